Background: an optimization exercise with open tools, aiming at small area, a short achievable clock period and few clock cycles. Do not read the settings as production practice. Where RTL was checked, it was by simulation tests only, not by an equivalence proof against the original. The runs stand in the order in which they began. Some may have run side by side, so a run need not build on the results above it, and the first need not be the original design. Some runs may be left out. An edit can pass the tests and still lose a function that they never use. For runs 2 to 14, 26 to 28, 30 to 34, 38 to 40 and 44, only the layout was checked, not whether the RTL still works. No activity file was given, so power comes from the tool's default toggle rates.

### design/flow/constraint.sdc
create_clock -name core_clock -period 19.0 [get_ports {clk}]
set_input_delay 3.8000 -clock core_clock [delete_from_list [all_inputs] [get_ports {clk}]]
set_output_delay 3.8000 -clock core_clock [all_outputs]
set_load 0.01 [all_outputs]
### design/flow/config.mk
export PLATFORM = sky130hd
export DESIGN_NAME = pq_engine
export DESIGN_NICKNAME = pq_engine
export VERILOG_FILES = /design/flow/design.v
export SDC_FILE = /design/flow/constraint.sdc
export NUM_CORES = 8
export LEC_CHECK = 0
export CAP_MARGIN = 20
export CORE_MARGIN = 2
export CORE_UTILIZATION = 40
export SETUP_SLACK_MARGIN = 2.0
export SLEW_MARGIN = 20
### design/flow/design.v
module pq_engine (
    input  wire         clk,
    input  wire         rst,
    input  wire         cmd_valid,
    output wire         cmd_ready,
    input  wire [4:0]   cmd_k,
    input  wire [4:0]   cmd_x,
    input  wire [4:0]   cmd_y,
    input  wire         cmd_two,
    input  wire         in_valid,
    output wire         in_ready,
    input  wire [127:0] in_data,
    output wire         out_valid,
    input  wire         out_ready,
    output wire [127:0] out_data,
    output wire [4:0]   out_pos
);
    localparam LANES = 16;
    localparam [1:0] S_IDLE = 2'd0,
                     S_LOAD = 2'd1,
                     S_CALC = 2'd2,
                     S_OUT  = 2'd3;
    function [7:0] gf_mul2;
        input [7:0] a;
        begin
            gf_mul2 = {a[6:0], 1'b0} ^ (a[7] ? 8'h1D : 8'h00);
        end
    endfunction
    function [7:0] gf_mul;
        input [7:0] a;
        input [7:0] b;
        integer i;
        reg [7:0] p;
        reg [7:0] t;
        begin
            p = 8'h00;
            t = a;
            for (i = 0; i < 8; i = i + 1) begin
                if (b[i])
                    p = p ^ t;
                t = gf_mul2(t);
            end
            gf_mul = p;
        end
    endfunction
    function [7:0] gf_pow2;
        input [4:0] e;
        integer i;
        reg [7:0] p;
        begin
            p = 8'h01;
            for (i = 0; i < 31; i = i + 1)
                if (i < e)
                    p = gf_mul2(p);
            gf_pow2 = p;
        end
    endfunction
    function [7:0] gf_inv;
        input [7:0] a;
        integer i;
        reg [7:0] sq;
        reg [7:0] p;
        begin
            sq = gf_mul(a, a);
            p  = sq;
            for (i = 0; i < 6; i = i + 1) begin
                sq = gf_mul(sq, sq);
                p  = gf_mul(p, sq);
            end
            gf_inv = p;
        end
    endfunction
    function [127:0] slice_mul;
        input [127:0] d;
        input [7:0]   f;
        integer l;
        begin
            for (l = 0; l < LANES; l = l + 1)
                slice_mul[8*l +: 8] = gf_mul(d[8*l +: 8], f);
        end
    endfunction
    reg [1:0]   state;
    reg [4:0]   k_r, x_r, y_r;
    reg         two_r;
    reg [4:0]   pos;           
    reg [127:0] s_acc;         
    reg [127:0] sq_acc;        
    reg [127:0] p_r;           
    reg [127:0] q_r;           
    reg [127:0] res0, res1;    
    reg         out_sel;       
    function is_missing;
        input [4:0] p;
        input [4:0] x;
        input [4:0] y;
        input       two;
        begin
            is_missing = (p == x) || (two && (p == y));
        end
    endfunction
    function [5:0] next_present;
        input [5:0] p;
        input [4:0] x;
        input [4:0] y;
        input       two;
        reg [5:0] n;
        begin
            n = p + 6'd1;
            if (n < 6'd32 && is_missing(n[4:0], x, y, two)) n = n + 6'd1;
            if (n < 6'd32 && is_missing(n[4:0], x, y, two)) n = n + 6'd1;
            next_present = n;
        end
    endfunction
    wire cmd_fire = cmd_valid && cmd_ready;
    wire in_fire  = in_valid && in_ready;
    wire out_fire = out_valid && out_ready;
    assign cmd_ready = (state == S_IDLE);
    assign in_ready  = (state == S_LOAD);
    assign out_valid = (state == S_OUT);
    assign out_data  = out_sel ? res1 : res0;
    assign out_pos   = out_sel ? y_r : x_r;
    wire [5:0] first_pos = is_missing(5'd0, cmd_x, cmd_y, cmd_two) ?
                           next_present(6'd0, cmd_x, cmd_y, cmd_two) : 6'd0;
    wire [5:0] pos_next  = next_present({1'b0, pos}, x_r, y_r, two_r);
    wire [5:0] last_pos  = {1'b0, k_r} + 6'd1;
    wire       last_beat = (pos_next > last_pos);
    wire [7:0] gx       = gf_pow2(x_r);
    wire [7:0] gy       = gf_pow2(y_r);
    wire [7:0] g_inv_x  = gf_inv(gx);
    wire [7:0] inv_den  = gf_inv(gx ^ gy);
    wire x_is_data = (x_r < k_r);
    wire y_is_p    = (y_r == k_r);
    wire [127:0] a_syn = p_r ^ s_acc;      
    wire [127:0] b_syn = q_r ^ sq_acc;     
    wire [127:0] dd_x  = slice_mul(b_syn ^ slice_mul(a_syn, gy), inv_den);
    wire [127:0] dd_y  = a_syn ^ dd_x;
    wire [127:0] dp_x  = slice_mul(b_syn, g_inv_x);
    wire [127:0] dp_p  = s_acc ^ dp_x;
    wire [127:0] dq_x  = a_syn;
    wire [127:0] dq_q  = sq_acc ^ slice_mul(dq_x, gx);
    reg [127:0] calc0, calc1;
    always @(*) begin
        calc0 = 128'd0;
        calc1 = 128'd0;
        if (!x_is_data) begin
            calc0 = (x_r == k_r) ? s_acc : sq_acc;
            calc1 = sq_acc;
        end else if (!two_r) begin
            calc0 = dq_x;
        end else if (y_r < k_r) begin
            calc0 = dd_x;
            calc1 = dd_y;
        end else if (y_is_p) begin
            calc0 = dp_x;
            calc1 = dp_p;
        end else begin
            calc0 = dq_x;
            calc1 = dq_q;
        end
    end
    always @(posedge clk) begin
        if (rst) begin
            state   <= S_IDLE;
            out_sel <= 1'b0;
        end else begin
            case (state)
                S_IDLE: begin
                    if (cmd_fire) begin
                        k_r     <= cmd_k;
                        x_r     <= cmd_x;
                        y_r     <= cmd_y;
                        two_r   <= cmd_two;
                        pos     <= first_pos[4:0];
                        s_acc   <= 128'd0;
                        sq_acc  <= 128'd0;
                        p_r     <= 128'd0;
                        q_r     <= 128'd0;
                        state   <= S_LOAD;
                    end
                end
                S_LOAD: begin
                    if (in_fire) begin
                        if (pos < k_r) begin
                            s_acc  <= s_acc ^ in_data;
                            sq_acc <= sq_acc ^ slice_mul(in_data, gf_pow2(pos));
                        end else if (pos == k_r) begin
                            p_r <= in_data;
                        end else begin
                            q_r <= in_data;
                        end
                        pos <= pos_next[4:0];
                        if (last_beat)
                            state <= S_CALC;
                    end
                end
                S_CALC: begin
                    res0    <= calc0;
                    res1    <= calc1;
                    out_sel <= 1'b0;
                    state   <= S_OUT;
                end
                S_OUT: begin
                    if (out_fire) begin
                        if (two_r && !out_sel) begin
                            out_sel <= 1'b1;
                        end else begin
                            out_sel <= 1'b0;
                            state   <= S_IDLE;
                        end
                    end
                end
            endcase
        end
    end
endmodule
### design/flow/run.sh
#!/bin/bash
# synth_recipe.tcl (not shown) runs the flow's synth.tcl, then flattens the netlist and writes it again
# the make line also repeats each setting of config.mk as NAME=value (left out here)
make -C /OpenROAD-flow-scripts/flow DESIGN_CONFIG=/design/flow/config.mk WORK_HOME=/design/flow/orfs CLKGATE_MAP_FILE= SYNTH_SCRIPT=/design/flow/synth_recipe.tcl finish
==> results of run 1 <==
synthesized netlist by cell type, types with 333 or more instances:
cell type	n	area (µm²)
o22ai_1	795	4970
mux2i_1	371	3710
xnor2_1	5379	47100
nor2_1	3648	13700
edfxtp_1	789	23700
a21oi_1	1931	9660
xor2_1	1252	11000
o21ai_0	982	4910
nor3_1	376	1880
nand2_1	2314	8690
buf_1	333	1250
clkbuf_1	1414	5310
worst paths after layout:
| kind | start | end | slack, ns |
|---|---|---|---|
| max reg2reg | x_r[0]$_DFFE_PP_ | res1[58]$_DFFE_PP_ | 2.22 |
| min | state[1]$_SDFFE_PP0P_ | state[1]$_SDFFE_PP0P_ | 0.57 |
| max | x_r[0]$_DFFE_PP_ | res1[58]$_DFFE_PP_ | 2.22 |
| min reg2reg | state[1]$_SDFFE_PP0P_ | state[1]$_SDFFE_PP0P_ | 0.57 |
per-layer routing:
metal / up-vias / global-route usage, % / wire length (µm)
met1: 83700 / 47.6 / 314000
met4: 50 / 23.0 / 62100
met2: 11900 / 51.0 / 323000
met5: - / 0 / 959
met3: 2285 / 12.7 / 122000
li1: 78300 / - / -
area by class of cell:
cell class	count	share of cell area, %
multi-input combinational	20200	73.2
sequential	792	12.5
timing repair buffer	1806	8.44
tap	5497	3.62
clock buffer	108	1.36
clock inverter	81	0.443
inverter	178	0.368
antenna	34	0.0448
cells by family after synthesis:
group,Yosys count
and+or+nand+nor,7529
AOI/OAI and AO/OA,5070
buffers and inverters,2277
muxes,571
adders and majority gates,45
xor gates and xnor gates,6993
DFF,792
per-stage QoR:
step	setup slack, ns	utilization (%)	area (µm²)
2_1_floorplan	1.93	-	168000
3_5_place_dp	0.0566	43.0	179000
5_1_grt	1.80	45.5	190000
3_3_place_gp	0.00910	43.0	179000
6_report	2.22	45.5	190000
4_1_cts	2.00	44.5	186000
worst min-delay path: stages, from the launching register on:
cell,delay (ns)
dfxtp_1,0.34
mux2i_1,0.13
nor2_1,0.05
registers in the layout, indices dropped and copies added, names as in the netlist:
signal / count
out_sel: 1
res1: 128
q_r: 128
y_r: 5
pos: 5
state: 2
two_r: 1
k_r: 5
x_r: 5
p_r: 128
s_acc: 128
res0: 128
sq_acc: 128
repair_timing:
action	CTS	global route
setup buffers	139	221
pin swaps	86	201
resized for setup	245	380
cloned	9	12
setup endpoints to repair	256	256
==> out/qor_table.md, run 1 <==
| Quantity | This run | Unit |
| --- | --- | --- |
| Worst-case reg-to-reg path depth | 62 | - |
| Placeable core area | 417,000 | µm² |
| CP Max Fanout | 23 | - |
| Mux share of post-synthesis cell area | 3.56 | % |
| Worst Hold Slack | 0.569 | ns |
| # fillers | 41.8k | - |
| Critical path data required time | 19.49 | ns |
| Antenna violations before repair | 66 | - |
| DP Cell Count | 28.1k | - |
| Number of flops mapped to enable cells by yosys | 789 | - |
| Overall die width | 651 | µm |
| Status | complete, no violations | - |
| Kind of start point of the critical path | register | - |
| Hold path depth | 2 | - |
| Proportion of synthesized flip-flops having asynchronous set or reset | 0 | % |
| Setup TNS Final | 0 | ns |
| Routed wire length | 822,000 | µm |
| Endpoint class of the critical path | register | - |
| Post-synthesis compound-gate area fraction | 18.2 | % |
| Global-route total usage across every layer | 36.5 | % |
| Total die area | 424,000 | µm² |
| Final hold viol count | 0 | - |
| Yosys warning total | 1 | - |
| Input/output buffers | 284 | - |
| Buffers from clock root to sink, at most | 3 | - |
| Syn avg cell area | 7.20 | µm² |
| Instance count on the critical path | 62 | - |
| Stage delay of the slowest cell on the critical path | 0.56 | ns |
| XOR/XNOR share of the synthesized area | 39.4 | % |
| Worst path bufs/invs | 16 | - |
| Antenna Violating Nets Remaining | 0 | - |
| Initial core utilization | 40.2 | % |
| Most frequent standard cell in the layout excluding fill and tap cells | xnor2_1 | - |
| Iteration-0 DRC count of the detailed router | 27.5k | - |
| Maxcap violations | 0 | - |
| Final setup viols | 0 | - |
| Sequential cell area in the final layout | 23,800 | µm² |
| Post-Layout Cell Count | 28.7k | - |
| Root buffer cell | clkbuf_16 | - |
| Cell family contributing the most delay on the critical path | XOR/XNOR gates | - |
| Hold crit path type | register to register | - |
| Post-Synthesis Cells | 23.3k | - |
| Net count of the finished layout | 23.3k | - |
| Count of distinct cell types in the synthesized netlist | 117 | - |
| CP max stage cell | xor3_2 | - |
| Grt total ovfl | 0 | - |
| Highest-count cells in the layout ignoring fill and taps | 5,157 x xnor2_1, 3,620 x nor2_1, 2,298 x nand2_1, 1,922 x a21oi_1, 1,351 x buf_4 | - |
| Number of remaining DRC errors | 0 | - |
| Top-Level Pins | 285 | - |
| Number of global-route vias before repair | 157k | - |
| Global-route wire length before repair | 1,150,000 | µm |
| Number of max-slew violations in the final report | 0 | - |
| First-pass DRT Iterations | 10 | - |
| Simple-gate portion of the synthesized area | 18.8 | % |
| TritonCTS Buffers | 101 | - |
| Multi-input gate area | 139,000 | µm² |
| Via count | 176k | - |
| Area share of fa/ha/maj cells after synthesis | 0.336 | % |
| Synthesized cell area | 168,000 | µm² |
| Die height | 651 | µm |
| Primary flip-flop cell chosen by synthesis mapping | edfxtp_1 | - |
| Combinational family with the most area after synthesis | XOR/XNOR gates | - |
| RSZ-0062 raised after global routing | yes | - |
| Fin crit period | 16.78 | ns |
| Ratio of cells with drive above 1 in the final layout | 11.5 | % |
| Routed vias/inst | 6.14 | - |
| Sinks on the clock net | 792 | - |
| Post-synthesis register bit count | 792 | - |
| Final clock period utilization by the worst path | 88.3 | % |
| Routed length per instance | 28.6 | µm |
| # H-tree levels | 3 | - |
| Clock latency on the worst-skew pair | 0.81 | ns |
| Number of buffers inserted for hold repair after clock tree synthesis | 0 | - |
| Worst setup path class | register to register | - |
| Estimated wirelength of the detail-placed design | 582,000 | µm |
| Remaining max-slew budget at the tightest pin | 15.9 | % |
| TritonCTS clock tree | built | - |
| Max Clock Freq | 0.0596 | GHz |
| Final weighted congestion of routability-driven global placement | 1.03 | - |
| Worst endpoint data arrival time | 17.28 | ns |
| Sequential element share of the synthesized area | 14.2 | % |
| Clock Skew | 0.0684 | ns |
| Slew at the pin closest to its max-slew limit | 1.26 | ns |
| Pin count of the biggest net entering global routing | 133 | - |
| Standard-cell row count | 237 | - |
| Register clock-pin slew on the reported worst setup and hold paths | 0.07 | ns |
| Layout area overhead | 13.3 | % |
Testbench counts, summed over its fixed seeds: cycles 9,425.
Power of run 1 is left out: the tool's default activity adds up to more than one toggle a clock period on the data nets, which glitch-free logic cannot reach.
==> inputs of run 2 (changes only) <==
==> design/flow/design.v (replaced) <==
module pq_engine (
    input  wire         clk,
    input  wire         rst,
    input  wire         cmd_valid,
    output wire         cmd_ready,
    input  wire [4:0]   cmd_k,
    input  wire [4:0]   cmd_x,
    input  wire [4:0]   cmd_y,
    input  wire         cmd_two,
    input  wire         in_valid,
    output wire         in_ready,
    input  wire [127:0] in_data,
    output wire         out_valid,
    input  wire         out_ready,
    output wire [127:0] out_data,
    output wire [4:0]   out_pos
);
    localparam LANES = 16;
    localparam [1:0] S_IDLE = 2'd0,
                     S_LOAD = 2'd1,
                     S_OUT1 = 2'd2,
                     S_OUT2 = 2'd3;
    function [7:0] gf_mul2;
        input [7:0] a;
        begin
            gf_mul2 = {a[6:0], 1'b0} ^ (a[7] ? 8'h1D : 8'h00);
        end
    endfunction
    function [7:0] gf_mul;
        input [7:0] a;
        input [7:0] b;
        integer i;
        reg [7:0] p;
        reg [7:0] t;
        begin
            p = 8'h00;
            t = a;
            for (i = 0; i < 8; i = i + 1) begin
                if (b[i])
                    p = p ^ t;
                t = gf_mul2(t);
            end
            gf_mul = p;
        end
    endfunction
    function [7:0] t_gpow;
        input [4:0] i;
        begin
            case (i)
            5'd0: t_gpow = 8'h01;
            5'd1: t_gpow = 8'h02;
            5'd2: t_gpow = 8'h04;
            5'd3: t_gpow = 8'h08;
            5'd4: t_gpow = 8'h10;
            5'd5: t_gpow = 8'h20;
            5'd6: t_gpow = 8'h40;
            5'd7: t_gpow = 8'h80;
            5'd8: t_gpow = 8'h1d;
            5'd9: t_gpow = 8'h3a;
            5'd10: t_gpow = 8'h74;
            5'd11: t_gpow = 8'he8;
            5'd12: t_gpow = 8'hcd;
            5'd13: t_gpow = 8'h87;
            5'd14: t_gpow = 8'h13;
            5'd15: t_gpow = 8'h26;
            5'd16: t_gpow = 8'h4c;
            5'd17: t_gpow = 8'h98;
            5'd18: t_gpow = 8'h2d;
            5'd19: t_gpow = 8'h5a;
            5'd20: t_gpow = 8'hb4;
            5'd21: t_gpow = 8'h75;
            5'd22: t_gpow = 8'hea;
            5'd23: t_gpow = 8'hc9;
            5'd24: t_gpow = 8'h8f;
            5'd25: t_gpow = 8'h03;
            5'd26: t_gpow = 8'h06;
            5'd27: t_gpow = 8'h0c;
            5'd28: t_gpow = 8'h18;
            5'd29: t_gpow = 8'h30;
            5'd30: t_gpow = 8'h60;
            5'd31: t_gpow = 8'hc0;
            default: t_gpow = 8'h00;
            endcase
        end
    endfunction
    function [7:0] t_ginv;
        input [4:0] i;
        begin
            case (i)
            5'd0: t_ginv = 8'h01;
            5'd1: t_ginv = 8'h8e;
            5'd2: t_ginv = 8'h47;
            5'd3: t_ginv = 8'had;
            5'd4: t_ginv = 8'hd8;
            5'd5: t_ginv = 8'h6c;
            5'd6: t_ginv = 8'h36;
            5'd7: t_ginv = 8'h1b;
            5'd8: t_ginv = 8'h83;
            5'd9: t_ginv = 8'hcf;
            5'd10: t_ginv = 8'he9;
            5'd11: t_ginv = 8'hfa;
            5'd12: t_ginv = 8'h7d;
            5'd13: t_ginv = 8'hb0;
            5'd14: t_ginv = 8'h58;
            5'd15: t_ginv = 8'h2c;
            5'd16: t_ginv = 8'h16;
            5'd17: t_ginv = 8'h0b;
            5'd18: t_ginv = 8'h8b;
            5'd19: t_ginv = 8'hcb;
            5'd20: t_ginv = 8'heb;
            5'd21: t_ginv = 8'hfb;
            5'd22: t_ginv = 8'hf3;
            5'd23: t_ginv = 8'hf7;
            5'd24: t_ginv = 8'hf5;
            5'd25: t_ginv = 8'hf4;
            5'd26: t_ginv = 8'h7a;
            5'd27: t_ginv = 8'h3d;
            5'd28: t_ginv = 8'h90;
            5'd29: t_ginv = 8'h48;
            5'd30: t_ginv = 8'h24;
            5'd31: t_ginv = 8'h12;
            default: t_ginv = 8'h00;
            endcase
        end
    endfunction
    function [7:0] t_zinv;
        input [4:0] i;
        begin
            case (i)
            5'd0: t_zinv = 8'h00;
            5'd1: t_zinv = 8'hf4;
            5'd2: t_zinv = 8'ha7;
            5'd3: t_zinv = 8'h9d;
            5'd4: t_zinv = 8'h72;
            5'd5: t_zinv = 8'hed;
            5'd6: t_zinv = 8'h5f;
            5'd7: t_zinv = 8'h54;
            5'd8: t_zinv = 8'ha0;
            5'd9: t_zinv = 8'ha9;
            5'd10: t_zinv = 8'hfb;
            5'd11: t_zinv = 8'h74;
            5'd12: t_zinv = 8'h85;
            5'd13: t_zinv = 8'he4;
            5'd14: t_zinv = 8'hc0;
            5'd15: t_zinv = 8'h8a;
            5'd16: t_zinv = 8'h67;
            5'd17: t_zinv = 8'hdc;
            5'd18: t_zinv = 8'h26;
            5'd19: t_zinv = 8'h63;
            5'd20: t_zinv = 8'hf2;
            5'd21: t_zinv = 8'he9;
            5'd22: t_zinv = 8'hb4;
            5'd23: t_zinv = 8'hd2;
            5'd24: t_zinv = 8'h02;
            5'd25: t_zinv = 8'h8e;
            5'd26: t_zinv = 8'hba;
            5'd27: t_zinv = 8'haa;
            5'd28: t_zinv = 8'hde;
            5'd29: t_zinv = 8'h89;
            5'd30: t_zinv = 8'h57;
            5'd31: t_zinv = 8'h59;
            default: t_zinv = 8'h00;
            endcase
        end
    endfunction
    reg         cb_v;
    reg [4:0]   cb_k, cb_x, cb_y;
    reg         cb_two;
    assign cmd_ready = ~cb_v;
    wire cmd_fire = cmd_valid & ~cb_v;
    wire [4:0] cb_k1   = cb_k + 5'd1;
    wire       cx_data = (cb_x < cb_k);
    wire       c_dd    = cx_data & cb_two & (cb_y < cb_k);
    wire       c_dp    = cx_data & cb_two & (cb_y == cb_k);
    wire       c_dq    = cx_data & cb_two & (cb_y == cb_k1);
    wire       c_qa    = (cb_x == cb_k1);
    wire       c_pq    = cb_two & (cb_x == cb_k);
    wire [7:0] c_zi    = t_zinv(cb_y - cb_x);
    wire [7:0] c_gi    = t_ginv(cb_x);
    wire [7:0] c_gp    = t_gpow(cb_x);
    wire [7:0] c_c     = c_dd ? gf_mul(c_zi, c_gi) : (c_dp ? c_gi : 8'h01);
    wire [7:0] c_e     = c_pq ? 8'h01 :
                         c_dq ? (c_gp ^ 8'h01) :
                         c_dd ? (c_zi ^ 8'h01) : 8'h00;
    wire       c_m0    = (cb_x == 5'd0);
    wire       c_m1    = cb_two & (cb_y == 5'd1);
    wire [4:0] c_p0    = c_m0 ? (c_m1 ? 5'd2 : 5'd1) : 5'd0;
    wire [7:0] c_cw0   = c_m0 ? (c_m1 ? gf_mul2(gf_mul2(c_c)) : gf_mul2(c_c)) : c_c;
    wire       c_qmiss = c_qa | (cb_two & (cb_y == cb_k1));
    wire       c_pmiss = (cb_x == cb_k) | (cb_two & (cb_y == cb_k));
    wire [4:0] c_lp    = c_qmiss ? (c_pmiss ? cb_k - 5'd1 : cb_k) : cb_k1;
    wire [7:0] c_w0    = (c_p0 == cb_k) ? c_e : (c_cw0 ^ c_e);
    reg [1:0]   state;
    reg [4:0]   k_r, x_r, y_r, lp_r;
    reg         two_r;
    reg         ua1;           
    reg [4:0]   pos;           
    reg [7:0]   c_r, e_r;
    reg [7:0]   cw;            
    reg [7:0]   w_r;           
    reg         aen_r;         
    reg         last_r;        
    reg         first;         
    reg [127:0] acc_a, acc_x;
    reg         ir_v;
    reg [127:0] ir_d;
    wire consume = (state == S_LOAD) & ir_v;
    assign in_ready = ~ir_v | (state == S_LOAD);
    wire in_fire = in_valid & in_ready;
    wire out2 = (state == S_OUT2);
    assign out_valid = state[1];
    wire out_fire = out_valid & out_ready;
    wire res_done = out_fire & (out2 | ~two_r);
    wire load_row = cb_v & ((state == S_IDLE) | res_done);
    wire sa = out2 | ua1;
    wire sx = out2 | ~ua1;
    assign out_data = (acc_a & {128{sa}}) ^ (acc_x & {128{sx}});
    assign out_pos  = out2 ? y_r : x_r;
    function is_missing;
        input [4:0] p;
        input [4:0] x;
        input [4:0] y;
        input       two;
        begin
            is_missing = (p == x) || (two && (p == y));
        end
    endfunction
    wire [4:0] pos1 = pos + 5'd1;
    wire [4:0] pos2 = pos + 5'd2;
    wire       m1   = is_missing(pos1, x_r, y_r, two_r);
    wire       m2   = is_missing(pos2, x_r, y_r, two_r);
    wire [4:0] pn   = m1 ? (m2 ? pos + 5'd3 : pos2) : pos1;
    wire [7:0] cw1  = gf_mul2(cw);
    wire [7:0] cw2  = gf_mul2(cw1);
    wire [7:0] cwn  = m1 ? (m2 ? gf_mul2(cw2) : cw2) : cw1;
    wire       pn_q = (pn == k_r + 5'd1);
    wire       pn_p = (pn == k_r);
    wire [7:0] wn   = pn_q ? c_r : (pn_p ? e_r : (cwn ^ e_r));
    wire [7:0] we = consume ? w_r : 8'h00;
    wire [7:0] wm [0:7];
    assign wm[0] = we;
    genvar gb, gl;
    generate
        for (gb = 1; gb < 8; gb = gb + 1) begin : g_wm
            assign wm[gb] = gf_mul2(wm[gb-1]);
        end
    endgenerate
    wire [127:0] prod;
    generate
        for (gl = 0; gl < LANES; gl = gl + 1) begin : g_lane
            wire [7:0] d = ir_d[8*gl +: 8];
            assign prod[8*gl +: 8] =
                ({8{d[0]}} & wm[0]) ^ ({8{d[1]}} & wm[1]) ^
                ({8{d[2]}} & wm[2]) ^ ({8{d[3]}} & wm[3]) ^
                ({8{d[4]}} & wm[4]) ^ ({8{d[5]}} & wm[5]) ^
                ({8{d[6]}} & wm[6]) ^ ({8{d[7]}} & wm[7]);
        end
    endgenerate
    wire add_a = consume & aen_r;
    always @(posedge clk) begin
        acc_a <= (acc_a & {128{~first}}) ^ (ir_d & {128{add_a}});
        acc_x <= (acc_x & {128{~first}}) ^ prod;
        if (in_ready)
            ir_d <= in_data;
        if (cmd_fire) begin
            cb_k   <= cmd_k;
            cb_x   <= cmd_x;
            cb_y   <= cmd_y;
            cb_two <= cmd_two;
        end
        if (load_row) begin
            k_r    <= cb_k;
            x_r    <= cb_x;
            y_r    <= cb_y;
            two_r  <= cb_two;
            lp_r   <= c_lp;
            ua1    <= ~(c_qa | c_dp | c_dd);
            c_r    <= c_c;
            e_r    <= c_e;
            pos    <= c_p0;
            cw     <= c_cw0;
            w_r    <= c_w0;
            aen_r  <= 1'b1;
            last_r <= (c_p0 == c_lp);
        end else if (consume) begin
            pos    <= pn;
            cw     <= cwn;
            w_r    <= wn;
            aen_r  <= ~pn_q;
            last_r <= (pn == lp_r);
        end
        if (rst) begin
            state <= S_IDLE;
            cb_v  <= 1'b0;
            ir_v  <= 1'b0;
            first <= 1'b0;
        end else begin
            if (in_ready)
                ir_v <= in_valid;
            if (cmd_fire)
                cb_v <= 1'b1;
            else if (load_row)
                cb_v <= 1'b0;
            if (load_row)
                first <= 1'b1;
            else if (consume)
                first <= 1'b0;
            case (state)
                S_IDLE: if (cb_v) state <= S_LOAD;
                S_LOAD: if (consume && last_r) state <= S_OUT1;
                S_OUT1: if (out_fire) state <= two_r ? S_OUT2 : (cb_v ? S_LOAD : S_IDLE);
                S_OUT2: if (out_fire) state <= cb_v ? S_LOAD : S_IDLE;
            endcase
        end
    end
endmodule
==> run 2 against run 1 <==
  * Non-clock buffer count down 1475
  * Fmax up 82%
  * Flip-flop and latch count down 310
  * Clock skew down 0.052 ns
  * Still clean
  * Critical path depth down 55
  * First-iteration DRC count down 90%
  * Utilization up 0.79 points
  * Synthesized area down 77%
  * Final area down 77%
  * Setup slack better by 7.6 ns
  * Die area down 77%
  * Critical path type is now register to primary output
==> out/qor_table.md, run 2 <==
| Quantity | This run | Unit | vs previous |
| --- | --- | --- | --- |
| Max Clock Freq | 0.108 | GHz | was 0.0596 GHz |
| Worst endpoint data arrival time | 5.43 | ns | was 17.28 ns |
| Total die area | 98,800 | µm² | was 424,000 µm² |
| Register clock-pin slew on the reported worst setup and hold paths | 0.06 | ns | was 0.07 ns |
| Endpoint class of the critical path | primary output | - | was register |
| Ratio of cells with drive above 1 in the final layout | 4.58 | % | was 11.5% |
| # fillers | 9,187 | - | was 41.8k |
| Number of instances resized during post-cts repair | 0 | - | was 245 |
| PD cells | 122 | nW/µm² |  |
| Dominant cell by count in the synthesized netlist | nand2_1 | - | was xnor2_1 |
| Root buffer cell | clkbuf_16 | - | unchanged |
| Final clock period utilization by the worst path | 48.6 | % | was 88.3% |
| CP Max Fanout | 80 | - | was 23 |
| Antenna Violating Nets Remaining | 0 | - | unchanged |
| Part of the power in registers | 32.8 | % |  |
| Pin count of the biggest net entering global routing | 83 | - | was 133 |
| Number of flops mapped to enable cells by yosys | 204 | - | was 789 |
| Die height | 314 | µm | was 651 µm |
| Final weighted congestion of routability-driven global placement | 0.879 | - | was 1.03 |
| Standard-cell row count | 113 | - | was 237 |
| Total setup buffers inserted after CTS | 0 | - | was 139 |
| Initial core utilization | 40.5 | % | was 40.2% |
| Buffers from clock root to sink, at most | 3 | - | unchanged |
| Syn avg cell area | 7.89 | µm² | was 7.20 µm² |
| Sinks on the clock net | 482 | - | was 792 |
| Leakage power figure | 14.2 | nW |  |
| Layout area overhead | 14.5 | % | was 13.3% |
| Setup TNS Final | 0 | ns | unchanged |
| Placeable core area | 95,200 | µm² | was 417,000 µm² |
| Setup slack of the critical path after layout | 9.77 | ns | was 2.22 ns |
| Iteration-0 DRC count of the detailed router | 2,619 | - | was 27.5k |
| Cell Int Power | 3.25 | mW |  |
| Number of global-route vias before repair | 31.2k | - | was 157k |
| Cell types occupying the most area after synthesis | xnor2_1 24%, edfxtp_1 16%, dfxtp_1 14% | - | was xnor2_1 28%, edfxtp_1 14%, nor2_1 8.2% |
| Final hold viol count | 0 | - | unchanged |
| Critical path data required time | 15.20 | ns | was 19.49 ns |
| First-pass DRT Iterations | 5 | - | was 10 |
| Synth area leader | xnor2_1 | - | unchanged |
| Post-Synthesis Cells | 4,883 | - | was 23.3k |
| Switching component of the power | 2.12 | mW |  |
| Remaining max-slew budget at the tightest pin | 27.9 | % | was 15.9% |
| Antenna violations before repair | 2 | - | was 66 |
| Most frequent standard cell in the layout excluding fill and tap cells | nand2_1 | - | was xnor2_1 |
| Maxcap violations | 0 | - | unchanged |
| Hold crit path type | register to register | - | unchanged |
| Number of max-slew violations in the final report | 0 | - | unchanged |
| Number of buffers inserted for hold repair after clock tree synthesis | 0 | - | unchanged |
| Overall die width | 314 | µm | was 651 µm |
| Clock latency on the worst-skew pair | 0.67 | ns | was 0.81 ns |
| Proportion of synthesized flip-flops having asynchronous set or reset | 0 | % | unchanged |
| Area share of the largest cell type after synthesis | 23.9 | % | was 28.1% |
| Status | complete, no violations | - | unchanged |
| TritonCTS Buffers | 59 | - | was 101 |
| Gate power share | 45.7 | % |  |
| Clk network pwr share | 21.5 | % |  |
| Input/output buffers | 284 | - | unchanged |
| TritonCTS clock tree | built | - | unchanged |
| Synthesized cell area | 38,500 | µm² | was 168,000 µm² |
| Leading registers by flop count | acc_a (128), acc_x (128), ir_d (128) | - |  |
| Clock Skew | 0.0166 | ns | was 0.0684 ns |
| Worst setup path class | register to primary output | - | was register to register |
| Yosys warning total | 1 | - | unchanged |
| Worst Setup Slack post-DPL | 10.57 | ns | was 0.0566 ns |
| Slew at the pin closest to its max-slew limit | 1.08 | ns | was 1.26 ns |
| Estimated wirelength of the detail-placed design | 82,000 | µm | was 582,000 µm |
| Routed vias/inst | 5.34 | - | was 6.14 |
| Routed length per instance | 20.4 | µm | was 28.6 µm |
| Number of remaining DRC errors | 0 | - | unchanged |
| Top-Level Pins | 285 | - | unchanged |
| Net count of the finished layout | 5,072 | - | was 23.3k |
| Peak supply drop | 0.0000742 | V |  |
| Grt total ovfl | 0 | - | unchanged |
| Kind of start point of the critical path | register | - | unchanged |
| Count of distinct cell types in the synthesized netlist | 87 | - | was 117 |
| Primary flip-flop cell chosen by synthesis mapping | dfxtp_1 | - | was edfxtp_1 |
| Commonest cells in the synthesized netlist | 1,241 x nand2_1, 1,052 x xnor2_1, 340 x clkbuf_1, 278 x dfxtp_1, 241 x nor2_1 | - | was 5,379 x xnor2_1, 3,648 x nor2_1, 2,314 x nand2_1, 1,931 x a21oi_1, 1,414 x clkbuf_1 |
| Routed wire length | 127,000 | µm | was 822,000 µm |
| Fin crit period | 9.23 | ns | was 16.78 ns |
| RSZ-0062 raised after global routing | no | - | was yes |
| # H-tree levels | 2 | - | was 3 |
| Sw Ratio | 39.5 | % |  |
| Post-synthesis register bit count | 482 | - | was 792 |
| Total inserted antenna cells | 0 | - | was 34 |
| Highest-count cells in the layout ignoring fill and taps | 1,237 x nand2_1, 1,050 x xnor2_1, 284 x clkdlybuf4s50_1, 277 x dfxtp_1, 234 x nor2_1 | - | was 5,157 x xnor2_1, 3,620 x nor2_1, 2,298 x nand2_1, 1,922 x a21oi_1, 1,351 x buf_4 |
| Sequential element share of the synthesized area | 30.4 | % | was 14.2% |
| Global-route wire length before repair | 194,000 | µm | was 1,150,000 µm |
| Final setup viols | 0 | - | unchanged |
| Via count | 33.1k | - | was 176k |
| Global-route total usage across every layer | 25.1 | % | was 36.5% |
run 2: cell type report:
cell class,count,area (µm²),area share (%)
multi-input combinational,3962,25500,57.9
sequential,482,11700,26.5
timing repair buffer,331,3200,7.25
clock buffer,74,1580,3.59
tap,1265,1580,3.59
clock inverter,38,349,0.792
inverter,46,173,0.392
run 2: worst paths after layout:
kind                             end  depth (start not counted)             startpoint  slack (ns)
hold reg to reg   aen_r$_SDFFE_PP1P_                          2     aen_r$_SDFFE_PP1P_        0.48
setup reg to reg    w_r[4]$_DFFE_PP_                         20      cb_y[0]$_DFFE_PP_       12.16
setup / recovery        out_data[35]                          7  state[1]$_SDFFE_PP0P_        9.77
hold / removal    aen_r$_SDFFE_PP1P_                          2     aen_r$_SDFFE_PP1P_        0.48
run 2: critical path: stages, from the launching register on:
cell	delay [ns]
dfxtp_1	0.44
and2_4	0.77
buf_4	0.69
or2_4	0.67
buf_4	0.71
a21oi_1	0.15
a311oi_1	0.31
clkdlybuf4s50_1	0.59
run 2: cell families after synthesis:
logic type | after synthesis | share of synthesized area (%)
simple gates | 1912 | 21.3
fa+ha+maj | 41 | 1.35
mux | 36 | 1.03
buf+inv | 439 | 4.41
flops | 482 | 30.4
compound gates | 714 | 12.5
xor+xnor | 1259 | 29.1
run 2: routing by layer:
metal / GRT usage, % / up-vias / share of wire (%)
li1: - / 16000 / -
met1: 34.3 / 15800 / 45
met2: 41.4 / 1145 / 47
met3: 3.11 / 228 / 6.1
met4: 7.30 / 0 / 2.5
met5: 0 / - / 0
run 2: power groups by stage:
| stage | clock network (mW) | registers [mW] | logic [mW] |
|---|---|---|---|
| after floorplan | 0 | 1.54 | 1.96 |
| after global placement | 0 | 1.78 | 2.40 |
| final | 1.15 | 1.76 | 2.46 |
| after detailed placement | 0 | 1.78 | 2.44 |
| after global routing | 1.22 | 1.80 | 2.69 |
| after CTS | 1.18 | 1.76 | 2.46 |
run 2: per-stage QoR:
step | util, % | cells | power [mW] | instance area [µm²] | hold WS, ns
after floorplan | - | 4883 | 3.51 | 38500 | 0.424
after global placement | 44.3 | 6086 | 4.18 | 42200 | 0.473
after detailed placement | 44.3 | 6086 | 4.22 | 42200 | 0.477
after CTS | 46.3 | 6198 | 5.40 | 44100 | 0.491
after global routing | 46.3 | 6198 | 5.70 | 44100 | 0.526
final | 46.3 | 6198 | 5.37 | 44100 | 0.485
==> inputs of run 3 (changes only) <==
==> design/flow/design.v (replaced) <==
module pq_engine (
    input  wire         clk,
    input  wire         rst,
    input  wire         cmd_valid,
    output wire         cmd_ready,
    input  wire [4:0]   cmd_k,
    input  wire [4:0]   cmd_x,
    input  wire [4:0]   cmd_y,
    input  wire         cmd_two,
    input  wire         in_valid,
    output wire         in_ready,
    input  wire [127:0] in_data,
    output wire         out_valid,
    input  wire         out_ready,
    output wire [127:0] out_data,
    output wire [4:0]   out_pos
);
    localparam LANES = 16;
    localparam [1:0] S_IDLE = 2'd0,
                     S_LOAD = 2'd1,
                     S_OUT1 = 2'd2,
                     S_OUT2 = 2'd3;
    function [7:0] gf_mul2;
        input [7:0] a;
        begin
            gf_mul2 = {a[6:0], 1'b0} ^ (a[7] ? 8'h1D : 8'h00);
        end
    endfunction
    function [7:0] gf_mul;
        input [7:0] a;
        input [7:0] b;
        integer i;
        reg [7:0] p;
        reg [7:0] t;
        begin
            p = 8'h00;
            t = a;
            for (i = 0; i < 8; i = i + 1) begin
                if (b[i])
                    p = p ^ t;
                t = gf_mul2(t);
            end
            gf_mul = p;
        end
    endfunction
    localparam [255:0] T_GPOW = 256'hc06030180c06038fc9ea75b45a2d984c261387cde8743a1d8040201008040201;
    localparam [255:0] T_GINV = 256'h122448903d7af4f5f7f3fbebcb8b0b162c58b07dfae9cf831b366cd8ad478e01;
    localparam [255:0] T_ZINV = 256'h595789deaaba8e02d2b4e9f26326dc678ac0e48574fba9a0545fed729da7f400;
    reg         cb_v;          
    reg         cb_p;          
    reg         cmd_rdy;
    reg [4:0]   cb_k, cb_x, cb_y;
    reg         cb_two;
    assign cmd_ready = cmd_rdy;
    wire cmd_fire = cmd_valid & cmd_rdy;
    wire [4:0] cb_k1   = cb_k + 5'd1;
    wire       cx_data = (cb_x < cb_k);
    wire [4:0] cb_d    = cb_y - cb_x;
    wire       cb_m0   = (cb_x == 5'd0);
    wire       cb_m1   = cb_two & (cb_y == 5'd1);
    wire       cb_qm   = (cb_x == cb_k1) | (cb_two & (cb_y == cb_k1));
    wire       cb_pm   = (cb_x == cb_k) | (cb_two & (cb_y == cb_k));
    reg         p_dd, p_dp, p_dq, p_pq, p_ua1;
    reg [7:0]   p_gx, p_gix, p_z;
    reg [1:0]   p_p0;          
    reg         p_p0p;         
    reg [4:0]   p_lp;          
    reg [4:0]   p_k, p_x, p_y;
    reg         p_two;
    always @(posedge clk) begin
        p_dd  <= cx_data & cb_two & (cb_y < cb_k);
        p_dp  <= cx_data & cb_two & (cb_y == cb_k);
        p_dq  <= cx_data & cb_two & (cb_y == cb_k1);
        p_pq  <= cb_two & (cb_x == cb_k);
        p_ua1 <= ~((cb_x == cb_k1) | (cx_data & cb_two & (cb_y <= cb_k)));
        p_gx  <= T_GPOW[8*cb_x +: 8];
        p_gix <= T_GINV[8*cb_x +: 8];
        p_z   <= T_ZINV[8*cb_d +: 8];
        p_p0  <= cb_m0 ? (cb_m1 ? 2'd2 : 2'd1) : 2'd0;
        p_p0p <= cb_m0 & cb_m1 & (cb_k == 5'd2);
        p_lp  <= cb_qm ? (cb_pm ? cb_k - 5'd1 : cb_k) : cb_k1;
        p_k   <= cb_k;
        p_x   <= cb_x;
        p_y   <= cb_y;
        p_two <= cb_two;
    end
    wire [7:0] l_c   = p_dd ? gf_mul(p_z, p_gix) : (p_dp ? p_gix : 8'h01);
    wire [7:0] l_e   = p_pq ? 8'h01 :
                       p_dq ? (p_gx ^ 8'h01) :
                       p_dd ? (p_z ^ 8'h01) : 8'h00;
    wire [7:0] l_c1  = gf_mul2(l_c);
    wire [7:0] l_cw0 = (p_p0 == 2'd0) ? l_c : (p_p0 == 2'd1) ? l_c1 : gf_mul2(l_c1);
    wire [7:0] l_w0  = p_p0p ? l_e : (l_cw0 ^ l_e);
    reg [1:0]   state;
    reg         in_rdy;
    reg [4:0]   opos;          
    reg [4:0]   k_r, x_r, y_r, lp_r;
    reg         two_r;
    reg         ua1;           
    reg [4:0]   pos;           
    reg [7:0]   c_r, e_r;
    reg [7:0]   cw;            
    reg [7:0]   w_r;           
    reg         aen_r;         
    reg         last_r;        
    reg         first;         
    reg [127:0] acc_a, acc_x;
    reg         ir_v;
    reg [127:0] ir_d;
    assign in_ready  = in_rdy;
    assign out_valid = state[1];
    assign out_data  = acc_a;
    assign out_pos   = opos;
    wire consume  = (state == S_LOAD) & ir_v;
    wire out_fire = state[1] & out_ready;
    wire shift    = out_fire & (state == S_OUT1) & two_r;
    wire res_done = out_fire & ((state == S_OUT2) | ~two_r);
    wire load_row = cb_p & ((state == S_IDLE) | res_done);
    reg [1:0] state_n;
    always @(*) begin
        state_n = state;
        case (state)
            S_IDLE: if (cb_p) state_n = S_LOAD;
            S_LOAD: if (consume && last_r) state_n = S_OUT1;
            S_OUT1: if (out_ready) state_n = two_r ? S_OUT2 : (cb_p ? S_LOAD : S_IDLE);
            S_OUT2: if (out_ready) state_n = cb_p ? S_LOAD : S_IDLE;
        endcase
    end
    wire ir_v_n = in_rdy ? in_valid : ir_v;
    wire cb_v_n = cmd_fire | (cb_v & ~load_row);
    function is_missing;
        input [4:0] p;
        input [4:0] x;
        input [4:0] y;
        input       two;
        begin
            is_missing = (p == x) || (two && (p == y));
        end
    endfunction
    wire [4:0] pos1 = pos + 5'd1;
    wire [4:0] pos2 = pos + 5'd2;
    wire       m1   = is_missing(pos1, x_r, y_r, two_r);
    wire       m2   = is_missing(pos2, x_r, y_r, two_r);
    wire [4:0] pn   = m1 ? (m2 ? pos + 5'd3 : pos2) : pos1;
    wire [7:0] cw1  = gf_mul2(cw);
    wire [7:0] cw2  = gf_mul2(cw1);
    wire [7:0] cwn  = m1 ? (m2 ? gf_mul2(cw2) : cw2) : cw1;
    wire       pn_q = (pn == k_r + 5'd1);
    wire       pn_p = (pn == k_r);
    wire [7:0] wn   = pn_q ? c_r : (pn_p ? e_r : (cwn ^ e_r));
    wire [7:0] we = consume ? w_r : 8'h00;
    wire [7:0] wm [0:7];
    assign wm[0] = we;
    genvar gb, gl;
    generate
        for (gb = 1; gb < 8; gb = gb + 1) begin : g_wm
            assign wm[gb] = gf_mul2(wm[gb-1]);
        end
    endgenerate
    wire [127:0] prod;
    generate
        for (gl = 0; gl < LANES; gl = gl + 1) begin : g_lane
            wire [7:0] d = ir_d[8*gl +: 8];
            assign prod[8*gl +: 8] =
                ({8{d[0]}} & wm[0]) ^ ({8{d[1]}} & wm[1]) ^
                ({8{d[2]}} & wm[2]) ^ ({8{d[3]}} & wm[3]) ^
                ({8{d[4]}} & wm[4]) ^ ({8{d[5]}} & wm[5]) ^
                ({8{d[6]}} & wm[6]) ^ ({8{d[7]}} & wm[7]);
        end
    endgenerate
    wire         add_a = consume & aen_r;
    wire         lastc = consume & last_r;
    wire         selx  = lastc & ~ua1;
    wire [127:0] a_f   = (acc_a & {128{~first}}) ^ (ir_d & {128{add_a}});
    wire [127:0] x_f   = (acc_x & {128{~first}}) ^ prod;
    always @(posedge clk) begin
        acc_a <= shift ? acc_x : (selx ? x_f : a_f);
        acc_x <= x_f ^ (a_f & {128{lastc}});
        if (in_rdy)
            ir_d <= in_data;
        if (cmd_fire) begin
            cb_k   <= cmd_k;
            cb_x   <= cmd_x;
            cb_y   <= cmd_y;
            cb_two <= cmd_two;
        end
        if (load_row) begin
            k_r    <= p_k;
            x_r    <= p_x;
            y_r    <= p_y;
            two_r  <= p_two;
            lp_r   <= p_lp;
            ua1    <= p_ua1;
            c_r    <= l_c;
            e_r    <= l_e;
            pos    <= {3'd0, p_p0};
            cw     <= l_cw0;
            w_r    <= l_w0;
            aen_r  <= 1'b1;
            last_r <= ({3'd0, p_p0} == p_lp);
            opos   <= p_x;
        end else begin
            if (consume) begin
                pos    <= pn;
                cw     <= cwn;
                w_r    <= wn;
                aen_r  <= ~pn_q;
                last_r <= (pn == lp_r);
            end
            if (shift)
                opos <= y_r;
        end
        if (rst) begin
            state   <= S_IDLE;
            cb_v    <= 1'b0;
            cb_p    <= 1'b0;
            cmd_rdy <= 1'b0;
            ir_v    <= 1'b0;
            in_rdy  <= 1'b0;
            first   <= 1'b0;
        end else begin
            state   <= state_n;
            cb_v    <= cb_v_n;
            cb_p    <= cb_v & ~load_row;
            cmd_rdy <= ~cb_v_n;
            ir_v    <= ir_v_n;
            in_rdy  <= ~ir_v_n | (state_n == S_LOAD);
            if (load_row)
                first <= 1'b1;
            else if (consume)
                first <= 1'b0;
        end
    end
endmodule
==> run 3 against run 2 <==
  * Still clean on timing, DRC and antenna
  * Via count grew 1.5%
  * Final area grew 5.7%
  * Global-route usage is 0.30 points higher
  * Total power is 13% lower
  * Clock skew grew 0.021 ns
  * Highest routed layer unchanged
==> out/qor_table.md, run 3 <==
| Quantity | This run | Unit | vs previous |
| --- | --- | --- | --- |
| Net count of the finished layout | 5,213 | - | was 5,072 |
| Worst setup path class | input pin to register | - | was register to primary output |
| TritonCTS Buffers | 67 | - | was 59 |
| Antenna Violating Nets Remaining | 0 | - | unchanged |
| Worst setup path endpoint | acc_a[122]$_DFF_P_ | - | was out_data[35] |
| Setup slack of the critical path after layout | 12.40 | ns | was 9.77 ns |
| # fillers | 9,828 | - | was 9,187 |
| Pin count of the biggest net entering global routing | 219 | - | was 83 |
| Area share of the largest cell type after synthesis | 24.9 | % | was 23.9% |
| Register clock-pin slew on the reported worst setup and hold paths | 0.06 | ns | about the same |
| Input/output buffers | 284 | - | unchanged |
| Launching instance or port of the critical path | out_ready | - | was state[1]$_SDFFE_PP0P_ |
| Number of buffers inserted for hold repair after clock tree synthesis | 0 | - | unchanged |
| Stage delay of the slowest cell on the critical path | 0.87 | ns | was 0.77 ns |
| Dominant cell by count in the synthesized netlist | nand2_1 | - | unchanged |
| Leakage power figure | 15.8 | nW | was 14.2 nW |
| Final setup viols | 0 | - | unchanged |
| Status | complete, no violations | - | unchanged |
| Routed wire length | 135,000 | µm | was 127,000 µm |
| Worst-case reg-to-reg path depth | 13 | - | was 20 |
| Primary flip-flop cell chosen by synthesis mapping | dfxtp_1 | - | unchanged |
| Number of global-route vias before repair | 32.5k | - | was 31.2k |
| Root buffer cell | clkbuf_16 | - | unchanged |
| Final weighted congestion of routability-driven global placement | 0.854 | - | was 0.879 |
| Proportion of synthesized flip-flops having asynchronous set or reset | 0 | % | unchanged |
| Sequential element share of the synthesized area | 30.8 | % | was 30.4% |
| Clock Skew | 0.0372 | ns | was 0.0166 ns |
| Synth area leader | xnor2_1 | - | unchanged |
| Ratio of cells with drive above 1 in the final layout | 6.41 | % | was 4.58% |
| Fin crit period | 6.60 | ns | was 9.23 ns |
| Maxcap violations | 0 | - | unchanged |
| Estimated wirelength of the detail-placed design | 83,000 | µm | was 82,000 µm |
| Layout area overhead | 13.9 | % | was 14.5% |
| CP max stage cell | buf_4 | - | was and2_4 |
| Highest-count cells in the layout ignoring fill and taps | 1,340 x nand2_1, 1,162 x xnor2_1, 319 x dfxtp_1, 284 x clkdlybuf4s50_1, 243 x nor2_1 | - | was 1,237 x nand2_1, 1,050 x xnor2_1, 284 x clkdlybuf4s50_1, 277 x dfxtp_1, 234 x nor2_1 |
| Final core utilization | 45.9 | % | was 46.3% |
| Count of distinct cell types in the synthesized netlist | 96 | - | was 87 |
| Setup TNS Final | 0 | ns | unchanged |
| CP cell instances | clkdlybuf4s50_1, nand2_1, or3_4, buf_4, buf_4, mux2_2 | - | was and2_4, buf_4, or2_4, buf_4, a21oi_1, a311oi_1, clkdlybuf4s50_1 |
| Cell family contributing the most delay on the critical path | buffers and inverters | - | unchanged |
| Antenna violations before repair | 2 | - | unchanged |
| Critical path data required time | 19.52 | ns | was 15.20 ns |
| Cell types occupying the most area after synthesis | xnor2_1 25%, dfxtp_1 16%, edfxtp_1 15% | - | was xnor2_1 24%, edfxtp_1 16%, dfxtp_1 14% |
| Total setup buffers inserted after CTS | 0 | - | unchanged |
| Final clock period utilization by the worst path | 34.7 | % | was 48.6% |
| Clock latency on the worst-skew pair | 0.64 | ns | was 0.67 ns |
| Overall die width | 324 | µm | was 314 µm |
| Leading registers by flop count | acc_a (128), acc_x (128), ir_d (128) | - | unchanged |
| DP Cell Count | 6,320 | - | was 6,086 |
| Crit-path most repeated cell | buf_4 | - | unchanged |
| Commonest cells in the synthesized netlist | 1,342 x nand2_1, 1,163 x xnor2_1, 321 x dfxtp_1, 316 x clkbuf_1, 245 x nor2_1 | - | was 1,241 x nand2_1, 1,052 x xnor2_1, 340 x clkbuf_1, 278 x dfxtp_1, 241 x nor2_1 |
| Peak supply drop | 0.0000619 | V | was 0.0000742 V |
| Number of max-slew violations in the final report | 0 | - | unchanged |
| Worst R2R Setup Slack | 13.30 | ns | was 12.16 ns |
| Worst endpoint data arrival time | 7.11 | ns | was 5.43 ns |
| PD cells | 99.8 | nW/µm² | was 122 nW/µm² |
| Global-route total usage across every layer | 25.4 | % | was 25.1% |
| Worst R2R Start | state[1]$_SDFF_PP0_ | - | was cb_y[0]$_DFFE_PP_ |
| Yosys warning total | 1 | - | unchanged |
| Syn avg cell area | 8.16 | µm² | was 7.89 µm² |
| Power Total | 4.65 | mW | was 5.37 mW |
| Routed length per instance | 21.0 | µm | was 20.4 µm |
| RSZ-0062 raised after global routing | no | - | unchanged |
| TritonCTS clock tree | built | - | unchanged |
| Buffers from clock root to sink, at most | 3 | - | unchanged |
| Endpoint class of the critical path | register | - | was primary output |
| Synthesized cell area | 40,900 | µm² | was 38,500 µm² |
| Worst path bufs/invs | 3 | - | unchanged |
| Global-route wire length before repair | 203,000 | µm | was 194,000 µm |
| Number of flops mapped to enable cells by yosys | 206 | - | was 204 |
| Remaining max-slew budget at the tightest pin | 23.3 | % | was 27.9% |
==> run 3: cell types whose count changed after synthesis, moves of 16 or more <==
cell	before	now
a22oi_1	74	45
mux2i_1	16	117
a21oi_1	187	92
nand2b_1	130	235
dfxtp_1	278	321
buf_2	9	29
xnor2_1	1052	1163
xor2_1	195	219
a311oi_1	131	2
mux2_2	19	107
o21ai_0	162	146
clkbuf_1	340	316
nand2_1	1241	1342
nor2b_1	143	38
==> run 3: cell type report <==
cell class,instances,area (µm²),area share [%]
antenna,1,2.50,0.00537
clock buffer,88,1870,4.01
sequential,527,12600,27.1
tap,1368,1710,3.67
inverter,39,146,0.314
timing repair buffer,338,3270,7.02
multi-input combinational,4048,26700,57.2
clock inverter,32,303,0.650
==> run 3: worst min-delay path by stage <==
stage / slack, ns / cells past startpoint / startpoint / endpoint
after floorplan: 0.35 / 0 / cb_k[2]$_DFFE_PP_ / p_k[2]$_DFF_P_
after global placement: 0.39 / 0 / p_y[3]$_DFF_P_ / y_r[3]$_DFFE_PP_
after detailed placement: 0.39 / 0 / p_k[1]$_DFF_P_ / k_r[1]$_DFFE_PP_
after CTS: 0.40 / 0 / p_k[3]$_DFF_P_ / k_r[3]$_DFFE_PP_
after global routing: 0.41 / 0 / p_k[0]$_DFF_P_ / k_r[0]$_DFFE_PP_
final: 0.40 / 0 / cb_y[0]$_DFFE_PP_ / p_y[0]$_DFF_P_
==> run 3: worst reg2reg max path, stage by stage, from the launching register on <==
cell and delay, ns:
dfxtp_1 0.46, nand3b_1 0.15, buf_4 0.44, or3_1 0.21, buf_4 0.54, and2_1 0.91
nand2_1 0.65, nand2_2 1.01, nand2_1 0.18, xor2_1 0.21, xnor2_1 0.15, xnor2_1 0.29
mux2i_1 0.12, mux2_2 0.28
==> run 3: where the power goes <==
| part | internal (mW) | total, mW | switching (mW) | leakage, nW |
|---|---|---|---|---|
| combinational | 0.905 | 1.69 | 0.782 | 10.2 |
| sequential | 1.42 | 1.67 | 0.248 | 4.59 |
| clock | 0.763 | 1.30 | 0.532 | 1.07 |
==> run 3: metal layers <==
metal  routed length (µm)  GRT usage [%]  up-vias
met1                58000           33.4    16200
li1                     -              -    15900
met3                 9990           3.95      254
met5                    0              0        -
met4                 4860           9.12        0
met2                62400           42.1     1265
==> run 3: cell families (layout without fill, tap and decap cells) <==
logic type      Yosys count  count (layout)  synth area share [%]
simple gates           1973            1973                  20.5
mux                     226             226                  5.92
fa+ha+maj                43              43                  1.33
flops                   527             527                  30.8
compound gates          395             395                  6.12
other cells               0               1                     0
buf+inv                 439             497                  4.26
xor+xnor               1411            1411                  31.1
==> run 3: stage by stage <==
stage	area, µm²	hold slack (ns)
after floorplan	40900	0.346
after global placement	44400	0.387
after detailed placement	44400	0.389
after CTS	46600	0.403
after global routing	46600	0.409
final	46600	0.400
==> inputs of run 4 (changes only) <==
--- a/design/flow/config.mk
+++ b/design/flow/config.mk
@@ -5,8 +5,8 @@
 export SDC_FILE = /design/flow/constraint.sdc
 export NUM_CORES = 8
 export LEC_CHECK = 0
-export CAP_MARGIN = 20
+export CAP_MARGIN = 50
 export CORE_MARGIN = 2
 export CORE_UTILIZATION = 40
 export SETUP_SLACK_MARGIN = 2.0
-export SLEW_MARGIN = 20
+export SLEW_MARGIN = 70
==> run 4 against run 3 <==
  * Non-clock buffer count up 157
  * Register-to-register slack better by 1.4 ns
  * Fmax is 14% higher
  * Critical path type unchanged
  * Critical path depth rose by 3
  * Global-route usage up 0.22 points
  * Routed wire length increased by 0.59%
  * Total power increased by 2.6%
  * Sequential power is essentially flat
  * Flip-flop and latch count stayed put
  * Combinational power increased by 4%
  * Clock power up 5%
  * Die area unchanged
==> out/qor_table.md, run 4 <==
| Quantity | This run | Unit | vs previous |
| --- | --- | --- | --- |
| # H-tree levels | 3 | - | unchanged |
| Net count of the finished layout | 5,370 | - | was 5,213 |
| Overall die width | 324 | µm | unchanged |
| Fin crit period | 5.79 | ns | was 6.60 ns |
| Clock latency on the worst-skew pair | 0.65 | ns | was 0.64 ns |
| Most frequent standard cell in the layout excluding fill and tap cells | nand2_1 | - | unchanged |
| # fillers | 9,728 | - | was 9,828 |
| Gate power share | 36.9 | % | was 36.3% |
| Via count | 34.2k | - | was 33.6k |
| Buffers from clock root to sink, at most | 3 | - | unchanged |
| Count of distinct cell types in the synthesized netlist | 96 | - | unchanged |
| Number of flops mapped to enable cells by yosys | 206 | - | unchanged |
| Sequential element share of the synthesized area | 30.8 | % | unchanged |
| Number of remaining DRC errors | 0 | - | unchanged |
| Register clock-pin slew on the reported worst setup and hold paths | 0.06 | ns | about the same |
| Highest-count cells in the layout ignoring fill and taps | 1,339 x nand2_1, 1,159 x xnor2_1, 299 x dfxtp_1, 284 x clkdlybuf4s50_1, 241 x nor2_1 | - | was 1,340 x nand2_1, 1,162 x xnor2_1, 319 x dfxtp_1, 284 x clkdlybuf4s50_1, 243 x nor2_1 |
| Commonest cells in the synthesized netlist | 1,342 x nand2_1, 1,163 x xnor2_1, 321 x dfxtp_1, 316 x clkbuf_1, 245 x nor2_1 | - | unchanged |
| Global-route total usage across every layer | 25.6 | % | was 25.4% |
| Hold crit path type | register to register | - | unchanged |
| Total die area | 105,000 | µm² | unchanged |
| Setup TNS Final | 0 | ns | unchanged |
| Grt total ovfl | 0 | - | unchanged |
| Routed wire length | 136,000 | µm | was 135,000 µm |
| RSZ-0062 raised after global routing | no | - | unchanged |
| Standard-cell row count | 117 | - | unchanged |
| First-pass DRT Iterations | 6 | - | was 5 |
| Final clock period utilization by the worst path | 30.5 | % | was 34.7% |
| Top-Level Pins | 285 | - | unchanged |
| Status | complete, no violations | - | unchanged |
| Number of buffers inserted for hold repair after clock tree synthesis | 0 | - | unchanged |
| CP Max Fanout | 38 | - | was 65 |
| Final setup viols | 0 | - | unchanged |
| Leading registers by flop count | acc_a (128), acc_x (128), ir_d (128) | - | unchanged |
| Number of instances resized during post-cts repair | 0 | - | unchanged |
| Worst setup path class | input pin to register | - | unchanged |
| Cell types occupying the most area after synthesis | xnor2_1 25%, dfxtp_1 16%, edfxtp_1 15% | - | unchanged |
| Yosys warning total | 1 | - | unchanged |
| TritonCTS Buffers | 67 | - | unchanged |
| Switching component of the power | 1.59 | mW | was 1.56 mW |
| Post-Layout Cell Count | 6,597 | - | was 6,441 |
| Pin count of the biggest net entering global routing | 69 | - | was 219 |
| Ratio of cells with drive above 1 in the final layout | 10.3 | % | was 6.41% |
| Area share of the largest cell type after synthesis | 24.9 | % | unchanged |
| Number of max-slew violations in the final report | 0 | - | unchanged |
| Total inserted antenna cells | 0 | - | was 1 |
| Kind of start point of the critical path | input pin | - | unchanged |
| Max Clock Freq | 0.173 | GHz | was 0.152 GHz |
| DP Cell Count | 6,442 | - | was 6,320 |
| Synth area leader | xnor2_1 | - | unchanged |
| Synthesized cell area | 40,900 | µm² | unchanged |
| Part of the power in registers | 34.3 | % | was 35.9% |
| Clock Skew | 0.0395 | ns | was 0.0372 ns |
| Sw Ratio | 33.3 | % | was 33.6% |
| Input/output buffers | 284 | - | unchanged |
| Antenna violations before repair | 5 | - | was 2 |
| Primary flip-flop cell chosen by synthesis mapping | dfxtp_1 | - | unchanged |
| Worst endpoint data arrival time | 6.30 | ns | was 7.11 ns |
| Clk network pwr share | 28.7 | % | was 27.9% |
| Worst Hold Slack | 0.400 | ns | about the same |
| Total setup buffers inserted after CTS | 0 | - | unchanged |
| Leakage power figure | 16.9 | nW | was 15.8 nW |
| Critical path data required time | 19.52 | ns | about the same |
| Iteration-0 DRC count of the detailed router | 2,824 | - | was 3,086 |
| Placeable core area | 102,000 | µm² | unchanged |
| Maxcap violations | 0 | - | unchanged |
| Worst R2R Setup Slack | 14.72 | ns | was 13.30 ns |
| Power Total | 4.77 | mW | was 4.65 mW |
| Routed vias/inst | 5.18 | - | was 5.22 |
| Antenna Violating Nets Remaining | 0 | - | unchanged |
| Proportion of synthesized flip-flops having asynchronous set or reset | 0 | % | unchanged |
| Post-Synthesis Cells | 5,014 | - | unchanged |
-- run 4: cell count changes in the layout (fill, tap and decap cells not counted), moves of 6 or more --
cell      before  now
buf_12         2   19
buf_16         0   13
buf_2          0   69
buf_4         52   59
buf_6          0   16
buf_8          0   19
clkbuf_1      14    8
clkbuf_4       0    9
dfxtp_1      319  299
dfxtp_2        0   20
-- run 4: layer usage --
layer	global-route usage, %	part of all wire (%)	wire length, µm	up-vias
li1	-	-	-	16200
met1	33.3	43	58400	16400
met5	0	0.0088	12	-
met4	10.2	3.9	5340	2
met2	42.2	46	62700	1267
met3	4.40	7.1	9680	293
-- run 4: worst paths after layout --
check / startpoint / end / cells after the start
worst max-delay path: out_ready / acc_a[47]$_DFF_P_ / 9
worst min-delay path: p_k[3]$_DFF_P_ / k_r[3]$_DFFE_PP_ / 0
worst max register to register: pos[0]$_DFFE_PP_ / w_r[7]$_DFFE_PP_ / 13
worst min register to register: p_k[3]$_DFF_P_ / k_r[3]$_DFFE_PP_ / 0
-- run 4: logic make-up after synthesis --
logic type	Yosys count	synth area share, %
AOI/OAI and AO/OA	395	6.12
buffers and inverters	439	4.26
adders and majority gates	43	1.33
and+or+nand+nor	1973	20.5
xor gates and xnor gates	1411	31.1
DFF	527	30.8
muxes	226	5.92
-- run 4: worst max-delay path, stage by stage --
cell and delay (ns):
clkdlybuf4s50_1 0.45, nand2_1 0.11, or3_4 0.22, buf_16 0.19, buf_16 0.18, buf_8 0.35
buf_8 0.33, buf_12 0.28, mux2_2 0.37
-- run 4: area by class of cell --
cell class                 count  share of cell area, %
tap                         1368                   3.52
clock buffer                  83                   3.87
timing repair buffer         495                   10.2
sequential                   527                   26.0
clock inverter                37                  0.908
inverter                      39                  0.309
multi-input combinational   4048                   55.3
-- run 4: through the flow --
| stage | setup slack, ns | instance area [µm²] |
|---|---|---|
| detailed placement | 12.58 | 46000 |
| floorplan | 12.03 | 40900 |
| global route | 13.11 | 48700 |
| global placement | 11.84 | 44400 |
| CTS | 13.26 | 48300 |
| finish | 13.21 | 48700 |
-- run 4: power groups by stage --
stage / logic (mW) / registers [mW] / clock network [mW]
5_1_grt: 1.92 / 1.66 / 1.44
6_report: 1.76 / 1.64 / 1.37
2_1_floorplan: 1.36 / 1.56 / 0
4_1_cts: 1.74 / 1.65 / 1.40
3_5_place_dp: 1.73 / 1.67 / 0
3_3_place_gp: 1.65 / 1.69 / 0
==> inputs of run 5 (changes only) <==
==> design/flow/flow/run.sh (new file) <==
#!/bin/bash
# Standard ORFS layout, with timing repair aimed well below the clock period.
set -euo pipefail
bash standard.sh finish SETUP_SLACK_MARGIN=13.5 \
  "BUFFER_PORTS_ARGS=-buffer_cell sky130_fd_sc_hd__buf_4" > orfs_finish.log 2>&1
==> design/flow/standard.sh (new file) <==
#!/bin/bash
# synth_recipe.tcl (not shown) runs the flow's synth.tcl, then flattens the netlist and writes it again
# the make line also repeats each setting of config.mk as NAME=value (left out here)
make -C /OpenROAD-flow-scripts/flow DESIGN_CONFIG=/design/flow/config.mk WORK_HOME=/design/flow/orfs CLKGATE_MAP_FILE= SYNTH_SCRIPT=/design/flow/synth_recipe.tcl "${@:-finish}"
==> design/flow/config.mk (replaced) <==
export PLATFORM = sky130hd
export DESIGN_NAME = pq_engine
export DESIGN_NICKNAME = pq_engine
export VERILOG_FILES = /design/flow/design.v
export SDC_FILE = /design/flow/constraint.sdc
export NUM_CORES = 8
export LEC_CHECK = 0
export CAP_MARGIN = 20
export CORE_MARGIN = 2
export CORE_UTILIZATION = 40
export SLEW_MARGIN = 20
removed: design/flow/run.sh
==> run 5 against run 4 <==
  * Worst hold slack worse by 0.0068 ns
  * Critical endpoint is now acc_a[12]$_DFF_P_
  * Critical path depth up 3
  * Utilization down 2.7 points
  * Final cell count down 2.4%
  * Synthesized cell count unchanged
  * Critical path type is now register to register
  * Die area unchanged
  * Routed wire length down 0.97%
  * Non-clock buffer count down 152
  * Sequential share of layout area up 1.5 points
  * Still clean
  * Global-route usage down 0.47 points
==> out/qor_table.md, run 5 <==
| Quantity | This run | Unit | vs previous |
| --- | --- | --- | --- |
| Layout area overhead | 12.3 | % | was 18.9% |
| Antenna Violating Nets Remaining | 0 | - | unchanged |
| Pin count of the biggest net entering global routing | 86 | - | was 69 |
| Mux share of post-synthesis cell area | 5.92 | % | unchanged |
| Overall die width | 324 | µm | unchanged |
| Routed vias/inst | 5.21 | - | was 5.18 |
| Net count of the finished layout | 5,212 | - | was 5,370 |
| Proportion of synthesized flip-flops having asynchronous set or reset | 0 | % | unchanged |
| Top-Level Pins | 285 | - | unchanged |
| Placeable core area | 102,000 | µm² | unchanged |
| Clock latency on the worst-skew pair | 0.69 | ns | was 0.65 ns |
| RSZ-0062 raised after global routing | no | - | unchanged |
| Global-route wire length before repair | 202,000 | µm | was 206,000 µm |
| Ratio of cells with drive above 1 in the final layout | 12.2 | % | was 10.3% |
| Area share of the largest cell type after synthesis | 24.9 | % | unchanged |
| Sinks on the clock net | 527 | - | unchanged |
| Final setup viols | 0 | - | unchanged |
| Most frequent standard cell in the layout excluding fill and tap cells | nand2_1 | - | unchanged |
| Number of global-route vias before repair | 32.7k | - | was 33.2k |
| Power Total | 4.65 | mW | was 4.77 mW |
| Final hold viol count | 0 | - | unchanged |
| TritonCTS Buffers | 61 | - | was 67 |
| XOR/XNOR share of the synthesized area | 31.1 | % | unchanged |
| Root buffer cell | clkbuf_16 | - | unchanged |
| Post-synthesis compound-gate area fraction | 6.12 | % | unchanged |
| Total inserted antenna cells | 0 | - | unchanged |
| First-pass DRT Iterations | 6 | - | unchanged |
| Remaining max-slew budget at the tightest pin | 23.2 | % | was 67.9% |
| Number of remaining DRC errors | 0 | - | unchanged |
| Total die area | 105,000 | µm² | unchanged |
| Count of distinct cell types in the synthesized netlist | 96 | - | unchanged |
| Hold crit path type | register to register | - | unchanged |
| Register clock-pin slew on the reported worst setup and hold paths | 0.06 | ns | about the same |
| TritonCTS clock tree | built | - | unchanged |
| Leading registers by flop count | acc_a (128), acc_x (128), ir_d (128) | - | unchanged |
| Highest-count cells in the layout ignoring fill and taps | 1,340 x nand2_1, 1,162 x xnor2_1, 340 x buf_4, 319 x dfxtp_1, 243 x nor2_1 | - | was 1,339 x nand2_1, 1,159 x xnor2_1, 299 x dfxtp_1, 284 x clkdlybuf4s50_1, 241 x nor2_1 |
| Routed wire length | 135,000 | µm | was 136,000 µm |
| Final weighted congestion of routability-driven global placement | 0.851 | - | was 0.854 |
| Sequential element share of the synthesized area | 30.8 | % | unchanged |
| Fin crit period | 5.37 | ns | was 5.79 ns |
| Setup TNS Final | 0 | ns | unchanged |
| Die height | 324 | µm | unchanged |
| DP Cell Count | 6,322 | - | was 6,442 |
| Worst setup path class | register to register | - | was input pin to register |
| Peak supply drop | 0.0000775 | V | was 0.0000640 V |
| Initial core utilization | 40.3 | % | unchanged |
| Antenna violations before repair | 4 | - | was 5 |
| Standard-cell row count | 117 | - | unchanged |
| Grt total ovfl | 0 | - | unchanged |
| Primary flip-flop cell chosen by synthesis mapping | dfxtp_1 | - | unchanged |
| Input/output buffers | 284 | - | unchanged |
| Worst endpoint data arrival time | 5.89 | ns | was 6.30 ns |
| Syn avg cell area | 8.16 | µm² | unchanged |
| Worst Hold Slack | 0.393 | ns | was 0.400 ns |
| Routed length per instance | 20.9 | µm | was 20.6 µm |
| Post-Synthesis Cells | 5,014 | - | unchanged |
| Simple-gate portion of the synthesized area | 20.5 | % | unchanged |
| PD cells | 101 | nW/µm² | was 98.0 nW/µm² |
| Endpoint class of the critical path | register | - | unchanged |
| Dominant cell by count in the synthesized netlist | nand2_1 | - | unchanged |
| Post-synthesis register bit count | 527 | - | unchanged |
| Area share of fa/ha/maj cells after synthesis | 1.33 | % | unchanged |
| Number of max-slew violations in the final report | 0 | - | unchanged |
| Iteration-0 DRC count of the detailed router | 3,035 | - | was 2,824 |
| Kind of start point of the critical path | register | - | was input pin |
| Buffers from clock root to sink, at most | 3 | - | unchanged |
| Synthesized cell area | 40,900 | µm² | unchanged |
| Number of buffers inserted for hold repair after clock tree synthesis | 0 | - | unchanged |
| Status | complete, no violations | - | unchanged |
| Number of flops mapped to enable cells by yosys | 206 | - | unchanged |
| Combinational family with the most area after synthesis | XOR/XNOR gates | - | unchanged |
| Clock Skew | 0.0597 | ns | was 0.0395 ns |
| Post-Layout Cell Count | 6,440 | - | was 6,597 |
| Final core utilization | 45.2 | % | was 47.9% |
| Cell types occupying the most area after synthesis | xnor2_1 25%, dfxtp_1 16%, edfxtp_1 15% | - | unchanged |
| Commonest cells in the synthesized netlist | 1,342 x nand2_1, 1,163 x xnor2_1, 321 x dfxtp_1, 316 x clkbuf_1, 245 x nor2_1 | - | unchanged |
| # H-tree levels | 2 | - | was 3 |
| Slew at the pin closest to its max-slew limit | 1.15 | ns | was 0.481 ns |
| Via count | 33.6k | - | was 34.2k |
| Leakage power figure | 16.3 | nW | was 16.9 nW |
| Yosys warning total | 1 | - | unchanged |
| Maxcap violations | 0 | - | unchanged |
| Final clock period utilization by the worst path | 28.3 | % | was 30.5% |
| Synth area leader | xnor2_1 | - | unchanged |
| Critical path data required time | 19.52 | ns | about the same |
| Global-route total usage across every layer | 25.2 | % | was 25.6% |
| CP Max Fanout | 40 | - | was 38 |
| Max Clock Freq | 0.186 | GHz | was 0.173 GHz |
| Estimated wirelength of the detail-placed design | 83,500 | µm | was 90,800 µm |
## run 5: path summary, 6_finish.rpt
path         depth (start not counted)  slack [ns]                 to                 from
max reg2reg                         12       13.63  acc_a[12]$_DFF_P_  state[0]$_SDFF_PP0_
min reg2reg                          0        0.39     p_y[0]$_DFF_P_    cb_y[0]$_DFFE_PP_
max                                 12       13.63  acc_a[12]$_DFF_P_  state[0]$_SDFF_PP0_
min                                  0        0.39     p_y[0]$_DFF_P_    cb_y[0]$_DFFE_PP_
## run 5: timing repair
action,in CTS,in global routing
resized for setup,1,2
pin swaps,0,2
setup buffers,0,3
endpoints found under the setup margin,12,38
## run 5: stage by stage
step / instance area [µm²] / setup slack, ns
floorplan: 40900 / 13.38
global placement: 43700 / 12.89
detailed placement: 43700 / 12.87
CTS: 45900 / 13.53
global route: 46000 / 13.51
finish: 46000 / 13.63
## run 5: layout make-up
cell class                 instances  area (µm²)
tap                             1368        1710
sequential                       527       12600
clock buffer                      71        1630
clock inverter                    44         594
inverter                          39         146
multi-input combinational       4048       26700
timing repair buffer             343        2590
fill                            9961       55600
## run 5: worst max-delay path, cell delays in order, from the launching register on
cell and delay, ns:
dfxtp_1 0.44, and3b_1 0.20, buf_4 0.45, and2_2 0.59, xor2_4 0.84, xor2_4 0.80, buf_4 0.70, nand2_1 0.14
xor2_1 0.17, xnor2_1 0.14, xnor2_1 0.28, mux2i_1 0.11, mux2_2 0.30
## run 5: layer usage
| layer | GRT usage, % | vias to the layer above | part of all wire (%) |
|---|---|---|---|
| li1 | - | 15900 | - |
| met1 | 32.4 | 16100 | 41 |
| met5 | 0 | - | 0.030 |
| met3 | 4.71 | 285 | 8.3 |
| met4 | 9.75 | 6 | 4.0 |
| met2 | 41.6 | 1291 | 46 |
## run 5: cell families after synthesis
group           Yosys count
buf+inv                 439
fa+ha+maj                43
simple gates           1973
mux                     226
flops                   527
compound gates          395
xor+xnor               1411
## run 5: where the power goes
group	switching, mW	internal, mW	total (mW)	leakage (nW)
sequential	0.245	1.42	1.66	4.59
clock	0.533	0.791	1.32	1.07
combinational	0.787	0.873	1.66	10.6
==> inputs of run 6 (changes only) <==
==> design/flow/flow/run.sh (replaced) <==
#!/bin/bash
set -euo pipefail
bash standard.sh finish SETUP_SLACK_MARGIN=14.5 \
  "BUFFER_PORTS_ARGS=-buffer_cell sky130_fd_sc_hd__buf_4" > orfs_finish.log 2>&1
==> run 6 against run 5 <==
  * Final cell count up 1.4%
  * Routed wire length up 4.6%
  * Synthesized cell count unchanged
  * Clock-buffer cell count is 21 higher
  * Highest routed layer unchanged
==> out/qor_table.md, run 6 <==
| Quantity | This run | Unit | vs previous |
| --- | --- | --- | --- |
| Worst path bufs/invs | 1 | - | was 2 |
| Count of distinct cell types in the synthesized netlist | 96 | - | unchanged |
| Pin count of the biggest net entering global routing | 82 | - | was 86 |
| Standard-cell row count | 117 | - | unchanged |
| Part of the power in registers | 35.5 | % | was 35.8% |
| Final hold viol count | 0 | - | unchanged |
| Primary flip-flop cell chosen by synthesis mapping | dfxtp_1 | - | unchanged |
| Gate power share | 36.0 | % | was 35.7% |
| Ratio of cells with drive above 1 in the final layout | 16.9 | % | was 12.2% |
| Number of buffers inserted for hold repair after clock tree synthesis | 0 | - | unchanged |
| Setup slack of the critical path after layout | 13.98 | ns | was 13.63 ns |
| Peak supply drop | 0.0000710 | V | was 0.0000775 V |
| Number of max-slew violations in the final report | 0 | - | unchanged |
| CP Max Fanout | 1 | - | was 40 |
| Via count | 34.5k | - | was 33.6k |
| Cell family contributing the most delay on the critical path | flip-flops | - | was XOR/XNOR gates |
| Clk network pwr share | 28.5 | % | about the same |
| Yosys warning total | 1 | - | unchanged |
| Number of remaining DRC errors | 0 | - | unchanged |
| CP max stage cell | edfxtp_1 | - | was xor2_4 |
| Endpoint class of the critical path | primary output | - | was register |
| Area share of the largest cell type after synthesis | 24.9 | % | unchanged |
| Critical path data required time | 15.20 | ns | was 19.52 ns |
| Overall die width | 324 | µm | unchanged |
| Number of flops mapped to enable cells by yosys | 206 | - | unchanged |
| Cell Int Power | 3.18 | mW | was 3.08 mW |
| Switching component of the power | 1.61 | mW | was 1.57 mW |
| Register clock-pin slew on the reported worst setup and hold paths | 0.06 | ns | about the same |
| Grt total ovfl | 0 | - | unchanged |
| Commonest cells in the synthesized netlist | 1,342 x nand2_1, 1,163 x xnor2_1, 321 x dfxtp_1, 316 x clkbuf_1, 245 x nor2_1 | - | unchanged |
| Net count of the finished layout | 5,295 | - | was 5,212 |
| Top-Level Pins | 285 | - | unchanged |
| Most frequent standard cell in the layout excluding fill and tap cells | nand2_1 | - | unchanged |
| Stage delay of the slowest cell on the critical path | 0.43 | ns | was 0.84 ns |
| Number of global-route vias before repair | 33.1k | - | was 32.7k |
| PD cells | 99.3 | nW/µm² | was 101 nW/µm² |
| Final setup viols | 0 | - | unchanged |
| Proportion of synthesized flip-flops having asynchronous set or reset | 0 | % | unchanged |
| Antenna violations before repair | 7 | - | was 4 |
| Initial core utilization | 40.3 | % | unchanged |
| Cell types occupying the most area after synthesis | xnor2_1 25%, dfxtp_1 16%, edfxtp_1 15% | - | unchanged |
| Placeable core area | 102,000 | µm² | unchanged |
| Final core utilization | 47.5 | % | was 45.2% |
| Maxcap violations | 0 | - | unchanged |
| Worst Hold Slack | 0.382 | ns | was 0.393 ns |
| Post-synthesis register bit count | 527 | - | unchanged |
| Slew at the pin closest to its max-slew limit | 1.17 | ns | was 1.15 ns |
| Status | complete, no violations | - | unchanged |
| Global-route total usage across every layer | 26.2 | % | was 25.2% |
| Worst endpoint data arrival time | 1.22 | ns | was 5.89 ns |
| Post-Synthesis Cells | 5,014 | - | unchanged |
| Synthesized cell area | 40,900 | µm² | unchanged |
| Worst R2R Start | state[0]$_SDFF_PP0_ | - | unchanged |
| Kind of start point of the critical path | register | - | unchanged |
| Global-route wire length before repair | 208,000 | µm | was 202,000 µm |
| Routed wire length | 141,000 | µm | was 135,000 µm |
| Leading registers by flop count | acc_a (128), acc_x (128), ir_d (128) | - | unchanged |
| Sequential element share of the synthesized area | 30.8 | % | unchanged |
| Hold crit path type | register to register | - | unchanged |
| Fin crit period | 5.02 | ns | was 5.37 ns |
| Leakage power figure | 17.2 | nW | was 16.3 nW |
| Routed length per instance | 21.6 | µm | was 20.9 µm |
| # H-tree levels | 3 | - | was 2 |
| Worst Setup Slack post-DPL | 12.13 | ns | was 12.87 ns |
| Final weighted congestion of routability-driven global placement | 0.859 | - | was 0.851 |
| Input/output buffers | 284 | - | unchanged |
| Hold Path Origin | cb_y[0]$_DFFE_PP_ | - | unchanged |
| TritonCTS Buffers | 68 | - | was 61 |
| Sw Ratio | 33.6 | % | was 33.7% |
| Iteration-0 DRC count of the detailed router | 2,725 | - | was 3,035 |
| Routed vias/inst | 5.28 | - | was 5.21 |
| TritonCTS clock tree | built | - | unchanged |
| First-pass DRT Iterations | 8 | - | was 6 |
| Estimated wirelength of the detail-placed design | 83,300 | µm | was 83,500 µm |
| Dominant cell by count in the synthesized netlist | nand2_1 | - | unchanged |
| Remaining max-slew budget at the tightest pin | 21.7 | % | was 23.2% |
| Clock Skew | 0.0385 | ns | was 0.0597 ns |
| Worst setup path class | register to primary output | - | was register to register |
| RSZ-0062 raised after global routing | yes | - | was no |
| Layout area overhead | 17.9 | % | was 12.3% |
| Total die area | 105,000 | µm² | unchanged |
| Syn avg cell area | 8.16 | µm² | unchanged |
| Die height | 324 | µm | unchanged |
| Setup TNS Final | 0 | ns | unchanged |
| Synth area leader | xnor2_1 | - | unchanged |
| Antenna Violating Nets Remaining | 0 | - | unchanged |
| Highest-count cells in the layout ignoring fill and taps | 1,328 x nand2_1, 1,161 x xnor2_1, 236 x nor2_1, 235 x nand2b_1, 235 x buf_4 | - | was 1,340 x nand2_1, 1,162 x xnor2_1, 340 x buf_4, 319 x dfxtp_1, 243 x nor2_1 |
| Clock latency on the worst-skew pair | 0.65 | ns | was 0.69 ns |
| Launching instance or port of the critical path | opos[1]$_DFFE_PP_ | - | was state[0]$_SDFF_PP0_ |
| Buffers from clock root to sink, at most | 3 | - | unchanged |
| Max Clock Freq | 0.199 | GHz | was 0.186 GHz |
| Root buffer cell | clkbuf_16 | - | unchanged |
| CP cell instances | buf_6 | - | was and3b_1, buf_4, and2_2, xor2_4, xor2_4, buf_4, nand2_1, xor2_1, xnor2_1, xnor2_1, mux2i_1, mux2_2 |
| Final clock period utilization by the worst path | 26.4 | % | was 28.3% |
| Sinks on the clock net | 527 | - | unchanged |
## run 6: layer usage
layer / track usage [%] / share of wire (%) / vias to the layer above
met5: 0 / 0.045 / -
met4: 10.9 / 4.6 / 10
met3: 5.19 / 8.5 / 367
met2: 43.3 / 46 / 1415
met1: 33.3 / 41 / 16600
li1: - / - / 16100
## run 6: path summary, 6_finish.rpt
path	to	slack (ns)	depth (start not counted)
setup / recovery	out_pos[1]	13.98	1
hold / removal	p_y[0]$_DFF_P_	0.38	0
setup reg to reg	acc_a[46]$_DFF_P_	14.57	12
hold reg to reg	p_y[0]$_DFF_P_	0.38	0
## run 6: area by class of cell
cell class | count | area [µm²]
Antenna cell | 1 | 2.50
Clock buffer | 92 | 1970
Clock inverter | 34 | 375
Fill cell | 9805 | 53300
Inverter | 39 | 168
Multi-Input combinational cell | 4054 | 27000
Sequential cell | 527 | 12900
Tap cell | 1368 | 1710
Timing Repair Buffer | 411 | 4100
Timing Repair inverter | 2 | 17.5
## run 6: stage by stage
stage	area, µm²	instances	power [mW]
final	48300	6528	4.79
after detailed placement	43800	6315	3.34
after global placement	43800	6315	3.31
after floorplan	41200	5014	2.93
after CTS	47800	6500	4.80
after global routing	48300	6527	5.05
## run 6: what timing repair did
| item | in CTS | in global routing |
|---|---|---|
| resized for setup | 345 | 44 |
| gates cloned | 19 | 2 |
| setup endpoints to repair | 390 | 274 |
| setup buffers | 40 | 25 |
| pin swaps | 12 | 7 |
## run 6: logic make-up (layout without fill, tap and decap cells)
kind of cell               Yosys count  after routing  synth area share, %
and+or+nand+nor                   1973           1977                 20.5
xor gates and xnor gates          1411           1413                 31.1
DFF                                527            527                 30.8
buffers and inverters              439            578                 4.26
AOI/OAI and AO/OA                  395            395                 6.12
muxes                              226            226                 5.92
adders and majority gates           43             43                 1.33
other                                0              1                    0
## run 6: power by group through the flow
stage	sequential, mW	combinational (mW)	clock [mW]
floorplan	1.56	1.37	0
detailed placement	1.69	1.65	0
finish	1.70	1.73	1.37
global placement	1.69	1.62	0
global route	1.73	1.89	1.44
CTS	1.69	1.71	1.39
==> inputs of run 7 (changes only) <==
--- a/design/flow/design.v
+++ b/design/flow/design.v
@@ -60,34 +60,30 @@
     wire       cb_m1   = cb_two & (cb_y == 5'd1);
     wire       cb_qm   = (cb_x == cb_k1) | (cb_two & (cb_y == cb_k1));
     wire       cb_pm   = (cb_x == cb_k) | (cb_two & (cb_y == cb_k));
-    reg         p_dd, p_dp, p_dq, p_pq, p_ua1;
-    reg [7:0]   p_gx, p_gix, p_z;
+    wire       cb_dd   = cx_data & cb_two & (cb_y < cb_k);
+    wire       cb_dp   = cx_data & cb_two & (cb_y == cb_k);
+    wire       cb_dq   = cx_data & cb_two & (cb_y == cb_k1);
+    wire       cb_pq   = cb_two & (cb_x == cb_k);
+    wire [7:0] cb_gx   = T_GPOW[8*cb_x +: 8];
+    wire [7:0] cb_gix  = T_GINV[8*cb_x +: 8];
+    wire [7:0] cb_z    = T_ZINV[8*cb_d +: 8];
+    reg [7:0]   p_c, p_e;
+    reg         p_ua1;
     reg [1:0]   p_p0;          
     reg         p_p0p;         
     reg [4:0]   p_lp;          
-    reg [4:0]   p_k, p_x, p_y;
-    reg         p_two;
     always @(posedge clk) begin
-        p_dd  <= cx_data & cb_two & (cb_y < cb_k);
-        p_dp  <= cx_data & cb_two & (cb_y == cb_k);
-        p_dq  <= cx_data & cb_two & (cb_y == cb_k1);
-        p_pq  <= cb_two & (cb_x == cb_k);
+        p_c   <= cb_dd ? gf_mul(cb_z, cb_gix) : (cb_dp ? cb_gix : 8'h01);
+        p_e   <= cb_pq ? 8'h01 :
+                 cb_dq ? (cb_gx ^ 8'h01) :
+                 cb_dd ? (cb_z ^ 8'h01) : 8'h00;
         p_ua1 <= ~((cb_x == cb_k1) | (cx_data & cb_two & (cb_y <= cb_k)));
-        p_gx  <= T_GPOW[8*cb_x +: 8];
-        p_gix <= T_GINV[8*cb_x +: 8];
-        p_z   <= T_ZINV[8*cb_d +: 8];
         p_p0  <= cb_m0 ? (cb_m1 ? 2'd2 : 2'd1) : 2'd0;
         p_p0p <= cb_m0 & cb_m1 & (cb_k == 5'd2);
         p_lp  <= cb_qm ? (cb_pm ? cb_k - 5'd1 : cb_k) : cb_k1;
-        p_k   <= cb_k;
-        p_x   <= cb_x;
-        p_y   <= cb_y;
-        p_two <= cb_two;
     end
-    wire [7:0] l_c   = p_dd ? gf_mul(p_z, p_gix) : (p_dp ? p_gix : 8'h01);
-    wire [7:0] l_e   = p_pq ? 8'h01 :
-                       p_dq ? (p_gx ^ 8'h01) :
-                       p_dd ? (p_z ^ 8'h01) : 8'h00;
+    wire [7:0] l_c   = p_c;
+    wire [7:0] l_e   = p_e;
     wire [7:0] l_c1  = gf_mul2(l_c);
     wire [7:0] l_cw0 = (p_p0 == 2'd0) ? l_c : (p_p0 == 2'd1) ? l_c1 : gf_mul2(l_c1);
     wire [7:0] l_w0  = p_p0p ? l_e : (l_cw0 ^ l_e);
@@ -105,13 +101,11 @@
     reg         last_r;        
     reg         first;         
     reg [127:0] acc_a, acc_x;
-    reg         ir_v;
-    reg [127:0] ir_d;
     assign in_ready  = in_rdy;
     assign out_valid = state[1];
     assign out_data  = acc_a;
     assign out_pos   = opos;
-    wire consume  = (state == S_LOAD) & ir_v;
+    wire consume  = in_valid & in_rdy;
     wire out_fire = state[1] & out_ready;
     wire shift    = out_fire & (state == S_OUT1) & two_r;
     wire res_done = out_fire & ((state == S_OUT2) | ~two_r);
@@ -126,7 +120,6 @@
             S_OUT2: if (out_ready) state_n = cb_p ? S_LOAD : S_IDLE;
         endcase
     end
-    wire ir_v_n = in_rdy ? in_valid : ir_v;
     wire cb_v_n = cmd_fire | (cb_v & ~load_row);
     function is_missing;
         input [4:0] p;
@@ -148,9 +141,8 @@
     wire       pn_q = (pn == k_r + 5'd1);
     wire       pn_p = (pn == k_r);
     wire [7:0] wn   = pn_q ? c_r : (pn_p ? e_r : (cwn ^ e_r));
-    wire [7:0] we = consume ? w_r : 8'h00;
     wire [7:0] wm [0:7];
-    assign wm[0] = we;
+    assign wm[0] = w_r;
     genvar gb, gl;
     generate
         for (gb = 1; gb < 8; gb = gb + 1) begin : g_wm
@@ -160,7 +152,7 @@
     wire [127:0] prod;
     generate
         for (gl = 0; gl < LANES; gl = gl + 1) begin : g_lane
-            wire [7:0] d = ir_d[8*gl +: 8];
+            wire [7:0] d = in_data[8*gl +: 8];
             assign prod[8*gl +: 8] =
                 ({8{d[0]}} & wm[0]) ^ ({8{d[1]}} & wm[1]) ^
                 ({8{d[2]}} & wm[2]) ^ ({8{d[3]}} & wm[3]) ^
@@ -171,13 +163,12 @@
     wire         add_a = consume & aen_r;
     wire         lastc = consume & last_r;
     wire         selx  = lastc & ~ua1;
-    wire [127:0] a_f   = (acc_a & {128{~first}}) ^ (ir_d & {128{add_a}});
+    wire [127:0] a_f   = (acc_a & {128{~first}}) ^ (in_data & {128{add_a}});
     wire [127:0] x_f   = (acc_x & {128{~first}}) ^ prod;
     always @(posedge clk) begin
         acc_a <= shift ? acc_x : (selx ? x_f : a_f);
-        acc_x <= x_f ^ (a_f & {128{lastc}});
-        if (in_rdy)
-            ir_d <= in_data;
+        if (consume)
+            acc_x <= x_f ^ (a_f & {128{last_r}});
         if (cmd_fire) begin
             cb_k   <= cmd_k;
             cb_x   <= cmd_x;
@@ -185,10 +176,10 @@
             cb_two <= cmd_two;
         end
         if (load_row) begin
-            k_r    <= p_k;
-            x_r    <= p_x;
-            y_r    <= p_y;
-            two_r  <= p_two;
+            k_r    <= cb_k;
+            x_r    <= cb_x;
+            y_r    <= cb_y;
+            two_r  <= cb_two;
             lp_r   <= p_lp;
             ua1    <= p_ua1;
             c_r    <= l_c;
@@ -198,7 +189,7 @@
             w_r    <= l_w0;
             aen_r  <= 1'b1;
             last_r <= ({3'd0, p_p0} == p_lp);
-            opos   <= p_x;
+            opos   <= cb_x;
         end else begin
             if (consume) begin
                 pos    <= pn;
@@ -215,7 +206,6 @@
             cb_v    <= 1'b0;
             cb_p    <= 1'b0;
             cmd_rdy <= 1'b0;
-            ir_v    <= 1'b0;
             in_rdy  <= 1'b0;
             first   <= 1'b0;
         end else begin
@@ -223,8 +213,7 @@
             cb_v    <= cb_v_n;
             cb_p    <= cb_v & ~load_row;
             cmd_rdy <= ~cb_v_n;
-            ir_v    <= ir_v_n;
-            in_rdy  <= ~ir_v_n | (state_n == S_LOAD);
+            in_rdy  <= (state_n == S_LOAD);
             if (load_row)
                 first <= 1'b1;
             else if (consume)
==> run 7 against run 6 <==
  * Still clean on timing, DRC and antenna
  * Synthesized cell count rose by 0.84%
  * Synthesized area fell by 7.6%
  * Non-clock buffer count rose by 302
  * Combinational power rose by 46%
  * Clock-buffer cell count fell by 15
  * Sequential share of layout area fell by 9.3 points
  * Final cell count rose by 2.9%
  * Register-to-register slack got worse by 0.18 ns
  * Total power fell by 3.1%
  * Clock skew rose by 0.00076 ns
  * Setup slack got worse by 0.018 ns
  * Critical path type unchanged
  * Critical endpoint is now out_pos[3]
==> out/qor_table.md, run 7 <==
| Quantity | This run | Unit | vs previous |
| --- | --- | --- | --- |
| Status | complete, no violations | - | unchanged |
| Cell types occupying the most area after synthesis | xnor2_1 26%, edfxtp_1 16%, nand2_1 14% | - | was xnor2_1 25%, dfxtp_1 16%, edfxtp_1 15% |
| Most frequent standard cell in the layout excluding fill and tap cells | nand2_1 | - | unchanged |
| Post-Layout Cell Count | 6,715 | - | was 6,528 |
| Post-synthesis register bit count | 370 | - | was 527 |
| Slew at the pin closest to its max-slew limit | 1.12 | ns | was 1.17 ns |
| Final clock period utilization by the worst path | 26.5 | % | was 26.4% |
| Power Total | 4.65 | mW | was 4.79 mW |
| Fin crit period | 5.04 | ns | was 5.02 ns |
| Final weighted congestion of routability-driven global placement | 0.876 | - | was 0.859 |
| Peak supply drop | 0.0000731 | V | was 0.0000710 V |
| Global-route total usage across every layer | 31.2 | % | was 26.2% |
| CP Max Fanout | 1 | - | unchanged |
| Number of remaining DRC errors | 0 | - | unchanged |
| Routed length per instance | 24.1 | µm | was 21.6 µm |
| Leading registers by flop count | acc_a (128), acc_x (128) | - | was acc_a (128), acc_x (128), ir_d (128) |
| Max Clock Freq | 0.199 | GHz | about the same |
| Endpoint class of the critical path | primary output | - | unchanged |
| Worst setup path class | register to primary output | - | unchanged |
| Number of buffers inserted for hold repair after clock tree synthesis | 0 | - | unchanged |
| PD cells | 83.2 | nW/µm² | was 99.3 nW/µm² |
| Post-Synthesis Cells | 5,056 | - | was 5,014 |
| Stage delay of the slowest cell on the critical path | 0.42 | ns | was 0.43 ns |
| Primary flip-flop cell chosen by synthesis mapping | edfxtp_1 | - | was dfxtp_1 |
| Final setup viols | 0 | - | unchanged |
| Iteration-0 DRC count of the detailed router | 3,753 | - | was 2,725 |
| Synthesized cell area | 37,800 | µm² | was 40,900 µm² |
| Sequential element share of the synthesized area | 25.1 | % | was 30.8% |
| Instance count on the critical path | 1 | - | unchanged |
| Commonest cells in the synthesized netlist | 1,390 x nand2_1, 1,113 x xnor2_1, 353 x clkbuf_1, 280 x nor2_1, 260 x xor2_1 | - | was 1,342 x nand2_1, 1,163 x xnor2_1, 321 x dfxtp_1, 316 x clkbuf_1, 245 x nor2_1 |
| Root buffer cell | clkbuf_16 | - | unchanged |
| End of the worst register-to-register path | acc_a[36]$_DFF_P_ | - | was acc_a[46]$_DFF_P_ |
| Via count | 37.8k | - | was 34.5k |
| Register clock-pin slew on the reported worst setup and hold paths | 0.06 | ns | about the same |
| Routed vias/inst | 5.63 | - | was 5.28 |
| Yosys warning total | 1 | - | unchanged |
| Worst R2R Start | w_r[2]$_DFFE_PP_ | - | was state[0]$_SDFF_PP0_ |
| Setup TNS Final | 0 | ns | unchanged |
| Worst R2R Setup Slack | 14.39 | ns | was 14.57 ns |
| Total die area | 97,000 | µm² | was 105,000 µm² |
| Worst path bufs/invs | 1 | - | unchanged |
| Net count of the finished layout | 5,603 | - | was 5,295 |
| Pin count of the biggest net entering global routing | 147 | - | was 82 |
| # H-tree levels | 2 | - | was 3 |
| Final hold viol count | 0 | - | unchanged |
| First-pass DRT Iterations | 8 | - | unchanged |
| Ratio of cells with drive above 1 in the final layout | 35.7 | % | was 16.9% |
| Grt total ovfl | 0 | - | unchanged |
| Dominant cell by count in the synthesized netlist | nand2_1 | - | unchanged |
| Non-Filler Cell Area, Final | 55,900 | µm² | was 48,300 µm² |
| Buffers from clock root to sink, at most | 3 | - | unchanged |
| TritonCTS clock tree | built | - | unchanged |
| Cell family contributing the most delay on the critical path | flip-flops | - | unchanged |
| Top-Level Pins | 285 | - | unchanged |
| Input/output buffers | 284 | - | unchanged |
| Hold crit path type | register to register | - | unchanged |
| Leakage power figure | 22.7 | nW | was 17.2 nW |
| Worst setup path endpoint | out_pos[3] | - | was out_pos[1] |
| TritonCTS Buffers | 49 | - | was 68 |
| Setup slack of the critical path after layout | 13.96 | ns | was 13.98 ns |
| Overall die width | 311 | µm | was 324 µm |
| Number of global-route vias before repair | 36.0k | - | was 33.1k |
| Antenna Violating Nets Remaining | 0 | - | unchanged |
| Routed wire length | 162,000 | µm | was 141,000 µm |
| Initial core utilization | 40.4 | % | was 40.3% |
| Highest-count cells in the layout ignoring fill and taps | 1,055 x nand2_1, 784 x xnor2_1, 304 x xnor2_2, 287 x buf_4, 263 x nor2_1 | - | was 1,328 x nand2_1, 1,161 x xnor2_1, 236 x nor2_1, 235 x nand2b_1, 235 x buf_4 |
| Standard-cell row count | 112 | - | was 117 |
| Final core utilization | 59.8 | % | was 47.5% |
| CP max stage cell | edfxtp_1 | - | unchanged |
| Multi-input gate area | 33,200 | µm² | was 27,000 µm² |
| # fillers | 7,631 | - | was 9,805 |
[run 7: changes by cell type in the layout (fill, tap and decap cells not counted), moves of 99 or more]
cell and delta:
xnor2_2 +300, mux2i_1 -99, xnor2_1 -377, nand2_4 +188, nand2_2 +113, nor2b_1 +136
buf_12 +111, dfxtp_1 -157, nand2_1 -273, nand2b_1 -130
[run 7: how the worst min path moves through the flow]
stage	endpoint	slack, ns	start
detailed placement	lp_r[3]$_DFFE_PP_	0.43	p_lp[3]$_DFF_P_
global route	lp_r[3]$_DFFE_PP_	0.45	p_lp[3]$_DFF_P_
global placement	lp_r[4]$_DFFE_PP_	0.42	p_lp[4]$_DFF_P_
CTS	lp_r[3]$_DFFE_PP_	0.44	p_lp[3]$_DFF_P_
floorplan	ua1$_DFFE_PP_	0.39	p_ua1$_DFF_P_
finish	lp_r[3]$_DFFE_PP_	0.44	p_lp[3]$_DFF_P_
[run 7: cell families (layout without fill, tap and decap cells)]
kind of cell / after synthesis / count (layout) / share of synthesized area (%)
AO/OA/AOI/OAI: 655 / 655 / 10.3
XOR/XNOR: 1398 / 1399 / 33.1
adder cells (fa/ha/maj): 37 / 37 / 1.24
buffers and inverters: 443 / 840 / 4.57
flip-flops: 370 / 370 / 25.1
multiplexers: 84 / 84 / 2.50
other: 0 / 3 / 0
AND/OR/NAND/NOR: 2069 / 2073 / 23.2
[run 7: area by class of cell]
type	count	area share (%)
inverters	31	0.318
repair buffers	713	16.7
clock inverters	15	0.535
flip-flops and latches	370	17.4
diodes	3	0.0134
clock buffers	77	2.58
repair inverters	4	0.132
well taps	1254	2.81
multi-input cells	4248	59.5
[run 7: metal layers]
| layer | GRT usage, % | share of wire [%] | up-vias |
|---|---|---|---|
| met5 | 0 | 0 | - |
| met4 | 16.2 | 6.3 | 0 |
| met3 | 7.03 | 10 | 537 |
| met2 | 49.5 | 45 | 2012 |
| met1 | 39.7 | 39 | 18300 |
| li1 | - | - | 16900 |
[run 7: power breakdown]
part	internal (mW)	switching, mW	total [mW]
clock	0.606	0.419	1.03
sequential	1.01	0.0882	1.10
combinational	1.22	1.31	2.52
[run 7: timing repair]
action                     in CTS  in global routing
setup buffers                 208                106
setup endpoints to repair     454                457
gates cloned                   67                  5
pin swaps                     759                411
resized for setup            1102                474
==> inputs of run 8 (changes only) <==
==> design/flow/flow/run.sh (replaced) <==
#!/bin/bash
set -euo pipefail
bash standard.sh finish SETUP_SLACK_MARGIN=15.5 \
  "BUFFER_PORTS_ARGS=-buffer_cell sky130_fd_sc_hd__buf_4" > orfs_finish.log 2>&1
==> run 8 against run 7 <==
  * Synthesized cell count is the same
  * Critical path depth stayed put
  * Total power rose by 2.5%
  * Via count rose by 3.9%
  * Routed wire length is 3.4% higher
  * Critical endpoint unchanged
  * Setup slack improved by 0.035 ns
  * Worst hold slack got worse by 0.0093 ns
  * Synthesized area is the same
  * Final cell count increased by 2.5%
  * Still clean
  * Utilization rose by 3.6 points
  * Combinational power is 6% higher
  * Highest routed layer is now met5
  * First-iteration DRC count is 1.1% lower
==> out/qor_table.md, run 8 <==
| Quantity | This run | Unit | vs previous |
| --- | --- | --- | --- |
| Worst Hold Slack | 0.429 | ns | was 0.438 ns |
| Worst setup path class | register to primary output | - | unchanged |
| Highest metal layer used by the detailed router | met5 | - | was met4 |
| Most frequent standard cell in the layout excluding fill and tap cells | nand2_1 | - | unchanged |
| Commonest cells in the synthesized netlist | 1,390 x nand2_1, 1,113 x xnor2_1, 353 x clkbuf_1, 280 x nor2_1, 260 x xor2_1 | - | unchanged |
| Final clock period utilization by the worst path | 26.3 | % | was 26.5% |
| First-pass DRT Iterations | 6 | - | was 8 |
| CP max stage cell | edfxtp_1 | - | unchanged |
| RSZ-0062 raised after global routing | yes | - | unchanged |
| Sequential element share of the synthesized area | 25.1 | % | unchanged |
| # H-tree levels | 2 | - | unchanged |
| Peak supply drop | 0.0000748 | V | was 0.0000731 V |
| Pin count of the biggest net entering global routing | 100 | - | was 147 |
| Synth area leader | xnor2_1 | - | unchanged |
| Buffers from clock root to sink, at most | 3 | - | unchanged |
| Number of remaining DRC errors | 0 | - | unchanged |
| Leading registers by flop count | acc_a (128), acc_x (128) | - | unchanged |
| Top-Level Pins | 285 | - | unchanged |
| Post-synthesis register bit count | 370 | - | unchanged |
| Detailed-routing wirelength on met1 | 62,000 | µm | was 62,300 µm |
| Max Clock Freq | 0.200 | GHz | was 0.199 GHz |
| Leakage power figure | 24.5 | nW | was 22.7 nW |
| Clock latency on the worst-skew pair | 0.67 | ns | about the same |
| Kind of start point of the critical path | register | - | unchanged |
| TritonCTS clock tree | built | - | unchanged |
| Worst path bufs/invs | 1 | - | unchanged |
| Maxcap violations | 0 | - | unchanged |
| Hold Path Origin | p_lp[3]$_DFF_P_ | - | unchanged |
| Hold Path End | lp_r[3]$_DFFE_PP_ | - | unchanged |
| Routed length per instance | 24.3 | µm | was 24.1 µm |
| Iteration-0 DRC count of the detailed router | 3,712 | - | was 3,753 |
| Slew at the pin closest to its max-slew limit | 1.24 | ns | was 1.12 ns |
| Count of distinct cell types in the synthesized netlist | 92 | - | unchanged |
| # fillers | 7,240 | - | was 7,631 |
| Setup TNS Final | 0 | ns | unchanged |
| Clock Skew | 0.0279 | ns | was 0.0392 ns |
| Number of max-slew violations in the final report | 0 | - | unchanged |
| Routed vias/inst | 5.70 | - | was 5.63 |
| Sinks on the clock net | 370 | - | unchanged |
| Final hold viol count | 0 | - | unchanged |
| TritonCTS Buffers | 50 | - | was 49 |
| Worst-case reg-to-reg path depth | 12 | - | was 14 |
| Hold path depth | 0 | - | unchanged |
| Layout area overhead | 56.6 | % | was 47.8% |
| Net count of the finished layout | 5,771 | - | was 5,603 |
| Placeable core area | 93,500 | µm² | unchanged |
| Met2 WL post-DR | 76,600 | µm | was 72,500 µm |
| Synthesized cell area | 37,800 | µm² | unchanged |
| Number of flops mapped to enable cells by yosys | 206 | - | unchanged |
| Global-route wire length before repair | 241,000 | µm | was 232,000 µm |
| DP Cell Count | 6,238 | - | was 6,234 |
| Final weighted congestion of routability-driven global placement | 0.850 | - | was 0.876 |
| Worst R2R Start | w_r[1]$_DFFE_PP_ | - | was w_r[2]$_DFFE_PP_ |
| Initial core utilization | 40.4 | % | unchanged |
| Hold crit path type | register to register | - | unchanged |
| Global-route total usage across every layer | 32.3 | % | was 31.2% |
| Register clock-pin slew on the reported worst setup and hold paths | 0.06 | ns | about the same |
| Remaining max-slew budget at the tightest pin | 17.5 | % | was 25.4% |
| Dominant cell by count in the synthesized netlist | nand2_1 | - | unchanged |
| Highest-count cells in the layout ignoring fill and taps | 1,015 x nand2_1, 738 x xnor2_1, 352 x buf_4, 320 x xnor2_2, 246 x nor2_1 | - | was 1,055 x nand2_1, 784 x xnor2_1, 304 x xnor2_2, 287 x buf_4, 263 x nor2_1 |
| Primary flip-flop cell chosen by synthesis mapping | edfxtp_1 | - | unchanged |
| CP Max Fanout | 1 | - | unchanged |
| Worst endpoint data arrival time | 1.20 | ns | was 1.24 ns |
| Number of global-route vias before repair | 37.7k | - | was 36.0k |
| Die height | 311 | µm | unchanged |
| Root buffer cell | clkbuf_16 | - | unchanged |
| Overall die width | 311 | µm | unchanged |
| Cell types occupying the most area after synthesis | xnor2_1 26%, edfxtp_1 16%, nand2_1 14% | - | unchanged |
| Estimated wirelength of the detail-placed design | 81,400 | µm | was 79,900 µm |
| Status | complete, no violations | - | unchanged |
| Grt total ovfl | 0 | - | unchanged |
[run 8: worst reg2reg max path: stages (launching register included)]
cell and delay (ns):
edfxtp_1 0.32, buf_4 0.61, xor2_4 0.29, xor2_4 0.23
xor2_4 0.15, buf_4 0.59, buf_4 0.74, xor2_2 0.61
buf_4 0.40, nand2_1 0.12, xnor2_1 0.15, buf_4 0.16
xor2_1 0.14
[run 8: cell type report]
class	instances	area [µm²]	area share [%]
clock buffer	62	1390	2.35
sequential	370	9720	16.4
timing repair inverter	26	588	0.994
multi-input combinational	4249	34400	58.1
clock inverter	29	251	0.425
inverter	31	181	0.307
antenna	6	15.0	0.0254
tap	1254	1570	2.65
timing repair buffer	857	11100	18.8
[run 8: cells by family after synthesis]
logic type	count (synthesis)	synth area share, %
compound gates	655	10.3
xor+xnor	1398	33.1
fa+ha+maj	37	1.24
buf+inv	443	4.57
flops	370	25.1
mux	84	2.50
simple gates	2069	23.2
[run 8: where the power goes]
part / internal [mW] / leakage (nW) / switching (mW)
Combinational: 1.32 / 20.4 / 1.35
Clock: 0.550 / 0.815 / 0.436
Sequential: 1.01 / 3.28 / 0.0883
Total: 2.88 / 24.5 / 1.88
[run 8: worst max-delay path by stage]
stage	startpoint	slack, ns	cells past startpoint	to
after floorplan	in_data[104]	13.72	9	acc_x[108]$_DFFE_PP_
after global placement	in_valid	11.01	11	acc_a[90]$_DFF_P_
after detailed placement	in_valid	10.91	11	acc_a[92]$_DFF_P_
after CTS	opos[3]$_DFFE_PP_	13.95	1	out_pos[3]
after global routing	opos[3]$_DFFE_PP_	13.95	1	out_pos[3]
final	opos[3]$_DFFE_PP_	14.00	1	out_pos[3]
[run 8: per-layer routing]
| layer | track usage (%) | vias up |
|---|---|---|
| li1 | - | 17300 |
| met1 | 39.5 | 19000 |
| met2 | 52.8 | 2314 |
| met3 | 8.39 | 640 |
| met4 | 15.6 | 2 |
| met5 | 0 | - |
[run 8: timing repair]
item | in CTS | in global routing
cloned | 90 | 5
endpoints found under the hold margin | 0 | 0
resized for setup | 1207 | 513
setup endpoints to repair | 649 | 642
pin swaps | 992 | 593
setup buffers | 317 | 137
[run 8: through the flow]
step | utilization (%) | worst slack (ns) | area, µm² | total power [mW]
after floorplan | - | 13.72 | 42100 | 2.66
after global placement | 45.9 | 11.01 | 42900 | 3.08
after detailed placement | 45.9 | 10.91 | 42900 | 3.10
after CTS | 58.6 | 13.95 | 54800 | 4.45
after global routing | 63.3 | 13.95 | 59200 | 4.97
final | 63.3 | 14.00 | 59200 | 4.76
==> inputs of run 9 (changes only) <==
==> design/flow/flow/run.sh (replaced) <==
#!/bin/bash
set -euo pipefail
bash standard.sh finish SETUP_SLACK_MARGIN=14.0 \
  "BUFFER_PORTS_ARGS=-buffer_cell sky130_fd_sc_hd__buf_4" > orfs_finish.log 2>&1
==> run 9 against run 8 <==
  * Fmax about the same
  * First-iteration DRC count shrank 19%
  * Register-to-register slack got worse by 0.08 ns
  * Total power is 15% lower
  * Worst hold slack better by 0.00073 ns
  * Critical path depth unchanged
  * Combinational power is 24% lower
  * Global-route usage shrank 4.7 points
  * Sequential power is essentially flat
  * Largest cell class unchanged
  * Largest power group unchanged
==> out/qor_table.md, run 9 <==
| Quantity | This run | Unit | vs previous |
| --- | --- | --- | --- |
| Number of flops mapped to enable cells by yosys | 206 | - | unchanged |
| Antenna violations before repair | 15 | - | was 5 |
| Endpoint class of the critical path | primary output | - | unchanged |
| Clk network pwr share | 23.7 | % | was 20.7% |
| Cell Int Power | 2.49 | mW | was 2.88 mW |
| Peak supply drop | 0.0000699 | V | was 0.0000748 V |
| Simple-gate portion of the synthesized area | 23.2 | % | unchanged |
| Post-synthesis compound-gate area fraction | 10.3 | % | unchanged |
| PD cells | 90.9 | nW/µm² | was 80.4 nW/µm² |
| Slew at the pin closest to its max-slew limit | 1.08 | ns | was 1.24 ns |
| Synthesized cell area | 37,800 | µm² | unchanged |
| Power Total | 4.06 | mW | was 4.76 mW |
| Routed vias/inst | 5.39 | - | was 5.70 |
| Via count | 34.4k | - | was 39.3k |
| Number of global-route vias before repair | 32.9k | - | was 37.7k |
| Final clock period utilization by the worst path | 26.3 | % | about the same |
| Area share of the largest cell type after synthesis | 25.8 | % | unchanged |
| Fin crit period | 5.00 | ns | about the same |
| Remaining max-slew budget at the tightest pin | 28.0 | % | was 17.5% |
| Syn avg cell area | 7.48 | µm² | unchanged |
| Stage delay of the slowest cell on the critical path | 0.41 | ns | was 0.40 ns |
| Proportion of synthesized flip-flops having asynchronous set or reset | 0 | % | unchanged |
| Clock Skew | 0.0338 | ns | was 0.0279 ns |
| Net count of the finished layout | 5,264 | - | was 5,771 |
| Die height | 311 | µm | unchanged |
| Post-synthesis register bit count | 370 | - | unchanged |
| Post-Synthesis Cells | 5,056 | - | unchanged |
| CP max stage cell | edfxtp_1 | - | unchanged |
| Sw Ratio | 38.7 | % | was 39.5% |
| Global-route wire length before repair | 208,000 | µm | was 241,000 µm |
| XOR/XNOR share of the synthesized area | 33.1 | % | unchanged |
| Placeable core area | 93,500 | µm² | unchanged |
| Iteration-0 DRC count of the detailed router | 3,025 | - | was 3,712 |
| Leading registers by flop count | acc_a (128), acc_x (128) | - | unchanged |
| Yosys warning total | 1 | - | unchanged |
| Input/output buffers | 284 | - | unchanged |
| Status | complete, no violations | - | unchanged |
| Buffers from clock root to sink, at most | 3 | - | unchanged |
| Setup TNS Final | 0 | ns | unchanged |
| Switching component of the power | 1.57 | mW | was 1.88 mW |
| Part of the power in registers | 26.4 | % | was 23.0% |
| Count of distinct cell types in the synthesized netlist | 92 | - | unchanged |
| Final setup viols | 0 | - | unchanged |
| Routed length per instance | 21.8 | µm | was 24.3 µm |
| Kind of start point of the critical path | register | - | unchanged |
| TritonCTS Buffers | 49 | - | was 50 |
| Most frequent standard cell in the layout excluding fill and tap cells | nand2_1 | - | unchanged |
| Combinational family with the most area after synthesis | XOR/XNOR gates | - | unchanged |
| Commonest cells in the synthesized netlist | 1,390 x nand2_1, 1,113 x xnor2_1, 353 x clkbuf_1, 280 x nor2_1, 260 x xor2_1 | - | unchanged |
| Initial core utilization | 40.4 | % | unchanged |
| Number of max-slew violations in the final report | 0 | - | unchanged |
| Final hold viol count | 0 | - | unchanged |
| Routed wire length | 139,000 | µm | was 167,000 µm |
| TritonCTS clock tree | built | - | unchanged |
| Grt total ovfl | 0 | - | unchanged |
| Root buffer cell | clkbuf_16 | - | unchanged |
| Layout area overhead | 18.2 | % | was 56.6% |
| Number of buffers inserted for hold repair after clock tree synthesis | 0 | - | unchanged |
| CP cell instances | buf_6 | - | unchanged |
| Area share of fa/ha/maj cells after synthesis | 1.24 | % | unchanged |
| Worst endpoint data arrival time | 1.20 | ns | about the same |
| Standard-cell row count | 112 | - | unchanged |
| Leakage power figure | 16.6 | nW | was 24.5 nW |
| Worst setup path class | register to primary output | - | unchanged |
| Worst path bufs/invs | 1 | - | unchanged |
| Global-route total usage across every layer | 27.6 | % | was 32.3% |
| Cell types occupying the most area after synthesis | xnor2_1 26%, edfxtp_1 16%, nand2_1 14% | - | unchanged |
| Highest-count cells in the layout ignoring fill and taps | 1,305 x nand2_1, 1,046 x xnor2_1, 334 x buf_4, 278 x nor2_1, 248 x xor2_1 | - | was 1,015 x nand2_1, 738 x xnor2_1, 352 x buf_4, 320 x xnor2_2, 246 x nor2_1 |
| Total die area | 97,000 | µm² | unchanged |
| # H-tree levels | 2 | - | unchanged |
| Number of remaining DRC errors | 0 | - | unchanged |
| Synth area leader | xnor2_1 | - | unchanged |
| Register clock-pin slew on the reported worst setup and hold paths | 0.06 | ns | about the same |
| First-pass DRT Iterations | 6 | - | unchanged |
| Gate power share | 49.9 | % | was 56.3% |
| Clock latency on the worst-skew pair | 0.65 | ns | was 0.67 ns |
| Mux share of post-synthesis cell area | 2.50 | % | unchanged |
| Hold crit path type | register to register | - | unchanged |
| RSZ-0062 raised after global routing | yes | - | unchanged |
| Dominant cell by count in the synthesized netlist | nand2_1 | - | unchanged |
| Ratio of cells with drive above 1 in the final layout | 15.9 | % | was 39.0% |
| Estimated wirelength of the detail-placed design | 80,400 | µm | was 81,400 µm |
| Post-Layout Cell Count | 6,378 | - | was 6,884 |
| Antenna Violating Nets Remaining | 0 | - | unchanged |
| Cell family contributing the most delay on the critical path | flip-flops | - | unchanged |
| Overall die width | 311 | µm | unchanged |
| Pin count of the biggest net entering global routing | 100 | - | unchanged |
| Primary flip-flop cell chosen by synthesis mapping | edfxtp_1 | - | unchanged |
| Critical path data required time | 15.20 | ns | about the same |
| Top-Level Pins | 285 | - | unchanged |
| DP Cell Count | 6,237 | - | was 6,238 |
| Maxcap violations | 0 | - | unchanged |
| Max Clock Freq | 0.200 | GHz | about the same |
| Sinks on the clock net | 370 | - | unchanged |
| CP Max Fanout | 1 | - | unchanged |
| Sequential element share of the synthesized area | 25.1 | % | unchanged |
| Final weighted congestion of routability-driven global placement | 0.878 | - | was 0.850 |
==> run 9: power by group through the flow <==
stage	registers, mW	clock network [mW]	logic (mW)
floorplan	1.07	0	1.53
finish	1.07	0.962	2.03
global placement	1.09	0	1.94
detailed placement	1.09	0	1.96
global route	1.08	1.00	2.20
CTS	1.08	0.979	2.00
==> run 9: final timing paths <==
path / start / end / slack [ns] / cells past startpoint
hold / removal: cb_v$_SDFF_PP0_ / cb_p$_SDFF_PP0_ / 0.43 / 2
setup / recovery: opos[2]$_DFFE_PP_ / out_pos[2] / 14.00 / 1
setup reg to reg: w_r[1]$_DFFE_PP_ / acc_a[99]$_DFF_P_ / 14.15 / 12
hold reg to reg: cb_v$_SDFF_PP0_ / cb_p$_SDFF_PP0_ / 0.43 / 2
==> run 9: cell families after synthesis <==
group           after synthesis
simple gates               2069
compound gates              655
mux                          84
xor+xnor                   1398
fa+ha+maj                    37
buf+inv                     443
flops                       370
==> run 9: routing by layer <==
layer	up-vias	track usage, %	share of wire [%]
li1	16300	-	-
met4	14	9.23	3.5
met3	265	5.42	8.5
met2	1332	46.3	47
met5	-	0	0.061
met1	16500	35.5	41
==> run 9: area by class of cell <==
class | count | area, µm²
Antenna cell | 7 | 17.5
Clock buffer | 81 | 1520
Clock inverter | 9 | 126
Fill cell | 9038 | 48800
Inverter | 31 | 149
Multi-Input combinational cell | 4243 | 28300
Sequential cell | 370 | 9560
Tap cell | 1254 | 1570
Timing Repair Buffer | 380 | 3390
Timing Repair inverter | 3 | 43.8
==> run 9: per-stage QoR <==
step	setup slack, ns	cell area (µm²)	utilization (%)	hold slack (ns)
floorplan	13.72	40500	-	0.386
global placement	12.26	41900	44.8	0.414
detailed placement	12.22	41900	44.8	0.421
CTS	13.97	44300	47.4	0.435
global route	13.97	44700	47.8	0.448
finish	14.00	44700	47.8	0.429
==> run 9: timing repair <==
item	in CTS	in global routing
resized for setup	98	24
gates cloned	10	4
setup endpoints to repair	336	179
pin swaps	5	19
setup buffers	19	10
==> inputs of run 10 (changes only) <==
==> design/flow/flow/run.sh (replaced) <==
#!/bin/bash
set -euo pipefail
bash standard.sh finish SETUP_SLACK_MARGIN=13.5 \
  "BUFFER_PORTS_ARGS=-buffer_cell sky130_fd_sc_hd__buf_4" > orfs_finish.log 2>&1
==> run 10 against run 9 <==
  * Still clean on timing, DRC and antenna
  * Flip-flop and latch count unchanged
  * Via count decreased by 1.2%
  * Critical path depth increased by 6
  * Register-to-register slack got worse by 0.35 ns
  * Final area decreased by 4.8%
  * Synthesized area unchanged
  * Largest power group unchanged
  * Worst hold slack improved by 0.0015 ns
  * Die area unchanged
  * Clock power increased by 2%
  * Combinational power decreased by 3%
==> out/qor_table.md, run 10 <==
| Quantity | This run | Unit | vs previous |
| --- | --- | --- | --- |
| Sequential element share of the synthesized area | 25.1 | % | unchanged |
| Routed length per instance | 20.6 | µm | was 21.8 µm |
| Top-Level Pins | 285 | - | unchanged |
| Max Clock Freq | 0.186 | GHz | was 0.200 GHz |
| Worst endpoint data arrival time | 5.75 | ns | was 1.20 ns |
| Die height | 311 | µm | unchanged |
| Hold crit path type | register to register | - | unchanged |
| Count of distinct cell types in the synthesized netlist | 92 | - | unchanged |
| Status | complete, no violations | - | unchanged |
| Met1 layer usage reported by global route | 33.6 | % | was 35.5% |
| # H-tree levels | 2 | - | unchanged |
| Fin crit period | 5.38 | ns | was 5.00 ns |
| Met2 WL post-DR | 60,300 | µm | was 64,600 µm |
| Final hold viol count | 0 | - | unchanged |
| Endpoint class of the critical path | register | - | was primary output |
| Standard-cell row count | 112 | - | unchanged |
| Sinks on the clock net | 370 | - | unchanged |
| Number of remaining DRC errors | 0 | - | unchanged |
| Global-route met3 utilization | 5.64 | % | was 5.42% |
| Dominant cell by count in the synthesized netlist | nand2_1 | - | unchanged |
| Number of global-route vias before repair | 32.6k | - | was 32.9k |
| Slew at the pin closest to its max-slew limit | 1.08 | ns | about the same |
| Primary flip-flop cell chosen by synthesis mapping | edfxtp_1 | - | unchanged |
| Highest metal layer used by the detailed router | met5 | - | unchanged |
| Hold path depth | 2 | - | unchanged |
| Maxcap violations | 0 | - | unchanged |
| Initial core utilization | 40.4 | % | unchanged |
| Antenna violations before repair | 19 | - | was 15 |
| TritonCTS Buffers | 49 | - | unchanged |
| GR peak layer | met2 | - | unchanged |
| First-pass DRT Iterations | 6 | - | unchanged |
| Worst R2R Setup Slack | 13.80 | ns | was 14.15 ns |
| Placeable core area | 93,500 | µm² | unchanged |
| Grt total ovfl | 0 | - | unchanged |
| End of the worst register-to-register path | p_c[4]$_DFF_P_ | - | was acc_a[99]$_DFF_P_ |
| Estimated wirelength of the detail-placed design | 79,900 | µm | was 80,400 µm |
| Post-Synthesis Cells | 5,056 | - | unchanged |
| RSZ-0062 raised after global routing | yes | - | unchanged |
| Net count of the finished layout | 5,237 | - | was 5,264 |
| Hold Path Origin | cb_v$_SDFF_PP0_ | - | unchanged |
| Post-synthesis register bit count | 370 | - | unchanged |
| Routed vias/inst | 5.35 | - | was 5.39 |
| Remaining max-slew budget at the tightest pin | 27.8 | % | was 28.0% |
| Commonest cells in the synthesized netlist | 1,390 x nand2_1, 1,113 x xnor2_1, 353 x clkbuf_1, 280 x nor2_1, 260 x xor2_1 | - | unchanged |
| Clock Skew | 0.0243 | ns | was 0.0338 ns |
| Leakage power figure | 15.6 | nW | was 16.6 nW |
| Pin count of the biggest net entering global routing | 189 | - | was 100 |
| CP Max Fanout | 64 | - | was 1 |
| Kind of start point of the critical path | input pin | - | was register |
| PD cells | 94.3 | nW/µm² | was 90.9 nW/µm² |
| Peak supply drop | 0.000104 | V | was 0.0000699 V |
| Syn avg cell area | 7.48 | µm² | unchanged |
| Routed wl met3 | 12,100 | µm | was 11,900 µm |
| Setup TNS Final | 0 | ns | unchanged |
| Ratio of cells with drive above 1 in the final layout | 11.1 | % | was 15.9% |
| Hold Path End | cb_p$_SDFF_PP0_ | - | unchanged |
| Clock latency on the worst-skew pair | 0.63 | ns | was 0.65 ns |
| Detailed-routing wirelength on met1 | 54,100 | µm | was 57,300 µm |
| Root buffer cell | clkbuf_16 | - | unchanged |
| Overall die width | 311 | µm | unchanged |
| Number of flops mapped to enable cells by yosys | 206 | - | unchanged |
| Worst-case reg-to-reg path depth | 15 | - | was 12 |
| Register clock-pin slew on the reported worst setup and hold paths | 0.06 | ns | about the same |
| Cell types occupying the most area after synthesis | xnor2_1 26%, edfxtp_1 16%, nand2_1 14% | - | unchanged |
| Final clock period utilization by the worst path | 28.3 | % | was 26.3% |
| Proportion of synthesized flip-flops having asynchronous set or reset | 0 | % | unchanged |
| Yosys warning total | 1 | - | unchanged |
| Via count | 34.0k | - | was 34.4k |
| Most frequent standard cell in the layout excluding fill and tap cells | nand2_1 | - | unchanged |
| Critical path data required time | 19.37 | ns | was 15.20 ns |
| Layout area overhead | 12.5 | % | was 18.2% |
run 10: cell count changes in the layout (fill, tap and decap cells not counted), moves of 21 or more:
cell     before   now
dfxtp_2      29     0
o21ai_0     155   233
a22oi_2      30     0
mux2_4       33     0
xnor2_2      69     7
nand2_2      23     2
nand2_4      57     1
xnor2_1    1046  1109
dfxtp_1     121   163
o21ai_1      94    16
mux2_2       30    63
nand2_1    1305  1388
a22oi_1      46    76
run 10: logic make-up (layout without fill, tap and decap cells):
logic type / after synthesis / in the layout / synth area share, %
adder cells (fa/ha/maj): 37 / 37 / 1.24
multiplexers: 84 / 84 / 2.50
other: 0 / 13 / 0
XOR/XNOR: 1398 / 1398 / 33.1
buffers and inverters: 443 / 479 / 4.57
flip-flops: 370 / 370 / 25.1
AO/OA/AOI/OAI: 655 / 655 / 10.3
AND/OR/NAND/NOR: 2069 / 2069 / 23.2
run 10: repair_timing:
| item | in CTS | in global routing |
|---|---|---|
| setup endpoints to repair | 135 | 137 |
| cloned | 2 | 1 |
| pin swaps | 0 | 2 |
| resized for setup | 11 | 10 |
| setup buffers | 0 | 9 |
run 10: power by group:
part | internal (mW) | total, mW | switching, mW
Combinational | 0.899 | 1.97 | 1.07
Clock | 0.572 | 0.981 | 0.409
Sequential | 0.993 | 1.07 | 0.0723
Total | 2.46 | 4.01 | 1.55
run 10: stage by stage:
stage	setup WS [ns]	area (µm²)	std cells	hold slack [ns]	power, mW
after floorplan	13.50	37800	5056	0.386	2.55
after global placement	12.53	40600	6241	0.414	3.00
after detailed placement	12.43	40600	6241	0.417	3.02
after CTS	13.43	42300	6335	0.429	4.02
after global routing	13.39	42500	6358	0.447	4.25
final	13.62	42500	6359	0.431	4.01
run 10: area by class of cell:
type / instances / area [µm²]
Fill cell: 9360 / 50900
Multi-Input combinational cell: 4243 / 26900
Sequential cell: 370 / 9470
Timing Repair Buffer: 355 / 2760
Tap cell: 1254 / 1570
Clock buffer: 74 / 1410
Clock inverter: 18 / 251
Inverter: 31 / 146
Antenna cell: 13 / 32.5
Timing Repair inverter: 1 / 16.3
run 10: how the worst max path moves through the flow:
stage	start	endpoint	slack (ns)	cells past startpoint
6_report	in_valid	acc_x[75]$_DFFE_PP_	13.62	7
5_1_grt	cb_x[2]$_DFFE_PP_	p_c[4]$_DFF_P_	13.39	15
4_1_cts	cb_x[2]$_DFFE_PP_	p_c[4]$_DFF_P_	13.43	15
3_5_place_dp	in_valid	acc_a[46]$_DFF_P_	12.43	9
3_3_place_gp	in_valid	acc_a[4]$_DFF_P_	12.53	8
2_1_floorplan	out_ready	cw[0]$_DFFE_PP_	13.50	6
run 10: critical path, stage by stage:
cell and delay, ns:
buf_4 0.10, and3_4 0.27, buf_4 0.73, nand2_1 0.15, xnor2_1 0.28, nand2_1 0.11
xor2_1 0.19
==> inputs of run 11 (changes only) <==
==> design/flow/flow/run.sh (replaced) <==
#!/bin/bash
# Standard ORFS layout; timing repair aimed below the clock period.
set -euo pipefail
bash standard.sh finish SETUP_SLACK_MARGIN=14.2 "BUFFER_PORTS_ARGS=-buffer_cell sky130_fd_sc_hd__buf_2" > orfs_finish.log 2>&1
--- a/design/flow/config.mk
+++ b/design/flow/config.mk
@@ -7,5 +7,7 @@
 export LEC_CHECK = 0
 export CAP_MARGIN = 20
 export CORE_MARGIN = 2
-export CORE_UTILIZATION = 40
+export CORE_UTILIZATION = 70
+export CTS_CLUSTER_DIAMETER = 60
+export CTS_CLUSTER_SIZE = 30
 export SLEW_MARGIN = 20
==> run 11 against run 10 <==
  * The flow now stops in 5_1_grt
  * Synthesized area is the same
  * Synthesized cell count is the same
==> out/qor_table.md, run 11 <==
| Quantity | This run | Unit | vs previous |
| --- | --- | --- | --- |
| Status | stopped before the end | - | was complete, no violations |
| Last flow stage reached | 5_1_grt | - |  |
| Error that halted the flow | [ERROR GRT-0232] Routing congestion too high. Check the congestion heatmap in the GUI. | - |  |
| Area share of the largest cell type after synthesis | 25.8 | % | unchanged |
| Synth area leader | xnor2_1 | - | unchanged |
| Die height | 236 | µm | was 311 µm |
| Post-synthesis register bit count | 370 | - | unchanged |
| Dominant cell by count in the synthesized netlist | nand2_1 | - | unchanged |
| Count of distinct cell types in the synthesized netlist | 92 | - | unchanged |
| Sequential element share of the synthesized area | 25.1 | % | unchanged |
| Input/output buffers | 284 | - | unchanged |
| # H-tree levels | 2 | - | unchanged |
| Grt total ovfl | 698 | - |  |
| Standard-cell row count | 85 | - | was 112 |
| Proportion of synthesized flip-flops having asynchronous set or reset | 0 | % | unchanged |
| Top-Level Pins | 285 | - | unchanged |
| Buffers from clock root to sink, at most | 3 | - | unchanged |
| Root buffer cell | clkbuf_16 | - | unchanged |
| Overall die width | 236 | µm | was 311 µm |
| Pin count of the biggest net entering global routing | 99 | - |  |
| Crit. endpoint post-GRT repair | out_pos[4] | - |  |
| Cell types occupying the most area after synthesis | xnor2_1 26%, edfxtp_1 16%, nand2_1 14% | - | unchanged |
| Syn avg cell area | 7.48 | µm² | unchanged |
| Synthesized cell area | 37,800 | µm² | unchanged |
| Sinks on the clock net | 370 | - | unchanged |
| Initial core utilization | 70.5 | % | was 40.4% |
| Antenna violations before repair | 31 | - |  |
| Global-route total usage across every layer | 93.3 | % |  |
| Final weighted congestion of routability-driven global placement | 0.956 | - | was 0.868 |
| TritonCTS Buffers | 40 | - | was 49 |
| Commonest cells in the synthesized netlist | 1,390 x nand2_1, 1,113 x xnor2_1, 353 x clkbuf_1, 280 x nor2_1, 260 x xor2_1 | - | unchanged |
| Post-Synthesis Cells | 5,056 | - | unchanged |
| Number of flops mapped to enable cells by yosys | 206 | - | unchanged |
| Estimated wirelength of the detail-placed design | 74,800 | µm | was 79,900 µm |
| Yosys warning total | 1 | - | unchanged |
| Pin category terminating the worst setup path after the last repair | primary output | - |  |
| Primary flip-flop cell chosen by synthesis mapping | edfxtp_1 | - | unchanged |
## run 11: cell counts after synthesis
Identical to the previous run, type by type.
## run 11: worst max path at each step
stage	startpoint	endpoint	cells after the start
CTS	opos[4]$_DFFE_PP_	out_pos[4]	1
detailed placement	out_ready	acc_a[99]$_DFF_P_	7
floorplan	in_data[104]	acc_x[108]$_DFFE_PP_	9
global placement	out_ready	acc_a[96]$_DFF_P_	6
## run 11: repair_timing
action / 4_1_cts
pin swaps: 195
hold buffers: 0
setup endpoints to repair: 447
setup buffers: 70
gates resized for setup: 554
cloned: 22
## run 11: kinds of logic after synthesis
logic type                 share of synthesized area [%]
xor gates and xnor gates                            33.1
and+or+nand+nor                                     23.2
muxes                                               2.50
buffers and inverters                               4.57
DFF                                                 25.1
AOI/OAI and AO/OA                                   10.3
adders and majority gates                           1.24
## run 11: routing by layer
metal	GRT overflow	track usage, %
met1	82	92.4
met2	295	100
met3	84	87.4
met4	233	94.7
met5	4	73.3
## run 11: metrics by stage
stage / utilization (%) / worst slack [ns] / hold slack, ns / area [µm²] / std cells
2_1_floorplan: - / 13.72 / 0.386 / 41600 / 5056
3_3_place_gp: 76.6 / 12.19 / 0.409 / 41000 / 5679
3_5_place_dp: 76.6 / 12.09 / 0.408 / 41000 / 5679
4_1_cts: 85.4 / 14.06 / 0.437 / 45800 / 5843
==> inputs of run 12 (changes only) <==
==> design/flow/flow/run.sh (replaced) <==
#!/bin/bash
# Standard ORFS layout; timing repair aimed below the clock period.
set -euo pipefail
bash standard.sh finish SETUP_SLACK_MARGIN=14.0 "BUFFER_PORTS_ARGS=-buffer_cell sky130_fd_sc_hd__buf_2" > orfs_finish.log 2>&1
--- a/design/flow/config.mk
+++ b/design/flow/config.mk
@@ -8,6 +8,4 @@
 export CAP_MARGIN = 20
 export CORE_MARGIN = 2
 export CORE_UTILIZATION = 70
-export CTS_CLUSTER_DIAMETER = 60
-export CTS_CLUSTER_SIZE = 30
 export SLEW_MARGIN = 20
==> run 12 against run 11 <==
  * The run now finishes clean
  * Synthesized area did not move
  * Synthesized cell count did not move
==> out/qor_table.md, run 12 <==
| Quantity | This run | Unit | vs previous |
| --- | --- | --- | --- |
| Setup TNS Final | 0 | ns |  |
| Clock latency on the worst-skew pair | 0.62 | ns |  |
| Peak supply drop | 0.0000936 | V |  |
| Overall die width | 236 | µm | unchanged |
| CP max stage cell | dfxtp_1 | - |  |
| Placeable core area | 53,600 | µm² |  |
| Cell family contributing the most delay on the critical path | flip-flops | - |  |
| Routed length per instance | 22.1 | µm |  |
| Routed wire length | 128,000 | µm |  |
| Final weighted congestion of routability-driven global placement | 0.972 | - | was 0.956 |
| Endpoint class of the critical path | primary output | - |  |
| Initial core utilization | 70.5 | % | unchanged |
| Routed vias/inst | 6.23 | - |  |
| Synth area leader | xnor2_1 | - | unchanged |
| First-pass DRT Iterations | 7 | - |  |
| Synthesized cell area | 37,800 | µm² | unchanged |
| Worst setup path class | register to primary output | - |  |
| Global-route wire length before repair | 193,000 | µm |  |
| Critical path data required time | 15.20 | ns |  |
| Die height | 236 | µm | unchanged |
| Sequential element share of the synthesized area | 25.1 | % | unchanged |
| Layout area overhead | 14.3 | % |  |
| Antenna Violating Nets Remaining | 0 | - |  |
| Grt total ovfl | 0 | - |  |
| Register clock-pin slew on the reported worst setup and hold paths | 0.06 | ns |  |
| Count of distinct cell types in the synthesized netlist | 92 | - | unchanged |
| Antenna violations before repair | 16 | - |  |
| Final setup viols | 0 | - |  |
| Final hold viol count | 0 | - |  |
| Clock Skew | 0.0112 | ns |  |
| Primary flip-flop cell chosen by synthesis mapping | edfxtp_1 | - | unchanged |
| Slew at the pin closest to its max-slew limit | 1.19 | ns |  |
| Iteration-0 DRC count of the detailed router | 4,017 | - |  |
| Final clock period utilization by the worst path | 26.3 | % |  |
| Number of remaining DRC errors | 0 | - |  |
| Number of global-route vias before repair | 33.9k | - |  |
| Number of buffers inserted for hold repair after clock tree synthesis | 0 | - | unchanged |
| Global-route total usage across every layer | 43.7 | % |  |
| Maxcap violations | 0 | - |  |
| Leading registers by flop count | acc_a (128), acc_x (128) | - |  |
| Syn avg cell area | 7.48 | µm² | unchanged |
| Remaining max-slew budget at the tightest pin | 20.6 | % |  |
| Stage delay of the slowest cell on the critical path | 0.42 | ns |  |
| Top-Level Pins | 285 | - | unchanged |
| PD cells | 92.8 | nW/µm² |  |
| Hold crit path type | register to register | - |  |
| Standard-cell row count | 85 | - | unchanged |
| Sinks on the clock net | 370 | - | unchanged |
| Yosys warning total | 1 | - | unchanged |
| Leakage power figure | 16.5 | nW |  |
| Cell types occupying the most area after synthesis | xnor2_1 26%, edfxtp_1 16%, nand2_1 14% | - | unchanged |
| Most frequent standard cell in the layout excluding fill and tap cells | nand2_1 | - |  |
| Dominant cell by count in the synthesized netlist | nand2_1 | - | unchanged |
| Highest-count cells in the layout ignoring fill and taps | 1,305 x nand2_1, 1,024 x xnor2_1, 278 x nor2_1, 260 x buf_2, 248 x xor2_1 | - |  |
| Final core utilization | 80.6 | % |  |
| Post-Synthesis Cells | 5,056 | - | unchanged |
| RSZ-0062 raised after global routing | yes | - |  |
| Status | complete, no violations | - | was stopped before the end |
| Worst endpoint data arrival time | 1.20 | ns |  |
| Estimated wirelength of the detail-placed design | 73,100 | µm | was 74,800 µm |
| Area share of the largest cell type after synthesis | 25.8 | % | unchanged |
| Post-synthesis register bit count | 370 | - | unchanged |
| Ratio of cells with drive above 1 in the final layout | 15.7 | % |  |
| CP cell instances | buf_2 | - |  |
| CP Max Fanout | 2 | - |  |
| TritonCTS Buffers | 46 | - | was 40 |
| Buffers from clock root to sink, at most | 3 | - | unchanged |
| TritonCTS clock tree | built | - |  |
| Pin count of the biggest net entering global routing | 185 | - |  |
| Root buffer cell | clkbuf_16 | - | unchanged |
| Fin crit period | 5.00 | ns |  |
| Kind of start point of the critical path | register | - |  |
| Max Clock Freq | 0.200 | GHz |  |
| Setup slack of the critical path after layout | 14.00 | ns |  |
| Worst Setup Slack post-DPL | 12.43 | ns | was 12.09 ns |
| # H-tree levels | 2 | - | unchanged |
| Worst path bufs/invs | 1 | - |  |
| Total die area | 55,900 | µm² |  |
| Proportion of synthesized flip-flops having asynchronous set or reset | 0 | % | unchanged |
| Commonest cells in the synthesized netlist | 1,390 x nand2_1, 1,113 x xnor2_1, 353 x clkbuf_1, 280 x nor2_1, 260 x xor2_1 | - | unchanged |
| Net count of the finished layout | 5,253 | - |  |
| Via count | 36.2k | - |  |
| Input/output buffers | 284 | - | unchanged |
| Number of flops mapped to enable cells by yosys | 206 | - | unchanged |
| Number of max-slew violations in the final report | 0 | - |  |
run 12: metal layers:
layer  wire length, µm  track usage (%)  up-vias
met1             46300             53.9    17000
met3             16200             10.6      591
li1                  -                -    16200
met5               101                0        -
met4              7730             23.2       16
met2             58000             70.6     2396
run 12: logic make-up (layout without fill, tap and decap cells):
group	count (synthesis)	after routing	share of synthesized area, %
xor+xnor	1398	1398	33.1
buf+inv	443	491	4.57
other cells	0	9	0
simple gates	2069	2070	23.2
flops	370	370	25.1
mux	84	84	2.50
compound gates	655	655	10.3
fa+ha+maj	37	37	1.24
run 12: area by class of cell:
| class | instances | area, µm² |
|---|---|---|
| Multi-Input combinational cell | 4244 | 28400 |
| Fill cell | 3787 | 10400 |
| Sequential cell | 370 | 9490 |
| Timing Repair Buffer | 372 | 2600 |
| Clock buffer | 59 | 1250 |
| Tap cell | 696 | 871 |
| Clock inverter | 27 | 322 |
| Inverter | 31 | 146 |
| Timing Repair inverter | 2 | 32.5 |
| Antenna cell | 9 | 22.5 |
run 12: final timing paths:
kind / startpoint / endpoint / slack, ns / depth (start not counted)
max: acc_a[91]$_DFF_P_ / out_data[91] / 14.00 / 1
min: p_lp[4]$_DFF_P_ / lp_r[4]$_DFFE_PP_ / 0.43 / 0
max reg2reg: cb_y[0]$_DFFE_PP_ / p_c[4]$_DFF_P_ / 14.14 / 16
min reg2reg: p_lp[4]$_DFF_P_ / lp_r[4]$_DFFE_PP_ / 0.43 / 0
run 12: report_power, final:
part / switching (mW) / total [mW] / internal [mW]
Combinational: 1.11 / 2.01 / 0.895
Sequential: 0.0720 / 1.07 / 0.994
Clock: 0.395 / 0.934 / 0.540
Total: 1.58 / 4.01 / 2.43
run 12: worst reg2reg max path, stage by stage, from the launching register on:
cell	delay [ns]
edfxtp_1	0.44
inv_1	0.19
ha_1	0.25
inv_1	0.09
fa_2	0.48
a211oi_2	0.41
nor3_4	0.12
buf_4	0.19
nor3_1	0.23
a2111oi_2	0.10
nor4_4	0.71
xor2_1	0.23
o311a_2	0.38
o21ai_1	0.21
xor2_1	0.19
xnor3_1	0.42
o22ai_1	0.13
run 12: what timing repair did:
item | CTS | global route
setup buffers | 9 | 5
endpoints found under the setup margin | 282 | 203
pin swaps | 4 | 51
gates resized for setup | 54 | 92
cloned | 11 | 5
run 12: metrics by stage:
| step | hold WS, ns | cells | area, µm² | power [mW] |
|---|---|---|---|---|
| floorplan | 0.386 | 5056 | 40500 | 2.60 |
| global placement | 0.416 | 5684 | 40500 | 2.94 |
| detailed placement | 0.415 | 5685 | 40500 | 2.98 |
| CTS | 0.429 | 5791 | 42600 | 3.93 |
| global route | 0.447 | 5807 | 43200 | 4.19 |
| finish | 0.430 | 5810 | 43200 | 4.01 |
==> inputs of run 13 (changes only) <==
--- a/design/flow/design.v
+++ b/design/flow/design.v
@@ -47,7 +47,6 @@
     localparam [255:0] T_GINV = 256'h122448903d7af4f5f7f3fbebcb8b0b162c58b07dfae9cf831b366cd8ad478e01;
     localparam [255:0] T_ZINV = 256'h595789deaaba8e02d2b4e9f26326dc678ac0e48574fba9a0545fed729da7f400;
     reg         cb_v;          
-    reg         cb_p;          
     reg         cmd_rdy;
     reg [4:0]   cb_k, cb_x, cb_y;
     reg         cb_two;
@@ -63,41 +62,28 @@
     wire       cb_dd   = cx_data & cb_two & (cb_y < cb_k);
     wire       cb_dp   = cx_data & cb_two & (cb_y == cb_k);
     wire       cb_dq   = cx_data & cb_two & (cb_y == cb_k1);
-    wire       cb_pq   = cb_two & (cb_x == cb_k);
+    wire       cb_qa   = (cb_x == cb_k1);
     wire [7:0] cb_gx   = T_GPOW[8*cb_x +: 8];
     wire [7:0] cb_gix  = T_GINV[8*cb_x +: 8];
     wire [7:0] cb_z    = T_ZINV[8*cb_d +: 8];
-    reg [7:0]   p_c, p_e;
-    reg         p_ua1;
-    reg [1:0]   p_p0;          
-    reg         p_p0p;         
-    reg [4:0]   p_lp;          
-    always @(posedge clk) begin
-        p_c   <= cb_dd ? gf_mul(cb_z, cb_gix) : (cb_dp ? cb_gix : 8'h01);
-        p_e   <= cb_pq ? 8'h01 :
-                 cb_dq ? (cb_gx ^ 8'h01) :
-                 cb_dd ? (cb_z ^ 8'h01) : 8'h00;
-        p_ua1 <= ~((cb_x == cb_k1) | (cx_data & cb_two & (cb_y <= cb_k)));
-        p_p0  <= cb_m0 ? (cb_m1 ? 2'd2 : 2'd1) : 2'd0;
-        p_p0p <= cb_m0 & cb_m1 & (cb_k == 5'd2);
-        p_lp  <= cb_qm ? (cb_pm ? cb_k - 5'd1 : cb_k) : cb_k1;
-    end
-    wire [7:0] l_c   = p_c;
-    wire [7:0] l_e   = p_e;
+    wire [7:0] l_c   = cb_dd ? gf_mul(cb_z, cb_gix) : (cb_dp ? cb_gix : 8'h01);
+    wire [7:0] l_e   = cb_dq ? cb_gx :
+                       cb_dd ? cb_z :
+                       (cb_dp | cb_qa) ? 8'h01 : 8'h00;
     wire [7:0] l_c1  = gf_mul2(l_c);
-    wire [7:0] l_cw0 = (p_p0 == 2'd0) ? l_c : (p_p0 == 2'd1) ? l_c1 : gf_mul2(l_c1);
-    wire [7:0] l_w0  = p_p0p ? l_e : (l_cw0 ^ l_e);
+    wire [4:0] l_p0  = cb_m0 ? (cb_m1 ? 5'd2 : 5'd1) : 5'd0;
+    wire [7:0] l_cw0 = cb_m0 ? (cb_m1 ? gf_mul2(l_c1) : l_c1) : l_c;
+    wire [4:0] l_lp  = cb_qm ? (cb_pm ? cb_k - 5'd1 : cb_k) : cb_k1;
     reg [1:0]   state;
     reg         in_rdy;
     reg [4:0]   opos;          
     reg [4:0]   k_r, x_r, y_r, lp_r;
     reg         two_r;
-    reg         ua1;           
+    reg         sx;            
     reg [4:0]   pos;           
     reg [7:0]   c_r, e_r;
     reg [7:0]   cw;            
-    reg [7:0]   w_r;           
-    reg         aen_r;         
+    reg         isp_r, isq_r;  
     reg         last_r;        
     reg         first;         
     reg [127:0] acc_a, acc_x;
@@ -109,15 +95,15 @@
     wire out_fire = state[1] & out_ready;
     wire shift    = out_fire & (state == S_OUT1) & two_r;
     wire res_done = out_fire & ((state == S_OUT2) | ~two_r);
-    wire load_row = cb_p & ((state == S_IDLE) | res_done);
+    wire load_row = cb_v & ((state == S_IDLE) | res_done);
     reg [1:0] state_n;
     always @(*) begin
         state_n = state;
         case (state)
-            S_IDLE: if (cb_p) state_n = S_LOAD;
+            S_IDLE: if (cb_v) state_n = S_LOAD;
             S_LOAD: if (consume && last_r) state_n = S_OUT1;
-            S_OUT1: if (out_ready) state_n = two_r ? S_OUT2 : (cb_p ? S_LOAD : S_IDLE);
-            S_OUT2: if (out_ready) state_n = cb_p ? S_LOAD : S_IDLE;
+            S_OUT1: if (out_ready) state_n = two_r ? S_OUT2 : (cb_v ? S_LOAD : S_IDLE);
+            S_OUT2: if (out_ready) state_n = cb_v ? S_LOAD : S_IDLE;
         endcase
     end
     wire cb_v_n = cmd_fire | (cb_v & ~load_row);
@@ -138,11 +124,9 @@
     wire [7:0] cw1  = gf_mul2(cw);
     wire [7:0] cw2  = gf_mul2(cw1);
     wire [7:0] cwn  = m1 ? (m2 ? gf_mul2(cw2) : cw2) : cw1;
-    wire       pn_q = (pn == k_r + 5'd1);
-    wire       pn_p = (pn == k_r);
-    wire [7:0] wn   = pn_q ? c_r : (pn_p ? e_r : (cwn ^ e_r));
+    wire [7:0] w = isq_r ? c_r : (isp_r ? e_r : (cw ^ e_r));
     wire [7:0] wm [0:7];
-    assign wm[0] = w_r;
+    assign wm[0] = w;
     genvar gb, gl;
     generate
         for (gb = 1; gb < 8; gb = gb + 1) begin : g_wm
@@ -160,15 +144,14 @@
                 ({8{d[6]}} & wm[6]) ^ ({8{d[7]}} & wm[7]);
         end
     endgenerate
-    wire         add_a = consume & aen_r;
-    wire         lastc = consume & last_r;
-    wire         selx  = lastc & ~ua1;
+    wire         add_a = consume & ~isq_r;
+    wire         selx  = consume & last_r & sx;
     wire [127:0] a_f   = (acc_a & {128{~first}}) ^ (in_data & {128{add_a}});
     wire [127:0] x_f   = (acc_x & {128{~first}}) ^ prod;
     always @(posedge clk) begin
-        acc_a <= shift ? acc_x : (selx ? x_f : a_f);
+        acc_a <= shift ? acc_x : (a_f ^ (x_f & {128{selx}}));
         if (consume)
-            acc_x <= x_f ^ (a_f & {128{last_r}});
+            acc_x <= x_f;
         if (cmd_fire) begin
             cb_k   <= cmd_k;
             cb_x   <= cmd_x;
@@ -180,22 +163,22 @@
             x_r    <= cb_x;
             y_r    <= cb_y;
             two_r  <= cb_two;
-            lp_r   <= p_lp;
-            ua1    <= p_ua1;
+            lp_r   <= l_lp;
+            sx     <= cb_qa | cb_dp | cb_dd;
             c_r    <= l_c;
             e_r    <= l_e;
-            pos    <= {3'd0, p_p0};
+            pos    <= l_p0;
             cw     <= l_cw0;
-            w_r    <= l_w0;
-            aen_r  <= 1'b1;
-            last_r <= ({3'd0, p_p0} == p_lp);
+            isp_r  <= (l_p0 == cb_k);
+            isq_r  <= 1'b0;
+            last_r <= (l_p0 == l_lp);
             opos   <= cb_x;
         end else begin
             if (consume) begin
                 pos    <= pn;
                 cw     <= cwn;
-                w_r    <= wn;
-                aen_r  <= ~pn_q;
+                isp_r  <= (pn == k_r);
+                isq_r  <= (pn == k_r + 5'd1);
                 last_r <= (pn == lp_r);
             end
             if (shift)
@@ -204,14 +187,12 @@
         if (rst) begin
             state   <= S_IDLE;
             cb_v    <= 1'b0;
-            cb_p    <= 1'b0;
             cmd_rdy <= 1'b0;
             in_rdy  <= 1'b0;
             first   <= 1'b0;
         end else begin
             state   <= state_n;
             cb_v    <= cb_v_n;
-            cb_p    <= cb_v & ~load_row;
             cmd_rdy <= ~cb_v_n;
             in_rdy  <= (state_n == S_LOAD);
             if (load_row)
--- a/design/flow/config.mk
+++ b/design/flow/config.mk
@@ -7,5 +7,5 @@
 export LEC_CHECK = 0
 export CAP_MARGIN = 20
 export CORE_MARGIN = 2
-export CORE_UTILIZATION = 70
+export CORE_UTILIZATION = 55
 export SLEW_MARGIN = 20
==> run 13 against run 12 <==
  * Via count down 8.7%
  * Combinational power up about 40%
  * Still clean on timing, DRC and antenna
  * First-iteration DRC count down 24%
  * Clock-buffer cell count up 6
  * Clock skew up 0.030 ns
  * Highest routed layer unchanged
  * Final area up 1.2%
  * Largest cell class unchanged
  * Worst hold slack better by 0.069 ns
  * Utilization down 13 points
  * Synthesized cell count down 6.0%
==> out/qor_table.md, run 13 <==
| Quantity | This run | Unit | vs previous |
| --- | --- | --- | --- |
| Number of buffers inserted for hold repair after clock tree synthesis | 0 | - | unchanged |
| # fillers | 5,601 | - | was 3,787 |
| Setup TNS Final | 0 | ns | unchanged |
| Standard-cell row count | 93 | - | was 85 |
| Register clock-pin slew on the reported worst setup and hold paths | 0.06 | ns | about the same |
| Synth area leader | xnor2_1 | - | unchanged |
| Status | complete, no violations | - | unchanged |
| Placeable core area | 64,200 | µm² | was 53,600 µm² |
| Root buffer cell | clkbuf_16 | - | unchanged |
| Slew at the pin closest to its max-slew limit | 0.982 | ns | was 1.19 ns |
| PD cells | 110 | nW/µm² | was 92.8 nW/µm² |
| Clock Skew | 0.0414 | ns | was 0.0112 ns |
| CP Max Fanout | 9 | - | was 2 |
| First-pass DRT Iterations | 6 | - | was 7 |
| Worst R2R Setup Slack | 13.88 | ns | was 14.14 ns |
| RSZ-0062 raised after global routing | yes | - | unchanged |
| Most frequent standard cell in the layout excluding fill and tap cells | nand2_1 | - | unchanged |
| Number of flops mapped to enable cells by yosys | 202 | - | was 206 |
| Hold crit path type | register to register | - | unchanged |
| Part of the power in registers | 22.7 | % | was 26.6% |
| Overall die width | 258 | µm | was 236 µm |
| Maxcap violations | 0 | - | unchanged |
| Input/output buffers | 284 | - | unchanged |
| Cell family contributing the most delay on the critical path | compound AO/OA/AOI/OAI gates | - | was flip-flops |
| Sequential element share of the synthesized area | 24.6 | % | was 25.1% |
| Number of global-route vias before repair | 30.7k | - | was 33.9k |
| Syn avg cell area | 7.49 | µm² | was 7.48 µm² |
| Final clock period utilization by the worst path | 27.0 | % | was 26.3% |
| Via count | 33.1k | - | was 36.2k |
| Sinks on the clock net | 337 | - | was 370 |
| Global-route total usage across every layer | 36.0 | % | was 43.7% |
| Iteration-0 DRC count of the detailed router | 3,044 | - | was 4,017 |
| Pin count of the biggest net entering global routing | 129 | - | was 185 |
| Peak supply drop | 0.0000646 | V | was 0.0000936 V |
| Stage delay of the slowest cell on the critical path | 0.65 | ns | was 0.42 ns |
| # H-tree levels | 2 | - | unchanged |
| Initial core utilization | 55.5 | % | was 70.5% |
| Sw Ratio | 41.5 | % | was 39.4% |
| Leakage power figure | 17.1 | nW | was 16.5 nW |
| Area share of the largest cell type after synthesis | 30.3 | % | was 25.8% |
| Post-Synthesis Cells | 4,755 | - | was 5,056 |
| Commonest cells in the synthesized netlist | 1,369 x nand2_1, 1,232 x xnor2_1, 298 x clkbuf_1, 225 x nor2_1, 209 x nand2b_1 | - | was 1,390 x nand2_1, 1,113 x xnor2_1, 353 x clkbuf_1, 280 x nor2_1, 260 x xor2_1 |
| Clk network pwr share | 18.9 | % | was 23.3% |
| Critical path data required time | 19.35 | ns | was 15.20 ns |
| TritonCTS Buffers | 45 | - | was 46 |
| TritonCTS clock tree | built | - | unchanged |
| Proportion of synthesized flip-flops having asynchronous set or reset | 0 | % | unchanged |
| Yosys warning total | 1 | - | unchanged |
| CP cell instances | clkinvlp_4, fa_2, buf_12, buf_4, ha_4, buf_4, buf_4, nor3_1, a311oi_1, a21oi_1, a31o_2, o22ai_2, nor2_1, xnor2_1, xnor2_1, xnor2_1, or3_1, nand3_1, a2111oi_1, a21oi_1 | - | was buf_2 |
| Non-Filler Cell Area, Final | 43,700 | µm² | was 43,200 µm² |
| Synthesized cell area | 35,600 | µm² | was 37,800 µm² |
| Remaining max-slew budget at the tightest pin | 34.5 | % | was 20.6% |
| Global-route wire length before repair | 187,000 | µm | was 193,000 µm |
| Power Total | 4.80 | mW | was 4.01 mW |
| Final setup viols | 0 | - | unchanged |
| Number of max-slew violations in the final report | 0 | - | unchanged |
| Layout area overhead | 22.6 | % | was 14.3% |
| Worst endpoint data arrival time | 5.48 | ns | was 1.20 ns |
| Leading registers by flop count | acc_a (128), acc_x (128) | - | unchanged |
| Switching component of the power | 1.99 | mW | was 1.58 mW |
| Endpoint class of the critical path | register | - | was primary output |
| Clock latency on the worst-skew pair | 0.61 | ns | was 0.62 ns |
| Estimated wirelength of the detail-placed design | 73,500 | µm | was 73,100 µm |
| Routed wire length | 126,000 | µm | was 128,000 µm |
| Number of remaining DRC errors | 0 | - | unchanged |
| Cell area after placement | 39,300 | µm² | was 40,500 µm² |
| Antenna Violating Nets Remaining | 0 | - | unchanged |
| Net count of the finished layout | 5,100 | - | was 5,253 |
| Final weighted congestion of routability-driven global placement | 0.900 | - | was 0.972 |
| Primary flip-flop cell chosen by synthesis mapping | edfxtp_1 | - | unchanged |
| Worst path bufs/invs | 5 | - | was 1 |
run 13: cell types whose count changed after synthesis, sizes merged, moves of 11 or more:
cell    previous run  this run
o21ai            250       118
xnor2           1117      1240
nand2b           108       209
nor2b            174        92
xor2             269       194
mux2              64         6
nor2             282       226
clkbuf           353       298
a22oi             76        29
dfxtp            164       135
buf               59        81
nand2           1391      1370
a21oi            217       198
nor3              17        28
run 13: metrics by stage:
step	setup WS [ns]	std cells	hold WS (ns)
final	13.88	5806	0.499
after global routing	13.83	5801	0.523
after CTS	13.93	5710	0.498
after detailed placement	11.99	5568	0.435
after global placement	12.08	5568	0.434
after floorplan	12.86	4755	0.426
run 13: area by class of cell:
cell class | instances | share of cell area [%]
multi-input cells | 4011 | 64.9
diodes | 7 | 0.0401
repair buffers | 480 | 8.59
clock buffers | 65 | 2.98
clock inverters | 18 | 0.561
inverters | 33 | 0.335
well taps | 855 | 2.45
flip-flops and latches | 337 | 20.2
run 13: cells by family after synthesis:
kind of cell	after synthesis	synth area share [%]
compound gates	479	8.26
xor+xnor	1439	36.0
fa+ha+maj	44	1.56
buf+inv	412	4.63
flops	337	24.6
mux	29	0.906
simple gates	2015	24.1
run 13: layer usage:
| layer | track usage [%] | wire length, µm |
|---|---|---|
| met5 | 0 | 78 |
| met4 | 13.1 | 5120 |
| met3 | 6.00 | 10700 |
| met2 | 60.4 | 59400 |
| met1 | 46.6 | 50800 |
run 13: path summary, 6_finish.rpt:
path | end | cells after the start | start
setup / recovery | cw[4]$_DFFE_PP_ | 20 | cb_x[1]$_DFFE_PP_
hold / removal | k_r[4]$_DFFE_PP_ | 0 | cb_k[4]$_DFFE_PP_
setup reg to reg | cw[4]$_DFFE_PP_ | 20 | cb_x[1]$_DFFE_PP_
hold reg to reg | k_r[4]$_DFFE_PP_ | 0 | cb_k[4]$_DFFE_PP_
run 13: power by group through the flow:
stage	registers (mW)	clock network (mW)	logic, mW
CTS	1.09	0.917	2.61
finish	1.09	0.907	2.81
global placement	1.10	0	2.48
detailed placement	1.10	0	2.51
global route	1.10	0.942	3.00
floorplan	1.10	0	1.96
run 13: timing repair:
| action | in CTS | in global routing |
|---|---|---|
| pin swaps | 24 | 183 |
| endpoints found under the setup margin | 318 | 135 |
| cloned | 8 | 4 |
| resized for setup | 127 | 233 |
| setup buffers | 51 | 85 |
==> inputs of run 14 (changes only) <==
==> design/flow/flow/run.sh (replaced) <==
#!/bin/bash
# Standard ORFS layout; timing repair aimed below the clock period.
set -euo pipefail
bash standard.sh finish SETUP_SLACK_MARGIN=14.2 "BUFFER_PORTS_ARGS=-buffer_cell sky130_fd_sc_hd__buf_2" > orfs_finish.log 2>&1
--- a/design/flow/config.mk
+++ b/design/flow/config.mk
@@ -8,4 +8,6 @@
 export CAP_MARGIN = 20
 export CORE_MARGIN = 2
 export CORE_UTILIZATION = 55
+export CTS_CLUSTER_DIAMETER = 50
+export CTS_CLUSTER_SIZE = 24
 export SLEW_MARGIN = 20
==> run 14 against run 13 <==
  * Clock skew is 0.00082 ns lower
  * Final area is 9.6% higher
  * Largest power group unchanged
  * Still clean on timing, DRC and antenna
  * Sequential share of layout area shrank 1.4 points
  * Synthesized area unchanged
==> out/qor_table.md, run 14 <==
| Quantity | This run | Unit | vs previous |
| --- | --- | --- | --- |
| Status | complete, no violations | - | unchanged |
| Multi-input gate area | 29,100 | µm² | was 28,300 µm² |
| Clock Skew | 0.0406 | ns | was 0.0414 ns |
| Endpoint class of the critical path | register | - | unchanged |
| PD cells | 113 | nW/µm² | was 110 nW/µm² |
| Post-Synthesis Cells | 4,755 | - | unchanged |
| Sinks on the clock net | 337 | - | unchanged |
| Kind of start point of the critical path | register | - | unchanged |
| Cell area after placement | 39,600 | µm² | was 39,300 µm² |
| Syn avg cell area | 7.49 | µm² | unchanged |
| Standard-cell row count | 93 | - | unchanged |
| Final hold viol count | 0 | - | unchanged |
| Iteration-0 DRC count of the detailed router | 3,186 | - | was 3,044 |
| Placeable core area | 64,200 | µm² | unchanged |
| Hold crit path type | register to register | - | unchanged |
| Sequential cell area in the final layout | 9010 | µm² | was 8810 µm² |
| Commonest cells in the synthesized netlist | 1,369 x nand2_1, 1,232 x xnor2_1, 298 x clkbuf_1, 225 x nor2_1, 209 x nand2b_1 | - | unchanged |
| Final clock period utilization by the worst path | 26.7 | % | was 27.0% |
| Routed vias/inst | 5.69 | - | about the same |
| TritonCTS Buffers | 57 | - | was 45 |
| Primary flip-flop cell chosen by synthesis mapping | edfxtp_1 | - | unchanged |
| Estimated wirelength of the detail-placed design | 73,400 | µm | was 73,500 µm |
| Total die area | 66,800 | µm² | unchanged |
| Dominant cell by count in the synthesized netlist | nand2_1 | - | unchanged |
| Via count | 33.9k | - | was 33.1k |
| Most frequent standard cell in the layout excluding fill and tap cells | nand2_1 | - | unchanged |
| Number of flops mapped to enable cells by yosys | 202 | - | unchanged |
| # fillers | 4,801 | - | was 5,601 |
| Initial core utilization | 55.5 | % | unchanged |
| Number of remaining DRC errors | 0 | - | unchanged |
| Gate power share | 58.3 | % | was 58.4% |
| Number of global-route vias before repair | 32.0k | - | was 30.7k |
| TritonCTS clock tree | built | - | unchanged |
| Max Clock Freq | 0.197 | GHz | was 0.195 GHz |
| Net count of the finished layout | 5,244 | - | was 5,100 |
| Remaining max-slew budget at the tightest pin | 33.8 | % | was 34.5% |
| Non-Filler Cell Area, Final | 47,900 | µm² | was 43,700 µm² |
| Routed length per instance | 22.1 | µm | was 21.7 µm |
| Yosys warning total | 1 | - | unchanged |
| Overall die width | 258 | µm | unchanged |
| Worst path bufs/invs | 7 | - | was 5 |
| Die height | 258 | µm | unchanged |
| Synth area leader | xnor2_1 | - | unchanged |
| Cell types occupying the most area after synthesis | xnor2_1 30%, edfxtp_1 17%, nand2_1 14% | - | unchanged |
| Synthesized cell area | 35,600 | µm² | unchanged |
| Setup TNS Final | 0 | ns | unchanged |
| Part of the power in registers | 21.0 | % | was 22.7% |
| Highest-count cells in the layout ignoring fill and taps | 1,134 x nand2_1, 1,068 x xnor2_1, 259 x buf_4, 221 x nor2_1, 208 x nand2b_1 | - | was 1,172 x nand2_1, 1,096 x xnor2_1, 224 x nor2_1, 223 x buf_2, 208 x nand2b_1 |
| Switching component of the power | 2.16 | mW | was 1.99 mW |
| Count of distinct cell types in the synthesized netlist | 88 | - | unchanged |
| Register clock-pin slew on the reported worst setup and hold paths | 0.07 | ns | was 0.06 ns |
| Leakage power figure | 18.8 | nW | was 17.1 nW |
| CP Max Fanout | 7 | - | was 9 |
| Antenna Violating Nets Remaining | 0 | - | unchanged |
| Fin crit period | 5.07 | ns | was 5.12 ns |
| Grt total ovfl | 0 | - | unchanged |
| Proportion of synthesized flip-flops having asynchronous set or reset | 0 | % | unchanged |
| Clk network pwr share | 20.7 | % | was 18.9% |
| Clock latency on the worst-skew pair | 0.65 | ns | was 0.61 ns |
| Final weighted congestion of routability-driven global placement | 0.903 | - | was 0.900 |
| Cell family contributing the most delay on the critical path | compound AO/OA/AOI/OAI gates | - | unchanged |
| Area share of the largest cell type after synthesis | 30.3 | % | unchanged |
| Root buffer cell | clkbuf_16 | - | unchanged |
| First-pass DRT Iterations | 6 | - | unchanged |
| Final setup viols | 0 | - | unchanged |
| Worst endpoint data arrival time | 5.46 | ns | was 5.48 ns |
| Pin count of the biggest net entering global routing | 143 | - | was 129 |
| CP cell instances | buf_8, ha_4, inv_2, fa_2, buf_4, buf_4, ha_4, buf_4, o2111a_1, a311oi_1, o211ai_1, buf_4, xnor2_1, a311oi_2, xnor2_1, xor2_1, xnor3_1, o22a_2, buf_4, xor2_1, mux2i_1, a21oi_1 | - | was clkinvlp_4, fa_2, buf_12, buf_4, ha_4, buf_4, buf_4, nor3_1, a311oi_1, a21oi_1, a31o_2, o22ai_2, nor2_1, xnor2_1, xnor2_1, xnor2_1, or3_1, nand3_1, a2111oi_1, a21oi_1 |
| Peak supply drop | 0.0000716 | V | was 0.0000646 V |
| RSZ-0062 raised after global routing | yes | - | unchanged |
| Post-synthesis register bit count | 337 | - | unchanged |
-- run 14: metal layers --
layer  up-vias  GRT usage, %  routed length (µm)
met5         -             0                  81
met4        12          13.7                5700
met3       403          6.10               11600
met2      1627          62.2               62700
met1     16200          47.2               51600
li1      15700             -                   -
-- run 14: area by class of cell --
class	count	share of cell area (%)
Inverter	33	0.355
Clock buffer	63	3.13
Clock inverter	45	1.12
Timing Repair Buffer	612	13.7
Tap cell	855	2.23
Sequential cell	337	18.8
Antenna cell	1	0.00522
Multi-Input combinational cell	4011	60.7
-- run 14: kinds of logic after synthesis --
logic type / count (synthesis) / share of synthesized area [%]
buffers and inverters: 412 / 4.63
AND/OR/NAND/NOR: 2015 / 24.1
XOR/XNOR: 1439 / 36.0
adder cells (fa/ha/maj): 44 / 1.56
flip-flops: 337 / 24.6
multiplexers: 29 / 0.906
AO/OA/AOI/OAI: 479 / 8.26
-- run 14: final timing paths --
kind / startpoint / endpoint / slack [ns] / cells after the start
setup / recovery: cb_x[0]$_DFFE_PP_ / cw[5]$_DFFE_PP_ / 13.93 / 22
setup reg to reg: cb_x[0]$_DFFE_PP_ / cw[5]$_DFFE_PP_ / 13.93 / 22
hold / removal: acc_x[22]$_DFFE_PP_ / acc_a[22]$_DFF_P_ / 0.51 / 2
hold reg to reg: acc_x[22]$_DFFE_PP_ / acc_a[22]$_DFF_P_ / 0.51 / 2
-- run 14: worst reg2reg max path, cell delays in order, from the launching register on --
cell	delay [ns]
edfxtp_1	0.40
buf_8	0.17
ha_4	0.17
inv_2	0.05
fa_2	0.50
buf_4	0.18
buf_4	0.14
ha_4	0.20
buf_4	0.16
o2111a_1	0.24
a311oi_1	0.33
o211ai_1	0.19
buf_4	0.19
xnor2_1	0.14
a311oi_2	0.32
xnor2_1	0.18
xor2_1	0.20
xnor3_1	0.27
o22a_2	0.23
buf_4	0.16
xor2_1	0.16
mux2i_1	0.14
a21oi_1	0.08
-- run 14: power groups by stage --
stage	clock network, mW	logic, mW	registers, mW
after global routing	1.15	3.34	1.14
after CTS	1.12	2.84	1.13
after detailed placement	0	2.52	1.09
after floorplan	0	1.97	1.10
final	1.11	3.14	1.13
after global placement	0	2.49	1.09
-- run 14: timing repair --
item	4_1_cts	5_1_grt
pin swaps	153	487
cloned	9	15
hold endpoints to repair	0	0
setup buffers	126	129
gates resized for setup	555	351
endpoints found under the setup margin	432	278
-- run 14: per-stage QoR --
step | power (mW) | util [%] | setup WS (ns) | hold WS [ns]
floorplan | 3.06 | - | 12.86 | 0.426
global placement | 3.58 | 61.6 | 12.53 | 0.449
detailed placement | 3.62 | 61.7 | 12.43 | 0.449
CTS | 5.10 | 70.1 | 13.97 | 0.490
global route | 5.63 | 74.6 | 13.73 | 0.530
finish | 5.39 | 74.6 | 13.93 | 0.508
==> inputs of run 15 (changes only) <==
--- a/design/flow/design.v
+++ b/design/flow/design.v
@@ -47,6 +47,7 @@
     localparam [255:0] T_GINV = 256'h122448903d7af4f5f7f3fbebcb8b0b162c58b07dfae9cf831b366cd8ad478e01;
     localparam [255:0] T_ZINV = 256'h595789deaaba8e02d2b4e9f26326dc678ac0e48574fba9a0545fed729da7f400;
     reg         cb_v;          
+    reg         cb_p;          
     reg         cmd_rdy;
     reg [4:0]   cb_k, cb_x, cb_y;
     reg         cb_two;
@@ -66,7 +67,10 @@
     wire [7:0] cb_gx   = T_GPOW[8*cb_x +: 8];
     wire [7:0] cb_gix  = T_GINV[8*cb_x +: 8];
     wire [7:0] cb_z    = T_ZINV[8*cb_d +: 8];
-    wire [7:0] l_c   = cb_dd ? gf_mul(cb_z, cb_gix) : (cb_dp ? cb_gix : 8'h01);
+    reg  [7:0] p_c;
+    always @(posedge clk)
+        p_c <= cb_dd ? gf_mul(cb_z, cb_gix) : (cb_dp ? cb_gix : 8'h01);
+    wire [7:0] l_c   = p_c;
     wire [7:0] l_e   = cb_dq ? cb_gx :
                        cb_dd ? cb_z :
                        (cb_dp | cb_qa) ? 8'h01 : 8'h00;
@@ -95,15 +99,15 @@
     wire out_fire = state[1] & out_ready;
     wire shift    = out_fire & (state == S_OUT1) & two_r;
     wire res_done = out_fire & ((state == S_OUT2) | ~two_r);
-    wire load_row = cb_v & ((state == S_IDLE) | res_done);
+    wire load_row = cb_p & ((state == S_IDLE) | res_done);
     reg [1:0] state_n;
     always @(*) begin
         state_n = state;
         case (state)
-            S_IDLE: if (cb_v) state_n = S_LOAD;
+            S_IDLE: if (cb_p) state_n = S_LOAD;
             S_LOAD: if (consume && last_r) state_n = S_OUT1;
-            S_OUT1: if (out_ready) state_n = two_r ? S_OUT2 : (cb_v ? S_LOAD : S_IDLE);
-            S_OUT2: if (out_ready) state_n = cb_v ? S_LOAD : S_IDLE;
+            S_OUT1: if (out_ready) state_n = two_r ? S_OUT2 : (cb_p ? S_LOAD : S_IDLE);
+            S_OUT2: if (out_ready) state_n = cb_p ? S_LOAD : S_IDLE;
         endcase
     end
     wire cb_v_n = cmd_fire | (cb_v & ~load_row);
@@ -187,12 +191,14 @@
         if (rst) begin
             state   <= S_IDLE;
             cb_v    <= 1'b0;
+            cb_p    <= 1'b0;
             cmd_rdy <= 1'b0;
             in_rdy  <= 1'b0;
             first   <= 1'b0;
         end else begin
             state   <= state_n;
             cb_v    <= cb_v_n;
+            cb_p    <= cb_v & ~load_row;
             cmd_rdy <= ~cb_v_n;
             in_rdy  <= (state_n == S_LOAD);
             if (load_row)
==> design/flow/flow/run.sh (replaced) <==
#!/bin/bash
# Standard ORFS layout; timing repair aimed below the clock period.
set -euo pipefail
bash standard.sh finish SETUP_SLACK_MARGIN=14.0 "BUFFER_PORTS_ARGS=-buffer_cell sky130_fd_sc_hd__buf_2" > orfs_finish.log 2>&1
==> design/flow/config.mk (replaced) <==
export PLATFORM = sky130hd
export DESIGN_NAME = pq_engine
export DESIGN_NICKNAME = pq_engine
export VERILOG_FILES = /design/flow/design.v
export SDC_FILE = /design/flow/constraint.sdc
export NUM_CORES = 8
export LEC_CHECK = 0
export ABC_CLOCK_PERIOD_IN_PS = 2000
export CAP_MARGIN = 20
export CORE_MARGIN = 2
export CORE_UTILIZATION = 60
export SLEW_MARGIN = 20
==> run 15 against run 14 <==
  * Sequential share of layout area grew 2.3 points
  * Setup slack gained 0.086 ns
  * Synthesized cell count shrank 2.2%
  * Final cell count shrank 6.9%
  * Largest power group unchanged
  * Critical path type is now register to primary output
  * Total power shrank 16%
  * Worst hold slack lost 0.079 ns
==> out/qor_table.md, run 15 <==
| Quantity | This run | Unit | vs previous |
| --- | --- | --- | --- |
| Proportion of synthesized flip-flops having asynchronous set or reset | 0 | % | unchanged |
| Worst-case reg-to-reg path depth | 14 | - | was 22 |
| Global-route total usage across every layer | 37.8 | % | was 36.8% |
| Primary flip-flop cell chosen by synthesis mapping | edfxtp_1 | - | unchanged |
| Die height | 248 | µm | was 258 µm |
| Antenna Violating Nets Remaining | 0 | - | unchanged |
| Pin count of the biggest net entering global routing | 205 | - | was 143 |
| Setup TNS Final | 0 | ns | unchanged |
| Remaining max-slew budget at the tightest pin | 21.9 | % | was 33.8% |
| Final core utilization | 72.1 | % | was 74.6% |
| Standard-cell row count | 89 | - | was 93 |
| CP cell instances | buf_2 | - | was buf_8, ha_4, inv_2, fa_2, buf_4, buf_4, ha_4, buf_4, o2111a_1, a311oi_1, o211ai_1, buf_4, xnor2_1, a311oi_2, xnor2_1, xor2_1, xnor3_1, o22a_2, buf_4, xor2_1, mux2i_1, a21oi_1 |
| Overall die width | 248 | µm | was 258 µm |
| Net count of the finished layout | 4,916 | - | was 5,244 |
| Max Clock Freq | 0.201 | GHz | was 0.197 GHz |
| Worst R2R Start | cw[7]$_DFFE_PP_ | - | was cb_x[0]$_DFFE_PP_ |
| Hold Path End | cb_p$_SDFF_PP0_ | - | was acc_a[22]$_DFF_P_ |
| Count of distinct cell types in the synthesized netlist | 82 | - | was 88 |
| Hold Path Origin | cb_v$_SDFF_PP0_ | - | was acc_x[22]$_DFFE_PP_ |
| Routed vias/inst | 5.84 | - | was 5.69 |
| PD cells | 107 | nW/µm² | was 113 nW/µm² |
| End of the worst register-to-register path | acc_a[61]$_DFF_P_ | - | was cw[5]$_DFFE_PP_ |
| Leading registers by flop count | acc_a (128), acc_x (128) | - | unchanged |
| DP Cell Count | 5,378 | - | was 5,569 |
| Top-Level Pins | 285 | - | unchanged |
| Kind of start point of the critical path | register | - | unchanged |
| RSZ-0062 raised after global routing | yes | - | unchanged |
| Area share of the largest cell type after synthesis | 28.5 | % | was 30.3% |
| Root buffer cell | clkbuf_16 | - | unchanged |
| Switching component of the power | 1.81 | mW | was 2.16 mW |
| Post-Layout Cell Count | 5,543 | - | was 5,957 |
| Dominant cell by count in the synthesized netlist | nand2_1 | - | unchanged |
| Number of flops mapped to enable cells by yosys | 202 | - | unchanged |
| Leakage power figure | 17.0 | nW | was 18.8 nW |
| Initial core utilization | 60.5 | % | was 55.5% |
| Status | complete, no violations | - | unchanged |
| Fin crit period | 4.99 | ns | was 5.07 ns |
| First-pass DRT Iterations | 5 | - | was 6 |
| Clock Skew | 0.0277 | ns | was 0.0406 ns |
| Number of buffers inserted for hold repair after clock tree synthesis | 0 | - | unchanged |
| Worst Hold Slack | 0.429 | ns | was 0.508 ns |
| Input/output buffers | 284 | - | unchanged |
| Final clock period utilization by the worst path | 26.2 | % | was 26.7% |
| Launching instance or port of the critical path | acc_a[0]$_DFF_P_ | - | was cb_x[0]$_DFFE_PP_ |
| Final setup viols | 0 | - | unchanged |
| # fillers | 4,829 | - | was 4,801 |
| Maxcap violations | 0 | - | unchanged |
| Sequential element share of the synthesized area | 25.1 | % | was 24.6% |
| Slew at the pin closest to its max-slew limit | 1.17 | ns | was 0.993 ns |
| Ratio of cells with drive above 1 in the final layout | 19.8 | % | was 27.8% |
| Final weighted congestion of routability-driven global placement | 0.912 | - | was 0.903 |
| CP Max Fanout | 2 | - | was 7 |
| Yosys warning total | 1 | - | unchanged |
| Worst path bufs/invs | 1 | - | was 7 |
| Antenna violations before repair | 7 | - | was 8 |
| Sw Ratio | 39.8 | % | was 40.0% |
| Worst setup path class | register to primary output | - | was register to register |
| Peak supply drop | 0.0000992 | V | was 0.0000716 V |
| Hold path depth | 2 | - | unchanged |
| Critical path data required time | 15.20 | ns | was 19.38 ns |
| Via count | 32.4k | - | was 33.9k |
| Commonest cells in the synthesized netlist | 1,320 x nand2_1, 1,161 x xnor2_1, 291 x clkbuf_1, 231 x nor2_1, 224 x nand2b_1 | - | was 1,369 x nand2_1, 1,232 x xnor2_1, 298 x clkbuf_1, 225 x nor2_1, 209 x nand2b_1 |
| Sinks on the clock net | 346 | - | was 337 |
| Routed length per instance | 21.5 | µm | was 22.1 µm |
| Highest-count cells in the layout ignoring fill and taps | 1,088 x nand2_1, 1,020 x xnor2_1, 230 x nor2_1, 224 x nand2b_1, 202 x edfxtp_1 | - | was 1,134 x nand2_1, 1,068 x xnor2_1, 259 x buf_4, 221 x nor2_1, 208 x nand2b_1 |
| Register clock-pin slew on the reported worst setup and hold paths | 0.06 | ns | was 0.07 ns |
| Most frequent standard cell in the layout excluding fill and tap cells | nand2_1 | - | unchanged |
| Global-route wire length before repair | 179,000 | µm | was 192,000 µm |
| Hold crit path type | register to register | - | unchanged |
| Setup slack of the critical path after layout | 14.01 | ns | was 13.93 ns |
| Endpoint class of the critical path | primary output | - | was register |
==> run 15: cell count changes in the layout (fill, tap and decap cells not counted), moves of 27 or more <==
cell,change
buf_4,-134
buf_2,+140
dfxtp_2,-84
buf_12,-27
clkbuf_4,+30
xnor2_1,-48
buf_6,-177
xnor3_1,+42
nand2_1,-46
dfxtp_4,-31
o21ai_0,+46
dfxtp_1,+124
==> run 15: cell type report <==
class / instances / area, µm² / share of cell area (%)
Antenna cell: 3 / 7.51 / 0.0177
Tap cell: 773 / 967 / 2.28
Sequential cell: 346 / 8970 / 21.1
Inverter: 28 / 136 / 0.321
Clock inverter: 17 / 169 / 0.398
Clock buffer: 66 / 1360 / 3.20
Timing Repair Buffer: 407 / 3070 / 7.23
Multi-Input combinational cell: 3903 / 27800 / 65.4
==> run 15: worst max-delay path by stage <==
stage | endpoint | slack (ns) | cells past startpoint
after global placement | acc_a[85]$_DFF_P_ | 12.07 | 9
after CTS | p_c[4]$_DFF_P_ | 14.00 | 15
after global routing | acc_a[58]$_DFF_P_ | 13.93 | 10
after detailed placement | acc_a[102]$_DFF_P_ | 11.99 | 9
after floorplan | acc_x[0]$_DFFE_PP_ | 12.86 | 2
final | out_data[0] | 14.01 | 1
==> run 15: kinds of logic (layout without fill, tap and decap cells) <==
group                      after synthesis  in the layout  share of synthesized area (%)
adders and majority gates               36             36                           1.29
AOI/OAI and AO/OA                      503            503                           8.47
xor gates and xnor gates              1380           1380                           36.2
muxes                                   38             38                           1.19
buffers and inverters                  405            518                           4.50
DFF                                    346            346                           25.1
other                                    0              3                              0
and+or+nand+nor                       1941           1946                           23.2
==> run 15: power groups by stage <==
stage | combinational (mW) | clock (mW) | sequential, mW
after CTS | 2.34 | 0.910 | 1.13
after global placement | 2.27 | 0 | 1.14
after floorplan | 1.81 | 0 | 1.14
after global routing | 2.68 | 0.937 | 1.14
final | 2.51 | 0.907 | 1.13
after detailed placement | 2.31 | 0 | 1.14
==> run 15: metal layers <==
metal / global-route usage, % / part of all wire, % / vias to the layer above
li1: - / - / 15000
met1: 50.3 / 40 / 15500
met2: 61.8 / 47 / 1595
met3: 6.07 / 9.5 / 270
met4: 14.7 / 3.5 / 8
met5: 0 / 0.035 / -
==> run 15: worst register-to-register path: cells and delay by family, from the launching register on <==
kind	cells	cell delay (ns)
flip-flops	1	0.58
AO/OA/AOI/OAI	2	0.25
buffers and inverters	2	1.32
AND/OR/NAND/NOR	3	0.48
XOR/XNOR	7	2.17
==> run 15: repair_timing <==
action	4_1_cts	5_1_grt
setup endpoints to repair	227	186
pin swaps	7	132
cloned	8	1
resized for setup	70	215
setup buffers	9	61
Testbench counts for the RTL of run 15, summed over its fixed seeds: cycles 8,497.
==> inputs of run 16 (changes only) <==
--- a/design/flow/config.mk
+++ b/design/flow/config.mk
@@ -5,7 +5,6 @@
 export SDC_FILE = /design/flow/constraint.sdc
 export NUM_CORES = 8
 export LEC_CHECK = 0
-export ABC_CLOCK_PERIOD_IN_PS = 2000
 export CAP_MARGIN = 20
 export CORE_MARGIN = 2
 export CORE_UTILIZATION = 60
==> run 16 against run 15 <==
  * Global-route usage is the same
  * Largest power group unchanged
  * Final area did not move
  * Setup slack is the same
  * Critical endpoint unchanged
  * Clock power hardly changed
  * First-iteration DRC count unchanged
  * Synthesized cell count stayed put
  * Sequential share of layout area unchanged
  * Routed wire length unchanged
  * Total power is the same
  * Synthesized area unchanged
  * Final cell count did not move
  * Flip-flop and latch count stayed put
==> out/qor_table.md, run 16 <==
| Quantity | This run | Unit | vs previous |
| --- | --- | --- | --- |
| Clock Skew | 0.0277 | ns | unchanged |
| Kind of start point of the critical path | register | - | unchanged |
| TritonCTS clock tree | built | - | unchanged |
| Post-Layout Cell Count | 5,543 | - | unchanged |
| Routed vias/inst | 5.84 | - | unchanged |
| Cell family contributing the most delay on the critical path | flip-flops | - | unchanged |
| PD cells | 107 | nW/µm² | unchanged |
| Fin crit period | 4.99 | ns | unchanged |
| Status | complete, no violations | - | unchanged |
| Power Total | 4.55 | mW | unchanged |
| Leakage power figure | 17.0 | nW | unchanged |
| Number of remaining DRC errors | 0 | - | unchanged |
| Setup TNS Final | 0 | ns | unchanged |
| DP Cell Count | 5,378 | - | unchanged |
| Via count | 32.4k | - | unchanged |
| CP Max Fanout | 2 | - | unchanged |
| Routed length per instance | 21.5 | µm | unchanged |
| Peak supply drop | 0.0000992 | V | unchanged |
| Count of distinct cell types in the synthesized netlist | 82 | - | unchanged |
| Part of the power in registers | 24.9 | % | about the same |
| Multi-input gate area | 27,800 | µm² | unchanged |
| Initial core utilization | 60.5 | % | unchanged |
| Estimated wirelength of the detail-placed design | 70,100 | µm | unchanged |
| Clk network pwr share | 20.0 | % | about the same |
| Worst endpoint data arrival time | 1.19 | ns | about the same |
| Synth area leader | xnor2_1 | - | unchanged |
| First-pass DRT Iterations | 5 | - | unchanged |
| # H-tree levels | 2 | - | unchanged |
| Leading registers by flop count | acc_a (128), acc_x (128) | - | unchanged |
| Number of global-route vias before repair | 29.8k | - | unchanged |
| Register clock-pin slew on the reported worst setup and hold paths | 0.06 | ns | about the same |
| Global-route total usage across every layer | 37.8 | % | unchanged |
| Top-Level Pins | 285 | - | unchanged |
| Max Clock Freq | 0.201 | GHz | unchanged |
| RSZ-0062 raised after global routing | yes | - | unchanged |
| Cell Int Power | 2.74 | mW | unchanged |
| Standard-cell row count | 89 | - | unchanged |
| TritonCTS Buffers | 45 | - | unchanged |
| Final clock period utilization by the worst path | 26.2 | % | unchanged |
| Synthesized cell area | 35,600 | µm² | unchanged |
| Post-Synthesis Cells | 4,649 | - | unchanged |
| Number of flops mapped to enable cells by yosys | 202 | - | unchanged |
| Number of max-slew violations in the final report | 0 | - | unchanged |
| Iteration-0 DRC count of the detailed router | 3,178 | - | unchanged |
| Root buffer cell | clkbuf_16 | - | unchanged |
| CP max stage cell | dfxtp_1 | - | unchanged |
| Post-synthesis register bit count | 346 | - | unchanged |
| Endpoint class of the critical path | primary output | - | unchanged |
| Area share of the largest cell type after synthesis | 28.5 | % | unchanged |
| Layout area overhead | 19.2 | % | unchanged |
| Maxcap violations | 0 | - | unchanged |
| Syn avg cell area | 7.66 | µm² | unchanged |
| Pin count of the biggest net entering global routing | 205 | - | unchanged |
| Final weighted congestion of routability-driven global placement | 0.912 | - | unchanged |
| Final hold viol count | 0 | - | unchanged |
| Global-route wire length before repair | 179,000 | µm | unchanged |
| Proportion of synthesized flip-flops having asynchronous set or reset | 0 | % | unchanged |
| Final setup viols | 0 | - | unchanged |
| Slew at the pin closest to its max-slew limit | 1.17 | ns | unchanged |
| Antenna Violating Nets Remaining | 0 | - | unchanged |
| Net count of the finished layout | 4,916 | - | unchanged |
| Input/output buffers | 284 | - | unchanged |
| Primary flip-flop cell chosen by synthesis mapping | edfxtp_1 | - | unchanged |
| Worst Hold Slack | 0.429 | ns | unchanged |
| Placeable core area | 58,900 | µm² | unchanged |
| Sequential cell area in the final layout | 8970 | µm² | unchanged |
| # fillers | 4,829 | - | unchanged |
| Critical path data required time | 15.20 | ns | about the same |
| Sw Ratio | 39.8 | % | unchanged |
| Hold crit path type | register to register | - | unchanged |
| Dominant cell by count in the synthesized netlist | nand2_1 | - | unchanged |
| Antenna violations before repair | 7 | - | unchanged |
| Stage delay of the slowest cell on the critical path | 0.42 | ns | about the same |
| Highest-count cells in the layout ignoring fill and taps | 1,088 x nand2_1, 1,020 x xnor2_1, 230 x nor2_1, 224 x nand2b_1, 202 x edfxtp_1 | - | unchanged |
| Number of buffers inserted for hold repair after clock tree synthesis | 0 | - | unchanged |
| Yosys warning total | 1 | - | unchanged |
| Cell types occupying the most area after synthesis | xnor2_1 29%, edfxtp_1 17%, nand2_1 14% | - | unchanged |
| CP cell instances | buf_2 | - | unchanged |
| Grt total ovfl | 0 | - | unchanged |
| Most frequent standard cell in the layout excluding fill and tap cells | nand2_1 | - | unchanged |
| Sinks on the clock net | 346 | - | unchanged |
| Routed wire length | 119,000 | µm | unchanged |
| Switching component of the power | 1.81 | mW | unchanged |
| Gate power share | 55.1 | % | about the same |
| Total die area | 61,300 | µm² | unchanged |
| Clock latency on the worst-skew pair | 0.61 | ns | about the same |
| Die height | 248 | µm | unchanged |
| Ratio of cells with drive above 1 in the final layout | 19.8 | % | unchanged |
| Worst path bufs/invs | 1 | - | unchanged |
| Commonest cells in the synthesized netlist | 1,320 x nand2_1, 1,161 x xnor2_1, 291 x clkbuf_1, 231 x nor2_1, 224 x nand2b_1 | - | unchanged |
| Remaining max-slew budget at the tightest pin | 21.9 | % | unchanged |
| Overall die width | 248 | µm | unchanged |
| Worst setup path class | register to primary output | - | unchanged |
| Sequential element share of the synthesized area | 25.1 | % | unchanged |
| Buffers from clock root to sink, at most | 3 | - | unchanged |
==> run 16: final cells by class <==
class	instances	share of cell area, %
Inverter	28	0.321
Tap cell	773	2.28
Multi-Input combinational cell	3903	65.4
Antenna cell	3	0.0177
Clock inverter	17	0.398
Sequential cell	346	21.1
Timing Repair Buffer	407	7.23
Clock buffer	66	3.20
==> run 16: metal layers <==
metal	vias up	global-route usage, %	wire (µm)
li1	15000	-	-
met1	15500	50.3	48200
met2	1595	61.8	55600
met3	270	6.07	11300
met4	8	14.7	4130
met5	-	0	42
==> run 16: through the flow <==
step / setup WS [ns] / utilization [%] / area, µm²
after floorplan: 12.86 / - / 39400
after global placement: 12.07 / 66.3 / 39100
after detailed placement: 11.99 / 66.4 / 39100
after CTS: 14.00 / 69.7 / 41100
after global routing: 13.93 / 72.1 / 42500
final: 14.01 / 72.1 / 42500
==> run 16: kinds of logic after synthesis <==
kind of cell	Yosys count	share of synthesized area, %
AOI/OAI and AO/OA	503	8.47
xor gates and xnor gates	1380	36.2
adders and majority gates	36	1.29
buffers and inverters	405	4.50
DFF	346	25.1
muxes	38	1.19
and+or+nand+nor	1941	23.2
==> run 16: final timing paths <==
path | endpoint | cells past startpoint | start | slack [ns]
worst max-delay path | out_data[0] | 1 | acc_a[0]$_DFF_P_ | 14.01
worst min-delay path | cb_p$_SDFF_PP0_ | 2 | cb_v$_SDFF_PP0_ | 0.43
worst max register to register | acc_a[61]$_DFF_P_ | 14 | cw[7]$_DFFE_PP_ | 14.07
worst min register to register | cb_p$_SDFF_PP0_ | 2 | cb_v$_SDFF_PP0_ | 0.43
==> run 16: what timing repair did <==
| action | in CTS | in global routing |
|---|---|---|
| endpoints found under the setup margin | 227 | 186 |
| pin swaps | 7 | 132 |
| setup buffers | 9 | 61 |
| gates cloned | 8 | 1 |
| resized for setup | 70 | 215 |
==> run 16: power groups by stage <==
stage / clock network, mW / logic (mW) / registers [mW]
floorplan: 0 / 1.81 / 1.14
global placement: 0 / 2.27 / 1.14
detailed placement: 0 / 2.31 / 1.14
CTS: 0.910 / 2.34 / 1.13
global route: 0.937 / 2.68 / 1.14
finish: 0.907 / 2.51 / 1.13
==> inputs of run 17 (changes only) <==
==> design/flow/flow/run.sh (replaced) <==
#!/bin/bash
# Standard ORFS layout in two calls: synthesis and floorplan with no timing
# repair margin, then placement to the end with timing repair aimed below the
# clock period. Each call's output goes to its own log.
set -euo pipefail
bash standard.sh synth floorplan SETUP_SLACK_MARGIN=0 > orfs_synth_floorplan.log 2>&1
bash standard.sh finish SETUP_SLACK_MARGIN=14.0 "BUFFER_PORTS_ARGS=-buffer_cell sky130_fd_sc_hd__buf_2"  > orfs_place_route.log 2>&1
==> run 17 against run 16 <==
  * Sequential power hardly changed
  * Flip-flop and latch count stayed put
  * Setup slack worse by 0.033 ns
  * Combinational power is 3% lower
  * Fmax is 0.65% lower
  * First-iteration DRC count is 0.79% lower
  * Clock-buffer cell count is 5 lower
  * Non-clock buffer count is 46 lower
  * Critical path depth is 9 higher
  * Largest power group unchanged
  * Highest routed layer unchanged
==> out/qor_table.md, run 17 <==
| Quantity | This run | Unit | vs previous |
| --- | --- | --- | --- |
| Fin crit period | 5.02 | ns | was 4.99 ns |
| Maxcap violations | 0 | - | unchanged |
| Grt total ovfl | 0 | - | unchanged |
| Total die area | 61,300 | µm² | unchanged |
| Critical path data required time | 19.47 | ns | was 15.20 ns |
| TritonCTS Buffers | 44 | - | was 45 |
| Number of flops mapped to enable cells by yosys | 202 | - | unchanged |
| Hold Path Origin | cb_v$_SDFF_PP0_ | - | unchanged |
| Ratio of cells with drive above 1 in the final layout | 12.5 | % | was 19.8% |
| Synth area leader | xnor2_1 | - | unchanged |
| Status | complete, no violations | - | unchanged |
| Net count of the finished layout | 4,867 | - | was 4,916 |
| Syn avg cell area | 7.66 | µm² | unchanged |
| Root buffer cell | clkbuf_16 | - | unchanged |
| First-pass DRT Iterations | 6 | - | was 5 |
| Standard-cell row count | 89 | - | unchanged |
| # H-tree levels | 2 | - | unchanged |
| Area share of the largest cell type after synthesis | 28.5 | % | unchanged |
| RSZ-0062 raised after global routing | yes | - | unchanged |
| Overall die width | 248 | µm | unchanged |
| Peak supply drop | 0.0000811 | V | was 0.0000992 V |
| Final clock period utilization by the worst path | 26.4 | % | was 26.2% |
| Worst R2R Start | cw[5]$_DFFE_PP_ | - | was cw[7]$_DFFE_PP_ |
| Count of distinct cell types in the synthesized netlist | 82 | - | unchanged |
| Post-Synthesis Cells | 4,649 | - | unchanged |
| Global-route wire length before repair | 174,000 | µm | was 179,000 µm |
| CP Max Fanout | 9 | - | was 2 |
| Highest-count cells in the layout ignoring fill and taps | 1,306 x nand2_1, 1,096 x xnor2_1, 229 x nor2_1, 224 x nand2b_1, 220 x buf_2 | - | was 1,088 x nand2_1, 1,020 x xnor2_1, 230 x nor2_1, 224 x nand2b_1, 202 x edfxtp_1 |
| Global-route total usage across every layer | 36.5 | % | was 37.8% |
| Cell types occupying the most area after synthesis | xnor2_1 29%, edfxtp_1 17%, nand2_1 14% | - | unchanged |
| Crit-path most repeated cell | xnor2_1 | - |  |
| Register clock-pin slew on the reported worst setup and hold paths | 0.06 | ns | about the same |
| Leading registers by flop count | acc_a (128), acc_x (128) | - | unchanged |
| Pin count of the biggest net entering global routing | 101 | - | was 205 |
| Routed vias/inst | 5.78 | - | was 5.84 |
| Routed length per instance | 21.2 | µm | was 21.5 µm |
| Clock latency on the worst-skew pair | 0.61 | ns | about the same |
| Kind of start point of the critical path | input pin | - | was register |
| Part of the power in registers | 25.5 | % | was 24.9% |
| Antenna Violating Nets Remaining | 0 | - | unchanged |
| Cell Int Power | 2.65 | mW | was 2.74 mW |
| CP cell instances | buf_6, nand2_1, xnor2_1, xnor2_1, xnor2_1, xnor3_1, xnor2_1, nand2_1, xnor2_1, a21oi_1 | - | was buf_2 |
| Hold crit path type | register to register | - | unchanged |
| Cell family contributing the most delay on the critical path | XOR/XNOR gates | - | was flip-flops |
| Slew at the pin closest to its max-slew limit | 1.22 | ns | was 1.17 ns |
| Clock Skew | 0.0337 | ns | was 0.0277 ns |
| CP max stage cell | xnor3_1 | - | was dfxtp_1 |
| Top-Level Pins | 285 | - | unchanged |
| Sinks on the clock net | 346 | - | unchanged |
| Post-synthesis register bit count | 346 | - | unchanged |
| Setup slack of the critical path after layout | 13.98 | ns | was 14.01 ns |
| Most frequent standard cell in the layout excluding fill and tap cells | nand2_1 | - | unchanged |
| Dominant cell by count in the synthesized netlist | nand2_1 | - | unchanged |
| Switching component of the power | 1.76 | mW | was 1.81 mW |
| # fillers | 5,119 | - | was 4,829 |
| Endpoint class of the critical path | register | - | was primary output |
| Initial core utilization | 60.5 | % | unchanged |
| Stage delay of the slowest cell on the critical path | 0.37 | ns | was 0.42 ns |
| Worst setup path class | input pin to register | - | was register to primary output |
| Simple-gate portion of the synthesized area | 23.2 | % | unchanged |
| Leakage power figure | 15.4 | nW | was 17.0 nW |
| Buffers from clock root to sink, at most | 3 | - | unchanged |
| Sequential element share of the synthesized area | 25.1 | % | unchanged |
| Cell area after placement | 37,100 | µm² | was 39,100 µm² |
| TritonCTS clock tree | built | - | unchanged |
| Worst Hold Slack | 0.436 | ns | was 0.429 ns |
| Launching instance or port of the critical path | in_data[96] | - | was acc_a[0]$_DFF_P_ |
| Worst-case reg-to-reg path depth | 12 | - | was 14 |
| Commonest cells in the synthesized netlist | 1,320 x nand2_1, 1,161 x xnor2_1, 291 x clkbuf_1, 231 x nor2_1, 224 x nand2b_1 | - | unchanged |
| Die height | 248 | µm | unchanged |
| Layout area overhead | 11.7 | % | was 19.2% |
[run 17: cell counts after synthesis]
Identical to the previous run, type by type.
[run 17: power by group through the flow]
stage	Combinational (mW)	Clock (mW)	Sequential, mW
4_1_cts	2.30	0.864	1.12
3_5_place_dp	2.27	0	1.14
2_1_floorplan	1.74	0	1.14
6_report	2.43	0.859	1.13
3_3_place_gp	2.25	0	1.14
5_1_grt	2.60	0.890	1.14
[run 17: area by class of cell]
cell class	count	area (µm²)	area share [%]
diodes	6	15.0	0.0377
clock buffers	61	1260	3.16
clock inverters	20	193	0.484
inverters	28	120	0.302
multi-input cells	3901	25800	64.9
flip-flops and latches	346	8960	22.5
well taps	773	967	2.43
repair buffers	361	2460	6.17
[run 17: worst paths after layout]
| check | endpoint | slack [ns] |
|---|---|---|
| worst min-delay path | cb_p$_SDFF_PP0_ | 0.44 |
| worst max register to register | acc_a[106]$_DFF_P_ | 14.20 |
| worst max-delay path | acc_a[98]$_DFF_P_ | 13.98 |
| worst min register to register | cb_p$_SDFF_PP0_ | 0.44 |
[run 17: cell families (layout without fill, tap and decap cells)]
logic type / count (synthesis) / after routing
adder cells (fa/ha/maj): 36 / 36
AO/OA/AOI/OAI: 503 / 503
XOR/XNOR: 1380 / 1380
other: 0 / 6
flip-flops: 346 / 346
buffers and inverters: 405 / 470
AND/OR/NAND/NOR: 1941 / 1944
multiplexers: 38 / 38
[run 17: per-stage QoR]
stage	utilization [%]	power, mW	cells
final	67.6	4.41	5496
after global routing	67.6	4.63	5494
after CTS	66.1	4.29	5471
after detailed placement	63.0	3.41	5381
after global placement	63.0	3.38	5381
after floorplan	-	2.88	4649
[run 17: worst min-delay path: cells and delay by family, from the launching register on]
kind          cells  cell delay, ns
flops             1            0.31
simple gates      2            0.08
[run 17: repair_timing]
item / in CTS / in global routing
endpoints found under the setup margin: 219 / 132
resized for setup: 59 / 159
pin swaps: 3 / 108
setup buffers: 2 / 17
gates cloned: 7 / 1
[run 17: routing by layer]
metal,GRT usage [%],up-vias,wire length [µm]
li1,-,14800,-
met1,48.3,15100,47300
met2,60.5,1544,54300
met3,5.55,267,10700
met4,13.1,10,3970
met5,0,-,72
==> inputs of run 18 (changes only) <==
==> design/flow/flow/run.sh (replaced) <==
#!/bin/bash
# Standard ORFS layout in two calls: synthesis and floorplan with no timing
# repair margin, then placement to the end with timing repair aimed below the
# clock period. Each call's output goes to its own log.
set -euo pipefail
bash standard.sh synth floorplan SETUP_SLACK_MARGIN=0 > orfs_synth_floorplan.log 2>&1
bash standard.sh finish SETUP_SLACK_MARGIN=14.3 "BUFFER_PORTS_ARGS=-buffer_cell sky130_fd_sc_hd__buf_2"  > orfs_place_route.log 2>&1
==> run 18 against run 17 <==
  * The layout now fails its checks (capacitance limit, slew limit)
  * Die area stayed put
  * Clock power hardly changed
  * Setup slack better by 0.067 ns
  * Sequential power is 5% higher
  * Final cell count is 3.9% higher
  * Via count is 7.8% higher
  * Final area is 17% higher
  * Combinational power is 21% higher
  * Global-route usage is 2.5 points higher
  * Critical path depth is 9 lower
  * Clock-buffer cell count stayed put
==> out/qor_table.md, run 18 <==
| Quantity | This run | Unit | vs previous |
| --- | --- | --- | --- |
| Status | complete, but fails checks | - | was complete, no violations |
| Reasons for failing layout checks | capacitance limit, slew limit | - |  |
| Count of distinct cell types in the synthesized netlist | 82 | - | unchanged |
| # fillers | 4,022 | - | was 5,119 |
| Global-route wire length before repair | 185,000 | µm | was 174,000 µm |
| Layout area overhead | 30.3 | % | was 11.7% |
| Fin crit period | 4.95 | ns | was 5.02 ns |
| Routed length per instance | 23.2 | µm | was 21.2 µm |
| Routed wire length | 133,000 | µm | was 116,000 µm |
| Launching instance or port of the critical path | opos[1]$_DFFE_PP_ | - | was in_data[96] |
| Worst Hold Slack | 0.434 | ns | was 0.436 ns |
| Worst R2R Start | isq_r$_SDFFE_PP0P_ | - | was cw[5]$_DFFE_PP_ |
| Kind of start point of the critical path | register | - | was input pin |
| Sequential cell area in the final layout | 9190 | µm² | was 8960 µm² |
| CP cell instances | buf_2 | - | was buf_6, nand2_1, xnor2_1, xnor2_1, xnor2_1, xnor3_1, xnor2_1, nand2_1, xnor2_1, a21oi_1 |
| Worst setup path class | register to primary output | - | was input pin to register |
| Max Clock Freq | 0.202 | GHz | was 0.199 GHz |
| Cell types occupying the most area after synthesis | xnor2_1 29%, edfxtp_1 17%, nand2_1 14% | - | unchanged |
| Iteration-0 DRC count of the detailed router | 3,954 | - | was 3,153 |
| Final clock period utilization by the worst path | 26.1 | % | was 26.4% |
| PD cells | 108 | nW/µm² | was 111 nW/µm² |
| Setup slack of the critical path after layout | 14.05 | ns | was 13.98 ns |
| Placeable core area | 58,900 | µm² | unchanged |
| Worst endpoint data arrival time | 1.15 | ns | was 5.49 ns |
| Area share of the largest cell type after synthesis | 28.5 | % | unchanged |
| CP Max Fanout | 1 | - | was 9 |
| Grt total ovfl | 0 | - | unchanged |
| Total die area | 61,300 | µm² | unchanged |
| Worst-case reg-to-reg path depth | 14 | - | was 12 |
| Antenna Violating Nets Remaining | 0 | - | unchanged |
| Hold Path Origin | cb_v$_SDFF_PP0_ | - | unchanged |
| TritonCTS Buffers | 44 | - | unchanged |
| # H-tree levels | 2 | - | unchanged |
| Final setup viols | 0 | - | unchanged |
| Primary flip-flop cell chosen by synthesis mapping | edfxtp_1 | - | unchanged |
| Ratio of cells with drive above 1 in the final layout | 25.4 | % | was 12.5% |
| Commonest cells in the synthesized netlist | 1,320 x nand2_1, 1,161 x xnor2_1, 291 x clkbuf_1, 231 x nor2_1, 224 x nand2b_1 | - | unchanged |
| Estimated wirelength of the detail-placed design | 68,900 | µm | unchanged |
| CP max stage cell | edfxtp_1 | - | was xnor3_1 |
| Critical path data required time | 15.20 | ns | was 19.47 ns |
| Antenna violations before repair | 2 | - | was 11 |
| Sinks on the clock net | 346 | - | unchanged |
| Top-Level Pins | 285 | - | unchanged |
| Worst Setup Slack post-DPL | 12.38 | ns | unchanged |
| Stage delay of the slowest cell on the critical path | 0.40 | ns | was 0.37 ns |
| Synthesized cell area | 35,600 | µm² | unchanged |
| Number of remaining DRC errors | 0 | - | unchanged |
| Input/output buffers | 284 | - | unchanged |
| Net count of the finished layout | 5,083 | - | was 4,867 |
| Setup TNS Final | 0 | ns | unchanged |
| Global-route total usage across every layer | 39.0 | % | was 36.5% |
| First-pass DRT Iterations | 8 | - | was 6 |
| TritonCTS clock tree | built | - | unchanged |
| Worst setup path endpoint | out_pos[1] | - | was acc_a[98]$_DFF_P_ |
| Post-synthesis register bit count | 346 | - | unchanged |
| Final weighted congestion of routability-driven global placement | 0.900 | - | unchanged |
| Maxcap violations | 1 | - | was 0 |
| Clock latency on the worst-skew pair | 0.61 | ns | about the same |
| Clock Skew | 0.0281 | ns | was 0.0337 ns |
| Proportion of synthesized flip-flops having asynchronous set or reset | 0 | % | unchanged |
| Root buffer cell | clkbuf_16 | - | unchanged |
| End of the worst register-to-register path | acc_a[110]$_DFF_P_ | - | was acc_a[106]$_DFF_P_ |
| Sequential element share of the synthesized area | 25.1 | % | unchanged |
| Non-Filler Cell Area, Final | 46,400 | µm² | was 39,800 µm² |
| Via count | 34.3k | - | was 31.8k |
| Dominant cell by count in the synthesized netlist | nand2_1 | - | unchanged |
| Number of global-route vias before repair | 31.0k | - | was 29.3k |
| Buffers from clock root to sink, at most | 3 | - | unchanged |
| Worst path bufs/invs | 1 | - | unchanged |
| Initial core utilization | 60.5 | % | unchanged |
| Number of max-slew violations in the final report | 65 | - | was 0 |
-- run 18: how the worst min path moves through the flow --
stage                                  end  slack [ns]  cells past startpoint
after floorplan           c_r[6]$_DFFE_PP_        0.41                      0
after global placement     cb_p$_SDFF_PP0_        0.42                      2
after detailed placement   cb_p$_SDFF_PP0_        0.43                      2
after CTS                  cb_p$_SDFF_PP0_        0.43                      2
after global routing       cb_p$_SDFF_PP0_        0.44                      2
final                      cb_p$_SDFF_PP0_        0.43                      2
-- run 18: area by class of cell --
cell class,count,area share (%)
antenna,2,0.0108
clock buffer,61,2.71
clock inverter,20,0.415
inverter,28,0.315
multi-input combinational,3905,60.5
sequential,346,19.8
tap,773,2.08
timing repair buffer,571,14.1
timing repair inverter,2,0.0377
-- run 18: kinds of logic after synthesis --
logic type | count (synthesis) | synth area share, %
DFF | 346 | 25.1
xor gates and xnor gates | 1380 | 36.2
and+or+nand+nor | 1941 | 23.2
buffers and inverters | 405 | 4.50
adders and majority gates | 36 | 1.29
AOI/OAI and AO/OA | 503 | 8.47
muxes | 38 | 1.19
-- run 18: layer usage --
layer	up-vias	routed length, µm	global-route usage, %
li1	15300	-	-
met1	16300	48700	50.7
met2	2217	61000	64.0
met3	520	15200	6.83
met4	2	7600	16.3
met5	-	13	0
-- run 18: timing repair --
item,4_1_cts,5_1_grt
pin swaps,423,680
setup buffers,98,108
resized for setup,729,568
cloned,21,17
hold buffers,0,0
setup endpoints to repair,404,347
-- run 18: stage by stage --
stage | std cells | total power, mW
after floorplan | 4649 | 2.88
after global placement | 5381 | 3.38
after detailed placement | 5381 | 3.41
after CTS | 5581 | 4.63
after global routing | 5707 | 5.20
final | 5708 | 5.00
-- run 18: report_power, final --
| part | internal (mW) | switching (mW) |
|---|---|---|
| Sequential | 1.05 | 0.140 |
| Clock | 0.492 | 0.370 |
| Combinational | 1.52 | 1.43 |
| Total | 3.06 | 1.94 |
==> inputs of run 19 (changes only) <==
==> design/flow/flow/run.sh (replaced) <==
#!/bin/bash
# Standard ORFS layout in two calls: synthesis and floorplan with no timing
# repair margin, then placement to the end with timing repair aimed below the
# clock period. Each call's output goes to its own log.
set -euo pipefail
bash standard.sh synth floorplan SETUP_SLACK_MARGIN=0 > orfs_synth_floorplan.log 2>&1
bash standard.sh finish SETUP_SLACK_MARGIN=14.0 "BUFFER_PORTS_ARGS=-buffer_cell sky130_fd_sc_hd__buf_2"  > orfs_place_route.log 2>&1
--- a/design/flow/config.mk
+++ b/design/flow/config.mk
@@ -5,6 +5,7 @@
 export SDC_FILE = /design/flow/constraint.sdc
 export NUM_CORES = 8
 export LEC_CHECK = 0
+export ABC_AREA = 1
 export CAP_MARGIN = 20
 export CORE_MARGIN = 2
 export CORE_UTILIZATION = 60
==> run 19 against run 18 <==
  * Now clean on timing, DRC and antenna
  * Clock power up 5.2%
  * Final area up 2.2%
  * Synthesized cell count up 47%
  * Critical path type is now input pin to register
  * Critical endpoint is now acc_a[17]$_DFF_P_
  * Largest power group unchanged
==> out/qor_table.md, run 19 <==
| Quantity | This run | Unit | vs previous |
| --- | --- | --- | --- |
| Launching instance or port of the critical path | in_data[18] | - | was opos[1]$_DFFE_PP_ |
| Post-synthesis register bit count | 346 | - | unchanged |
| Global-route total usage across every layer | 41.1 | % | was 39.0% |
| Final setup viols | 0 | - | unchanged |
| RSZ-0062 raised after global routing | yes | - | unchanged |
| Detailed-routing wirelength on met1 | 55,800 | µm | was 48,700 µm |
| Worst R2R Start | isq_r$_SDFFE_PP0P_ | - | unchanged |
| Power Total | 4.82 | mW | was 5.00 mW |
| Total die area | 69,400 | µm² | was 61,300 µm² |
| First-pass DRT Iterations | 7 | - | was 8 |
| Number of remaining DRC errors | 0 | - | unchanged |
| Worst setup path endpoint | acc_a[17]$_DFF_P_ | - | was out_pos[1] |
| Final weighted congestion of routability-driven global placement | 0.962 | - | was 0.900 |
| Proportion of synthesized flip-flops having asynchronous set or reset | 0 | % | unchanged |
| Post-synthesis compound-gate area fraction | 3.57 | % | was 8.47% |
| Remaining max-slew budget at the tightest pin | 24.6 | % | was -3.26% |
| Highest-count cells in the layout ignoring fill and taps | 2,473 x nand2_1, 695 x inv_1, 661 x nor2_1, 533 x nand3_1, 504 x xor2_1 | - | was 1,141 x nand2_1, 983 x xnor2_1, 227 x nor2_1, 224 x nand2b_1, 212 x buf_4 |
| Hold crit path type | register to register | - | unchanged |
| End of the worst register-to-register path | acc_a[37]$_DFF_P_ | - | was acc_a[110]$_DFF_P_ |
| Root buffer cell | clkbuf_16 | - | unchanged |
| Number of global-route vias before repair | 40.3k | - | was 31.0k |
| Status | complete, no violations | - | was complete, but fails checks |
| Register clock-pin slew on the reported worst setup and hold paths | 0.06 | ns | about the same |
| Input/output buffers | 284 | - | unchanged |
| Maxcap violations | 0 | - | was 1 |
| Cell types occupying the most area after synthesis | nand2_1 24%, edfxtp_1 15%, xor2_1 11% | - | was xnor2_1 29%, edfxtp_1 17%, nand2_1 14% |
| Highest metal layer used by the detailed router | met5 | - | unchanged |
| Final clock period utilization by the worst path | 26.7 | % | was 26.1% |
| Most frequent standard cell in the layout excluding fill and tap cells | nand2_1 | - | unchanged |
| Worst-case reg-to-reg path depth | 21 | - | was 14 |
| Antenna violations before repair | 9 | - | was 2 |
| Commonest cells in the synthesized netlist | 2,602 x nand2_1, 796 x nor2_1, 769 x inv_1, 573 x nand3_1, 522 x xor2_1 | - | was 1,320 x nand2_1, 1,161 x xnor2_1, 291 x clkbuf_1, 231 x nor2_1, 224 x nand2b_1 |
| Fin crit period | 5.08 | ns | was 4.95 ns |
| Simple-gate portion of the synthesized area | 44.2 | % | was 23.2% |
| Setup TNS Final | 0 | ns | unchanged |
| Hold Path Origin | cb_v$_SDFF_PP0_ | - | unchanged |
| Overall die width | 264 | µm | was 248 µm |
| Pin count of the biggest net entering global routing | 155 | - | was 101 |
| Buffers from clock root to sink, at most | 3 | - | unchanged |
| Clock Skew | 0.0337 | ns | was 0.0281 ns |
| XOR/XNOR share of the synthesized area | 18.2 | % | was 36.2% |
| Number of max-slew violations in the final report | 0 | - | was 65 |
| Area share of fa/ha/maj cells after synthesis | 1.13 | % | was 1.29% |
| Combinational family with the most area after synthesis | simple AND/OR/NAND/NOR gates | - | was XOR/XNOR gates |
| Routed vias/inst | 5.68 | - | was 6.00 |
| Post-Synthesis Cells | 6,814 | - | was 4,649 |
| Yosys warning total | 1 | - | unchanged |
| Global-route wire length before repair | 224,000 | µm | was 185,000 µm |
| Count of distinct cell types in the synthesized netlist | 61 | - | was 82 |
| Sinks on the clock net | 346 | - | unchanged |
| Dominant cell by count in the synthesized netlist | nand2_1 | - | unchanged |
| Syn avg cell area | 5.93 | µm² | was 7.66 µm² |
| Worst setup path class | input pin to register | - | was register to primary output |
| Met2 WL post-DR | 68,000 | µm | was 61,000 µm |
| TritonCTS Buffers | 44 | - | unchanged |
| Clock latency on the worst-skew pair | 0.63 | ns | was 0.61 ns |
| Area share of the largest cell type after synthesis | 24.2 | % | was 28.5% |
| Critical path data required time | 19.51 | ns | was 15.20 ns |
| Iteration-0 DRC count of the detailed router | 5,087 | - | was 3,954 |
| Grt total ovfl | 0 | - | unchanged |
| Synthesized cell area | 40,400 | µm² | was 35,600 µm² |
| Final hold viol count | 0 | - | unchanged |
| Sequential element share of the synthesized area | 22.1 | % | was 25.1% |
| Standard-cell row count | 95 | - | was 89 |
| Top-Level Pins | 285 | - | unchanged |
| Placeable core area | 66,900 | µm² | was 58,900 µm² |
| Layout area overhead | 17.5 | % | was 30.3% |
| Routed length per instance | 19.2 | µm | was 23.2 µm |
| CP Max Fanout | 4 | - | was 1 |
| # fillers | 5,950 | - | was 4,022 |
| Mux share of post-synthesis cell area | 0 | % | was 1.19% |
## run 19: changes by cell type after synthesis, sizes merged, moves of 189 or more
cell    before   now
nand3       26   585
nand2     1320  2643
inv         26   801
xnor2     1170   305
clkbuf     291   102
xor2       159   525
nand2b     224     5
nor2       232   835
## run 19: layout make-up
| type | count | area [µm²] | share of cell area [%] |
|---|---|---|---|
| multi-input combinational | 5413 | 28900 | 60.9 |
| sequential | 346 | 8970 | 18.9 |
| inverter | 816 | 3450 | 7.26 |
| timing repair buffer | 451 | 3420 | 7.21 |
| clock buffer | 57 | 1220 | 2.58 |
| tap | 873 | 1090 | 2.30 |
| clock inverter | 25 | 314 | 0.662 |
| timing repair inverter | 8 | 76.3 | 0.161 |
| antenna | 6 | 15.0 | 0.0316 |
## run 19: kinds of logic (layout without fill, tap and decap cells)
logic type      Yosys count  after routing
xor+xnor                832            832
simple gates           4293           4294
fa+ha+maj                36             36
flops                   346            346
other cells               0              6
compound gates          251            251
buf+inv                1056           1357
## run 19: repair_timing
item                                    in CTS  in global routing
pin swaps                                   44                327
gates resized for setup                    155                665
endpoints found under the setup margin     313                236
setup buffers                               34                 92
gates cloned                                12                  5
## run 19: worst max-delay path, stage by stage
cell and delay (ns):
buf_2 0.15, clkinvlp_4 0.14, nor2_1 0.18, xnor2_1 0.17, xnor2_1 0.16, xor2_1 0.20, xor2_1 0.25, inv_1 0.06
nand2_1 0.05, nand2_1 0.10, nand2_1 0.10, nand2_1 0.07, nand3_1 0.08, nand2_1 0.06
## run 19: metal layers
layer	vias up	GRT usage (%)
li1	21500	-
met1	20600	49.5
met2	2618	66.7
met3	694	8.84
met4	10	26.1
met5	-	0
## run 19: stage by stage
step	utilization (%)	cells	cell area [µm²]	setup WS (ns)	hold slack [ns]
after floorplan	-	6814	40400	11.12	0.406
after global placement	62.8	7764	42000	11.23	0.429
after detailed placement	62.8	7764	42000	11.13	0.432
after CTS	66.4	7892	44500	13.97	0.441
after global routing	70.9	7990	47400	13.79	0.462
final	70.9	7995	47500	13.92	0.439
## run 19: worst min-delay path by stage
stage | endpoint | slack, ns | cells after the start
2_1_floorplan | c_r[7]$_DFFE_PP_ | 0.41 | 0
3_3_place_gp | cb_p$_SDFF_PP0_ | 0.43 | 2
3_5_place_dp | cb_p$_SDFF_PP0_ | 0.43 | 2
4_1_cts | cb_p$_SDFF_PP0_ | 0.44 | 2
5_1_grt | cb_p$_SDFF_PP0_ | 0.46 | 2
6_report | cb_p$_SDFF_PP0_ | 0.44 | 2
## run 19: where the power goes
group	internal (mW)	leakage (nW)	switching (mW)	total, mW
sequential	0.991	3.03	0.110	1.10
combinational	0.955	20.0	1.86	2.81
clock	0.528	0.736	0.378	0.907
==> inputs of run 20 (changes only) <==
==> design/flow/flow/run.sh (replaced) <==
#!/bin/bash
# Standard ORFS layout in two calls: synthesis and floorplan with no timing
# repair margin, then placement to the end with timing repair aimed below the
# clock period. Each call's output goes to its own log.
set -euo pipefail
bash standard.sh synth floorplan SETUP_SLACK_MARGIN=0 > orfs_synth_floorplan.log 2>&1
bash standard.sh finish SETUP_SLACK_MARGIN=13.8 "BUFFER_PORTS_ARGS=-buffer_cell sky130_fd_sc_hd__buf_2"  > orfs_place_route.log 2>&1
--- a/design/flow/config.mk
+++ b/design/flow/config.mk
@@ -5,7 +5,6 @@
 export SDC_FILE = /design/flow/constraint.sdc
 export NUM_CORES = 8
 export LEC_CHECK = 0
-export ABC_AREA = 1
 export CAP_MARGIN = 20
 export CORE_MARGIN = 2
 export CORE_UTILIZATION = 60
==> run 20 against run 19 <==
  * Register-to-register slack better by 0.10 ns
  * Synthesized cell count decreased by 32%
  * Synthesized area shrank 12%
  * Die area down 12%
  * Worst hold slack lost 0.0052 ns
  * Final cell count is 31% lower
  * Largest cell class unchanged
  * Global-route usage shrank 5.1 points
  * Combinational power is 17% lower
  * Fmax shrank 1.0%
  * Sequential share of layout area grew 4.1 points
  * Flip-flop and latch count unchanged
  * Sequential power barely moved
==> out/qor_table.md, run 20 <==
| Quantity | This run | Unit | vs previous |
| --- | --- | --- | --- |
| Proportion of synthesized flip-flops having asynchronous set or reset | 0 | % | unchanged |
| Synthesized cell area | 35,600 | µm² | was 40,400 µm² |
| Cell types occupying the most area after synthesis | xnor2_1 29%, edfxtp_1 17%, nand2_1 14% | - | was nand2_1 24%, edfxtp_1 15%, xor2_1 11% |
| Ratio of cells with drive above 1 in the final layout | 10.6 | % | was 16.3% |
| Number of flops mapped to enable cells by yosys | 202 | - | unchanged |
| Synth area leader | xnor2_1 | - | was nand2_1 |
| Number of max-slew violations in the final report | 0 | - | unchanged |
| Critical path data required time | 19.44 | ns | was 19.51 ns |
| Net count of the finished layout | 4,849 | - | was 7,265 |
| Fin crit period | 5.13 | ns | was 5.08 ns |
| Number of remaining DRC errors | 0 | - | unchanged |
| Hold Path Origin | cb_v$_SDFF_PP0_ | - | unchanged |
| Post-synthesis compound-gate area fraction | 8.47 | % | was 3.57% |
| Number of buffers inserted for hold repair after clock tree synthesis | 0 | - | unchanged |
| Area share of fa/ha/maj cells after synthesis | 1.29 | % | was 1.13% |
| Final setup viols | 0 | - | unchanged |
| Post-Synthesis Cells | 4,649 | - | was 6,814 |
| Clock Skew | 0.0312 | ns | was 0.0337 ns |
| XOR/XNOR share of the synthesized area | 36.2 | % | was 18.2% |
| Final hold viol count | 0 | - | unchanged |
| Worst setup path class | input pin to register | - | unchanged |
| PD cells | 111 | nW/µm² | was 102 nW/µm² |
| Sinks on the clock net | 346 | - | unchanged |
| Worst R2R Start | cb_x[2]$_DFFE_PP_ | - | was isq_r$_SDFFE_PP0P_ |
| Hold crit path type | register to register | - | unchanged |
| Global-route total usage across every layer | 36.1 | % | was 41.1% |
| # H-tree levels | 2 | - | unchanged |
| Input/output buffers | 284 | - | unchanged |
| Leakage power figure | 14.9 | nW | was 23.7 nW |
| Routed vias/inst | 5.74 | - | was 5.68 |
| Standard-cell row count | 89 | - | was 95 |
| Clock latency on the worst-skew pair | 0.61 | ns | was 0.63 ns |
| Highest-count cells in the layout ignoring fill and taps | 1,319 x nand2_1, 1,140 x xnor2_1, 279 x buf_2, 230 x nor2_1, 224 x nand2b_1 | - | was 2,473 x nand2_1, 695 x inv_1, 661 x nor2_1, 533 x nand3_1, 504 x xor2_1 |
| Global-route wire length before repair | 172,000 | µm | was 224,000 µm |
| Top-Level Pins | 285 | - | unchanged |
| Simple-gate portion of the synthesized area | 23.2 | % | was 44.2% |
| Routed length per instance | 20.8 | µm | was 19.2 µm |
| Overall die width | 248 | µm | was 264 µm |
| Post-synthesis register bit count | 346 | - | unchanged |
| Worst-case reg-to-reg path depth | 15 | - | was 21 |
| Number of global-route vias before repair | 29.2k | - | was 40.3k |
| Slew at the pin closest to its max-slew limit | 1.15 | ns | was 1.13 ns |
| Most frequent standard cell in the layout excluding fill and tap cells | nand2_1 | - | unchanged |
| Syn avg cell area | 7.66 | µm² | was 5.93 µm² |
| Worst Hold Slack | 0.434 | ns | was 0.439 ns |
| Antenna violations before repair | 15 | - | was 9 |
| Die height | 248 | µm | was 264 µm |
| Leading registers by flop count | acc_a (128), acc_x (128) | - | unchanged |
| Worst endpoint data arrival time | 5.57 | ns | was 5.58 ns |
| Setup TNS Final | 0 | ns | unchanged |
| Sequential element share of the synthesized area | 25.1 | % | was 22.1% |
| Root buffer cell | clkbuf_16 | - | unchanged |
| Register clock-pin slew on the reported worst setup and hold paths | 0.06 | ns | about the same |
| Total die area | 61,300 | µm² | was 69,400 µm² |
| Remaining max-slew budget at the tightest pin | 23.6 | % | was 24.6% |
| Status | complete, no violations | - | unchanged |
| Endpoint class of the critical path | register | - | unchanged |
| Yosys warning total | 1 | - | unchanged |
| Area share of the largest cell type after synthesis | 28.5 | % | was 24.2% |
| Final weighted congestion of routability-driven global placement | 0.900 | - | was 0.962 |
| Peak supply drop | 0.0000817 | V | was 0.0000997 V |
| Final core utilization | 66.1 | % | was 70.9% |
| Primary flip-flop cell chosen by synthesis mapping | edfxtp_1 | - | unchanged |
| TritonCTS Buffers | 44 | - | unchanged |
| Buffers from clock root to sink, at most | 3 | - | unchanged |
| End of the worst register-to-register path | p_c[5]$_DFF_P_ | - | was acc_a[37]$_DFF_P_ |
| Maxcap violations | 0 | - | unchanged |
| Worst R2R Setup Slack | 14.06 | ns | was 13.96 ns |
| CP Max Fanout | 66 | - | was 4 |
| Dominant cell by count in the synthesized netlist | nand2_1 | - | unchanged |
| Max Clock Freq | 0.195 | GHz | was 0.197 GHz |
## run 20: changes by cell type in the layout (fill, tap and decap cells not counted), moves of 349 or more
cell,change
nand3_1,-508
nand2_1,-1154
nor2_1,-431
xor2_1,-349
inv_1,-671
xnor2_1,+884
## run 20: where the power goes
part | switching, mW | internal [mW] | total, mW
clock | 0.366 | 0.492 | 0.858
combinational | 1.25 | 1.09 | 2.34
sequential | 0.113 | 1.01 | 1.12
total | 1.73 | 2.60 | 4.33
## run 20: worst max-delay path, stage by stage
cell and delay (ns):
buf_2 0.09, nand2_1 0.18, nor2_4 0.17, buf_12 0.33, clkbuf_16 0.36, nand2_1 0.10, xnor2_1 0.21, xnor2_1 0.14
a21oi_1 0.08
## run 20: worst max path at each step
stage	slack [ns]	cells after the start	end	startpoint
3_5_place_dp	12.38	9	acc_a[119]$_DFF_P_	in_valid
6_report	13.87	9	acc_a[113]$_DFF_P_	in_valid
5_1_grt	13.73	15	p_c[4]$_DFF_P_	cb_x[2]$_DFFE_PP_
2_1_floorplan	11.96	4	isq_r$_SDFFE_PP0P_	in_valid
4_1_cts	13.84	6	acc_a[39]$_DFF_P_	in_valid
3_3_place_gp	12.46	9	acc_a[77]$_DFF_P_	in_valid
## run 20: cell type report
| class | count | area, µm² | share of cell area (%) |
|---|---|---|---|
| multi-input cells | 3901 | 25400 | 65.3 |
| flip-flops and latches | 346 | 8950 | 23.0 |
| repair buffers | 343 | 2020 | 5.19 |
| clock buffers | 61 | 1260 | 3.23 |
| well taps | 773 | 967 | 2.48 |
| clock inverters | 20 | 193 | 0.495 |
| inverters | 28 | 111 | 0.286 |
| diodes | 9 | 22.5 | 0.0578 |
## run 20: routing by layer
| layer | vias up | GRT usage (%) | wire length (µm) |
|---|---|---|---|
| met2 | 1401 | 60.1 | 53200 |
| li1 | 14800 | - | - |
| met5 | - | 0 | 96 |
| met1 | 15000 | 47.3 | 46900 |
| met4 | 14 | 13.0 | 3550 |
| met3 | 250 | 5.69 | 10200 |
## run 20: per-stage QoR
stage	setup slack (ns)	cell area (µm²)	power, mW
6_report	13.87	38900	4.33
5_1_grt	13.73	38900	4.55
4_1_cts	13.84	38700	4.28
3_5_place_dp	12.38	37100	3.41
3_3_place_gp	12.46	37100	3.38
2_1_floorplan	11.96	35600	2.88
## run 20: what timing repair did
item | 4_1_cts | 5_1_grt
endpoints found under the setup margin | 174 | 98
gates cloned | 4 | 1
gates resized for setup | 18 | 23
pin swaps | 2 | 3
setup buffers | 2 | 2
hold endpoints to repair | 0 | 0
==> inputs of run 21 (changes only) <==
==> design/flow/flow/run.sh (replaced) <==
#!/bin/bash
# Standard ORFS layout in two calls: synthesis and floorplan with no timing
# repair margin, then placement to the end with timing repair aimed below the
# clock period. Each call's output goes to its own log.
set -euo pipefail
bash standard.sh synth floorplan SETUP_SLACK_MARGIN=0 > orfs_synth_floorplan.log 2>&1
bash standard.sh finish SETUP_SLACK_MARGIN=14.0 "BUFFER_PORTS_ARGS=-buffer_cell sky130_fd_sc_hd__buf_2" TNS_END_PERCENT=5 > orfs_place_route.log 2>&1
==> run 21 against run 20 <==
  * Critical path depth fell by 8
  * Global-route usage rose by 0.23 points
  * Sequential share of layout area fell by 0.27 points
  * Die area did not move
  * First-iteration DRC count rose by 6.9%
  * Synthesized area did not move
  * Critical endpoint is now out_data[59]
==> out/qor_table.md, run 21 <==
| Quantity | This run | Unit | vs previous |
| --- | --- | --- | --- |
| Estimated wirelength of the detail-placed design | 68,900 | µm | unchanged |
| Leading registers by flop count | acc_a (128), acc_x (128) | - | unchanged |
| Root buffer cell | clkbuf_16 | - | unchanged |
| TritonCTS clock tree | built | - | unchanged |
| Instance count on the critical path | 1 | - | was 9 |
| Grt total ovfl | 0 | - | unchanged |
| # H-tree levels | 2 | - | unchanged |
| XOR/XNOR share of the synthesized area | 36.2 | % | unchanged |
| Final hold viol count | 0 | - | unchanged |
| Placeable core area | 58,900 | µm² | unchanged |
| RSZ-0062 raised after global routing | yes | - | unchanged |
| Sequential element share of the synthesized area | 25.1 | % | unchanged |
| Synth area leader | xnor2_1 | - | unchanged |
| Syn avg cell area | 7.66 | µm² | unchanged |
| Clock latency on the worst-skew pair | 0.61 | ns | about the same |
| Antenna violations before repair | 13 | - | was 15 |
| Worst setup path class | register to primary output | - | was input pin to register |
| Remaining max-slew budget at the tightest pin | 18.6 | % | was 23.6% |
| Slew at the pin closest to its max-slew limit | 1.22 | ns | was 1.15 ns |
| Area share of the largest cell type after synthesis | 28.5 | % | unchanged |
| Routed vias/inst | 5.75 | - | was 5.74 |
| Hold Path Origin | cb_v$_SDFF_PP0_ | - | unchanged |
| Layout area overhead | 10.6 | % | was 9.28% |
| Highest metal layer used by the detailed router | met5 | - | unchanged |
| Routed wl met3 | 10,900 | µm | was 10,200 µm |
| Number of flops mapped to enable cells by yosys | 202 | - | unchanged |
| Proportion of synthesized flip-flops having asynchronous set or reset | 0 | % | unchanged |
| Power Total | 4.37 | mW | was 4.33 mW |
| Ratio of cells with drive above 1 in the final layout | 11.5 | % | was 10.6% |
| Antenna Violating Nets Remaining | 0 | - | unchanged |
| Status | complete, no violations | - | unchanged |
| First-pass DRT Iterations | 6 | - | was 5 |
| Setup TNS Final | 0 | ns | unchanged |
| Final weighted congestion of routability-driven global placement | 0.900 | - | unchanged |
| Primary flip-flop cell chosen by synthesis mapping | edfxtp_1 | - | unchanged |
| Sequential cell area in the final layout | 8950 | µm² | unchanged |
| Critical path data required time | 15.20 | ns | was 19.44 ns |
| Input/output buffers | 284 | - | unchanged |
| Net count of the finished layout | 4,859 | - | was 4,849 |
| Mux share of post-synthesis cell area | 1.19 | % | unchanged |
| Worst path bufs/invs | 1 | - | was 3 |
| Worst setup path endpoint | out_data[59] | - | was acc_a[113]$_DFF_P_ |
| Cell types occupying the most area after synthesis | xnor2_1 29%, edfxtp_1 17%, nand2_1 14% | - | unchanged |
| Synthesized cell area | 35,600 | µm² | unchanged |
| Count of distinct cell types in the synthesized netlist | 82 | - | unchanged |
| Number of max-slew violations in the final report | 0 | - | unchanged |
| Global-route wire length before repair | 173,000 | µm | was 172,000 µm |
| Maxcap violations | 0 | - | unchanged |
| Leakage power figure | 15.2 | nW | was 14.9 nW |
| Final setup viols | 0 | - | unchanged |
| CP max stage cell | dfxtp_1 | - | was clkbuf_16 |
| Post-Synthesis Cells | 4,649 | - | unchanged |
| Iteration-0 DRC count of the detailed router | 3,155 | - | was 2,950 |
| End of the worst register-to-register path | p_c[4]$_DFF_P_ | - | was p_c[5]$_DFF_P_ |
| Final clock period utilization by the worst path | 26.7 | % | was 27.0% |
| Global-route total usage across every layer | 36.3 | % | was 36.1% |
| PD cells | 111 | nW/µm² | about the same |
| Overall die width | 248 | µm | unchanged |
| Sinks on the clock net | 346 | - | unchanged |
| Peak supply drop | 0.0000816 | V | was 0.0000817 V |
| Highest-count cells in the layout ignoring fill and taps | 1,311 x nand2_1, 1,118 x xnor2_1, 259 x buf_2, 229 x nor2_1, 224 x nand2b_1 | - | was 1,319 x nand2_1, 1,140 x xnor2_1, 279 x buf_2, 230 x nor2_1, 224 x nand2b_1 |
| Number of global-route vias before repair | 29.2k | - | about the same |
| CP Max Fanout | 2 | - | was 66 |
| Stage delay of the slowest cell on the critical path | 0.47 | ns | was 0.36 ns |
| Routed length per instance | 20.9 | µm | was 20.8 µm |
| Launching instance or port of the critical path | acc_a[59]$_DFF_P_ | - | was in_valid |
| CP cell instances | buf_2 | - | was buf_2, nand2_1, nor2_4, buf_12, clkbuf_16, nand2_1, xnor2_1, xnor2_1, a21oi_1 |
| Number of buffers inserted for hold repair after clock tree synthesis | 0 | - | unchanged |
| Simple-gate portion of the synthesized area | 23.2 | % | unchanged |
| Endpoint class of the critical path | primary output | - | was register |
| Max Clock Freq | 0.197 | GHz | was 0.195 GHz |
[run 21: routing by layer]
layer | vias up | global-route usage, %
met1 | 15000 | 47.8
met3 | 255 | 5.47
met5 | - | 0
met2 | 1503 | 60.4
met4 | 8 | 13.1
li1 | 14800 | -
[run 21: final cells by class]
class / count / share of cell area [%]
multi-input cells: 3901 / 65.1
clock buffers: 61 / 3.19
flip-flops and latches: 346 / 22.7
well taps: 773 / 2.45
repair buffers: 353 / 5.72
diodes: 11 / 0.0699
clock inverters: 20 / 0.489
inverters: 28 / 0.305
[run 21: per-stage QoR]
stage          std cells  hold WS [ns]  util, %  area, µm²  worst slack (ns)
2_1_floorplan       4649         0.406        -      35600             11.96
3_3_place_gp        5381         0.418     63.0      37100             12.46
3_5_place_dp        5381         0.426     63.0      37100             12.38
4_1_cts             5469         0.435     65.9      38800             13.91
5_1_grt             5488         0.444     66.9      39400             13.83
6_report            5493         0.434     66.9      39400             13.93
[run 21: kinds of logic (layout without fill, tap and decap cells)]
logic type               after synthesis  count (layout)
AO/OA/AOI/OAI                        503             503
XOR/XNOR                            1380            1380
adder cells (fa/ha/maj)               36              36
buffers and inverters                405             462
AND/OR/NAND/NOR                     1941            1944
other                                  0              11
flip-flops                           346             346
multiplexers                          38              38
[run 21: worst min path at each step]
stage / slack, ns / cells past startpoint / to
final: 0.43 / 2 / cb_p$_SDFF_PP0_
after global routing: 0.44 / 2 / cb_p$_SDFF_PP0_
after CTS: 0.43 / 2 / cb_p$_SDFF_PP0_
after detailed placement: 0.43 / 2 / cb_p$_SDFF_PP0_
after global placement: 0.42 / 2 / cb_p$_SDFF_PP0_
after floorplan: 0.41 / 0 / c_r[6]$_DFFE_PP_
[run 21: timing repair]
item	CTS	global route
resized for setup	25	97
endpoints found under the setup margin	219	218
gates cloned	6	1
pin swaps	2	55
setup buffers	1	11
[run 21: power breakdown]
| group | switching, mW | internal, mW |
|---|---|---|
| registers | 0.113 | 1.01 |
| clock network | 0.367 | 0.492 |
| logic | 1.26 | 1.12 |
| total | 1.74 | 2.62 |
==> inputs of run 22 (changes only) <==
==> design/flow/flow/run.sh (replaced) <==
#!/bin/bash
# Standard ORFS layout in two calls: synthesis and floorplan with no timing
# repair margin, then placement to the end with timing repair aimed below the
# clock period. Each call's output goes to its own log.
set -euo pipefail
bash standard.sh synth floorplan SETUP_SLACK_MARGIN=0 > orfs_synth_floorplan.log 2>&1
bash standard.sh finish SETUP_SLACK_MARGIN=14.0 "BUFFER_PORTS_ARGS=-buffer_cell sky130_fd_sc_hd__buf_2"  > orfs_place_route.log 2>&1
--- a/design/flow/config.mk
+++ b/design/flow/config.mk
@@ -7,5 +7,5 @@
 export LEC_CHECK = 0
 export CAP_MARGIN = 20
 export CORE_MARGIN = 2
-export CORE_UTILIZATION = 60
+export CORE_UTILIZATION = 70
 export SLEW_MARGIN = 20
==> run 22 against run 21 <==
  * Combinational power increased by 2%
  * Die area decreased by 14%
  * Setup slack improved by 0.059 ns
  * Clock-buffer cell count increased by 4
  * Register-to-register slack got worse by 0.07 ns
  * Clock skew increased by 0.0018 ns
  * Highest routed layer unchanged
  * Largest power group unchanged
  * Still clean
  * Worst hold slack improved by 0.014 ns
  * Synthesized area unchanged
  * Total power increased by 1.4%
  * Via count increased by 3.4%
  * Final cell count decreased by 1.7%
==> out/qor_table.md, run 22 <==
| Quantity | This run | Unit | vs previous |
| --- | --- | --- | --- |
| Sinks on the clock net | 346 | - | unchanged |
| Endpoint class of the critical path | primary output | - | unchanged |
| Hold Path Origin | cb_v$_SDFF_PP0_ | - | unchanged |
| Final weighted congestion of routability-driven global placement | 0.941 | - | was 0.900 |
| # H-tree levels | 2 | - | unchanged |
| Final setup viols | 0 | - | unchanged |
| Maxcap violations | 0 | - | unchanged |
| Number of flops mapped to enable cells by yosys | 202 | - | unchanged |
| Via count | 32.7k | - | was 31.6k |
| Worst R2R Start | cw[7]$_DFFE_PP_ | - | was cb_x[0]$_DFFE_PP_ |
| Remaining max-slew budget at the tightest pin | 20.3 | % | was 18.6% |
| Hold Path End | cb_p$_SDFF_PP0_ | - | unchanged |
| TritonCTS Buffers | 43 | - | was 44 |
| Global-route wire length before repair | 172,000 | µm | was 173,000 µm |
| Die height | 230 | µm | was 248 µm |
| Slew at the pin closest to its max-slew limit | 1.19 | ns | was 1.22 ns |
| Proportion of synthesized flip-flops having asynchronous set or reset | 0 | % | unchanged |
| Input/output buffers | 284 | - | unchanged |
| Met2 track utilization from global routing | 65.4 | % | was 60.4% |
| Final clock period utilization by the worst path | 26.4 | % | was 26.7% |
| Kind of start point of the critical path | register | - | unchanged |
| First-pass DRT Iterations | 6 | - | unchanged |
| Worst Hold Slack | 0.448 | ns | was 0.434 ns |
| Global-route total usage across every layer | 41.3 | % | was 36.3% |
| Standard-cell row count | 82 | - | was 89 |
| Root buffer cell | clkbuf_16 | - | unchanged |
| Placeable core area | 50,200 | µm² | was 58,900 µm² |
| Synthesized cell area | 35,600 | µm² | unchanged |
| Sw Ratio | 40.0 | % | about the same |
| Global-route met3 utilization | 9.30 | % | was 5.47% |
| Dominant cell by count in the synthesized netlist | nand2_1 | - | unchanged |
| Top-Level Pins | 285 | - | unchanged |
| Leading registers by flop count | acc_a (128), acc_x (128) | - | unchanged |
| Hold path depth | 2 | - | unchanged |
| Worst setup path class | register to primary output | - | unchanged |
| Ratio of cells with drive above 1 in the final layout | 12.6 | % | was 11.5% |
| Cell types occupying the most area after synthesis | xnor2_1 29%, edfxtp_1 17%, nand2_1 14% | - | unchanged |
| Cell family contributing the most delay on the critical path | flip-flops | - | unchanged |
| Met1 layer usage reported by global route | 53.1 | % | was 47.8% |
| CP max stage cell | dfxtp_1 | - | unchanged |
| Buffers from clock root to sink, at most | 3 | - | unchanged |
| TritonCTS clock tree | built | - | unchanged |
| CP Max Fanout | 2 | - | unchanged |
| # fillers | 3,640 | - | was 5,178 |
| Grt total ovfl | 0 | - | unchanged |
| Primary flip-flop cell chosen by synthesis mapping | edfxtp_1 | - | unchanged |
| Worst endpoint data arrival time | 1.21 | ns | was 1.27 ns |
| Highest-count cells in the layout ignoring fill and taps | 1,302 x nand2_1, 1,090 x xnor2_1, 230 x nor2_1, 224 x nand2b_1, 222 x buf_2 | - | was 1,311 x nand2_1, 1,118 x xnor2_1, 259 x buf_2, 229 x nor2_1, 224 x nand2b_1 |
| Worst path bufs/invs | 1 | - | unchanged |
| Antenna Violating Nets Remaining | 0 | - | unchanged |
| Overall die width | 230 | µm | was 248 µm |
| Pin count of the biggest net entering global routing | 223 | - | was 101 |
| Net count of the finished layout | 4,868 | - | was 4,859 |
| Clock latency on the worst-skew pair | 0.62 | ns | was 0.61 ns |
| Number of max-slew violations in the final report | 0 | - | unchanged |
| Routed length per instance | 21.3 | µm | was 20.9 µm |
| Routed wire length | 115,000 | µm | about the same |
| Post-Synthesis Cells | 4,649 | - | unchanged |
| Final hold viol count | 0 | - | unchanged |
| Sequential element share of the synthesized area | 25.1 | % | unchanged |
| Part of the power in registers | 25.5 | % | was 25.8% |
| Initial core utilization | 71.0 | % | was 60.5% |
| Switching component of the power | 1.77 | mW | was 1.74 mW |
| Status | complete, no violations | - | unchanged |
| Setup slack of the critical path after layout | 13.99 | ns | was 13.93 ns |
| Leakage power figure | 15.5 | nW | was 15.2 nW |
| Post-synthesis register bit count | 346 | - | unchanged |
| Worst-case reg-to-reg path depth | 14 | - | was 15 |
| Critical path data required time | 15.20 | ns | about the same |
| Worst R2R Setup Slack | 14.10 | ns | was 14.17 ns |
| Area share of the largest cell type after synthesis | 28.5 | % | unchanged |
[run 22: timing repair]
item                                   4_1_cts  5_1_grt
endpoints found under the hold margin        0        0
cloned                                       5        4
pin swaps                                   15      117
hold buffers                                 0        0
setup buffers                                7       14
setup endpoints to repair                  205      207
gates resized for setup                     59      167
[run 22: cell families (layout without fill, tap and decap cells)]
logic type                 Yosys count  after routing  synth area share (%)
and+or+nand+nor                   1941           1943                  23.2
xor gates and xnor gates          1380           1380                  36.2
AOI/OAI and AO/OA                  503            503                  8.47
buffers and inverters              405            471                  4.50
DFF                                346            346                  25.1
muxes                               38             38                  1.19
adders and majority gates           36             36                  1.29
other                                0              9                     0
[run 22: power groups by stage]
stage                     clock network [mW]  registers (mW)  logic, mW
after global routing                   0.896            1.14       2.59
after floorplan                            0            1.14       1.74
after CTS                              0.866            1.12       2.31
after global placement                     0            1.13       2.23
final                                  0.868            1.13       2.43
after detailed placement                   0            1.13       2.26
[run 22: worst min-delay path, cell delays in order (launching register included)]
cell     delay, ns
dfxtp_1       0.31
nand2_1       0.06
nor2_1        0.04
[run 22: worst max-delay path by stage]
stage,startpoint,end,slack (ns),depth (start not counted)
after floorplan,in_valid,isq_r$_SDFFE_PP0P_,11.96,4
after global placement,in_valid,acc_a[70]$_DFF_P_,12.52,9
after detailed placement,in_valid,acc_a[66]$_DFF_P_,12.45,9
after CTS,acc_a[5]$_DFF_P_,out_data[5],14.00,1
after global routing,in_data[33],acc_a[37]$_DFF_P_,13.84,10
final,acc_a[5]$_DFF_P_,out_data[5],13.99,1
[run 22: per-layer routing]
metal / vias to the layer above / wire length [µm]
met2: 2039 / 51800
li1: 14800 / -
met4: 12 / 6050
met1: 15400 / 43500
met3: 449 / 13500
met5: - / 61
[run 22: area by class of cell]
type | count | area [µm²] | share of cell area, %
clock buffer | 65 | 1250 | 3.15
inverter | 28 | 114 | 0.286
antenna | 9 | 22.5 | 0.0566
sequential | 346 | 8960 | 22.5
clock inverter | 14 | 190 | 0.478
multi-input combinational | 3900 | 25900 | 65.1
tap | 672 | 841 | 2.11
timing repair buffer | 364 | 2500 | 6.28
[run 22: stage by stage]
stage | cells | area, µm² | util, % | power [mW]
after CTS | 5371 | 38800 | 77.4 | 4.29
final | 5398 | 39800 | 79.3 | 4.42
after floorplan | 4649 | 35600 | - | 2.88
after detailed placement | 5280 | 37000 | 73.7 | 3.40
after global routing | 5393 | 39800 | 79.2 | 4.62
after global placement | 5280 | 37000 | 73.7 | 3.36
==> inputs of run 23 (changes only) <==
==> design/flow/flow/run.sh (replaced) <==
#!/bin/bash
# Standard ORFS layout in two calls: synthesis and floorplan with no timing
# repair margin, then placement to the end with timing repair aimed below the
# clock period. Each call's output goes to its own log.
set -euo pipefail
bash standard.sh synth floorplan SETUP_SLACK_MARGIN=0 REMOVE_ABC_BUFFERS=1 > orfs_synth_floorplan.log 2>&1
bash standard.sh finish SETUP_SLACK_MARGIN=14.0 "BUFFER_PORTS_ARGS=-buffer_cell sky130_fd_sc_hd__buf_1"  > orfs_place_route.log 2>&1
==> run 23 against run 22 <==
  * Via count fell by 0.56%
  * Combinational power barely moved
  * Final area fell by 0.25%
  * Clock-buffer cell count fell by 11
  * Routed wire length fell by 2.2%
  * Critical endpoint is now acc_a[123]$_DFF_P_
  * Synthesized area did not move
  * Total power fell by 1.6%
  * Die area did not move
  * Global-route usage fell by 0.55 points
  * Synthesized cell count did not move
==> out/qor_table.md, run 23 <==
| Quantity | This run | Unit | vs previous |
| --- | --- | --- | --- |
| Detailed-routing wirelength on met1 | 41,300 | µm | was 43,500 µm |
| Proportion of synthesized flip-flops having asynchronous set or reset | 0 | % | unchanged |
| Worst Hold Slack | 0.448 | ns | about the same |
| Clock latency on the worst-skew pair | 0.59 | ns | was 0.62 ns |
| RSZ-0062 raised after global routing | yes | - | unchanged |
| Fin crit period | 5.03 | ns | was 5.01 ns |
| Routed length per instance | 20.8 | µm | was 21.3 µm |
| Antenna Violating Nets Remaining | 0 | - | unchanged |
| Slew at the pin closest to its max-slew limit | 1.30 | ns | was 1.19 ns |
| Kind of start point of the critical path | input pin | - | was register |
| Remaining max-slew budget at the tightest pin | 13.4 | % | was 20.3% |
| TritonCTS Buffers | 43 | - | unchanged |
| Standard-cell row count | 82 | - | unchanged |
| Highest-count cells in the layout ignoring fill and taps | 1,298 x nand2_1, 1,078 x xnor2_1, 229 x nor2_1, 224 x nand2b_1, 202 x edfxtp_1 | - | was 1,302 x nand2_1, 1,090 x xnor2_1, 230 x nor2_1, 224 x nand2b_1, 222 x buf_2 |
| Clock Skew | 0.0217 | ns | was 0.0386 ns |
| Hold crit path type | register to register | - | unchanged |
| # H-tree levels | 2 | - | unchanged |
| Initial core utilization | 71.0 | % | unchanged |
| Total die area | 52,700 | µm² | unchanged |
| Estimated wirelength of the detail-placed design | 65,000 | µm | was 67,500 µm |
| CP Max Fanout | 10 | - | was 2 |
| PD cells | 110 | nW/µm² | was 111 nW/µm² |
| Yosys warning total | 1 | - | unchanged |
| Ratio of cells with drive above 1 in the final layout | 9.26 | % | was 12.6% |
| Peak supply drop | 0.0000834 | V | was 0.000104 V |
| Antenna violations before repair | 12 | - | was 13 |
| Via count | 32.5k | - | was 32.7k |
| Final setup viols | 0 | - | unchanged |
| Global-route total usage across every layer | 40.8 | % | was 41.3% |
| Number of flops mapped to enable cells by yosys | 202 | - | unchanged |
| Endpoint class of the critical path | register | - | was primary output |
| Layout area overhead | 11.3 | % | was 11.6% |
| Worst endpoint data arrival time | 5.46 | ns | was 1.21 ns |
| Post-Synthesis Cells | 4,649 | - | unchanged |
| Commonest cells in the synthesized netlist | 1,320 x nand2_1, 1,161 x xnor2_1, 291 x clkbuf_1, 231 x nor2_1, 224 x nand2b_1 | - | unchanged |
| Leakage power figure | 15.0 | nW | was 15.5 nW |
| Synth area leader | xnor2_1 | - | unchanged |
| Critical path data required time | 19.43 | ns | was 15.20 ns |
| Most frequent standard cell in the layout excluding fill and tap cells | nand2_1 | - | unchanged |
| Highest metal layer used by the detailed router | met5 | - | unchanged |
| Global-route wire length before repair | 170,000 | µm | was 172,000 µm |
| Buffers from clock root to sink, at most | 3 | - | unchanged |
| Synthesized cell area | 35,600 | µm² | unchanged |
| Sequential element share of the synthesized area | 25.1 | % | unchanged |
| Grt total ovfl | 0 | - | unchanged |
| Worst setup path class | input pin to register | - | was register to primary output |
| Cell types occupying the most area after synthesis | xnor2_1 29%, edfxtp_1 17%, nand2_1 14% | - | unchanged |
| Iteration-0 DRC count of the detailed router | 4,045 | - | was 4,044 |
| Die height | 230 | µm | unchanged |
| TritonCTS clock tree | built | - | unchanged |
| Status | complete, no violations | - | unchanged |
| Syn avg cell area | 7.66 | µm² | unchanged |
| Number of remaining DRC errors | 0 | - | unchanged |
| Root buffer cell | clkbuf_16 | - | unchanged |
| Dominant cell by count in the synthesized netlist | nand2_1 | - | unchanged |
| Routed wire length | 112,000 | µm | was 115,000 µm |
| Net count of the finished layout | 4,869 | - | was 4,868 |
| Number of buffers inserted for hold repair after clock tree synthesis | 0 | - | unchanged |
| Met2 WL post-DR | 50,700 | µm | was 51,800 µm |
| Number of global-route vias before repair | 30.1k | - | was 30.4k |
| Maxcap violations | 0 | - | unchanged |
| Overall die width | 230 | µm | unchanged |
| Final weighted congestion of routability-driven global placement | 0.935 | - | was 0.941 |
| Primary flip-flop cell chosen by synthesis mapping | edfxtp_1 | - | unchanged |
| Placeable core area | 50,200 | µm² | unchanged |
| Count of distinct cell types in the synthesized netlist | 82 | - | unchanged |
| Area share of the largest cell type after synthesis | 28.5 | % | unchanged |
| Routed wl met3 | 13,400 | µm | was 13,500 µm |
| First-pass DRT Iterations | 7 | - | was 6 |
| Leading registers by flop count | acc_a (128), acc_x (128) | - | unchanged |
| Register clock-pin slew on the reported worst setup and hold paths | 0.06 | ns | about the same |
| Number of max-slew violations in the final report | 0 | - | unchanged |
| Routed vias/inst | 6.02 | - | was 6.05 |
| Top-Level Pins | 285 | - | unchanged |
| Final hold viol count | 0 | - | unchanged |
| Setup TNS Final | 0 | ns | unchanged |
| Pin count of the biggest net entering global routing | 98 | - | was 223 |
| Input/output buffers | 284 | - | unchanged |
| Sinks on the clock net | 346 | - | unchanged |
| Post-synthesis register bit count | 346 | - | unchanged |
| Final clock period utilization by the worst path | 26.5 | % | was 26.4% |
| Max Clock Freq | 0.199 | GHz | was 0.200 GHz |
[run 23: final cells by class]
class	count	area (µm²)
multi-input combinational	3900	26000
fill	3699	10500
sequential	346	8960
timing repair buffer	365	2330
clock buffer	54	1190
tap	672	841
clock inverter	24	209
inverter	28	119
antenna	9	22.5
[run 23: worst paths after layout]
check                                     start                  to  slack [ns]  cells after the start
worst max-delay path               in_data[123]  acc_a[123]$_DFF_P_       13.97                      9
worst min-delay path            cb_v$_SDFF_PP0_     cb_p$_SDFF_PP0_        0.45                      2
worst max register to register  cw[7]$_DFFE_PP_  acc_a[115]$_DFF_P_       14.05                     14
worst min register to register  cb_v$_SDFF_PP0_     cb_p$_SDFF_PP0_        0.45                      2
[run 23: stage by stage]
step	setup slack, ns	utilization (%)	power [mW]	instances	cell area (µm²)
after floorplan	7.86	-	2.83	4272	34100
after global placement	12.51	73.0	3.31	5281	36600
after detailed placement	12.35	73.0	3.35	5281	36600
after CTS	14.00	76.8	4.21	5368	38500
after global routing	13.84	79.0	4.55	5395	39700
final	13.97	79.1	4.35	5398	39700
[run 23: power by group]
part	total, mW	switching (mW)	internal, mW
Clock	0.835	0.350	0.485
Sequential	1.12	0.110	1.01
Combinational	2.40	1.29	1.11
Total	4.35	1.75	2.60
[run 23: cells by family after synthesis]
group,after synthesis,share of synthesized area [%]
flops,346,25.1
simple gates,1941,23.2
xor+xnor,1380,36.2
fa+ha+maj,36,1.29
buf+inv,405,4.50
compound gates,503,8.47
mux,38,1.19
[run 23: repair_timing]
item | 4_1_cts | 5_1_grt
pin swaps | 8 | 151
setup endpoints to repair | 195 | 171
gates resized for setup | 148 | 229
gates cloned | 6 | 2
setup buffers | 3 | 19
[run 23: routing by layer]
layer,vias to the layer above,GRT usage (%)
li1,14800,-
met1,15100,51.6
met2,2059,65.2
met3,474,7.61
met4,8,23.8
met5,-,0
[run 23: worst max-delay path, cell delays in order]
cell and delay (ns):
buf_4 0.16, nand2_1 0.08, xor2_1 0.18, xnor2_1 0.18, xnor3_1 0.46, xnor2_2 0.22
nand2_1 0.10, xnor2_1 0.18, a21oi_1 0.10
==> inputs of run 24 (changes only) <==
==> design/flow/flow/run.sh (replaced) <==
#!/bin/bash
# Standard ORFS layout in two calls: synthesis and floorplan with no timing
# repair margin, then placement to the end with timing repair aimed below the
# clock period. Each call's output goes to its own log.
set -euo pipefail
bash standard.sh synth floorplan SETUP_SLACK_MARGIN=0 > orfs_synth_floorplan.log 2>&1
bash standard.sh finish SETUP_SLACK_MARGIN=14.0 "BUFFER_PORTS_ARGS=-buffer_cell sky130_fd_sc_hd__buf_2"  > orfs_place_route.log 2>&1
--- a/design/flow/config.mk
+++ b/design/flow/config.mk
@@ -5,6 +5,7 @@
 export SDC_FILE = /design/flow/constraint.sdc
 export NUM_CORES = 8
 export LEC_CHECK = 0
+export ABC_CLOCK_PERIOD_IN_PS = 600
 export CAP_MARGIN = 20
 export CORE_MARGIN = 2
 export CORE_UTILIZATION = 70
==> run 24 against run 23 <==
  * Fmax rose by 0.40%
  * Total power rose by 1.6%
  * Utilization rose by 0.20 points
  * Clock skew rose by 0.017 ns
  * Synthesized area did not move
  * Clock-buffer cell count rose by 11
  * Via count rose by 0.56%
  * First-iteration DRC count barely moved
  * Register-to-register slack improved by 0.05 ns
  * Largest cell class unchanged
  * Largest power group unchanged
==> out/qor_table.md, run 24 <==
| Quantity | This run | Unit | vs previous |
| --- | --- | --- | --- |
| Status | complete, no violations | - | unchanged |
| CP Max Fanout | 2 | - | was 10 |
| Sequential element share of the synthesized area | 25.1 | % | unchanged |
| Sequential cell area in the final layout | 8960 | µm² | about the same |
| Standard-cell row count | 82 | - | unchanged |
| Count of distinct cell types in the synthesized netlist | 82 | - | unchanged |
| Ratio of cells with drive above 1 in the final layout | 12.6 | % | was 9.26% |
| Routed wire length | 115,000 | µm | was 112,000 µm |
| Critical path data required time | 15.20 | ns | was 19.43 ns |
| Routed length per instance | 21.3 | µm | was 20.8 µm |
| Number of max-slew violations in the final report | 0 | - | unchanged |
| Final clock period utilization by the worst path | 26.4 | % | was 26.5% |
| Pin count of the biggest net entering global routing | 223 | - | was 98 |
| # H-tree levels | 2 | - | unchanged |
| Estimated wirelength of the detail-placed design | 67,500 | µm | was 65,000 µm |
| Via count | 32.7k | - | was 32.5k |
| Dominant cell by count in the synthesized netlist | nand2_1 | - | unchanged |
| Initial core utilization | 71.0 | % | unchanged |
| Slew at the pin closest to its max-slew limit | 1.19 | ns | was 1.30 ns |
| Worst path bufs/invs | 1 | - | unchanged |
| Final hold viol count | 0 | - | unchanged |
| Routed vias/inst | 6.05 | - | was 6.02 |
| Leakage power figure | 15.5 | nW | was 15.0 nW |
| Overall die width | 230 | µm | unchanged |
| TritonCTS clock tree | built | - | unchanged |
| Stage delay of the slowest cell on the critical path | 0.42 | ns | was 0.46 ns |
| Die height | 230 | µm | unchanged |
| Post-Synthesis Cells | 4,649 | - | unchanged |
| Most frequent standard cell in the layout excluding fill and tap cells | nand2_1 | - | unchanged |
| Hold crit path type | register to register | - | unchanged |
| Leading registers by flop count | acc_a (128), acc_x (128) | - | unchanged |
| Endpoint class of the critical path | primary output | - | was register |
| PD cells | 111 | nW/µm² | was 110 nW/µm² |
| Sinks on the clock net | 346 | - | unchanged |
| Antenna violations before repair | 13 | - | was 12 |
| Antenna Violating Nets Remaining | 0 | - | unchanged |
| # fillers | 3,640 | - | was 3,699 |
| Max Clock Freq | 0.200 | GHz | was 0.199 GHz |
| Commonest cells in the synthesized netlist | 1,320 x nand2_1, 1,161 x xnor2_1, 291 x clkbuf_1, 231 x nor2_1, 224 x nand2b_1 | - | unchanged |
| Final weighted congestion of routability-driven global placement | 0.941 | - | was 0.935 |
| Fin crit period | 5.01 | ns | was 5.03 ns |
| Clock latency on the worst-skew pair | 0.62 | ns | was 0.59 ns |
| Cell types occupying the most area after synthesis | xnor2_1 29%, edfxtp_1 17%, nand2_1 14% | - | unchanged |
| Post-synthesis register bit count | 346 | - | unchanged |
| Cell family contributing the most delay on the critical path | flip-flops | - | was XOR/XNOR gates |
| First-pass DRT Iterations | 6 | - | was 7 |
| Remaining max-slew budget at the tightest pin | 20.3 | % | was 13.4% |
| Placeable core area | 50,200 | µm² | unchanged |
| Cell area after placement | 37,000 | µm² | was 36,600 µm² |
| Buffers from clock root to sink, at most | 3 | - | unchanged |
| Synth area leader | xnor2_1 | - | unchanged |
| Setup TNS Final | 0 | ns | unchanged |
| Global-route wire length before repair | 172,000 | µm | was 170,000 µm |
| Global-route total usage across every layer | 41.3 | % | was 40.8% |
| Clock Skew | 0.0386 | ns | was 0.0217 ns |
| Non-Filler Cell Area, Final | 39,800 | µm² | was 39,700 µm² |
| Syn avg cell area | 7.66 | µm² | unchanged |
| Top-Level Pins | 285 | - | unchanged |
| Proportion of synthesized flip-flops having asynchronous set or reset | 0 | % | unchanged |
| CP max stage cell | dfxtp_1 | - | was xnor3_1 |
| Number of remaining DRC errors | 0 | - | unchanged |
| Register clock-pin slew on the reported worst setup and hold paths | 0.06 | ns | about the same |
| Yosys warning total | 1 | - | unchanged |
| Final setup viols | 0 | - | unchanged |
| Layout area overhead | 11.6 | % | was 11.3% |
| Power Total | 4.42 | mW | was 4.35 mW |
| Number of buffers inserted for hold repair after clock tree synthesis | 0 | - | unchanged |
| Input/output buffers | 284 | - | unchanged |
| Number of global-route vias before repair | 30.4k | - | was 30.1k |
| Area share of the largest cell type after synthesis | 28.5 | % | unchanged |
| TritonCTS Buffers | 43 | - | unchanged |
| RSZ-0062 raised after global routing | yes | - | unchanged |
| Peak supply drop | 0.000104 | V | was 0.0000834 V |
| Multi-input gate area | 25,900 | µm² | was 26,000 µm² |
| Iteration-0 DRC count of the detailed router | 4,044 | - | was 4,045 |
| Total die area | 52,700 | µm² | unchanged |
| Highest-count cells in the layout ignoring fill and taps | 1,302 x nand2_1, 1,090 x xnor2_1, 230 x nor2_1, 224 x nand2b_1, 222 x buf_2 | - | was 1,298 x nand2_1, 1,078 x xnor2_1, 229 x nor2_1, 224 x nand2b_1, 202 x edfxtp_1 |
| Maxcap violations | 0 | - | unchanged |
| CP cell instances | buf_2 | - | was buf_4, nand2_1, xor2_1, xnor2_1, xnor3_1, xnor2_2, nand2_1, xnor2_1, a21oi_1 |
| Net count of the finished layout | 4,868 | - | was 4,869 |
| Kind of start point of the critical path | register | - | was input pin |
| Grt total ovfl | 0 | - | unchanged |
| Primary flip-flop cell chosen by synthesis mapping | edfxtp_1 | - | unchanged |
| Worst endpoint data arrival time | 1.21 | ns | was 5.46 ns |
| Worst setup path class | register to primary output | - | was input pin to register |
| Number of flops mapped to enable cells by yosys | 202 | - | unchanged |
| Root buffer cell | clkbuf_16 | - | unchanged |
| Synthesized cell area | 35,600 | µm² | unchanged |
-- run 24: changes by cell type in the layout (fill, tap and decap cells not counted), sizes merged --
cell      before  now
clkinvlp       5    1
buf          317  322
clkinv        17    9
inv           27   28
bufinv         3    4
clkbuf       100  105
-- run 24: worst paths after layout --
path                                       start                to  slack (ns)  cells past startpoint
worst max-delay path            acc_a[5]$_DFF_P_       out_data[5]       13.99                      1
worst min-delay path             cb_v$_SDFF_PP0_   cb_p$_SDFF_PP0_        0.45                      2
worst max register to register   cw[7]$_DFFE_PP_  acc_a[2]$_DFF_P_       14.10                     14
worst min register to register   cb_v$_SDFF_PP0_   cb_p$_SDFF_PP0_        0.45                      2
-- run 24: cells by family after synthesis --
| family | count (synthesis) | share of synthesized area, % |
|---|---|---|
| buffers and inverters | 405 | 4.50 |
| xor gates and xnor gates | 1380 | 36.2 |
| DFF | 346 | 25.1 |
| adders and majority gates | 36 | 1.29 |
| muxes | 38 | 1.19 |
| AOI/OAI and AO/OA | 503 | 8.47 |
| and+or+nand+nor | 1941 | 23.2 |
-- run 24: cell type report --
cell class	count	area share [%]
multi-input cells	3900	65.1
diodes	9	0.0566
clock inverters	14	0.478
clock buffers	65	3.15
repair buffers	364	6.28
well taps	672	2.11
inverters	28	0.286
flip-flops and latches	346	22.5
-- run 24: metrics by stage --
stage          cells  setup WS, ns  hold slack (ns)  utilization [%]
2_1_floorplan   4649         11.96            0.406                -
3_3_place_gp    5280         12.52            0.418             73.7
3_5_place_dp    5280         12.45            0.444             73.7
4_1_cts         5371         14.00            0.452             77.4
5_1_grt         5393         13.84            0.473             79.2
6_report        5398         13.99            0.448             79.3
-- run 24: routing by layer --
layer	track usage (%)	vias to the layer above	routed length, µm
met4	21.0	12	6050
li1	-	14800	-
met1	53.1	15400	43500
met5	0	-	61
met3	9.30	449	13500
met2	65.4	2039	51800
-- run 24: power by group --
group	leakage [nW]	switching [mW]	total [mW]	internal, mW
sequential	3.03	0.113	1.13	1.01
combinational	11.8	1.30	2.43	1.13
clock	0.702	0.358	0.868	0.510
-- run 24: repair_timing --
action / 4_1_cts / 5_1_grt
setup buffers: 7 / 14
cloned: 5 / 4
pin swaps: 15 / 117
endpoints found under the setup margin: 205 / 207
gates resized for setup: 59 / 167
==> inputs of run 25 (changes only) <==
--- a/design/flow/config.mk
+++ b/design/flow/config.mk
@@ -5,8 +5,9 @@
 export SDC_FILE = /design/flow/constraint.sdc
 export NUM_CORES = 8
 export LEC_CHECK = 0
-export ABC_CLOCK_PERIOD_IN_PS = 600
 export CAP_MARGIN = 20
 export CORE_MARGIN = 2
 export CORE_UTILIZATION = 70
+export CTS_CLUSTER_DIAMETER = 100
+export CTS_CLUSTER_SIZE = 20
 export SLEW_MARGIN = 20
==> run 25 against run 24 <==
  * Critical path type is now input pin to register
  * Synthesized area unchanged
  * Still clean
  * Routed wire length shrank 1.3%
  * Largest cell class unchanged
  * Final cell count decreased by 0.76%
  * Register-to-register slack about the same
  * Critical path depth rose by 8
  * Clock power fell by 39%
  * Flip-flop and latch count unchanged
  * Total power down 7.7%
  * Worst hold slack gained 0.00084 ns
  * First-iteration DRC count decreased by 4.2%
  * Clock-buffer cell count decreased by 35
==> out/qor_table.md, run 25 <==
| Quantity | This run | Unit | vs previous |
| --- | --- | --- | --- |
| Status | complete, no violations | - | unchanged |
| Die height | 230 | µm | unchanged |
| Count of distinct cell types in the synthesized netlist | 82 | - | unchanged |
| Sinks on the clock net | 346 | - | unchanged |
| Total die area | 52,700 | µm² | unchanged |
| Remaining max-slew budget at the tightest pin | 18.6 | % | was 20.3% |
| PD cells | 105 | nW/µm² | was 111 nW/µm² |
| Post-Synthesis Cells | 4,649 | - | unchanged |
| Non-Filler Cell Area, Final | 39,100 | µm² | was 39,800 µm² |
| Overall die width | 230 | µm | unchanged |
| Top-Level Pins | 285 | - | unchanged |
| Worst path bufs/invs | 1 | - | unchanged |
| Iteration-0 DRC count of the detailed router | 3,875 | - | was 4,044 |
| Synth area leader | xnor2_1 | - | unchanged |
| Cell types occupying the most area after synthesis | xnor2_1 29%, edfxtp_1 17%, nand2_1 14% | - | unchanged |
| Number of max-slew violations in the final report | 0 | - | unchanged |
| Worst-case reg-to-reg path depth | 15 | - | was 14 |
| Input/output buffers | 284 | - | unchanged |
| Global-route total usage across every layer | 41.1 | % | was 41.3% |
| Hold Path Origin | cb_v$_SDFF_PP0_ | - | unchanged |
| Layout area overhead | 9.66 | % | was 11.6% |
| Maxcap violations | 0 | - | unchanged |
| Area share of the largest cell type after synthesis | 28.5 | % | unchanged |
| Estimated wirelength of the detail-placed design | 67,500 | µm | unchanged |
| Hold crit path type | register to register | - | unchanged |
| Initial core utilization | 71.0 | % | unchanged |
| Highest-count cells in the layout ignoring fill and taps | 1,305 x nand2_1, 1,090 x xnor2_1, 230 x nor2_1, 224 x nand2b_1, 219 x buf_2 | - | was 1,302 x nand2_1, 1,090 x xnor2_1, 230 x nor2_1, 224 x nand2b_1, 222 x buf_2 |
| Setup TNS Final | 0 | ns | unchanged |
| Fin crit period | 5.01 | ns | about the same |
| Number of remaining DRC errors | 0 | - | unchanged |
| CP max stage cell | xnor3_1 | - | was dfxtp_1 |
| Final clock period utilization by the worst path | 26.4 | % | about the same |
| Crit-path most repeated cell | xnor2_1 | - |  |
| # H-tree levels | 1 | - | was 2 |
| Final weighted congestion of routability-driven global placement | 0.941 | - | unchanged |
| Hold path depth | 2 | - | unchanged |
| Clock Skew | 0.0236 | ns | was 0.0386 ns |
| Antenna Violating Nets Remaining | 0 | - | unchanged |
| Placeable core area | 50,200 | µm² | unchanged |
| Most frequent standard cell in the layout excluding fill and tap cells | nand2_1 | - | unchanged |
| Dominant cell by count in the synthesized netlist | nand2_1 | - | unchanged |
| Clock latency on the worst-skew pair | 0.58 | ns | was 0.62 ns |
| Yosys warning total | 1 | - | unchanged |
| Leading registers by flop count | acc_a (128), acc_x (128) | - | unchanged |
| Number of global-route vias before repair | 30.1k | - | was 30.4k |
| Slew at the pin closest to its max-slew limit | 1.22 | ns | was 1.19 ns |
| Launching instance or port of the critical path | in_data[58] | - | was acc_a[5]$_DFF_P_ |
| First-pass DRT Iterations | 6 | - | unchanged |
| Final setup viols | 0 | - | unchanged |
| Worst endpoint data arrival time | 5.45 | ns | was 1.21 ns |
| Post-synthesis register bit count | 346 | - | unchanged |
| Number of buffers inserted for hold repair after clock tree synthesis | 0 | - | unchanged |
| Routed vias/inst | 6.04 | - | was 6.05 |
| Worst setup path class | input pin to register | - | was register to primary output |
| Critical path data required time | 19.44 | ns | was 15.20 ns |
| TritonCTS Buffers | 23 | - | was 43 |
| Instance count on the critical path | 9 | - | was 1 |
| Cell area after placement | 37,000 | µm² | unchanged |
| Routed length per instance | 21.2 | µm | was 21.3 µm |
| Number of flops mapped to enable cells by yosys | 202 | - | unchanged |
| Net count of the finished layout | 4,852 | - | was 4,868 |
| Power Total | 4.09 | mW | was 4.42 mW |
| Pin count of the biggest net entering global routing | 112 | - | was 223 |
| Antenna violations before repair | 10 | - | was 13 |
| Proportion of synthesized flip-flops having asynchronous set or reset | 0 | % | unchanged |
| Worst R2R Start | cb_x[2]$_DFFE_PP_ | - | was cw[7]$_DFFE_PP_ |
| Sequential element share of the synthesized area | 25.1 | % | unchanged |
| Syn avg cell area | 7.66 | µm² | unchanged |
| CP cell instances | clkbuf_4, nand2_1, xnor2_1, xnor2_1, xnor3_1, xnor2_2, nand2_1, xnor2_1, a21oi_1 | - | was buf_2 |
| Peak supply drop | 0.0000998 | V | was 0.000104 V |
| Ratio of cells with drive above 1 in the final layout | 12.0 | % | was 12.6% |
-- run 25: cell type report --
cell class	instances	area, µm²
multi-input combinational	3900	25900
clock inverter	8	68.8
sequential	346	8960
timing repair buffer	368	2560
antenna	5	12.5
tap	672	841
fill	3741	11100
clock buffer	30	612
inverter	28	119
-- run 25: worst register-to-register path, delay by kind of cell (launching register included) --
kind | cells | cell delay [ns]
compound gates | 5 | 1.06
xor+xnor | 2 | 0.64
fa+ha+maj | 1 | 0.50
buf+inv | 2 | 0.71
flops | 1 | 0.33
simple gates | 5 | 1.50
-- run 25: through the flow --
step / hold slack [ns] / cells / worst slack (ns) / utilization (%)
6_report: 0.449 / 5357 / 13.99 / 77.9
3_3_place_gp: 0.418 / 5280 / 12.52 / 73.7
3_5_place_dp: 0.444 / 5280 / 12.45 / 73.7
2_1_floorplan: 0.406 / 4649 / 11.96 / -
4_1_cts: 0.455 / 5332 / 14.00 / 76.0
5_1_grt: 0.477 / 5355 / 13.85 / 77.9
-- run 25: cells by family after synthesis --
kind of cell / Yosys count / share of synthesized area [%]
buffers and inverters: 405 / 4.50
AO/OA/AOI/OAI: 503 / 8.47
adder cells (fa/ha/maj): 36 / 1.29
AND/OR/NAND/NOR: 1941 / 23.2
flip-flops: 346 / 25.1
XOR/XNOR: 1380 / 36.2
multiplexers: 38 / 1.19
-- run 25: power breakdown --
group	leakage, nW	total [mW]	switching [mW]	internal [mW]
sequential	3.03	1.12	0.112	1.01
clock	0.336	0.529	0.296	0.233
combinational	11.8	2.43	1.29	1.14
total	15.2	4.09	1.70	2.38
-- run 25: what timing repair did --
action | in CTS | in global routing
setup buffers | 7 | 18
pin swaps | 12 | 130
resized for setup | 53 | 184
endpoints found under the setup margin | 199 | 133
cloned | 7 | 2
-- run 25: layer usage --
layer | GRT usage [%] | wire [µm] | up-vias
li1 | - | - | 14800
met1 | 53.6 | 42800 | 15200
met2 | 65.7 | 51000 | 2006
met3 | 8.40 | 13800 | 414
met4 | 18.9 | 5680 | 12
met5 | 0 | 69 | -
-- run 25: path summary, 6_finish.rpt --
kind | to | slack, ns
max | acc_a[58]$_DFF_P_ | 13.99
min | cb_p$_SDFF_PP0_ | 0.45
max reg2reg | p_c[4]$_DFF_P_ | 14.11
min reg2reg | cb_p$_SDFF_PP0_ | 0.45
==> inputs of run 26 (changes only) <==
--- a/design/flow/design.v
+++ b/design/flow/design.v
@@ -80,8 +80,7 @@
     wire [4:0] l_lp  = cb_qm ? (cb_pm ? cb_k - 5'd1 : cb_k) : cb_k1;
     reg [1:0]   state;
     reg         in_rdy;
-    reg [4:0]   opos;          
-    reg [4:0]   k_r, x_r, y_r, lp_r;
+    reg [4:0]   k_r, x_r, y_r, lp_r;  
     reg         two_r;
     reg         sx;            
     reg [4:0]   pos;           
@@ -94,7 +93,7 @@
     assign in_ready  = in_rdy;
     assign out_valid = state[1];
     assign out_data  = acc_a;
-    assign out_pos   = opos;
+    assign out_pos   = x_r;
     wire consume  = in_valid & in_rdy;
     wire out_fire = state[1] & out_ready;
     wire shift    = out_fire & (state == S_OUT1) & two_r;
@@ -176,7 +175,6 @@
             isp_r  <= (l_p0 == cb_k);
             isq_r  <= 1'b0;
             last_r <= (l_p0 == l_lp);
-            opos   <= cb_x;
         end else begin
             if (consume) begin
                 pos    <= pn;
@@ -186,7 +184,7 @@
                 last_r <= (pn == lp_r);
             end
             if (shift)
-                opos <= y_r;
+                x_r <= y_r;
         end
         if (rst) begin
             state   <= S_IDLE;
--- a/design/flow/config.mk
+++ b/design/flow/config.mk
@@ -8,6 +8,4 @@
 export CAP_MARGIN = 20
 export CORE_MARGIN = 2
 export CORE_UTILIZATION = 70
-export CTS_CLUSTER_DIAMETER = 100
-export CTS_CLUSTER_SIZE = 20
 export SLEW_MARGIN = 20
==> run 26 against run 25 <==
  * Clock-buffer cell count up 29
  * Total power up 10%
  * Final cell count up 1.2%
  * Clock skew down 0.0032 ns
  * Synthesized area down 0.47%
  * Fmax down 0.63%
  * Critical path type unchanged
  * Largest power group unchanged
  * Highest routed layer unchanged
==> out/qor_table.md, run 26 <==
| Quantity | This run | Unit | vs previous |
| --- | --- | --- | --- |
| Area share of the largest cell type after synthesis | 27.4 | % | was 28.5% |
| Instance count on the critical path | 10 | - | was 9 |
| Max Clock Freq | 0.198 | GHz | was 0.200 GHz |
| Slew at the pin closest to its max-slew limit | 1.23 | ns | was 1.22 ns |
| Highest-count cells in the layout ignoring fill and taps | 1,309 x nand2_1, 1,013 x xnor2_1, 223 x nor2_1, 211 x buf_2, 203 x nand2b_1 | - | was 1,305 x nand2_1, 1,090 x xnor2_1, 230 x nor2_1, 224 x nand2b_1, 219 x buf_2 |
| Synthesized cell area | 35,500 | µm² | was 35,600 µm² |
| Hold Path End | cb_p$_SDFF_PP0_ | - | unchanged |
| Gate power share | 55.5 | % | was 59.6% |
| Leading registers by flop count | acc_a (128), acc_x (128) | - | unchanged |
| Worst path bufs/invs | 1 | - | unchanged |
| Worst Setup Slack post-DPL | 12.33 | ns | was 12.45 ns |
| Worst R2R Start | cw[6]$_DFFE_PP_ | - | was cb_x[2]$_DFFE_PP_ |
| # H-tree levels | 2 | - | was 1 |
| Proportion of synthesized flip-flops having asynchronous set or reset | 0 | % | unchanged |
| Syn avg cell area | 7.62 | µm² | was 7.66 µm² |
| Post-Layout Cell Count | 5,422 | - | was 5,357 |
| Commonest cells in the synthesized netlist | 1,330 x nand2_1, 1,111 x xnor2_1, 317 x clkbuf_1, 224 x nor2_1, 206 x nand2b_1 | - | was 1,320 x nand2_1, 1,161 x xnor2_1, 291 x clkbuf_1, 231 x nor2_1, 224 x nand2b_1 |
| Peak supply drop | 0.000117 | V | was 0.0000998 V |
| Hold crit path type | register to register | - | unchanged |
| Cell Int Power | 2.72 | mW | was 2.38 mW |
| Final hold viol count | 0 | - | unchanged |
| Remaining max-slew budget at the tightest pin | 17.7 | % | was 18.6% |
| Via count | 33.3k | - | was 32.4k |
| Top-Level Pins | 285 | - | unchanged |
| Die height | 229 | µm | was 230 µm |
| CP max stage cell | xnor3_1 | - | unchanged |
| Dominant cell by count in the synthesized netlist | nand2_1 | - | unchanged |
| Switching component of the power | 1.77 | mW | was 1.70 mW |
| First-pass DRT Iterations | 6 | - | unchanged |
| Post-Synthesis Cells | 4,651 | - | was 4,649 |
| Post-synthesis register bit count | 341 | - | was 346 |
| CP cell instances | buf_12, nand2_4, xnor2_2, xnor2_1, xnor2_1, xnor3_1, xnor2_2, nand2_1, xnor2_1, a21oi_1 | - | was clkbuf_4, nand2_1, xnor2_1, xnor2_1, xnor3_1, xnor2_2, nand2_1, xnor2_1, a21oi_1 |
| Number of max-slew violations in the final report | 0 | - | unchanged |
| Routed wire length | 116,000 | µm | was 113,000 µm |
| Primary flip-flop cell chosen by synthesis mapping | edfxtp_1 | - | unchanged |
| CP Max Fanout | 8 | - | was 9 |
| Final weighted congestion of routability-driven global placement | 0.934 | - | was 0.941 |
| Number of flops mapped to enable cells by yosys | 197 | - | was 202 |
| Buffers from clock root to sink, at most | 3 | - | unchanged |
| Number of global-route vias before repair | 30.9k | - | was 30.1k |
| Total die area | 52,500 | µm² | was 52,700 µm² |
| Register clock-pin slew on the reported worst setup and hold paths | 0.06 | ns | was 0.09 ns |
| Overall die width | 229 | µm | was 230 µm |
| DP Cell Count | 5,280 | - | unchanged |
| Stage delay of the slowest cell on the critical path | 0.45 | ns | was 0.38 ns |
| Worst setup path class | input pin to register | - | unchanged |
| Status | complete, no violations | - | unchanged |
| Cell types occupying the most area after synthesis | xnor2_1 27%, edfxtp_1 17%, nand2_1 14% | - | was xnor2_1 29%, edfxtp_1 17%, nand2_1 14% |
| Placeable core area | 50,100 | µm² | was 50,200 µm² |
| Crit-path most repeated cell | xnor2_1 | - | unchanged |
| Global-route wire length before repair | 172,000 | µm | about the same |
| Final clock period utilization by the worst path | 26.5 | % | was 26.4% |
| Standard-cell row count | 82 | - | unchanged |
| Synth area leader | xnor2_1 | - | unchanged |
| Clk network pwr share | 19.8 | % | was 13.0% |
| Part of the power in registers | 24.7 | % | was 27.5% |
| Leakage power figure | 15.9 | nW | was 15.2 nW |
| TritonCTS clock tree | built | - | unchanged |
| Hold path depth | 2 | - | unchanged |
| Antenna violations before repair | 16 | - | was 10 |
| Iteration-0 DRC count of the detailed router | 4,323 | - | was 3,875 |
| Sinks on the clock net | 341 | - | was 346 |
| Clock latency on the worst-skew pair | 0.60 | ns | was 0.58 ns |
| Worst-case reg-to-reg path depth | 15 | - | unchanged |
| Sequential element share of the synthesized area | 24.8 | % | was 25.1% |
| End of the worst register-to-register path | acc_a[114]$_DFF_P_ | - | was p_c[4]$_DFF_P_ |
| Grt total ovfl | 0 | - | unchanged |
| Global-route total usage across every layer | 41.4 | % | was 41.1% |
| Final setup viols | 0 | - | unchanged |
| Kind of start point of the critical path | input pin | - | unchanged |
| Maxcap violations | 0 | - | unchanged |
-- run 26: kinds of logic after synthesis --
family	synth area share, %
buf+inv	4.49
compound gates	8.60
fa+ha+maj	1.29
mux	0.755
simple gates	23.7
xor+xnor	36.3
flops	24.8
-- run 26: routing by layer --
| metal | global-route usage [%] | wire length [µm] | share of wire [%] |
|---|---|---|---|
| met5 | 0 | 106 | 0.091 |
| met4 | 21.8 | 7080 | 6.1 |
| met3 | 8.33 | 15400 | 13 |
| met2 | 66.5 | 51100 | 44 |
| met1 | 52.6 | 42300 | 37 |
-- run 26: worst reg2reg max path, cell delays in order, from the launching register on --
cell and delay, ns:
edfxtp_1 0.58, nor2b_1 0.27, xnor2_2 0.18, o21ai_4 0.22
buf_8 0.42, xnor3_1 0.61, xor2_4 0.16, buf_6 0.40
buf_8 0.41, xor2_2 0.32, buf_4 0.38, nand2_1 0.16
xnor2_2 0.21, nand2_1 0.09, xnor2_1 0.20, a21oi_1 0.12
-- run 26: stage by stage --
stage / instance area, µm² / power (mW) / util, % / hold WS [ns]
finish: 40400 / 4.50 / 80.6 / 0.437
global route: 40400 / 4.69 / 80.6 / 0.472
CTS: 38800 / 4.26 / 77.4 / 0.437
detailed placement: 36900 / 3.34 / 73.6 / 0.435
global placement: 36900 / 3.30 / 73.6 / 0.439
floorplan: 35500 / 2.83 / - / 0.406
-- run 26: worst max-delay path by stage --
stage / startpoint / endpoint / slack (ns)
floorplan: in_valid / isq_r$_SDFFE_PP0P_ / 11.96
finish: in_data[24] / acc_a[27]$_DFF_P_ / 13.96
global route: in_data[40] / acc_a[42]$_DFF_P_ / 13.89
detailed placement: in_valid / acc_a[28]$_DFF_P_ / 12.33
global placement: in_valid / acc_a[70]$_DFF_P_ / 12.45
CTS: cb_x[1]$_DFFE_PP_ / p_c[4]$_DFF_P_ / 13.94
-- run 26: timing repair --
item | in CTS | in global routing
hold buffers | 0 | 0
gates cloned | 5 | 7
endpoints found under the setup margin | 304 | 131
resized for setup | 65 | 274
setup buffers | 11 | 36
pin swaps | 4 | 232
-- run 26: layout make-up --
class                      count  area (µm²)
clock inverter                17         300
fill                        3528        9700
antenna                        7        17.5
sequential                   341        8810
clock buffer                  59        1180
multi-input combinational   3906       26200
inverter                      30         140
timing repair buffer         390        2840
tap                          672         841
-- run 26: power groups by stage --
stage	combinational, mW	clock [mW]	sequential (mW)
4_1_cts	2.26	0.890	1.11
3_5_place_dp	2.22	0	1.12
5_1_grt	2.66	0.917	1.12
2_1_floorplan	1.70	0	1.13
3_3_place_gp	2.18	0	1.12
6_report	2.50	0.889	1.11
==> inputs of run 27 (changes only) <==
--- a/design/flow/config.mk
+++ b/design/flow/config.mk
@@ -8,4 +8,6 @@
 export CAP_MARGIN = 20
 export CORE_MARGIN = 2
 export CORE_UTILIZATION = 70
+export CTS_CLUSTER_DIAMETER = 100
+export CTS_CLUSTER_SIZE = 20
 export SLEW_MARGIN = 20
==> run 27 against run 26 <==
  * Non-clock buffer count increased by 1
  * Utilization fell by 1.7 points
  * Die area unchanged
  * Synthesized cell count did not move
  * Critical endpoint is now acc_a[102]$_DFF_P_
  * Total power shrank 8.2%
  * First-iteration DRC count down 8.0%
  * Still clean
  * Synthesized area is the same
  * Flip-flop and latch count stayed put
  * Routed wire length fell by 2.1%
  * Combinational power barely moved
==> out/qor_table.md, run 27 <==
| Quantity | This run | Unit | vs previous |
| --- | --- | --- | --- |
| Status | complete, no violations | - | unchanged |
| Dominant cell by count in the synthesized netlist | nand2_1 | - | unchanged |
| Top-Level Pins | 285 | - | unchanged |
| Root buffer cell | clkbuf_16 | - | unchanged |
| Number of remaining DRC errors | 0 | - | unchanged |
| Worst R2R Start | cw[5]$_DFFE_PP_ | - | was cw[6]$_DFFE_PP_ |
| Area share of the largest cell type after synthesis | 27.4 | % | unchanged |
| Final setup viols | 0 | - | unchanged |
| Routed vias/inst | 6.13 | - | was 6.14 |
| Remaining max-slew budget at the tightest pin | 20.4 | % | was 17.7% |
| Worst-case reg-to-reg path depth | 16 | - | was 15 |
| Die height | 229 | µm | unchanged |
| Number of flops mapped to enable cells by yosys | 197 | - | unchanged |
| Worst R2R Setup Slack | 14.12 | ns | was 14.11 ns |
| Worst Setup Slack post-DPL | 12.33 | ns | unchanged |
| Slew at the pin closest to its max-slew limit | 1.19 | ns | was 1.23 ns |
| Endpoint class of the critical path | register | - | unchanged |
| Antenna Violating Nets Remaining | 0 | - | unchanged |
| PD cells | 105 | nW/µm² | was 111 nW/µm² |
| Synth area leader | xnor2_1 | - | unchanged |
| # fillers | 3,735 | - | was 3,528 |
| Final hold viol count | 0 | - | unchanged |
| Hold Path End | cb_p$_SDFF_PP0_ | - | unchanged |
| Fin crit period | 5.02 | ns | was 5.04 ns |
| Setup slack of the critical path after layout | 13.98 | ns | was 13.96 ns |
| Buffers from clock root to sink, at most | 3 | - | unchanged |
| Hold Path Origin | cb_v$_SDFF_PP0_ | - | unchanged |
| Input/output buffers | 284 | - | unchanged |
| Sinks on the clock net | 341 | - | unchanged |
| Kind of start point of the critical path | input pin | - | unchanged |
| Standard-cell row count | 82 | - | unchanged |
| Worst endpoint data arrival time | 5.46 | ns | was 5.49 ns |
| Clock latency on the worst-skew pair | 0.58 | ns | was 0.60 ns |
| Non-Filler Cell Area, Final | 39,500 | µm² | was 40,400 µm² |
| Post-Synthesis Cells | 4,651 | - | unchanged |
| Launching instance or port of the critical path | in_data[98] | - | was in_data[24] |
| Overall die width | 229 | µm | unchanged |
| Number of global-route vias before repair | 30.6k | - | was 30.9k |
| Leakage power figure | 15.5 | nW | was 15.9 nW |
| Count of distinct cell types in the synthesized netlist | 90 | - | unchanged |
| Total die area | 52,500 | µm² | unchanged |
| Commonest cells in the synthesized netlist | 1,330 x nand2_1, 1,111 x xnor2_1, 317 x clkbuf_1, 224 x nor2_1, 206 x nand2b_1 | - | unchanged |
| Most frequent standard cell in the layout excluding fill and tap cells | nand2_1 | - | unchanged |
| Global-route wire length before repair | 171,000 | µm | was 172,000 µm |
| Critical path data required time | 19.44 | ns | was 19.45 ns |
| Peak supply drop | 0.0000749 | V | was 0.000117 V |
| Syn avg cell area | 7.62 | µm² | unchanged |
| Leading registers by flop count | acc_a (128), acc_x (128) | - | unchanged |
| TritonCTS Buffers | 22 | - | was 41 |
| TritonCTS clock tree | built | - | unchanged |
| Hold crit path type | register to register | - | unchanged |
| Primary flip-flop cell chosen by synthesis mapping | edfxtp_1 | - | unchanged |
| Routed wire length | 114,000 | µm | was 116,000 µm |
| Routed length per instance | 21.1 | µm | was 21.4 µm |
| Layout area overhead | 11.4 | % | was 13.8% |
| # H-tree levels | 1 | - | was 2 |
| Antenna violations before repair | 10 | - | was 16 |
| Maxcap violations | 0 | - | unchanged |
| Estimated wirelength of the detail-placed design | 66,800 | µm | unchanged |
| Multi-input gate area | 26,200 | µm² | about the same |
| Iteration-0 DRC count of the detailed router | 3,976 | - | was 4,323 |
| Final clock period utilization by the worst path | 26.4 | % | was 26.5% |
| Cell area after placement | 36,900 | µm² | unchanged |
| Placeable core area | 50,100 | µm² | unchanged |
| Hold path depth | 2 | - | unchanged |
| Setup TNS Final | 0 | ns | unchanged |
| CP Max Fanout | 9 | - | was 8 |
| Final weighted congestion of routability-driven global placement | 0.934 | - | unchanged |
| Sequential cell area in the final layout | 8810 | µm² | about the same |
| Synthesized cell area | 35,500 | µm² | unchanged |
| Worst setup path class | input pin to register | - | unchanged |
-- run 27: cell counts after synthesis --
No cell type changed its count.
-- run 27: stage by stage --
step                power (mW)  cells  hold WS [ns]
finish                    4.13   5383         0.450
global route              4.32   5380         0.470
CTS                       3.90   5333         0.447
detailed placement        3.34   5280         0.435
global placement          3.30   5280         0.439
floorplan                 2.83   4651         0.406
-- run 27: repair_timing --
action,4_1_cts,5_1_grt
cloned,5,5
endpoints found under the setup margin,295,137
hold endpoints to repair,0,0
pin swaps,8,220
setup buffers,9,41
gates resized for setup,60,269
hold buffers,0,0
-- run 27: per-layer routing --
layer / part of all wire, % / wire, µm / vias to the layer above / GRT usage (%)
li1: - / - / 14800 / -
met1: 37 / 42500 / 15500 / 52.5
met2: 45 / 50600 / 2198 / 65.8
met3: 12 / 14000 / 473 / 7.76
met4: 5.6 / 6410 / 14 / 19.8
met5: 0.085 / 96 / - / 0
-- run 27: report_power, final --
part | switching (mW) | total [mW] | internal [mW] | leakage [nW]
Sequential | 0.115 | 1.11 | 0.996 | 2.98
Combinational | 1.30 | 2.47 | 1.18 | 12.2
Clock | 0.291 | 0.543 | 0.252 | 0.339
-- run 27: worst max-delay path, cell delays in order --
cell and delay, ns:
buf_8 0.11, nand2_1 0.08, xor2_1 0.26, xnor2_1 0.17
xor2_1 0.23, xnor2_1 0.14, xnor2_1 0.30, nand2_1 0.11
xnor2_1 0.17, a21oi_1 0.08
-- run 27: cell families (layout without fill, tap and decap cells) --
kind of cell             Yosys count  after routing  share of synthesized area, %
XOR/XNOR                        1372           1374                          36.3
flip-flops                       341            341                          24.8
AO/OA/AOI/OAI                    497            498                          8.60
buffers and inverters            409            460                          4.49
other                              0              4                             0
adder cells (fa/ha/maj)           36             36                          1.29
AND/OR/NAND/NOR                 1972           1974                          23.7
multiplexers                      24             24                         0.755
-- run 27: area by class of cell --
type	instances	area share, %
clock inverter	4	0.162
timing repair buffer	391	7.15
inverter	30	0.355
antenna	4	0.0253
clock buffer	35	1.63
multi-input combinational	3906	66.2
tap	672	2.13
sequential	341	22.3
-- run 27: worst max-delay path by stage --
stage | to | cells after the start
2_1_floorplan | isq_r$_SDFFE_PP0P_ | 4
3_3_place_gp | acc_a[70]$_DFF_P_ | 9
3_5_place_dp | acc_a[28]$_DFF_P_ | 9
4_1_cts | p_c[4]$_DFF_P_ | 14
5_1_grt | acc_a[27]$_DFF_P_ | 9
6_report | acc_a[102]$_DFF_P_ | 10
==> inputs of run 28 (changes only) <==
--- a/design/flow/design.v
+++ b/design/flow/design.v
@@ -82,6 +82,7 @@
     reg         in_rdy;
     reg [4:0]   k_r, x_r, y_r, lp_r;  
     reg         two_r;
+    reg         sh_r;          
     reg         sx;            
     reg [4:0]   pos;           
     reg [7:0]   c_r, e_r;
@@ -96,7 +97,7 @@
     assign out_pos   = x_r;
     wire consume  = in_valid & in_rdy;
     wire out_fire = state[1] & out_ready;
-    wire shift    = out_fire & (state == S_OUT1) & two_r;
+    wire shift    = out_ready & sh_r;
     wire res_done = out_fire & ((state == S_OUT2) | ~two_r);
     wire load_row = cb_p & ((state == S_IDLE) | res_done);
     reg [1:0] state_n;
@@ -140,11 +141,17 @@
     generate
         for (gl = 0; gl < LANES; gl = gl + 1) begin : g_lane
             wire [7:0] d = in_data[8*gl +: 8];
-            assign prod[8*gl +: 8] =
-                ({8{d[0]}} & wm[0]) ^ ({8{d[1]}} & wm[1]) ^
-                ({8{d[2]}} & wm[2]) ^ ({8{d[3]}} & wm[3]) ^
-                ({8{d[4]}} & wm[4]) ^ ({8{d[5]}} & wm[5]) ^
-                ({8{d[6]}} & wm[6]) ^ ({8{d[7]}} & wm[7]);
+            genvar gj;
+            for (gj = 0; gj < 8; gj = gj + 1) begin : g_bit
+                wire t0, t1, t2, t3, u0, u1;
+                pq_and_xor2 i_t0 (.a0(d[0]), .b0(wm[0][gj]), .a1(d[1]), .b1(wm[1][gj]), .y(t0));
+                pq_and_xor2 i_t1 (.a0(d[2]), .b0(wm[2][gj]), .a1(d[3]), .b1(wm[3][gj]), .y(t1));
+                pq_and_xor2 i_t2 (.a0(d[4]), .b0(wm[4][gj]), .a1(d[5]), .b1(wm[5][gj]), .y(t2));
+                pq_and_xor2 i_t3 (.a0(d[6]), .b0(wm[6][gj]), .a1(d[7]), .b1(wm[7][gj]), .y(t3));
+                pq_xor2 i_u0 (.a(t0), .b(t1), .y(u0));
+                pq_xor2 i_u1 (.a(t2), .b(t3), .y(u1));
+                pq_xor2 i_p  (.a(u0), .b(u1), .y(prod[8*gl + gj]));
+            end
         end
     endgenerate
     wire         add_a = consume & ~isq_r;
@@ -188,6 +195,7 @@
         end
         if (rst) begin
             state   <= S_IDLE;
+            sh_r    <= 1'b0;
             cb_v    <= 1'b0;
             cb_p    <= 1'b0;
             cmd_rdy <= 1'b0;
@@ -195,6 +203,7 @@
             first   <= 1'b0;
         end else begin
             state   <= state_n;
+            sh_r    <= (state_n == S_OUT1) & two_r;
             cb_v    <= cb_v_n;
             cb_p    <= cb_v & ~load_row;
             cmd_rdy <= ~cb_v_n;
@@ -206,3 +215,19 @@
         end
     end
 endmodule
+module pq_and_xor2 (
+    input  wire a0,
+    input  wire b0,
+    input  wire a1,
+    input  wire b1,
+    output wire y
+);
+    assign y = (a0 & b0) ^ (a1 & b1);
+endmodule
+module pq_xor2 (
+    input  wire a,
+    input  wire b,
+    output wire y
+);
+    assign y = a ^ b;
+endmodule
--- a/design/flow/config.mk
+++ b/design/flow/config.mk
@@ -11,3 +11,4 @@
 export CTS_CLUSTER_DIAMETER = 100
 export CTS_CLUSTER_SIZE = 20
 export SLEW_MARGIN = 20
+export SYNTH_HIERARCHICAL = 1
==> run 28 against run 27 <==
  * Routed wire length fell by 10%
  * Total power rose by 13%
  * Via count fell by 4.4%
  * Largest cell class unchanged
  * Largest power group unchanged
==> out/qor_table.md, run 28 <==
| Quantity | This run | Unit | vs previous |
| --- | --- | --- | --- |
| Post-Layout Cell Count | 5,307 | - | was 5,383 |
| Sinks on the clock net | 342 | - | was 341 |
| Number of flops mapped to enable cells by yosys | 197 | - | unchanged |
| Maxcap violations | 0 | - | unchanged |
| Final setup viols | 0 | - | unchanged |
| Pin count of the biggest net entering global routing | 258 | - | was 196 |
| Most frequent standard cell in the layout excluding fill and tap cells | nand2_1 | - | unchanged |
| Slew at the pin closest to its max-slew limit | 1.18 | ns | was 1.19 ns |
| Routed vias/inst | 5.94 | - | was 6.13 |
| Die height | 225 | µm | was 229 µm |
| Final weighted congestion of routability-driven global placement | 0.934 | - | about the same |
| Final core utilization | 79.1 | % | was 78.9% |
| Placeable core area | 48,600 | µm² | was 50,100 µm² |
| Worst endpoint data arrival time | 5.53 | ns | was 5.46 ns |
| DP Cell Count | 5,218 | - | was 5,280 |
| Critical path data required time | 19.42 | ns | was 19.44 ns |
| Peak supply drop | 0.000113 | V | was 0.0000749 V |
| Total die area | 50,700 | µm² | was 52,500 µm² |
| Worst setup path class | input pin to register | - | unchanged |
| # fillers | 3,659 | - | was 3,735 |
| GR peak layer | met2 | - | unchanged |
| Iteration-0 DRC count of the detailed router | 3,631 | - | was 3,976 |
| Area share of the largest cell type after synthesis | 24.1 | % | was 27.4% |
| Clock Skew | 0.0200 | ns | was 0.0312 ns |
| Cell types occupying the most area after synthesis | xor2_1 24%, edfxtp_1 17%, nand2_1 15% | - | was xnor2_1 27%, edfxtp_1 17%, nand2_1 14% |
| Post-synthesis register bit count | 342 | - | was 341 |
| Met2 track utilization from global routing | 62.1 | % | was 65.8% |
| Antenna violations before repair | 4 | - | was 10 |
| Top-Level Pins | 285 | - | unchanged |
| Yosys warning total | 7 | - | was 1 |
| Count of distinct cell types in the synthesized netlist | 89 | - | was 90 |
| Number of max-slew violations in the final report | 0 | - | unchanged |
| Cell Int Power | 2.57 | mW | was 2.42 mW |
| Post-Synthesis Cells | 4,429 | - | was 4,651 |
| First-pass DRT Iterations | 6 | - | was 8 |
| Routed wire length | 102,000 | µm | was 114,000 µm |
| Status | complete, no violations | - | unchanged |
| Overall die width | 225 | µm | was 229 µm |
| Max Clock Freq | 0.196 | GHz | was 0.199 GHz |
| Part of the power in registers | 24.9 | % | was 26.9% |
| Proportion of synthesized flip-flops having asynchronous set or reset | 0 | % | unchanged |
| Buffers from clock root to sink, at most | 3 | - | unchanged |
| Grt total ovfl | 0 | - | unchanged |
| Endpoint class of the critical path | register | - | unchanged |
| Hold path depth | 2 | - | unchanged |
| Estimated wirelength of the detail-placed design | 62,200 | µm | was 66,800 µm |
| Root buffer cell | clkbuf_16 | - | unchanged |
| Layout area overhead | 12.5 | % | was 11.4% |
| Non-Filler Cell Area, Final | 38,500 | µm² | was 39,500 µm² |
| PD cells | 122 | nW/µm² | was 105 nW/µm² |
| Gate power share | 64.3 | % | was 59.9% |
| RSZ-0062 raised after global routing | yes | - | unchanged |
| TritonCTS clock tree | built | - | unchanged |
| Synth area leader | xor2_1 | - | was xnor2_1 |
| Met1 layer usage reported by global route | 50.6 | % | was 52.5% |
| Input/output buffers | 284 | - | unchanged |
| Routed length per instance | 19.3 | µm | was 21.1 µm |
| Kind of start point of the critical path | input pin | - | unchanged |
| Number of global-route vias before repair | 29.3k | - | was 30.6k |
| Setup TNS Final | 0 | ns | unchanged |
| Fin crit period | 5.11 | ns | was 5.02 ns |
| Highest-count cells in the layout ignoring fill and taps | 1,338 x nand2_1, 912 x xor2_1, 485 x xnor2_1, 268 x nand2b_1, 197 x edfxtp_1 | - | was 1,304 x nand2_1, 1,023 x xnor2_1, 223 x nor2_1, 213 x buf_2, 203 x nand2b_1 |
| Register clock-pin slew on the reported worst setup and hold paths | 0.09 | ns | was 0.08 ns |
| Cell area after placement | 36,300 | µm² | was 36,900 µm² |
| Sequential element share of the synthesized area | 25.8 | % | was 24.8% |
| CP Max Fanout | 9 | - | unchanged |
| Primary flip-flop cell chosen by synthesis mapping | edfxtp_1 | - | unchanged |
| Via count | 31.5k | - | was 33.0k |
| Commonest cells in the synthesized netlist | 1,370 x nand2_1, 942 x xor2_1, 501 x xnor2_1, 268 x nand2b_1, 197 x edfxtp_1 | - | was 1,330 x nand2_1, 1,111 x xnor2_1, 317 x clkbuf_1, 224 x nor2_1, 206 x nand2b_1 |
| Ratio of cells with drive above 1 in the final layout | 11.5 | % | was 12.9% |
| Number of remaining DRC errors | 0 | - | unchanged |
## run 28: changes by cell type in the layout (fill, tap and decap cells not counted), moves of 76 or more
cell	previous run	this run
a21oi_1	195	61
nand3_1	36	156
nor2_1	223	87
nor2b_1	94	18
xnor2_1	1023	485
xor2_1	191	912
## run 28: cell families after synthesis
group	count (synthesis)	synth area share, %
muxes	28	0.826
buffers and inverters	208	2.59
DFF	342	25.8
adders and majority gates	36	1.34
AOI/OAI and AO/OA	379	6.69
xor gates and xnor gates	1456	37.7
and+or+nand+nor	1980	25.1
## run 28: power groups by stage
stage                     Sequential, mW  Combinational, mW  Clock, mW
final                               1.17               3.01      0.504
after CTS                           1.16               2.81      0.510
after global routing                1.18               3.24      0.531
after global placement              1.18               2.72          0
after detailed placement            1.18               2.78          0
after floorplan                     1.19               2.08          0
## run 28: final timing paths
| kind | startpoint | end | slack, ns |
|---|---|---|---|
| setup / recovery | in_data[80] | acc_a[82]$_DFF_P_ | 13.89 |
| hold / removal | cb_v$_SDFF_PP0_ | cb_p$_SDFF_PP0_ | 0.44 |
| setup reg to reg | cw[5]$_DFFE_PP_ | acc_a[108]$_DFF_P_ | 14.15 |
| hold reg to reg | cb_v$_SDFF_PP0_ | cb_p$_SDFF_PP0_ | 0.44 |
## run 28: area by class of cell
type	count	area, µm²	share of cell area, %
Inverter	44	201	0.523
Tap cell	622	778	2.02
Clock inverter	5	76.3	0.198
Timing Repair Buffer	376	2860	7.43
Clock buffer	31	563	1.46
Antenna cell	6	15.0	0.0390
Sequential cell	342	8820	22.9
Multi-Input combinational cell	3881	25200	65.4
## run 28: per-stage QoR
step	hold slack [ns]	worst slack, ns	power [mW]
after global placement	0.420	12.82	3.90
after CTS	0.437	13.84	4.48
after detailed placement	0.424	12.71	3.95
after floorplan	0.406	9.35	3.28
after global routing	0.484	13.89	4.95
final	0.437	13.89	4.68
## run 28: critical path: stages
cell and delay (ns):
buf_8 0.11, nand2_2 0.08, xor2_2 0.20, xor2_1 0.20, xor2_1 0.26, xnor2_1 0.22
nand3_1 0.23, xnor2_2 0.35, o21ai_2 0.09
## run 28: what timing repair did
item,CTS,global route
resized for setup,39,338
endpoints found under the setup margin,233,195
hold buffers,0,0
gates cloned,0,6
pin swaps,10,243
setup buffers,7,34
## run 28: modules after synthesis (local to each module, per instance)
module / flops+latches / cells / times used / cell area [µm²]
pq_xor2: 0 / 1 / 384 / 8.76
pq_and_xor2: 0 / 3 / 512 / 16.3
pq_engine: 342 / 2509 / 1 / 22500
## run 28: metal layers
layer  vias to the layer above  wire (µm)
li1                      14700          -
met1                     14900      41100
met2                      1671      46800
met3                       320      10000
met4                         4       4150
met5                         -         23
==> inputs of run 29 (changes only) <==
--- a/design/flow/design.v
+++ b/design/flow/design.v
@@ -82,7 +82,6 @@
     reg         in_rdy;
     reg [4:0]   k_r, x_r, y_r, lp_r;  
     reg         two_r;
-    reg         sh_r;          
     reg         sx;            
     reg [4:0]   pos;           
     reg [7:0]   c_r, e_r;
@@ -97,7 +96,7 @@
     assign out_pos   = x_r;
     wire consume  = in_valid & in_rdy;
     wire out_fire = state[1] & out_ready;
-    wire shift    = out_ready & sh_r;
+    wire shift    = out_fire & (state == S_OUT1) & two_r;
     wire res_done = out_fire & ((state == S_OUT2) | ~two_r);
     wire load_row = cb_p & ((state == S_IDLE) | res_done);
     reg [1:0] state_n;
@@ -195,7 +194,6 @@
         end
         if (rst) begin
             state   <= S_IDLE;
-            sh_r    <= 1'b0;
             cb_v    <= 1'b0;
             cb_p    <= 1'b0;
             cmd_rdy <= 1'b0;
@@ -203,7 +201,6 @@
             first   <= 1'b0;
         end else begin
             state   <= state_n;
-            sh_r    <= (state_n == S_OUT1) & two_r;
             cb_v    <= cb_v_n;
             cb_p    <= cb_v & ~load_row;
             cmd_rdy <= ~cb_v_n;
==> run 29 against run 28 <==
  * Register-to-register slack better by 0.09 ns
  * Die area increased by 0.93%
  * First-iteration DRC count decreased by 12%
  * Setup slack better by 0.12 ns
  * Clock power shrank 3%
  * Synthesized cell count up 0.41%
  * Routed wire length up 1.2%
  * Final area fell by 1.2%
  * Fmax is 2.4% higher
  * Non-clock buffer count decreased by 23
  * Clock-buffer cell count grew 3
  * Critical path type is now register to primary output
  * Largest cell class unchanged
==> out/qor_table.md, run 29 <==
| Quantity | This run | Unit | vs previous |
| --- | --- | --- | --- |
| CP cell instances | buf_2 | - | was buf_8, nand2_2, xor2_2, xor2_1, xor2_1, xnor2_1, nand3_1, xnor2_2, o21ai_2 |
| Area share of the largest cell type after synthesis | 23.9 | % | was 24.1% |
| RSZ-0062 raised after global routing | yes | - | unchanged |
| Simple-gate portion of the synthesized area | 25.5 | % | was 25.1% |
| Antenna Violating Nets Remaining | 0 | - | unchanged |
| Peak supply drop | 0.0000835 | V | was 0.000113 V |
| Setup TNS Final | 0 | ns | unchanged |
| Worst R2R Setup Slack | 14.24 | ns | was 14.15 ns |
| Highest-count cells in the layout ignoring fill and taps | 1,250 x nand2_1, 926 x xor2_1, 478 x xnor2_1, 394 x nand2b_1, 266 x buf_2 | - | was 1,338 x nand2_1, 912 x xor2_1, 485 x xnor2_1, 268 x nand2b_1, 197 x edfxtp_1 |
| Total die area | 51,100 | µm² | was 50,700 µm² |
| DP Cell Count | 5,289 | - | was 5,218 |
| Number of global-route vias before repair | 29.3k | - | about the same |
| Global-route total usage across every layer | 39.0 | % | was 38.2% |
| # fillers | 3,725 | - | was 3,659 |
| Antenna violations before repair | 14 | - | was 4 |
| Worst endpoint data arrival time | 1.19 | ns | was 5.53 ns |
| Yosys warning total | 7 | - | unchanged |
| Final weighted congestion of routability-driven global placement | 0.944 | - | was 0.934 |
| Count of distinct cell types in the synthesized netlist | 90 | - | was 89 |
| Synthesized cell area | 34,500 | µm² | was 34,200 µm² |
| PD cells | 121 | nW/µm² | was 122 nW/µm² |
| Syn avg cell area | 7.77 | µm² | was 7.73 µm² |
| TritonCTS clock tree | built | - | unchanged |
| Worst Setup Slack post-DPL | 12.21 | ns | was 12.71 ns |
| Worst path bufs/invs | 1 | - | unchanged |
| Post-synthesis compound-gate area fraction | 7.40 | % | was 6.69% |
| Leakage power figure | 15.5 | nW | was 15.3 nW |
| Number of remaining DRC errors | 0 | - | unchanged |
| Iteration-0 DRC count of the detailed router | 3,198 | - | was 3,631 |
| TritonCTS Buffers | 21 | - | unchanged |
| Pin count of the biggest net entering global routing | 109 | - | was 258 |
| Standard-cell row count | 81 | - | unchanged |
| Routed wire length | 103,000 | µm | was 102,000 µm |
| Worst-case reg-to-reg path depth | 14 | - | was 15 |
| Combinational family with the most area after synthesis | XOR/XNOR gates | - | unchanged |
| Post-Synthesis Cells | 4,447 | - | was 4,429 |
| Top-Level Pins | 285 | - | unchanged |
| Routed length per instance | 19.3 | µm | about the same |
| First-pass DRT Iterations | 6 | - | unchanged |
| Final clock period utilization by the worst path | 26.3 | % | was 26.9% |
| Met2 track utilization from global routing | 64.1 | % | was 62.1% |
| Most frequent standard cell in the layout excluding fill and tap cells | nand2_1 | - | unchanged |
| Routed vias/inst | 5.86 | - | was 5.94 |
| Register clock-pin slew on the reported worst setup and hold paths | 0.09 | ns | about the same |
| Ratio of cells with drive above 1 in the final layout | 10.4 | % | was 11.5% |
| Remaining max-slew budget at the tightest pin | 20.2 | % | was 21.1% |
| Sinks on the clock net | 341 | - | was 342 |
| Input/output buffers | 284 | - | unchanged |
| Global-route met3 utilization | 5.23 | % | was 5.84% |
| # H-tree levels | 1 | - | unchanged |
| Overall die width | 226 | µm | was 225 µm |
| Launching instance or port of the critical path | acc_a[0]$_DFF_P_ | - | was in_data[80] |
| Grt total ovfl | 0 | - | unchanged |
| Clock Skew | 0.0233 | ns | was 0.0200 ns |
| Net count of the finished layout | 4,860 | - | was 4,851 |
| Commonest cells in the synthesized netlist | 1,252 x nand2_1, 943 x xor2_1, 489 x xnor2_1, 394 x nand2b_1, 214 x nor2_1 | - | was 1,370 x nand2_1, 942 x xor2_1, 501 x xnor2_1, 268 x nand2b_1, 197 x edfxtp_1 |
| Status | complete, no violations | - | unchanged |
| Kind of start point of the critical path | register | - | was input pin |
| Number of buffers inserted for hold repair after clock tree synthesis | 0 | - | unchanged |
| Worst setup path endpoint | out_data[0] | - | was acc_a[82]$_DFF_P_ |
| Post-Layout Cell Count | 5,364 | - | was 5,307 |
| Die height | 226 | µm | was 225 µm |
| Layout area overhead | 10.1 | % | was 12.5% |
| Post-synthesis register bit count | 341 | - | was 342 |
| Area share of fa/ha/maj cells after synthesis | 1.33 | % | was 1.34% |
| Endpoint class of the critical path | primary output | - | was register |
| Placeable core area | 48,800 | µm² | was 48,600 µm² |
| Final core utilization | 77.8 | % | was 79.1% |
| Final hold viol count | 0 | - | unchanged |
| Primary flip-flop cell chosen by synthesis mapping | edfxtp_1 | - | unchanged |
| Synth area leader | xor2_1 | - | unchanged |
-- run 29: cell types whose count changed after synthesis, moves of 6 or more --
cell	delta
buf_6	-6
nor2_1	+126
nand2_1	-118
clkbuf_1	-6
nor3_2	+7
xnor2_1	-12
a21oi_1	+130
nand2b_1	+126
o21ai_0	-122
nand3_1	-125
-- run 29: how the worst min path moves through the flow --
stage	from	endpoint	slack, ns	cells past startpoint
after floorplan	p_c[6]$_DFF_P_	c_r[6]$_DFFE_PP_	0.41	0
after global routing	cb_v$_SDFF_PP0_	cb_p$_SDFF_PP0_	0.51	2
after detailed placement	cb_v$_SDFF_PP0_	cb_p$_SDFF_PP0_	0.42	2
after global placement	cb_v$_SDFF_PP0_	cb_p$_SDFF_PP0_	0.42	2
after CTS	cb_v$_SDFF_PP0_	cb_p$_SDFF_PP0_	0.43	2
final	cb_v$_SDFF_PP0_	cb_p$_SDFF_PP0_	0.44	2
-- run 29: per-layer routing --
metal / wire length, µm / share of wire [%]
met1: 40700 / 39
met2: 47200 / 46
met3: 10300 / 10
met4: 5180 / 5.0
met5: 64 / 0.062
-- run 29: timing repair --
item	in CTS	in global routing
setup buffers	6	12
endpoints found under the setup margin	224	149
gates cloned	6	3
pin swaps	3	39
resized for setup	31	57
-- run 29: cell type report --
type | instances | area, µm² | share of cell area (%)
diodes | 10 | 25.0 | 0.0658
clock buffers | 34 | 574 | 1.51
clock inverters | 4 | 36.3 | 0.0954
inverters | 39 | 169 | 0.444
multi-input cells | 3918 | 25400 | 66.8
flip-flops and latches | 341 | 8810 | 23.2
well taps | 664 | 831 | 2.19
repair buffers | 353 | 2180 | 5.75
repair inverters | 1 | 8.76 | 0.0230
-- run 29: cell families (layout without fill, tap and decap cells) --
family                     count (synthesis)  after routing
and+or+nand+nor                         1995           1998
xor gates and xnor gates                1445           1445
AOI/OAI and AO/OA                        406            406
DFF                                      341            341
buffers and inverters                    191            431
adders and majority gates                 36             36
muxes                                     33             33
other                                      0             10
-- run 29: power by group --
part / switching [mW] / total (mW) / internal (mW)
clock: 0.277 / 0.489 / 0.212
sequential: 0.125 / 1.18 / 1.06
combinational: 1.71 / 2.95 / 1.24
total: 2.11 / 4.62 / 2.51
-- run 29: per-stage QoR --
step / area [µm²] / hold slack, ns / power (mW)
after global routing: 38000 / 0.506 / 4.88
after detailed placement: 36700 / 0.421 / 4.02
after CTS: 37600 / 0.435 / 4.53
final: 38000 / 0.440 / 4.62
after global placement: 36700 / 0.415 / 3.97
after floorplan: 34500 / 0.406 / 3.33
-- run 29: modules after synthesis (local to each module, per instance) --
module       copies in the design  flops+latches  area [µm²]
pq_xor2                       384              0        8.76
pq_and_xor2                   512              0        16.3
pq_engine                       1            341       22900
Testbench counts for the RTL of run 29, summed over its fixed seeds: cycles 8,497.
==> inputs of run 30 (changes only) <==
--- a/design/flow/design.v
+++ b/design/flow/design.v
@@ -82,6 +82,7 @@
     reg         in_rdy;
     reg [4:0]   k_r, x_r, y_r, lp_r;  
     reg         two_r;
+    reg         sh_r;          
     reg         sx;            
     reg [4:0]   pos;           
     reg [7:0]   c_r, e_r;
@@ -96,7 +97,7 @@
     assign out_pos   = x_r;
     wire consume  = in_valid & in_rdy;
     wire out_fire = state[1] & out_ready;
-    wire shift    = out_fire & (state == S_OUT1) & two_r;
+    wire shift    = out_ready & sh_r;
     wire res_done = out_fire & ((state == S_OUT2) | ~two_r);
     wire load_row = cb_p & ((state == S_IDLE) | res_done);
     reg [1:0] state_n;
@@ -155,10 +156,19 @@
     endgenerate
     wire         add_a = consume & ~isq_r;
     wire         selx  = consume & last_r & sx;
-    wire [127:0] a_f   = (acc_a & {128{~first}}) ^ (in_data & {128{add_a}});
-    wire [127:0] x_f   = (acc_x & {128{~first}}) ^ prod;
+    wire [127:0] x_g   = acc_x & {128{~first}};
+    wire [127:0] x_f   = x_g ^ prod;
+    wire [127:0] a_b   = (acc_a & {128{~first}}) ^ (x_g & {128{selx}}) ^
+                         (in_data & {128{add_a}});
+    wire [127:0] acc_a_n;
+    generate
+        for (gl = 0; gl < 128; gl = gl + 1) begin : g_acc_a
+            pq_acc_a_bit i_a (.shift(shift), .from_x(acc_x[gl]), .base(a_b[gl]),
+                              .prod(prod[gl]), .selx(selx), .y(acc_a_n[gl]));
+        end
+    endgenerate
     always @(posedge clk) begin
-        acc_a <= shift ? acc_x : (a_f ^ (x_f & {128{selx}}));
+        acc_a <= acc_a_n;
         if (consume)
             acc_x <= x_f;
         if (cmd_fire) begin
@@ -194,6 +204,7 @@
         end
         if (rst) begin
             state   <= S_IDLE;
+            sh_r    <= 1'b0;
             cb_v    <= 1'b0;
             cb_p    <= 1'b0;
             cmd_rdy <= 1'b0;
@@ -201,6 +212,7 @@
             first   <= 1'b0;
         end else begin
             state   <= state_n;
+            sh_r    <= (state_n == S_OUT1) & two_r;
             cb_v    <= cb_v_n;
             cb_p    <= cb_v & ~load_row;
             cmd_rdy <= ~cb_v_n;
@@ -228,3 +240,13 @@
 );
     assign y = a ^ b;
 endmodule
+module pq_acc_a_bit (
+    input  wire shift,
+    input  wire from_x,
+    input  wire base,
+    input  wire prod,
+    input  wire selx,
+    output wire y
+);
+    assign y = shift ? from_x : (base ^ (prod & selx));
+endmodule
==> design/flow/flow/run.sh (replaced) <==
#!/bin/bash
# Standard ORFS layout in two calls: synthesis and floorplan with no timing
# repair margin, then placement to the end with timing repair aimed below the
# clock period. Each call's output goes to its own log.
set -euo pipefail
bash standard.sh synth floorplan SETUP_SLACK_MARGIN=0 > orfs_synth_floorplan.log 2>&1
bash standard.sh finish SETUP_SLACK_MARGIN=14.2 "BUFFER_PORTS_ARGS=-buffer_cell sky130_fd_sc_hd__buf_2"  > orfs_place_route.log 2>&1
==> run 30 against run 29 <==
  * Routed wire length rose by 35%
  * Sequential share of layout area decreased by 3.2 points
  * Via count is 22% higher
  * Total power grew 19%
  * Synthesized cell count increased by 4.5%
  * Combinational power grew 25%
  * Flip-flop and latch count rose by 1
  * Sequential power is 8% higher
  * Die area grew 6.1%
  * Final cell count up 9.0%
  * Setup slack got worse by 0.74 ns
  * Utilization increased by 10 points
==> out/qor_table.md, run 30 <==
| Quantity | This run | Unit | vs previous |
| --- | --- | --- | --- |
| Pin count of the biggest net entering global routing | 131 | - | was 109 |
| Die height | 233 | µm | was 226 µm |
| Sequential element share of the synthesized area | 24.0 | % | was 25.5% |
| Number of max-slew violations in the final report | 0 | - | unchanged |
| Fin crit period | 5.73 | ns | was 4.99 ns |
| Number of flops mapped to enable cells by yosys | 197 | - | unchanged |
| Critical path data required time | 19.51 | ns | was 15.20 ns |
| Final clock period utilization by the worst path | 30.1 | % | was 26.3% |
| Area share of the largest cell type after synthesis | 25.5 | % | was 23.9% |
| Setup slack of the critical path after layout | 13.27 | ns | was 14.01 ns |
| Hold crit path type | register to register | - | unchanged |
| RSZ-0062 raised after global routing | yes | - | unchanged |
| Antenna Violating Nets Remaining | 0 | - | unchanged |
| Syn avg cell area | 7.90 | µm² | was 7.77 µm² |
| Routed length per instance | 23.9 | µm | was 19.3 µm |
| Worst-case reg-to-reg path depth | 17 | - | was 14 |
| Yosys warning total | 7 | - | unchanged |
| Cell types occupying the most area after synthesis | xor2_1 26%, edfxtp_1 16%, nand2_1 15% | - | was xor2_1 24%, edfxtp_1 17%, nand2_1 14% |
| # H-tree levels | 1 | - | unchanged |
| Initial core utilization | 71.1 | % | was 70.7% |
| Net count of the finished layout | 5,327 | - | was 4,860 |
| Max Clock Freq | 0.175 | GHz | was 0.200 GHz |
| Worst Setup Slack post-DPL | 12.32 | ns | was 12.21 ns |
| Setup TNS Final | 0 | ns | unchanged |
| Number of buffers inserted for hold repair after clock tree synthesis | 0 | - | unchanged |
| Primary flip-flop cell chosen by synthesis mapping | edfxtp_1 | - | unchanged |
| Overall die width | 233 | µm | was 226 µm |
| Count of distinct cell types in the synthesized netlist | 92 | - | was 90 |
| Non-Filler Cell Area, Final | 45,400 | µm² | was 38,000 µm² |
| Layout area overhead | 23.8 | % | was 10.1% |
| TritonCTS Buffers | 22 | - | was 21 |
| Estimated wirelength of the detail-placed design | 67,100 | µm | was 63,000 µm |
| Synthesized cell area | 36,700 | µm² | was 34,500 µm² |
| Via count | 38.3k | - | was 31.4k |
| TritonCTS clock tree | built | - | unchanged |
| Final setup viols | 0 | - | unchanged |
| Most frequent standard cell in the layout excluding fill and tap cells | nand2_1 | - | unchanged |
| Antenna violations before repair | 18 | - | was 14 |
| Post-Synthesis Cells | 4,646 | - | was 4,447 |
| Cell area after placement | 39,100 | µm² | was 36,700 µm² |
| Total die area | 54,300 | µm² | was 51,100 µm² |
| Worst setup path class | input pin to register | - | was register to primary output |
| Clock Skew | 0.0267 | ns | was 0.0233 ns |
| Sinks on the clock net | 342 | - | was 341 |
| Routed vias/inst | 6.56 | - | was 5.86 |
| Dominant cell by count in the synthesized netlist | nand2_1 | - | unchanged |
| Post-Layout Cell Count | 5,846 | - | was 5,364 |
| Number of global-route vias before repair | 34.7k | - | was 29.3k |
| Slew at the pin closest to its max-slew limit | 1.37 | ns | was 1.20 ns |
| Standard-cell row count | 83 | - | was 81 |
| Grt total ovfl | 0 | - | unchanged |
| Status | complete, no violations | - | unchanged |
| Global-route total usage across every layer | 44.4 | % | was 39.0% |
| Clock latency on the worst-skew pair | 0.60 | ns | was 0.58 ns |
| Buffers from clock root to sink, at most | 3 | - | unchanged |
| Worst endpoint data arrival time | 6.24 | ns | was 1.19 ns |
| Global-route wire length before repair | 191,000 | µm | was 158,000 µm |
| Proportion of synthesized flip-flops having asynchronous set or reset | 0 | % | unchanged |
| Endpoint class of the critical path | register | - | was primary output |
| Post-synthesis register bit count | 342 | - | was 341 |
| First-pass DRT Iterations | 9 | - | was 6 |
| Remaining max-slew budget at the tightest pin | 8.51 | % | was 20.2% |
| Kind of start point of the critical path | input pin | - | was register |
| Highest-count cells in the layout ignoring fill and taps | 1,363 x nand2_1, 1,029 x xor2_1, 340 x xnor2_1, 216 x buf_4, 211 x nor2_1 | - | was 1,250 x nand2_1, 926 x xor2_1, 478 x xnor2_1, 394 x nand2b_1, 266 x buf_2 |
| Number of remaining DRC errors | 0 | - | unchanged |
| Peak supply drop | 0.0000895 | V | was 0.0000835 V |
| Register clock-pin slew on the reported worst setup and hold paths | 0.09 | ns | about the same |
| Commonest cells in the synthesized netlist | 1,490 x nand2_1, 1,070 x xor2_1, 358 x xnor2_1, 224 x nor2_1, 197 x edfxtp_1 | - | was 1,252 x nand2_1, 943 x xor2_1, 489 x xnor2_1, 394 x nand2b_1, 214 x nor2_1 |
| Maxcap violations | 0 | - | unchanged |
| DP Cell Count | 5,542 | - | was 5,289 |
| Routed wire length | 140,000 | µm | was 103,000 µm |
run 30: changes by cell type after synthesis, sizes merged, moves of 10 or more:
cell    before   now
nand2b     394   139
nand2     1253  1492
xnor2      492   361
xor2       944  1073
a21oi      201    73
and4bb       0   128
a221o        3   129
nor2b       20   144
clkbuf     132    81
buf         20    33
nor2       217   230
o21ai       72    62
run 30: metal layers:
layer	up-vias	track usage (%)	share of wire [%]
met4	22	26.5	8.1
met2	3190	70.0	43
met5	-	0	0.11
met1	17800	55.5	34
met3	1014	10.2	15
li1	16300	-	-
run 30: cell families (layout without fill, tap and decap cells):
family | after synthesis | in the layout | synth area share, %
simple gates | 2241 | 2245 | 28.7
xor+xnor | 1446 | 1446 | 35.1
other cells | 0 | 9 | 0
flops | 342 | 342 | 24.0
mux | 29 | 29 | 0.839
compound gates | 399 | 399 | 8.45
buf+inv | 153 | 660 | 1.67
fa+ha+maj | 36 | 36 | 1.25
run 30: Yosys stat by module, one instance, submodules excluded:
module | copies in the design | area [µm²] | cells inside
pq_acc_a_bit | 128 | 32.5 | 4
pq_and_xor2 | 512 | 16.3 | 3
pq_engine | 1 | 20800 | 2214
pq_xor2 | 384 | 8.76 | 1
run 30: area by class of cell:
cell class,instances,area [µm²],share of cell area (%)
Tap cell,680,851,1.87
Multi-Input combinational cell,4155,28900,63.7
Timing Repair inverter,1,8.76,0.0193
Clock buffer,32,609,1.34
Antenna cell,9,22.5,0.0496
Clock inverter,7,52.6,0.116
Timing Repair Buffer,581,5680,12.5
Inverter,39,210,0.463
Sequential cell,342,9050,19.9
run 30: repair_timing:
item | in CTS | in global routing
setup buffers | 148 | 74
cloned | 30 | 4
gates resized for setup | 510 | 206
pin swaps | 254 | 307
endpoints found under the setup margin | 462 | 420
run 30: critical path, cell delays in order:
cell and delay, ns:
buf_6 0.07, nand2_1 0.39, nor2_4 0.27, buf_12 0.16
buf_16 0.26, nand2_1 0.13, xnor2_1 0.36, nor2b_1 0.51
a221o_1 0.25
run 30: power breakdown:
part           internal (mW)  switching (mW)
logic                   1.64            2.05
clock network          0.228           0.299
registers               1.09           0.188
total                   2.96            2.54
run 30: path summary, 6_finish.rpt:
check | startpoint | endpoint | slack, ns
setup / recovery | in_valid | acc_a[33]$_DFF_P_ | 13.27
hold / removal | cb_v$_SDFF_PP0_ | cb_p$_SDFF_PP0_ | 0.44
setup reg to reg | cw[7]$_DFFE_PP_ | acc_a[35]$_DFF_P_ | 14.08
hold reg to reg | cb_v$_SDFF_PP0_ | cb_p$_SDFF_PP0_ | 0.44
==> inputs of run 31 (changes only) <==
==> design/flow/flow/run.sh (replaced) <==
#!/bin/bash
# Standard ORFS layout in two calls: synthesis and floorplan with no timing
# repair margin, then placement to the end with timing repair aimed below the
# clock period. Each call's output goes to its own log.
set -euo pipefail
bash standard.sh synth floorplan SETUP_SLACK_MARGIN=0 > orfs_synth_floorplan.log 2>&1
bash standard.sh finish SETUP_SLACK_MARGIN=14.0 "BUFFER_PORTS_ARGS=-buffer_cell sky130_fd_sc_hd__buf_2"  > orfs_place_route.log 2>&1
==> run 31 against run 30 <==
  * Routed wire length decreased by 13%
  * Utilization down 5.0 points
  * Flip-flop and latch count is the same
  * First-iteration DRC count is 19% lower
  * Non-clock buffer count is 155 lower
  * Final area decreased by 5.7%
  * Highest routed layer unchanged
  * Register-to-register slack worse by 0.08 ns
  * Sequential share of layout area increased by 0.71 points
  * Combinational power fell by 14%
  * Largest cell class unchanged
  * Worst hold slack got worse by 0.00096 ns
  * Final cell count decreased by 2.6%
  * Sequential power down 4%
==> out/qor_table.md, run 31 <==
| Quantity | This run | Unit | vs previous |
| --- | --- | --- | --- |
| Status | complete, no violations | - | unchanged |
| Number of remaining DRC errors | 0 | - | unchanged |
| Final clock period utilization by the worst path | 28.5 | % | was 30.1% |
| RSZ-0062 raised after global routing | yes | - | unchanged |
| Stage delay of the slowest cell on the critical path | 0.26 | ns | was 0.51 ns |
| Register clock-pin slew on the reported worst setup and hold paths | 0.10 | ns | was 0.09 ns |
| Max Clock Freq | 0.185 | GHz | was 0.175 GHz |
| Slew at the pin closest to its max-slew limit | 1.19 | ns | was 1.37 ns |
| Die height | 233 | µm | unchanged |
| Sinks on the clock net | 342 | - | unchanged |
| CP max stage cell | xor2_1 | - | was nor2b_1 |
| Fin crit period | 5.41 | ns | was 5.73 ns |
| Antenna Violating Nets Remaining | 0 | - | unchanged |
| Total die area | 54,300 | µm² | unchanged |
| Worst path bufs/invs | 4 | - | was 3 |
| Sequential element share of the synthesized area | 24.0 | % | unchanged |
| Commonest cells in the synthesized netlist | 1,490 x nand2_1, 1,070 x xor2_1, 358 x xnor2_1, 224 x nor2_1, 197 x edfxtp_1 | - | unchanged |
| Antenna violations before repair | 12 | - | was 18 |
| Final hold viol count | 0 | - | unchanged |
| Kind of start point of the critical path | input pin | - | unchanged |
| Power Total | 4.93 | mW | was 5.50 mW |
| Estimated wirelength of the detail-placed design | 67,100 | µm | unchanged |
| Critical path data required time | 19.49 | ns | was 19.51 ns |
| Number of flops mapped to enable cells by yosys | 197 | - | unchanged |
| Ratio of cells with drive above 1 in the final layout | 14.3 | % | was 19.8% |
| Leakage power figure | 18.4 | nW | was 19.4 nW |
| Area share of the largest cell type after synthesis | 25.5 | % | unchanged |
| Initial core utilization | 71.1 | % | unchanged |
| Synthesized cell area | 36,700 | µm² | unchanged |
| Primary flip-flop cell chosen by synthesis mapping | edfxtp_1 | - | unchanged |
| First-pass DRT Iterations | 9 | - | unchanged |
| Routed vias/inst | 6.24 | - | was 6.56 |
| Setup TNS Final | 0 | ns | unchanged |
| CP cell instances | buf_6, and3_4, and2_4, buf_12, buf_12, buf_16, nand2_1, xor2_1, nor2_1, xnor2_1, and4bb_1, a221o_1 | - | was buf_6, nand2_1, nor2_4, buf_12, buf_16, nand2_1, xnor2_1, nor2b_1, a221o_1 |
| Syn avg cell area | 7.90 | µm² | unchanged |
| Clock latency on the worst-skew pair | 0.59 | ns | was 0.60 ns |
| Multi-input gate area | 28,700 | µm² | was 28,900 µm² |
| Input/output buffers | 284 | - | unchanged |
| Part of the power in registers | 25.0 | % | was 23.3% |
| Gate power share | 64.5 | % | was 67.1% |
| Leading registers by flop count | acc_a (128), acc_x (128) | - | unchanged |
| Iteration-0 DRC count of the detailed router | 4,708 | - | was 5,807 |
| Buffers from clock root to sink, at most | 3 | - | unchanged |
| Root buffer cell | clkbuf_16 | - | unchanged |
| Number of max-slew violations in the final report | 0 | - | unchanged |
| Clk network pwr share | 10.5 | % | was 9.6% |
| Cell family contributing the most delay on the critical path | simple AND/OR/NAND/NOR gates | - | unchanged |
| PD cells | 115 | nW/µm² | was 121 nW/µm² |
| Yosys warning total | 7 | - | unchanged |
| Crit-path most repeated cell | buf_12 | - | was nand2_1 |
| Remaining max-slew budget at the tightest pin | 20.8 | % | was 8.51% |
| Highest-count cells in the layout ignoring fill and taps | 1,374 x nand2_1, 1,037 x xor2_1, 344 x xnor2_1, 283 x buf_2, 213 x nor2_1 | - | was 1,363 x nand2_1, 1,029 x xor2_1, 340 x xnor2_1, 216 x buf_4, 211 x nor2_1 |
| # fillers | 3,321 | - | was 2,563 |
| Number of global-route vias before repair | 32.7k | - | was 34.7k |
| Final weighted congestion of routability-driven global placement | 0.946 | - | unchanged |
| Routed wire length | 122,000 | µm | was 140,000 µm |
| Global-route wire length before repair | 181,000 | µm | was 191,000 µm |
| Endpoint class of the critical path | register | - | unchanged |
| TritonCTS Buffers | 22 | - | unchanged |
| Worst setup path class | input pin to register | - | unchanged |
| Grt total ovfl | 0 | - | unchanged |
| Cell types occupying the most area after synthesis | xor2_1 26%, edfxtp_1 16%, nand2_1 15% | - | unchanged |
| Standard-cell row count | 83 | - | unchanged |
| CP Max Fanout | 5 | - | was 46 |
| Placeable core area | 51,600 | µm² | unchanged |
| Pin count of the biggest net entering global routing | 131 | - | unchanged |
| Clock Skew | 0.0339 | ns | was 0.0267 ns |
| Via count | 35.5k | - | was 38.3k |
| Count of distinct cell types in the synthesized netlist | 92 | - | unchanged |
| Routed length per instance | 21.4 | µm | was 23.9 µm |
| Most frequent standard cell in the layout excluding fill and tap cells | nand2_1 | - | unchanged |
==> run 31: cells by family (layout without fill, tap and decap cells) <==
family                     after synthesis  in the layout  synth area share, %
other                                    0             12                    0
xor gates and xnor gates              1446           1446                 35.1
and+or+nand+nor                       2241           2245                 28.7
buffers and inverters                  153            504                 1.67
AOI/OAI and AO/OA                      399            399                 8.45
DFF                                    342            342                 24.0
muxes                                   29             29                0.839
adders and majority gates               36             36                 1.25
==> run 31: layer usage <==
layer  up-vias  GRT usage (%)  share of wire, %
li1      16000              -                 -
met1     16700           55.4                38
met2      2325           66.3                45
met3       487           8.08                12
met4         8           21.6               5.5
met5         -              0             0.044
==> run 31: power by group through the flow <==
stage	Combinational (mW)	Sequential, mW	Clock [mW]
floorplan	2.23	1.23	0
global placement	2.90	1.22	0
detailed placement	2.97	1.22	0
CTS	3.03	1.21	0.520
global route	3.40	1.24	0.544
finish	3.18	1.23	0.519
==> run 31: per-module statistics from Yosys (local to each module, per instance) <==
module / cells inside / flops+latches
pq_acc_a_bit: 4 / 0
pq_xor2: 1 / 0
pq_engine: 2214 / 342
pq_and_xor2: 3 / 0
==> run 31: worst paths after layout <==
| path | start | to | slack (ns) | depth (start not counted) |
|---|---|---|---|---|
| max | in_valid | acc_a[95]$_DFF_P_ | 13.59 | 12 |
| max reg2reg | cw[5]$_DFFE_PP_ | acc_a[2]$_DFF_P_ | 14.00 | 15 |
| min reg2reg | cb_v$_SDFF_PP0_ | cb_p$_SDFF_PP0_ | 0.44 | 2 |
| min | cb_v$_SDFF_PP0_ | cb_p$_SDFF_PP0_ | 0.44 | 2 |
==> run 31: area by class of cell <==
class | count | share of cell area (%)
inverter | 39 | 0.432
clock inverter | 7 | 0.123
clock buffer | 32 | 1.42
antenna | 12 | 0.0701
tap | 680 | 1.99
timing repair buffer | 426 | 8.23
sequential | 342 | 20.6
multi-input combinational | 4155 | 67.1
==> run 31: through the flow <==
stage	setup slack, ns	util [%]	hold WS (ns)	cell area (µm²)	std cells
finish	13.59	83.0	0.437	42800	5693
floorplan	8.53	-	0.406	36700	4646
detailed placement	12.32	75.7	0.423	39100	5542
global placement	12.44	75.7	0.416	39100	5542
CTS	13.76	80.4	0.436	41500	5638
global route	13.56	83.0	0.479	42800	5686
==> run 31: what timing repair did <==
item,in CTS,in global routing
hold buffers,0,0
resized for setup,189,190
setup buffers,30,40
setup endpoints to repair,312,244
pin swaps,205,252
cloned,27,3
==> run 31: tightest hold or removal path: stages (launching register included) <==
cell     delay [ns]
dfxtp_1        0.32
nand2_1        0.05
nor2_1         0.03
==> inputs of run 32 (changes only) <==
--- a/design/flow/design.v
+++ b/design/flow/design.v
@@ -156,19 +156,11 @@
     endgenerate
     wire         add_a = consume & ~isq_r;
     wire         selx  = consume & last_r & sx;
-    wire [127:0] x_g   = acc_x & {128{~first}};
-    wire [127:0] x_f   = x_g ^ prod;
-    wire [127:0] a_b   = (acc_a & {128{~first}}) ^ (x_g & {128{selx}}) ^
-                         (in_data & {128{add_a}});
-    wire [127:0] acc_a_n;
-    generate
-        for (gl = 0; gl < 128; gl = gl + 1) begin : g_acc_a
-            pq_acc_a_bit i_a (.shift(shift), .from_x(acc_x[gl]), .base(a_b[gl]),
-                              .prod(prod[gl]), .selx(selx), .y(acc_a_n[gl]));
-        end
-    endgenerate
+    wire         keep  = ~first & ~shift;
+    wire [127:0] a_m   = (acc_x & {128{shift}}) | (acc_a & {128{keep}});
+    wire [127:0] x_f   = (acc_x & {128{~first}}) ^ prod;
     always @(posedge clk) begin
-        acc_a <= acc_a_n;
+        acc_a <= a_m ^ (in_data & {128{add_a}}) ^ (x_f & {128{selx}});
         if (consume)
             acc_x <= x_f;
         if (cmd_fire) begin
@@ -240,13 +232,3 @@
 );
     assign y = a ^ b;
 endmodule
-module pq_acc_a_bit (
-    input  wire shift,
-    input  wire from_x,
-    input  wire base,
-    input  wire prod,
-    input  wire selx,
-    output wire y
-);
-    assign y = shift ? from_x : (base ^ (prod & selx));
-endmodule
==> run 32 against run 31 <==
  * Final cell count is 9.1% lower
  * Critical path type is now register to primary output
  * Flip-flop and latch count stayed put
  * First-iteration DRC count is 19% lower
  * Routed wire length is 14% lower
  * Highest routed layer unchanged
  * Critical path depth is 11 lower
  * Clock power is 7.3% lower
  * Total power is 9.6% lower
  * Synthesized cell count is 7.1% lower
  * Worst hold slack better by 0.0054 ns
  * Via count is 12% lower
  * Sequential power is 7% lower
  * Clock-buffer cell count is 1 higher
  * Still clean
==> out/qor_table.md, run 32 <==
| Quantity | This run | Unit | vs previous |
| --- | --- | --- | --- |
| Status | complete, no violations | - | unchanged |
| Setup TNS Final | 0 | ns | unchanged |
| Area share of the largest cell type after synthesis | 28.0 | % | was 25.5% |
| Overall die width | 224 | µm | was 233 µm |
| Register clock-pin slew on the reported worst setup and hold paths | 0.09 | ns | was 0.10 ns |
| DP Cell Count | 5,101 | - | was 5,542 |
| Leakage power figure | 14.8 | nW | was 18.4 nW |
| Setup slack of the critical path after layout | 13.99 | ns | was 13.59 ns |
| Initial core utilization | 70.8 | % | was 71.1% |
| First-pass DRT Iterations | 6 | - | was 9 |
| Number of buffers inserted for hold repair after clock tree synthesis | 0 | - | unchanged |
| Global-route total usage across every layer | 39.7 | % | was 42.2% |
| Input/output buffers | 284 | - | unchanged |
| Fin crit period | 5.01 | ns | was 5.41 ns |
| Clock Skew | 0.0295 | ns | was 0.0339 ns |
| Antenna violations before repair | 12 | - | unchanged |
| Routed vias/inst | 6.05 | - | was 6.24 |
| Cell types occupying the most area after synthesis | xor2_1 28%, edfxtp_1 18%, nand2_1 14% | - | was xor2_1 26%, edfxtp_1 16%, nand2_1 15% |
| Sequential element share of the synthesized area | 26.1 | % | was 24.0% |
| Final clock period utilization by the worst path | 26.4 | % | was 28.5% |
| Remaining max-slew budget at the tightest pin | 24.1 | % | was 20.8% |
| Final core utilization | 77.8 | % | was 83.0% |
| Most frequent standard cell in the layout excluding fill and tap cells | nand2_1 | - | unchanged |
| # H-tree levels | 1 | - | unchanged |
| Final hold viol count | 0 | - | unchanged |
| Layout area overhead | 9.84 | % | was 16.7% |
| Non-Filler Cell Area, Final | 37,100 | µm² | was 42,800 µm² |
| Iteration-0 DRC count of the detailed router | 3,820 | - | was 4,708 |
| Total die area | 50,100 | µm² | was 54,300 µm² |
| Kind of start point of the critical path | register | - | was input pin |
| Commonest cells in the synthesized netlist | 1,243 x nand2_1, 1,081 x xor2_1, 353 x xnor2_1, 204 x a21oi_1, 197 x edfxtp_1 | - | was 1,490 x nand2_1, 1,070 x xor2_1, 358 x xnor2_1, 224 x nor2_1, 197 x edfxtp_1 |
| Peak supply drop | 0.0000855 | V | was 0.0000777 V |
| TritonCTS Buffers | 21 | - | was 22 |
| Synth area leader | xor2_1 | - | unchanged |
| Max Clock Freq | 0.199 | GHz | was 0.185 GHz |
| Worst Setup Slack post-DPL | 11.86 | ns | was 12.32 ns |
| Cell family contributing the most delay on the critical path | flip-flops | - | was simple AND/OR/NAND/NOR gates |
| Leading registers by flop count | acc_a (128), acc_x (128) | - | unchanged |
| Routed wire length | 104,000 | µm | was 122,000 µm |
| CP Max Fanout | 4 | - | was 5 |
| Root buffer cell | clkbuf_16 | - | unchanged |
| Critical path data required time | 15.20 | ns | was 19.49 ns |
| PD cells | 120 | nW/µm² | was 115 nW/µm² |
| Grt total ovfl | 0 | - | unchanged |
| Number of remaining DRC errors | 0 | - | unchanged |
| Number of flops mapped to enable cells by yosys | 197 | - | unchanged |
| Number of global-route vias before repair | 29.2k | - | was 32.7k |
| Global-route wire length before repair | 160,000 | µm | was 181,000 µm |
| Hold crit path type | register to register | - | unchanged |
| Placeable core area | 47,700 | µm² | was 51,600 µm² |
| Primary flip-flop cell chosen by synthesis mapping | edfxtp_1 | - | unchanged |
| Highest-count cells in the layout ignoring fill and taps | 1,243 x nand2_1, 1,072 x xor2_1, 340 x xnor2_1, 280 x buf_2, 200 x a21oi_1 | - | was 1,374 x nand2_1, 1,037 x xor2_1, 344 x xnor2_1, 283 x buf_2, 213 x nor2_1 |
| Stage delay of the slowest cell on the critical path | 0.47 | ns | was 0.26 ns |
| Worst path bufs/invs | 1 | - | was 4 |
| Via count | 31.3k | - | was 35.5k |
| Final weighted congestion of routability-driven global placement | 0.937 | - | was 0.946 |
| Ratio of cells with drive above 1 in the final layout | 10.1 | % | was 14.3% |
| Power Total | 4.46 | mW | was 4.93 mW |
| Syn avg cell area | 7.83 | µm² | was 7.90 µm² |
| Post-Layout Cell Count | 5,174 | - | was 5,693 |
| Routed length per instance | 20.2 | µm | was 21.4 µm |
| CP max stage cell | dfxtp_1 | - | was xor2_1 |
| Post-synthesis register bit count | 342 | - | unchanged |
| Cell area after placement | 35,900 | µm² | was 39,100 µm² |
| Net count of the finished layout | 4,722 | - | was 5,171 |
| Dominant cell by count in the synthesized netlist | nand2_1 | - | unchanged |
| Yosys warning total | 7 | - | unchanged |
| CP cell instances | buf_2 | - | was buf_6, and3_4, and2_4, buf_12, buf_12, buf_16, nand2_1, xor2_1, nor2_1, xnor2_1, and4bb_1, a221o_1 |
| Final setup viols | 0 | - | unchanged |
| Estimated wirelength of the detail-placed design | 62,500 | µm | was 67,100 µm |
| Clock latency on the worst-skew pair | 0.57 | ns | was 0.59 ns |
## run 32: cell count changes in the layout (fill, tap and decap cells not counted), sizes merged, moves of 7 or more
cell	change
nand2	-248
a21oi	+133
nand3	+131
nor2	-131
a221o	-129
and4bb	-128
nor3b	+127
nor2b	-126
buf	-64
bufbuf	-8
o21ai	+8
xor2	+8
clkinv	-7
## run 32: worst paths after layout
check,startpoint,endpoint,slack [ns],depth (start not counted)
setup / recovery,in_rdy$_SDFF_PP0_,in_ready,13.99,1
hold / removal,cb_v$_SDFF_PP0_,cb_p$_SDFF_PP0_,0.44,2
setup reg to reg,cb_x[2]$_DFFE_PP_,p_c[2]$_DFF_P_,14.14,15
hold reg to reg,cb_v$_SDFF_PP0_,cb_p$_SDFF_PP0_,0.44,2
## run 32: modules after synthesis, one instance, submodules excluded
module       copies in the design  area [µm²]  cells
pq_engine                       1       22100   2396
pq_and_xor2                   512        16.3      3
pq_xor2                       384        8.76      1
## run 32: where the power goes
group | switching, mW | internal, mW
Clock | 0.271 | 0.210
Combinational | 1.65 | 1.18
Sequential | 0.107 | 1.05
Total | 2.02 | 2.44
## run 32: final cells by class
type / instances / area, µm²
Multi-Input combinational cell: 3767 / 24500
Timing Repair Buffer: 359 / 2210
Clock inverter: 1 / 20.0
Tap cell: 615 / 769
Inverter: 46 / 226
Clock buffer: 33 / 571
Fill cell: 3664 / 10600
Sequential cell: 342 / 8830
Antenna cell: 11 / 27.5
## run 32: repair_timing
action                                  4_1_cts  5_1_grt
gates resized for setup                      31       34
endpoints found under the setup margin      201      206
setup buffers                                10        9
cloned                                        5        4
pin swaps                                     4        6
## run 32: logic make-up (layout without fill, tap and decap cells)
family,Yosys count,count (layout),share of synthesized area [%]
AND/OR/NAND/NOR,1868,1872,24.6
XOR/XNOR,1447,1447,38.0
AO/OA/AOI/OAI,390,390,6.84
flip-flops,342,342,26.1
buffers and inverters,211,439,2.41
adder cells (fa/ha/maj),36,36,1.35
multiplexers,22,22,0.692
other,0,11,0
## run 32: layer usage
metal	vias to the layer above	GRT usage (%)	wire, µm
met5	-	0	52
met4	8	15.1	4220
met3	316	5.57	10900
met2	1788	65.2	47800
met1	14700	53.2	41300
li1	14400	-	-
==> inputs of run 33 (changes only) <==
==> design/flow/flow/run.sh (replaced) <==
#!/bin/bash
# Standard ORFS layout in two calls: synthesis and floorplan with no timing
# repair margin, then placement to the end with timing repair aimed below the
# clock period. Each call's output goes to its own log.
set -euo pipefail
bash standard.sh synth floorplan SETUP_SLACK_MARGIN=0 > orfs_synth_floorplan.log 2>&1
bash standard.sh finish SETUP_SLACK_MARGIN=13.9 "BUFFER_PORTS_ARGS=-buffer_cell sky130_fd_sc_hd__buf_2"  > orfs_place_route.log 2>&1
==> run 33 against run 32 <==
  * Sequential power is essentially flat
  * Clock skew up 0.0013 ns
  * Combinational power hardly changed
  * Synthesized cell count is the same
  * Routed wire length decreased by 0.93%
  * Non-clock buffer count decreased by 7
  * Sequential share of layout area grew 0.081 points
  * Largest power group unchanged
==> out/qor_table.md, run 33 <==
| Quantity | This run | Unit | vs previous |
| --- | --- | --- | --- |
| TritonCTS clock tree | built | - | unchanged |
| Root buffer cell | clkbuf_16 | - | unchanged |
| Placeable core area | 47,700 | µm² | unchanged |
| Top-Level Pins | 285 | - | unchanged |
| Most frequent standard cell in the layout excluding fill and tap cells | nand2_1 | - | unchanged |
| Status | complete, no violations | - | unchanged |
| Stage delay of the slowest cell on the critical path | 0.50 | ns | was 0.47 ns |
| Post-synthesis register bit count | 342 | - | unchanged |
| Worst R2R Setup Slack | 14.12 | ns | was 14.14 ns |
| Launching instance or port of the critical path | x_r[4]$_DFFE_PP_ | - | was in_rdy$_SDFF_PP0_ |
| Antenna Violating Nets Remaining | 0 | - | unchanged |
| Leading registers by flop count | acc_a (128), acc_x (128) | - | unchanged |
| Overall die width | 224 | µm | unchanged |
| Final setup viols | 0 | - | unchanged |
| # fillers | 3,690 | - | was 3,664 |
| Global-route total usage across every layer | 39.7 | % | about the same |
| Routed vias/inst | 6.04 | - | was 6.05 |
| Maxcap violations | 0 | - | unchanged |
| Grt total ovfl | 0 | - | unchanged |
| # H-tree levels | 1 | - | unchanged |
| Setup TNS Final | 0 | ns | unchanged |
| RSZ-0062 raised after global routing | yes | - | unchanged |
| Dominant cell by count in the synthesized netlist | nand2_1 | - | unchanged |
| Primary flip-flop cell chosen by synthesis mapping | edfxtp_1 | - | unchanged |
| Buffers from clock root to sink, at most | 3 | - | unchanged |
| Number of remaining DRC errors | 0 | - | unchanged |
| Area share of the largest cell type after synthesis | 28.0 | % | unchanged |
| Final weighted congestion of routability-driven global placement | 0.937 | - | unchanged |
| Number of max-slew violations in the final report | 0 | - | unchanged |
| Synth area leader | xor2_1 | - | unchanged |
| Register clock-pin slew on the reported worst setup and hold paths | 0.09 | ns | about the same |
| Pin count of the biggest net entering global routing | 112 | - | unchanged |
| Fin crit period | 5.05 | ns | was 5.01 ns |
| Post-Synthesis Cells | 4,316 | - | unchanged |
| CP cell instances | buf_2 | - | unchanged |
| Standard-cell row count | 80 | - | unchanged |
| Endpoint class of the critical path | primary output | - | unchanged |
| TritonCTS Buffers | 21 | - | unchanged |
| Final hold viol count | 0 | - | unchanged |
| CP Max Fanout | 5 | - | was 4 |
| Estimated wirelength of the detail-placed design | 62,500 | µm | unchanged |
| Routed wire length | 103,000 | µm | was 104,000 µm |
| Commonest cells in the synthesized netlist | 1,243 x nand2_1, 1,081 x xor2_1, 353 x xnor2_1, 204 x a21oi_1, 197 x edfxtp_1 | - | unchanged |
| Peak supply drop | 0.0000862 | V | was 0.0000855 V |
| Antenna violations before repair | 12 | - | unchanged |
| Sinks on the clock net | 342 | - | unchanged |
| Initial core utilization | 70.8 | % | unchanged |
| Remaining max-slew budget at the tightest pin | 22.2 | % | was 24.1% |
| Yosys warning total | 7 | - | unchanged |
| Global-route wire length before repair | 160,000 | µm | about the same |
| Slew at the pin closest to its max-slew limit | 1.17 | ns | was 1.14 ns |
| Number of global-route vias before repair | 29.2k | - | about the same |
| Total die area | 50,100 | µm² | unchanged |
| Clock latency on the worst-skew pair | 0.57 | ns | about the same |
| Critical path data required time | 15.20 | ns | about the same |
| Worst endpoint data arrival time | 1.25 | ns | was 1.21 ns |
| CP max stage cell | edfxtp_1 | - | was dfxtp_1 |
| Hold crit path type | register to register | - | unchanged |
| PD cells | 120 | nW/µm² | about the same |
| Die height | 224 | µm | unchanged |
| Cell family contributing the most delay on the critical path | flip-flops | - | unchanged |
| Iteration-0 DRC count of the detailed router | 3,925 | - | was 3,820 |
| Synthesized cell area | 33,800 | µm² | unchanged |
| First-pass DRT Iterations | 6 | - | unchanged |
| Final clock period utilization by the worst path | 26.6 | % | was 26.4% |
| Ratio of cells with drive above 1 in the final layout | 9.89 | % | was 10.1% |
| Worst path bufs/invs | 1 | - | unchanged |
| Number of flops mapped to enable cells by yosys | 197 | - | unchanged |
| Worst R2R Start | cw[7]$_DFFE_PP_ | - | was cb_x[2]$_DFFE_PP_ |
| Count of distinct cell types in the synthesized netlist | 76 | - | unchanged |
| Via count | 31.2k | - | was 31.3k |
| Net count of the finished layout | 4,715 | - | was 4,722 |
| Routed length per instance | 20.0 | µm | was 20.2 µm |
| Worst setup path class | register to primary output | - | unchanged |
| Hold Path Origin | cb_v$_SDFF_PP0_ | - | unchanged |
| Max Clock Freq | 0.198 | GHz | was 0.199 GHz |
| DP Cell Count | 5,101 | - | unchanged |
| Layout area overhead | 9.44 | % | was 9.84% |
| Post-Layout Cell Count | 5,166 | - | was 5,174 |
| Cell types occupying the most area after synthesis | xor2_1 28%, edfxtp_1 18%, nand2_1 14% | - | unchanged |
| Syn avg cell area | 7.83 | µm² | unchanged |
| Proportion of synthesized flip-flops having asynchronous set or reset | 0 | % | unchanged |
| Sequential element share of the synthesized area | 26.1 | % | unchanged |
| Leakage power figure | 14.8 | nW | about the same |
| Highest-count cells in the layout ignoring fill and taps | 1,243 x nand2_1, 1,073 x xor2_1, 341 x xnor2_1, 284 x buf_2, 200 x a21oi_1 | - | was 1,243 x nand2_1, 1,072 x xor2_1, 340 x xnor2_1, 280 x buf_2, 200 x a21oi_1 |
| Input/output buffers | 284 | - | unchanged |
| Clock Skew | 0.0308 | ns | was 0.0295 ns |
| Kind of start point of the critical path | register | - | unchanged |
==> run 33: cell families (layout without fill, tap and decap cells) <==
group / after synthesis / count (layout) / share of synthesized area, %
other: 0 / 10 / 0
buffers and inverters: 211 / 432 / 2.41
adder cells (fa/ha/maj): 36 / 36 / 1.35
AO/OA/AOI/OAI: 390 / 390 / 6.84
XOR/XNOR: 1447 / 1447 / 38.0
multiplexers: 22 / 22 / 0.692
AND/OR/NAND/NOR: 1868 / 1872 / 24.6
flip-flops: 342 / 342 / 26.1
==> run 33: metal layers <==
metal	wire length, µm	global-route usage, %	up-vias
met2	47600	65.1	1688
met4	4030	15.3	6
met5	39	0	-
met3	10600	5.75	304
li1	-	-	14400
met1	41100	53.1	14800
==> run 33: what timing repair did <==
item / in CTS / in global routing
hold buffers: 0 / 0
resized for setup: 27 / 22
cloned: 5 / 2
endpoints found under the setup margin: 196 / 195
pin swaps: 3 / 2
setup buffers: 8 / 6
==> run 33: cell type report <==
type | instances | area (µm²) | area share, %
Multi-Input combinational cell | 3767 | 24500 | 66.1
Sequential cell | 342 | 8820 | 23.9
Timing Repair Buffer | 352 | 2100 | 5.68
Tap cell | 615 | 769 | 2.08
Clock buffer | 33 | 571 | 1.54
Inverter | 46 | 215 | 0.582
Antenna cell | 10 | 25.0 | 0.0676
Clock inverter | 1 | 20.0 | 0.0541
==> run 33: worst paths after layout <==
kind	end	cells after the start
max reg2reg	acc_a[100]$_DFF_P_	17
min reg2reg	cb_p$_SDFF_PP0_	2
min	cb_p$_SDFF_PP0_	2
max	out_pos[4]	1
==> run 33: through the flow <==
stage	area (µm²)	utilization, %	hold slack [ns]	setup WS [ns]	total power [mW]
2_1_floorplan	33800	-	0.406	9.43	3.23
3_3_place_gp	35900	75.3	0.419	12.01	3.83
3_5_place_dp	35900	75.3	0.429	11.86	3.89
4_1_cts	36800	77.1	0.444	13.91	4.39
5_1_grt	37000	77.5	0.470	13.88	4.70
6_report	37000	77.5	0.444	13.95	4.45
==> run 33: Yosys stat by module (local to each module, per instance) <==
module | copies in the design | flops+latches | cells inside
pq_xor2 | 384 | 0 | 1
pq_and_xor2 | 512 | 0 | 3
pq_engine | 1 | 342 | 2396
==> run 33: power by group <==
part           internal (mW)  switching (mW)
combinational           1.17            1.64
clock                  0.210           0.271
sequential              1.05           0.108
==> inputs of run 34 (changes only) <==
--- a/design/flow/design.v
+++ b/design/flow/design.v
@@ -43,9 +43,45 @@
             gf_mul = p;
         end
     endfunction
-    localparam [255:0] T_GPOW = 256'hc06030180c06038fc9ea75b45a2d984c261387cde8743a1d8040201008040201;
-    localparam [255:0] T_GINV = 256'h122448903d7af4f5f7f3fbebcb8b0b162c58b07dfae9cf831b366cd8ad478e01;
-    localparam [255:0] T_ZINV = 256'h595789deaaba8e02d2b4e9f26326dc678ac0e48574fba9a0545fed729da7f400;
+    function [7:0] t_gpow;
+        input [4:0] i;
+        begin
+            t_gpow[0] = (~i[1] & i[2] & i[3] & ~i[4]) | (~i[1] & ~i[2] & i[3] & i[4]) | (i[0] & i[2] & ~i[3] & i[4]) | (~i[0] & ~i[1] & ~i[2] & ~i[4]) | (~i[0] & i[2] & i[3] & ~i[4]) | (~i[0] & i[1] & ~i[2] & ~i[3] & i[4]);
+            t_gpow[1] = (i[0] & ~i[1] & ~i[2] & i[3]) | (i[1] & i[2] & i[3] & ~i[4]) | (~i[0] & ~i[2] & i[3] & i[4]) | (i[0] & ~i[1] & ~i[2] & ~i[4]) | (i[0] & i[2] & i[3] & ~i[4]) | (i[0] & i[1] & ~i[2] & ~i[3] & i[4]) | (~i[0] & i[1] & i[2] & ~i[3] & i[4]);
+            t_gpow[2] = (~i[0] & ~i[2] & i[4]) | (~i[0] & ~i[2] & i[3]) | (~i[1] & i[2] & i[3] & ~i[4]) | (~i[1] & i[2] & ~i[3] & i[4]) | (~i[0] & i[1] & ~i[2]) | (i[1] & ~i[2] & i[3] & i[4]) | (i[0] & i[1] & i[2] & i[3]);
+            t_gpow[3] = (i[0] & i[1] & ~i[2]) | (~i[0] & ~i[1] & i[3]) | (~i[2] & ~i[3] & i[4]) | (i[1] & ~i[3] & i[4]) | (~i[1] & ~i[2] & i[3] & ~i[4]);
+            t_gpow[4] = (~i[1] & i[2] & i[4]) | (i[0] & ~i[2] & ~i[3] & i[4]) | (~i[1] & ~i[2] & i[3] & ~i[4]) | (~i[0] & i[1] & i[3] & ~i[4]) | (~i[0] & ~i[1] & i[2] & ~i[3]);
+            t_gpow[5] = (~i[0] & i[1] & ~i[3] & i[4]) | (~i[1] & i[2] & ~i[3] & i[4]) | (i[1] & ~i[2] & i[3] & ~i[4]) | (~i[0] & i[1] & i[2] & i[4]) | (i[0] & ~i[2] & i[3] & ~i[4]) | (i[0] & i[1] & i[2] & i[3]) | (i[0] & ~i[1] & i[2] & ~i[3]) | (i[0] & i[2] & i[3] & i[4]);
+            t_gpow[6] = (i[1] & i[2] & i[4]) | (i[1] & ~i[2] & i[3] & ~i[4]) | (i[0] & i[2] & ~i[3] & i[4]) | (i[0] & i[1] & ~i[3] & i[4]) | (~i[0] & i[1] & i[2] & ~i[3]) | (~i[0] & ~i[1] & ~i[2] & ~i[3] & i[4]) | (~i[0] & ~i[1] & i[2] & i[3] & ~i[4]);
+            t_gpow[7] = (~i[1] & i[2] & i[3] & ~i[4]) | (i[1] & i[2] & ~i[3] & i[4]) | (i[0] & i[1] & i[2] & ~i[3]) | (~i[0] & i[2] & ~i[3] & i[4]) | (i[0] & i[1] & ~i[2] & i[3] & ~i[4]) | (i[0] & ~i[1] & ~i[2] & ~i[3] & i[4]) | (~i[0] & ~i[1] & ~i[2] & i[3] & i[4]);
+        end
+    endfunction
+    function [7:0] t_ginv;
+        input [4:0] i;
+        begin
+            t_ginv[0] = (i[1] & ~i[2] & ~i[3]) | (i[2] & ~i[3] & i[4]) | (~i[0] & ~i[2] & ~i[4]) | (i[0] & i[1] & ~i[3]) | (i[0] & ~i[3] & i[4]) | (i[0] & i[1] & i[4]) | (~i[0] & ~i[1] & i[3] & ~i[4]) | (~i[1] & ~i[2] & i[3] & ~i[4]) | (~i[0] & ~i[1] & ~i[2] & i[3]);
+            t_ginv[1] = (~i[3] & i[4]) | (~i[0] & i[1] & ~i[3]) | (~i[1] & ~i[2] & i[3] & ~i[4]) | (i[1] & i[2] & ~i[3]) | (i[0] & ~i[1] & ~i[2] & ~i[4]) | (i[0] & ~i[2] & i[3] & ~i[4]) | (~i[0] & i[1] & ~i[2] & i[4]);
+            t_ginv[2] = (i[0] & ~i[1] & ~i[2] & i[3]) | (~i[0] & i[1] & ~i[3] & ~i[4]) | (i[0] & ~i[2] & ~i[3] & ~i[4]) | (~i[0] & ~i[1] & ~i[2] & i[4]) | (i[1] & i[2] & i[3] & i[4]) | (i[0] & ~i[2] & i[3] & i[4]) | (i[0] & ~i[1] & ~i[3] & ~i[4]) | (i[0] & i[1] & i[2] & i[3]) | (i[0] & i[1] & i[2] & i[4]) | (~i[0] & ~i[1] & i[2] & i[3] & ~i[4]);
+            t_ginv[3] = (i[0] & i[1] & ~i[2]) | (i[0] & ~i[1] & ~i[3]) | (i[1] & i[3] & ~i[4]) | (i[1] & ~i[2] & i[4]) | (~i[1] & i[2] & ~i[3]) | (i[0] & ~i[2] & ~i[4]) | (i[0] & ~i[3] & ~i[4]) | (~i[0] & i[2] & i[3] & ~i[4]) | (i[0] & i[2] & i[3] & i[4]);
+            t_ginv[4] = (~i[0] & i[2] & ~i[4]) | (~i[2] & i[3] & i[4]) | (i[1] & i[2] & ~i[3]) | (~i[0] & ~i[1] & i[3] & i[4]) | (~i[1] & i[2] & i[3] & ~i[4]) | (i[0] & i[1] & ~i[2] & i[3]) | (i[0] & i[2] & ~i[3] & i[4]) | (~i[0] & ~i[1] & ~i[2] & i[4]);
+            t_ginv[5] = (i[1] & ~i[2] & i[3]) | (i[2] & ~i[3] & i[4]) | (~i[2] & i[3] & i[4]) | (~i[1] & i[2] & i[3] & ~i[4]) | (i[1] & i[3] & i[4]) | (i[0] & i[1] & i[3]) | (i[0] & i[1] & ~i[2] & ~i[4]) | (i[0] & ~i[1] & i[2] & ~i[4]) | (~i[0] & i[1] & i[2] & ~i[3]);
+            t_ginv[6] = (i[2] & ~i[3] & i[4]) | (~i[1] & i[2] & ~i[3]) | (i[0] & ~i[1] & ~i[2] & i[3]) | (~i[0] & i[1] & i[3] & ~i[4]) | (~i[0] & ~i[2] & i[3] & i[4]) | (i[0] & i[2] & i[4]) | (i[0] & i[1] & ~i[3] & i[4]) | (i[1] & ~i[2] & i[3] & ~i[4]) | (~i[0] & i[2] & i[3] & ~i[4]) | (~i[0] & i[1] & ~i[2] & ~i[4]);
+            t_ginv[7] = (~i[1] & ~i[2] & i[3]) | (i[2] & ~i[3] & i[4]) | (i[0] & ~i[2] & ~i[4]) | (i[1] & ~i[3] & i[4]) | (~i[2] & i[3] & ~i[4]) | (~i[0] & ~i[1] & i[2] & ~i[3]) | (~i[0] & ~i[1] & i[3] & i[4]) | (i[0] & ~i[1] & i[3] & ~i[4]);
+        end
+    endfunction
+    function [7:0] t_zinv;
+        input [4:0] i;
+        begin
+            t_zinv[0] = (~i[0] & i[1] & ~i[3] & ~i[4]) | (i[0] & i[1] & ~i[2] & ~i[3]) | (i[0] & ~i[1] & i[2] & ~i[3]) | (~i[0] & ~i[1] & ~i[2] & ~i[3]) | (i[0] & i[2] & i[3] & i[4]) | (~i[0] & i[1] & ~i[2] & ~i[4]) | (i[0] & ~i[1] & ~i[2] & i[3] & ~i[4]) | (~i[0] & ~i[1] & i[2] & i[3] & ~i[4]);
+            t_zinv[1] = (~i[0] & ~i[2] & i[4]) | (~i[0] & ~i[3] & ~i[4]) | (i[0] & i[1] & i[4]) | (~i[0] & ~i[1] & i[4]) | (~i[2] & i[3] & i[4]) | (~i[0] & i[1] & ~i[2]) | (i[0] & i[1] & i[2] & i[3]);
+            t_zinv[2] = (~i[0] & i[1] & ~i[3]) | (i[0] & ~i[3] & ~i[4]) | (~i[1] & ~i[2] & ~i[3]) | (~i[1] & i[2] & i[3] & ~i[4]) | (i[0] & i[1] & ~i[2] & ~i[4]) | (~i[0] & ~i[1] & i[2] & i[3]) | (i[0] & ~i[1] & ~i[2] & i[4]);
+            t_zinv[3] = (i[0] & ~i[1] & i[4]) | (i[1] & i[3] & i[4]) | (i[2] & i[3] & i[4]) | (i[0] & ~i[1] & ~i[2] & i[3]) | (i[0] & i[1] & i[2] & i[3]) | (~i[0] & i[1] & ~i[2] & i[3]) | (i[0] & ~i[1] & i[2] & ~i[3]) | (i[0] & i[1] & ~i[2] & ~i[3] & ~i[4]) | (~i[0] & i[1] & i[2] & ~i[3] & ~i[4]);
+            t_zinv[4] = (i[1] & i[2] & ~i[3]) | (~i[0] & i[2] & i[4]) | (i[0] & i[1] & ~i[2] & ~i[4]) | (~i[0] & i[1] & ~i[2] & i[3]) | (i[0] & ~i[1] & ~i[2] & ~i[3]) | (~i[0] & i[2] & ~i[3]);
+            t_zinv[5] = (i[0] & ~i[1] & ~i[4]) | (i[1] & ~i[2] & i[3]) | (~i[0] & ~i[3] & i[4]) | (~i[0] & ~i[2] & ~i[4]) | (~i[1] & i[2] & ~i[3]) | (i[1] & ~i[2] & i[4]);
+            t_zinv[6] = (~i[1] & ~i[3]) | (i[2] & ~i[3] & ~i[4]) | (i[0] & ~i[3] & i[4]) | (~i[0] & i[1] & i[3] & ~i[4]) | (~i[0] & ~i[1] & i[2] & i[4]) | (i[0] & ~i[1] & i[2] & ~i[4]) | (i[1] & ~i[2] & i[3] & ~i[4]);
+            t_zinv[7] = (i[0] & ~i[1]) | (i[2] & i[4]) | (~i[0] & i[3] & ~i[4]) | (i[1] & i[3] & i[4]) | (~i[2] & ~i[3] & ~i[4]) | (i[2] & i[3]);
+        end
+    endfunction
     reg         cb_v;          
     reg         cb_p;          
     reg         cmd_rdy;
@@ -64,13 +100,27 @@
     wire       cb_dp   = cx_data & cb_two & (cb_y == cb_k);
     wire       cb_dq   = cx_data & cb_two & (cb_y == cb_k1);
     wire       cb_qa   = (cb_x == cb_k1);
-    wire [7:0] cb_gx   = T_GPOW[8*cb_x +: 8];
-    wire [7:0] cb_gix  = T_GINV[8*cb_x +: 8];
-    wire [7:0] cb_z    = T_ZINV[8*cb_d +: 8];
-    reg  [7:0] p_c;
-    always @(posedge clk)
-        p_c <= cb_dd ? gf_mul(cb_z, cb_gix) : (cb_dp ? cb_gix : 8'h01);
-    wire [7:0] l_c   = p_c;
+    wire [7:0] cb_gx   = t_gpow(cb_x);
+    wire [7:0] cb_gix  = t_ginv(cb_x);
+    wire [7:0] cb_z    = t_zinv(cb_d);
+    reg  [7:0] p_r;
+    reg  [2:0] p_n;            
+    wire [1:0] p_t = (p_n[1:0] == 2'd0) ? cb_gix[7:6] :
+                     (p_n[1:0] == 2'd1) ? cb_gix[5:4] :
+                     (p_n[1:0] == 2'd2) ? cb_gix[3:2] : cb_gix[1:0];
+    wire [7:0] p_rn  = gf_mul2(gf_mul2(p_r)) ^ (p_t[1] ? gf_mul2(cb_z) : 8'h00) ^
+                       (p_t[0] ? cb_z : 8'h00);
+    wire       p_rdy = ~cb_dd | p_n[2] | (p_n[1:0] == 2'd3);
+    always @(posedge clk) begin
+        if (cmd_fire) begin
+            p_r <= 8'h00;
+            p_n <= 3'd0;
+        end else if (~p_n[2]) begin
+            p_r <= p_rn;
+            p_n <= p_n + 3'd1;
+        end
+    end
+    wire [7:0] l_c   = cb_dd ? p_r : (cb_dp ? cb_gix : 8'h01);
     wire [7:0] l_e   = cb_dq ? cb_gx :
                        cb_dd ? cb_z :
                        (cb_dp | cb_qa) ? 8'h01 : 8'h00;
@@ -206,7 +256,7 @@
             state   <= state_n;
             sh_r    <= (state_n == S_OUT1) & two_r;
             cb_v    <= cb_v_n;
-            cb_p    <= cb_v & ~load_row;
+            cb_p    <= cb_v & ~load_row & p_rdy;
             cmd_rdy <= ~cb_v_n;
             in_rdy  <= (state_n == S_LOAD);
             if (load_row)
==> design/flow/flow/run.sh (replaced) <==
#!/bin/bash
# Standard ORFS layout in two calls: synthesis and floorplan with no timing
# repair margin, then placement to the end with timing repair aimed below the
# clock period. Each call's output goes to its own log.
set -euo pipefail
bash standard.sh synth floorplan SETUP_SLACK_MARGIN=0 > orfs_synth_floorplan.log 2>&1
bash standard.sh finish SETUP_SLACK_MARGIN=14.0 "BUFFER_PORTS_ARGS=-buffer_cell sky130_fd_sc_hd__buf_2"  > orfs_place_route.log 2>&1
==> run 34 against run 33 <==
  * Still clean
  * Non-clock buffer count down 3
  * Setup slack better by 0.050 ns
  * First-iteration DRC count down 11%
  * Utilization up 0.69 points
  * Total power up 3.0%
  * Final area down 1.6%
  * Via count down 2.5%
  * Critical path type unchanged
==> out/qor_table.md, run 34 <==
| Quantity | This run | Unit | vs previous |
| --- | --- | --- | --- |
| Status | complete, no violations | - | unchanged |
| TritonCTS clock tree | built | - | unchanged |
| Antenna violations before repair | 5 | - | was 12 |
| Via count | 30.4k | - | was 31.2k |
| Layout area overhead | 10.3 | % | was 9.44% |
| Grt total ovfl | 0 | - | unchanged |
| Setup TNS Final | 0 | ns | unchanged |
| Maxcap violations | 0 | - | unchanged |
| Register clock-pin slew on the reported worst setup and hold paths | 0.09 | ns | about the same |
| Ratio of cells with drive above 1 in the final layout | 10.2 | % | was 9.89% |
| Gate power share | 62.8 | % | was 63.2% |
| Worst setup path class | register to primary output | - | unchanged |
| Pin count of the biggest net entering global routing | 97 | - | was 112 |
| Peak supply drop | 0.000130 | V | was 0.0000862 V |
| Number of max-slew violations in the final report | 0 | - | unchanged |
| Final clock period utilization by the worst path | 26.3 | % | was 26.6% |
| Final weighted congestion of routability-driven global placement | 0.917 | - | was 0.937 |
| Routed length per instance | 20.2 | µm | was 20.0 µm |
| Global-route wire length before repair | 158,000 | µm | was 160,000 µm |
| Iteration-0 DRC count of the detailed router | 3,507 | - | was 3,925 |
| Synthesized cell area | 33,000 | µm² | was 33,800 µm² |
| Buffers from clock root to sink, at most | 3 | - | unchanged |
| Final setup viols | 0 | - | unchanged |
| PD cells | 126 | nW/µm² | was 120 nW/µm² |
| Cell family contributing the most delay on the critical path | flip-flops | - | unchanged |
| CP cell instances | buf_2 | - | unchanged |
| Endpoint class of the critical path | primary output | - | unchanged |
| Syn avg cell area | 7.91 | µm² | was 7.83 µm² |
| Cell area after placement | 35,100 | µm² | was 35,900 µm² |
| Overall die width | 221 | µm | was 224 µm |
| Post-Synthesis Cells | 4,170 | - | was 4,316 |
| Synth area leader | xor2_1 | - | unchanged |
| Cell types occupying the most area after synthesis | xor2_1 28%, edfxtp_1 18%, nand2_1 14% | - | unchanged |
| Kind of start point of the critical path | register | - | unchanged |
| Proportion of synthesized flip-flops having asynchronous set or reset | 0 | % | unchanged |
| Worst path bufs/invs | 1 | - | unchanged |
| RSZ-0062 raised after global routing | yes | - | unchanged |
| Number of remaining DRC errors | 0 | - | unchanged |
| Clock Skew | 0.0196 | ns | was 0.0308 ns |
| Sequential element share of the synthesized area | 26.9 | % | was 26.1% |
| Sw Ratio | 45.5 | % | was 45.4% |
| Primary flip-flop cell chosen by synthesis mapping | edfxtp_1 | - | unchanged |
| Final hold viol count | 0 | - | unchanged |
| Global-route total usage across every layer | 39.6 | % | was 39.7% |
| Commonest cells in the synthesized netlist | 1,221 x nand2_1, 1,066 x xor2_1, 330 x xnor2_1, 197 x edfxtp_1, 176 x a21oi_1 | - | was 1,243 x nand2_1, 1,081 x xor2_1, 353 x xnor2_1, 204 x a21oi_1, 197 x edfxtp_1 |
| Leading registers by flop count | acc_a (128), acc_x (128) | - | unchanged |
| Most frequent standard cell in the layout excluding fill and tap cells | nand2_1 | - | unchanged |
| Stage delay of the slowest cell on the critical path | 0.45 | ns | was 0.50 ns |
| Clk network pwr share | 11.0 | % | was 10.8% |
| Routed vias/inst | 6.07 | - | was 6.04 |
| Standard-cell row count | 79 | - | was 80 |
| Net count of the finished layout | 4,570 | - | was 4,715 |
| First-pass DRT Iterations | 6 | - | unchanged |
| Count of distinct cell types in the synthesized netlist | 87 | - | was 76 |
| Estimated wirelength of the detail-placed design | 60,300 | µm | was 62,500 µm |
| Total die area | 48,900 | µm² | was 50,100 µm² |
| Top-Level Pins | 285 | - | unchanged |
| Switching component of the power | 2.09 | mW | was 2.02 mW |
| Sinks on the clock net | 345 | - | was 342 |
| Cell Int Power | 2.50 | mW | was 2.43 mW |
| Yosys warning total | 7 | - | unchanged |
| Clock latency on the worst-skew pair | 0.57 | ns | about the same |
| Power Total | 4.59 | mW | was 4.45 mW |
| Leakage power figure | 14.5 | nW | was 14.8 nW |
| CP Max Fanout | 2 | - | was 5 |
| Slew at the pin closest to its max-slew limit | 1.10 | ns | was 1.17 ns |
| Antenna Violating Nets Remaining | 0 | - | unchanged |
| Dominant cell by count in the synthesized netlist | nand2_1 | - | unchanged |
| Die height | 221 | µm | was 224 µm |
| DP Cell Count | 4,951 | - | was 5,101 |
| Routed wire length | 102,000 | µm | was 103,000 µm |
==> run 34: modules after synthesis, one instance, submodules excluded <==
module       cells  cell area, µm²  flops+latches
pq_xor2          1            8.76              0
pq_and_xor2      3            16.3              0
pq_engine     2250           21300            345
==> run 34: kinds of logic after synthesis <==
group,Yosys count,share of synthesized area (%)
flip-flops,345,26.9
AND/OR/NAND/NOR,1816,24.7
adder cells (fa/ha/maj),27,1.04
XOR/XNOR,1407,37.8
multiplexers,12,0.409
AO/OA/AOI/OAI,366,6.85
buffers and inverters,197,2.34
==> run 34: layer usage <==
layer,GRT usage (%),wire length [µm],share of wire [%]
met2,63.4,46100,45
met4,17.6,4370,4.3
met5,0,13,0.013
met1,52.9,40100,40
met3,6.43,10900,11
==> run 34: through the flow <==
| stage | setup slack (ns) | utilization (%) | hold WS (ns) |
|---|---|---|---|
| finish | 14.00 | 78.2 | 0.539 |
| detailed placement | 11.88 | 75.4 | 0.528 |
| global route | 13.96 | 78.2 | 0.576 |
| global placement | 12.01 | 75.4 | 0.507 |
| CTS | 13.85 | 77.7 | 0.543 |
| floorplan | 9.43 | - | 0.421 |
==> run 34: layout make-up <==
cell class                      count  area [µm²]  share of cell area [%]
Timing Repair Buffer              349        2230                    6.12
Clock buffer                       34         596                    1.64
Tap cell                          607         759                    2.09
Clock inverter                      2        38.8                   0.107
Multi-Input combinational cell   3634       23700                    65.0
Antenna cell                        4        10.0                  0.0275
Inverter                           44         198                   0.543
Sequential cell                   345        8890                    24.4
==> run 34: power groups by stage <==
stage	Combinational [mW]	Clock (mW)	Sequential, mW
after floorplan	2.08	0	1.23
after global placement	2.72	0	1.21
after detailed placement	2.78	0	1.21
after CTS	2.81	0.505	1.20
after global routing	3.11	0.529	1.22
final	2.88	0.504	1.20
==> run 34: timing repair <==
item                                    CTS  global route
endpoints found under the setup margin  234           252
hold buffers                              0             0
pin swaps                                 4             5
setup buffers                             9             4
resized for setup                        36            19
endpoints found under the hold margin     0             0
gates cloned                             10             5
==> run 34: worst paths after layout <==
kind	to	from	slack, ns	cells after the start
worst max-delay path	out_data[9]	acc_a[9]$_DFF_P_	14.00	1
worst min-delay path	p_r[5]$_SDFFE_PP0N_	p_r[5]$_SDFFE_PP0N_	0.54	2
worst max register to register	acc_a[80]$_DFF_P_	cw[7]$_DFFE_PP_	14.17	15
worst min register to register	p_r[5]$_SDFFE_PP0N_	p_r[5]$_SDFFE_PP0N_	0.54	2
==> inputs of run 35 (changes only) <==
--- a/design/flow/design.v
+++ b/design/flow/design.v
@@ -103,24 +103,10 @@
     wire [7:0] cb_gx   = t_gpow(cb_x);
     wire [7:0] cb_gix  = t_ginv(cb_x);
     wire [7:0] cb_z    = t_zinv(cb_d);
-    reg  [7:0] p_r;
-    reg  [2:0] p_n;            
-    wire [1:0] p_t = (p_n[1:0] == 2'd0) ? cb_gix[7:6] :
-                     (p_n[1:0] == 2'd1) ? cb_gix[5:4] :
-                     (p_n[1:0] == 2'd2) ? cb_gix[3:2] : cb_gix[1:0];
-    wire [7:0] p_rn  = gf_mul2(gf_mul2(p_r)) ^ (p_t[1] ? gf_mul2(cb_z) : 8'h00) ^
-                       (p_t[0] ? cb_z : 8'h00);
-    wire       p_rdy = ~cb_dd | p_n[2] | (p_n[1:0] == 2'd3);
-    always @(posedge clk) begin
-        if (cmd_fire) begin
-            p_r <= 8'h00;
-            p_n <= 3'd0;
-        end else if (~p_n[2]) begin
-            p_r <= p_rn;
-            p_n <= p_n + 3'd1;
-        end
-    end
-    wire [7:0] l_c   = cb_dd ? p_r : (cb_dp ? cb_gix : 8'h01);
+    reg  [7:0] p_c;
+    always @(posedge clk)
+        p_c <= cb_dd ? gf_mul(cb_z, cb_gix) : (cb_dp ? cb_gix : 8'h01);
+    wire [7:0] l_c   = p_c;
     wire [7:0] l_e   = cb_dq ? cb_gx :
                        cb_dd ? cb_z :
                        (cb_dp | cb_qa) ? 8'h01 : 8'h00;
@@ -256,7 +242,7 @@
             state   <= state_n;
             sh_r    <= (state_n == S_OUT1) & two_r;
             cb_v    <= cb_v_n;
-            cb_p    <= cb_v & ~load_row & p_rdy;
+            cb_p    <= cb_v & ~load_row;
             cmd_rdy <= ~cb_v_n;
             in_rdy  <= (state_n == S_LOAD);
             if (load_row)
==> run 35 against run 34 <==
  * Still clean on timing, DRC and antenna
  * Total power is 3.0% lower
  * Non-clock buffer count is 6 higher
  * Flip-flop and latch count is 3 lower
  * Clock skew hardly changed
  * Via count is 1.3% higher
  * Worst hold slack worse by 0.098 ns
  * Setup slack worse by 0.058 ns
  * Die area is 1.1% higher
  * Clock power is 4.4% lower
  * Sequential share of layout area is 0.34 points lower
  * Sequential power is 4% lower
  * Critical path type unchanged
  * Largest cell class unchanged
==> out/qor_table.md, run 35 <==
| Quantity | This run | Unit | vs previous |
| --- | --- | --- | --- |
| Worst R2R Start | isp_r$_DFFE_PP_ | - | was cw[7]$_DFFE_PP_ |
| Max Clock Freq | 0.198 | GHz | was 0.200 GHz |
| Clk network pwr share | 10.8 | % | was 11.0% |
| Routed length per instance | 20.2 | µm | about the same |
| Sequential element share of the synthesized area | 26.4 | % | was 26.9% |
| Worst path bufs/invs | 1 | - | unchanged |
| Die height | 222 | µm | was 221 µm |
| Total die area | 49,400 | µm² | was 48,900 µm² |
| Proportion of synthesized flip-flops having asynchronous set or reset | 0 | % | unchanged |
| Worst-case reg-to-reg path depth | 15 | - | unchanged |
| Syn avg cell area | 7.87 | µm² | was 7.91 µm² |
| Slew at the pin closest to its max-slew limit | 1.12 | ns | was 1.10 ns |
| Maxcap violations | 0 | - | unchanged |
| Area share of the largest cell type after synthesis | 28.2 | % | was 28.3% |
| Ratio of cells with drive above 1 in the final layout | 10.3 | % | was 10.2% |
| # H-tree levels | 1 | - | unchanged |
| Number of buffers inserted for hold repair after clock tree synthesis | 0 | - | unchanged |
| Power Total | 4.45 | mW | was 4.59 mW |
| Root buffer cell | clkbuf_16 | - | unchanged |
| Worst Hold Slack | 0.440 | ns | was 0.539 ns |
| Standard-cell row count | 79 | - | unchanged |
| Via count | 30.8k | - | was 30.4k |
| Initial core utilization | 71.4 | % | was 70.9% |
| Hold crit path type | register to register | - | unchanged |
| Count of distinct cell types in the synthesized netlist | 80 | - | was 87 |
| Post-synthesis register bit count | 342 | - | was 345 |
| Non-Filler Cell Area, Final | 36,600 | µm² | was 36,400 µm² |
| Top-Level Pins | 285 | - | unchanged |
| Final hold viol count | 0 | - | unchanged |
| DP Cell Count | 5,019 | - | was 4,951 |
| Antenna violations before repair | 7 | - | was 5 |
| CP Max Fanout | 4 | - | was 2 |
| Final weighted congestion of routability-driven global placement | 0.906 | - | was 0.917 |
| Post-Layout Cell Count | 5,089 | - | was 5,019 |
| Worst endpoint data arrival time | 1.26 | ns | was 1.20 ns |
| PD cells | 121 | nW/µm² | was 126 nW/µm² |
| Grt total ovfl | 0 | - | unchanged |
| Hold Path End | cb_p$_SDFF_PP0_ | - | was p_r[5]$_SDFFE_PP0N_ |
| Setup slack of the critical path after layout | 13.94 | ns | was 14.00 ns |
| TritonCTS clock tree | built | - | unchanged |
| Fin crit period | 5.06 | ns | was 5.00 ns |
| Highest-count cells in the layout ignoring fill and taps | 1,241 x nand2_1, 1,068 x xor2_1, 352 x xnor2_1, 284 x buf_2, 197 x edfxtp_1 | - | was 1,220 x nand2_1, 1,057 x xor2_1, 319 x xnor2_1, 283 x buf_2, 197 x edfxtp_1 |
| Critical path data required time | 15.20 | ns | about the same |
| Final core utilization | 78.3 | % | was 78.2% |
| Hold path depth | 2 | - | unchanged |
| Cell family contributing the most delay on the critical path | flip-flops | - | unchanged |
| Cell Int Power | 2.43 | mW | was 2.50 mW |
| Most frequent standard cell in the layout excluding fill and tap cells | nand2_1 | - | unchanged |
| Number of global-route vias before repair | 29.4k | - | was 28.9k |
| Cell types occupying the most area after synthesis | xor2_1 28%, edfxtp_1 18%, nand2_1 14% | - | unchanged |
| Worst Setup Slack post-DPL | 12.80 | ns | was 11.88 ns |
| Post-Synthesis Cells | 4,237 | - | was 4,170 |
| Iteration-0 DRC count of the detailed router | 3,734 | - | was 3,507 |
| Part of the power in registers | 25.9 | % | was 26.3% |
| Gate power share | 63.3 | % | was 62.8% |
| Pin count of the biggest net entering global routing | 97 | - | unchanged |
| Net count of the finished layout | 4,635 | - | was 4,570 |
| Input/output buffers | 284 | - | unchanged |
| Status | complete, no violations | - | unchanged |
| First-pass DRT Iterations | 6 | - | unchanged |
| Register clock-pin slew on the reported worst setup and hold paths | 0.09 | ns | about the same |
| Switching component of the power | 2.02 | mW | was 2.09 mW |
| Estimated wirelength of the detail-placed design | 61,300 | µm | was 60,300 µm |
| Remaining max-slew budget at the tightest pin | 25.0 | % | was 26.2% |
| Worst R2R Setup Slack | 14.15 | ns | was 14.17 ns |
| Layout area overhead | 9.79 | % | was 10.3% |
| Endpoint class of the critical path | primary output | - | unchanged |
| Leading registers by flop count | acc_a (128), acc_x (128) | - | unchanged |
| Synth area leader | xor2_1 | - | unchanged |
| Routed wire length | 103,000 | µm | was 102,000 µm |
| Placeable core area | 46,800 | µm² | was 46,600 µm² |
run 35: cell types whose count changed after synthesis, sizes merged, moves of 7 or more:
cell,before,now
xnor2,331,368
nor2,71,94
nand2,1221,1243
a21oi,177,189
o21ai,62,74
xor2,1067,1077
mux2i,10,18
and3,13,6
clkbuf,126,133
run 35: cell families (layout without fill, tap and decap cells):
| logic type | count (synthesis) | count (layout) | synth area share, % |
|---|---|---|---|
| xor+xnor | 1453 | 1453 | 38.7 |
| buf+inv | 196 | 433 | 2.33 |
| other cells | 0 | 4 | 0 |
| compound gates | 361 | 361 | 6.62 |
| fa+ha+maj | 22 | 22 | 0.848 |
| simple gates | 1844 | 1848 | 24.5 |
| mux | 19 | 19 | 0.574 |
| flops | 342 | 342 | 26.4 |
run 35: per-layer routing:
layer / wire [µm] / track usage, %
met4: 5060 / 19.5
met2: 46000 / 64.2
met3: 11600 / 6.78
met1: 40100 / 53.3
met5: 56 / 0
run 35: worst reg2reg max path, cell delays in order (launching register included):
cell and delay (ns):
edfxtp_1 0.50, nor2b_1 0.20, xnor2_1 0.14, nor2_1 0.05, a21oi_1 0.58, clkinv_4 0.54
xnor2_2 0.32, xnor2_2 0.58, buf_6 0.49, nand2_1 0.14, xor2_1 0.21, xor2_1 0.19
xor2_1 0.27, xnor2_1 0.21, nand3_1 0.14, xnor2_1 0.19
run 35: modules after synthesis (local to each module, per instance):
module / cells inside / flops+latches / copies in the design
pq_and_xor2: 3 / 0 / 512
pq_xor2: 1 / 0 / 384
pq_engine: 2317 / 342 / 1
run 35: worst max path at each step:
stage,from,end,slack (ns),depth (start not counted)
2_1_floorplan,cw[2]$_DFFE_PP_,acc_a[100]$_DFF_P_,9.43,14
3_3_place_gp,in_valid,acc_a[98]$_DFF_P_,12.87,7
3_5_place_dp,in_valid,acc_a[100]$_DFF_P_,12.80,7
4_1_cts,in_valid,acc_a[28]$_DFF_P_,13.98,7
5_1_grt,isp_r$_DFFE_PP_,acc_a[126]$_DFF_P_,13.89,15
6_report,in_rdy$_SDFF_PP0_,in_ready,13.94,1
run 35: layout make-up:
class                   instances  area, µm²
clock inverters                 4       26.3
multi-input cells            3703      24100
fillers                      3478      10100
repair buffers                355       2170
inverters                      41        196
well taps                     607        759
diodes                          4       10.0
flip-flops and latches        342       8830
clock buffers                  33        572
run 35: power by group through the flow:
stage	Sequential, mW	Combinational [mW]	Clock (mW)
final	1.15	2.81	0.482
after global placement	1.16	2.65	0
after global routing	1.16	3.03	0.504
after CTS	1.15	2.74	0.485
after floorplan	1.18	2.05	0
after detailed placement	1.16	2.71	0
run 35: repair_timing:
action / in CTS / in global routing
pin swaps: 4 / 2
setup buffers: 10 / 12
gates cloned: 6 / 1
resized for setup: 30 / 26
hold endpoints to repair: 0 / 0
setup endpoints to repair: 329 / 279
Testbench counts for the RTL of run 35, summed over its fixed seeds: cycles 8,497.
==> inputs of run 36 (changes only) <==
--- a/design/flow/config.mk
+++ b/design/flow/config.mk
@@ -7,7 +7,7 @@
 export LEC_CHECK = 0
 export CAP_MARGIN = 20
 export CORE_MARGIN = 2
-export CORE_UTILIZATION = 70
+export CORE_UTILIZATION = 75
 export CTS_CLUSTER_DIAMETER = 100
 export CTS_CLUSTER_SIZE = 20
 export SLEW_MARGIN = 20
==> run 36 against run 35 <==
  * Non-clock buffer count increased by 9
  * Worst hold slack got worse by 0.00095 ns
  * Total power about the same
  * Global-route usage increased by 1.7 points
  * Routed wire length decreased by 1.6%
  * Highest routed layer unchanged
  * Setup slack improved by 0.082 ns
  * Synthesized cell count unchanged
  * Sequential share of layout area decreased by 0.12 points
  * Sequential power about the same
  * Via count increased by 0.73%
  * Clock power about the same
==> out/qor_table.md, run 36 <==
| Quantity | This run | Unit | vs previous |
| --- | --- | --- | --- |
| Most frequent standard cell in the layout excluding fill and tap cells | nand2_1 | - | unchanged |
| Status | complete, no violations | - | unchanged |
| Dominant cell by count in the synthesized netlist | nand2_1 | - | unchanged |
| CP Max Fanout | 62 | - | was 4 |
| Worst path bufs/invs | 2 | - | was 1 |
| Slew at the pin closest to its max-slew limit | 1.07 | ns | was 1.12 ns |
| Clock latency on the worst-skew pair | 0.56 | ns | was 0.57 ns |
| Ratio of cells with drive above 1 in the final layout | 10.5 | % | was 10.3% |
| Routed vias/inst | 6.10 | - | was 6.06 |
| Hold crit path type | register to register | - | unchanged |
| TritonCTS Buffers | 21 | - | unchanged |
| Commonest cells in the synthesized netlist | 1,243 x nand2_1, 1,075 x xor2_1, 364 x xnor2_1, 197 x edfxtp_1, 189 x a21oi_1 | - | unchanged |
| Final hold viol count | 0 | - | unchanged |
| Part of the power in registers | 26.0 | % | was 25.9% |
| CP max stage cell | and3_4 | - | was dfxtp_1 |
| Final weighted congestion of routability-driven global placement | 0.983 | - | was 0.906 |
| Highest-count cells in the layout ignoring fill and taps | 1,242 x nand2_1, 1,068 x xor2_1, 353 x xnor2_1, 283 x buf_2, 197 x edfxtp_1 | - | was 1,241 x nand2_1, 1,068 x xor2_1, 352 x xnor2_1, 284 x buf_2, 197 x edfxtp_1 |
| Die height | 215 | µm | was 222 µm |
| Root buffer cell | clkbuf_16 | - | unchanged |
| Maxcap violations | 0 | - | unchanged |
| # H-tree levels | 1 | - | unchanged |
| Net count of the finished layout | 4,644 | - | was 4,635 |
| First-pass DRT Iterations | 7 | - | was 6 |
| Cell types occupying the most area after synthesis | xor2_1 28%, edfxtp_1 18%, nand2_1 14% | - | unchanged |
| TritonCTS clock tree | built | - | unchanged |
| RSZ-0062 raised after global routing | yes | - | unchanged |
| Overall die width | 215 | µm | was 222 µm |
| Routed length per instance | 19.9 | µm | was 20.2 µm |
| Sw Ratio | 45.3 | % | about the same |
| Kind of start point of the critical path | input pin | - | was register |
| Critical path data required time | 19.49 | ns | was 15.20 ns |
| Antenna Violating Nets Remaining | 0 | - | unchanged |
| Proportion of synthesized flip-flops having asynchronous set or reset | 0 | % | unchanged |
| Clock Skew | 0.0172 | ns | was 0.0196 ns |
| Number of max-slew violations in the final report | 0 | - | unchanged |
| Sequential element share of the synthesized area | 26.4 | % | unchanged |
| Remaining max-slew budget at the tightest pin | 28.4 | % | was 25.0% |
| Worst Setup Slack post-DPL | 11.85 | ns | was 12.80 ns |
| Top-Level Pins | 285 | - | unchanged |
| Global-route total usage across every layer | 42.0 | % | was 40.3% |
| Via count | 31.1k | - | was 30.8k |
| Buffers from clock root to sink, at most | 3 | - | unchanged |
| Number of global-route vias before repair | 29.3k | - | was 29.4k |
| Total die area | 46,200 | µm² | was 49,400 µm² |
| Cell family contributing the most delay on the critical path | simple AND/OR/NAND/NOR gates | - | was flip-flops |
| Number of remaining DRC errors | 0 | - | unchanged |
| Final setup viols | 0 | - | unchanged |
| Initial core utilization | 75.8 | % | was 71.4% |
| Antenna violations before repair | 14 | - | was 7 |
| Register clock-pin slew on the reported worst setup and hold paths | 0.09 | ns | about the same |
| Multi-input gate area | 24,100 | µm² | about the same |
| Sequential cell area in the final layout | 8820 | µm² | was 8830 µm² |
| Setup slack of the critical path after layout | 14.03 | ns | was 13.94 ns |
| Primary flip-flop cell chosen by synthesis mapping | edfxtp_1 | - | unchanged |
| Max Clock Freq | 0.201 | GHz | was 0.198 GHz |
| Synthesized cell area | 33,400 | µm² | unchanged |
| Iteration-0 DRC count of the detailed router | 3,901 | - | was 3,734 |
| PD cells | 121 | nW/µm² | about the same |
| Gate power share | 63.2 | % | was 63.3% |
| Synth area leader | xor2_1 | - | unchanged |
| CP cell instances | buf_2, and3_4, buf_8, nand3_1, xnor2_1 | - | was buf_2 |
| Sinks on the clock net | 342 | - | unchanged |
| Area share of the largest cell type after synthesis | 28.2 | % | unchanged |
| Yosys warning total | 7 | - | unchanged |
| Grt total ovfl | 0 | - | unchanged |
| Pin count of the biggest net entering global routing | 116 | - | was 97 |
| Routed wire length | 101,000 | µm | was 103,000 µm |
| Switching component of the power | 2.02 | mW | about the same |
| Worst endpoint data arrival time | 5.46 | ns | was 1.26 ns |
| Cell Int Power | 2.43 | mW | about the same |
| Worst setup path class | input pin to register | - | was register to primary output |
run 36: cell count changes in the layout (fill, tap and decap cells not counted), sizes merged:
cell / delta
clkbuf: +4
inv: -4
and2: +1
clkinvlp: +2
clkinv: +2
nor2: -1
diode: +7
bufinv: -1
buf: +6
run 36: worst min-delay path, delay by kind of cell, from the launching register on:
family	cells	cell delay, ns
and+or+nand+nor	2	0.08
DFF	1	0.32
run 36: stage by stage:
step	util, %	instances	cell area, µm²
global placement	80.5	5006	35400
detailed placement	80.5	5006	35400
CTS	82.7	5058	36400
global route	83.6	5086	36800
floorplan	-	4237	33400
finish	83.6	5090	36800
run 36: power by group through the flow:
stage / clock network [mW] / logic, mW / registers (mW)
after floorplan: 0 / 2.05 / 1.18
after global placement: 0 / 2.63 / 1.16
after detailed placement: 0 / 2.71 / 1.17
after CTS: 0.483 / 2.74 / 1.15
after global routing: 0.507 / 3.02 / 1.17
final: 0.482 / 2.81 / 1.16
run 36: routing by layer:
| metal | vias up | global-route usage, % | share of wire (%) |
|---|---|---|---|
| li1 | 14200 | - | - |
| met1 | 14500 | 53.8 | 38 |
| met2 | 2019 | 67.5 | 45 |
| met3 | 387 | 8.42 | 12 |
| met4 | 10 | 21.5 | 5.3 |
| met5 | - | 0 | 0.053 |
run 36: area by class of cell:
type	count	area share, %
multi-input cells	3703	65.4
flip-flops and latches	342	24.0
repair buffers	364	6.32
well taps	592	2.01
clock buffers	34	1.56
inverters	41	0.541
diodes	11	0.0748
clock inverters	3	0.0714
run 36: what timing repair did:
action                                  CTS  global route
pin swaps                                 2             2
endpoints found under the setup margin  307           190
hold buffers                              0             0
gates cloned                              7             3
resized for setup                        41            26
setup buffers                             8            16
run 36: cells by family after synthesis:
family | share of synthesized area, %
adder cells (fa/ha/maj) | 0.848
XOR/XNOR | 38.7
flip-flops | 26.4
AO/OA/AOI/OAI | 6.62
buffers and inverters | 2.33
AND/OR/NAND/NOR | 24.5
multiplexers | 0.574
run 36: modules after synthesis (local to each module, per instance):
| module | cells inside | copies in the design | flip-flops and latches | cell area (µm²) |
|---|---|---|---|---|
| pq_engine | 2317 | 1 | 342 | 21700 |
| pq_and_xor2 | 3 | 512 | 0 | 16.3 |
| pq_xor2 | 1 | 384 | 0 | 8.76 |
run 36: final timing paths:
path / startpoint / endpoint / slack [ns] / cells past startpoint
max: in_valid / acc_a[69]$_DFF_P_ / 14.03 / 5
min: cb_v$_SDFF_PP0_ / cb_p$_SDFF_PP0_ / 0.44 / 2
max reg2reg: isp_r$_DFFE_PP_ / acc_a[91]$_DFF_P_ / 14.16 / 19
min reg2reg: cb_v$_SDFF_PP0_ / cb_p$_SDFF_PP0_ / 0.44 / 2
==> inputs of run 37 (changes only) <==
==> design/flow/flow/run.sh (replaced) <==
#!/bin/bash
# Standard ORFS layout in two calls: synthesis and floorplan with no timing
# repair margin, then placement to the end with timing repair aimed below the
# clock period. Each call's output goes to its own log.
set -euo pipefail
bash standard.sh synth floorplan SETUP_SLACK_MARGIN=0 > orfs_synth_floorplan.log 2>&1
bash standard.sh finish SETUP_SLACK_MARGIN=14.15 "BUFFER_PORTS_ARGS=-buffer_cell sky130_fd_sc_hd__buf_2"  > orfs_place_route.log 2>&1
--- a/design/flow/config.mk
+++ b/design/flow/config.mk
@@ -7,7 +7,7 @@
 export LEC_CHECK = 0
 export CAP_MARGIN = 20
 export CORE_MARGIN = 2
-export CORE_UTILIZATION = 75
+export CORE_UTILIZATION = 70
 export CTS_CLUSTER_DIAMETER = 100
 export CTS_CLUSTER_SIZE = 20
 export SLEW_MARGIN = 20
==> run 37 against run 36 <==
  * Still clean on timing, DRC and antenna
  * Critical path depth increased by 3
  * Combinational power grew 6%
  * Clock skew grew 0.0072 ns
  * Total power increased by 4.9%
  * Global-route usage fell by 0.98 points
  * Utilization is 1.7 points lower
  * Clock power is 0.8% higher
  * Worst hold slack gained 0.0074 ns
  * Critical path type unchanged
  * Largest power group unchanged
==> out/qor_table.md, run 37 <==
| Quantity | This run | Unit | vs previous |
| --- | --- | --- | --- |
| Post-Synthesis Cells | 4,237 | - | unchanged |
| Routed length per instance | 21.7 | µm | was 19.9 µm |
| TritonCTS Buffers | 21 | - | unchanged |
| Die height | 222 | µm | was 215 µm |
| Iteration-0 DRC count of the detailed router | 4,300 | - | was 3,901 |
| Clock Skew | 0.0244 | ns | was 0.0172 ns |
| Hold path depth | 2 | - | unchanged |
| Leakage power figure | 15.1 | nW | was 14.6 nW |
| Number of remaining DRC errors | 0 | - | unchanged |
| Yosys warning total | 7 | - | unchanged |
| Register clock-pin slew on the reported worst setup and hold paths | 0.09 | ns | about the same |
| Sequential element share of the synthesized area | 26.4 | % | unchanged |
| Number of max-slew violations in the final report | 0 | - | unchanged |
| Most frequent standard cell in the layout excluding fill and tap cells | nand2_1 | - | unchanged |
| Setup slack of the critical path after layout | 14.03 | ns | about the same |
| Number of flops mapped to enable cells by yosys | 197 | - | unchanged |
| Final clock period utilization by the worst path | 26.2 | % | about the same |
| Synth area leader | xor2_1 | - | unchanged |
| Top-Level Pins | 285 | - | unchanged |
| Status | complete, no violations | - | unchanged |
| Worst endpoint data arrival time | 5.43 | ns | was 5.46 ns |
| Fin crit period | 4.97 | ns | about the same |
| CP Max Fanout | 9 | - | was 62 |
| Maxcap violations | 0 | - | unchanged |
| Post-synthesis register bit count | 342 | - | unchanged |
| Ratio of cells with drive above 1 in the final layout | 14.3 | % | was 10.5% |
| Layout area overhead | 14.7 | % | was 10.3% |
| Placeable core area | 46,800 | µm² | was 44,000 µm² |
| Synthesized cell area | 33,400 | µm² | unchanged |
| Area share of the largest cell type after synthesis | 28.2 | % | unchanged |
| Max Clock Freq | 0.201 | GHz | about the same |
| Total die area | 49,400 | µm² | was 46,200 µm² |
| Hold Path Origin | cb_v$_SDFF_PP0_ | - | unchanged |
| Highest-count cells in the layout ignoring fill and taps | 1,225 x nand2_1, 1,052 x xor2_1, 349 x xnor2_1, 197 x edfxtp_1, 185 x a21oi_1 | - | was 1,242 x nand2_1, 1,068 x xor2_1, 353 x xnor2_1, 283 x buf_2, 197 x edfxtp_1 |
| Net count of the finished layout | 4,677 | - | was 4,644 |
| Proportion of synthesized flip-flops having asynchronous set or reset | 0 | % | unchanged |
| Routed wire length | 111,000 | µm | was 101,000 µm |
| Standard-cell row count | 79 | - | was 77 |
| Overall die width | 222 | µm | was 215 µm |
| Syn avg cell area | 7.87 | µm² | unchanged |
| Cell types occupying the most area after synthesis | xor2_1 28%, edfxtp_1 18%, nand2_1 14% | - | unchanged |
| Final setup viols | 0 | - | unchanged |
| Worst setup path class | input pin to register | - | unchanged |
| Antenna Violating Nets Remaining | 0 | - | unchanged |
| Routed vias/inst | 6.20 | - | was 6.10 |
| Hold Path End | cb_p$_SDFF_PP0_ | - | unchanged |
| Root buffer cell | clkbuf_16 | - | unchanged |
| Final hold viol count | 0 | - | unchanged |
| Antenna violations before repair | 6 | - | was 14 |
| Peak supply drop | 0.000113 | V | was 0.000105 V |
| Worst Setup Slack post-DPL | 12.80 | ns | was 11.85 ns |
| TritonCTS clock tree | built | - | unchanged |
| Global-route wire length before repair | 163,000 | µm | was 158,000 µm |
| Global-route total usage across every layer | 41.1 | % | was 42.0% |
| Primary flip-flop cell chosen by synthesis mapping | edfxtp_1 | - | unchanged |
| Worst R2R Setup Slack | 14.17 | ns | was 14.16 ns |
| Buffers from clock root to sink, at most | 3 | - | unchanged |
| Clock latency on the worst-skew pair | 0.57 | ns | was 0.56 ns |
| RSZ-0062 raised after global routing | yes | - | unchanged |
| Commonest cells in the synthesized netlist | 1,243 x nand2_1, 1,075 x xor2_1, 364 x xnor2_1, 197 x edfxtp_1, 189 x a21oi_1 | - | unchanged |
| Estimated wirelength of the detail-placed design | 61,300 | µm | was 61,000 µm |
| Slew at the pin closest to its max-slew limit | 1.12 | ns | was 1.07 ns |
| First-pass DRT Iterations | 6 | - | was 7 |
| Leading registers by flop count | acc_a (128), acc_x (128) | - | unchanged |
| Setup TNS Final | 0 | ns | unchanged |
| Sinks on the clock net | 342 | - | unchanged |
| Worst-case reg-to-reg path depth | 16 | - | was 19 |
| Pin count of the biggest net entering global routing | 97 | - | was 116 |
| Dominant cell by count in the synthesized netlist | nand2_1 | - | unchanged |
| Worst R2R Start | cw[5]$_DFFE_PP_ | - | was isp_r$_DFFE_PP_ |
| Grt total ovfl | 0 | - | unchanged |
| Count of distinct cell types in the synthesized netlist | 80 | - | unchanged |
| Final core utilization | 81.9 | % | was 83.6% |
| Remaining max-slew budget at the tightest pin | 25.3 | % | was 28.4% |
| Via count | 31.8k | - | was 31.1k |
| # H-tree levels | 1 | - | unchanged |
| PD cells | 122 | nW/µm² | was 121 nW/µm² |
| Final weighted congestion of routability-driven global placement | 0.906 | - | was 0.983 |
| Endpoint class of the critical path | register | - | unchanged |
| Critical path data required time | 19.46 | ns | was 19.49 ns |
| Initial core utilization | 71.4 | % | was 75.8% |
| Input/output buffers | 284 | - | unchanged |
| Hold crit path type | register to register | - | unchanged |
| Number of global-route vias before repair | 29.8k | - | was 29.3k |
| Kind of start point of the critical path | input pin | - | unchanged |
| End of the worst register-to-register path | acc_a[74]$_DFF_P_ | - | was acc_a[91]$_DFF_P_ |
[run 37: how the worst max path moves through the flow]
stage / start / to / slack, ns
floorplan: cw[2]$_DFFE_PP_ / acc_a[100]$_DFF_P_ / 9.43
global placement: in_valid / acc_a[98]$_DFF_P_ / 12.87
detailed placement: in_valid / acc_a[100]$_DFF_P_ / 12.80
CTS: x_r[4]$_DFFE_PP_ / out_pos[4] / 14.06
global route: in_data[77] / acc_a[74]$_DFF_P_ / 14.02
finish: in_data[77] / acc_a[74]$_DFF_P_ / 14.03
[run 37: logic make-up (layout without fill, tap and decap cells)]
kind of cell	Yosys count	count (layout)	synth area share, %
AOI/OAI and AO/OA	361	361	6.62
and+or+nand+nor	1844	1849	24.5
adders and majority gates	22	22	0.848
DFF	342	342	26.4
xor gates and xnor gates	1453	1454	38.7
other	0	3	0
buffers and inverters	196	473	2.33
muxes	19	19	0.574
[run 37: repair_timing]
| action | in CTS | in global routing |
|---|---|---|
| gates cloned | 8 | 12 |
| pin swaps | 5 | 221 |
| setup endpoints to repair | 449 | 224 |
| hold buffers | 0 | 0 |
| gates resized for setup | 196 | 280 |
| setup buffers | 22 | 29 |
[run 37: layer usage]
layer  track usage [%]  share of wire (%)
met5                 0              0.044
met4              19.3                5.5
met3              6.96                 13
met1              53.9                 37
met2              66.1                 44
[run 37: stage by stage]
step                cell area, µm²  total power [mW]  hold WS [ns]  cells
finish                       38300              4.67         0.447   5130
CTS                          37000              4.46         0.432   5086
detailed placement           35500              3.88         0.422   5019
floorplan                    33400              3.22         0.406   4237
global placement             35500              3.81         0.414   5019
global route                 38300              4.90         0.489   5127
[run 37: per-module statistics from Yosys (local to each module, per instance)]
module,cells inside,copies in the design,cell area [µm²],flops+latches
pq_xor2,1,384,8.76,0
pq_engine,2317,1,21700,342
pq_and_xor2,3,512,16.3,0
[run 37: final cells by class]
class | count | area [µm²]
Fill cell | 3153 | 8480
Multi-Input combinational cell | 3705 | 24400
Timing Repair inverter | 1 | 8.76
Timing Repair Buffer | 394 | 3340
Sequential cell | 342 | 8990
Antenna cell | 3 | 7.51
Inverter | 41 | 213
Clock buffer | 33 | 572
Clock inverter | 4 | 26.3
Tap cell | 607 | 759
[run 37: report_power, final]
part / internal (mW) / switching (mW) / total, mW
clock network: 0.210 / 0.275 / 0.486
logic: 1.29 / 1.70 / 2.99
registers: 1.07 / 0.120 / 1.19
total: 2.57 / 2.10 / 4.67
[run 37: critical path: stages]
cell and delay, ns:
clkbuf_4 0.19, nand2_1 0.08, xor2_1 0.21, xor2_1 0.20, xor2_1 0.27, xnor2_1 0.27
nand3_1 0.19, xnor2_1 0.20
==> inputs of run 38 (changes only) <==
--- a/design/flow/design.v
+++ b/design/flow/design.v
@@ -88,7 +88,7 @@
     reg [4:0]   cb_k, cb_x, cb_y;
     reg         cb_two;
     assign cmd_ready = cmd_rdy;
-    wire cmd_fire = cmd_valid & cmd_rdy;
+    wire cmd_fire = cmd_valid & ~cb_v;      
     wire [4:0] cb_k1   = cb_k + 5'd1;
     wire       cx_data = (cb_x < cb_k);
     wire [4:0] cb_d    = cb_y - cb_x;
@@ -131,7 +131,7 @@
     assign out_valid = state[1];
     assign out_data  = acc_a;
     assign out_pos   = x_r;
-    wire consume  = in_valid & in_rdy;
+    wire consume  = in_valid & (state == S_LOAD);    
     wire out_fire = state[1] & out_ready;
     wire shift    = out_ready & sh_r;
     wire res_done = out_fire & ((state == S_OUT2) | ~two_r);
@@ -173,7 +173,7 @@
             assign wm[gb] = gf_mul2(wm[gb-1]);
         end
     endgenerate
-    wire [127:0] prod;
+    wire [127:0] prod;             
     generate
         for (gl = 0; gl < LANES; gl = gl + 1) begin : g_lane
             wire [7:0] d = in_data[8*gl +: 8];
@@ -186,7 +186,7 @@
                 pq_and_xor2 i_t3 (.a0(d[6]), .b0(wm[6][gj]), .a1(d[7]), .b1(wm[7][gj]), .y(t3));
                 pq_xor2 i_u0 (.a(t0), .b(t1), .y(u0));
                 pq_xor2 i_u1 (.a(t2), .b(t3), .y(u1));
-                pq_xor2 i_p  (.a(u0), .b(u1), .y(prod[8*gl + gj]));
+                pq_xor2_en i_p (.a(u0), .b(u1), .en(consume), .y(prod[8*gl + gj]));
             end
         end
     endgenerate
@@ -197,8 +197,7 @@
     wire [127:0] x_f   = (acc_x & {128{~first}}) ^ prod;
     always @(posedge clk) begin
         acc_a <= a_m ^ (in_data & {128{add_a}}) ^ (x_f & {128{selx}});
-        if (consume)
-            acc_x <= x_f;
+        acc_x <= x_f;
         if (cmd_fire) begin
             cb_k   <= cmd_k;
             cb_x   <= cmd_x;
@@ -235,7 +234,7 @@
             sh_r    <= 1'b0;
             cb_v    <= 1'b0;
             cb_p    <= 1'b0;
-            cmd_rdy <= 1'b0;
+            cmd_rdy <= 1'b1;
             in_rdy  <= 1'b0;
             first   <= 1'b0;
         end else begin
@@ -268,3 +267,11 @@
 );
     assign y = a ^ b;
 endmodule
+module pq_xor2_en (
+    input  wire a,
+    input  wire b,
+    input  wire en,
+    output wire y
+);
+    assign y = (a ^ b) & en;
+endmodule
==> design/flow/flow/run.sh (replaced) <==
#!/bin/bash
# Standard ORFS layout in two calls: synthesis and floorplan with no timing
# repair margin, then placement to the end with timing repair aimed below the
# clock period. Each call's output goes to its own log.
set -euo pipefail
bash standard.sh synth floorplan SETUP_SLACK_MARGIN=0 > orfs_synth_floorplan.log 2>&1
bash standard.sh finish SETUP_SLACK_MARGIN=14.0 "BUFFER_PORTS_ARGS=-buffer_cell sky130_fd_sc_hd__buf_2"  > orfs_place_route.log 2>&1
==> run 38 against run 37 <==
  * Critical endpoint is now out_data[11]
  * Utilization shrank 2.5 points
  * Fmax shrank 0.86%
  * Routed wire length shrank 5.8%
  * Global-route usage shrank 0.12 points
==> out/qor_table.md, run 38 <==
| Quantity | This run | Unit | vs previous |
| --- | --- | --- | --- |
| Status | complete, no violations | - | unchanged |
| Primary flip-flop cell chosen by synthesis mapping | dfxtp_1 | - | was edfxtp_1 |
| RSZ-0062 raised after global routing | yes | - | unchanged |
| Max Clock Freq | 0.199 | GHz | was 0.201 GHz |
| Estimated wirelength of the detail-placed design | 59,800 | µm | was 61,300 µm |
| Endpoint class of the critical path | primary output | - | was register |
| Remaining max-slew budget at the tightest pin | 21.5 | % | was 25.3% |
| Instance count on the critical path | 1 | - | was 8 |
| Iteration-0 DRC count of the detailed router | 3,425 | - | was 4,300 |
| CP Max Fanout | 2 | - | was 9 |
| Count of distinct cell types in the synthesized netlist | 79 | - | was 80 |
| Sinks on the clock net | 342 | - | unchanged |
| Via count | 31.7k | - | was 31.8k |
| Yosys warning total | 7 | - | unchanged |
| TritonCTS Buffers | 21 | - | unchanged |
| Worst R2R Start | isp_r$_DFFE_PP_ | - | was cw[5]$_DFFE_PP_ |
| Sequential element share of the synthesized area | 22.9 | % | was 26.4% |
| Layout area overhead | 11.9 | % | was 14.7% |
| Top-Level Pins | 285 | - | unchanged |
| Worst setup path class | register to primary output | - | was input pin to register |
| Highest-count cells in the layout ignoring fill and taps | 1,229 x nand2_1, 1,052 x xor2_1, 345 x xnor2_1, 269 x dfxtp_1, 223 x buf_2 | - | was 1,225 x nand2_1, 1,052 x xor2_1, 349 x xnor2_1, 197 x edfxtp_1, 185 x a21oi_1 |
| Number of buffers inserted for hold repair after clock tree synthesis | 0 | - | unchanged |
| Synthesized cell area | 32,900 | µm² | was 33,400 µm² |
| Launching instance or port of the critical path | acc_a[11]$_DFF_P_ | - | was in_data[77] |
| Stage delay of the slowest cell on the critical path | 0.46 | ns | was 0.27 ns |
| Setup TNS Final | 0 | ns | unchanged |
| Commonest cells in the synthesized netlist | 1,231 x nand2_1, 1,070 x xor2_1, 368 x xnor2_1, 273 x dfxtp_1, 191 x a21oi_1 | - | was 1,243 x nand2_1, 1,075 x xor2_1, 364 x xnor2_1, 197 x edfxtp_1, 189 x a21oi_1 |
| Routed vias/inst | 6.07 | - | was 6.20 |
| Final clock period utilization by the worst path | 26.4 | % | was 26.2% |
| Number of max-slew violations in the final report | 0 | - | unchanged |
| Leakage power figure | 14.9 | nW | was 15.1 nW |
| Number of remaining DRC errors | 0 | - | unchanged |
| Hold crit path type | register to register | - | unchanged |
| Final core utilization | 79.4 | % | was 81.9% |
| Routed length per instance | 20.1 | µm | was 21.7 µm |
| Final weighted congestion of routability-driven global placement | 0.910 | - | was 0.906 |
| Cell types occupying the most area after synthesis | xor2_1 28%, dfxtp_1 17%, nand2_1 14% | - | was xor2_1 28%, edfxtp_1 18%, nand2_1 14% |
| Slew at the pin closest to its max-slew limit | 1.18 | ns | was 1.12 ns |
| CP cell instances | buf_2 | - | was clkbuf_4, nand2_1, xor2_1, xor2_1, xor2_1, xnor2_1, nand3_1, xnor2_1 |
| Routed wire length | 105,000 | µm | was 111,000 µm |
| Number of global-route vias before repair | 30.1k | - | was 29.8k |
| Syn avg cell area | 7.54 | µm² | was 7.87 µm² |
| Proportion of synthesized flip-flops having asynchronous set or reset | 0 | % | unchanged |
| # H-tree levels | 1 | - | unchanged |
| Peak supply drop | 0.000139 | V | was 0.000113 V |
| Power Total | 4.67 | mW | about the same |
| TritonCTS clock tree | built | - | unchanged |
| Net count of the finished layout | 4,767 | - | was 4,677 |
| Pin count of the biggest net entering global routing | 98 | - | was 97 |
| Grt total ovfl | 0 | - | unchanged |
| PD cells | 127 | nW/µm² | was 122 nW/µm² |
| Cell family contributing the most delay on the critical path | flip-flops | - | was XOR/XNOR gates |
| Final setup viols | 0 | - | unchanged |
| Antenna violations before repair | 9 | - | was 6 |
| Post-synthesis register bit count | 342 | - | unchanged |
| Worst path bufs/invs | 1 | - | unchanged |
| Fin crit period | 5.01 | ns | was 4.97 ns |
| Critical path data required time | 15.20 | ns | was 19.46 ns |
| Synth area leader | xor2_1 | - | unchanged |
| Overall die width | 221 | µm | was 222 µm |
| Kind of start point of the critical path | register | - | was input pin |
| Hold Path Origin | cb_v$_SDFF_PP0_ | - | unchanged |
| Post-Synthesis Cells | 4,371 | - | was 4,237 |
| Antenna Violating Nets Remaining | 0 | - | unchanged |
| Final hold viol count | 0 | - | unchanged |
| Input/output buffers | 284 | - | unchanged |
| Global-route total usage across every layer | 40.9 | % | was 41.1% |
| Leading registers by flop count | acc_a (128), acc_x (128) | - | unchanged |
| Die height | 221 | µm | was 222 µm |
| Register clock-pin slew on the reported worst setup and hold paths | 0.09 | ns | about the same |
| Worst-case reg-to-reg path depth | 17 | - | was 16 |
-- run 38: changes by cell type after synthesis, moves of 6 or more --
cell	before	now
nand4_1	5	134
and2_1	9	137
dfxtp_1	145	273
edfxtp_1	197	69
nand3_1	155	33
clkbuf_1	133	147
nand2_1	1243	1231
nor2_1	93	84
o211ai_1	6	12
-- run 38: cells by family after synthesis --
logic type,Yosys count,synth area share (%)
compound gates,362,6.61
xor+xnor,1448,38.8
fa+ha+maj,22,0.858
buf+inv,213,2.49
flops,342,22.9
mux,21,0.649
simple gates,1963,27.7
-- run 38: power breakdown --
| group | internal (mW) | total [mW] | switching [mW] |
|---|---|---|---|
| clock network | 0.204 | 0.476 | 0.272 |
| logic | 1.27 | 3.13 | 1.86 |
| registers | 0.943 | 1.07 | 0.125 |
| total | 2.42 | 4.67 | 2.26 |
-- run 38: routing by layer --
layer | track usage [%] | up-vias | share of wire [%]
li1 | - | 14500 | -
met1 | 52.6 | 14900 | 39
met2 | 65.8 | 1781 | 45
met3 | 7.71 | 416 | 10
met4 | 20.6 | 10 | 5.4
met5 | 0 | - | 0.11
-- run 38: worst paths after layout --
path	endpoint	slack (ns)
setup / recovery	out_data[11]	13.99
hold / removal	cb_p$_SDFF_PP0_	0.51
setup reg to reg	acc_a[74]$_DFF_P_	14.13
hold reg to reg	cb_p$_SDFF_PP0_	0.51
-- run 38: cell type report --
cell class | count | area [µm²]
clock buffers | 25 | 541
well taps | 607 | 759
diodes | 7 | 17.5
inverters | 44 | 193
flip-flops and latches | 342 | 7540
repair inverters | 2 | 17.5
fillers | 3424 | 9570
repair buffers | 366 | 2670
multi-input cells | 3819 | 25100
clock inverters | 2 | 22.5
-- run 38: metrics by stage --
step	std cells	setup WS [ns]	hold slack [ns]	instance area (µm²)
6_report	5214	13.99	0.506	36900
4_1_cts	5190	14.01	0.498	36300
5_1_grt	5211	13.96	0.525	36900
3_5_place_dp	5140	11.75	0.489	35100
2_1_floorplan	4371	9.44	0.406	32900
3_3_place_gp	5140	11.85	0.475	35000
-- run 38: modules after synthesis (local to each module, per instance) --
module | times used | flip-flops and latches | cells | area, µm²
pq_engine | 1 | 342 | 2323 | 20500
pq_xor2_en | 128 | 0 | 2 | 15.0
pq_xor2 | 256 | 0 | 1 | 8.76
pq_and_xor2 | 512 | 0 | 3 | 16.3
-- run 38: repair_timing --
| item | 4_1_cts | 5_1_grt |
|---|---|---|
| setup buffers | 7 | 15 |
| cloned | 16 | 2 |
| pin swaps | 4 | 108 |
| hold endpoints to repair | 0 | 0 |
| gates resized for setup | 44 | 132 |
| setup endpoints to repair | 285 | 139 |
==> inputs of run 39 (changes only) <==
==> design/flow/flow/run.sh (replaced) <==
#!/bin/bash
# Standard ORFS layout in two calls: synthesis and floorplan with no timing
# repair margin, then placement to the end with timing repair aimed below the
# clock period. Each call's output goes to its own log.
set -euo pipefail
bash standard.sh synth floorplan SETUP_SLACK_MARGIN=0 > orfs_synth_floorplan.log 2>&1
bash standard.sh finish SETUP_SLACK_MARGIN=14.2 "BUFFER_PORTS_ARGS=-buffer_cell sky130_fd_sc_hd__buf_2" "SETUP_MOVE_SEQUENCE=unbuffer,sizeup,swap" > orfs_place_route.log 2>&1
==> run 39 against run 38 <==
  * Die area did not move
  * Critical path depth rose by 6
  * Fmax fell by 12%
  * Synthesized area did not move
  * Via count fell by 0.66%
  * Flip-flop and latch count did not move
  * Synthesized cell count did not move
  * Combinational power rose by 8.0%
  * Worst hold slack improved by 0.0012 ns
==> out/qor_table.md, run 39 <==
| Quantity | This run | Unit | vs previous |
| --- | --- | --- | --- |
| Proportion of synthesized flip-flops having asynchronous set or reset | 0 | % | unchanged |
| Power Total | 4.97 | mW | was 4.67 mW |
| Cell Int Power | 2.60 | mW | was 2.42 mW |
| Leakage power figure | 15.6 | nW | was 14.9 nW |
| Kind of start point of the critical path | input pin | - | was register |
| First-pass DRT Iterations | 6 | - | unchanged |
| Worst path bufs/invs | 2 | - | was 1 |
| Routed wire length | 102,000 | µm | was 105,000 µm |
| Slew at the pin closest to its max-slew limit | 1.39 | ns | was 1.18 ns |
| Primary flip-flop cell chosen by synthesis mapping | dfxtp_1 | - | unchanged |
| Routed vias/inst | 6.08 | - | was 6.07 |
| TritonCTS Buffers | 21 | - | unchanged |
| Final setup viols | 0 | - | unchanged |
| RSZ-0062 raised after global routing | yes | - | unchanged |
| Via count | 31.5k | - | was 31.7k |
| Die height | 221 | µm | unchanged |
| Sinks on the clock net | 342 | - | unchanged |
| Hold path depth | 1 | - | unchanged |
| CP cell instances | buf_8, and2_4, buf_16, nor3b_1, a21oi_1, xor2_1, xnor2_1 | - | was buf_2 |
| Overall die width | 221 | µm | unchanged |
| Total setup buffers inserted after CTS | 0 | - | was 7 |
| Routed length per instance | 19.7 | µm | was 20.1 µm |
| Status | complete, no violations | - | unchanged |
| Hold crit path type | register to register | - | unchanged |
| Number of global-route vias before repair | 29.8k | - | was 30.1k |
| Maxcap violations | 0 | - | unchanged |
| Standard-cell row count | 79 | - | unchanged |
| Iteration-0 DRC count of the detailed router | 3,389 | - | was 3,425 |
| Placeable core area | 46,500 | µm² | unchanged |
| TritonCTS clock tree | built | - | unchanged |
| PD cells | 128 | nW/µm² | was 127 nW/µm² |
| Worst R2R Setup Slack | 13.81 | ns | was 14.13 ns |
| Final core utilization | 83.5 | % | was 79.4% |
| Initial core utilization | 70.9 | % | unchanged |
| Buffers from clock root to sink, at most | 3 | - | unchanged |
| Grt total ovfl | 0 | - | unchanged |
| CP max stage cell | and2_4 | - | was dfxtp_1 |
| Part of the power in registers | 22.5 | % | was 22.9% |
| Root buffer cell | clkbuf_16 | - | unchanged |
| Final weighted congestion of routability-driven global placement | 0.910 | - | unchanged |
| Ratio of cells with drive above 1 in the final layout | 18.3 | % | was 10.8% |
| Launching instance or port of the critical path | out_ready | - | was acc_a[11]$_DFF_P_ |
| # fillers | 2,918 | - | was 3,424 |
| Stage delay of the slowest cell on the critical path | 0.59 | ns | was 0.46 ns |
| Highest-count cells in the layout ignoring fill and taps | 1,169 x nand2_1, 1,037 x xor2_1, 276 x xnor2_1, 182 x a21oi_1, 148 x buf_6 | - | was 1,229 x nand2_1, 1,052 x xor2_1, 345 x xnor2_1, 269 x dfxtp_1, 223 x buf_2 |
| Global-route wire length before repair | 156,000 | µm | was 163,000 µm |
| Syn avg cell area | 7.54 | µm² | unchanged |
| Dominant cell by count in the synthesized netlist | nand2_1 | - | unchanged |
| Area share of the largest cell type after synthesis | 28.4 | % | unchanged |
| Worst R2R Start | isp_r$_DFFE_PP_ | - | unchanged |
| Register clock-pin slew on the reported worst setup and hold paths | 0.09 | ns | about the same |
| Post-synthesis register bit count | 342 | - | unchanged |
| Final hold viol count | 0 | - | unchanged |
| Max Clock Freq | 0.176 | GHz | was 0.199 GHz |
| Clk network pwr share | 9.6 | % | was 10.2% |
| Switching component of the power | 2.37 | mW | was 2.26 mW |
| Top-Level Pins | 285 | - | unchanged |
| Synthesized cell area | 32,900 | µm² | unchanged |
| Fin crit period | 5.69 | ns | was 5.01 ns |
| Worst-case reg-to-reg path depth | 17 | - | unchanged |
| Number of flops mapped to enable cells by yosys | 69 | - | unchanged |
| Worst setup path class | input pin to register | - | was register to primary output |
| Clock latency on the worst-skew pair | 0.58 | ns | about the same |
| Sequential element share of the synthesized area | 22.9 | % | unchanged |
| Global-route total usage across every layer | 38.4 | % | was 40.9% |
| Number of remaining DRC errors | 0 | - | unchanged |
| Remaining max-slew budget at the tightest pin | 7.19 | % | was 21.5% |
| Layout area overhead | 17.8 | % | was 11.9% |
| Peak supply drop | 0.000149 | V | was 0.000139 V |
| Post-Synthesis Cells | 4,371 | - | unchanged |
| Clock Skew | 0.0378 | ns | was 0.0360 ns |
## run 39: cell counts after synthesis
Identical to the previous run, type by type.
## run 39: final cells by class
class | instances | area (µm²) | area share (%)
Inverter | 44 | 219 | 0.564
Sequential cell | 342 | 7750 | 20.0
Tap cell | 607 | 759 | 1.96
Timing Repair Buffer | 331 | 3120 | 8.03
Antenna cell | 6 | 15.0 | 0.0387
Clock inverter | 2 | 22.5 | 0.0580
Clock buffer | 25 | 541 | 1.39
Multi-Input combinational cell | 3816 | 26400 | 68.0
## run 39: per-module statistics from Yosys, one instance, submodules excluded
module       cell area [µm²]  cells
pq_and_xor2             16.3      3
pq_engine              20500   2323
pq_xor2                 8.76      1
pq_xor2_en              15.0      2
## run 39: how the worst max path moves through the flow
stage,to,cells after the start
CTS,acc_a[68]$_DFF_P_,10
floorplan,acc_a[124]$_DFF_P_,17
detailed placement,acc_a[75]$_DFF_P_,10
finish,acc_a[93]$_DFF_P_,7
global route,acc_a[68]$_DFF_P_,7
global placement,acc_a[93]$_DFF_P_,10
## run 39: power groups by stage
stage	sequential, mW	clock [mW]	combinational, mW
3_3_place_gp	1.08	0	2.93
4_1_cts	1.10	0.477	3.15
6_report	1.12	0.476	3.38
5_1_grt	1.14	0.500	3.63
2_1_floorplan	1.08	0	2.26
3_5_place_dp	1.08	0	2.98
## run 39: cells by family after synthesis
family,Yosys count,share of synthesized area (%)
AO/OA/AOI/OAI,362,6.61
XOR/XNOR,1448,38.8
adder cells (fa/ha/maj),22,0.858
buffers and inverters,213,2.49
flip-flops,342,22.9
multiplexers,21,0.649
AND/OR/NAND/NOR,1963,27.7
## run 39: per-stage QoR
step	worst slack, ns	hold slack [ns]	cells	instance area, µm²
global route	13.38	0.524	5173	38800
finish	13.31	0.507	5173	38800
CTS	13.64	0.498	5167	37300
floorplan	9.44	0.406	4371	32900
global placement	11.85	0.475	5140	35000
detailed placement	11.75	0.489	5140	35100
## run 39: metal layers
metal / up-vias / global-route usage, % / routed length, µm
met1: 15000 / 50.0 / 40100
met4: 8 / 17.6 / 4620
li1: 14400 / - / -
met2: 1679 / 62.8 / 47400
met5: - / 0 / 54
met3: 353 / 6.11 / 9500
## run 39: repair_timing
| item | in CTS | in global routing |
|---|---|---|
| resized for setup | 425 | 345 |
| pin swaps | 168 | 275 |
| endpoints found under the setup margin | 447 | 356 |
==> inputs of run 40 (changes only) <==
==> design/flow/flow/run.sh (replaced) <==
#!/bin/bash
# Standard ORFS layout in two calls: synthesis and floorplan with no timing
# repair margin, then placement to the end with timing repair aimed below the
# clock period. Each call's output goes to its own log.
set -euo pipefail
bash standard.sh synth floorplan SETUP_SLACK_MARGIN=0 > orfs_synth_floorplan.log 2>&1
bash standard.sh finish SETUP_SLACK_MARGIN=13.95 "BUFFER_PORTS_ARGS=-buffer_cell sky130_fd_sc_hd__buf_2"  > orfs_place_route.log 2>&1
==> run 40 against run 39 <==
  * Non-clock buffer count rose by 26
  * Worst hold slack improved by 0.00086 ns
  * Utilization fell by 5.0 points
  * Total power fell by 6.4%
  * Clock power barely moved
  * Critical path type unchanged
  * Largest cell class unchanged
  * Largest power group unchanged
  * Highest routed layer unchanged
==> out/qor_table.md, run 40 <==
| Quantity | This run | Unit | vs previous |
| --- | --- | --- | --- |
| Hold crit path type | register to register | - | unchanged |
| Most frequent standard cell in the layout excluding fill and tap cells | nand2_1 | - | unchanged |
| Routed wire length | 104,000 | µm | was 102,000 µm |
| Total die area | 48,800 | µm² | unchanged |
| Endpoint class of the critical path | register | - | unchanged |
| Antenna Violating Nets Remaining | 0 | - | unchanged |
| Final weighted congestion of routability-driven global placement | 0.910 | - | unchanged |
| Synth area leader | xor2_1 | - | unchanged |
| Fin crit period | 5.04 | ns | was 5.69 ns |
| Peak supply drop | 0.000139 | V | was 0.000149 V |
| Pin count of the biggest net entering global routing | 100 | - | was 199 |
| Buffers from clock root to sink, at most | 3 | - | unchanged |
| CP max stage cell | xor2_2 | - | was and2_4 |
| Root buffer cell | clkbuf_16 | - | unchanged |
| Slew at the pin closest to its max-slew limit | 1.16 | ns | was 1.39 ns |
| Number of buffers inserted for hold repair after clock tree synthesis | 0 | - | unchanged |
| Final clock period utilization by the worst path | 26.5 | % | was 29.9% |
| Final setup viols | 0 | - | unchanged |
| Cell types occupying the most area after synthesis | xor2_1 28%, dfxtp_1 17%, nand2_1 14% | - | unchanged |
| Clock latency on the worst-skew pair | 0.59 | ns | was 0.58 ns |
| Die height | 221 | µm | unchanged |
| Post-synthesis register bit count | 342 | - | unchanged |
| Proportion of synthesized flip-flops having asynchronous set or reset | 0 | % | unchanged |
| TritonCTS Buffers | 21 | - | unchanged |
| CP cell instances | buf_2, nand2_1, xor2_1, xor2_1, xor2_2, and2_4, xnor2_2, nand4_1, xnor2_1 | - | was buf_8, and2_4, buf_16, nor3b_1, a21oi_1, xor2_1, xnor2_1 |
| Routed length per instance | 19.9 | µm | was 19.7 µm |
| TritonCTS clock tree | built | - | unchanged |
| Leading registers by flop count | acc_a (128), acc_x (128) | - | unchanged |
| Iteration-0 DRC count of the detailed router | 3,613 | - | was 3,389 |
| Leakage power figure | 14.7 | nW | was 15.6 nW |
| Worst endpoint data arrival time | 5.51 | ns | was 6.18 ns |
| Status | complete, no violations | - | unchanged |
| Max Clock Freq | 0.199 | GHz | was 0.176 GHz |
| Stage delay of the slowest cell on the critical path | 0.29 | ns | was 0.59 ns |
| Sinks on the clock net | 342 | - | unchanged |
| Clock Skew | 0.0435 | ns | was 0.0378 ns |
| # fillers | 3,508 | - | was 2,918 |
| Post-Synthesis Cells | 4,371 | - | unchanged |
| # H-tree levels | 1 | - | unchanged |
| Standard-cell row count | 79 | - | unchanged |
| Net count of the finished layout | 4,758 | - | was 4,727 |
| Cell area after placement | 35,100 | µm² | unchanged |
| Synthesized cell area | 32,900 | µm² | unchanged |
| Area share of the largest cell type after synthesis | 28.4 | % | unchanged |
| Setup TNS Final | 0 | ns | unchanged |
| Estimated wirelength of the detail-placed design | 59,800 | µm | unchanged |
| First-pass DRT Iterations | 6 | - | unchanged |
| Count of distinct cell types in the synthesized netlist | 79 | - | unchanged |
| Post-Layout Cell Count | 5,206 | - | was 5,173 |
| RSZ-0062 raised after global routing | yes | - | unchanged |
| Global-route wire length before repair | 163,000 | µm | was 156,000 µm |
| Worst setup path class | input pin to register | - | unchanged |
| Remaining max-slew budget at the tightest pin | 22.8 | % | was 7.19% |
| Initial core utilization | 70.9 | % | unchanged |
| Via count | 31.6k | - | was 31.5k |
| Final hold viol count | 0 | - | unchanged |
| Crit-path most repeated cell | xor2_1 | - |  |
| Ratio of cells with drive above 1 in the final layout | 10.0 | % | was 18.3% |
| Top-Level Pins | 285 | - | unchanged |
| Global-route total usage across every layer | 40.7 | % | was 38.4% |
| Number of flops mapped to enable cells by yosys | 69 | - | unchanged |
| CP Max Fanout | 9 | - | was 198 |
| Commonest cells in the synthesized netlist | 1,231 x nand2_1, 1,070 x xor2_1, 368 x xnor2_1, 273 x dfxtp_1, 191 x a21oi_1 | - | unchanged |
| Kind of start point of the critical path | input pin | - | unchanged |
| Grt total ovfl | 0 | - | unchanged |
| Syn avg cell area | 7.54 | µm² | unchanged |
| Sequential element share of the synthesized area | 22.9 | % | unchanged |
| DP Cell Count | 5,140 | - | unchanged |
| Register clock-pin slew on the reported worst setup and hold paths | 0.10 | ns | was 0.09 ns |
| Number of global-route vias before repair | 30.1k | - | was 29.8k |
| PD cells | 128 | nW/µm² | about the same |
| Worst R2R Setup Slack | 14.12 | ns | was 13.81 ns |
| Highest-count cells in the layout ignoring fill and taps | 1,229 x nand2_1, 1,061 x xor2_1, 355 x xnor2_1, 271 x dfxtp_1, 270 x buf_2 | - | was 1,169 x nand2_1, 1,037 x xor2_1, 276 x xnor2_1, 182 x a21oi_1, 148 x buf_6 |
| Number of remaining DRC errors | 0 | - | unchanged |
| Non-Filler Cell Area, Final | 36,500 | µm² | was 38,800 µm² |
| Maxcap violations | 0 | - | unchanged |
| Yosys warning total | 7 | - | unchanged |
| Overall die width | 221 | µm | unchanged |
| Placeable core area | 46,500 | µm² | unchanged |
| Dominant cell by count in the synthesized netlist | nand2_1 | - | unchanged |
| Layout area overhead | 10.7 | % | was 17.8% |
| Antenna violations before repair | 11 | - | was 10 |
| Input/output buffers | 284 | - | unchanged |
| Number of max-slew violations in the final report | 0 | - | unchanged |
| Primary flip-flop cell chosen by synthesis mapping | dfxtp_1 | - | unchanged |
| Routed vias/inst | 6.06 | - | was 6.08 |
| Critical path data required time | 19.47 | ns | was 19.50 ns |
[run 40: cell counts after synthesis]
Identical to the previous run, type by type.
[run 40: critical path: cells and delay by family]
kind,cells,cell delay (ns)
XOR/XNOR,5,1.02
AND/OR/NAND/NOR,3,0.45
buffers and inverters,1,0.22
[run 40: repair_timing]
item | 4_1_cts | 5_1_grt
pin swaps | 4 | 22
gates resized for setup | 40 | 43
setup buffers | 5 | 10
setup endpoints to repair | 272 | 124
gates cloned | 15 | 1
[run 40: worst paths after layout]
kind / startpoint / end / depth (start not counted)
min: cb_v$_SDFF_PP0_ / cb_p$_SDFF_PP0_ / 1
max reg2reg: cw[6]$_DFFE_PP_ / acc_a[4]$_DFF_P_ / 18
min reg2reg: cb_v$_SDFF_PP0_ / cb_p$_SDFF_PP0_ / 1
max: in_data[4] / acc_a[7]$_DFF_P_ / 9
[run 40: final cells by class]
class                           instances  area (µm²)  share of cell area, %
Timing Repair inverter                  2        17.5                 0.0480
Tap cell                              607         759                   2.08
Multi-Input combinational cell       3819       25000                   68.4
Sequential cell                       342        7540                   20.7
Timing Repair Buffer                  357        2430                   6.67
Inverter                               44         190                  0.521
Clock inverter                          2        22.5                 0.0617
Antenna cell                            8        20.0                 0.0549
Clock buffer                           25         541                   1.48
[run 40: layer usage]
metal | wire [µm] | track usage (%)
met3 | 10700 | 7.78
met5 | 36 | 0
met1 | 41300 | 52.3
met2 | 46300 | 65.4
met4 | 5440 | 20.2
[run 40: kinds of logic (layout without fill, tap and decap cells)]
kind of cell,Yosys count,after routing,synth area share [%]
AND/OR/NAND/NOR,1963,1965,27.7
XOR/XNOR,1448,1449,38.8
AO/OA/AOI/OAI,362,362,6.61
flip-flops,342,342,22.9
buffers and inverters,213,430,2.49
adder cells (fa/ha/maj),22,22,0.858
multiplexers,21,21,0.649
other,0,8,0
[run 40: power breakdown]
part           leakage, nW  internal, mW  switching (mW)
logic                 11.5          1.26            1.85
registers             2.89         0.942           0.125
clock network        0.276         0.204           0.272
total                 14.7          2.40            2.25
[run 40: stage by stage]
stage,power [mW],worst slack [ns],hold WS [ns],util [%]
after global placement,4.01,11.85,0.475,75.4
after global routing,4.94,13.91,0.525,78.5
final,4.66,13.96,0.508,78.5
after CTS,4.57,13.97,0.498,77.9
after detailed placement,4.06,11.75,0.489,75.5
after floorplan,3.34,9.44,0.406,-
[run 40: per-module statistics from Yosys, one instance, submodules excluded]
module	cells	area [µm²]	flops+latches
pq_xor2	1	8.76	0
pq_xor2_en	2	15.0	0
pq_and_xor2	3	16.3	0
pq_engine	2323	20500	342
==> inputs of run 41 (changes only) <==
--- a/design/flow/design.v
+++ b/design/flow/design.v
@@ -88,7 +88,7 @@
     reg [4:0]   cb_k, cb_x, cb_y;
     reg         cb_two;
     assign cmd_ready = cmd_rdy;
-    wire cmd_fire = cmd_valid & ~cb_v;      
+    wire cmd_fire = cmd_valid & cmd_rdy;
     wire [4:0] cb_k1   = cb_k + 5'd1;
     wire       cx_data = (cb_x < cb_k);
     wire [4:0] cb_d    = cb_y - cb_x;
@@ -131,7 +131,7 @@
     assign out_valid = state[1];
     assign out_data  = acc_a;
     assign out_pos   = x_r;
-    wire consume  = in_valid & (state == S_LOAD);    
+    wire consume  = in_valid & in_rdy;
     wire out_fire = state[1] & out_ready;
     wire shift    = out_ready & sh_r;
     wire res_done = out_fire & ((state == S_OUT2) | ~two_r);
@@ -173,7 +173,7 @@
             assign wm[gb] = gf_mul2(wm[gb-1]);
         end
     endgenerate
-    wire [127:0] prod;             
+    wire [127:0] prod;
     generate
         for (gl = 0; gl < LANES; gl = gl + 1) begin : g_lane
             wire [7:0] d = in_data[8*gl +: 8];
@@ -186,7 +186,7 @@
                 pq_and_xor2 i_t3 (.a0(d[6]), .b0(wm[6][gj]), .a1(d[7]), .b1(wm[7][gj]), .y(t3));
                 pq_xor2 i_u0 (.a(t0), .b(t1), .y(u0));
                 pq_xor2 i_u1 (.a(t2), .b(t3), .y(u1));
-                pq_xor2_en i_p (.a(u0), .b(u1), .en(consume), .y(prod[8*gl + gj]));
+                pq_xor2 i_p  (.a(u0), .b(u1), .y(prod[8*gl + gj]));
             end
         end
     endgenerate
@@ -197,7 +197,8 @@
     wire [127:0] x_f   = (acc_x & {128{~first}}) ^ prod;
     always @(posedge clk) begin
         acc_a <= a_m ^ (in_data & {128{add_a}}) ^ (x_f & {128{selx}});
-        acc_x <= x_f;
+        if (consume)
+            acc_x <= x_f;
         if (cmd_fire) begin
             cb_k   <= cmd_k;
             cb_x   <= cmd_x;
@@ -234,7 +235,7 @@
             sh_r    <= 1'b0;
             cb_v    <= 1'b0;
             cb_p    <= 1'b0;
-            cmd_rdy <= 1'b1;
+            cmd_rdy <= 1'b0;
             in_rdy  <= 1'b0;
             first   <= 1'b0;
         end else begin
@@ -267,11 +268,3 @@
 );
     assign y = a ^ b;
 endmodule
-module pq_xor2_en (
-    input  wire a,
-    input  wire b,
-    input  wire en,
-    output wire y
-);
-    assign y = (a ^ b) & en;
-endmodule
==> design/flow/flow/run.sh (replaced) <==
#!/bin/bash
# Standard ORFS layout in two calls: synthesis and floorplan with no timing
# repair margin, then placement to the end with timing repair aimed below the
# clock period. Each call's output goes to its own log.
set -euo pipefail
bash standard.sh synth floorplan SETUP_SLACK_MARGIN=0 > orfs_synth_floorplan.log 2>&1
bash standard.sh finish SETUP_SLACK_MARGIN=14.05 "BUFFER_PORTS_ARGS=-buffer_cell sky130_fd_sc_hd__buf_2"  > orfs_place_route.log 2>&1
==> run 41 against run 40 <==
  * Critical endpoint is now in_ready
  * Clock skew down 0.018 ns
  * Largest power group unchanged
  * Setup slack lost 0.052 ns
  * Combinational power is 9.0% lower
==> out/qor_table.md, run 41 <==
| Quantity | This run | Unit | vs previous |
| --- | --- | --- | --- |
| Status | complete, no violations | - | unchanged |
| Top-Level Pins | 285 | - | unchanged |
| RSZ-0062 raised after global routing | yes | - | unchanged |
| Yosys warning total | 7 | - | unchanged |
| PD cells | 121 | nW/µm² | was 128 nW/µm² |
| Mux share of post-synthesis cell area | 0.574 | % | was 0.649% |
| Ratio of cells with drive above 1 in the final layout | 10.9 | % | was 10.0% |
| Setup TNS Final | 0 | ns | unchanged |
| Worst Setup Slack post-DPL | 12.80 | ns | was 11.75 ns |
| Estimated wirelength of the detail-placed design | 61,300 | µm | was 59,800 µm |
| Combinational family with the most area after synthesis | XOR/XNOR gates | - | unchanged |
| Primary flip-flop cell chosen by synthesis mapping | edfxtp_1 | - | was dfxtp_1 |
| # H-tree levels | 1 | - | unchanged |
| Maxcap violations | 0 | - | unchanged |
| Number of max-slew violations in the final report | 0 | - | unchanged |
| Part of the power in registers | 25.8 | % | was 22.9% |
| Final clock period utilization by the worst path | 26.8 | % | was 26.5% |
| Final setup viols | 0 | - | unchanged |
| Cell types occupying the most area after synthesis | xor2_1 28%, edfxtp_1 18%, nand2_1 14% | - | was xor2_1 28%, dfxtp_1 17%, nand2_1 14% |
| Iteration-0 DRC count of the detailed router | 3,834 | - | was 3,613 |
| Grt total ovfl | 0 | - | unchanged |
| Area share of the largest cell type after synthesis | 28.2 | % | was 28.4% |
| Worst path bufs/invs | 1 | - | unchanged |
| Switching component of the power | 2.03 | mW | was 2.25 mW |
| Global-route wire length before repair | 161,000 | µm | was 163,000 µm |
| Cell family contributing the most delay on the critical path | flip-flops | - | was XOR/XNOR gates |
| Highest-count cells in the layout ignoring fill and taps | 1,241 x nand2_1, 1,067 x xor2_1, 352 x xnor2_1, 271 x buf_2, 197 x edfxtp_1 | - | was 1,229 x nand2_1, 1,061 x xor2_1, 355 x xnor2_1, 271 x dfxtp_1, 270 x buf_2 |
| Sw Ratio | 45.3 | % | was 48.3% |
| Syn avg cell area | 7.87 | µm² | was 7.54 µm² |
| Clock Skew | 0.0256 | ns | was 0.0435 ns |
| Post-Synthesis Cells | 4,237 | - | was 4,371 |
| Die height | 222 | µm | was 221 µm |
| Input/output buffers | 284 | - | unchanged |
| Number of flops mapped to enable cells by yosys | 197 | - | was 69 |
| Via count | 31.0k | - | was 31.6k |
| CP max stage cell | dfxtp_1 | - | was xor2_2 |
| CP cell instances | buf_2 | - | was buf_2, nand2_1, xor2_1, xor2_1, xor2_2, and2_4, xnor2_2, nand4_1, xnor2_1 |
| Sinks on the clock net | 342 | - | unchanged |
| Antenna Violating Nets Remaining | 0 | - | unchanged |
| Fin crit period | 5.09 | ns | was 5.04 ns |
| Max Clock Freq | 0.196 | GHz | was 0.199 GHz |
| Net count of the finished layout | 4,647 | - | was 4,758 |
| TritonCTS Buffers | 21 | - | unchanged |
| Worst endpoint data arrival time | 1.29 | ns | was 5.51 ns |
| Register clock-pin slew on the reported worst setup and hold paths | 0.09 | ns | was 0.10 ns |
| Final core utilization | 78.8 | % | was 78.5% |
| Buffers from clock root to sink, at most | 3 | - | unchanged |
| Sequential element share of the synthesized area | 26.4 | % | was 22.9% |
| Critical path data required time | 15.20 | ns | was 19.47 ns |
| Synth area leader | xor2_1 | - | unchanged |
| Leading registers by flop count | acc_a (128), acc_x (128) | - | unchanged |
| Hold crit path type | register to register | - | unchanged |
| Simple-gate portion of the synthesized area | 24.5 | % | was 27.7% |
| Setup slack of the critical path after layout | 13.91 | ns | was 13.96 ns |
| Number of global-route vias before repair | 29.5k | - | was 30.1k |
| First-pass DRT Iterations | 7 | - | was 6 |
| Kind of start point of the critical path | register | - | was input pin |
| Clk network pwr share | 10.8 | % | was 10.2% |
| Worst R2R Setup Slack | 14.06 | ns | was 14.12 ns |
| Dominant cell by count in the synthesized netlist | nand2_1 | - | unchanged |
| Endpoint class of the critical path | primary output | - | was register |
| Count of distinct cell types in the synthesized netlist | 80 | - | was 79 |
| Final hold viol count | 0 | - | unchanged |
| Stage delay of the slowest cell on the critical path | 0.53 | ns | was 0.29 ns |
| Root buffer cell | clkbuf_16 | - | unchanged |
| Post-synthesis register bit count | 342 | - | unchanged |
| Initial core utilization | 71.4 | % | was 70.9% |
| Gate power share | 63.4 | % | was 66.8% |
| Final weighted congestion of routability-driven global placement | 0.906 | - | was 0.910 |
| CP Max Fanout | 4 | - | was 9 |
| Overall die width | 222 | µm | was 221 µm |
## run 41: cell types whose count changed after synthesis, sizes merged, moves of 7 or more
cell / before / now
clkbuf: 147 / 133
dfxtp: 273 / 145
nor2: 84 / 94
nand3: 34 / 155
o211ai: 13 / 6
nand4: 134 / 5
nand2: 1231 / 1243
and2: 138 / 10
edfxtp: 69 / 197
nor3: 21 / 14
## run 41: stage by stage
stage / hold slack [ns] / instance area (µm²) / power (mW) / instances
after CTS: 0.432 / 36400 / 4.37 / 5077
after detailed placement: 0.422 / 35500 / 3.88 / 5019
after global routing: 0.487 / 36800 / 4.72 / 5098
after floorplan: 0.406 / 33400 / 3.22 / 4237
after global placement: 0.414 / 35500 / 3.81 / 5019
final: 0.430 / 36800 / 4.47 / 5100
## run 41: logic make-up (layout without fill, tap and decap cells)
kind of cell | count (synthesis) | in the layout
XOR/XNOR | 1453 | 1454
AND/OR/NAND/NOR | 1844 | 1848
buffers and inverters | 196 | 444
adder cells (fa/ha/maj) | 22 | 22
AO/OA/AOI/OAI | 361 | 361
other | 0 | 3
flip-flops | 342 | 342
multiplexers | 19 | 19
## run 41: per-layer routing
layer	global-route usage [%]	share of wire (%)
met1	53.3	39
met2	64.4	45
met3	7.11	11
met4	19.4	4.9
met5	0	0.067
## run 41: cell type report
class                   count  area [µm²]
multi-input cells        3704       24100
repair buffers            365        2300
clock buffers              33         572
well taps                 607         759
inverters                  41         208
diodes                      3        7.51
clock inverters             4        26.3
repair inverters            1        8.76
fillers                  3437        9910
flip-flops and latches    342        8830
## run 41: final timing paths
check | start | end | cells after the start
setup / recovery | in_rdy$_SDFF_PP0_ | in_ready | 1
hold / removal | cb_v$_SDFF_PP0_ | cb_p$_SDFF_PP0_ | 2
setup reg to reg | cw[5]$_DFFE_PP_ | acc_a[106]$_DFF_P_ | 16
hold reg to reg | cb_v$_SDFF_PP0_ | cb_p$_SDFF_PP0_ | 2
## run 41: what timing repair did
| action | CTS | global route |
|---|---|---|
| pin swaps | 4 | 30 |
| endpoints found under the hold margin | 0 | 0 |
| gates cloned | 7 | 3 |
| setup endpoints to repair | 361 | 199 |
| setup buffers | 14 | 17 |
| gates resized for setup | 36 | 54 |
## run 41: Yosys stat by module, one instance, submodules excluded
module       copies in the design  cells
pq_and_xor2                   512      3
pq_engine                       1   2317
pq_xor2                       384      1
## run 41: power by group through the flow
stage / Combinational, mW / Clock, mW / Sequential [mW]
final: 2.83 / 0.482 / 1.15
after global routing: 3.05 / 0.505 / 1.17
after CTS: 2.74 / 0.485 / 1.15
after detailed placement: 2.71 / 0 / 1.16
after global placement: 2.65 / 0 / 1.16
after floorplan: 2.05 / 0 / 1.18
Testbench counts for the RTL of run 41, summed over its fixed seeds: cycles 8,497.
==> inputs of run 42 (changes only) <==
==> design/flow/flow/run.sh (replaced) <==
#!/bin/bash
# Standard ORFS layout in two calls: synthesis and floorplan with no timing
# repair margin, then placement to the end with timing repair aimed below the
# clock period. Each call's output goes to its own log.
set -euo pipefail
bash standard.sh synth floorplan SETUP_SLACK_MARGIN=0 > orfs_synth_floorplan.log 2>&1
bash standard.sh finish SETUP_SLACK_MARGIN=13.95 "BUFFER_PORTS_ARGS=-buffer_cell sky130_fd_sc_hd__buf_2"  > orfs_place_route.log 2>&1
==> run 42 against run 41 <==
  * Still clean on timing, DRC and antenna
  * Register-to-register slack improved by 0.11 ns
  * Via count decreased by 0.20%
  * Setup slack improved by 0.038 ns
  * Critical path type unchanged
  * Largest cell class unchanged
  * Highest routed layer unchanged
==> out/qor_table.md, run 42 <==
| Quantity | This run | Unit | vs previous |
| --- | --- | --- | --- |
| Status | complete, no violations | - | unchanged |
| Layout area overhead | 9.65 | % | was 10.4% |
| Worst Hold Slack | 0.437 | ns | was 0.430 ns |
| Maxcap violations | 0 | - | unchanged |
| Sequential element share of the synthesized area | 26.4 | % | unchanged |
| Estimated wirelength of the detail-placed design | 61,300 | µm | unchanged |
| Synthesized cell area | 33,400 | µm² | unchanged |
| Max Clock Freq | 0.198 | GHz | was 0.196 GHz |
| Most frequent standard cell in the layout excluding fill and tap cells | nand2_1 | - | unchanged |
| Cell area after placement | 35,500 | µm² | unchanged |
| Number of global-route vias before repair | 29.3k | - | was 29.5k |
| Pin count of the biggest net entering global routing | 110 | - | was 97 |
| Setup TNS Final | 0 | ns | unchanged |
| Final clock period utilization by the worst path | 26.6 | % | was 26.8% |
| Input/output buffers | 284 | - | unchanged |
| PD cells | 122 | nW/µm² | was 121 nW/µm² |
| Proportion of synthesized flip-flops having asynchronous set or reset | 0 | % | unchanged |
| Post-Synthesis Cells | 4,237 | - | unchanged |
| Net count of the finished layout | 4,633 | - | was 4,647 |
| Yosys warning total | 7 | - | unchanged |
| # H-tree levels | 1 | - | unchanged |
| RSZ-0062 raised after global routing | yes | - | unchanged |
| Standard-cell row count | 79 | - | unchanged |
| Cell types occupying the most area after synthesis | xor2_1 28%, edfxtp_1 18%, nand2_1 14% | - | unchanged |
| Routed length per instance | 20.3 | µm | was 20.4 µm |
| Endpoint class of the critical path | primary output | - | unchanged |
| Iteration-0 DRC count of the detailed router | 3,696 | - | was 3,834 |
| Setup slack of the critical path after layout | 13.95 | ns | was 13.91 ns |
| Hold Path Origin | cb_v$_SDFF_PP0_ | - | unchanged |
| Worst endpoint data arrival time | 1.25 | ns | was 1.29 ns |
| Routed vias/inst | 6.08 | - | about the same |
| Final hold viol count | 0 | - | unchanged |
| Worst setup path class | register to primary output | - | unchanged |
| Kind of start point of the critical path | register | - | unchanged |
| Antenna violations before repair | 6 | - | was 8 |
| Root buffer cell | clkbuf_16 | - | unchanged |
| CP Max Fanout | 4 | - | unchanged |
| Worst Setup Slack post-DPL | 12.80 | ns | unchanged |
| Stage delay of the slowest cell on the critical path | 0.50 | ns | was 0.53 ns |
| Dominant cell by count in the synthesized netlist | nand2_1 | - | unchanged |
| CP max stage cell | dfxtp_1 | - | unchanged |
| Final weighted congestion of routability-driven global placement | 0.906 | - | unchanged |
| Register clock-pin slew on the reported worst setup and hold paths | 0.09 | ns | about the same |
| Global-route total usage across every layer | 40.0 | % | was 40.4% |
| Non-Filler Cell Area, Final | 36,600 | µm² | was 36,800 µm² |
| Leading registers by flop count | acc_a (128), acc_x (128) | - | unchanged |
| Initial core utilization | 71.4 | % | unchanged |
| Placeable core area | 46,800 | µm² | unchanged |
| Critical path data required time | 15.20 | ns | about the same |
| Syn avg cell area | 7.87 | µm² | unchanged |
| Count of distinct cell types in the synthesized netlist | 80 | - | unchanged |
| # fillers | 3,475 | - | was 3,437 |
| Synth area leader | xor2_1 | - | unchanged |
| Worst path bufs/invs | 1 | - | unchanged |
| Fin crit period | 5.05 | ns | was 5.09 ns |
| Worst R2R Setup Slack | 14.17 | ns | was 14.06 ns |
| Primary flip-flop cell chosen by synthesis mapping | edfxtp_1 | - | unchanged |
| Final setup viols | 0 | - | unchanged |
| Area share of the largest cell type after synthesis | 28.2 | % | unchanged |
| Number of flops mapped to enable cells by yosys | 197 | - | unchanged |
| Number of remaining DRC errors | 0 | - | unchanged |
| Via count | 30.9k | - | was 31.0k |
| Peak supply drop | 0.000100 | V | was 0.0000995 V |
| Clock latency on the worst-skew pair | 0.57 | ns | about the same |
| Hold Path End | cb_p$_SDFF_PP0_ | - | unchanged |
| TritonCTS Buffers | 21 | - | unchanged |
| Commonest cells in the synthesized netlist | 1,243 x nand2_1, 1,075 x xor2_1, 364 x xnor2_1, 197 x edfxtp_1, 189 x a21oi_1 | - | unchanged |
| Buffers from clock root to sink, at most | 3 | - | unchanged |
| Die height | 222 | µm | unchanged |
| Global-route wire length before repair | 160,000 | µm | was 161,000 µm |
| First-pass DRT Iterations | 8 | - | was 7 |
[run 42: cell counts after synthesis]
Identical to the previous run, type by type.
[run 42: area by class of cell]
cell class	instances	area, µm²	share of cell area (%)
Antenna cell	2	5.00	0.0137
Clock buffer	33	572	1.56
Clock inverter	4	26.3	0.0718
Inverter	41	194	0.530
Multi-Input combinational cell	3703	24100	65.8
Sequential cell	342	8820	24.1
Tap cell	607	759	2.08
Timing Repair Buffer	353	2140	5.86
[run 42: metal layers]
metal	up-vias	part of all wire, %	GRT usage (%)
li1	14100	-	-
met1	14600	39	52.8
met2	1835	45	64.4
met3	369	11	7.02
met4	12	4.6	17.7
met5	-	0.068	0
[run 42: modules after synthesis, one instance, submodules excluded]
module | area [µm²] | cells inside | copies in the design
pq_engine | 21700 | 2317 | 1
pq_and_xor2 | 16.3 | 3 | 512
pq_xor2 | 8.76 | 1 | 384
[run 42: logic make-up (layout without fill, tap and decap cells)]
kind of cell	count (synthesis)	in the layout	share of synthesized area [%]
flip-flops	342	342	26.4
buffers and inverters	196	431	2.33
XOR/XNOR	1453	1453	38.7
adder cells (fa/ha/maj)	22	22	0.848
AND/OR/NAND/NOR	1844	1848	24.5
multiplexers	19	19	0.574
other	0	2	0
AO/OA/AOI/OAI	361	361	6.62
[run 42: power by group]
group / leakage (nW) / internal [mW] / switching, mW / total (mW)
clock: 0.288 / 0.210 / 0.273 / 0.483
sequential: 2.99 / 1.05 / 0.106 / 1.15
combinational: 11.3 / 1.17 / 1.64 / 2.81
[run 42: how the worst max path moves through the flow]
stage	startpoint	to	slack, ns	cells past startpoint
after floorplan	cw[2]$_DFFE_PP_	acc_a[100]$_DFF_P_	9.43	14
after global placement	in_valid	acc_a[98]$_DFF_P_	12.87	7
after detailed placement	in_valid	acc_a[100]$_DFF_P_	12.80	7
after CTS	out_ready	acc_a[20]$_DFF_P_	13.94	7
after global routing	cb_x[1]$_DFFE_PP_	p_c[4]$_DFF_P_	13.92	18
final	in_rdy$_SDFF_PP0_	in_ready	13.95	1
[run 42: stage by stage]
step / power, mW / std cells / util (%)
floorplan: 3.22 / 4237 / -
global placement: 3.81 / 5019 / 75.9
detailed placement: 3.88 / 5019 / 75.9
CTS: 4.37 / 5069 / 77.7
global route: 4.70 / 5083 / 78.2
finish: 4.45 / 5085 / 78.2
[run 42: repair_timing]
action	in CTS	in global routing
gates cloned	4	3
resized for setup	27	22
pin swaps	4	0
setup buffers	9	11
endpoints found under the setup margin	317	209
==> inputs of run 43 (changes only) <==
==> design/flow/flow/run.sh (replaced) <==
#!/bin/bash
# Standard ORFS layout in two calls: synthesis and floorplan with no timing
# repair margin, then placement to the end with timing repair aimed below the
# clock period. Each call's output goes to its own log.
set -euo pipefail
bash standard.sh synth floorplan SETUP_SLACK_MARGIN=0 > orfs_synth_floorplan.log 2>&1
bash standard.sh finish SETUP_SLACK_MARGIN=14.0 "BUFFER_PORTS_ARGS=-buffer_cell sky130_fd_sc_hd__buf_2"  > orfs_place_route.log 2>&1
--- a/design/flow/config.mk
+++ b/design/flow/config.mk
@@ -10,5 +10,6 @@
 export CORE_UTILIZATION = 70
 export CTS_CLUSTER_DIAMETER = 100
 export CTS_CLUSTER_SIZE = 20
+export GPL_ROUTABILITY_DRIVEN = 0
 export SLEW_MARGIN = 20
 export SYNTH_HIERARCHICAL = 1
==> run 43 against run 42 <==
  * Critical endpoint unchanged
  * Final area increased by 0.12%
  * Sequential power hardly changed
  * First-iteration DRC count rose by 1.0%
  * Setup slack worse by 0.0047 ns
  * Total power about the same
  * Clock power about the same
  * Die area unchanged
  * Sequential share of layout area is essentially flat
  * Critical path depth stayed put
  * Clock skew shrank 0.0056 ns
  * Flip-flop and latch count unchanged
  * Worst hold slack better by 0.0027 ns
==> out/qor_table.md, run 43 <==
| Quantity | This run | Unit | vs previous |
| --- | --- | --- | --- |
| Status | complete, no violations | - | unchanged |
| PD cells | 121 | nW/µm² | was 122 nW/µm² |
| Routed length per instance | 20.2 | µm | was 20.3 µm |
| CP Max Fanout | 4 | - | unchanged |
| Worst R2R Setup Slack | 14.15 | ns | was 14.17 ns |
| Worst path bufs/invs | 1 | - | unchanged |
| Sinks on the clock net | 342 | - | unchanged |
| Max Clock Freq | 0.198 | GHz | about the same |
| Highest-count cells in the layout ignoring fill and taps | 1,241 x nand2_1, 1,068 x xor2_1, 352 x xnor2_1, 284 x buf_2, 197 x edfxtp_1 | - | unchanged |
| Standard-cell row count | 79 | - | unchanged |
| RSZ-0062 raised after global routing | yes | - | unchanged |
| Number of flops mapped to enable cells by yosys | 197 | - | unchanged |
| Area share of the largest cell type after synthesis | 28.2 | % | unchanged |
| Leading registers by flop count | acc_a (128), acc_x (128) | - | unchanged |
| Hold Path End | cb_p$_SDFF_PP0_ | - | unchanged |
| Initial core utilization | 71.4 | % | unchanged |
| Ratio of cells with drive above 1 in the final layout | 10.3 | % | about the same |
| Antenna violations before repair | 7 | - | was 6 |
| CP max stage cell | dfxtp_1 | - | unchanged |
| Proportion of synthesized flip-flops having asynchronous set or reset | 0 | % | unchanged |
| Number of remaining DRC errors | 0 | - | unchanged |
| Primary flip-flop cell chosen by synthesis mapping | edfxtp_1 | - | unchanged |
| Post-synthesis register bit count | 342 | - | unchanged |
| Buffers from clock root to sink, at most | 3 | - | unchanged |
| Pin count of the biggest net entering global routing | 97 | - | was 110 |
| # H-tree levels | 1 | - | unchanged |
| Remaining max-slew budget at the tightest pin | 25.0 | % | was 24.6% |
| Critical path data required time | 15.20 | ns | about the same |
| Final hold viol count | 0 | - | unchanged |
| Input/output buffers | 284 | - | unchanged |
| TritonCTS clock tree | built | - | unchanged |
| Routed vias/inst | 6.06 | - | was 6.08 |
| Estimated wirelength of the detail-placed design | 61,300 | µm | unchanged |
| Post-Synthesis Cells | 4,237 | - | unchanged |
| Kind of start point of the critical path | register | - | unchanged |
| Register clock-pin slew on the reported worst setup and hold paths | 0.09 | ns | about the same |
| Placeable core area | 46,800 | µm² | unchanged |
| Worst-case reg-to-reg path depth | 15 | - | was 19 |
| Dominant cell by count in the synthesized netlist | nand2_1 | - | unchanged |
| Synth area leader | xor2_1 | - | unchanged |
| Stage delay of the slowest cell on the critical path | 0.50 | ns | about the same |
| Cell family contributing the most delay on the critical path | flip-flops | - | unchanged |
| Number of global-route vias before repair | 29.4k | - | was 29.3k |
| Slew at the pin closest to its max-slew limit | 1.12 | ns | was 1.13 ns |
| Hold path depth | 2 | - | unchanged |
| Most frequent standard cell in the layout excluding fill and tap cells | nand2_1 | - | unchanged |
| Maxcap violations | 0 | - | unchanged |
| Total die area | 49,400 | µm² | unchanged |
| Final clock period utilization by the worst path | 26.6 | % | about the same |
| Worst endpoint data arrival time | 1.26 | ns | was 1.25 ns |
| Hold crit path type | register to register | - | unchanged |
| Root buffer cell | clkbuf_16 | - | unchanged |
| Global-route wire length before repair | 161,000 | µm | was 160,000 µm |
| End of the worst register-to-register path | acc_a[126]$_DFF_P_ | - | was acc_a[76]$_DFF_P_ |
| Leakage power figure | 14.6 | nW | about the same |
| Endpoint class of the critical path | primary output | - | unchanged |
| Final setup viols | 0 | - | unchanged |
| Clock Skew | 0.0196 | ns | was 0.0252 ns |
| Antenna Violating Nets Remaining | 0 | - | unchanged |
| Number of max-slew violations in the final report | 0 | - | unchanged |
| Top-Level Pins | 285 | - | unchanged |
| Setup TNS Final | 0 | ns | unchanged |
| Cell types occupying the most area after synthesis | xor2_1 28%, edfxtp_1 18%, nand2_1 14% | - | unchanged |
| Peak supply drop | 0.0000998 | V | was 0.000100 V |
| Routed wire length | 103,000 | µm | about the same |
| TritonCTS Buffers | 21 | - | unchanged |
| Sequential element share of the synthesized area | 26.4 | % | unchanged |
| Number of buffers inserted for hold repair after clock tree synthesis | 0 | - | unchanged |
| Count of distinct cell types in the synthesized netlist | 80 | - | unchanged |
| Die height | 222 | µm | unchanged |
| Via count | 30.8k | - | was 30.9k |
[run 43: changes by cell type in the layout (fill, tap and decap cells not counted), moves of 2 or more]
cell     change
buf_6        +2
dfxtp_1      -2
dfxtp_2      +2
diode_2      +2
[run 43: logic make-up after synthesis]
family	Yosys count	share of synthesized area, %
AO/OA/AOI/OAI	361	6.62
adder cells (fa/ha/maj)	22	0.848
AND/OR/NAND/NOR	1844	24.5
buffers and inverters	196	2.33
flip-flops	342	26.4
multiplexers	19	0.574
XOR/XNOR	1453	38.7
[run 43: report_power, final]
group          leakage, nW  total [mW]  internal, mW  switching (mW)
Clock                0.288       0.482         0.210           0.272
Sequential            2.99        1.15          1.05           0.106
Combinational         11.3        2.81          1.18            1.64
[run 43: through the flow]
step | worst slack (ns) | hold WS [ns] | std cells | total power [mW] | cell area (µm²)
after detailed placement | 12.80 | 0.422 | 5019 | 3.88 | 35500
final | 13.94 | 0.440 | 5089 | 4.45 | 36600
after global placement | 12.87 | 0.414 | 5019 | 3.81 | 35500
after floorplan | 9.43 | 0.406 | 4237 | 3.22 | 33400
after global routing | 13.89 | 0.487 | 5086 | 4.70 | 36600
after CTS | 13.98 | 0.432 | 5072 | 4.37 | 36400
[run 43: worst max-delay path by stage]
| stage | from | end | slack, ns | depth (start not counted) |
|---|---|---|---|---|
| after global routing | isp_r$_DFFE_PP_ | acc_a[126]$_DFF_P_ | 13.89 | 15 |
| after floorplan | cw[2]$_DFFE_PP_ | acc_a[100]$_DFF_P_ | 9.43 | 14 |
| after CTS | in_valid | acc_a[28]$_DFF_P_ | 13.98 | 7 |
| after global placement | in_valid | acc_a[98]$_DFF_P_ | 12.87 | 7 |
| after detailed placement | in_valid | acc_a[100]$_DFF_P_ | 12.80 | 7 |
| final | in_rdy$_SDFF_PP0_ | in_ready | 13.94 | 1 |
[run 43: routing by layer]
metal	vias to the layer above	part of all wire, %	track usage, %
met1	14500	39	53.3
met5	-	0.054	0
met2	1814	45	64.2
li1	14100	-	-
met4	10	4.9	19.5
met3	362	11	6.78
[run 43: Yosys stat by module (local to each module, per instance)]
module	copies in the design	cells	cell area, µm²
pq_and_xor2	512	3	16.3
pq_xor2	384	1	8.76
pq_engine	1	2317	21700
[run 43: timing repair]
item	4_1_cts	5_1_grt
hold endpoints to repair	0	0
setup endpoints to repair	329	279
gates resized for setup	30	26
setup buffers	10	12
cloned	6	1
pin swaps	4	2
[run 43: area by class of cell]
type / instances / area (µm²)
flip-flops and latches: 342 / 8830
fillers: 3478 / 10100
clock buffers: 33 / 572
multi-input cells: 3703 / 24100
clock inverters: 4 / 26.3
well taps: 607 / 759
repair buffers: 355 / 2170
inverters: 41 / 196
diodes: 4 / 10.0
==> inputs of run 44 (changes only) <==
--- a/design/flow/design.v
+++ b/design/flow/design.v
@@ -88,7 +88,7 @@
     reg [4:0]   cb_k, cb_x, cb_y;
     reg         cb_two;
     assign cmd_ready = cmd_rdy;
-    wire cmd_fire = cmd_valid & cmd_rdy;
+    wire cmd_fire = cmd_valid & ~cb_v;      
     wire [4:0] cb_k1   = cb_k + 5'd1;
     wire       cx_data = (cb_x < cb_k);
     wire [4:0] cb_d    = cb_y - cb_x;
@@ -131,7 +131,7 @@
     assign out_valid = state[1];
     assign out_data  = acc_a;
     assign out_pos   = x_r;
-    wire consume  = in_valid & in_rdy;
+    wire consume  = in_valid & (state == S_LOAD);    
     wire out_fire = state[1] & out_ready;
     wire shift    = out_ready & sh_r;
     wire res_done = out_fire & ((state == S_OUT2) | ~two_r);
@@ -173,7 +173,7 @@
             assign wm[gb] = gf_mul2(wm[gb-1]);
         end
     endgenerate
-    wire [127:0] prod;
+    wire [127:0] prod;             
     generate
         for (gl = 0; gl < LANES; gl = gl + 1) begin : g_lane
             wire [7:0] d = in_data[8*gl +: 8];
@@ -186,7 +186,7 @@
                 pq_and_xor2 i_t3 (.a0(d[6]), .b0(wm[6][gj]), .a1(d[7]), .b1(wm[7][gj]), .y(t3));
                 pq_xor2 i_u0 (.a(t0), .b(t1), .y(u0));
                 pq_xor2 i_u1 (.a(t2), .b(t3), .y(u1));
-                pq_xor2 i_p  (.a(u0), .b(u1), .y(prod[8*gl + gj]));
+                pq_xor2_en i_p (.a(u0), .b(u1), .en(consume), .y(prod[8*gl + gj]));
             end
         end
     endgenerate
@@ -197,8 +197,7 @@
     wire [127:0] x_f   = (acc_x & {128{~first}}) ^ prod;
     always @(posedge clk) begin
         acc_a <= a_m ^ (in_data & {128{add_a}}) ^ (x_f & {128{selx}});
-        if (consume)
-            acc_x <= x_f;
+        acc_x <= x_f;
         if (cmd_fire) begin
             cb_k   <= cmd_k;
             cb_x   <= cmd_x;
@@ -235,7 +234,7 @@
             sh_r    <= 1'b0;
             cb_v    <= 1'b0;
             cb_p    <= 1'b0;
-            cmd_rdy <= 1'b0;
+            cmd_rdy <= 1'b1;
             in_rdy  <= 1'b0;
             first   <= 1'b0;
         end else begin
@@ -268,3 +267,11 @@
 );
     assign y = a ^ b;
 endmodule
+module pq_xor2_en (
+    input  wire a,
+    input  wire b,
+    input  wire en,
+    output wire y
+);
+    assign y = (a ^ b) & en;
+endmodule
--- a/design/flow/config.mk
+++ b/design/flow/config.mk
@@ -7,9 +7,8 @@
 export LEC_CHECK = 0
 export CAP_MARGIN = 20
 export CORE_MARGIN = 2
-export CORE_UTILIZATION = 70
+export CORE_UTILIZATION = 75
 export CTS_CLUSTER_DIAMETER = 100
 export CTS_CLUSTER_SIZE = 20
-export GPL_ROUTABILITY_DRIVEN = 0
 export SLEW_MARGIN = 20
 export SYNTH_HIERARCHICAL = 1
==> run 44 against run 43 <==
  * Die area decreased by 7.7%
  * Non-clock buffer count increased by 1
  * Sequential share of layout area decreased by 3.5 points
  * Largest power group unchanged
  * Setup slack got worse by 0.0096 ns
  * Fmax decreased by 0.19%
  * Sequential power decreased by 6%
  * Still clean on timing, DRC and antenna
==> out/qor_table.md, run 44 <==
| Quantity | This run | Unit | vs previous |
| --- | --- | --- | --- |
| Grt total ovfl | 0 | - | unchanged |
| RSZ-0062 raised after global routing | yes | - | unchanged |
| Final clock period utilization by the worst path | 26.7 | % | was 26.6% |
| GR peak layer | met2 | - | unchanged |
| Routed length per instance | 19.6 | µm | was 20.2 µm |
| Antenna violations before repair | 7 | - | unchanged |
| Sequential element share of the synthesized area | 22.9 | % | was 26.4% |
| Antenna Violating Nets Remaining | 0 | - | unchanged |
| Hold crit path type | register to register | - | unchanged |
| Hold path depth | 0 | - | was 2 |
| Input/output buffers | 284 | - | unchanged |
| Area share of fa/ha/maj cells after synthesis | 0.858 | % | was 0.848% |
| Worst-case reg-to-reg path depth | 18 | - | was 15 |
| Kind of start point of the critical path | input pin | - | was register |
| PD cells | 129 | nW/µm² | was 121 nW/µm² |
| Met2 track utilization from global routing | 68.8 | % | was 64.2% |
| Die height | 214 | µm | was 222 µm |
| Sequential cell area in the final layout | 7550 | µm² | was 8830 µm² |
| Clk network pwr share | 10.1 | % | was 10.8% |
| Simple-gate portion of the synthesized area | 27.7 | % | was 24.5% |
| Initial core utilization | 76.2 | % | was 71.4% |
| Maxcap violations | 0 | - | unchanged |
| Slew at the pin closest to its max-slew limit | 1.18 | ns | was 1.12 ns |
| Total die area | 45,600 | µm² | was 49,400 µm² |
| Multi-input gate area | 25,100 | µm² | was 24,100 µm² |
| Final weighted congestion of routability-driven global placement | 0.937 | - |  |
| Global-route met3 utilization | 8.68 | % | was 6.78% |
| Top-Level Pins | 285 | - | unchanged |
| Seq group | 1.08 | mW | was 1.15 mW |
| Final setup viols | 0 | - | unchanged |
| Register clock-pin slew on the reported worst setup and hold paths | 0.09 | ns | about the same |
| Synth area leader | xor2_1 | - | unchanged |
| Yosys warning total | 7 | - | unchanged |
| # H-tree levels | 1 | - | unchanged |
| Estimated wirelength of the detail-placed design | 59,500 | µm | was 61,300 µm |
| Hold Path Origin | cb_y[0]$_DFFE_PP_ | - | was cb_v$_SDFF_PP0_ |
| Critical path data required time | 19.46 | ns | was 15.20 ns |
| Number of global-route vias before repair | 30.0k | - | was 29.4k |
| Leading registers by flop count | acc_a (128), acc_x (128) | - | unchanged |
| Cell types occupying the most area after synthesis | xor2_1 28%, dfxtp_1 17%, nand2_1 14% | - | was xor2_1 28%, edfxtp_1 18%, nand2_1 14% |
| Worst endpoint data arrival time | 5.52 | ns | was 1.26 ns |
| Clock Skew | 0.0271 | ns | was 0.0196 ns |
| Iteration-0 DRC count of the detailed router | 3,934 | - | was 3,734 |
| Routed wire length | 101,000 | µm | was 103,000 µm |
| Placeable core area | 43,300 | µm² | was 46,800 µm² |
| TritonCTS clock tree | built | - | unchanged |
| Global-route total usage across every layer | 42.9 | % | was 40.3% |
| Count of distinct cell types in the synthesized netlist | 79 | - | was 80 |
| Fin crit period | 5.07 | ns | was 5.06 ns |
| Worst R2R Start | isp_r$_DFFE_PP_ | - | unchanged |
| Clock latency on the worst-skew pair | 0.56 | ns | was 0.57 ns |
| Via count | 31.9k | - | was 30.8k |
| Sinks on the clock net | 342 | - | unchanged |
| Status | complete, no violations | - | unchanged |
| Post-Synthesis Cells | 4,371 | - | was 4,237 |
| Most frequent standard cell in the layout excluding fill and tap cells | nand2_1 | - | unchanged |
| Global-route wire length before repair | 157,000 | µm | was 161,000 µm |
| Commonest cells in the synthesized netlist | 1,231 x nand2_1, 1,070 x xor2_1, 368 x xnor2_1, 273 x dfxtp_1, 191 x a21oi_1 | - | was 1,243 x nand2_1, 1,075 x xor2_1, 364 x xnor2_1, 197 x edfxtp_1, 189 x a21oi_1 |
| First-pass DRT Iterations | 7 | - | was 6 |
| Launching instance or port of the critical path | in_data[71] | - | was in_rdy$_SDFF_PP0_ |
| Post-synthesis register bit count | 342 | - | unchanged |
| Worst Hold Slack | 0.485 | ns | was 0.440 ns |
| Post-synthesis compound-gate area fraction | 6.61 | % | was 6.62% |
| Area share of the largest cell type after synthesis | 28.4 | % | was 28.2% |
| CP Max Fanout | 9 | - | was 4 |
| End of the worst register-to-register path | acc_a[66]$_DFF_P_ | - | was acc_a[126]$_DFF_P_ |
| Buffers from clock root to sink, at most | 3 | - | unchanged |
| # fillers | 2,718 | - | was 3,478 |
| Ratio of cells with drive above 1 in the final layout | 10.8 | % | was 10.3% |
| Total setup buffers inserted after CTS | 6 | - | was 10 |
| Number of instances resized during post-cts repair | 31 | - | was 30 |
-- run 44: cell types whose count changed in the layout (fill, tap and decap cells not counted), moves of 9 or more --
cell	change
clkbuf_4	+51
xor2_1	-20
and2_1	+119
dfxtp_1	+127
edfxtp_1	-128
nand3_1	-122
xor2_2	+15
buf_2	-89
buf_4	+26
nand4_1	+129
buf_6	+10
and2_4	+9
xnor2_2	+11
nand2_1	-19
-- run 44: Yosys stat by module (local to each module, per instance) --
| module | flip-flops and latches | cells |
|---|---|---|
| pq_engine | 342 | 2323 |
| pq_xor2_en | 0 | 2 |
| pq_and_xor2 | 0 | 3 |
| pq_xor2 | 0 | 1 |
-- run 44: worst max-delay path: stages --
cell and delay [ns]:
clkbuf_4 0.20, nand2_1 0.12, xor2_1 0.29, xor2_1 0.25, xor2_1 0.23, and2_1 0.17, xnor2_1 0.13, nand4_1 0.13
xnor2_1 0.20
-- run 44: routing by layer --
layer  part of all wire [%]  wire (µm)
met1                     38      38800
met2                     45      45900
met3                     12      11900
met4                    4.7       4810
met5                  0.015         15
-- run 44: how the worst max path moves through the flow --
| stage | depth (start not counted) | endpoint | slack [ns] |
|---|---|---|---|
| finish | 9 | acc_a[66]$_DFF_P_ | 13.93 |
| global route | 9 | acc_a[4]$_DFF_P_ | 13.90 |
| CTS | 8 | acc_a[64]$_DFF_P_ | 13.99 |
| detailed placement | 10 | acc_a[73]$_DFF_P_ | 11.79 |
| global placement | 10 | acc_a[66]$_DFF_P_ | 11.90 |
| floorplan | 17 | acc_a[124]$_DFF_P_ | 9.44 |
-- run 44: kinds of logic (layout without fill, tap and decap cells) --
| kind of cell | Yosys count | count (layout) |
|---|---|---|
| buffers and inverters | 213 | 429 |
| muxes | 21 | 21 |
| and+or+nand+nor | 1963 | 1963 |
| other | 0 | 8 |
| xor gates and xnor gates | 1448 | 1448 |
| adders and majority gates | 22 | 22 |
| DFF | 342 | 342 |
| AOI/OAI and AO/OA | 362 | 362 |
-- run 44: final cells by class --
type                            instances  share of cell area [%]
Multi-Input combinational cell       3816                    68.5
Timing Repair inverter                  2                  0.0478
Clock inverter                          1                  0.0444
Clock buffer                           26                    1.51
Tap cell                              585                    2.00
Antenna cell                            8                  0.0546
Timing Repair Buffer                  356                    6.81
Inverter                               44                   0.488
Sequential cell                       342                    20.6
-- run 44: through the flow --
| step | total power [mW] | setup WS, ns | cells | instance area, µm² |
|---|---|---|---|---|
| detailed placement | 4.07 | 11.79 | 5117 | 35000 |
| CTS | 4.56 | 13.99 | 5158 | 36000 |
| global placement | 4.00 | 11.90 | 5117 | 35000 |
| finish | 4.71 | 13.93 | 5180 | 36700 |
| global route | 4.99 | 13.90 | 5178 | 36700 |
| floorplan | 3.34 | 9.44 | 4371 | 32900 |
==> inputs of run 45 (changes only) <==
--- a/design/flow/design.v
+++ b/design/flow/design.v
@@ -103,10 +103,24 @@
     wire [7:0] cb_gx   = t_gpow(cb_x);
     wire [7:0] cb_gix  = t_ginv(cb_x);
     wire [7:0] cb_z    = t_zinv(cb_d);
-    reg  [7:0] p_c;
-    always @(posedge clk)
-        p_c <= cb_dd ? gf_mul(cb_z, cb_gix) : (cb_dp ? cb_gix : 8'h01);
-    wire [7:0] l_c   = p_c;
+    reg  [7:0] p_r;
+    reg  [2:0] p_n;            
+    wire [1:0] p_t = (p_n[1:0] == 2'd0) ? cb_gix[7:6] :
+                     (p_n[1:0] == 2'd1) ? cb_gix[5:4] :
+                     (p_n[1:0] == 2'd2) ? cb_gix[3:2] : cb_gix[1:0];
+    wire [7:0] p_rn  = gf_mul2(gf_mul2(p_r)) ^ (p_t[1] ? gf_mul2(cb_z) : 8'h00) ^
+                       (p_t[0] ? cb_z : 8'h00);
+    wire       p_rdy = ~cb_dd | p_n[2] | (p_n[1:0] == 2'd3);
+    always @(posedge clk) begin
+        if (cmd_fire) begin
+            p_r <= 8'h00;
+            p_n <= 3'd0;
+        end else if (~p_n[2]) begin
+            p_r <= p_rn;
+            p_n <= p_n + 3'd1;
+        end
+    end
+    wire [7:0] l_c   = cb_dd ? p_r : (cb_dp ? cb_gix : 8'h01);
     wire [7:0] l_e   = cb_dq ? cb_gx :
                        cb_dd ? cb_z :
                        (cb_dp | cb_qa) ? 8'h01 : 8'h00;
@@ -241,7 +255,7 @@
             state   <= state_n;
             sh_r    <= (state_n == S_OUT1) & two_r;
             cb_v    <= cb_v_n;
-            cb_p    <= cb_v & ~load_row;
+            cb_p    <= cb_v & ~load_row & p_rdy;
             cmd_rdy <= ~cb_v_n;
             in_rdy  <= (state_n == S_LOAD);
             if (load_row)
--- a/design/flow/config.mk
+++ b/design/flow/config.mk
@@ -7,7 +7,7 @@
 export LEC_CHECK = 0
 export CAP_MARGIN = 20
 export CORE_MARGIN = 2
-export CORE_UTILIZATION = 75
+export CORE_UTILIZATION = 70
 export CTS_CLUSTER_DIAMETER = 100
 export CTS_CLUSTER_SIZE = 20
 export SLEW_MARGIN = 20
==> run 45 against run 44 <==
  * Routed wire length decreased by 0.82%
  * Register-to-register slack improved by 0.11 ns
  * Still clean
  * Global-route usage decreased by 2.9 points
  * Sequential power increased by 6%
  * Final area decreased by 1.3%
==> out/qor_table.md, run 45 <==
| Quantity | This run | Unit | vs previous |
| --- | --- | --- | --- |
| Kind of start point of the critical path | register | - | was input pin |
| Maxcap violations | 0 | - | unchanged |
| Status | complete, no violations | - | unchanged |
| Fin crit period | 4.99 | ns | was 5.07 ns |
| TritonCTS clock tree | built | - | unchanged |
| Peak supply drop | 0.000114 | V | was 0.000171 V |
| Post-synthesis register bit count | 345 | - | was 342 |
| Cell types occupying the most area after synthesis | xor2_1 28%, dfxtp_1 17%, nand2_1 14% | - | unchanged |
| Proportion of synthesized flip-flops having asynchronous set or reset | 0 | % | unchanged |
| Standard-cell row count | 79 | - | was 76 |
| Final hold viol count | 0 | - | unchanged |
| Hold crit path type | register to register | - | unchanged |
| Worst R2R Start | cw[6]$_DFFE_PP_ | - | was isp_r$_DFFE_PP_ |
| Slew at the pin closest to its max-slew limit | 1.11 | ns | was 1.18 ns |
| CP max stage cell | edfxtp_1 | - | was xor2_1 |
| Final clock period utilization by the worst path | 26.3 | % | was 26.7% |
| Max Clock Freq | 0.200 | GHz | was 0.197 GHz |
| Count of distinct cell types in the synthesized netlist | 87 | - | was 79 |
| Critical path data required time | 15.20 | ns | was 19.46 ns |
| Register clock-pin slew on the reported worst setup and hold paths | 0.09 | ns | about the same |
| Hold Path Origin | p_r[0]$_SDFFE_PP0N_ | - | was cb_y[0]$_DFFE_PP_ |
| Worst setup path class | register to primary output | - | was input pin to register |
| Total die area | 48,400 | µm² | was 45,600 µm² |
| Antenna violations before repair | 12 | - | was 7 |
| Cell Int Power | 2.24 | mW | was 2.42 mW |
| Net count of the finished layout | 4,679 | - | was 4,754 |
| Synthesized cell area | 32,600 | µm² | was 32,900 µm² |
| Global-route wire length before repair | 154,000 | µm | was 157,000 µm |
| Buffers from clock root to sink, at most | 3 | - | unchanged |
| Commonest cells in the synthesized netlist | 1,226 x nand2_1, 1,060 x xor2_1, 329 x xnor2_1, 276 x dfxtp_1, 174 x a21oi_1 | - | was 1,231 x nand2_1, 1,070 x xor2_1, 368 x xnor2_1, 273 x dfxtp_1, 191 x a21oi_1 |
| Global-route total usage across every layer | 40.0 | % | was 42.9% |
| Initial core utilization | 70.6 | % | was 76.2% |
| Final core utilization | 78.3 | % | was 84.8% |
| Worst Setup Slack post-DPL | 11.73 | ns | was 11.79 ns |
| Cell family contributing the most delay on the critical path | flip-flops | - | was XOR/XNOR gates |
| Clk network pwr share | 11.4 | % | was 10.1% |
| Number of global-route vias before repair | 28.2k | - | was 30.0k |
| Routed length per instance | 19.6 | µm | about the same |
| Number of remaining DRC errors | 0 | - | unchanged |
| Final weighted congestion of routability-driven global placement | 0.890 | - | was 0.937 |
| Remaining max-slew budget at the tightest pin | 26.1 | % | was 21.5% |
| Combinational family with the most area after synthesis | XOR/XNOR gates | - | unchanged |
| Power Total | 4.18 | mW | was 4.71 mW |
| Routed vias/inst | 5.98 | - | was 6.16 |
| Worst path bufs/invs | 1 | - | unchanged |
| Sw Ratio | 46.6 | % | was 48.6% |
| Mux share of post-synthesis cell area | 0.218 | % | was 0.649% |
| Sinks on the clock net | 345 | - | was 342 |
| XOR/XNOR share of the synthesized area | 38.4 | % | was 38.8% |
| Iteration-0 DRC count of the detailed router | 3,629 | - | was 3,934 |
| Clock latency on the worst-skew pair | 0.59 | ns | was 0.56 ns |
| First-pass DRT Iterations | 6 | - | was 7 |
| Overall die width | 220 | µm | was 214 µm |
| Endpoint class of the critical path | primary output | - | was register |
| Highest-count cells in the layout ignoring fill and taps | 1,226 x nand2_1, 1,050 x xor2_1, 310 x xnor2_1, 269 x dfxtp_1, 245 x buf_2 | - | was 1,222 x nand2_1, 1,048 x xor2_1, 344 x xnor2_1, 268 x dfxtp_1, 195 x buf_2 |
| Stage delay of the slowest cell on the critical path | 0.44 | ns | was 0.29 ns |
| Simple-gate portion of the synthesized area | 27.7 | % | about the same |
| Clock Skew | 0.0305 | ns | was 0.0271 ns |
| Top-Level Pins | 285 | - | unchanged |
| # H-tree levels | 1 | - | unchanged |
| Most frequent standard cell in the layout excluding fill and tap cells | nand2_1 | - | unchanged |
| Primary flip-flop cell chosen by synthesis mapping | dfxtp_1 | - | unchanged |
| Worst-case reg-to-reg path depth | 16 | - | was 18 |
| Routed wire length | 101,000 | µm | about the same |
| Root buffer cell | clkbuf_16 | - | unchanged |
| Yosys warning total | 7 | - | unchanged |
| Placeable core area | 46,300 | µm² | was 43,300 µm² |
| Post-synthesis compound-gate area fraction | 6.90 | % | was 6.61% |
| RSZ-0062 raised after global routing | yes | - | unchanged |
| Instance count on the critical path | 1 | - | was 9 |
| Sequential element share of the synthesized area | 23.3 | % | was 22.9% |
==> run 45: changes by cell type after synthesis, moves of 10 or more <==
| cell | before | now |
|---|---|---|
| xor2_1 | 1070 | 1060 |
| buf_2 | 7 | 20 |
| nor2_1 | 84 | 62 |
| clkbuf_1 | 147 | 132 |
| nand3_1 | 33 | 23 |
| a21oi_1 | 191 | 174 |
| mux2i_1 | 18 | 6 |
| xnor2_1 | 368 | 329 |
| o21ai_0 | 63 | 53 |
==> run 45: per-stage QoR <==
stage | instance area [µm²] | hold slack, ns
global route | 36200 | 0.536
global placement | 34700 | 0.493
detailed placement | 34700 | 0.502
CTS | 35700 | 0.514
finish | 36200 | 0.518
floorplan | 32600 | 0.421
==> run 45: routing by layer <==
layer	part of all wire [%]	vias to the layer above	global-route usage, %
li1	-	14300	-
met1	41	14400	54.7
met2	45	1660	63.5
met3	9.9	280	5.62
met4	3.9	2	15.9
met5	0.017	-	0
==> run 45: timing repair <==
item                       CTS  global route
setup endpoints to repair  249           121
gates cloned                11             3
pin swaps                    2            53
setup buffers                6            14
hold buffers                 0             0
gates resized for setup     42            77
==> run 45: layout make-up <==
class | count | area [µm²]
multi-input combinational | 3730 | 24500
fill | 3520 | 10000
timing repair buffer | 363 | 2490
sequential | 345 | 7610
antenna | 10 | 25.0
timing repair inverter | 3 | 26.3
clock buffer | 26 | 544
clock inverter | 3 | 28.8
tap | 607 | 759
inverter | 40 | 181
==> run 45: path summary, 6_finish.rpt <==
path,endpoint,slack [ns]
max,out_pos[1],14.01
min,p_r[0]$_SDFFE_PP0N_,0.52
max reg2reg,acc_a[60]$_DFF_P_,14.20
min reg2reg,p_r[0]$_SDFFE_PP0N_,0.52
==> run 45: cell families after synthesis <==
group,Yosys count
flip-flops,345
AND/OR/NAND/NOR,1932
XOR/XNOR,1405
multiplexers,7
buffers and inverters,207
adder cells (fa/ha/maj),27
AO/OA/AOI/OAI,357
==> run 45: modules after synthesis (local to each module, per instance) <==
module,cells inside,flops+latches,times used,cell area [µm²]
pq_and_xor2,3,0,512,16.3
pq_engine,2232,345,1,20200
pq_xor2,1,0,256,8.76
pq_xor2_en,2,0,128,15.0
==> run 45: power by group through the flow <==
stage	clock [mW]	combinational, mW	sequential (mW)
6_report	0.478	2.57	1.14
5_1_grt	0.506	2.78	1.16
4_1_cts	0.479	2.50	1.13
3_5_place_dp	0	2.47	1.15
3_3_place_gp	0	2.43	1.14
2_1_floorplan	0	1.86	1.13
Testbench counts for the RTL of run 45, summed over its fixed seeds: cycles 8,513.
==> inputs of run 46 (changes only) <==
==> design/flow/flow/run.sh (replaced) <==
#!/bin/bash
# Standard ORFS layout in two calls: synthesis and floorplan with no timing
# repair margin, then placement to the end with timing repair aimed below the
# clock period. Each call's output goes to its own log.
set -euo pipefail
bash standard.sh synth floorplan SETUP_SLACK_MARGIN=0 > orfs_synth_floorplan.log 2>&1
bash standard.sh finish SETUP_SLACK_MARGIN=14.1 "BUFFER_PORTS_ARGS=-buffer_cell sky130_fd_sc_hd__buf_2"  > orfs_place_route.log 2>&1
==> run 46 against run 45 <==
  * Routed wire length increased by 4.8%
  * Sequential share of layout area decreased by 0.65 points
  * Clock-buffer cell count unchanged
  * Sequential power about the same
  * Final cell count increased by 0.18%
  * Critical endpoint unchanged
  * Clock power about the same
  * Clock skew decreased by 0.0017 ns
  * Via count increased by 2.2%
  * Worst hold slack about the same
  * Total power increased by 2.9%
  * Synthesized cell count unchanged
==> out/qor_table.md, run 46 <==
| Quantity | This run | Unit | vs previous |
| --- | --- | --- | --- |
| Status | complete, no violations | - | unchanged |
| Maxcap violations | 0 | - | unchanged |
| Count of distinct cell types in the synthesized netlist | 87 | - | unchanged |
| CP cell instances | buf_2 | - | unchanged |
| Net count of the finished layout | 4,697 | - | was 4,679 |
| Kind of start point of the critical path | register | - | unchanged |
| Number of flops mapped to enable cells by yosys | 69 | - | unchanged |
| Yosys warning total | 7 | - | unchanged |
| Power Total | 4.30 | mW | was 4.18 mW |
| Via count | 31.3k | - | was 30.7k |
| Area share of the largest cell type after synthesis | 28.4 | % | unchanged |
| Final hold viol count | 0 | - | unchanged |
| Commonest cells in the synthesized netlist | 1,226 x nand2_1, 1,060 x xor2_1, 329 x xnor2_1, 276 x dfxtp_1, 174 x a21oi_1 | - | unchanged |
| Setup TNS Final | 0 | ns | unchanged |
| Global-route wire length before repair | 157,000 | µm | was 154,000 µm |
| Cell Int Power | 2.30 | mW | was 2.24 mW |
| # H-tree levels | 1 | - | unchanged |
| Initial core utilization | 70.6 | % | unchanged |
| Clock Skew | 0.0289 | ns | was 0.0305 ns |
| Die height | 220 | µm | unchanged |
| Worst setup path class | register to primary output | - | unchanged |
| Routed length per instance | 20.5 | µm | was 19.6 µm |
| PD cells | 114 | nW/µm² | was 116 nW/µm² |
| TritonCTS clock tree | built | - | unchanged |
| Final weighted congestion of routability-driven global placement | 0.890 | - | unchanged |
| Cell types occupying the most area after synthesis | xor2_1 28%, dfxtp_1 17%, nand2_1 14% | - | unchanged |
| Ratio of cells with drive above 1 in the final layout | 14.6 | % | was 10.7% |
| Post-Synthesis Cells | 4,280 | - | unchanged |
| Leading registers by flop count | acc_a (128), acc_x (128) | - | unchanged |
| RSZ-0062 raised after global routing | yes | - | unchanged |
| TritonCTS Buffers | 21 | - | unchanged |
| Top-Level Pins | 285 | - | unchanged |
| Number of remaining DRC errors | 0 | - | unchanged |
| Final setup viols | 0 | - | unchanged |
| CP max stage cell | edfxtp_1 | - | unchanged |
| Syn avg cell area | 7.63 | µm² | unchanged |
| Slew at the pin closest to its max-slew limit | 1.18 | ns | was 1.11 ns |
| Clock latency on the worst-skew pair | 0.60 | ns | was 0.59 ns |
| Number of global-route vias before repair | 28.5k | - | was 28.2k |
| Hold crit path type | register to register | - | unchanged |
| Total die area | 48,400 | µm² | unchanged |
| Worst path bufs/invs | 1 | - | unchanged |
| First-pass DRT Iterations | 6 | - | unchanged |
| Number of max-slew violations in the final report | 0 | - | unchanged |
| Antenna Violating Nets Remaining | 0 | - | unchanged |
| Critical path data required time | 15.20 | ns | about the same |
| Layout area overhead | 15.6 | % | was 10.9% |
| Dominant cell by count in the synthesized netlist | nand2_1 | - | unchanged |
| Switching component of the power | 2.00 | mW | was 1.95 mW |
| Final clock period utilization by the worst path | 26.3 | % | about the same |
| Placeable core area | 46,300 | µm² | unchanged |
| Max Clock Freq | 0.200 | GHz | about the same |
| Input/output buffers | 284 | - | unchanged |
| Primary flip-flop cell chosen by synthesis mapping | dfxtp_1 | - | unchanged |
| Root buffer cell | clkbuf_16 | - | unchanged |
| Fin crit period | 5.00 | ns | was 4.99 ns |
| Routed vias/inst | 6.10 | - | was 5.98 |
| Register clock-pin slew on the reported worst setup and hold paths | 0.09 | ns | about the same |
| Endpoint class of the critical path | primary output | - | unchanged |
| Cell family contributing the most delay on the critical path | flip-flops | - | unchanged |
| Remaining max-slew budget at the tightest pin | 21.4 | % | was 26.1% |
| Most frequent standard cell in the layout excluding fill and tap cells | nand2_1 | - | unchanged |
| Global-route total usage across every layer | 40.8 | % | was 40.0% |
| Part of the power in registers | 26.7 | % | was 27.2% |
| Gate power share | 62.1 | % | was 61.4% |
| Synthesized cell area | 32,600 | µm² | unchanged |
| Sw Ratio | 46.6 | % | about the same |
| Proportion of synthesized flip-flops having asynchronous set or reset | 0 | % | unchanged |
| Clk network pwr share | 11.1 | % | was 11.4% |
| Sinks on the clock net | 345 | - | unchanged |
| Estimated wirelength of the detail-placed design | 59,700 | µm | unchanged |
[run 46: timing repair]
action,4_1_cts,5_1_grt
setup endpoints to repair,300,190
gates resized for setup,107,451
hold buffers,0,0
pin swaps,16,343
hold endpoints to repair,0,0
cloned,15,5
setup buffers,10,22
[run 46: cells by family (layout without fill, tap and decap cells)]
logic type | count (synthesis) | count (layout) | synth area share [%]
DFF | 345 | 345 | 23.3
adders and majority gates | 27 | 27 | 1.05
AOI/OAI and AO/OA | 357 | 357 | 6.90
muxes | 7 | 7 | 0.218
other | 0 | 1 | 0
buffers and inverters | 207 | 453 | 2.55
and+or+nand+nor | 1932 | 1934 | 27.7
xor gates and xnor gates | 1405 | 1405 | 38.4
[run 46: final cells by class]
type,instances,area (µm²),share of cell area (%)
timing repair inverter,3,28.8,0.0762
antenna,1,2.50,0.00663
multi-input combinational,3730,25200,66.7
inverter,40,190,0.504
clock inverter,3,28.8,0.0762
sequential,345,7680,20.4
clock buffer,26,544,1.44
tap,607,759,2.01
timing repair buffer,381,3340,8.84
[run 46: final timing paths]
path                             end               from  cells past startpoint  slack [ns]
setup reg to reg  acc_a[115]$_DFF_P_    isp_r$_DFFE_PP_                     18       14.26
setup / recovery          out_pos[1]   x_r[1]$_DFFE_PP_                      1       14.00
hold / removal     acc_x[69]$_DFF_P_  acc_x[69]$_DFF_P_                      2        0.52
hold reg to reg    acc_x[69]$_DFF_P_  acc_x[69]$_DFF_P_                      2        0.52
[run 46: worst register-to-register path: stages, from the launching register on]
cell and delay, ns:
edfxtp_1 0.52, nor2_1 0.20, xnor2_1 0.10, o21ai_2 0.12
buf_4 0.44, xnor2_2 0.17, xnor2_2 0.18, xnor2_2 0.23
clkbuf_8 0.66, xor2_2 0.19, buf_4 0.36, nand2_1 0.12
xor2_1 0.21, xor2_1 0.19, xor2_1 0.25, and2_1 0.19
xnor2_1 0.15, nand4_1 0.15, xnor2_1 0.20
[run 46: metrics by stage]
stage	worst slack (ns)	util [%]	cells	cell area [µm²]	hold slack (ns)
2_1_floorplan	9.16	-	4280	32600	0.421
3_3_place_gp	11.84	75.1	5053	34700	0.493
3_5_place_dp	11.73	75.1	5053	34700	0.502
4_1_cts	13.97	78.0	5107	36100	0.514
5_1_grt	13.98	81.6	5136	37700	0.536
6_report	14.00	81.6	5136	37700	0.518
[run 46: layer usage]
layer	vias up	track usage, %	routed length, µm
li1	14300	-	-
met1	14800	55.4	41600
met2	1894	64.6	47800
met3	335	6.13	11300
met4	0	17.3	4630
met5	-	0	0
[run 46: power groups by stage]
stage	registers [mW]	logic, mW	clock network [mW]
after floorplan	1.13	1.86	0
after global placement	1.14	2.43	0
after detailed placement	1.15	2.47	0
after CTS	1.14	2.51	0.479
after global routing	1.17	2.88	0.506
final	1.15	2.67	0.479
==> inputs of run 47 (changes only) <==
==> design/flow/flow/run.sh (replaced) <==
#!/bin/bash
# Standard ORFS layout in two calls: synthesis and floorplan with no timing
# repair margin, then placement to the end with timing repair aimed below the
# clock period. Each call's output goes to its own log.
set -euo pipefail
bash standard.sh synth floorplan SETUP_SLACK_MARGIN=0 > orfs_synth_floorplan.log 2>&1
bash standard.sh finish SETUP_SLACK_MARGIN=13.9 "BUFFER_PORTS_ARGS=-buffer_cell sky130_fd_sc_hd__buf_2"  > orfs_place_route.log 2>&1
==> run 47 against run 46 <==
  * Worst hold slack got worse by 0.0019 ns
  * Final area down 5.1%
  * Critical path type is now input pin to register
  * Highest routed layer is now met5
  * Clock skew about the same
  * Setup slack got worse by 0.067 ns
==> out/qor_table.md, run 47 <==
| Quantity | This run | Unit | vs previous |
| --- | --- | --- | --- |
| Synthesized cell area | 32,600 | µm² | unchanged |
| Number of remaining DRC errors | 0 | - | unchanged |
| Worst setup path class | input pin to register | - | was register to primary output |
| Non-Filler Cell Area, Final | 35,800 | µm² | was 37,700 µm² |
| Cell types occupying the most area after synthesis | xor2_1 28%, dfxtp_1 17%, nand2_1 14% | - | unchanged |
| Cell area after placement | 34,700 | µm² | unchanged |
| Crit-path most repeated cell | xnor2_1 | - |  |
| Stage delay of the slowest cell on the critical path | 0.32 | ns | was 0.44 ns |
| Leakage power figure | 14.4 | nW | was 15.4 nW |
| Sinks on the clock net | 345 | - | unchanged |
| Ratio of cells with drive above 1 in the final layout | 9.85 | % | was 14.6% |
| Status | complete, no violations | - | unchanged |
| Global-route total usage across every layer | 39.7 | % | was 40.8% |
| Routed wire length | 99,400 | µm | was 105,000 µm |
| TritonCTS Buffers | 21 | - | unchanged |
| Worst path bufs/invs | 5 | - | was 1 |
| Most frequent standard cell in the layout excluding fill and tap cells | nand2_1 | - | unchanged |
| Commonest cells in the synthesized netlist | 1,226 x nand2_1, 1,060 x xor2_1, 329 x xnor2_1, 276 x dfxtp_1, 174 x a21oi_1 | - | unchanged |
| Initial core utilization | 70.6 | % | unchanged |
| Pin count of the biggest net entering global routing | 96 | - | unchanged |
| Setup slack of the critical path after layout | 13.93 | ns | was 14.00 ns |
| Hold crit path type | register to register | - | unchanged |
| Synth area leader | xor2_1 | - | unchanged |
| Antenna Violating Nets Remaining | 0 | - | unchanged |
| Post-synthesis register bit count | 345 | - | unchanged |
| End of the worst register-to-register path | acc_a[58]$_DFF_P_ | - | was acc_a[115]$_DFF_P_ |
| Sequential element share of the synthesized area | 23.3 | % | unchanged |
| Syn avg cell area | 7.63 | µm² | unchanged |
| Power Total | 4.16 | mW | was 4.30 mW |
| Buffers from clock root to sink, at most | 3 | - | unchanged |
| Number of flops mapped to enable cells by yosys | 69 | - | unchanged |
| Routed length per instance | 19.5 | µm | was 20.5 µm |
| Count of distinct cell types in the synthesized netlist | 87 | - | unchanged |
| Layout area overhead | 9.69 | % | was 15.6% |
| TritonCTS clock tree | built | - | unchanged |
| Routed vias/inst | 5.97 | - | was 6.10 |
| Yosys warning total | 7 | - | unchanged |
| Endpoint class of the critical path | register | - | was primary output |
| Root buffer cell | clkbuf_16 | - | unchanged |
| Worst R2R Setup Slack | 14.15 | ns | was 14.26 ns |
| Remaining max-slew budget at the tightest pin | 26.1 | % | was 21.4% |
| Final weighted congestion of routability-driven global placement | 0.890 | - | unchanged |
| Max Clock Freq | 0.197 | GHz | was 0.200 GHz |
| Total die area | 48,400 | µm² | unchanged |
| Grt total ovfl | 0 | - | unchanged |
| Area share of the largest cell type after synthesis | 28.4 | % | unchanged |
| Final setup viols | 0 | - | unchanged |
| Via count | 30.5k | - | was 31.3k |
| # H-tree levels | 1 | - | unchanged |
| Setup TNS Final | 0 | ns | unchanged |
| Highest-count cells in the layout ignoring fill and taps | 1,226 x nand2_1, 1,052 x xor2_1, 318 x xnor2_1, 284 x buf_2, 274 x dfxtp_1 | - | was 1,203 x nand2_1, 1,038 x xor2_1, 263 x xnor2_1, 228 x dfxtp_1, 172 x a21oi_1 |
| Top-Level Pins | 285 | - | unchanged |
| Worst endpoint data arrival time | 5.54 | ns | was 1.20 ns |
| Kind of start point of the critical path | input pin | - | was register |
| Worst Setup Slack post-DPL | 11.73 | ns | unchanged |
| Hold Path End | p_r[5]$_SDFFE_PP0N_ | - | was acc_x[69]$_DFF_P_ |
| Placeable core area | 46,300 | µm² | unchanged |
| Worst Hold Slack | 0.516 | ns | was 0.518 ns |
| Clock Skew | 0.0287 | ns | was 0.0289 ns |
| Estimated wirelength of the detail-placed design | 59,700 | µm | unchanged |
| Iteration-0 DRC count of the detailed router | 3,451 | - | was 3,893 |
| Proportion of synthesized flip-flops having asynchronous set or reset | 0 | % | unchanged |
| Clock latency on the worst-skew pair | 0.59 | ns | was 0.60 ns |
| RSZ-0062 raised after global routing | no | - | was yes |
| Die height | 220 | µm | unchanged |
| Slew at the pin closest to its max-slew limit | 1.11 | ns | was 1.18 ns |
| Dominant cell by count in the synthesized netlist | nand2_1 | - | unchanged |
| Worst R2R Start | isp_r$_DFFE_PP_ | - | unchanged |
| Post-Synthesis Cells | 4,280 | - | unchanged |
| Peak supply drop | 0.000115 | V | was 0.000123 V |
| Final core utilization | 77.4 | % | was 81.6% |
-- run 47: kinds of logic (layout without fill, tap and decap cells) --
family                   after synthesis  in the layout  synth area share [%]
AND/OR/NAND/NOR                     1932           1934                  27.7
XOR/XNOR                            1405           1405                  38.4
AO/OA/AOI/OAI                        357            357                  6.90
flip-flops                           345            345                  23.3
buffers and inverters                207            414                  2.55
adder cells (fa/ha/maj)               27             27                  1.05
multiplexers                           7              7                 0.218
other                                  0             12                     0
-- run 47: what timing repair did --
action,in CTS,in global routing
setup endpoints to repair,234,103
pin swaps,1,0
setup buffers,0,1
gates cloned,8,4
resized for setup,33,20
-- run 47: routing by layer --
metal | GRT usage [%] | vias to the layer above | part of all wire, %
met1 | 53.9 | 14400 | 41
met4 | 15.6 | 4 | 4.0
li1 | - | 14200 | -
met5 | 0 | - | 0.025
met3 | 5.99 | 285 | 9.7
met2 | 63.4 | 1603 | 45
-- run 47: worst max-delay path by stage --
stage,start,end,slack [ns],cells past startpoint
6_report,in_valid,acc_a[52]$_DFF_P_,13.93,10
5_1_grt,in_valid,acc_a[83]$_DFF_P_,13.91,10
4_1_cts,out_ready,acc_a[15]$_DFF_P_,13.90,8
3_5_place_dp,in_valid,acc_a[77]$_DFF_P_,11.73,10
3_3_place_gp,in_valid,acc_a[71]$_DFF_P_,11.84,10
2_1_floorplan,cw[2]$_DFFE_PP_,acc_a[124]$_DFF_P_,9.16,15
-- run 47: where the power goes --
| group | leakage, nW | internal [mW] | switching [mW] |
|---|---|---|---|
| logic | 11.2 | 1.04 | 1.51 |
| registers | 2.92 | 0.984 | 0.155 |
| clock network | 0.279 | 0.205 | 0.273 |
| total | 14.4 | 2.22 | 1.94 |
-- run 47: area by class of cell --
class | count | area [µm²]
diodes | 12 | 30.0
clock buffers | 26 | 544
clock inverters | 3 | 28.8
fillers | 3586 | 10500
inverters | 40 | 175
multi-input cells | 3730 | 24500
flip-flops and latches | 345 | 7600
well taps | 607 | 759
repair buffers | 342 | 2170
repair inverters | 3 | 26.3
-- run 47: worst register-to-register path, cell delays in order (launching register included) --
cell and delay, ns:
edfxtp_1 0.53, nor2b_1 0.19, xnor2_1 0.13, nor2_1 0.05, a21oi_1 0.29, inv_1 0.58
xnor2_2 0.42, buf_4 0.40, xor2_2 0.36, buf_4 0.38, nand2_1 0.11, xor2_1 0.22
xor2_1 0.28, xor2_1 0.11, and2_1 0.17, xnor2_1 0.18, nand4_1 0.13, xnor2_1 0.18
-- run 47: per-module statistics from Yosys, one instance, submodules excluded --
module       cell area [µm²]  cells  times used
pq_xor2_en              15.0      2         128
pq_engine              20200   2232           1
pq_and_xor2             16.3      3         512
pq_xor2                 8.76      1         256
==> inputs of run 48 (changes only) <==
==> design/flow/flow/run.sh (replaced) <==
#!/bin/bash
# Standard ORFS layout in two calls: synthesis and floorplan with no timing
# repair margin, then placement to the end with timing repair aimed below the
# clock period. Each call's output goes to its own log.
set -euo pipefail
bash standard.sh synth floorplan SETUP_SLACK_MARGIN=0 > orfs_synth_floorplan.log 2>&1
bash standard.sh finish SETUP_SLACK_MARGIN=14.0 "BUFFER_PORTS_ARGS=-buffer_cell sky130_fd_sc_hd__buf_1"  > orfs_place_route.log 2>&1
==> run 48 against run 47 <==
  * Still clean on timing, DRC and antenna
  * Die area unchanged
  * Total power increased by 0.12%
  * Synthesized area unchanged
  * Fmax increased by 1.2%
  * Via count increased by 0.99%
  * Final cell count about the same
  * Flip-flop and latch count unchanged
  * Clock-buffer cell count unchanged
  * Worst hold slack improved by 0.0013 ns
  * Synthesized cell count unchanged
  * Combinational power about the same
  * Largest power group unchanged
==> out/qor_table.md, run 48 <==
| Quantity | This run | Unit | vs previous |
| --- | --- | --- | --- |
| Commonest cells in the synthesized netlist | 1,226 x nand2_1, 1,060 x xor2_1, 329 x xnor2_1, 276 x dfxtp_1, 174 x a21oi_1 | - | unchanged |
| Clk network pwr share | 11.4 | % | was 11.5% |
| Cell Int Power | 2.22 | mW | about the same |
| Total die area | 48,400 | µm² | unchanged |
| Switching component of the power | 1.95 | mW | was 1.94 mW |
| TritonCTS Buffers | 21 | - | unchanged |
| Register clock-pin slew on the reported worst setup and hold paths | 0.09 | ns | about the same |
| CP Max Fanout | 37 | - | was 20 |
| Power Total | 4.17 | mW | was 4.16 mW |
| Setup TNS Final | 0 | ns | unchanged |
| Worst setup path class | input pin to register | - | unchanged |
| CP max stage cell | or2_4 | - | unchanged |
| Clock latency on the worst-skew pair | 0.58 | ns | was 0.59 ns |
| Ratio of cells with drive above 1 in the final layout | 7.51 | % | was 9.85% |
| Root buffer cell | clkbuf_16 | - | unchanged |
| Number of flops mapped to enable cells by yosys | 69 | - | unchanged |
| Synth area leader | xor2_1 | - | unchanged |
| Layout area overhead | 10.7 | % | was 9.69% |
| Cell types occupying the most area after synthesis | xor2_1 28%, dfxtp_1 17%, nand2_1 14% | - | unchanged |
| Synthesized cell area | 32,600 | µm² | unchanged |
| PD cells | 115 | nW/µm² | was 116 nW/µm² |
| Final hold viol count | 0 | - | unchanged |
| Worst Setup Slack post-DPL | 12.47 | ns | was 11.73 ns |
| Area share of the largest cell type after synthesis | 28.4 | % | unchanged |
| Antenna violations before repair | 6 | - | was 14 |
| Worst path bufs/invs | 4 | - | was 5 |
| Endpoint class of the critical path | register | - | unchanged |
| Sw Ratio | 46.9 | % | was 46.6% |
| Placeable core area | 46,300 | µm² | unchanged |
| # H-tree levels | 1 | - | unchanged |
| Most frequent standard cell in the layout excluding fill and tap cells | nand2_1 | - | unchanged |
| Global-route total usage across every layer | 40.6 | % | was 39.7% |
| Post-Synthesis Cells | 4,280 | - | unchanged |
| Top-Level Pins | 285 | - | unchanged |
| Max Clock Freq | 0.200 | GHz | was 0.197 GHz |
| Syn avg cell area | 7.63 | µm² | unchanged |
| Pin count of the biggest net entering global routing | 102 | - | was 96 |
| Slew at the pin closest to its max-slew limit | 1.18 | ns | was 1.11 ns |
| CP cell instances | buf_1, inv_1, or2_4, nor2_4, buf_12, buf_16, nand2_1, xor2_1, xnor2_1 | - | was buf_2, inv_1, or2_4, inv_12, buf_16, clkbuf_16, and2_1, xnor2_1, nand4_1, xnor2_1 |
| TritonCTS clock tree | built | - | unchanged |
| RSZ-0062 raised after global routing | yes | - | was no |
| Estimated wirelength of the detail-placed design | 59,500 | µm | was 59,700 µm |
| Remaining max-slew budget at the tightest pin | 21.3 | % | was 26.1% |
| Number of global-route vias before repair | 28.5k | - | was 28.2k |
| Proportion of synthesized flip-flops having asynchronous set or reset | 0 | % | unchanged |
| Peak supply drop | 0.000103 | V | was 0.000115 V |
| Highest-count cells in the layout ignoring fill and taps | 1,221 x nand2_1, 1,039 x xor2_1, 308 x xnor2_1, 269 x dfxtp_1, 173 x a21oi_1 | - | was 1,226 x nand2_1, 1,052 x xor2_1, 318 x xnor2_1, 284 x buf_2, 274 x dfxtp_1 |
| Kind of start point of the critical path | input pin | - | unchanged |
| Dominant cell by count in the synthesized netlist | nand2_1 | - | unchanged |
| Maxcap violations | 0 | - | unchanged |
| Initial core utilization | 70.6 | % | unchanged |
| Leading registers by flop count | acc_a (128), acc_x (128) | - | unchanged |
| Routed length per instance | 20.1 | µm | was 19.5 µm |
| Input/output buffers | 284 | - | unchanged |
| Critical path data required time | 19.51 | ns | was 19.47 ns |
| Post-synthesis register bit count | 345 | - | unchanged |
| Sequential element share of the synthesized area | 23.3 | % | unchanged |
| Routed wire length | 103,000 | µm | was 99,400 µm |
| Yosys warning total | 7 | - | unchanged |
| Worst R2R Start | cw[7]$_DFFE_PP_ | - | was isp_r$_DFFE_PP_ |
| Final weighted congestion of routability-driven global placement | 0.891 | - | was 0.890 |
| Hold Path Origin | acc_x[125]$_DFF_P_ | - | was p_r[5]$_SDFFE_PP0N_ |
| Overall die width | 220 | µm | unchanged |
| Cell family contributing the most delay on the critical path | simple AND/OR/NAND/NOR gates | - | was buffers and inverters |
| Number of max-slew violations in the final report | 0 | - | unchanged |
| Sinks on the clock net | 345 | - | unchanged |
| Global-route wire length before repair | 156,000 | µm | was 153,000 µm |
| Stage delay of the slowest cell on the critical path | 0.32 | ns | about the same |
| Status | complete, no violations | - | unchanged |
| Worst endpoint data arrival time | 5.52 | ns | was 5.54 ns |
| Routed vias/inst | 6.02 | - | was 5.97 |
run 48: cell counts after synthesis:
Identical to the previous run, type by type.
run 48: tightest hold or removal path, cell delays in order (launching register included):
cell	delay, ns
dfxtp_1	0.32
nand2b_1	0.08
xnor2_1	0.08
run 48: worst paths after layout:
| check | cells after the start | slack (ns) | endpoint |
|---|---|---|---|
| worst max-delay path | 9 | 13.99 | acc_a[115]$_DFF_P_ |
| worst min-delay path | 2 | 0.52 | acc_x[125]$_DFF_P_ |
| worst max register to register | 18 | 14.23 | acc_a[115]$_DFF_P_ |
| worst min register to register | 2 | 0.52 | acc_x[125]$_DFF_P_ |
run 48: what timing repair did:
item | in CTS | in global routing
endpoints found under the setup margin | 262 | 168
pin swaps | 1 | 107
gates cloned | 10 | 4
setup buffers | 5 | 7
resized for setup | 138 | 206
hold buffers | 0 | 0
endpoints found under the hold margin | 0 | 0
run 48: cell type report:
type                       count  area [µm²]
fill                        3515       10100
tap                          607         759
clock inverter                 3        27.5
clock buffer                  26         544
multi-input combinational   3732       24700
inverter                      40         195
antenna                        6        15.0
sequential                   345        7610
timing repair inverter         2        22.5
timing repair buffer         350        2280
run 48: cells by family (layout without fill, tap and decap cells):
| group | Yosys count | count (layout) | share of synthesized area (%) |
|---|---|---|---|
| mux | 7 | 7 | 0.218 |
| flops | 345 | 345 | 23.3 |
| other cells | 0 | 6 | 0 |
| simple gates | 1932 | 1935 | 27.7 |
| compound gates | 357 | 357 | 6.90 |
| buf+inv | 207 | 421 | 2.55 |
| xor+xnor | 1405 | 1406 | 38.4 |
| fa+ha+maj | 27 | 27 | 1.05 |
run 48: layer usage:
layer  up-vias  routed length, µm  share of wire, %  GRT usage (%)
met4         2               4820               4.7           18.6
met2      1707              46200                45           64.1
met5         -                 13             0.013              0
met1     14500              41000                40           54.4
li1      14200                  -                 -              -
met3       321              10800                11           6.63
run 48: modules after synthesis, one instance, submodules excluded:
| module | copies in the design | flip-flops and latches | cells |
|---|---|---|---|
| pq_engine | 1 | 345 | 2232 |
| pq_xor2_en | 128 | 0 | 2 |
| pq_xor2 | 256 | 0 | 1 |
| pq_and_xor2 | 512 | 0 | 3 |
run 48: power by group through the flow:
| stage | logic, mW | clock network, mW | registers [mW] |
|---|---|---|---|
| floorplan | 1.86 | 0 | 1.13 |
| global placement | 2.41 | 0 | 1.15 |
| detailed placement | 2.44 | 0 | 1.15 |
| CTS | 2.46 | 0.481 | 1.14 |
| global route | 2.77 | 0.499 | 1.17 |
| finish | 2.55 | 0.475 | 1.14 |
run 48: metrics by stage:
stage	instance area [µm²]	std cells	util (%)
floorplan	32600	4280	-
global placement	34300	5049	74.2
detailed placement	34300	5049	74.2
CTS	35400	5093	76.6
global route	36100	5110	78.1
finish	36100	5111	78.1

separate check: timing with driven ports:
In the flow no input, the clock included, has a driving cell. The finished layouts below were timed again as built, in two steps. Step 1 sets driving cells, clkbuf_16 on the clock port and buf_2 on the other inputs (assumed; they add their load-dependent delay and slew). Step 2 moves the port delays by t, midway between the first and last clock arrival at a register: inputs arrive t later, outputs are due t later. That takes back most of the time a late clock gives input paths. Slacks: ideal ports / drivers / drivers and shift; pairs: ideal ports / drivers.
run	t, ns	setup slack, ns	clock arrival spread, ns	worst register clock-pin slew, ns
run 1	0.875	2.217 / 2.217 / 2.217	0.071 / 0.071	0.08 / 0.08
run 2	0.736	9.771 / 9.699 / 10.435	0.022 / 0.022	0.07 / 0.07
run 3	0.688	12.405 / 12.438 / 11.751	0.041 / 0.041	0.06 / 0.06
run 4	0.698	13.214 / 13.248 / 12.550	0.042 / 0.041	0.06 / 0.06
run 5	0.726	13.629 / 13.629 / 13.013	0.064 / 0.063	0.07 / 0.07
run 6	0.695	13.982 / 13.912 / 13.608	0.041 / 0.041	0.06 / 0.06
run 7	0.720	13.964 / 13.899 / 13.265	0.040 / 0.040	0.06 / 0.06
run 8	0.718	13.999 / 13.939 / 13.332	0.029 / 0.028	0.07 / 0.07
run 9	0.699	14.003 / 13.937 / 13.321	0.035 / 0.035	0.07 / 0.07
run 10	0.680	13.616 / 13.635 / 12.955	0.024 / 0.024	0.06 / 0.06
run 12	0.676	13.998 / 13.934 / 13.369	0.016 / 0.016	0.07 / 0.07
run 13	0.663	13.878 / 13.878 / 13.349	0.046 / 0.047	0.06 / 0.06
run 14	0.697	13.928 / 13.920 / 13.253	0.041 / 0.041	0.07 / 0.07
run 15	0.661	14.013 / 13.948 / 13.328	0.033 / 0.033	0.07 / 0.07
run 16	0.661	14.013 / 13.948 / 13.328	0.033 / 0.033	0.07 / 0.07
run 17	0.657	13.981 / 13.939 / 13.347	0.039 / 0.039	0.07 / 0.07
run 18	0.663	14.048 / 13.981 / 13.357	0.034 / 0.035	0.07 / 0.07
run 19	0.684	13.925 / 13.882 / 13.216	0.038 / 0.038	0.07 / 0.07
run 20	0.655	13.873 / 13.865 / 13.262	0.033 / 0.033	0.07 / 0.07
run 21	0.653	13.933 / 13.870 / 13.268	0.037 / 0.038	0.06 / 0.06
run 22	0.667	13.992 / 13.908 / 13.240	0.039 / 0.039	0.06 / 0.06
run 23	0.639	13.972 / 13.932 / 13.354	0.025 / 0.025	0.06 / 0.06
run 24	0.667	13.992 / 13.908 / 13.240	0.039 / 0.039	0.06 / 0.06
run 25	0.631	13.991 / 13.935 / 13.304	0.027 / 0.026	0.10 / 0.10
run 26	0.654	13.959 / 13.926 / 13.308	0.021 / 0.020	0.07 / 0.07
run 27	0.632	13.982 / 13.937 / 13.345	0.032 / 0.032	0.10 / 0.10
run 28	0.625	13.890 / 13.862 / 13.238	0.033 / 0.033	0.10 / 0.10
run 29	0.633	14.012 / 13.949 / 13.410	0.024 / 0.023	0.10 / 0.10
run 30	0.656	13.272 / 13.303 / 12.647	0.035 / 0.036	0.10 / 0.10
run 31	0.645	13.593 / 13.622 / 12.976	0.040 / 0.039	0.10 / 0.10
run 32	0.614	13.987 / 13.926 / 13.434	0.030 / 0.030	0.10 / 0.10
run 33	0.617	13.952 / 13.891 / 13.385	0.031 / 0.031	0.10 / 0.10
run 34	0.626	14.002 / 13.938 / 13.422	0.019 / 0.020	0.10 / 0.10
run 35	0.618	13.944 / 13.885 / 13.458	0.021 / 0.020	0.10 / 0.10
run 36	0.621	14.026 / 13.964 / 13.443	0.018 / 0.018	0.10 / 0.10
run 37	0.620	14.029 / 14.011 / 13.440	0.024 / 0.024	0.10 / 0.10
run 38	0.627	13.986 / 13.922 / 13.402	0.040 / 0.040	0.10 / 0.10
run 39	0.623	13.312 / 13.320 / 12.697	0.042 / 0.042	0.10 / 0.10
run 40	0.628	13.963 / 13.927 / 13.360	0.044 / 0.044	0.10 / 0.10
run 41	0.620	13.911 / 13.848 / 13.471	0.026 / 0.026	0.10 / 0.10
run 42	0.619	13.948 / 13.889 / 13.423	0.025 / 0.025	0.10 / 0.10
run 43	0.618	13.944 / 13.885 / 13.458	0.021 / 0.020	0.10 / 0.10
run 44	0.615	13.934 / 13.950 / 13.347	0.037 / 0.037	0.10 / 0.10
run 45	0.637	14.008 / 13.949 / 13.384	0.031 / 0.031	0.10 / 0.10
run 46	0.641	13.998 / 13.938 / 13.451	0.029 / 0.029	0.10 / 0.10
run 47	0.637	13.931 / 13.887 / 13.334	0.028 / 0.029	0.10 / 0.10
run 48	0.633	13.992 / 13.949 / 13.398	0.019 / 0.018	0.10 / 0.10
